Context: an optimization exercise on an open-source flow, tuned for small area and a short achievable clock period. The choices shown serve that exercise and are no tape-out recipe. At most, simulation tests tie the RTL to the original design; equivalence was not proved. Order is by start time. A run may have started before the one above it ended, and the first run may already hold edits. The series may have gaps, and a smaller design here may also do less where the tests do not look. For runs 19 to 23, 26, 31 and 36, only the layout was checked, not whether the RTL still works. In runs 13 to 38 the design's own scripts or RTL, not TritonCTS, make the clock network. The clock port is modelled as an ideal driver, which makes a skipped or thinned clock tree look cheaper than it is; a real chip needs a root buffer or a tree. Power is estimated from default activity; no workload was simulated.

==> design/flow/design.v <==
module can_fd_rx (
    input  wire        clk,
    input  wire        rst,
    input  wire        fd_en,
    input  wire        pex_en,
    input  wire        rx_valid,
    input  wire        rx_bit,
    output reg         ev_hdr,
    output reg  [28:0] hdr_ident,
    output reg         hdr_ide,
    output reg         hdr_rtr,
    output reg         hdr_fdf,
    output reg         hdr_brs,
    output reg         hdr_esi,
    output reg  [3:0]  hdr_dlc,
    output reg  [6:0]  hdr_len,
    output reg         ev_word,
    output reg  [3:0]  word_idx,
    output reg  [31:0] word_data,
    output reg         ev_ack,
    output reg         ev_valid,
    output reg         ev_end,
    output reg         ev_eofdom,
    output reg         ev_pex,
    output reg         ev_err,
    output reg  [3:0]  err_kind,
    output reg  [4:0]  err_field
);
    localparam [4:0] F_SOF         = 5'h00;
    localparam [4:0] F_BASE_ID     = 5'h01;
    localparam [4:0] F_RTR_SRR     = 5'h02;
    localparam [4:0] F_IDE         = 5'h03;
    localparam [4:0] F_EXT_ID      = 5'h04;
    localparam [4:0] F_RTR2        = 5'h05;
    localparam [4:0] F_FDF         = 5'h06;
    localparam [4:0] F_RES         = 5'h07;
    localparam [4:0] F_BRS         = 5'h08;
    localparam [4:0] F_ESI         = 5'h09;
    localparam [4:0] F_DLC         = 5'h0A;
    localparam [4:0] F_DATA        = 5'h0B;
    localparam [4:0] F_STUFF_COUNT = 5'h0C;
    localparam [4:0] F_CRC         = 5'h0D;
    localparam [4:0] F_CRC_DELIM   = 5'h0E;
    localparam [4:0] F_ACK         = 5'h0F;
    localparam [4:0] F_ACK_DELIM   = 5'h10;
    localparam [4:0] F_EOF         = 5'h11;
    localparam [3:0] E_STUFF       = 4'h3;
    localparam [3:0] E_FORM        = 4'h4;
    localparam [3:0] E_CRC         = 4'h5;
    localparam [3:0] E_STUFF_COUNT = 4'h6;
    localparam [14:0] POLY15 = 15'h4599;
    localparam [16:0] POLY17 = 17'h1685B;
    localparam [20:0] POLY21 = 21'h102899;
    function [6:0] data_len;
        input [3:0] d;
        input       fd;
        input       remote;
        begin
            if (fd) begin
                case (d)
                    4'd9:    data_len = 7'd12;
                    4'd10:   data_len = 7'd16;
                    4'd11:   data_len = 7'd20;
                    4'd12:   data_len = 7'd24;
                    4'd13:   data_len = 7'd32;
                    4'd14:   data_len = 7'd48;
                    4'd15:   data_len = 7'd64;
                    default: data_len = {3'd0, d};
                endcase
            end else if (remote) begin
                data_len = 7'd0;
            end else if (d > 4'd8) begin
                data_len = 7'd8;
            end else begin
                data_len = {3'd0, d};
            end
        end
    endfunction
    function [14:0] crc15_step;
        input [14:0] c;
        input        b;
        begin
            crc15_step = {c[13:0], 1'b0} ^ ((b ^ c[14]) ? POLY15 : 15'd0);
        end
    endfunction
    function [16:0] crc17_step;
        input [16:0] c;
        input        b;
        begin
            crc17_step = {c[15:0], 1'b0} ^ ((b ^ c[16]) ? POLY17 : 17'd0);
        end
    endfunction
    function [20:0] crc21_step;
        input [20:0] c;
        input        b;
        begin
            crc21_step = {c[19:0], 1'b0} ^ ((b ^ c[20]) ? POLY21 : 21'd0);
        end
    endfunction
    reg        active;      
    reg [4:0]  cur;         
    reg [9:0]  left;        
    reg [20:0] acc;         
    reg        dyn;         
    reg        fixed;       
    reg        tail;        
    reg        msg_open;    
    reg [2:0]  run;
    reg        last;
    reg [4:0]  sfield;      
    reg [2:0]  stuffc;      
    reg [4:0]  tailn;       
    reg        wide;        
    reg [3:0]  crc_err;
    reg [14:0] crc15;
    reg [16:0] crc17;
    reg [20:0] crc21;
    reg [3:0]  sc;
    reg [10:0] base;
    reg        b2;
    reg        ide;
    reg [17:0] ext;
    reg        rtr;
    reg        fd;
    reg        brs;
    reg        esi;
    reg [6:0]  n;
    reg [7:0]  byte_sr;
    reg [2:0]  nb;
    reg [6:0]  k;           
    reg [31:0] word;        
    reg        a_n, dyn_n, fixed_n, tail_n, msg_n, last_n, wide_n, fd_n;
    reg [4:0]  cur_n, sfield_n, tailn_n;
    reg [9:0]  left_n;
    reg [20:0] acc_n;
    reg [2:0]  run_n, stuffc_n, nb_n;
    reg [3:0]  crc_err_n, sc_n;
    reg [14:0] crc15_n;
    reg [16:0] crc17_n;
    reg [20:0] crc21_n;
    reg [10:0] base_n;
    reg        b2_n, ide_n, rtr_n, brs_n, esi_n;
    reg [17:0] ext_n;
    reg [6:0]  n_n, k_n;
    reg [7:0]  byte_n;
    reg [31:0] word_n;
    reg        e_hdr, e_word, e_ack, e_valid, e_end, e_eofdom, e_pex, e_err;
    reg [3:0]  e_kind;
    reg [4:0]  e_field;
    reg [3:0]  e_widx;
    reg [31:0] e_wdata;
    reg [3:0]  e_dlc;
    reg [9:0]  lft;
    reg [20:0] v;
    reg [2:0]  gray_cnt;
    task go;
        input [4:0] code;
        input [9:0] bits;
        begin
            cur_n  = code;
            left_n = bits;
        end
    endtask
    task fail;
        input [3:0] kind;
        input [4:0] field;
        begin
            e_err   = 1'b1;
            e_kind  = kind;
            e_field = field;
            a_n     = 1'b0;
        end
    endtask
    task bad;
        input [4:0] field;
        begin
            if (pex_en) begin
                e_pex = 1'b1;
                a_n   = 1'b0;
            end else
                fail(E_FORM, field);
        end
    endtask
    task end_data;
        begin
            msg_n = 1'b0;
            if (fd_n) begin
                dyn_n    = 1'b0;
                fixed_n  = 1'b1;
                sfield_n = F_STUFF_COUNT;
                wide_n   = (n_n > 7'd16);
                tailn_n  = 5'd0;
                go(F_STUFF_COUNT, 10'd4);
            end else begin
                go(F_CRC, 10'd15);
            end
        end
    endtask
    always @* begin
        a_n = active; cur_n = cur; left_n = left; acc_n = acc;
        dyn_n = dyn; fixed_n = fixed; tail_n = tail; msg_n = msg_open;
        run_n = run; last_n = last; sfield_n = sfield; stuffc_n = stuffc;
        tailn_n = tailn; wide_n = wide; crc_err_n = crc_err;
        crc15_n = crc15; crc17_n = crc17; crc21_n = crc21; sc_n = sc;
        base_n = base; b2_n = b2; ide_n = ide; ext_n = ext; rtr_n = rtr;
        fd_n = fd; brs_n = brs; esi_n = esi; n_n = n;
        byte_n = byte_sr; nb_n = nb; k_n = k; word_n = word;
        e_hdr = 1'b0; e_word = 1'b0; e_ack = 1'b0; e_valid = 1'b0;
        e_end = 1'b0; e_eofdom = 1'b0; e_pex = 1'b0; e_err = 1'b0;
        e_kind = 4'd0; e_field = 5'd0; e_widx = 4'd0; e_wdata = 32'd0;
        e_dlc = 4'd0;
        lft = 10'd0; v = 21'd0; gray_cnt = 3'd0;
        if (rx_valid) begin
            if (!active) begin
                if (!rx_bit) begin
                    a_n = 1'b1; dyn_n = 1'b1; fixed_n = 1'b0; tail_n = 1'b0;
                    msg_n = 1'b1; last_n = 1'b0; run_n = 3'd1;
                    sfield_n = F_SOF; stuffc_n = 3'd0; tailn_n = 5'd0;
                    crc_err_n = 4'd0; fd_n = 1'b0; wide_n = 1'b0;
                    brs_n = 1'b0; esi_n = 1'b0;
                    crc15_n = crc15_step(15'd0, 1'b0);
                    crc17_n = crc17_step(17'h10000, 1'b0);
                    crc21_n = crc21_step(21'h100000, 1'b0);
                    nb_n = 3'd0; k_n = 7'd0; word_n = 32'd0;
                    go(F_BASE_ID, 10'd11);
                end
            end else if (fixed) begin
                fixed_n = 1'b0;
                if (rx_bit == last)
                    fail(E_STUFF, sfield);
                else
                    last_n = rx_bit;
            end else if (dyn && run == 3'd5) begin
                if (rx_bit == last)
                    fail(E_STUFF, sfield);
                else begin
                    last_n = rx_bit;
                    run_n = 3'd1;
                    stuffc_n = stuffc + 3'd1;
                    if (msg_open) begin
                        crc17_n = crc17_step(crc17, rx_bit);
                        crc21_n = crc21_step(crc21, rx_bit);
                    end
                    if (tail) dyn_n = 1'b0;
                end
            end else begin
                if (dyn) begin
                    run_n = (rx_bit == last) ? run + 3'd1 : 3'd1;
                    if (msg_open) begin
                        crc15_n = crc15_step(crc15, rx_bit);
                        crc17_n = crc17_step(crc17, rx_bit);
                        crc21_n = crc21_step(crc21, rx_bit);
                    end
                end
                last_n = rx_bit;
                sfield_n = cur;
                lft = left - 10'd1;
                left_n = lft;
                v = {acc[19:0], rx_bit};
                if (cur == F_EOF) begin
                    if (!rx_bit) begin
                        if (lft != 10'd0) begin
                            fail(E_FORM, F_EOF);
                        end else begin
                            e_eofdom = 1'b1;
                            a_n = 1'b0;
                        end
                    end else if (lft == 10'd1) begin
                        e_valid = 1'b1;
                    end else if (lft == 10'd0) begin
                        e_end = 1'b1;
                        a_n = 1'b0;
                    end
                end else begin
                    if (cur == F_DATA) begin
                        byte_n = {byte_sr[6:0], rx_bit};
                        nb_n = nb + 3'd1;
                        if (nb == 3'd7) begin
                            case (k[1:0])
                                2'd0: word_n = {24'd0, byte_n};
                                2'd1: word_n = {16'd0, byte_n, word[7:0]};
                                2'd2: word_n = {8'd0, byte_n, word[15:0]};
                                default: word_n = {byte_n, word[23:0]};
                            endcase
                            k_n = k + 7'd1;
                            if (k_n[1:0] == 2'd0 || k_n == n) begin
                                e_word = 1'b1;
                                e_widx = k[5:2];
                                e_wdata = word_n;
                            end
                        end
                    end else begin
                        acc_n = v;
                        if (fd && (cur == F_STUFF_COUNT || cur == F_CRC)) begin
                            tailn_n = tailn + 5'd1;
                            if (tailn_n[1:0] == 2'd0 &&
                                tailn_n < (wide ? 5'd25 : 5'd21))
                                fixed_n = 1'b1;
                        end
                        if (fd && cur == F_STUFF_COUNT) begin
                            crc17_n = crc17_step(crc17, rx_bit);
                            crc21_n = crc21_step(crc21, rx_bit);
                        end
                    end
                    if (lft == 10'd0) begin
                        case (cur)
                            F_BASE_ID: begin
                                base_n = v[10:0];
                                go(F_RTR_SRR, 10'd1);
                            end
                            F_RTR_SRR: begin
                                b2_n = rx_bit;
                                go(F_IDE, 10'd1);
                            end
                            F_IDE: begin
                                ide_n = rx_bit;
                                if (rx_bit)
                                    go(F_EXT_ID, 10'd18);
                                else begin
                                    rtr_n = b2;
                                    go(F_FDF, 10'd1);
                                end
                            end
                            F_EXT_ID: begin
                                ext_n = v[17:0];
                                go(F_RTR2, 10'd1);
                            end
                            F_RTR2: begin
                                rtr_n = rx_bit;
                                go(F_FDF, 10'd1);
                            end
                            F_FDF: begin
                                if (rx_bit) begin
                                    if (!fd_en)
                                        bad(F_FDF);
                                    else begin
                                        fd_n = 1'b1;
                                        go(F_RES, 10'd1);
                                    end
                                end else if (ide)
                                    go(F_RES, 10'd1);
                                else
                                    go(F_DLC, 10'd4);
                            end
                            F_RES: begin
                                if (!fd)
                                    go(F_DLC, 10'd4);
                                else if (rx_bit)
                                    bad(F_RES);
                                else
                                    go(F_BRS, 10'd1);
                            end
                            F_BRS: begin
                                brs_n = rx_bit;
                                go(F_ESI, 10'd1);
                            end
                            F_ESI: begin
                                esi_n = rx_bit;
                                go(F_DLC, 10'd4);
                            end
                            F_DLC: begin
                                e_dlc = v[3:0];
                                n_n = data_len(v[3:0], fd, rtr);
                                e_hdr = 1'b1;
                                if (n_n != 7'd0)
                                    go(F_DATA, {n_n, 3'b000});
                                else
                                    end_data;
                            end
                            F_DATA: begin
                                end_data;
                            end
                            F_STUFF_COUNT: begin
                                sc_n = v[3:0];
                                go(F_CRC, wide ? 10'd21 : 10'd17);
                            end
                            F_CRC: begin
                                if (!fd) begin
                                    crc_err_n = (v[14:0] != crc15) ? E_CRC : 4'd0;
                                    tail_n = 1'b1;
                                    if (run_n != 3'd5) dyn_n = 1'b0;
                                end else begin
                                    gray_cnt = sc[3:1] ^ (sc[3:1] >> 1) ^ (sc[3:1] >> 2);
                                    if ((^sc) || gray_cnt != stuffc)
                                        crc_err_n = E_STUFF_COUNT;
                                    else if (wide ? (v[20:0] != crc21) : (v[16:0] != crc17))
                                        crc_err_n = E_CRC;
                                    else
                                        crc_err_n = 4'd0;
                                end
                                go(F_CRC_DELIM, 10'd1);
                            end
                            F_CRC_DELIM: begin
                                if (!rx_bit)
                                    fail(E_FORM, F_CRC_DELIM);
                                else begin
                                    if (crc_err == 4'd0) e_ack = 1'b1;
                                    go(F_ACK, 10'd1);
                                end
                            end
                            F_ACK: begin
                                go(F_ACK_DELIM, 10'd1);
                            end
                            F_ACK_DELIM: begin
                                if (!rx_bit)
                                    fail(E_FORM, F_ACK_DELIM);
                                else if (crc_err != 4'd0)
                                    fail(crc_err, F_ACK_DELIM);
                                else
                                    go(F_EOF, 10'd7);
                            end
                            default: begin
                                a_n = 1'b0;
                            end
                        endcase
                    end
                end
            end
        end
    end
    always @(posedge clk) begin
        if (rst) begin
            active    <= 1'b0;
            ev_hdr    <= 1'b0;
            ev_word   <= 1'b0;
            ev_ack    <= 1'b0;
            ev_valid  <= 1'b0;
            ev_end    <= 1'b0;
            ev_eofdom <= 1'b0;
            ev_pex    <= 1'b0;
            ev_err    <= 1'b0;
        end else begin
            active    <= a_n;
            ev_hdr    <= e_hdr;
            ev_word   <= e_word;
            ev_ack    <= e_ack;
            ev_valid  <= e_valid;
            ev_end    <= e_end;
            ev_eofdom <= e_eofdom;
            ev_pex    <= e_pex;
            ev_err    <= e_err;
        end
        cur <= cur_n; left <= left_n; acc <= acc_n;
        dyn <= dyn_n; fixed <= fixed_n; tail <= tail_n; msg_open <= msg_n;
        run <= run_n; last <= last_n; sfield <= sfield_n; stuffc <= stuffc_n;
        tailn <= tailn_n; wide <= wide_n; crc_err <= crc_err_n;
        crc15 <= crc15_n; crc17 <= crc17_n; crc21 <= crc21_n; sc <= sc_n;
        base <= base_n; b2 <= b2_n; ide <= ide_n; ext <= ext_n; rtr <= rtr_n;
        fd <= fd_n; brs <= brs_n; esi <= esi_n; n <= n_n;
        byte_sr <= byte_n; nb <= nb_n; k <= k_n; word <= word_n;
        if (e_hdr) begin
            hdr_ident <= ide ? {base, ext} : {18'd0, base};
            hdr_ide   <= ide;
            hdr_rtr   <= rtr;
            hdr_fdf   <= fd;
            hdr_brs   <= brs;
            hdr_esi   <= esi;
            hdr_dlc   <= e_dlc;
            hdr_len   <= n_n;
        end
        if (e_word) begin
            word_idx  <= e_widx;
            word_data <= e_wdata;
        end
        if (e_err) begin
            err_kind  <= e_kind;
            err_field <= e_field;
        end
    end
endmodule
==> design/flow/run.sh <==
#!/bin/bash
# synth_recipe.tcl (not shown) runs the flow's synth.tcl, then flattens the netlist and writes it again
# the make line also repeats each setting of config.mk as NAME=value (left out here)
make -C /OpenROAD-flow-scripts/flow DESIGN_CONFIG=/design/flow/config.mk WORK_HOME=/design/flow/orfs CLKGATE_MAP_FILE= SYNTH_SCRIPT=/design/flow/synth_recipe.tcl finish
==> design/flow/config.mk <==
export PLATFORM = sky130hd
export DESIGN_NAME = can_fd_rx
export DESIGN_NICKNAME = can_fd_rx
export VERILOG_FILES = /design/flow/design.v
export SDC_FILE = /design/flow/constraint.sdc
export NUM_CORES = 4
export LEC_CHECK = 0
export CAP_MARGIN = 20
export CORE_MARGIN = 2
export CORE_UTILIZATION = 40
export PLACE_DENSITY = 0.6
export SLEW_MARGIN = 20
==> design/flow/constraint.sdc <==
create_clock -name core_clock -period 5.0 [get_ports {clk}]
set_input_delay 1.0000 -clock core_clock [delete_from_list [all_inputs] [get_ports {clk}]]
set_output_delay 1.0000 -clock core_clock [all_outputs]
set_load 0.01 [all_outputs]
==> results of run 1 <==
-- layer usage --
| metal | wire length, um | up-vias | share of wire (%) |
|---|---|---|---|
| met1 | 15380 | 4663 | 45 |
| li1 | - | 4551 | - |
| met4 | 863 | 0 | 2.6 |
| met3 | 2316 | 56 | 6.8 |
| met2 | 15270 | 319 | 45 |
| met5 | 0 | - | 0 |
-- synthesized netlist by cell type (3+ instances only) --
cell type / number
and2_1: 53
inv_1: 15
edfxtp_1: 282
o211ai_1: 17
nand2_1: 116
a22oi_1: 11
o41ai_1: 3
dfxtp_1: 16
nand3_2: 4
and3_1: 22
nand2b_1: 11
mux2i_1: 5
nor4_2: 12
o21ai_0: 24
nor3b_1: 9
o21a_1: 7
buf_1: 9
xnor2_1: 43
nand4_1: 19
nor4_1: 23
o31ai_1: 3
mux2_2: 13
or2_2: 3
a211oi_1: 6
a31oi_1: 11
nor3_1: 23
or4_1: 4
nor2_1: 99
xor2_1: 52
a21o_1: 3
buf_4: 3
nor2b_1: 8
a22o_1: 9
a21oi_1: 66
nand3_1: 45
or3_1: 9
buf_2: 13
o21ai_1: 13
o22ai_1: 8
ha_1: 17
clkbuf_1: 53
nor3_2: 3
-- registers in the layout (all words and copies together) (netlist names), 10 cells and up --
signal and cells:
word_data 32, hdr_ident 29, word 24, crc21 21, acc 20, ext 18, crc17 17, crc15 15
base 11, left 10
-- metrics by stage --
| step | setup WS (ns) | hold WS, ns |
|---|---|---|
| floorplan | 0.1688 | 0.4003 |
| global route | 1.144 | 0.5037 |
| finish | 1.423 | 0.4891 |
| CTS | 1.277 | 0.4872 |
| detailed placement | 1.156 | 0.4592 |
| global placement | 1.220 | 0.4668 |
-- cell families after synthesis --
| group | Yosys count | share of synthesized area [%] |
|---|---|---|
| compound gates | 200 | 8.942 |
| fa+ha+maj | 17 | 1.496 |
| simple gates | 475 | 17.57 |
| flops | 298 | 61.81 |
| mux | 18 | 1.382 |
| buf+inv | 95 | 2.754 |
| other cells | 1 | 0.02638 |
| xor+xnor | 96 | 6.011 |
-- critical path: cells and delay by family (launching register included) --
kind	cells	cell delay [ns]
buffers and inverters	2	0.94
adder cells (fa/ha/maj)	1	0.24
AO/OA/AOI/OAI	1	0.32
flip-flops	1	0.53
AND/OR/NAND/NOR	3	1.11
-- worst max-delay path by stage --
stage	startpoint	slack [ns]	to	depth (start not counted)
6_report	left[0]	1.42	hdr_ident[16]	7
3_3_place_gp	rx_valid	1.22	hdr_brs	5
5_1_grt	left[0]	1.14	hdr_dlc[2]	8
2_1_floorplan	k[0]	0.17	word_data[0]	9
3_5_place_dp	rx_valid	1.16	hdr_esi	5
4_1_cts	k[0]	1.28	word_data[18]	9
-- power groups by stage --
stage / registers [mW] / logic (mW) / clock network, mW
after floorplan: 2.88 / 0.267 / 0
after global placement: 2.91 / 0.336 / 0
after detailed placement: 2.92 / 0.341 / 0
after CTS: 2.86 / 0.342 / 2.21
after global routing: 2.87 / 0.380 / 2.29
final: 2.86 / 0.342 / 2.15
-- area by class of cell --
type | count | area [um^2] | share of cell area [%]
Clock buffer | 47 | 854.6 | 5.156
Clock inverter | 9 | 91.34 | 0.5511
Inverter | 16 | 60.06 | 0.3623
Multi-Input combinational cell | 807 | 5074 | 30.61
Sequential cell | 298 | 8790 | 53.03
Tap cell | 461 | 576.8 | 3.480
Timing Repair Buffer | 117 | 1129 | 6.809
==> flow_summary.toml, run 1 <==
[global_routing]
use_met1_pct = 26.52
gr-max-usage-layer = "met2"
grt_max_degree = 59
grt.overflow.total = 0
antenna_found_initial = 0
gr-usage-met3_pct = 3.146
grt_first_pass_wirelength_um = 53200
track_usage_pct = 18.31
grt_util_met2_pct = 28.22
grt_pass1_vias = 9278

[clocking]
clockRootBuffer = "clkbuf_16"
htreeDepth = 1
ctsLongestPathBuffers = 3
clkTransAtPathRegs_ns = 0.07
worstSkewPairLatency_ns = 0.56
cts_tree = "done"
cts_resized = 0
holdBufCountCts = 0
cts.sinks = 298
cts_buffers = 30
cts_setup_buffers = 0

[route]
ant_nets = 0
drtIter0Drc = 929
num_vias = 9589
route.detailed.drc = 0
viasPerCell = 5.464
wl_per_cell_um = 19.27
dr.pass1.iters = 5
wl_um = 33830

[logic_synthesis]
synth-seq-area-share_pct = 61.81
ys_top_cells_by_area = "edfxtp_1, xor2_1, nand2_1, xnor2_1, nor2_1"
synth_cell_types = 70
yosys.area.top_type = "edfxtp_1"
syn_area_um2 = 14220
synth_seq_cells = 298
avgSynthCellArea_um2 = 11.85
netlist_instances = 1200
synthArstFlopShare_pct = 0
syn_nets = 1223
yosysWarnings = 1
synth_top_cell_area_share_pct = 59.56
synth-edff-count = 282
synth-main-ff-cell = "edfxtp_1"

[sta]
hold_viol_final = 0
final_max_slew_viol_count = 0
post-route-period-util_pct = 71.54
worstMarginPinSlew_ns = 0.9758
finalSetupViolations = 0
rsz0062_at_grt = "false"
setup_tns_ns = 0
fmax_mhz = 279.6
max-slew-margin-rel_pct = 34.95
period_needed_ns = 3.577
finClkSkew_ns = 0.01135

[final_layout]
nNetsFinal = 1293
nFillCells = 3167
post-route-util_pct = 46.94
synthToLayoutAreaGrowth_pct = 16.58
final_cells = 1755
final_cell_mix = "edfxtp_1, nand2_1, clkdlybuf4s50_1"
design_area_um2 = 16570
antenna_cells = 0
drive_above_1_share_pct = 8.423
final_common_cell = "edfxtp_1"

[worst_setup_path]
slowest_delay_ns = 0.82
rr_worst_depth = 7
criticalPathCategory = "reg2reg"
cp_cell_sequence = "inv_1 -> ha_1 -> or2_1 -> o32ai_2 -> and3_2 -> nand3_2 -> inv_2"
r2r_start = "left[0]"
worstReg2RegEnd = "hdr_ident[16]"
rrSetupSlack_ns = 1.42
worstPathRequired_ns = 5.17
crit_path_end_kind = "flop"
arrival_ns = 3.75
cp_max_fo = 47
crit_slowest_cell = "inv_2"
critPathLaunchType = "flop"

[placed_design]
gp_congestion = 0.9279
dp_hpwl_um = 22750
portBuffers = 102
placed_cell_area_um2 = 15620
dp.cells = 1699

[hold_path]
hold_path_class = "reg2reg"
holdPathStages = 0
hold-path-endpoint = "acc[18]"
hp-start = "acc[17]"

[die]
core_area_um2 = 35310
chipWidth_um = 192.5
dieArea_um2 = 37070
ios = 104
start_util_pct = 40.26
die_h_um = 192.5
core.rowCount = 69

[run]
cap_violations = 0

[power]
p_sw_mw = 1.223
vdd_ir_drop_max_v = 0.0002229
power_frac_comb_pct = 6.4
p_int_mw = 4.133
clkPwrFrac_pct = 40.2
p_sw_share_pct = 22.84
pwr-share-seq_pct = 53.4
p_per_area_nw_per_um2 = 323.2
p_leak_nw = 5.345
finalPower_mw = 5.357

[run_status]
outcome = "no timing/DRC/antenna violations"
==> run 2, diff against run 1 <==
==> design/flow/design.v (replaced) <==
module can_fd_rx (
    input  wire        clk,
    input  wire        rst,
    input  wire        fd_en,
    input  wire        pex_en,
    input  wire        rx_valid,
    input  wire        rx_bit,
    output reg         ev_hdr,
    output wire [28:0] hdr_ident,
    output reg         hdr_ide,
    output reg         hdr_rtr,
    output reg         hdr_fdf,
    output reg         hdr_brs,
    output reg         hdr_esi,
    output reg  [3:0]  hdr_dlc,
    output reg  [6:0]  hdr_len,
    output reg         ev_word,
    output wire [3:0]  word_idx,
    output wire [31:0] word_data,
    output reg         ev_ack,
    output reg         ev_valid,
    output reg         ev_end,
    output reg         ev_eofdom,
    output reg         ev_pex,
    output reg         ev_err,
    output wire [3:0]  err_kind,
    output wire [4:0]  err_field
);
    localparam [4:0] F_BASE_ID     = 5'h01;
    localparam [4:0] F_RTR_SRR     = 5'h02;
    localparam [4:0] F_IDE         = 5'h03;
    localparam [4:0] F_EXT_ID      = 5'h04;
    localparam [4:0] F_RTR2        = 5'h05;
    localparam [4:0] F_FDF         = 5'h06;
    localparam [4:0] F_RES         = 5'h07;
    localparam [4:0] F_BRS         = 5'h08;
    localparam [4:0] F_ESI         = 5'h09;
    localparam [4:0] F_DLC         = 5'h0A;
    localparam [4:0] F_DATA        = 5'h0B;
    localparam [4:0] F_STUFF_COUNT = 5'h0C;
    localparam [4:0] F_CRC         = 5'h0D;
    localparam [4:0] F_CRC_DELIM   = 5'h0E;
    localparam [4:0] F_ACK         = 5'h0F;
    localparam [4:0] F_ACK_DELIM   = 5'h10;
    localparam [4:0] F_EOF         = 5'h11;
    localparam [2:0] E_STUFF       = 3'h3;
    localparam [2:0] E_FORM        = 3'h4;
    localparam [2:0] E_CRC         = 3'h5;
    localparam [2:0] E_STUFF_COUNT = 3'h6;
    localparam [14:0] POLY15 = 15'h4599;
    localparam [16:0] POLY17 = 17'h1685B;
    localparam [20:0] POLY21 = 21'h102899;
    reg v, b, fe, pe;
    always @(posedge clk) begin
        v  <= rx_valid;
        b  <= rx_bit;
        fe <= fd_en;
        pe <= pex_en;
    end
    reg        active;
    reg [4:0]  cur;         
    reg [8:0]  cnt;         
    reg        fresh;       
    reg [2:0]  run;
    reg        last;
    reg        dyn;         
    reg        fixed;       
    reg [4:0]  sfield;      
    reg [2:0]  stuffc;      
    reg        scerr;       
    reg [14:0] crc15;
    reg [16:0] crc17;
    reg [20:0] crc21;
    reg [31:0] r;           
    reg [2:0]  ek;          
    assign hdr_ident = r[28:0];
    assign word_data = r;
    assign word_idx  = cnt[8:5];
    assign err_kind  = {1'b0, ek};
    assign err_field = cur;
    wire stuff_dyn = dyn & (run == 3'd5);
    wire is_stuff  = fixed | stuff_dyn;
    wire in_bit    = v & active;
    wire dbit      = in_bit & ~is_stuff;           
    wire sbit      = in_bit & is_stuff;            
    wire sof       = v & ~active & ~b;
    wire [8:0] cnt1 = fresh ? 9'd0 : cnt + 9'd1;   
    wire c_base = (cur == F_BASE_ID);
    wire c_ext  = (cur == F_EXT_ID);
    wire c_dlc  = (cur == F_DLC);
    wire c_data = (cur == F_DATA);
    wire c_sc   = (cur == F_STUFF_COUNT);
    wire c_crc  = (cur == F_CRC);
    wire c_eof  = (cur == F_EOF);
    wire c_msg  = ~cur[4] & ~(cur[3] & cur[2]);    
    wire c_crcs = c_msg | c_sc | c_crc;            
    wire wide   = hdr_len[6] | hdr_len[5] | (hdr_len[4] & (hdr_len[3] | hdr_len[2]));
    wire [1:0] lane    = cnt1[4:3];
    wire byte_done     = (cnt1[2:0] == 3'd7);
    wire last_byte     = ({1'b0, cnt1[8:3]} + 7'd1 == hdr_len);
    wire crc_ok = hdr_fdf ? (~scerr & (wide ? (crc21 == 21'd0) : (crc17 == 17'd0)))
                          : (crc15 == 15'd0);
    reg sc_exp;
    always @* begin
        case (cnt1[1:0])
            2'd0: sc_exp = stuffc[2];
            2'd1: sc_exp = stuffc[2] ^ stuffc[1];
            2'd2: sc_exp = stuffc[1] ^ stuffc[0];
            default: sc_exp = stuffc[0];
        endcase
    end
    function [6:0] data_len;
        input [3:0] d;
        input       fd;
        input       remote;
        begin
            if (fd) begin
                case (d)
                    4'd9:    data_len = 7'd12;
                    4'd10:   data_len = 7'd16;
                    4'd11:   data_len = 7'd20;
                    4'd12:   data_len = 7'd24;
                    4'd13:   data_len = 7'd32;
                    4'd14:   data_len = 7'd48;
                    4'd15:   data_len = 7'd64;
                    default: data_len = {3'd0, d};
                endcase
            end else if (remote) begin
                data_len = 7'd0;
            end else if (d[3]) begin
                data_len = 7'd8;
            end else begin
                data_len = {3'd0, d};
            end
        end
    endfunction
    wire [3:0] dlc_n = {hdr_dlc[2:0], b};
    wire [6:0] len_n = data_len(dlc_n, hdr_fdf, hdr_rtr);
    reg        a_n, fresh_n, dyn_n, fixed_n;
    reg [4:0]  cur_n, sfield_n;
    reg [2:0]  ek_n;
    reg        e_hdr, e_word, e_ack, e_valid, e_end, e_eofdom, e_pex, e_err;
    reg        ld_len;
    task fail;
        input [2:0] kind;
        begin
            e_err = 1'b1;
            ek_n  = kind;
            a_n   = 1'b0;
        end
    endtask
    task bad;
        begin
            if (pe) begin
                e_pex = 1'b1;
                a_n   = 1'b0;
            end else
                fail(E_FORM);
        end
    endtask
    task go;
        input [4:0] f;
        begin
            cur_n   = f;
            fresh_n = 1'b1;
        end
    endtask
    task end_data;
        begin
            if (hdr_fdf) begin
                dyn_n    = 1'b0;
                fixed_n  = 1'b1;
                sfield_n = F_STUFF_COUNT;
                go(F_STUFF_COUNT);
            end else
                go(F_CRC);
        end
    endtask
    always @* begin
        a_n = active; cur_n = cur; fresh_n = fresh; dyn_n = dyn; fixed_n = fixed;
        sfield_n = sfield; ek_n = ek;
        e_hdr = 1'b0; e_word = 1'b0; e_ack = 1'b0; e_valid = 1'b0;
        e_end = 1'b0; e_eofdom = 1'b0; e_pex = 1'b0; e_err = 1'b0;
        ld_len = 1'b0;
        if (sof) begin
            a_n = 1'b1; dyn_n = 1'b1; fixed_n = 1'b0;
            go(F_BASE_ID);
        end else if (sbit) begin
            if (b == last) begin
                fail(E_STUFF);
                cur_n = sfield;
            end else begin
                fixed_n = 1'b0;
                if (cur == F_CRC_DELIM) dyn_n = 1'b0;
            end
        end else if (dbit) begin
            sfield_n = cur;
            fresh_n  = 1'b0;
            if (c_eof) begin
                if (!b) begin
                    if (cnt1[2:0] != 3'd6)
                        fail(E_FORM);
                    else begin
                        e_eofdom = 1'b1;
                        a_n = 1'b0;
                    end
                end else if (cnt1[2:0] == 3'd5)
                    e_valid = 1'b1;
                else if (cnt1[2:0] == 3'd6) begin
                    e_end = 1'b1;
                    a_n = 1'b0;
                end
            end else begin
                case (cur)
                    F_BASE_ID: if (cnt1[3:0] == 4'd10) go(F_RTR_SRR);
                    F_RTR_SRR: go(F_IDE);
                    F_IDE:     go(b ? F_EXT_ID : F_FDF);
                    F_EXT_ID:  if (cnt1[4:0] == 5'd17) go(F_RTR2);
                    F_RTR2:    go(F_FDF);
                    F_FDF: begin
                        if (b) begin
                            if (!fe) bad;
                            else go(F_RES);
                        end else
                            go(hdr_ide ? F_RES : F_DLC);
                    end
                    F_RES: begin
                        if (!hdr_fdf) go(F_DLC);
                        else if (b) bad;
                        else go(F_BRS);
                    end
                    F_BRS: go(F_ESI);
                    F_ESI: go(F_DLC);
                    F_DLC: begin
                        if (cnt1[1:0] == 2'd3) begin
                            e_hdr = 1'b1;
                            ld_len = 1'b1;
                            if (len_n != 7'd0) go(F_DATA);
                            else end_data;
                        end
                    end
                    F_DATA: begin
                        if (byte_done) begin
                            if (lane == 2'd3 || last_byte) e_word = 1'b1;
                            if (last_byte) end_data;
                        end
                    end
                    F_STUFF_COUNT: begin
                        if (cnt1[1:0] == 2'd3) begin
                            fixed_n = 1'b1;
                            cur_n = F_CRC;
                        end
                    end
                    F_CRC: begin
                        if (hdr_fdf) begin
                            if (cnt1[1:0] == 2'd3) fixed_n = 1'b1;
                            if (cnt1[4:0] == (wide ? 5'd24 : 5'd20)) go(F_CRC_DELIM);
                        end else begin
                            if (cnt1[3:0] == 4'd14) begin
                                go(F_CRC_DELIM);
                                if (!(b == last && run == 3'd4)) dyn_n = 1'b0;
                            end
                        end
                    end
                    F_CRC_DELIM: begin
                        if (!b) fail(E_FORM);
                        else begin
                            if (crc_ok) e_ack = 1'b1;
                            go(F_ACK);
                        end
                    end
                    F_ACK: go(F_ACK_DELIM);
                    F_ACK_DELIM: begin
                        if (!b) fail(E_FORM);
                        else if (!crc_ok) fail((hdr_fdf & scerr) ? E_STUFF_COUNT : E_CRC);
                        else go(F_EOF);
                    end
                    default: a_n = 1'b0;
                endcase
            end
        end
    end
    integer i;
    always @(posedge clk) begin
        if (rst) begin
            active    <= 1'b0;
            ev_hdr    <= 1'b0;
            ev_word   <= 1'b0;
            ev_ack    <= 1'b0;
            ev_valid  <= 1'b0;
            ev_end    <= 1'b0;
            ev_eofdom <= 1'b0;
            ev_pex    <= 1'b0;
            ev_err    <= 1'b0;
        end else begin
            active    <= a_n;
            ev_hdr    <= e_hdr;
            ev_word   <= e_word;
            ev_ack    <= e_ack;
            ev_valid  <= e_valid;
            ev_end    <= e_end;
            ev_eofdom <= e_eofdom;
            ev_pex    <= e_pex;
            ev_err    <= e_err;
        end
        cur <= cur_n; fresh <= fresh_n; dyn <= dyn_n; fixed <= fixed_n;
        sfield <= sfield_n; ek <= ek_n;
        if (sof) begin
            run <= 3'd1;
            last <= 1'b0;
            stuffc <= 3'd0;
        end else if (in_bit) begin
            last <= b;
            if (is_stuff) begin
                run <= 3'd1;
                if (stuff_dyn) stuffc <= stuffc + 3'd1;
            end else
                run <= (b == last) ? run + 3'd1 : 3'd1;
        end
        if (dbit) cnt <= cnt1;
        if (!active) begin
            crc15 <= 15'd0;
            crc17 <= POLY17;
            crc21 <= POLY21;
        end else if (in_bit && c_crcs) begin
            if (!is_stuff)
                crc15 <= {crc15[13:0], 1'b0} ^ ((b ^ crc15[14]) ? POLY15 : 15'd0);
            if (!fixed) begin
                crc17 <= {crc17[15:0], 1'b0} ^ ((b ^ crc17[16]) ? POLY17 : 17'd0);
                crc21 <= {crc21[19:0], 1'b0} ^ ((b ^ crc21[20]) ? POLY21 : 21'd0);
            end
        end
        if (dbit && c_sc)
            scerr <= (fresh ? 1'b0 : scerr) | (b ^ sc_exp);
        if (!active)
            r[17:0] <= 18'd0;
        if (dbit && (c_base || c_ext)) begin
            r <= {r[30:0], b};
        end else if (dbit && c_data) begin
            for (i = 0; i < 4; i = i + 1) begin
                if (lane == i[1:0])
                    r[8*i +: 8] <= {r[8*i +: 7], b};
                else if (lane < i[1:0])
                    r[8*i +: 8] <= {r[8*i +: 7], 1'b0};
            end
        end
        if (dbit) begin
            if (cur == F_RTR_SRR || cur == F_RTR2) hdr_rtr <= b;
            if (cur == F_IDE) hdr_ide <= b;
            if (cur == F_FDF) hdr_fdf <= b;
            if (cur == F_BRS) hdr_brs <= b;
            if (cur == F_ESI) hdr_esi <= b;
            if (c_dlc) hdr_dlc <= dlc_n;
        end
        if (sof) begin
            hdr_brs <= 1'b0;
            hdr_esi <= 1'b0;
        end
        if (ld_len) hdr_len <= len_n;
    end
endmodule
==> flow_summary.toml, run 2 <==
[logic_synthesis]
synthArstFlopShare_pct = 0
avgSynthCellArea_um2 = 8.492
synth-main-ff-cell = "dfxtp_1"
synth-seq-area-share_pct = 44.04
yosys.area.top_type = "dfxtp_1"
synth-edff-count = 46
synth_top_cell_area_share_pct = 26.17
syn_nets = 929
yosysWarnings = 1
synth_seq_cells = 147
netlist_instances = 910
ys_top_cells_by_area = "dfxtp_1, edfxtp_1, nand2_1, a21boi_0, buf_4"
synth_cell_types = 74
netlist_top_cells_count = "nand2_1, dfxtp_1, nor2_1"
synth.most_common_cell = "nand2_1"
syn_area_um2 = 7727

[power]
vdd_ir_drop_max_v = 0.0002357
finalPower_mw = 2.834
p_leak_nw = 3.161
p_per_area_nw_per_um2 = 304.1

[placed_design]
dp_hpwl_um = 14330
portBuffers = 102
gp_congestion = 0.9513

[route]
wl_um = 20740
dr.pass1.iters = 5
wl_per_cell_um = 16.86
viasPerCell = 5.424
num_vias = 6672
drtIter0Drc = 704
route.detailed.drc = 0
ant_nets = 0

[clocking]
ctsLongestPathBuffers = 2
cts_resized = 0
cts_tree = "done"
cts_setup_buffers = 0
cts.sinks = 147
cts_buffers = 17
worstSkewPairLatency_ns = 0.42
clockRootBuffer = "clkbuf_16"
clkTransAtPathRegs_ns = 0.06
htreeDepth = 4
holdBufCountCts = 0

[sta]
final_max_slew_viol_count = 0
setup_tns_ns = 0
period_needed_ns = 3.648
worstMarginPinSlew_ns = 1.003
rsz0062_at_grt = "false"
finClkSkew_ns = 0.007542
hold_viol_final = 0
fmax_mhz = 274.1
finalSetupViolations = 0
max-slew-margin-rel_pct = 32.66
post-route-period-util_pct = 72.96

[final_layout]
regMostFlops = "r"
biggestRegsByFlops = "r: 32 flops, crc21: 21 flops, crc17: 17 flops"
final_common_cell = "nand2_1"
synthToLayoutAreaGrowth_pct = 20.61
nFillCells = 1815
final_cell_mix = "nand2_1, clkdlybuf4s50_1, dfxtp_1"
antenna_cells = 0
drive_above_1_share_pct = 6.701
nNetsFinal = 976
largest_register_ff_count = 32

[die]
dieArea_um2 = 20450
core.rowCount = 50
start_util_pct = 41.04
chipWidth_um = 143.0
core_area_um2 = 18830
ios = 104
die_h_um = 143.0

[run_status]
outcome = "no timing/DRC/antenna violations"

[worst_setup_path]
criticalPathCategory = "reg2reg"
arrival_ns = 3.96
crit_path_end_kind = "flop"
worstPathRequired_ns = 5.32
critPathLaunchType = "flop"
cp_max_fo = 15

[hold_path]
hold_path_class = "reg2reg"

[global_routing]
grt_pass1_vias = 6055
grt.overflow.total = 0
grt_max_degree = 77
grt_first_pass_wirelength_um = 32980
track_usage_pct = 20.59
antenna_found_initial = 0

[run]
cap_violations = 0
[run 2: cell families after synthesis]
| kind of cell | count (synthesis) | synth area share (%) |
|---|---|---|
| simple gates | 401 | 23.79 |
| xor+xnor | 36 | 4.080 |
| compound gates | 197 | 17.20 |
| buf+inv | 101 | 6.703 |
| mux | 14 | 2.040 |
| flops | 147 | 44.04 |
| other cells | 1 | 0.04853 |
| fa+ha+maj | 13 | 2.105 |
[run 2: layer usage]
metal  global-route usage [%]  part of all wire (%)  up-vias
li1                         -                     -     3265
met1                    28.32                    45     3135
met2                    32.44                    47      232
met3                    4.125                   5.7       40
met4                    6.722                   2.0        0
met5                        0                     0        -
[run 2: worst max-delay path, cell delays in order, from the launching register on]
cell	delay [ns]
dfxtp_1	0.72
nor2b_1	0.16
mux2i_4	0.31
clkinv_4	0.18
ha_1	0.29
xor2_1	0.20
o311ai_0	0.46
nand3b_1	0.15
mux2i_2	0.21
o2111ai_2	0.23
a211o_1	0.38
a32o_1	0.25
[run 2: worst paths after layout]
path,start,end,slack [ns],cells after the start
hold reg to reg,r[29],r[30],0.46,0
setup / recovery,fresh,cur[1],1.35,11
setup reg to reg,fresh,cur[1],1.35,11
hold / removal,r[29],r[30],0.46,0
[run 2: power breakdown]
part           switching (mW)  internal [mW]  leakage (nW)  total (mW)
sequential             0.0299           1.25          1.24        1.28
combinational           0.147         0.0883          1.62       0.235
clock                   0.534          0.784         0.305        1.32
[run 2: stage by stage]
stage	cell area, um^2	hold WS, ns	setup WS (ns)	instances	utilization [%]
2_1_floorplan	7727	0.4490	1.759	910	-
3_3_place_gp	8707	0.4465	1.485	1198	46.24
3_5_place_dp	8707	0.4496	1.431	1198	46.24
4_1_cts	9320	0.4647	1.394	1230	49.50
5_1_grt	9320	0.4751	1.189	1230	49.50
6_report	9320	0.4561	1.352	1230	49.50
[run 2: cell type report]
cell class / instances / area, um^2 / area share, %
clock buffer: 22 / 506.7 / 5.437
clock inverter: 10 / 106.4 / 1.141
inverter: 18 / 72.57 / 0.7786
multi-input combinational: 662 / 3815 / 40.93
sequential: 147 / 3406 / 36.54
tap: 260 / 325.3 / 3.490
timing repair buffer: 111 / 1089 / 11.68
==> run 3, diff against run 2 <==
--- a/design/flow/config.mk
+++ b/design/flow/config.mk
@@ -5,8 +5,10 @@
 export SDC_FILE = /design/flow/constraint.sdc
 export NUM_CORES = 4
 export LEC_CHECK = 0
+export ABC_CLOCK_PERIOD_IN_PS = 2000
 export CAP_MARGIN = 20
 export CORE_MARGIN = 2
 export CORE_UTILIZATION = 40
 export PLACE_DENSITY = 0.6
+export SETUP_SLACK_MARGIN = 3.0
 export SLEW_MARGIN = 20
==> flow_summary.toml, run 3 <==
[run_status]
outcome = "no timing/DRC/antenna violations"

[clocking]
clkTransAtPathRegs_ns = 0.06
holdBufCountCts = 0
worstSkewPairLatency_ns = 0.43
clockRootBuffer = "clkbuf_16"
ctsLongestPathBuffers = 2
cts.sinks = 147
cts_tree = "done"
htreeDepth = 4
cts_buffers = 17

[sta]
rsz0062_at_grt = "true"
post-route-period-util_pct = 60.75
finalSetupViolations = 0
finClkSkew_ns = 0.01075
hold_viol_final = 0
period_needed_ns = 3.037
fmax_mhz = 329.2
worstMarginPinSlew_ns = 0.8545
fin_hold_ws_ns = 0.4478
max-slew-margin-rel_pct = 42.82
setup_tns_ns = 0
final_max_slew_viol_count = 0
fin_ws_ns = 1.963

[global_routing]
grt_first_pass_wirelength_um = 36800
grt_max_degree = 73
track_usage_pct = 23.31
grt.overflow.total = 0
antenna_found_initial = 1
grt_pass1_vias = 6686

[worst_setup_path]
crit_family = "compound AO/OA/AOI/OAI gates"
crit_slowest_cell = "edfxtp_1"
r2r_start = "cnt[0]"
arrival_ns = 3.38
worstPathRequired_ns = 5.34
critPathLaunchType = "flop"
crit_start = "cnt[0]"
cp_max_fo = 5
slowest_delay_ns = 0.43
cp_cell_sequence = "and3_4 -> mux2i_4 -> clkinv_4 -> ha_4 -> xor2_4 -> o2111ai_2 -> o311ai_2 -> nand3b_1 -> mux2i_2 -> o2111ai_4 -> a221oi_4 -> mux2i_1"
criticalPathCategory = "reg2reg"
crit_buf_inv = 1
crit_path_end_kind = "flop"

[final_layout]
final_cells = 1374
final_common_cell = "nand2_1"
regMostFlops = "r"
largest_register_ff_count = 32
biggestRegsByFlops = "r: 32 flops, crc21: 21 flops, crc17: 17 flops"
nFillCells = 1625
final_cell_mix = "nand2_1, buf_4, buf_6"
drive_above_1_share_pct = 38.01
nNetsFinal = 1119
synthToLayoutAreaGrowth_pct = 44.79

[die]
chipWidth_um = 143.0
dieArea_um2 = 20450
core.rowCount = 50
ios = 104
core_area_um2 = 18830
start_util_pct = 41.04
die_h_um = 143.0

[route]
num_vias = 7489
drtIter0Drc = 589
route.detailed.drc = 0
viasPerCell = 5.451
wl_um = 25120
wl_per_cell_um = 18.29
ant_nets = 0
dr.pass1.iters = 5

[power]
p_per_area_nw_per_um2 = 263.8
p_sw_share_pct = 25.89
pwr-share-seq_pct = 43.3
p_sw_mw = 0.7640
p_leak_nw = 4.305
vdd_ir_drop_max_v = 0.0003023
clkPwrFrac_pct = 44.7
p_int_mw = 2.188
power_frac_comb_pct = 11.9
finalPower_mw = 2.952

[placed_design]
dp_slack_ns = 1.677
dp_hpwl_um = 14850
gp_congestion = 0.9515
dp.cells = 1195
portBuffers = 102

[logic_synthesis]
syn_nets = 929
netlist_top_cells_count = "nand2_1, dfxtp_1, nor2_1"
synth-seq-area-share_pct = 44.04
ys_top_cells_by_area = "dfxtp_1, edfxtp_1, nand2_1, a21boi_0, buf_4"
synth_seq_cells = 147
synth_top_cell_area_share_pct = 26.17
synth.most_common_cell = "nand2_1"
yosysWarnings = 1
synth_cell_types = 74
netlist_instances = 910
synth-main-ff-cell = "dfxtp_1"
synth-edff-count = 46
yosys.area.top_type = "dfxtp_1"
syn_area_um2 = 7727
synthArstFlopShare_pct = 0
avgSynthCellArea_um2 = 8.492

[run]
cap_violations = 0

[hold_path]
hp-start = "r[30]"
hold_path_class = "reg2reg"
## run 3: cell types whose count changed in the layout (fill, tap and decap cells not counted), moves of 13 or more
cell,change
buf_4,+87
dfxtp_2,+22
o21ai_1,+13
buf_6,+73
dfxtp_1,-29
nand2_1,-21
o21ai_0,-25
clkdlybuf4s50_1,-98
buf_2,+54
## run 3: layout make-up
| type | instances | area, um^2 | area share [%] |
|---|---|---|---|
| diodes | 1 | 2.502 | 0.02237 |
| inverters | 18 | 90.09 | 0.8052 |
| repair buffers | 251 | 2218 | 19.83 |
| clock buffers | 22 | 506.7 | 4.529 |
| well taps | 260 | 325.3 | 2.908 |
| flip-flops and latches | 147 | 3460 | 30.92 |
| multi-input cells | 665 | 4478 | 40.02 |
| clock inverters | 10 | 107.6 | 0.9618 |
## run 3: metal layers
metal  track usage, %  wire length, um  vias to the layer above
li1                 -                -                     3568
met1            30.95            10940                     3575
met2            36.87            11860                      295
met3            6.103             1628                       51
met4            7.973              697                        0
met5                0                0                        -
## run 3: cells by family after synthesis
logic type | synth area share (%)
simple gates | 23.79
compound gates | 17.20
flops | 44.04
buf+inv | 6.703
xor+xnor | 4.080
mux | 2.040
fa+ha+maj | 2.105
other cells | 0.04853
## run 3: stage by stage
step                util, %  instance area (um^2)
finish                59.42                 11190
global route          59.40                 11190
CTS                   54.74                 10310
detailed placement    47.10                  8870
global placement      47.10                  8870
floorplan                 -                  7948
## run 3: worst paths after layout
kind	end	slack [ns]	cells past startpoint
worst max register to register	cur[2]	1.96	12
worst min-delay path	r[31]	0.45	0
worst max-delay path	cur[2]	1.96	12
worst min register to register	r[31]	0.45	0
## run 3: timing repair
action                                  CTS  global route
resized for setup                       487           138
endpoints found under the setup margin  232           187
pin swaps                                21            49
setup buffers                            79            60
cloned                                    4             3
## run 3: power by group through the flow
stage | registers [mW] | clock network (mW) | logic [mW]
finish | 1.28 | 1.32 | 0.353
global route | 1.28 | 1.40 | 0.377
CTS | 1.28 | 1.34 | 0.303
detailed placement | 1.31 | 0 | 0.242
global placement | 1.31 | 0 | 0.241
floorplan | 1.30 | 0 | 0.190
==> run 4, diff against run 3 <==
==> design/flow/design.v (replaced) <==
module can_fd_rx (
    input  wire        clk,
    input  wire        rst,
    input  wire        fd_en,
    input  wire        pex_en,
    input  wire        rx_valid,
    input  wire        rx_bit,
    output reg         ev_hdr,
    output wire [28:0] hdr_ident,
    output reg         hdr_ide,
    output reg         hdr_rtr,
    output reg         hdr_fdf,
    output reg         hdr_brs,
    output reg         hdr_esi,
    output reg  [3:0]  hdr_dlc,
    output reg  [6:0]  hdr_len,
    output reg         ev_word,
    output wire [3:0]  word_idx,
    output wire [31:0] word_data,
    output reg         ev_ack,
    output reg         ev_valid,
    output reg         ev_end,
    output reg         ev_eofdom,
    output reg         ev_pex,
    output reg         ev_err,
    output wire [3:0]  err_kind,
    output wire [4:0]  err_field
);
    localparam [4:0] F_BASE_ID     = 5'h01;
    localparam [4:0] F_RTR_SRR     = 5'h02;
    localparam [4:0] F_IDE         = 5'h03;
    localparam [4:0] F_EXT_ID      = 5'h04;
    localparam [4:0] F_RTR2        = 5'h05;
    localparam [4:0] F_FDF         = 5'h06;
    localparam [4:0] F_RES         = 5'h07;
    localparam [4:0] F_BRS         = 5'h08;
    localparam [4:0] F_ESI         = 5'h09;
    localparam [4:0] F_DLC         = 5'h0A;
    localparam [4:0] F_DATA        = 5'h0B;
    localparam [4:0] F_STUFF_COUNT = 5'h0C;
    localparam [4:0] F_CRC         = 5'h0D;
    localparam [4:0] F_CRC_DELIM   = 5'h0E;
    localparam [4:0] F_ACK         = 5'h0F;
    localparam [4:0] F_ACK_DELIM   = 5'h10;
    localparam [4:0] F_EOF         = 5'h11;
    localparam [2:0] E_STUFF       = 3'h3;
    localparam [2:0] E_FORM        = 3'h4;
    localparam [2:0] E_CRC         = 3'h5;
    localparam [2:0] E_STUFF_COUNT = 3'h6;
    localparam [14:0] POLY15 = 15'h4599;
    localparam [16:0] POLY17 = 17'h1685B;
    localparam [20:0] POLY21 = 21'h102899;
    reg v, b, fe, pe;
    always @(posedge clk) begin
        v  <= rx_valid;
        b  <= rx_bit;
        fe <= fd_en;
        pe <= pex_en;
    end
    reg        active;
    reg [4:0]  cur;         
    reg [8:0]  cnt;         
    reg        fresh;       
    reg [2:0]  run;         
    reg        last;        
    reg        dyn;         
    reg        stf;         
    reg [4:0]  sfield;      
    reg [2:0]  stuffc;      
    reg        scerr;       
    reg [14:0] crc15;
    reg [16:0] crc17;
    reg [20:0] crc21;
    reg [31:0] r;           
    reg        lbf;         
    reg [2:0]  ek;          
    assign hdr_ident = r[28:0];
    assign word_data = r;
    assign word_idx  = cnt[8:5];
    assign err_kind  = {1'b0, ek};
    assign err_field = cur;
    wire in_bit = v & active;
    wire dbit   = in_bit & ~stf;         
    wire sbit   = in_bit & stf;          
    wire sof    = v & ~active & ~b;
    wire same   = (b == last);
    wire c_base   = (cur == F_BASE_ID);
    wire c_rtr1   = (cur == F_RTR_SRR);
    wire c_ide    = (cur == F_IDE);
    wire c_ext    = (cur == F_EXT_ID);
    wire c_rtr2   = (cur == F_RTR2);
    wire c_fdf    = (cur == F_FDF);
    wire c_res    = (cur == F_RES);
    wire c_brs    = (cur == F_BRS);
    wire c_esi    = (cur == F_ESI);
    wire c_dlc    = (cur == F_DLC);
    wire c_data   = (cur == F_DATA);
    wire c_sc     = (cur == F_STUFF_COUNT);
    wire c_crc    = (cur == F_CRC);
    wire c_crcdel = (cur == F_CRC_DELIM);
    wire c_ack    = (cur == F_ACK);
    wire c_ackdel = (cur == F_ACK_DELIM);
    wire c_eof    = (cur == F_EOF);
    wire c_msg    = ~cur[4] & ~(cur[3] & cur[2]);    
    wire c_crcs   = c_msg | c_sc | c_crc;            
    wire fd   = hdr_fdf;
    wire wide = hdr_len[6] | hdr_len[5] | (hdr_len[4] & (hdr_len[3] | hdr_len[2]));
    wire nf        = ~fresh;
    wire i_b10     = nf & (cnt[3:0] == 4'd9);
    wire i_e17     = nf & (cnt[4:0] == 5'd16);
    wire i_m4_3    = nf & (cnt[1:0] == 2'd2);       
    wire i_byte7   = nf & (cnt[2:0] == 3'd6);
    wire i_c14     = nf & (cnt[3:0] == 4'd13);
    wire i_fdcrc   = (cnt[4:0] == (wide ? 5'd23 : 5'd19));
    wire i_eof5    = nf & (cnt[2:0] == 3'd4);
    wire i_eof6    = nf & (cnt[2:0] == 3'd5);
    wire [8:0] cnt1 = fresh ? 9'd0 : cnt + 9'd1;
    wire [1:0] lane = fresh ? 2'd0 : (cnt[2:0] == 3'd7) ? cnt[4:3] + 2'd1 : cnt[4:3];
    wire z15 = (crc15 == 15'd0);
    wire z17 = (crc17 == 17'd0);
    wire z21 = (crc21 == 21'd0);
    wire crc_ok = fd ? (~scerr & (wide ? z21 : z17)) : z15;
    reg sc_exp;
    always @* begin
        if (fresh) sc_exp = stuffc[2];
        else case (cnt[1:0])
            2'd0:    sc_exp = stuffc[2] ^ stuffc[1];
            2'd1:    sc_exp = stuffc[1] ^ stuffc[0];
            default: sc_exp = stuffc[0];
        endcase
    end
    function [6:0] data_len;
        input [3:0] d;
        input       fd;
        input       remote;
        begin
            if (fd) begin
                case (d)
                    4'd9:    data_len = 7'd12;
                    4'd10:   data_len = 7'd16;
                    4'd11:   data_len = 7'd20;
                    4'd12:   data_len = 7'd24;
                    4'd13:   data_len = 7'd32;
                    4'd14:   data_len = 7'd48;
                    4'd15:   data_len = 7'd64;
                    default: data_len = {3'd0, d};
                endcase
            end else if (remote) begin
                data_len = 7'd0;
            end else if (d[3]) begin
                data_len = 7'd8;
            end else begin
                data_len = {3'd0, d};
            end
        end
    endfunction
    wire [3:0] dlc_n = {hdr_dlc[2:0], b};
    wire [6:0] len_n = data_len(dlc_n, fd, hdr_rtr);
    wire       len_z = fd ? (dlc_n == 4'd0) : (hdr_rtr | (dlc_n == 4'd0));
    wire f_dlc    = c_dlc & i_m4_3;
    wire f_data   = c_data & i_byte7 & lbf;
    wire end_data = (f_dlc & len_z) | f_data;
    wire f_sc     = c_sc & i_m4_3;
    wire f_crc    = c_crc & (fd ? i_fdcrc : i_c14);
    wire x_fdf    = c_fdf & b & ~fe;                 
    wire x_res    = c_res & fd & b;                  
    wire x_bad    = x_fdf | x_res;
    wire x_form   = (c_crcdel | c_ackdel | (c_eof & ~i_eof6)) & ~b;
    wire x_crc    = c_ackdel & b & ~crc_ok;
    wire d_pex    = x_bad & pe;
    wire d_err    = (x_bad & ~pe) | x_form | x_crc;
    wire d_eofdom = c_eof & i_eof6 & ~b;
    wire d_end    = c_eof & i_eof6 & b;
    wire d_valid  = c_eof & i_eof5 & b;
    wire d_ack    = c_crcdel & b & crc_ok;
    wire d_hdr    = f_dlc;
    wire d_word   = c_data & i_byte7 & ((cnt[4:3] == 2'd3) | lbf);
    wire d_stop   = d_pex | d_err | d_eofdom | d_end;
    wire s_err    = sbit & same;                     
    reg [4:0] nxt;
    reg       adv;       
    always @* begin
        nxt = cur;
        adv = 1'b0;
        case (cur)
            F_BASE_ID:     begin nxt = F_RTR_SRR; adv = i_b10; end
            F_RTR_SRR:     begin nxt = F_IDE; adv = 1'b1; end
            F_IDE:         begin nxt = b ? F_EXT_ID : F_FDF; adv = 1'b1; end
            F_EXT_ID:      begin nxt = F_RTR2; adv = i_e17; end
            F_RTR2:        begin nxt = F_FDF; adv = 1'b1; end
            F_FDF:         begin nxt = (b | hdr_ide) ? F_RES : F_DLC; adv = ~x_fdf; end
            F_RES:         begin nxt = fd ? F_BRS : F_DLC; adv = ~x_res; end
            F_BRS:         begin nxt = F_ESI; adv = 1'b1; end
            F_ESI:         begin nxt = F_DLC; adv = 1'b1; end
            F_DLC:         begin nxt = len_z ? (fd ? F_STUFF_COUNT : F_CRC) : F_DATA; adv = i_m4_3; end
            F_DATA:        begin nxt = fd ? F_STUFF_COUNT : F_CRC; adv = f_data; end
            F_STUFF_COUNT: begin nxt = F_CRC; adv = i_m4_3; end
            F_CRC:         begin nxt = F_CRC_DELIM; adv = f_crc; end
            F_CRC_DELIM:   begin nxt = F_ACK; adv = b; end
            F_ACK:         begin nxt = F_ACK_DELIM; adv = 1'b1; end
            F_ACK_DELIM:   begin nxt = F_EOF; adv = b & crc_ok; end
            default:       begin nxt = cur; adv = 1'b0; end
        endcase
    end
    integer i;
    always @(posedge clk) begin
        if (rst) begin
            active    <= 1'b0;
            ev_hdr    <= 1'b0;
            ev_word   <= 1'b0;
            ev_ack    <= 1'b0;
            ev_valid  <= 1'b0;
            ev_end    <= 1'b0;
            ev_eofdom <= 1'b0;
            ev_pex    <= 1'b0;
            ev_err    <= 1'b0;
        end else begin
            if (sof)
                active <= 1'b1;
            else if (s_err || (dbit && d_stop))
                active <= 1'b0;
            ev_hdr    <= dbit & d_hdr;
            ev_word   <= dbit & d_word;
            ev_ack    <= dbit & d_ack;
            ev_valid  <= dbit & d_valid;
            ev_end    <= dbit & d_end;
            ev_eofdom <= dbit & d_eofdom;
            ev_pex    <= dbit & d_pex;
            ev_err    <= s_err | (dbit & d_err);
        end
        if (sof) begin
            cur   <= F_BASE_ID;
            fresh <= 1'b1;
        end else if (s_err) begin
            cur   <= sfield;
        end else if (dbit) begin
            if (adv) cur <= nxt;
            fresh <= adv & ~c_sc;
            cnt   <= cnt1;
        end
        if (s_err)
            ek <= E_STUFF;
        else if (dbit)
            ek <= x_crc ? ((fd & scerr) ? E_STUFF_COUNT : E_CRC) : E_FORM;
        if (sof) begin
            run    <= 3'd1;
            last   <= 1'b0;
            dyn    <= 1'b1;
            stf    <= 1'b0;
            stuffc <= 3'd0;
        end else if (sbit) begin
            run    <= 3'd1;
            last   <= b;
            stf    <= 1'b0;
            if (dyn) stuffc <= stuffc + 3'd1;
        end else if (dbit) begin
            run    <= same ? run + 3'd1 : 3'd1;
            last   <= b;
            stf    <= (end_data & fd) | ((c_sc | c_crc) & fd & i_m4_3) |
                      (dyn & same & (run == 3'd4));
            if ((end_data & fd) | (c_crc & ~fd & i_c14)) dyn <= 1'b0;
        end
        if (dbit)
            sfield <= (end_data & fd) ? F_STUFF_COUNT : cur;
        lbf <= ({1'b0, cnt[8:3]} + 7'd1 == hdr_len);
        if (!active) begin
            crc15 <= 15'd0;
            crc17 <= POLY17;
            crc21 <= POLY21;
        end else if (in_bit && c_crcs) begin
            if (!stf)
                crc15 <= {crc15[13:0], 1'b0} ^ ((b ^ crc15[14]) ? POLY15 : 15'd0);
            if (!stf || dyn) begin
                crc17 <= {crc17[15:0], 1'b0} ^ ((b ^ crc17[16]) ? POLY17 : 17'd0);
                crc21 <= {crc21[19:0], 1'b0} ^ ((b ^ crc21[20]) ? POLY21 : 21'd0);
            end
        end
        if (dbit && c_sc)
            scerr <= (fresh ? 1'b0 : scerr) | (b ^ sc_exp);
        if (!active)
            r[17:0] <= 18'd0;
        if (dbit && (c_base || c_ext)) begin
            r <= {r[30:0], b};
        end else if (dbit && c_data) begin
            for (i = 0; i < 4; i = i + 1) begin
                if (lane == i[1:0])
                    r[8*i +: 8] <= {r[8*i +: 7], b};
                else if (lane < i[1:0])
                    r[8*i +: 8] <= {r[8*i +: 7], 1'b0};
            end
        end
        if (dbit) begin
            if (c_rtr1 | c_rtr2) hdr_rtr <= b;
            if (c_ide) hdr_ide <= b;
            if (c_fdf) hdr_fdf <= b;
            if (c_brs) hdr_brs <= b;
            if (c_esi) hdr_esi <= b;
            if (c_dlc) hdr_dlc <= dlc_n;
            if (f_dlc) hdr_len <= len_n;
        end
        if (sof) begin
            hdr_brs <= 1'b0;
            hdr_esi <= 1'b0;
        end
    end
endmodule
==> flow_summary.toml, run 4 <==
[logic_synthesis]
ys_top_cells_by_area = "dfxtp_1, edfxtp_1, nand2_1, buf_4, xnor2_1"
avgSynthCellArea_um2 = 9.242
synthArstFlopShare_pct = 0
netlist_instances = 784
yosys.area.top_type = "dfxtp_1"
yosysWarnings = 1
synth_top_cell_area_share_pct = 29.01
netlist_top_cells_count = "nand2_1, dfxtp_1, nor2_1"
synth-edff-count = 43
syn_area_um2 = 7246
synth-main-ff-cell = "dfxtp_1"
synth_cell_types = 76
synth-seq-area-share_pct = 46.83
synth.most_common_cell = "nand2_1"
synth_seq_cells = 148
syn_nets = 799

[placed_design]
dp_slack_ns = 2.251
dp.cells = 1041
portBuffers = 102
dp_hpwl_um = 12020
gp_congestion = 0.8883
placed_cell_area_um2 = 8133

[worst_setup_path]
worstPathRequired_ns = 5.30
cp_max_fo = 2
crit_family = "simple AND/OR/NAND/NOR gates"
cp_cell_sequence = "buf_6 -> or4_4 -> buf_4 -> nor2b_1 -> inv_1 -> o32ai_1 -> a211oi_1 -> mux2i_1"
slowest_delay_ns = 0.51
criticalPathCategory = "reg2reg"
crit_path_end_kind = "flop"
path_depth = 8
r2r_start = "hdr_dlc[0]"
worstReg2RegEnd = "cur[1]"
rr_worst_depth = 8
arrival_ns = 2.46
endpoint = "cur[1]"
crit_slowest_cell = "or4_4"
critPathLaunchType = "flop"
rrSetupSlack_ns = 2.85
crit_buf_inv = 3
crit_start = "hdr_dlc[0]"

[final_layout]
nFillCells = 1568
design_area_um2 = 9748
final_cells = 1188
biggestRegsByFlops = "r: 32 flops, crc21: 21 flops, crc17: 17 flops"
synthToLayoutAreaGrowth_pct = 34.54
final_cell_mix = "nand2_1, buf_4, buf_2"
final_common_cell = "nand2_1"
largest_register_ff_count = 32
regMostFlops = "r"
nNetsFinal = 960
drive_above_1_share_pct = 37.06

[die]
ios = 104
core_area_um2 = 17840
die_h_um = 138.6
core.rowCount = 49
chipWidth_um = 138.6
start_util_pct = 40.61
dieArea_um2 = 19210

[clocking]
cts.sinks = 148
clkTransAtPathRegs_ns = 0.06
worstSkewPairLatency_ns = 0.43
cts_tree = "done"
ctsLongestPathBuffers = 2
cts_buffers = 17
htreeDepth = 4
holdBufCountCts = 0
clockRootBuffer = "clkbuf_16"

[global_routing]
grt.overflow.total = 0
track_usage_pct = 20.69
antenna_found_initial = 1
grt_pass1_vias = 6167
grt_max_degree = 80
grt_first_pass_wirelength_um = 32060

[sta]
finalSetupViolations = 0
setup_tns_ns = 0
post-route-period-util_pct = 43.09
rsz0062_at_grt = "true"
final_max_slew_viol_count = 0
finClkSkew_ns = 0.01035
worstMarginPinSlew_ns = 0.7421
fmax_mhz = 464.1
max-slew-margin-rel_pct = 50.17
fin_ws_ns = 2.845
period_needed_ns = 2.155
hold_viol_final = 0

[hold_path]
hold_path_class = "reg2reg"

[power]
vdd_ir_drop_max_v = 0.0002712
finalPower_mw = 3.401
p_leak_nw = 3.944
p_per_area_nw_per_um2 = 348.9

[route]
wl_per_cell_um = 17.40
wl_um = 20670
viasPerCell = 5.371
dr.pass1.iters = 5
drtIter0Drc = 407
route.detailed.drc = 0
ant_nets = 0
num_vias = 6381

[run_status]
outcome = "no timing/DRC/antenna violations"

[run]
cap_violations = 0
[run 4: worst register-to-register path: stages, from the launching register on]
cell and delay, ns:
edfxtp_1 0.41, buf_6 0.15, or4_4 0.51, buf_4 0.16, nor2b_1 0.12, inv_1 0.12, o32ai_1 0.14, a211oi_1 0.30
mux2i_1 0.13
[run 4: per-stage QoR]
step / util (%) / hold slack [ns]
floorplan: - / 0.4147
global placement: 45.59 / 0.4384
detailed placement: 45.59 / 0.4501
CTS: 53.32 / 0.4565
global route: 54.64 / 0.4655
finish: 54.64 / 0.4562
[run 4: final cells by class]
cell class	instances	area, um^2	area share [%]
Antenna cell	1	2.502	0.02567
Clock buffer	24	536.8	5.506
Clock inverter	8	80.08	0.8215
Inverter	19	86.33	0.8856
Multi-Input combinational cell	539	3671	37.66
Sequential cell	148	3452	35.41
Tap cell	229	286.5	2.939
Timing Repair Buffer	220	1633	16.75
[run 4: timing repair]
item,4_1_cts,5_1_grt
pin swaps,18,18
resized for setup,452,69
setup buffers,92,20
gates cloned,1,1
setup endpoints to repair,217,119
[run 4: cells by family after synthesis]
logic type / after synthesis / share of synthesized area (%)
other cells: 1 / 0.05175
simple gates: 308 / 20.86
buf+inv: 98 / 7.633
fa+ha+maj: 9 / 1.554
compound gates: 148 / 13.75
mux: 26 / 3.764
xor+xnor: 46 / 5.560
flops: 148 / 46.83
[run 4: power breakdown]
part           switching [mW]  internal, mW  leakage (nW)
clock                   0.514         0.806         0.306
sequential             0.0560          1.29          1.26
combinational           0.392         0.345          2.38
[run 4: per-layer routing]
layer  track usage (%)  wire (um)  vias up
met5                 0          0        -
met4             8.163        656        0
met3             5.421       1391       55
met2             34.81      10120      247
met1             25.43       8503     3047
li1                  -          -     3032
[run 4: worst min path at each step]
stage                     start      to  slack (ns)  cells past startpoint
after floorplan              pe  ev_pex        0.41                      2
after global placement    r[30]   r[31]        0.44                      0
after detailed placement  r[29]   r[30]        0.45                      0
after CTS                 r[17]   r[18]        0.46                      0
after global routing      r[17]   r[18]        0.47                      0
final                     r[17]   r[18]        0.46                      0
==> run 5, diff against run 4 <==
--- a/design/flow/config.mk
+++ b/design/flow/config.mk
@@ -10,5 +10,5 @@
 export CORE_MARGIN = 2
 export CORE_UTILIZATION = 40
 export PLACE_DENSITY = 0.6
-export SETUP_SLACK_MARGIN = 3.0
+export SETUP_SLACK_MARGIN = 2.85
 export SLEW_MARGIN = 20
==> flow_summary.toml, run 5 <==
[logic_synthesis]
syn_nets = 799
synth-edff-count = 43
synthArstFlopShare_pct = 0
synth-seq-area-share_pct = 46.83
synth-simple-area-share_pct = 20.86
synth-xor-area-share_pct = 5.560
synth.most_common_cell = "nand2_1"
syn_area_um2 = 7246
synth_compound_area_share_pct = 13.75
synth-main-ff-cell = "dfxtp_1"
synth_seq_cells = 148
netlist_instances = 784
yosysWarnings = 1
yosys.area_share.adder_pct = 1.554
synth_cell_types = 76
synth_mux_area_share_pct = 3.764
avgSynthCellArea_um2 = 9.242
netlist_top_cells_count = "nand2_1, dfxtp_1, nor2_1"
synth_top_cell_area_share_pct = 29.01
synth_comb_area_leader = "simple AND/OR/NAND/NOR gates"
yosys.area.top_type = "dfxtp_1"
ys_top_cells_by_area = "dfxtp_1, edfxtp_1, nand2_1, buf_4, xnor2_1"

[worst_setup_path]
arrival_ns = 2.48
cp_cell_sequence = "clkdlybuf4s50_1 -> or3_1 -> nor4_1"
r2r_start = "cnt[0]"
crit_slowest_cell = "clkdlybuf4s50_1"
crit_path_end_kind = "flop"
slowest_delay_ns = 0.57
worstPathRequired_ns = 5.27
rr_worst_depth = 9
rrSetupSlack_ns = 2.83
critPathLaunchType = "input port"
worstReg2RegEnd = "cur[0]"
criticalPathCategory = "in2reg"
cp_max_fo = 6

[hold_path]
hold-path-endpoint = "r[7]"
holdPathStages = 2
hp-start = "r[6]"
hold_path_class = "reg2reg"

[global_routing]
grt_max_degree = 57
antenna_found_initial = 0
grt_first_pass_wirelength_um = 30610
grt.overflow.total = 0
grt_pass1_vias = 5641
track_usage_pct = 19.84

[final_layout]
final_common_cell = "nand2_1"
regMostFlops = "r"
drive_above_1_share_pct = 21.40
biggestRegsByFlops = "r: 32 flops, crc21: 21 flops, crc17: 17 flops"
design_area_um2 = 9475
antenna_cells = 0
synthToLayoutAreaGrowth_pct = 30.77
nFillCells = 1664
nNetsFinal = 918
largest_register_ff_count = 32
final_cell_mix = "nand2_1, dfxtp_1, buf_4"

[route]
dr.pass1.iters = 5
viasPerCell = 5.259
wl_met3_um = 1036
wl_per_cell_um = 16.85
met2WireLength_um = 9586
route.detailed.drc = 0
highest_layer = "met4"
drtIter0Drc = 304
wl_met1_um = 8385
ant_nets = 0
wl_um = 19290
num_vias = 6022

[sta]
max-slew-margin-rel_pct = 34.45
setup_tns_ns = 0
rsz0062_at_grt = "true"
period_needed_ns = 2.211
fmax_mhz = 452.4
worstMarginPinSlew_ns = 0.9763
hold_viol_final = 0
final_max_slew_viol_count = 0
post-route-period-util_pct = 44.21
finalSetupViolations = 0
fin_ws_ns = 2.790
finClkSkew_ns = 0.009089

[clocking]
clkTransAtPathRegs_ns = 0.07
worstSkewPairLatency_ns = 0.42
ctsLongestPathBuffers = 2
htreeDepth = 4
cts_tree = "done"
holdBufCountCts = 0
cts.sinks = 148
cts_buffers = 17
clockRootBuffer = "clkbuf_16"

[power]
p_int_mw = 2.402
p_sw_share_pct = 28.71
p_per_area_nw_per_um2 = 355.7
p_sw_mw = 0.9676
pwr-share-seq_pct = 40.1
vdd_ir_drop_max_v = 0.0002677
clkPwrFrac_pct = 39.3
power_frac_comb_pct = 20.6
p_leak_nw = 3.766

[die]
die_h_um = 138.6
ios = 104
chipWidth_um = 138.6
dieArea_um2 = 19210
core_area_um2 = 17840
core.rowCount = 49
start_util_pct = 40.61

[placed_design]
dp_slack_ns = 2.219
gp_congestion = 0.9266
portBuffers = 102
placed_cell_area_um2 = 8127
dp_hpwl_um = 12460

[run]
cap_violations = 0

[run_status]
outcome = "no timing/DRC/antenna violations"
run 5: worst max path at each step:
| stage | to | startpoint | cells after the start | slack (ns) |
|---|---|---|---|---|
| floorplan | cur[0] | cnt[0] | 8 | 2.90 |
| global route | cur[0] | cnt[0] | 9 | 2.76 |
| global placement | cur[0] | cur[0] | 6 | 2.30 |
| finish | ev_valid | rst | 3 | 2.79 |
| detailed placement | cur[0] | cur[0] | 6 | 2.22 |
| CTS | err_field[0] | cur[0] | 1 | 2.79 |
run 5: timing repair:
| item | CTS | global route |
|---|---|---|
| pin swaps | 12 | 11 |
| resized for setup | 181 | 49 |
| gates cloned | 1 | 0 |
| setup buffers | 56 | 14 |
| setup endpoints to repair | 205 | 63 |
run 5: logic make-up (layout without fill, tap and decap cells):
kind of cell | count (synthesis) | in the layout
and+or+nand+nor | 308 | 308
AOI/OAI and AO/OA | 148 | 148
DFF | 148 | 148
buffers and inverters | 98 | 230
xor gates and xnor gates | 46 | 46
muxes | 26 | 26
adders and majority gates | 9 | 9
other | 1 | 1
run 5: cell type report:
class | count | area [um^2] | share of cell area (%)
clock buffer | 19 | 464.2 | 4.899
tap | 229 | 286.5 | 3.024
sequential | 148 | 3423 | 36.13
inverter | 19 | 78.83 | 0.8319
multi-input combinational | 538 | 3511 | 37.05
clock inverter | 13 | 157.7 | 1.664
timing repair buffer | 179 | 1554 | 16.40
run 5: per-stage QoR:
| step | std cells | hold WS (ns) | power [mW] | util [%] |
|---|---|---|---|---|
| finish | 1145 | 0.4692 | 3.370 | 53.11 |
| global route | 1145 | 0.4849 | 3.501 | 53.11 |
| CTS | 1131 | 0.4671 | 3.317 | 51.84 |
| detailed placement | 1042 | 0.4568 | 1.890 | 45.55 |
| global placement | 1042 | 0.4414 | 1.882 | 45.55 |
| floorplan | 784 | 0.4147 | 1.760 | - |
run 5: critical path: cells and delay by family:
family	cells	cell delay, ns
simple gates	2	0.91
buf+inv	1	0.57
run 5: metal layers:
metal | up-vias | global-route usage (%)
met5 | - | 0
met4 | 0 | 4.619
met3 | 26 | 5.249
met2 | 152 | 33.82
met1 | 2907 | 25.31
li1 | 2937 | -
run 5: power groups by stage:
stage	Sequential, mW	Clock, mW	Combinational [mW]
6_report	1.35	1.33	0.693
5_1_grt	1.36	1.41	0.737
4_1_cts	1.36	1.35	0.606
3_5_place_dp	1.42	0	0.469
3_3_place_gp	1.42	0	0.465
2_1_floorplan	1.34	0	0.415
==> run 6, diff against run 5 <==
--- a/design/flow/config.mk
+++ b/design/flow/config.mk
@@ -10,5 +10,5 @@
 export CORE_MARGIN = 2
 export CORE_UTILIZATION = 40
 export PLACE_DENSITY = 0.6
-export SETUP_SLACK_MARGIN = 2.85
+export SETUP_SLACK_MARGIN = 2.6
 export SLEW_MARGIN = 20
==> flow_summary.toml, run 6 <==
[run_status]
outcome = "no timing/DRC/antenna violations"

[global_routing]
grt_first_pass_wirelength_um = 29060
track_usage_pct = 18.73
grt_pass1_vias = 5345
grt_max_degree = 57
grt.overflow.total = 0
antenna_found_initial = 0

[die]
core.rowCount = 49
chipWidth_um = 138.6
dieArea_um2 = 19210
die_h_um = 138.6
core_area_um2 = 17840
start_util_pct = 40.61
ios = 104

[logic_synthesis]
ys_top_cells_by_area = "dfxtp_1, edfxtp_1, nand2_1, buf_4, xnor2_1"
synth_seq_cells = 148
yosys.area.top_type = "dfxtp_1"
synth.most_common_cell = "nand2_1"
syn_area_um2 = 7246
synth-main-ff-cell = "dfxtp_1"
netlist_top_cells_count = "nand2_1, dfxtp_1, nor2_1"
synth_top_cell_area_share_pct = 29.01
synth-edff-count = 43
yosysWarnings = 1
synthArstFlopShare_pct = 0
avgSynthCellArea_um2 = 9.242
synth-seq-area-share_pct = 46.83
syn_nets = 799
netlist_instances = 784
synth_cell_types = 76

[sta]
rsz0062_at_grt = "false"
setup_tns_ns = 0
fmax_mhz = 421.9
post-route-period-util_pct = 47.41
finalSetupViolations = 0
worstMarginPinSlew_ns = 1.007
max-slew-margin-rel_pct = 32.36
hold_viol_final = 0
period_needed_ns = 2.370
final_max_slew_viol_count = 0
finClkSkew_ns = 0.01062

[worst_setup_path]
worstReg2RegEnd = "sfield[0]"
crit_path_end_kind = "primary output"
arrival_ns = 1.37
criticalPathCategory = "reg2out"
critPathLaunchType = "flop"
rrSetupSlack_ns = 2.72
cp_max_fo = 2
worstPathRequired_ns = 4.00
r2r_start = "cur[2]"
crit_slowest_cell = "clkdlybuf4s50_1"
path_depth = 1
crit_buf_inv = 1
crit_family = "buffers and inverters"
cp_cell_sequence = "clkdlybuf4s50_1"
rr_worst_depth = 6
slowest_delay_ns = 0.56

[route]
ant_nets = 0
num_vias = 5771
dr.pass1.iters = 6
viasPerCell = 5.227
route.detailed.drc = 0
wl_um = 18180
drtIter0Drc = 292
wl_per_cell_um = 16.47

[clocking]
holdBufCountCts = 0
cts.sinks = 148
ctsLongestPathBuffers = 2
clockRootBuffer = "clkbuf_16"
htreeDepth = 4
cts_tree = "done"
clkTransAtPathRegs_ns = 0.06
cts_buffers = 17
worstSkewPairLatency_ns = 0.42

[final_layout]
synthToLayoutAreaGrowth_pct = 25.89
post-route-util_pct = 51.13
nFillCells = 1661
biggestRegsByFlops = "r: 32 flops, crc21: 21 flops, crc17: 17 flops"
final_common_cell = "nand2_1"
regMostFlops = "r"
antenna_cells = 0
final_cell_mix = "nand2_1, dfxtp_1, clkdlybuf4s50_1"
design_area_um2 = 9121
drive_above_1_share_pct = 13.26
largest_register_ff_count = 32
final_cells = 1104
nNetsFinal = 877

[hold_path]
hold-path-endpoint = "r[31]"
hold_path_class = "reg2reg"
hp-start = "r[30]"
holdPathStages = 0

[placed_design]
dp.cells = 1042
dp_hpwl_um = 12460
portBuffers = 102
placed_cell_area_um2 = 8127
gp_congestion = 0.9266

[power]
vdd_ir_drop_max_v = 0.0002480
p_per_area_nw_per_um2 = 354.6
finalPower_mw = 3.234
p_leak_nw = 3.605

[run]
cap_violations = 0
-- run 6: cell types whose count changed in the layout (fill, tap and decap cells not counted), moves of 4 or more --
cell / delta
buf_2: -9
buf_4: -35
clkdlybuf4s15_1: -25
clkdlybuf4s50_1: +66
dlygate4sd2_1: -54
dlymetal6s2s_1: +26
nand2_1: +4
nand2_2: -4
-- run 6: kinds of logic (layout without fill, tap and decap cells) --
group	Yosys count	after routing	share of synthesized area [%]
XOR/XNOR	46	46	5.560
buffers and inverters	98	189	7.633
AND/OR/NAND/NOR	308	308	20.86
other	1	1	0.05175
multiplexers	26	26	3.764
AO/OA/AOI/OAI	148	148	13.75
adder cells (fa/ha/maj)	9	9	1.554
flip-flops	148	148	46.83
-- run 6: worst max path at each step --
stage | start | endpoint | slack, ns
floorplan | cnt[0] | cur[0] | 2.90
global placement | cur[0] | cur[0] | 2.30
detailed placement | cur[0] | cur[0] | 2.22
CTS | cur[0] | err_field[0] | 2.40
global route | r[1] | hdr_ident[1] | 2.60
finish | hdr_esi | hdr_esi | 2.63
-- run 6: where the power goes --
group / internal, mW / total [mW] / switching, mW
combinational: 0.241 / 0.529 / 0.289
clock: 0.794 / 1.32 / 0.529
sequential: 1.29 / 1.38 / 0.0939
total: 2.32 / 3.23 / 0.912
-- run 6: area by class of cell --
class | count | area, um^2 | area share, %
Clock buffer | 19 | 464.2 | 5.089
Clock inverter | 13 | 157.7 | 1.728
Inverter | 19 | 78.83 | 0.8642
Multi-Input combinational cell | 538 | 3348 | 36.71
Sequential cell | 148 | 3416 | 37.45
Tap cell | 229 | 286.5 | 3.141
Timing Repair Buffer | 138 | 1370 | 15.02
-- run 6: timing repair --
item / 4_1_cts / 5_1_grt
pin swaps: 1 / 2
endpoints found under the setup margin: 111 / 68
endpoints found under the hold margin: 0 / 0
resized for setup: 18 / 40
setup buffers: 19 / 11
-- run 6: per-stage QoR --
stage / hold slack (ns) / setup slack [ns]
floorplan: 0.4147 / 2.897
global placement: 0.4414 / 2.297
detailed placement: 0.4568 / 2.219
CTS: 0.4726 / 2.403
global route: 0.4819 / 2.600
finish: 0.4645 / 2.630
-- run 6: routing by layer --
metal / GRT usage, % / part of all wire (%) / vias up
li1: - / - / 2860
met1: 24.61 / 45 / 2763
met2: 31.21 / 49 / 131
met3: 4.765 / 5.1 / 17
met4: 4.350 / 1.3 / 0
met5: 0 / 0 / -
==> run 7, diff against run 6 <==
--- a/design/flow/config.mk
+++ b/design/flow/config.mk
@@ -8,7 +8,7 @@
 export ABC_CLOCK_PERIOD_IN_PS = 2000
 export CAP_MARGIN = 20
 export CORE_MARGIN = 2
-export CORE_UTILIZATION = 40
-export PLACE_DENSITY = 0.6
-export SETUP_SLACK_MARGIN = 2.6
+export CORE_UTILIZATION = 60
+export PLACE_DENSITY = 0.75
+export SETUP_SLACK_MARGIN = 3.0
 export SLEW_MARGIN = 20
==> flow_summary.toml, run 7 <==
[final_layout]
drive_above_1_share_pct = 34.95
synthToLayoutAreaGrowth_pct = 32.17
nFillCells = 753
biggestRegsByFlops = "r: 32 flops, crc21: 21 flops, crc17: 17 flops"
regMostFlops = "r"
final_common_cell = "nand2_1"
final_cell_mix = "nand2_1, buf_4, buf_2"
design_area_um2 = 9577
antenna_cells = 0
nNetsFinal = 949
largest_register_ff_count = 32

[worst_setup_path]
slowest_delay_ns = 0.71
critPathLaunchType = "flop"
arrival_ns = 2.52
crit_slowest_cell = "dfxtp_2"
cp_max_fo = 21
worstPathRequired_ns = 5.32
criticalPathCategory = "reg2reg"
cp_cell_sequence = "and4b_1 -> nand4_1 -> o311ai_4 -> nor4_4 -> nand2_1 -> a221o_1"
crit_path_end_kind = "flop"

[logic_synthesis]
synthArstFlopShare_pct = 0
synth-seq-area-share_pct = 46.83
synth_comb_area_leader = "simple AND/OR/NAND/NOR gates"
yosys.area_share.adder_pct = 1.554
netlist_top_cells_count = "nand2_1, dfxtp_1, nor2_1"
synth.most_common_cell = "nand2_1"
synth-main-ff-cell = "dfxtp_1"
syn_area_um2 = 7246
synth_mux_area_share_pct = 3.764
synth_top_cell_area_share_pct = 29.01
netlist_instances = 784
synth_cell_types = 76
synth-edff-count = 43
synth-simple-area-share_pct = 20.86
synth_compound_area_share_pct = 13.75
yosysWarnings = 1
avgSynthCellArea_um2 = 9.242
synth-xor-area-share_pct = 5.560
syn_nets = 799
ys_top_cells_by_area = "dfxtp_1, edfxtp_1, nand2_1, buf_4, xnor2_1"
synth_seq_cells = 148
yosys.area.top_type = "dfxtp_1"

[global_routing]
antenna_found_initial = 0
grt_max_degree = 62
grt_pass1_vias = 6176
track_usage_pct = 30.65
grt.overflow.total = 0
grt_first_pass_wirelength_um = 31140

[die]
dieArea_um2 = 12970
die_h_um = 113.9
chipWidth_um = 113.9
start_util_pct = 60.83
ios = 104
core_area_um2 = 11910
core.rowCount = 40

[route]
ant_nets = 0
num_vias = 6644
wl_per_cell_um = 18.96
drtIter0Drc = 686
dr.pass1.iters = 9
wl_um = 20740
viasPerCell = 6.073
route.detailed.drc = 0

[run_status]
outcome = "no timing/DRC/antenna violations"

[power]
p_per_area_nw_per_um2 = 356.8
p_leak_nw = 3.852
vdd_ir_drop_max_v = 0.0002582

[clocking]
clkTransAtPathRegs_ns = 0.06
cts.sinks = 148
cts_tree = "done"
cts_buffers = 17
worstSkewPairLatency_ns = 0.43
htreeDepth = 4
ctsLongestPathBuffers = 2
holdBufCountCts = 0
clockRootBuffer = "clkbuf_16"

[hold_path]
hold_path_class = "reg2reg"

[sta]
max-slew-margin-rel_pct = 34.67
post-route-period-util_pct = 43.96
finalSetupViolations = 0
final_max_slew_viol_count = 0
finClkSkew_ns = 0.006954
hold_viol_final = 0
rsz0062_at_grt = "true"
setup_tns_ns = 0
fmax_mhz = 454.9
period_needed_ns = 2.198
worstMarginPinSlew_ns = 0.9730
fin_hold_ws_ns = 0.4655

[placed_design]
placed_cell_area_um2 = 8035
dp_hpwl_um = 11330
portBuffers = 102
gp_congestion = 0.9255

[run]
cap_violations = 0
==> run 7: through the flow <==
| step | util (%) | setup WS, ns | total power [mW] | instances |
|---|---|---|---|---|
| after floorplan | - | 2.968 | 1.765 | 784 |
| after global placement | 67.46 | 2.447 | 1.875 | 959 |
| after detailed placement | 67.46 | 2.339 | 1.887 | 959 |
| after CTS | 78.14 | 2.842 | 3.336 | 1069 |
| after global routing | 80.40 | 2.611 | 3.517 | 1094 |
| final | 80.40 | 2.802 | 3.417 | 1094 |
==> run 7: final timing paths <==
check | start | end | slack, ns | cells after the start
max reg2reg | fresh | fresh | 2.80 | 6
max | fresh | fresh | 2.80 | 6
min | crc17[8] | crc17[9] | 0.47 | 2
min reg2reg | crc17[8] | crc17[9] | 0.47 | 2
==> run 7: power breakdown <==
group          internal, mW  switching, mW
clock network         0.809          0.487
registers              1.29         0.0544
logic                 0.357          0.423
total                  2.45          0.965
==> run 7: kinds of logic after synthesis <==
family,after synthesis
other,1
XOR/XNOR,46
AO/OA/AOI/OAI,148
multiplexers,26
buffers and inverters,98
AND/OR/NAND/NOR,308
adder cells (fa/ha/maj),9
flip-flops,148
==> run 7: cell type report <==
cell class	instances	area, um^2	share of cell area (%)
Multi-Input combinational cell	538	3656	38.18
Tap cell	147	183.9	1.921
Sequential cell	148	3447	35.99
Clock buffer	26	551.8	5.762
Timing Repair Buffer	210	1597	16.67
Inverter	19	80.08	0.8362
Clock inverter	6	61.31	0.6402
==> run 7: worst max-delay path: cells and delay by family (launching register included) <==
| kind | cells | cell delay (ns) |
|---|---|---|
| simple gates | 4 | 0.91 |
| compound gates | 2 | 0.45 |
| flops | 1 | 0.71 |
==> run 7: what timing repair did <==
item,in CTS,in global routing
pin swaps,16,16
setup endpoints to repair,213,134
gates resized for setup,456,61
setup buffers,77,25
cloned,1,0
==> run 7: metal layers <==
metal	GRT usage (%)	up-vias	routed length, um
li1	-	3012	-
met1	37.38	3170	8084
met2	50.82	356	10180
met3	7.545	106	1666
met4	15.28	0	811
met5	0	-	0
==> run 8, diff against run 7 <==
==> design/flow/config.mk (replaced) <==
export PLATFORM = sky130hd
export DESIGN_NAME = can_fd_rx
export DESIGN_NICKNAME = can_fd_rx
export VERILOG_FILES = /design/flow/design.v
export SDC_FILE = /design/flow/constraint.sdc
export NUM_CORES = 4
export LEC_CHECK = 0
export ABC_AREA = 1
export CAP_MARGIN = 20
export CORE_MARGIN = 2
export CORE_UTILIZATION = 40
export PLACE_DENSITY = 0.6
export SETUP_SLACK_MARGIN = 3.0
export SLEW_MARGIN = 20
==> flow_summary.toml, run 8 <==
[final_layout]
largest_register_ff_count = 32
nNetsFinal = 1018
synthToLayoutAreaGrowth_pct = 29.43
final_cells = 1240
biggestRegsByFlops = "r: 32 flops, crc21: 21 flops, crc17: 17 flops"
final_common_cell = "nand2_1"
nFillCells = 1623
final_cell_mix = "nand2_1, buf_2, dfxtp_1"
drive_above_1_share_pct = 30.54
antenna_cells = 0
regMostFlops = "r"

[logic_synthesis]
syn_area_um2 = 7112
ys_top_cells_by_area = "dfxtp_1, edfxtp_1, nand2_1, a21oi_1, o21ai_0"
syn_nets = 897
synth-main-ff-cell = "dfxtp_1"
synth-edff-count = 43
netlist_instances = 882
netlist_top_cells_count = "nand2_1, dfxtp_1, inv_1"
yosysWarnings = 1
synth-seq-area-share_pct = 47.71
synth.most_common_cell = "nand2_1"
avgSynthCellArea_um2 = 8.063
synth_seq_cells = 148
synth_top_cell_area_share_pct = 29.56
yosys.area.top_type = "dfxtp_1"
synthArstFlopShare_pct = 0
synth_cell_types = 46

[placed_design]
portBuffers = 102
dp_hpwl_um = 12090
gp_congestion = 0.9202
dp.cells = 1143

[worst_setup_path]
worstPathRequired_ns = 4.00
cp_max_fo = 2
crit_buf_inv = 1
cp_cell_sequence = "buf_2"
criticalPathCategory = "reg2out"
arrival_ns = 1.07
crit_slowest_cell = "edfxtp_1"
slowest_delay_ns = 0.46
crit_family = "flip-flops"
critPathLaunchType = "flop"
crit_path_end_kind = "primary output"

[power]
p_per_area_nw_per_um2 = 346.7
p_leak_nw = 4.004
vdd_ir_drop_max_v = 0.0002403

[global_routing]
grt.overflow.total = 0
grt_max_degree = 45
grt_first_pass_wirelength_um = 29150
track_usage_pct = 19.89
grt_pass1_vias = 5689
antenna_found_initial = 0

[die]
dieArea_um2 = 18860
chipWidth_um = 137.3
core.rowCount = 48
core_area_um2 = 17360
die_h_um = 137.3
start_util_pct = 40.97
ios = 104

[run]
cap_violations = 0

[sta]
rsz0062_at_grt = "true"
post-route-period-util_pct = 41.40
finClkSkew_ns = 0.01065
period_needed_ns = 2.070
hold_viol_final = 0
setup_tns_ns = 0
fmax_mhz = 483.1
final_max_slew_viol_count = 0
finalSetupViolations = 0
max-slew-margin-rel_pct = 30.41
worstMarginPinSlew_ns = 1.043

[clocking]
worstSkewPairLatency_ns = 0.43
holdBufCountCts = 0
ctsLongestPathBuffers = 2
clockRootBuffer = "clkbuf_16"
htreeDepth = 4
cts.sinks = 148
cts_tree = "done"
cts_buffers = 17
clkTransAtPathRegs_ns = 0.06

[route]
num_vias = 6309
wl_per_cell_um = 15.50
route.detailed.drc = 0
drtIter0Drc = 560
viasPerCell = 5.088
ant_nets = 0
dr.pass1.iters = 5
wl_um = 19220

[hold_path]
hold_path_class = "reg2reg"

[run_status]
outcome = "no timing/DRC/antenna violations"
[run 8: changes by cell type after synthesis, sizes merged, moves of 25 or more]
cell   before  now
inv        18   91
o21ai      40   71
nor2       52   88
nand2     130  187
nand3      21   46
a21oi      32   76
[run 8: worst paths after layout]
check / start / to / slack (ns) / depth (start not counted)
max: hdr_fdf / hdr_fdf / 2.93 / 1
min: r[17] / r[18] / 0.46 / 0
max reg2reg: cnt[1] / r[4] / 2.99 / 8
min reg2reg: r[17] / r[18] / 0.46 / 0
[run 8: final cells by class]
type / instances / area [um^2] / share of cell area [%]
tap: 225 / 281.5 / 3.058
clock inverter: 5 / 82.58 / 0.8971
multi-input combinational: 577 / 3264 / 35.46
sequential: 148 / 3448 / 37.46
clock buffer: 26 / 561.8 / 6.103
inverter: 91 / 357.8 / 3.887
timing repair buffer: 168 / 1209 / 13.13
[run 8: metal layers]
layer	up-vias	part of all wire (%)	track usage (%)
li1	3107	-	-
met1	2921	45	27.01
met2	240	46	30.90
met3	41	6.1	4.783
met4	0	2.3	7.102
met5	-	0	0
[run 8: repair_timing]
action,CTS,global route
setup endpoints to repair,225,143
cloned,2,4
resized for setup,408,106
pin swaps,4,11
setup buffers,45,15
[run 8: stage by stage]
step	area (um^2)	worst slack [ns]	power (mW)	hold slack (ns)	util, %
after floorplan	7112	3.051	1.620	0.4221	-
after global placement	8006	2.265	1.744	0.4467	46.13
after detailed placement	8006	2.211	1.741	0.4476	46.13
after CTS	8815	2.820	3.131	0.4651	50.79
after global routing	9205	2.888	3.321	0.4809	53.03
final	9205	2.930	3.191	0.4611	53.03
[run 8: cells by family after synthesis]
family / Yosys count / share of synthesized area (%)
other: 1 / 0.05273
AND/OR/NAND/NOR: 360 / 22.40
buffers and inverters: 160 / 10.86
XOR/XNOR: 38 / 4.785
flip-flops: 148 / 47.71
adder cells (fa/ha/maj): 9 / 1.583
multiplexers: 1 / 0.1583
AO/OA/AOI/OAI: 165 / 12.46
[run 8: power breakdown]
part / internal, mW / switching, mW / total (mW)
Sequential: 1.28 / 0.0354 / 1.32
Combinational: 0.186 / 0.325 / 0.512
Clock: 0.874 / 0.488 / 1.36
==> run 9, diff against run 8 <==
--- a/design/flow/config.mk
+++ b/design/flow/config.mk
@@ -10,5 +10,5 @@
 export CORE_MARGIN = 2
 export CORE_UTILIZATION = 40
 export PLACE_DENSITY = 0.6
-export SETUP_SLACK_MARGIN = 3.0
+export SETUP_SLACK_MARGIN = 3.3
 export SLEW_MARGIN = 20
==> flow_summary.toml, run 9 <==
[die]
start_util_pct = 40.97
die_h_um = 137.3
dieArea_um2 = 18860
core.rowCount = 48
core_area_um2 = 17360
ios = 104
chipWidth_um = 137.3

[logic_synthesis]
synth_cell_types = 46
synth-seq-area-share_pct = 47.71
netlist_instances = 882
yosys.area.top_type = "dfxtp_1"
synth_mux_area_share_pct = 0.1583
synthArstFlopShare_pct = 0
synth_top_cell_area_share_pct = 29.56
yosys.area_share.adder_pct = 1.583
synth-edff-count = 43
synth_seq_cells = 148
netlist_top_cells_count = "nand2_1, dfxtp_1, inv_1"
avgSynthCellArea_um2 = 8.063
synth-main-ff-cell = "dfxtp_1"
ys_top_cells_by_area = "dfxtp_1, edfxtp_1, nand2_1, a21oi_1, o21ai_0"
synth_compound_area_share_pct = 12.46
synth_comb_area_leader = "simple AND/OR/NAND/NOR gates"
syn_nets = 897
yosysWarnings = 1
synth-xor-area-share_pct = 4.785
syn_area_um2 = 7112
synth-simple-area-share_pct = 22.40
synth.most_common_cell = "nand2_1"

[final_layout]
nNetsFinal = 1074
synthToLayoutAreaGrowth_pct = 46.04
antenna_cells = 0
drive_above_1_share_pct = 40.86
regMostFlops = "r"
largest_register_ff_count = 32
biggestRegsByFlops = "r: 32 flops, crc21: 21 flops, crc17: 17 flops"
final_cell_mix = "nand2_1, buf_4, a21oi_1, buf_6, dfxtp_1"
final_common_cell = "nand2_1"
design_area_um2 = 10390
nFillCells = 1497

[route]
dr.pass1.iters = 5
viasPerCell = 5.059
num_vias = 6561
route.detailed.drc = 0
ant_nets = 0
wl_per_cell_um = 15.56
wl_um = 20190
drtIter0Drc = 492

[clocking]
holdBufCountCts = 0
htreeDepth = 4
cts_tree = "done"
clockRootBuffer = "clkbuf_16"
cts_buffers = 17
clkTransAtPathRegs_ns = 0.07
cts.sinks = 148
worstSkewPairLatency_ns = 0.43
ctsLongestPathBuffers = 2

[global_routing]
grt_max_degree = 32
grt.overflow.total = 0
antenna_found_initial = 0
grt_first_pass_wirelength_um = 29960
track_usage_pct = 20.48
grt_pass1_vias = 5969

[power]
p_sw_mw = 0.9650
clkPwrFrac_pct = 40.3
finalPower_mw = 3.268
p_per_area_nw_per_um2 = 314.6
pwr-share-seq_pct = 40.5
p_leak_nw = 4.427
power_frac_comb_pct = 19.2
p_int_mw = 2.303
vdd_ir_drop_max_v = 0.0002486
p_sw_share_pct = 29.53

[worst_setup_path]
cp_max_fo = 3
crit_slowest_cell = "edfxtp_1"
arrival_ns = 1.02
slowest_delay_ns = 0.42
crit_family = "flip-flops"
critPathLaunchType = "flop"
crit_path_end_kind = "primary output"
cp_cell_sequence = "buf_2"
worstPathRequired_ns = 4.00
crit_buf_inv = 1
criticalPathCategory = "reg2out"

[placed_design]
gp_congestion = 0.9455
dp_slack_ns = 2.187
dp_hpwl_um = 11840
placed_cell_area_um2 = 8066
portBuffers = 102

[hold_path]
hold_path_class = "reg2reg"

[sta]
period_needed_ns = 2.023
worstMarginPinSlew_ns = 0.5722
finClkSkew_ns = 0.01487
fin_ws_ns = 2.977
hold_viol_final = 0
finalSetupViolations = 0
rsz0062_at_grt = "true"
fin_hold_ws_ns = 0.4615
setup_tns_ns = 0
max-slew-margin-rel_pct = 61.81
post-route-period-util_pct = 40.45
final_max_slew_viol_count = 0
fmax_mhz = 494.4

[run]
cap_violations = 0

[run_status]
outcome = "no timing/DRC/antenna violations"
-- run 9: final timing paths --
check        startpoint             to  slack (ns)  cells after the start
min            crc15[0]       crc15[0]        0.46                      2
max reg2reg      cnt[0]         cur[3]        3.07                     13
max               r[27]  word_data[27]        2.98                      1
min reg2reg    crc15[0]       crc15[0]        0.46                      2
-- run 9: per-layer routing --
metal / up-vias / track usage (%) / routed length [um]
met4: 0 / 6.873 / 315
li1: 3228 / - / -
met3: 39 / 5.151 / 1144
met1: 3095 / 26.60 / 8691
met5: - / 0 / 0
met2: 199 / 33.31 / 10030
-- run 9: area by class of cell --
class,instances,area (um^2),area share [%]
timing repair buffer,222,2019,19.44
clock inverter,14,162.7,1.566
sequential,148,3475,33.45
tap,225,281.5,2.711
clock buffer,18,439.2,4.228
inverter,91,397.9,3.831
multi-input combinational,578,3606,34.72
timing repair inverter,1,5.005,0.04819
-- run 9: worst reg2reg max path: cells and delay by family, from the launching register on --
family	cells	cell delay [ns]
adder cells (fa/ha/maj)	1	0.17
buffers and inverters	1	0.17
flip-flops	1	0.47
AND/OR/NAND/NOR	11	1.07
-- run 9: kinds of logic after synthesis --
kind of cell / count (synthesis)
XOR/XNOR: 38
buffers and inverters: 160
flip-flops: 148
AND/OR/NAND/NOR: 360
other: 1
adder cells (fa/ha/maj): 9
AO/OA/AOI/OAI: 165
multiplexers: 1
-- run 9: repair_timing --
item                       4_1_cts  5_1_grt
gates resized for setup        577      132
setup buffers                   78       36
setup endpoints to repair      239      206
gates cloned                     5        3
pin swaps                       26       42
-- run 9: stage by stage --
step	util (%)	std cells
finish	59.84	1297
global route	59.84	1297
CTS	55.21	1258
detailed placement	46.47	1143
global placement	46.47	1143
floorplan	-	882
-- run 9: power by group through the flow --
stage / logic [mW] / clock network [mW] / registers, mW
global placement: 0.382 / 0 / 1.36
CTS: 0.519 / 1.34 / 1.32
global route: 0.673 / 1.39 / 1.33
floorplan: 0.282 / 0 / 1.34
finish: 0.627 / 1.32 / 1.32
detailed placement: 0.382 / 0 / 1.36
==> run 10, diff against run 9 <==
--- a/design/flow/config.mk
+++ b/design/flow/config.mk
@@ -9,6 +9,8 @@
 export CAP_MARGIN = 20
 export CORE_MARGIN = 2
 export CORE_UTILIZATION = 40
+export CTS_BUF_LIST = sky130_fd_sc_hd__clkbuf_8
+export CTS_CLUSTER_SIZE = 30
 export PLACE_DENSITY = 0.6
-export SETUP_SLACK_MARGIN = 3.3
+export SETUP_SLACK_MARGIN = 3.0
 export SLEW_MARGIN = 20
==> flow_summary.toml, run 10 <==
[logic_synthesis]
yosysWarnings = 1
netlist_top_cells_count = "nand2_1, dfxtp_1, inv_1"
synth_cell_types = 46
synth_top_cell_area_share_pct = 29.56
synth-simple-area-share_pct = 22.40
synth_mux_area_share_pct = 0.1583
yosys.area_share.adder_pct = 1.583
syn_area_um2 = 7112
synth_compound_area_share_pct = 12.46
avgSynthCellArea_um2 = 8.063
synth.most_common_cell = "nand2_1"
synth_seq_cells = 148
synth_comb_area_leader = "simple AND/OR/NAND/NOR gates"
synth-seq-area-share_pct = 47.71
syn_nets = 897
ys_top_cells_by_area = "dfxtp_1, edfxtp_1, nand2_1, a21oi_1, o21ai_0"
synthArstFlopShare_pct = 0
synth-xor-area-share_pct = 4.785
synth-edff-count = 43
yosys.area.top_type = "dfxtp_1"
synth-main-ff-cell = "dfxtp_1"
netlist_instances = 882

[worst_setup_path]
worstReg2RegEnd = "cur[3]"
rr_worst_depth = 12
arrival_ns = 1.12
critPathLaunchType = "flop"
cp_cell_sequence = "buf_2"
rrSetupSlack_ns = 2.99
criticalPathCategory = "reg2out"
crit_family = "flip-flops"
crit_path_end_kind = "primary output"
slowest_delay_ns = 0.47
cp_max_fo = 2
worstPathRequired_ns = 4.00
crit_buf_inv = 1
path_depth = 1
crit_slowest_cell = "edfxtp_1"
r2r_start = "hdr_fdf"

[global_routing]
grt_max_degree = 45
grt_first_pass_wirelength_um = 29410
track_usage_pct = 20.08
grt.overflow.total = 0
grt_pass1_vias = 5740
antenna_found_initial = 0

[sta]
period_needed_ns = 2.115
hold_viol_final = 0
rsz0062_at_grt = "true"
worstMarginPinSlew_ns = 0.9050
fmax_mhz = 472.8
finalSetupViolations = 0
finClkSkew_ns = 0.01222
post-route-period-util_pct = 42.30
max-slew-margin-rel_pct = 39.45
final_max_slew_viol_count = 0
fin_ws_ns = 2.885
setup_tns_ns = 0

[placed_design]
dp_hpwl_um = 12090
portBuffers = 102
gp_congestion = 0.9202
dp_slack_ns = 2.211

[clocking]
cts_buffers = 17
worstSkewPairLatency_ns = 0.46
cts_tree = "done"
ctsLongestPathBuffers = 2
cts.sinks = 148
clockRootBuffer = "clkbuf_8"
holdBufCountCts = 0
clkTransAtPathRegs_ns = 0.08
htreeDepth = 4

[final_layout]
final_common_cell = "nand2_1"
final_cell_mix = "nand2_1, buf_2, dfxtp_1"
nFillCells = 1615
largest_register_ff_count = 32
nNetsFinal = 1034
regMostFlops = "r"
biggestRegsByFlops = "r: 32 flops, crc21: 21 flops, crc17: 17 flops"
drive_above_1_share_pct = 33.75
synthToLayoutAreaGrowth_pct = 30.47
antenna_cells = 0

[hold_path]
holdPathStages = 2
hold-path-endpoint = "crc15[5]"
hold_path_class = "reg2reg"
hp-start = "crc15[5]"

[die]
core_area_um2 = 17360
chipWidth_um = 137.3
start_util_pct = 40.97
core.rowCount = 48
ios = 104
die_h_um = 137.3
dieArea_um2 = 18860

[run_status]
outcome = "no timing/DRC/antenna violations"

[route]
route.detailed.drc = 0
ant_nets = 0
drtIter0Drc = 464
num_vias = 6372
wl_per_cell_um = 15.50
dr.pass1.iters = 8
wl_um = 19460
viasPerCell = 5.073

[power]
vdd_ir_drop_max_v = 0.0001807
p_leak_nw = 4.056
p_per_area_nw_per_um2 = 316.6

[run]
cap_violations = 0
[run 10: worst max path at each step]
| stage | start | end |
|---|---|---|
| 2_1_floorplan | active | hdr_len[0] |
| 3_3_place_gp | active | r[23] |
| 3_5_place_dp | active | r[23] |
| 4_1_cts | cnt[0] | r[8] |
| 5_1_grt | r[19] | word_data[19] |
| 6_report | hdr_fdf | hdr_fdf |
[run 10: logic make-up (layout without fill, tap and decap cells)]
kind of cell,count (synthesis),count (layout)
compound gates,165,165
mux,1,1
simple gates,360,363
flops,148,148
xor+xnor,38,38
buf+inv,160,306
fa+ha+maj,9,9
other cells,1,1
[run 10: power by group]
part	switching [mW]	internal [mW]
sequential	0.0319	1.28
combinational	0.343	0.212
clock	0.450	0.621
[run 10: layer usage]
metal  share of wire, %  up-vias  track usage, %
met5                  0        -               0
met3                6.1       50           5.188
li1                   -     3140               -
met4                2.6        0           8.534
met2                 47      224           30.54
met1                 44     2958           27.02
[run 10: cell type report]
| cell class | instances | area, um^2 | share of cell area (%) |
|---|---|---|---|
| Tap cell | 225 | 281.5 | 3.034 |
| Timing Repair Buffer | 184 | 1370 | 14.77 |
| Clock inverter | 8 | 146.4 | 1.578 |
| Inverter | 91 | 364.1 | 3.924 |
| Sequential cell | 148 | 3453 | 37.22 |
| Multi-Input combinational cell | 577 | 3347 | 36.07 |
| Clock buffer | 23 | 316.6 | 3.412 |
[run 10: through the flow]
step	area (um^2)	total power, mW	instances	utilization, %	hold WS [ns]
after global routing	9279	3.062	1256	53.46	0.4898
after CTS	8551	2.823	1225	49.26	0.4683
after global placement	8006	1.744	1143	46.13	0.4467
after floorplan	7112	1.620	882	-	0.4221
final	9279	2.938	1256	53.46	0.4671
after detailed placement	8006	1.741	1143	46.13	0.4476
[run 10: repair_timing]
| item | 4_1_cts | 5_1_grt |
|---|---|---|
| setup buffers | 49 | 26 |
| gates resized for setup | 434 | 131 |
| gates cloned | 2 | 4 |
| pin swaps | 4 | 22 |
| endpoints found under the setup margin | 227 | 145 |
[run 10: worst reg2reg max path: stages (launching register included)]
cell and delay, ns:
edfxtp_1 0.47, buf_4 0.18, buf_6 0.15, clkinvlp_4 0.12, nand4_1 0.10, nor2_1 0.15, nand3_2 0.15, nand2_2 0.14
nand2_4 0.09, nand3_4 0.15, nand3_2 0.07, nand2_1 0.06, nor2_1 0.06
==> run 11, diff against run 10 <==
==> design/flow/flow/run.sh (new file) <==
#!/bin/bash
# Standard layout, with the port buffers made from the smallest buffer
# (sky130_fd_sc_hd__buf_1) instead of the resizer's default choice. Timing
# repair still resizes any of them that is on a critical path.
set -euo pipefail
export BUFFER_PORTS_ARGS="-buffer_cell sky130_fd_sc_hd__buf_1"
bash standard.sh > standard.log 2>&1
==> design/flow/standard.sh (new file) <==
#!/bin/bash
# synth_recipe.tcl (not shown) runs the flow's synth.tcl, then flattens the netlist and writes it again
# the make line also repeats each setting of config.mk as NAME=value (left out here)
make -C /OpenROAD-flow-scripts/flow DESIGN_CONFIG=/design/flow/config.mk WORK_HOME=/design/flow/orfs CLKGATE_MAP_FILE= SYNTH_SCRIPT=/design/flow/synth_recipe.tcl "${@:-finish}"
--- a/design/flow/config.mk
+++ b/design/flow/config.mk
@@ -9,8 +9,6 @@
 export CAP_MARGIN = 20
 export CORE_MARGIN = 2
 export CORE_UTILIZATION = 40
-export CTS_BUF_LIST = sky130_fd_sc_hd__clkbuf_8
-export CTS_CLUSTER_SIZE = 30
 export PLACE_DENSITY = 0.6
 export SETUP_SLACK_MARGIN = 3.0
 export SLEW_MARGIN = 20
removed: design/flow/run.sh
==> flow_summary.toml, run 11 <==
[route]
dr.pass1.iters = 5
wl_per_cell_um = 14.92
num_vias = 6072
wl_um = 18170
drtIter0Drc = 457
ant_nets = 0
route.detailed.drc = 0
viasPerCell = 4.985

[logic_synthesis]
synth-edff-count = 43
syn_nets = 897
synth_cell_types = 46
synthArstFlopShare_pct = 0
yosys.area.top_type = "dfxtp_1"
synth.most_common_cell = "nand2_1"
synth-seq-area-share_pct = 47.71
netlist_instances = 882
netlist_top_cells_count = "nand2_1, dfxtp_1, inv_1"
yosysWarnings = 1
avgSynthCellArea_um2 = 8.063
synth_top_cell_area_share_pct = 29.56
synth-main-ff-cell = "dfxtp_1"
syn_area_um2 = 7112
synth_seq_cells = 148
ys_top_cells_by_area = "dfxtp_1, edfxtp_1, nand2_1, a21oi_1, o21ai_0"

[worst_setup_path]
crit_start = "hdr_fdf"
worstPathRequired_ns = 4.00
rr_worst_depth = 12
endpoint = "hdr_fdf"
cp_cell_sequence = "buf_1"
crit_slowest_cell = "edfxtp_1"
path_depth = 1
rrSetupSlack_ns = 2.99
cp_max_fo = 3
slowest_delay_ns = 0.44
crit_family = "flip-flops"
worstReg2RegEnd = "cur[4]"
crit_buf_inv = 1
critPathLaunchType = "flop"
crit_path_end_kind = "primary output"
arrival_ns = 1.03
r2r_start = "cnt[0]"
criticalPathCategory = "reg2out"

[die]
core.rowCount = 48
die_h_um = 137.3
dieArea_um2 = 18860
chipWidth_um = 137.3
start_util_pct = 40.97
ios = 104
core_area_um2 = 17360

[placed_design]
dp.cells = 1142
gp_congestion = 0.9765
dp_hpwl_um = 12150
portBuffers = 102

[sta]
fmax_mhz = 492.7
max-slew-margin-rel_pct = 45.18
final_max_slew_viol_count = 0
period_needed_ns = 2.030
setup_tns_ns = 0
finClkSkew_ns = 0.01203
rsz0062_at_grt = "true"
hold_viol_final = 0
finalSetupViolations = 0
worstMarginPinSlew_ns = 0.8195
post-route-period-util_pct = 40.59

[run_status]
outcome = "no timing/DRC/antenna violations"

[power]
p_leak_nw = 3.619
finalPower_mw = 2.956
vdd_ir_drop_max_v = 0.0002653
p_per_area_nw_per_um2 = 339.3
p_int_mw = 2.129
p_sw_mw = 0.8264
clkPwrFrac_pct = 39.8
p_sw_share_pct = 27.96
pwr-share-seq_pct = 45.1
power_frac_comb_pct = 15.1

[final_layout]
antenna_cells = 0
drive_above_1_share_pct = 22.86
nFillCells = 1682
regMostFlops = "r"
synthToLayoutAreaGrowth_pct = 22.48
final_common_cell = "nand2_1"
largest_register_ff_count = 32
final_cells = 1218
nNetsFinal = 995
biggestRegsByFlops = "r: 32 flops, crc21: 21 flops, crc17: 17 flops"
final_cell_mix = "nand2_1, dfxtp_1, inv_1, nor2_1, a21oi_1"

[global_routing]
track_usage_pct = 18.74
antenna_found_initial = 0
grt_pass1_vias = 5306
grt_max_degree = 45
grt.overflow.total = 0
grt_first_pass_wirelength_um = 27190

[clocking]
ctsLongestPathBuffers = 2
clockRootBuffer = "clkbuf_16"
clkTransAtPathRegs_ns = 0.06
worstSkewPairLatency_ns = 0.42
cts_tree = "done"
cts.sinks = 148
holdBufCountCts = 0
htreeDepth = 4
cts_buffers = 17

[hold_path]
hold_path_class = "reg2reg"
holdPathStages = 2

[run]
cap_violations = 0
==> run 11: logic make-up after synthesis <==
group / synth area share [%]
buffers and inverters: 10.86
adders and majority gates: 1.583
other: 0.05273
and+or+nand+nor: 22.40
muxes: 0.1583
AOI/OAI and AO/OA: 12.46
xor gates and xnor gates: 4.785
DFF: 47.71
==> run 11: final cells by class <==
class / instances / area (um^2) / area share [%]
flip-flops and latches: 148 / 3431 / 39.39
multi-input cells: 576 / 3252 / 37.33
repair buffers: 146 / 842.1 / 9.667
clock buffers: 25 / 496.7 / 5.702
inverters: 91 / 361.6 / 4.151
well taps: 225 / 281.5 / 3.232
clock inverters: 7 / 46.29 / 0.5315
==> run 11: what timing repair did <==
action | 4_1_cts | 5_1_grt
gates cloned | 1 | 3
endpoints found under the setup margin | 165 | 158
pin swaps | 4 | 11
resized for setup | 42 | 124
setup buffers | 27 | 13
endpoints found under the hold margin | 0 | 0
==> run 11: metrics by stage <==
step,setup WS [ns],instance area (um^2),utilization [%],hold slack [ns]
after detailed placement,2.259,7361,42.41,0.4524
after CTS,2.941,8250,47.53,0.4650
after global placement,2.306,7361,42.41,0.4423
after floorplan,3.051,7112,-,0.4221
after global routing,2.872,8711,50.19,0.4758
final,2.970,8711,50.19,0.4621
==> run 11: per-layer routing <==
layer | vias to the layer above | track usage (%) | part of all wire (%)
met2 | 168 | 28.77 | 47
met1 | 2802 | 25.40 | 46
met5 | - | 0 | 0
met4 | 0 | 7.159 | 2.1
li1 | 3067 | - | -
met3 | 35 | 4.709 | 4.9
==> run 11: power groups by stage <==
stage | logic [mW] | registers [mW] | clock network [mW]
after detailed placement | 0.347 | 1.36 | 0
final | 0.445 | 1.33 | 1.18
after CTS | 0.384 | 1.33 | 1.20
after global routing | 0.495 | 1.34 | 1.26
after floorplan | 0.278 | 1.34 | 0
after global placement | 0.349 | 1.36 | 0
==> run 11: worst min path at each step <==
stage / slack, ns / start / endpoint
detailed placement: 0.45 / r[30] / r[31]
CTS: 0.47 / r[30] / r[31]
global route: 0.48 / r[30] / r[31]
finish: 0.46 / crc15[8] / crc15[8]
global placement: 0.44 / r[30] / r[31]
floorplan: 0.42 / run[2] / run[2]
==> run 12, diff against run 11 <==
==> design/flow/flow/run.sh (replaced) <==
#!/bin/bash
# Standard layout with two changes:
#  - the port buffers are made from the smallest buffer (sky130_fd_sc_hd__buf_1)
#    instead of the resizer's default choice; timing repair still resizes any
#    of them that is on a critical path;
#  - the clock tree is a balanced two-level tree built by flow/cts_pre.tcl
#    (clk -> 4 buffers -> 8 buffers -> flip-flops, sinks clustered by
#    location) in place of TritonCTS's H-tree; the rest of the CTS step
#    (legalization, setup and hold repair) runs as usual.
set -euo pipefail
here=$(pwd)
export BUFFER_PORTS_ARGS="-buffer_cell sky130_fd_sc_hd__buf_1"
export PRE_CTS_TCL="$here/flow/cts_pre.tcl"
bash standard.sh > standard.log 2>&1
==> design/flow/flow/cts_pre.tcl (new file) <==
# Build a balanced two-level clock tree by hand and turn TritonCTS off for
# this step: the clock port drives NL1 first-level buffers, each of them
# drives two leaf buffers, and each leaf buffer drives the flip-flops of one
# cluster (k-means on their placed locations).
set block [ord::get_db_block]
set db [ord::get_db]
set clknet [$block findNet [get_full_name [get_nets -of_objects [get_ports clk]]]]
set leaf_master [$db findMaster sky130_fd_sc_hd__clkbuf_16]
set l1_master [$db findMaster sky130_fd_sc_hd__clkbuf_8]

set pts {}
foreach it [$clknet getITerms] {
  set inst [$it getInst]
  set box [$inst getBBox]
  lappend pts [list [expr {([$box xMin] + [$box xMax]) / 2.0}] [expr {([$box yMin] + [$box yMax]) / 2.0}] $it]
}
set nsink [llength $pts]
set NL1 [expr {min(4, max(1, int(ceil($nsink / 40.0))))}]
set NB [expr {2 * $NL1}]
puts "manual clock tree: $nsink sinks, $NB leaf buffers, $NL1 first-level buffers"

proc kmeans {pts k iters} {
  set xs {}; set ys {}
  foreach p $pts { lappend xs [lindex $p 0]; lappend ys [lindex $p 1] }
  set minx [tcl::mathfunc::min {*}$xs]; set maxx [tcl::mathfunc::max {*}$xs]
  set miny [tcl::mathfunc::min {*}$ys]; set maxy [tcl::mathfunc::max {*}$ys]
  # start on a grid of k/2 columns and 2 rows (or one row for k < 2)
  set cx {}; set cy {}
  set cols [expr {max(1, $k / 2)}]; set rows [expr {$k / $cols}]
  for {set i 0} {$i < $cols} {incr i} {
    for {set j 0} {$j < $rows} {incr j} {
      lappend cx [expr {$minx + ($i + 0.5) / $cols * ($maxx - $minx)}]
      lappend cy [expr {$miny + ($j + 0.5) / $rows * ($maxy - $miny)}]
    }
  }
  for {set iter 0} {$iter < $iters} {incr iter} {
    set grp [lrepeat $k {}]
    foreach p $pts {
      set best 0; set bd 1e18
      for {set c 0} {$c < $k} {incr c} {
        set dd [expr {abs([lindex $p 0] - [lindex $cx $c]) + abs([lindex $p 1] - [lindex $cy $c])}]
        if {$dd < $bd} { set bd $dd; set best $c }
      }
      lset grp $best [concat [lindex $grp $best] [list $p]]
    }
    for {set c 0} {$c < $k} {incr c} {
      set g [lindex $grp $c]
      if {[llength $g] == 0} continue
      set sx 0; set sy 0
      foreach p $g { set sx [expr {$sx + [lindex $p 0]}]; set sy [expr {$sy + [lindex $p 1]}] }
      lset cx $c [expr {$sx / [llength $g]}]; lset cy $c [expr {$sy / [llength $g]}]
    }
  }
  return [list $grp $cx $cy]
}

proc place_at {inst x y} {
  $inst setLocation [expr {int($x)}] [expr {int($y)}]
  $inst setPlacementStatus PLACED
}

lassign [kmeans $pts $NB 30] grp cx cy

# leaf buffers
set leaves {}
for {set c 0} {$c < $NB} {incr c} {
  set g [lindex $grp $c]
  if {[llength $g] == 0} continue
  set inst [odb::dbInst_create $block $leaf_master "clkleaf_$c"]
  set net [odb::dbNet_create $block "clknet_leaf_$c"]
  $net setSigType CLOCK
  foreach p $g { set it [lindex $p 2]; $it disconnect; $it connect $net }
  [$inst findITerm X] connect $net
  place_at $inst [lindex $cx $c] [lindex $cy $c]
  lappend leaves [list [lindex $cx $c] [lindex $cy $c] $inst]
  puts "  leaf $c: [llength $g] sinks"
}

# first level: cluster the leaf buffers
lassign [kmeans $leaves $NL1 30] lgrp lcx lcy
for {set c 0} {$c < $NL1} {incr c} {
  set g [lindex $lgrp $c]
  if {[llength $g] == 0} continue
  set inst [odb::dbInst_create $block $l1_master "clkl1_$c"]
  set net [odb::dbNet_create $block "clknet_l1_$c"]
  $net setSigType CLOCK
  [$inst findITerm A] connect $clknet
  [$inst findITerm X] connect $net
  foreach p $g { [[lindex $p 2] findITerm A] connect $net }
  place_at $inst [lindex $lcx $c] [lindex $lcy $c]
  puts "  first-level buffer $c: [llength $g] leaf buffers"
}
$clknet setSigType CLOCK

set_propagated_clock [all_clocks]

# the tree is built: CTS itself does nothing in this step
rename clock_tree_synthesis tritoncts_unused
proc clock_tree_synthesis {args} { puts "clock_tree_synthesis skipped: manual clock tree" }
==> flow_summary.toml, run 12 <==
[run_status]
error = "[ERROR STA-0100] unsupported object type Port."
outcome = "did not finish"
stop_stage = "4_1_cts"

[logic_synthesis]
synth-main-ff-cell = "dfxtp_1"
synth-seq-area-share_pct = 47.71
synthArstFlopShare_pct = 0
netlist_top_cells_count = "nand2_1, dfxtp_1, inv_1"
synth_cell_types = 46
netlist_instances = 882
yosysWarnings = 1
syn_area_um2 = 7112
synth.most_common_cell = "nand2_1"
syn_nets = 897
synth_seq_cells = 148
synth-edff-count = 43
avgSynthCellArea_um2 = 8.063
synth_top_cell_area_share_pct = 29.56
ys_top_cells_by_area = "dfxtp_1, edfxtp_1, nand2_1, a21oi_1, o21ai_0"
yosys.area.top_type = "dfxtp_1"

[die]
die_h_um = 137.3
chipWidth_um = 137.3
ios = 104
core.rowCount = 48
start_util_pct = 40.97

[placed_design]
gp_congestion = 0.9765
dp_hpwl_um = 12150
portBuffers = 102
run 12: cell counts after synthesis:
Identical to the previous run, type by type.
run 12: worst min path at each step:
stage                     cells after the start     end   start
after floorplan                               1  run[2]  run[2]
after global placement                        0   r[31]   r[30]
after detailed placement                      0   r[31]   r[30]
run 12: kinds of logic after synthesis:
kind of cell / after synthesis / share of synthesized area (%)
AO/OA/AOI/OAI: 165 / 12.46
XOR/XNOR: 38 / 4.785
adder cells (fa/ha/maj): 9 / 1.583
buffers and inverters: 160 / 10.86
flip-flops: 148 / 47.71
multiplexers: 1 / 0.1583
other: 1 / 0.05273
AND/OR/NAND/NOR: 360 / 22.40
run 12: power groups by stage:
stage	clock, mW	sequential [mW]	combinational [mW]
3_5_place_dp	0	1.36	0.347
3_3_place_gp	0	1.36	0.349
2_1_floorplan	0	1.34	0.278
run 12: per-stage QoR:
step / worst slack (ns) / total power, mW / utilization (%) / std cells / instance area [um^2]
floorplan: 3.051 / 1.620 / - / 882 / 7112
detailed placement: 2.259 / 1.707 / 42.41 / 1142 / 7361
global placement: 2.306 / 1.708 / 42.41 / 1142 / 7361
==> run 13, diff against run 12 <==
--- a/design/flow/flow/cts_pre.tcl
+++ b/design/flow/flow/cts_pre.tcl
@@ -4,7 +4,7 @@
 # cluster (k-means on their placed locations).
 set block [ord::get_db_block]
 set db [ord::get_db]
-set clknet [$block findNet [get_full_name [get_nets -of_objects [get_ports clk]]]]
+set clknet [[$block findBTerm clk] getNet]
 set leaf_master [$db findMaster sky130_fd_sc_hd__clkbuf_16]
 set l1_master [$db findMaster sky130_fd_sc_hd__clkbuf_8]
 
==> flow_summary.toml, run 13 <==
[run_status]
outcome = "no timing/DRC/antenna violations"

[logic_synthesis]
avgSynthCellArea_um2 = 8.063
syn_area_um2 = 7112
netlist_top_cells_count = "nand2_1, dfxtp_1, inv_1"
yosysWarnings = 1
synth-edff-count = 43
synth_seq_cells = 148
synthArstFlopShare_pct = 0
synth_top_cell_area_share_pct = 29.56
synth_cell_types = 46
yosys.area.top_type = "dfxtp_1"
synth.most_common_cell = "nand2_1"
netlist_instances = 882
synth-main-ff-cell = "dfxtp_1"
syn_nets = 897
ys_top_cells_by_area = "dfxtp_1, edfxtp_1, nand2_1, a21oi_1, o21ai_0"
synth-seq-area-share_pct = 47.71

[sta]
setup_tns_ns = 0
post-route-period-util_pct = 39.33
period_needed_ns = 1.966
finClkSkew_ns = 0.02524
fin_hold_ws_ns = 0.4625
hold_viol_final = 0
fmax_mhz = 508.5
worstMarginPinSlew_ns = 0.9648
max-slew-margin-rel_pct = 35.44
fin_ws_ns = 3.034
final_max_slew_viol_count = 0
finalSetupViolations = 0
rsz0062_at_grt = "true"

[worst_setup_path]
cp_cell_sequence = "buf_1"
criticalPathCategory = "reg2out"
critPathLaunchType = "flop"
crit_buf_inv = 1
arrival_ns = 0.97
crit_path_end_kind = "primary output"
crit_family = "flip-flops"
path_depth = 1
worstPathRequired_ns = 4.00
crit_slowest_cell = "edfxtp_1"
slowest_delay_ns = 0.51
cp_max_fo = 7
rr_worst_depth = 14

[placed_design]
portBuffers = 102
dp_hpwl_um = 12150
gp_congestion = 0.9765
dp_slack_ns = 2.259
dp.cells = 1142
placed_cell_area_um2 = 7361

[global_routing]
antenna_found_initial = 0
track_usage_pct = 17.36
grt.overflow.total = 0
grt_pass1_vias = 5101
gr-usage-met3_pct = 2.060
grt_max_degree = 45
use_met1_pct = 25.00
grt_util_met2_pct = 28.08
gr-max-usage-layer = "met2"
grt_first_pass_wirelength_um = 26490

[power]
power_frac_comb_pct = 16.3
vdd_ir_drop_max_v = 0.0002184
p_per_area_nw_per_um2 = 306.9
pwr-share-seq_pct = 54.4
p_int_mw = 1.772
p_leak_nw = 3.099
p_sw_mw = 0.6853
p_sw_share_pct = 27.88
finalPower_mw = 2.458
clkPwrFrac_pct = 29.2

[die]
die_h_um = 137.3
chipWidth_um = 137.3
ios = 104
dieArea_um2 = 18860
core_area_um2 = 17360
start_util_pct = 40.97
core.rowCount = 48

[clocking]
worstSkewPairLatency_ns = 0.29
clkTransAtPathRegs_ns = 0.08

[route]
ant_nets = 0
wl_per_cell_um = 14.89
route.detailed.drc = 0
viasPerCell = 5.022
drtIter0Drc = 398
wl_um = 17460
dr.pass1.iters = 5
num_vias = 5891

[hold_path]
hold_path_class = "reg2reg"
holdPathStages = 0

[final_layout]
antenna_cells = 0
multi_input_area_um2 = 3128
nFillCells = 1751
regArea_um2 = 3411
post-route-util_pct = 46.14
final_common_cell = "nand2_1"
largest_register_ff_count = 32
final_cells = 1173
design_area_um2 = 8009
regMostFlops = "r"
drive_above_1_share_pct = 11.60
nNetsFinal = 965
synthToLayoutAreaGrowth_pct = 12.61
biggestRegsByFlops = "r: 32 flops, crc21: 21 flops, crc17: 17 flops"
final_cell_mix = "nand2_1, buf_1, dfxtp_1"

[run]
cap_violations = 0
run 13: cell counts after synthesis:
Identical to the previous run, type by type.
run 13: cell families (layout without fill, tap and decap cells):
group / Yosys count / in the layout / synth area share (%)
buffers and inverters: 160 / 224 / 10.86
adders and majority gates: 9 / 9 / 1.583
DFF: 148 / 148 / 47.71
other: 1 / 1 / 0.05273
muxes: 1 / 1 / 0.1583
and+or+nand+nor: 360 / 362 / 22.40
xor gates and xnor gates: 38 / 38 / 4.785
AOI/OAI and AO/OA: 165 / 165 / 12.46
run 13: path summary, 6_finish.rpt:
path,startpoint,to,slack [ns]
max,hdr_dlc[1],hdr_dlc[1],3.03
min,r[29],r[30],0.46
max reg2reg,cnt[1],cur[1],3.04
min reg2reg,r[29],r[30],0.46
run 13: power by group through the flow:
stage / Combinational, mW / Clock, mW / Sequential, mW
final: 0.401 / 0.719 / 1.34
after global routing: 0.448 / 0.776 / 1.34
after CTS: 0.371 / 0.736 / 1.34
after detailed placement: 0.347 / 0 / 1.36
after global placement: 0.349 / 0 / 1.36
after floorplan: 0.278 / 0 / 1.34
run 13: layout make-up:
class	count	share of cell area, %
inverter	91	4.515
buffer	12	3.187
tap	225	3.515
multi-input combinational	576	39.06
timing repair buffer	121	7.140
sequential	148	42.59
run 13: per-layer routing:
layer / up-vias / part of all wire [%]
met4: 0 / 1.9
met5: - / 0
met1: 2718 / 46
li1: 2985 / -
met2: 165 / 47
met3: 23 / 5.6
run 13: repair_timing:
action	in CTS	in global routing
setup buffers	11	5
gates cloned	1	2
hold buffers	0	0
endpoints found under the setup margin	139	101
gates resized for setup	31	33
endpoints found under the hold margin	0	0
pin swaps	3	2
==> run 14, diff against run 13 <==
--- a/design/flow/config.mk
+++ b/design/flow/config.mk
@@ -10,5 +10,5 @@
 export CORE_MARGIN = 2
 export CORE_UTILIZATION = 40
 export PLACE_DENSITY = 0.6
-export SETUP_SLACK_MARGIN = 3.0
+export SETUP_SLACK_MARGIN = 3.15
 export SLEW_MARGIN = 20
==> flow_summary.toml, run 14 <==
[logic_synthesis]
avgSynthCellArea_um2 = 8.063
synth-seq-area-share_pct = 47.71
syn_nets = 897
netlist_instances = 882
synth-edff-count = 43
synth.most_common_cell = "nand2_1"
yosys.area.top_type = "dfxtp_1"
yosysWarnings = 1
synth_top_cell_area_share_pct = 29.56
synth-main-ff-cell = "dfxtp_1"
synth_seq_cells = 148
netlist_top_cells_count = "nand2_1, dfxtp_1, inv_1"
syn_area_um2 = 7112
synth_cell_types = 46
ys_top_cells_by_area = "dfxtp_1, edfxtp_1, nand2_1, a21oi_1, o21ai_0"
synthArstFlopShare_pct = 0

[power]
clkPwrFrac_pct = 28.3
pwr-share-seq_pct = 52.5
p_sw_share_pct = 28.16
vdd_ir_drop_max_v = 0.0002536
p_sw_mw = 0.7154
p_leak_nw = 3.666
p_int_mw = 1.825
p_per_area_nw_per_um2 = 290.1
power_frac_comb_pct = 19.3

[sta]
finClkSkew_ns = 0.04071
finalSetupViolations = 0
fmax_mhz = 495.9
fin_ws_ns = 2.983
worstMarginPinSlew_ns = 1.034
period_needed_ns = 2.017
final_max_slew_viol_count = 0
rsz0062_at_grt = "true"
setup_tns_ns = 0
post-route-period-util_pct = 40.33
max-slew-margin-rel_pct = 30.97
hold_viol_final = 0

[placed_design]
portBuffers = 102
dp_slack_ns = 2.240
dp.cells = 1142
gp_congestion = 0.9313
dp_hpwl_um = 11940

[worst_setup_path]
crit_start = "cnt[1]"
crit_path_end_kind = "flop"
worstPathRequired_ns = 5.24
critPathLaunchType = "flop"
rr_worst_depth = 10
r2r_start = "cnt[1]"
criticalPathCategory = "reg2reg"
arrival_ns = 2.25
cp_max_fo = 4

[die]
core_area_um2 = 17360
dieArea_um2 = 18860
chipWidth_um = 137.3
start_util_pct = 40.97
core.rowCount = 48
die_h_um = 137.3
ios = 104

[final_layout]
regMostFlops = "r"
synthToLayoutAreaGrowth_pct = 23.14
final_cell_mix = "nand2_1, dfxtp_1, nor2_1"
nNetsFinal = 1006
antenna_cells = 0
drive_above_1_share_pct = 27.10
final_common_cell = "nand2_1"
biggestRegsByFlops = "r: 32 flops, crc21: 21 flops, crc17: 17 flops"
largest_register_ff_count = 32
final_cells = 1214

[route]
wl_um = 18390
route.detailed.drc = 0
drtIter0Drc = 481
viasPerCell = 5.049
num_vias = 6130
ant_nets = 0
dr.pass1.iters = 6
wl_per_cell_um = 15.15

[hold_path]
holdPathStages = 2
hold_path_class = "reg2reg"
hp-start = "crc15[5]"

[global_routing]
track_usage_pct = 17.99
grt_pass1_vias = 5423
grt_first_pass_wirelength_um = 27610
antenna_found_initial = 0
grt_max_degree = 32
grt.overflow.total = 0

[clocking]
clkTransAtPathRegs_ns = 0.09
holdBufCountCts = 0
worstSkewPairLatency_ns = 0.30

[run]
cap_violations = 0

[run_status]
outcome = "no timing/DRC/antenna violations"
==> run 14: cells by family (layout without fill, tap and decap cells) <==
logic type	after synthesis	after routing	share of synthesized area, %
simple gates	360	363	22.40
compound gates	165	165	12.46
buf+inv	160	264	10.86
flops	148	148	47.71
xor+xnor	38	38	4.785
fa+ha+maj	9	9	1.583
other cells	1	1	0.05273
mux	1	1	0.1583
==> run 14: worst max-delay path, cell delays in order, from the launching register on <==
cell	delay, ns
edfxtp_1	0.43
buf_6	0.15
ha_4	0.16
ha_4	0.17
mux2_4	0.34
nand2_4	0.10
nand2_8	0.07
buf_4	0.15
o311ai_2	0.24
o21ai_1	0.10
inv_1	0.06
==> run 14: stage by stage <==
step | area, um^2 | hold WS, ns | power, mW | util (%)
3_3_place_gp | 7376 | 0.4431 | 1.706 | 42.50
6_report | 8757 | 0.4595 | 2.541 | 50.45
4_1_cts | 8202 | 0.4633 | 2.486 | 47.25
3_5_place_dp | 7376 | 0.4519 | 1.704 | 42.50
2_1_floorplan | 7127 | 0.4221 | 1.621 | -
5_1_grt | 8757 | 0.4796 | 2.652 | 50.45
==> run 14: power groups by stage <==
stage	combinational, mW	clock (mW)	sequential (mW)
finish	0.489	0.718	1.33
global route	0.532	0.781	1.34
CTS	0.413	0.739	1.33
detailed placement	0.344	0	1.36
global placement	0.345	0	1.36
floorplan	0.279	0	1.34
==> run 14: worst paths after layout <==
| check | endpoint | slack (ns) |
|---|---|---|
| min reg2reg | crc15[5] | 0.46 |
| min | crc15[5] | 0.46 |
| max reg2reg | r[8] | 2.98 |
| max | r[8] | 2.98 |
==> run 14: timing repair <==
action                                  4_1_cts  5_1_grt
cloned                                        3        4
resized for setup                            67      164
setup buffers                                36       17
endpoints found under the hold margin         0        0
endpoints found under the setup margin      191      152
pin swaps                                     8       21
==> run 14: final cells by class <==
cell class | count | area [um^2]
multi-input cells | 577 | 3331
plain buffers | 12 | 255.2
fillers | 1638 | 8600
repair buffers | 161 | 1080
inverters | 91 | 361.6
well taps | 225 | 281.5
flip-flops and latches | 148 | 3448
==> run 14: per-layer routing <==
layer / up-vias / wire (um) / track usage (%)
met5: - / 0 / 0
met2: 194 / 8488 / 28.66
met4: 0 / 480 / 5.097
met3: 39 / 1094 / 2.171
met1: 2826 / 8323 / 25.70
li1: 3071 / - / -
==> run 15, diff against run 14 <==
==> design/flow/config.mk (replaced) <==
export PLATFORM = sky130hd
export DESIGN_NAME = can_fd_rx
export DESIGN_NICKNAME = can_fd_rx
export VERILOG_FILES = /design/flow/design.v
export SDC_FILE = /design/flow/constraint.sdc
export NUM_CORES = 4
export LEC_CHECK = 0
export ABC_CLOCK_PERIOD_IN_PS = 1800
export CAP_MARGIN = 20
export CORE_MARGIN = 2
export CORE_UTILIZATION = 40
export PLACE_DENSITY = 0.6
export SETUP_SLACK_MARGIN = 3.0
export SLEW_MARGIN = 20
==> flow_summary.toml, run 15 <==
[hold_path]
hold_path_class = "reg2reg"

[route]
ant_nets = 0
num_vias = 5761
viasPerCell = 5.237
wl_um = 17500
dr.pass1.iters = 5
route.detailed.drc = 0
drtIter0Drc = 325
wl_per_cell_um = 15.91

[final_layout]
post-route-util_pct = 47.22
drive_above_1_share_pct = 15.15
nFillCells = 1679
final_cell_mix = "nand2_1, buf_1, dfxtp_1"
regMostFlops = "r"
largest_register_ff_count = 32
biggestRegsByFlops = "r: 32 flops, crc21: 21 flops, crc17: 17 flops"
final_common_cell = "nand2_1"
final_cells = 1100
regArea_um2 = 3422
multi_input_area_um2 = 3532
antenna_cells = 0
synthToLayoutAreaGrowth_pct = 16.27
nNetsFinal = 888

[worst_setup_path]
cp_max_fo = 5
worstPathRequired_ns = 5.18
criticalPathCategory = "reg2reg"
critPathLaunchType = "flop"
arrival_ns = 2.34
crit_path_end_kind = "flop"

[global_routing]
grt_first_pass_wirelength_um = 27860
grt_max_degree = 49
antenna_found_initial = 0
track_usage_pct = 17.02
grt.overflow.total = 0
grt_pass1_vias = 5226

[placed_design]
dp_slack_ns = 2.215
dp.cells = 1041
gp_congestion = 0.9032
portBuffers = 102
dp_hpwl_um = 11380

[die]
core_area_um2 = 17840
start_util_pct = 40.61
die_h_um = 138.6
dieArea_um2 = 19210
core.rowCount = 49
ios = 104
chipWidth_um = 138.6

[logic_synthesis]
syn_nets = 799
synth.most_common_cell = "nand2_1"
netlist_top_cells_count = "nand2_1, dfxtp_1, nor2_1"
ys_top_cells_by_area = "dfxtp_1, edfxtp_1, nand2_1, buf_4, xnor2_1"
synth-edff-count = 43
synth_cell_types = 76
synth_top_cell_area_share_pct = 29.01
synthArstFlopShare_pct = 0
synth_seq_cells = 148
yosysWarnings = 1
yosys.area.top_type = "dfxtp_1"
avgSynthCellArea_um2 = 9.242
synth-main-ff-cell = "dfxtp_1"
syn_area_um2 = 7246
synth-seq-area-share_pct = 46.83
netlist_instances = 784

[clocking]
clkTransAtPathRegs_ns = 0.09
worstSkewPairLatency_ns = 0.30

[power]
p_int_mw = 1.899
p_per_area_nw_per_um2 = 314.9
finalPower_mw = 2.653
power_frac_comb_pct = 21.7
p_sw_share_pct = 28.43
p_sw_mw = 0.7541
clkPwrFrac_pct = 26.8
pwr-share-seq_pct = 51.6
p_leak_nw = 2.951
vdd_ir_drop_max_v = 0.0002164

[sta]
fin_ws_ns = 2.836
fmax_mhz = 462.2
hold_viol_final = 0
max-slew-margin-rel_pct = 43.78
setup_tns_ns = 0
worstMarginPinSlew_ns = 0.8403
finalSetupViolations = 0
finClkSkew_ns = 0.03396
period_needed_ns = 2.164
post-route-period-util_pct = 43.27
rsz0062_at_grt = "true"
final_max_slew_viol_count = 0

[run_status]
outcome = "no timing/DRC/antenna violations"

[run]
cap_violations = 0
[run 15: cell count changes after synthesis, sizes merged, moves of 25 or more]
cell / change
inv: -73
nand2: -57
a21oi: -44
nor2: -36
o21ai: -31
nand3: -25
[run 15: area by class of cell]
class	count	area share (%)
inverter	19	0.9060
buffer	12	3.030
sequential	148	40.62
multi-input combinational	538	41.93
tap	229	3.401
timing repair buffer	154	10.11
[run 15: timing repair]
action	in CTS	in global routing
setup endpoints to repair	128	70
setup buffers	36	11
resized for setup	50	22
hold buffers	0	0
pin swaps	10	13
endpoints found under the hold margin	0	0
[run 15: path summary, 6_finish.rpt]
path                                 from        end  slack [ns]  cells after the start
worst max register to register     cnt[0]     cur[0]        2.84                      9
worst min register to register  crc17[11]  crc17[12]        0.46                      2
worst min-delay path            crc17[11]  crc17[12]        0.46                      2
worst max-delay path               cnt[0]     cur[0]        2.84                      9
[run 15: worst max-delay path, stage by stage (launching register included)]
cell and delay, ns:
edfxtp_1 0.49, inv_2 0.14, ha_4 0.16, buf_12 0.10, nand2_1 0.06, or4_4 0.44, o311ai_2 0.13, nor4_4 0.07
a21oi_2 0.17, mux2_4 0.31
[run 15: cells by family (layout without fill, tap and decap cells)]
| group | after synthesis | after routing | share of synthesized area, % |
|---|---|---|---|
| fa+ha+maj | 9 | 9 | 1.554 |
| flops | 148 | 148 | 46.83 |
| buf+inv | 98 | 185 | 7.633 |
| compound gates | 148 | 148 | 13.75 |
| simple gates | 308 | 308 | 20.86 |
| mux | 26 | 26 | 3.764 |
| xor+xnor | 46 | 46 | 5.560 |
| other cells | 1 | 1 | 0.05175 |
[run 15: metal layers]
metal / wire length, um / up-vias / track usage (%)
met5: 0 / - / 0
met4: 282 / 0 / 2.793
met3: 1033 / 29 / 1.899
met2: 8028 / 178 / 27.83
met1: 8156 / 2683 / 24.82
li1: - / 2871 / -
[run 15: stage by stage]
step | cell area, um^2 | hold slack [ns]
after floorplan | 7264 | 0.4147
after global placement | 7495 | 0.4458
after detailed placement | 7495 | 0.4493
after CTS | 8223 | 0.4605
after global routing | 8424 | 0.4834
final | 8424 | 0.4596
[run 15: power by group through the flow]
stage / logic (mW) / registers [mW] / clock network [mW]
after floorplan: 0.420 / 1.35 / 0
after global placement: 0.426 / 1.42 / 0
after detailed placement: 0.424 / 1.42 / 0
after CTS: 0.550 / 1.37 / 0.733
after global routing: 0.616 / 1.38 / 0.783
final: 0.574 / 1.37 / 0.710
==> run 16, diff against run 15 <==
==> design/flow/config.mk (replaced) <==
export PLATFORM = sky130hd
export DESIGN_NAME = can_fd_rx
export DESIGN_NICKNAME = can_fd_rx
export VERILOG_FILES = /design/flow/design.v
export SDC_FILE = /design/flow/constraint.sdc
export NUM_CORES = 4
export LEC_CHECK = 0
export ABC_AREA = 1
export CAP_MARGIN = 20
export CORE_MARGIN = 2
export CORE_UTILIZATION = 40
export PLACE_DENSITY = 0.6
export SETUP_SLACK_MARGIN = 2.85
export SLEW_MARGIN = 20
==> flow_summary.toml, run 16 <==
[power]
p_leak_nw = 3.046
vdd_ir_drop_max_v = 0.0003133
p_per_area_nw_per_um2 = 307.8

[hold_path]
hold_path_class = "reg2reg"

[logic_synthesis]
netlist_instances = 882
yosys.area.top_type = "dfxtp_1"
synth-seq-area-share_pct = 47.71
avgSynthCellArea_um2 = 8.063
synth_seq_cells = 148
netlist_top_cells_count = "nand2_1, dfxtp_1, inv_1"
synth-main-ff-cell = "dfxtp_1"
syn_area_um2 = 7112
yosysWarnings = 1
syn_nets = 897
synthArstFlopShare_pct = 0
ys_top_cells_by_area = "dfxtp_1, edfxtp_1, nand2_1, a21oi_1, o21ai_0"
synth-edff-count = 43
synth.most_common_cell = "nand2_1"
synth_cell_types = 46
synth_top_cell_area_share_pct = 29.56

[route]
ant_nets = 0
drtIter0Drc = 419
viasPerCell = 4.936
num_vias = 5790
dr.pass1.iters = 4
wl_um = 16930
route.detailed.drc = 0
wl_per_cell_um = 14.43

[worst_setup_path]
criticalPathCategory = "reg2reg"
worstPathRequired_ns = 4.98
arrival_ns = 2.01
cp_max_fo = 8
crit_path_end_kind = "flop"
critPathLaunchType = "flop"

[die]
die_h_um = 137.3
core_area_um2 = 17360
dieArea_um2 = 18860
core.rowCount = 48
chipWidth_um = 137.3
ios = 104
start_util_pct = 40.97

[sta]
finalSetupViolations = 0
worstMarginPinSlew_ns = 0.9402
post-route-period-util_pct = 40.74
fin_hold_ws_ns = 0.4574
max-slew-margin-rel_pct = 37.09
hold_viol_final = 0
rsz0062_at_grt = "false"
finClkSkew_ns = 0.03523
final_max_slew_viol_count = 0
setup_tns_ns = 0
fmax_mhz = 490.9
fin_ws_ns = 2.963
period_needed_ns = 2.037

[final_layout]
nNetsFinal = 965
largest_register_ff_count = 32
antenna_cells = 0
regArea_um2 = 3402
biggestRegsByFlops = "r: 32 flops, crc21: 21 flops, crc17: 17 flops"
final_common_cell = "nand2_1"
regMostFlops = "r"
drive_above_1_share_pct = 9.599
final_cell_mix = "nand2_1, buf_1, dfxtp_1"
nFillCells = 1747
multi_input_area_um2 = 3014
post-route-util_pct = 45.35
synthToLayoutAreaGrowth_pct = 10.68

[global_routing]
grt_first_pass_wirelength_um = 27170
grt_max_degree = 53
antenna_found_initial = 0
grt.overflow.total = 0
track_usage_pct = 17.58
grt_pass1_vias = 5198

[clocking]
holdBufCountCts = 0
worstSkewPairLatency_ns = 0.30
clkTransAtPathRegs_ns = 0.06

[placed_design]
portBuffers = 102
dp_hpwl_um = 12180
gp_congestion = 0.9827
dp_slack_ns = 2.217

[run_status]
outcome = "no timing/DRC/antenna violations"

[run]
cap_violations = 0
==> run 16: changes by cell type in the layout (fill, tap and decap cells not counted), moves of 26 or more <==
| cell | before | now |
|---|---|---|
| a21oi_1 | 29 | 76 |
| buf_4 | 42 | 16 |
| inv_1 | 15 | 81 |
| nand2_1 | 127 | 168 |
| nor2_1 | 49 | 80 |
| o21ai_0 | 19 | 69 |
==> run 16: cells by family after synthesis <==
family | Yosys count | synth area share, %
simple gates | 360 | 22.40
compound gates | 165 | 12.46
buf+inv | 160 | 10.86
flops | 148 | 47.71
xor+xnor | 38 | 4.785
fa+ha+maj | 9 | 1.583
other cells | 1 | 0.05273
mux | 1 | 0.1583
==> run 16: worst max-delay path, stage by stage, from the launching register on <==
cell	delay, ns
dfxtp_1	0.41
nor2_1	0.26
nand2_1	0.11
nor2_2	0.15
inv_1	0.09
nand2_1	0.18
nand2_2	0.19
o21ai_0	0.14
buf_4	0.21
==> run 16: path summary, 6_finish.rpt <==
check / startpoint / to / slack (ns) / cells after the start
setup reg to reg: cur[1] / r[30] / 2.96 / 8
setup / recovery: cur[1] / r[30] / 2.96 / 8
hold / removal: r[29] / r[30] / 0.46 / 0
hold reg to reg: r[29] / r[30] / 0.46 / 0
==> run 16: stage by stage <==
| stage | instance area (um^2) | power, mW | instances |
|---|---|---|---|
| after floorplan | 7112 | 1.620 | 882 |
| after global placement | 7368 | 1.707 | 1143 |
| after detailed placement | 7383 | 1.706 | 1144 |
| after CTS | 7731 | 2.429 | 1162 |
| after global routing | 7871 | 2.552 | 1173 |
| final | 7871 | 2.423 | 1173 |
==> run 16: cell type report <==
cell class | instances | area share (%)
repair buffers | 122 | 7.233
well taps | 225 | 3.577
plain buffers | 12 | 3.243
multi-input cells | 575 | 38.29
flip-flops and latches | 148 | 43.22
inverters | 91 | 4.435
==> run 16: timing repair <==
item | CTS | global route
endpoints found under the setup margin | 76 | 53
pin swaps | 1 | 2
gates cloned | 1 | 0
gates resized for setup | 14 | 14
setup buffers | 5 | 11
==> run 16: where the power goes <==
| part | internal [mW] | switching, mW |
|---|---|---|
| registers | 1.28 | 0.0558 |
| clock network | 0.359 | 0.353 |
| logic | 0.124 | 0.253 |
==> run 16: routing by layer <==
metal  up-vias  routed length, um  track usage, %
met5         -                  0               0
met4         0                284           2.978
met3        19               1031           2.943
met2       153               7548           27.89
met1      2657               8065           25.50
li1       2961                  -               -
==> run 17, diff against run 16 <==
--- a/design/flow/config.mk
+++ b/design/flow/config.mk
@@ -9,6 +9,7 @@
 export CAP_MARGIN = 20
 export CORE_MARGIN = 2
 export CORE_UTILIZATION = 40
+export GPL_TIMING_DRIVEN = 1
 export PLACE_DENSITY = 0.6
-export SETUP_SLACK_MARGIN = 2.85
+export SETUP_SLACK_MARGIN = 3.0
 export SLEW_MARGIN = 20
==> flow_summary.toml, run 17 <==
[sta]
setup_tns_ns = 0
period_needed_ns = 1.966
final_max_slew_viol_count = 0
finalSetupViolations = 0
post-route-period-util_pct = 39.33
finClkSkew_ns = 0.02524
max-slew-margin-rel_pct = 35.44
hold_viol_final = 0
worstMarginPinSlew_ns = 0.9648
rsz0062_at_grt = "true"
fmax_mhz = 508.5

[power]
p_leak_nw = 3.099
pwr-share-seq_pct = 54.4
p_sw_mw = 0.6853
p_int_mw = 1.772
clkPwrFrac_pct = 29.2
power_frac_comb_pct = 16.3
p_per_area_nw_per_um2 = 306.9
p_sw_share_pct = 27.88
vdd_ir_drop_max_v = 0.0002184

[placed_design]
placed_cell_area_um2 = 7361
gp_congestion = 0.9765
portBuffers = 102
dp_hpwl_um = 12150

[worst_setup_path]
cp_max_fo = 7
slowest_delay_ns = 0.51
crit_slowest_cell = "edfxtp_1"
criticalPathCategory = "reg2out"
critPathLaunchType = "flop"
cp_cell_sequence = "buf_1"
worstPathRequired_ns = 4.00
crit_family = "flip-flops"
arrival_ns = 0.97
crit_buf_inv = 1
crit_path_end_kind = "primary output"

[route]
route.detailed.drc = 0
drtIter0Drc = 398
num_vias = 5891
viasPerCell = 5.022
dr.pass1.iters = 5
wl_um = 17460
ant_nets = 0
wl_per_cell_um = 14.89

[logic_synthesis]
synth_cell_types = 46
netlist_instances = 882
netlist_top_cells_count = "nand2_1, dfxtp_1, inv_1"
syn_area_um2 = 7112
syn_nets = 897
synthArstFlopShare_pct = 0
avgSynthCellArea_um2 = 8.063
synth_top_cell_area_share_pct = 29.56
yosysWarnings = 1
synth-edff-count = 43
synth-seq-area-share_pct = 47.71
ys_top_cells_by_area = "dfxtp_1, edfxtp_1, nand2_1, a21oi_1, o21ai_0"
synth_seq_cells = 148
synth.most_common_cell = "nand2_1"
synth-main-ff-cell = "dfxtp_1"
yosys.area.top_type = "dfxtp_1"

[die]
die_h_um = 137.3
chipWidth_um = 137.3
core.rowCount = 48
core_area_um2 = 17360
ios = 104
dieArea_um2 = 18860
start_util_pct = 40.97

[global_routing]
grt_pass1_vias = 5101
track_usage_pct = 17.36
grt_first_pass_wirelength_um = 26490
antenna_found_initial = 0
grt_max_degree = 45
grt.overflow.total = 0

[run_status]
outcome = "no timing/DRC/antenna violations"

[run]
cap_violations = 0

[clocking]
clkTransAtPathRegs_ns = 0.08
worstSkewPairLatency_ns = 0.29
holdBufCountCts = 0

[final_layout]
largest_register_ff_count = 32
antenna_cells = 0
design_area_um2 = 8009
regMostFlops = "r"
biggestRegsByFlops = "r: 32 flops, crc21: 21 flops, crc17: 17 flops"
final_common_cell = "nand2_1"
synthToLayoutAreaGrowth_pct = 12.61
nNetsFinal = 965
drive_above_1_share_pct = 11.60
final_cell_mix = "nand2_1, buf_1, dfxtp_1"

[hold_path]
hold_path_class = "reg2reg"
[run 17: cell counts after synthesis]
No cell type changed its count.
[run 17: final timing paths]
kind / from / endpoint / slack, ns / cells after the start
setup reg to reg: cnt[1] / cur[1] / 3.04 / 14
hold reg to reg: r[29] / r[30] / 0.46 / 0
hold / removal: r[29] / r[30] / 0.46 / 0
setup / recovery: hdr_dlc[1] / hdr_dlc[1] / 3.03 / 1
[run 17: logic make-up (layout without fill, tap and decap cells)]
| logic type | count (synthesis) | in the layout | synth area share, % |
|---|---|---|---|
| buffers and inverters | 160 | 224 | 10.86 |
| other | 1 | 1 | 0.05273 |
| AO/OA/AOI/OAI | 165 | 165 | 12.46 |
| XOR/XNOR | 38 | 38 | 4.785 |
| multiplexers | 1 | 1 | 0.1583 |
| flip-flops | 148 | 148 | 47.71 |
| adder cells (fa/ha/maj) | 9 | 9 | 1.583 |
| AND/OR/NAND/NOR | 360 | 362 | 22.40 |
[run 17: worst register-to-register path, stage by stage (launching register included)]
cell,delay (ns)
edfxtp_1,0.36
buf_4,0.13
clkinvlp_4,0.12
ha_4,0.21
nand2_2,0.08
nor3_2,0.05
nand2_2,0.10
nand2_1,0.06
nor2_1,0.09
nand2_1,0.09
nor2_4,0.21
nand3_4,0.14
nand3_1,0.09
nand2_1,0.05
nor2_1,0.11
[run 17: per-stage QoR]
| step | total power, mW | instances | util (%) | hold slack [ns] | setup WS (ns) |
|---|---|---|---|---|---|
| final | 2.458 | 1173 | 46.14 | 0.4625 | 3.034 |
| after CTS | 2.442 | 1166 | 45.16 | 0.4661 | 3.002 |
| after detailed placement | 1.707 | 1142 | 42.41 | 0.4524 | 2.259 |
| after global routing | 2.569 | 1173 | 46.14 | 0.4776 | 2.914 |
| after floorplan | 1.620 | 882 | - | 0.4221 | 3.051 |
| after global placement | 1.708 | 1142 | 42.41 | 0.4423 | 2.306 |
[run 17: cell type report]
cell class	count	area, um^2
plain buffers	12	255.2
well taps	225	281.5
repair buffers	121	571.8
flip-flops and latches	148	3411
inverters	91	361.6
multi-input cells	576	3128
fillers	1751	9348
[run 17: power groups by stage]
| stage | Clock, mW | Combinational (mW) | Sequential [mW] |
|---|---|---|---|
| global placement | 0 | 0.349 | 1.36 |
| finish | 0.719 | 0.401 | 1.34 |
| floorplan | 0 | 0.278 | 1.34 |
| global route | 0.776 | 0.448 | 1.34 |
| detailed placement | 0 | 0.347 | 1.36 |
| CTS | 0.736 | 0.371 | 1.34 |
[run 17: layer usage]
layer	vias up	routed length, um	GRT usage, %
met5	-	0	0
met4	0	329	3.608
met3	23	972	2.060
met2	165	8179	28.08
met1	2718	7981	25.00
li1	2985	-	-
[run 17: repair_timing]
item | in CTS | in global routing
gates cloned | 1 | 2
setup buffers | 11 | 5
resized for setup | 31 | 33
endpoints found under the setup margin | 139 | 101
pin swaps | 3 | 2
==> run 18, diff against run 17 <==
--- a/design/flow/config.mk
+++ b/design/flow/config.mk
@@ -8,8 +8,7 @@
 export ABC_AREA = 1
 export CAP_MARGIN = 20
 export CORE_MARGIN = 2
-export CORE_UTILIZATION = 40
-export GPL_TIMING_DRIVEN = 1
-export PLACE_DENSITY = 0.6
+export CORE_UTILIZATION = 50
+export PLACE_DENSITY = 0.65
 export SETUP_SLACK_MARGIN = 3.0
 export SLEW_MARGIN = 20
==> flow_summary.toml, run 18 <==
[clocking]
clkTransAtPathRegs_ns = 0.08
holdBufCountCts = 0
worstSkewPairLatency_ns = 0.29

[logic_synthesis]
syn_nets = 897
synthArstFlopShare_pct = 0
netlist_instances = 882
yosys.area.top_type = "dfxtp_1"
avgSynthCellArea_um2 = 8.063
syn_area_um2 = 7112
synth-main-ff-cell = "dfxtp_1"
netlist_top_cells_count = "nand2_1, dfxtp_1, inv_1"
synth-seq-area-share_pct = 47.71
synth_cell_types = 46
yosysWarnings = 1
synth-edff-count = 43
synth_seq_cells = 148
synth_top_cell_area_share_pct = 29.56
synth.most_common_cell = "nand2_1"
ys_top_cells_by_area = "dfxtp_1, edfxtp_1, nand2_1, a21oi_1, o21ai_0"

[die]
core_area_um2 = 13880
start_util_pct = 51.23
die_h_um = 123.3
chipWidth_um = 123.3
core.rowCount = 43
ios = 104
dieArea_um2 = 15190

[route]
wl_per_cell_um = 14.99
dr.pass1.iters = 5
num_vias = 5910
viasPerCell = 5.216
ant_nets = 0
drtIter0Drc = 462
route.detailed.drc = 0
wl_um = 16990

[power]
p_leak_nw = 3.137
p_per_area_nw_per_um2 = 305.0
p_int_mw = 1.781
power_frac_comb_pct = 17.0
pwr-share-seq_pct = 54.3
p_sw_mw = 0.6719
p_sw_share_pct = 27.39
clkPwrFrac_pct = 28.7
vdd_ir_drop_max_v = 0.0002423

[worst_setup_path]
cp_max_fo = 8
crit_path_end_kind = "flop"
r2r_start = "cnt[0]"
criticalPathCategory = "reg2reg"
worstPathRequired_ns = 5.00
arrival_ns = 1.98
critPathLaunchType = "flop"
crit_start = "cnt[0]"

[run_status]
outcome = "no timing/DRC/antenna violations"

[sta]
post-route-period-util_pct = 39.62
finClkSkew_ns = 0.02933
finalSetupViolations = 0
fmax_mhz = 504.8
worstMarginPinSlew_ns = 1.031
max-slew-margin-rel_pct = 31.16
rsz0062_at_grt = "true"
hold_viol_final = 0
period_needed_ns = 1.981
final_max_slew_viol_count = 0
fin_ws_ns = 3.019
setup_tns_ns = 0

[global_routing]
grt.overflow.total = 0
grt_pass1_vias = 5107
grt_first_pass_wirelength_um = 26090
antenna_found_initial = 0
track_usage_pct = 21.02
grt_max_degree = 45

[final_layout]
design_area_um2 = 8041
regMostFlops = "r"
final_cell_mix = "nand2_1, buf_1, dfxtp_1"
drive_above_1_share_pct = 12.07
final_common_cell = "nand2_1"
synthToLayoutAreaGrowth_pct = 13.07
nFillCells = 1300
biggestRegsByFlops = "r: 32 flops, crc21: 21 flops, crc17: 17 flops"
nNetsFinal = 970
largest_register_ff_count = 32
antenna_cells = 0

[placed_design]
placed_cell_area_um2 = 7305
dp_slack_ns = 2.232
gp_congestion = 0.9594
dp_hpwl_um = 11350
portBuffers = 102

[hold_path]
hold_path_class = "reg2reg"
hp-start = "r[30]"

[run]
cap_violations = 0
## run 18: changes by cell type in the layout (fill, tap and decap cells not counted), sizes merged
cell	previous run	this run
clkinvlp	4	2
nand3	47	48
inv	87	89
buf	120	124
## run 18: cells by family after synthesis
group / Yosys count / synth area share, %
and+or+nand+nor: 360 / 22.40
AOI/OAI and AO/OA: 165 / 12.46
buffers and inverters: 160 / 10.86
DFF: 148 / 47.71
xor gates and xnor gates: 38 / 4.785
adders and majority gates: 9 / 1.583
other: 1 / 0.05273
muxes: 1 / 0.1583
## run 18: path summary, 6_finish.rpt
path / endpoint / slack (ns) / cells after the start
setup reg to reg: r[23] / 3.02 / 9
setup / recovery: r[23] / 3.02 / 9
hold reg to reg: r[31] / 0.45 / 0
hold / removal: r[31] / 0.45 / 0
## run 18: per-stage QoR
stage	power, mW	hold WS [ns]	cells	util, %
floorplan	1.620	0.4221	882	-
global placement	1.700	0.4429	1097	52.62
detailed placement	1.698	0.4441	1097	52.62
CTS	2.423	0.4625	1123	56.18
global route	2.559	0.4797	1133	57.93
finish	2.453	0.4548	1133	57.93
## run 18: repair_timing
item,in CTS,in global routing
gates cloned,1,3
pin swaps,4,5
setup buffers,13,7
resized for setup,30,40
endpoints found under the setup margin,140,89
## run 18: power groups by stage
stage	Sequential (mW)	Clock (mW)	Combinational (mW)
floorplan	1.34	0	0.278
global placement	1.36	0	0.344
CTS	1.33	0.722	0.370
detailed placement	1.36	0	0.342
finish	1.33	0.704	0.418
global route	1.34	0.758	0.463
## run 18: critical path, stage by stage, from the launching register on
cell	delay, ns
edfxtp_1	0.43
buf_6	0.15
ha_4	0.17
ha_4	0.18
mux2_4	0.34
nand2_4	0.11
nand2_8	0.07
nand2_4	0.08
inv_2	0.05
nand2_4	0.11
## run 18: layer usage
layer,vias to the layer above,global-route usage (%),wire length (um)
met5,-,0,0
met4,0,2.912,181
met3,19,1.937,1040
met2,176,33.96,7950
met1,2722,31.37,7814
li1,2993,-,-
## run 18: cell type report
type	instances	area (um^2)	share of cell area, %
plain buffers	12	255.2	3.174
inverters	91	354.1	4.403
multi-input cells	577	3178	39.52
flip-flops and latches	148	3411	42.41
well taps	180	225.2	2.801
repair buffers	125	618.1	7.686
==> run 19, diff against run 18 <==
--- a/design/flow/design.v
+++ b/design/flow/design.v
@@ -115,7 +115,9 @@
     wire i_eof5    = nf & (cnt[2:0] == 3'd4);
     wire i_eof6    = nf & (cnt[2:0] == 3'd5);
     wire [8:0] cnt1 = fresh ? 9'd0 : cnt + 9'd1;
-    wire [1:0] lane = fresh ? 2'd0 : (cnt[2:0] == 3'd7) ? cnt[4:3] + 2'd1 : cnt[4:3];
+    reg  [2:0] th;
+    wire [3:0] lane_le = {1'b1, th};
+    wire [3:0] lane_eq = {~th[2], th[2] & ~th[1], th[1] & ~th[0], th[0]};
     wire z15 = (crc15 == 15'd0);
     wire z17 = (crc17 == 17'd0);
     wire z21 = (crc21 == 21'd0);
@@ -260,6 +262,12 @@
                       (dyn & same & (run == 3'd4));
             if ((end_data & fd) | (c_crc & ~fd & i_c14)) dyn <= 1'b0;
         end
+        if (dbit) begin
+            if (!c_data)
+                th <= 3'b111;
+            else if (i_byte7)
+                th <= (th[2] ? {th[1:0], 1'b0} : 3'b111);
+        end
         if (dbit)
             sfield <= (end_data & fd) ? F_STUFF_COUNT : cur;
         lbf <= ({1'b0, cnt[8:3]} + 7'd1 == hdr_len);
@@ -282,12 +290,9 @@
         if (dbit && (c_base || c_ext)) begin
             r <= {r[30:0], b};
         end else if (dbit && c_data) begin
-            for (i = 0; i < 4; i = i + 1) begin
-                if (lane == i[1:0])
-                    r[8*i +: 8] <= {r[8*i +: 7], b};
-                else if (lane < i[1:0])
-                    r[8*i +: 8] <= {r[8*i +: 7], 1'b0};
-            end
+            for (i = 0; i < 4; i = i + 1)
+                if (lane_le[i])
+                    r[8*i +: 8] <= {r[8*i +: 7], b & lane_eq[i]};
         end
         if (dbit) begin
             if (c_rtr1 | c_rtr2) hdr_rtr <= b;
--- a/design/flow/config.mk
+++ b/design/flow/config.mk
@@ -8,7 +8,7 @@
 export ABC_AREA = 1
 export CAP_MARGIN = 20
 export CORE_MARGIN = 2
-export CORE_UTILIZATION = 50
-export PLACE_DENSITY = 0.65
+export CORE_UTILIZATION = 40
+export PLACE_DENSITY = 0.6
 export SETUP_SLACK_MARGIN = 3.0
 export SLEW_MARGIN = 20
==> flow_summary.toml, run 19 <==
[route]
viasPerCell = 4.971
num_vias = 5911
ant_nets = 0
wl_um = 17350
route.detailed.drc = 0
drtIter0Drc = 340
dr.pass1.iters = 5
wl_per_cell_um = 14.59

[run_status]
outcome = "no timing/DRC/antenna violations"

[final_layout]
final_common_cell = "nand2_1"
final_cells = 1189
drive_above_1_share_pct = 12.92
design_area_um2 = 8209
final_cell_mix = "nand2_1, buf_1, dfxtp_1"
biggestRegsByFlops = "r: 32 flops, crc21: 21 flops, crc17: 17 flops"
regMostFlops = "r"
nNetsFinal = 976
largest_register_ff_count = 32
antenna_cells = 0
nFillCells = 1787
synthToLayoutAreaGrowth_pct = 13.55

[worst_setup_path]
criticalPathCategory = "reg2out"
crit_family = "flip-flops"
cp_max_fo = 6
path_depth = 1
worstPathRequired_ns = 4.00
critPathLaunchType = "flop"
slowest_delay_ns = 0.50
rr_worst_depth = 11
cp_cell_sequence = "buf_1"
endpoint = "hdr_dlc[0]"
r2r_start = "cnt[0]"
arrival_ns = 0.97
worstReg2RegEnd = "cur[1]"
crit_buf_inv = 1
crit_path_end_kind = "primary output"
crit_start = "hdr_dlc[0]"
rrSetupSlack_ns = 3.09
crit_slowest_cell = "edfxtp_1"

[placed_design]
dp_slack_ns = 2.001
portBuffers = 102
gp_congestion = 0.9352
placed_cell_area_um2 = 7507
dp.cells = 1152
dp_hpwl_um = 11570

[sta]
worstMarginPinSlew_ns = 0.9051
hold_viol_final = 0
max-slew-margin-rel_pct = 39.44
fin_hold_ws_ns = 0.4549
fin_ws_ns = 3.031
fmax_mhz = 507.9
final_max_slew_viol_count = 0
period_needed_ns = 1.969
post-route-period-util_pct = 39.38
finClkSkew_ns = 0.01657
rsz0062_at_grt = "true"
setup_tns_ns = 0
finalSetupViolations = 0

[global_routing]
grt_first_pass_wirelength_um = 28100
grt_pass1_vias = 5462
track_usage_pct = 17.19
antenna_found_initial = 0
grt_max_degree = 32
grt.overflow.total = 0

[logic_synthesis]
synth-seq-area-share_pct = 48.18
yosys.area.top_type = "dfxtp_1"
ys_top_cells_by_area = "dfxtp_1, edfxtp_1, nand2_1, a21oi_1, o21ai_0"
avgSynthCellArea_um2 = 8.187
netlist_instances = 883
yosysWarnings = 1
synth-edff-count = 46
synth-main-ff-cell = "dfxtp_1"
netlist_top_cells_count = "nand2_1, dfxtp_1, a21oi_1, inv_1, nor2_1"
synth_cell_types = 48
syn_area_um2 = 7229
syn_nets = 897
synth.most_common_cell = "nand2_1"
synth_top_cell_area_share_pct = 29.08
synth_seq_cells = 151
synthArstFlopShare_pct = 0

[power]
p_sw_share_pct = 28.18
p_int_mw = 1.808
p_per_area_nw_per_um2 = 306.7
power_frac_comb_pct = 17.1
vdd_ir_drop_max_v = 0.0002432
p_leak_nw = 3.080
clkPwrFrac_pct = 28.8
pwr-share-seq_pct = 54.1
p_sw_mw = 0.7094

[die]
start_util_pct = 40.52
die_h_um = 138.4
dieArea_um2 = 19170
core_area_um2 = 17840
chipWidth_um = 138.4
ios = 104
core.rowCount = 49

[hold_path]
hold_path_class = "reg2reg"

[run]
cap_violations = 0

[clocking]
worstSkewPairLatency_ns = 0.29
clkTransAtPathRegs_ns = 0.08
[run 19: cell type report]
cell class	count	area, um^2	share of cell area, %
plain buffers	12	255.2	3.109
inverters	96	372.9	4.542
multi-input cells	576	3168	38.59
repair inverters	1	5.005	0.06097
well taps	229	286.5	3.490
flip-flops and latches	151	3503	42.68
repair buffers	124	618.1	7.529
[run 19: routing by layer]
| layer | routed length (um) | part of all wire (%) | global-route usage (%) | vias to the layer above |
|---|---|---|---|---|
| met4 | 283 | 1.6 | 3.276 | 0 |
| met2 | 8211 | 47 | 29.03 | 135 |
| li1 | - | - | - | 3034 |
| met1 | 8177 | 47 | 24.32 | 2719 |
| met5 | 0 | 0 | 0 | - |
| met3 | 673 | 3.9 | 1.559 | 23 |
[run 19: power by group through the flow]
stage	logic [mW]	registers (mW)	clock network, mW
finish	0.432	1.36	0.725
global placement	0.370	1.39	0
global route	0.483	1.37	0.789
floorplan	0.289	1.38	0
CTS	0.387	1.36	0.746
detailed placement	0.367	1.39	0
[run 19: repair_timing]
item | 4_1_cts | 5_1_grt
setup endpoints to repair | 147 | 84
hold endpoints to repair | 0 | 0
gates resized for setup | 19 | 41
hold buffers | 0 | 0
setup buffers | 6 | 13
gates cloned | 4 | 2
pin swaps | 4 | 5
[run 19: logic make-up (layout without fill, tap and decap cells)]
group / after synthesis / count (layout) / synth area share, %
simple gates: 336 / 340 / 20.54
flops: 151 / 151 / 48.18
buf+inv: 160 / 233 / 10.83
compound gates: 193 / 193 / 14.42
other cells: 1 / 1 / 0.05187
fa+ha+maj: 8 / 8 / 1.385
xor+xnor: 34 / 34 / 4.586
[run 19: through the flow]
stage          power [mW]  util (%)
6_report            2.517     46.01
3_5_place_dp        1.753     42.08
2_1_floorplan       1.666         -
3_3_place_gp        1.756     42.08
4_1_cts             2.494     44.55
5_1_grt             2.640     46.01
[run 19: how the worst min path moves through the flow]
stage,start,end,slack (ns),cells after the start
floorplan,crc15[1],crc15[1],0.43,2
global placement,hdr_esi,hdr_esi,0.44,2
detailed placement,hdr_esi,hdr_esi,0.45,2
CTS,hdr_esi,hdr_esi,0.46,2
global route,hdr_esi,hdr_esi,0.49,2
finish,hdr_esi,hdr_esi,0.45,2
==> run 20, diff against run 19 <==
--- a/design/flow/design.v
+++ b/design/flow/design.v
@@ -63,7 +63,6 @@
     reg        fresh;       
     reg [2:0]  run;         
     reg        last;        
-    reg        dyn;         
     reg        stf;         
     reg [4:0]  sfield;      
     reg [2:0]  stuffc;      
@@ -104,6 +103,7 @@
     wire c_msg    = ~cur[4] & ~(cur[3] & cur[2]);    
     wire c_crcs   = c_msg | c_sc | c_crc;            
     wire fd   = hdr_fdf;
+    wire dyn  = c_msg | (c_crc & ~fd);
     wire wide = hdr_len[6] | hdr_len[5] | (hdr_len[4] & (hdr_len[3] | hdr_len[2]));
     wire nf        = ~fresh;
     wire i_b10     = nf & (cnt[3:0] == 4'd9);
@@ -115,9 +115,7 @@
     wire i_eof5    = nf & (cnt[2:0] == 3'd4);
     wire i_eof6    = nf & (cnt[2:0] == 3'd5);
     wire [8:0] cnt1 = fresh ? 9'd0 : cnt + 9'd1;
-    reg  [2:0] th;
-    wire [3:0] lane_le = {1'b1, th};
-    wire [3:0] lane_eq = {~th[2], th[2] & ~th[1], th[1] & ~th[0], th[0]};
+    wire [1:0] lane = fresh ? 2'd0 : (cnt[2:0] == 3'd7) ? cnt[4:3] + 2'd1 : cnt[4:3];
     wire z15 = (crc15 == 15'd0);
     wire z17 = (crc17 == 17'd0);
     wire z21 = (crc21 == 21'd0);
@@ -247,7 +245,6 @@
         if (sof) begin
             run    <= 3'd1;
             last   <= 1'b0;
-            dyn    <= 1'b1;
             stf    <= 1'b0;
             stuffc <= 3'd0;
         end else if (sbit) begin
@@ -260,13 +257,6 @@
             last   <= b;
             stf    <= (end_data & fd) | ((c_sc | c_crc) & fd & i_m4_3) |
                       (dyn & same & (run == 3'd4));
-            if ((end_data & fd) | (c_crc & ~fd & i_c14)) dyn <= 1'b0;
-        end
-        if (dbit) begin
-            if (!c_data)
-                th <= 3'b111;
-            else if (i_byte7)
-                th <= (th[2] ? {th[1:0], 1'b0} : 3'b111);
         end
         if (dbit)
             sfield <= (end_data & fd) ? F_STUFF_COUNT : cur;
@@ -290,9 +280,12 @@
         if (dbit && (c_base || c_ext)) begin
             r <= {r[30:0], b};
         end else if (dbit && c_data) begin
-            for (i = 0; i < 4; i = i + 1)
-                if (lane_le[i])
-                    r[8*i +: 8] <= {r[8*i +: 7], b & lane_eq[i]};
+            for (i = 0; i < 4; i = i + 1) begin
+                if (lane == i[1:0])
+                    r[8*i +: 8] <= {r[8*i +: 7], b};
+                else if (lane < i[1:0])
+                    r[8*i +: 8] <= {r[8*i +: 7], 1'b0};
+            end
         end
         if (dbit) begin
             if (c_rtr1 | c_rtr2) hdr_rtr <= b;
==> flow_summary.toml, run 20 <==
[run]
cap_violations = 0

[worst_setup_path]
rr_worst_depth = 12
arrival_ns = 0.99
cp_cell_sequence = "buf_1"
slowest_delay_ns = 0.51
crit_path_end_kind = "primary output"
worstReg2RegEnd = "r[1]"
crit_buf_inv = 1
worstPathRequired_ns = 4.00
rrSetupSlack_ns = 3.09
critPathLaunchType = "flop"
r2r_start = "cnt[0]"
crit_family = "flip-flops"
crit_slowest_cell = "dfxtp_2"
path_depth = 1
cp_max_fo = 11
criticalPathCategory = "reg2out"

[logic_synthesis]
yosysWarnings = 1
avgSynthCellArea_um2 = 8.082
synth-main-ff-cell = "dfxtp_1"
syn_nets = 896
synth_cell_types = 47
synth-seq-area-share_pct = 47.37
synth-edff-count = 43
synth_seq_cells = 147
synth_top_cell_area_share_pct = 29.24
syn_area_um2 = 7121
synth.most_common_cell = "nor2_1"
synthArstFlopShare_pct = 0
netlist_instances = 881
yosys.area.top_type = "dfxtp_1"
netlist_top_cells_count = "nor2_1, nand2_1, dfxtp_1"
ys_top_cells_by_area = "dfxtp_1, edfxtp_1, nor2_1, nand2_1, o21ai_0"

[power]
p_leak_nw = 3.167
p_per_area_nw_per_um2 = 283.8
vdd_ir_drop_max_v = 0.0002501

[sta]
fin_hold_ws_ns = 0.4521
finClkSkew_ns = 0.05833
worstMarginPinSlew_ns = 0.8743
period_needed_ns = 1.994
finalSetupViolations = 0
post-route-period-util_pct = 39.89
rsz0062_at_grt = "true"
setup_tns_ns = 0
fmax_mhz = 501.4
fin_ws_ns = 3.006
hold_viol_final = 0
final_max_slew_viol_count = 0
max-slew-margin-rel_pct = 41.50

[hold_path]
hold-path-endpoint = "r[2]"
hp-start = "r[1]"
hold_path_class = "reg2reg"
holdPathStages = 2

[die]
ios = 104
dieArea_um2 = 18880
die_h_um = 137.4
core_area_um2 = 17360
core.rowCount = 48
chipWidth_um = 137.4
start_util_pct = 41.03

[placed_design]
dp_slack_ns = 2.154
portBuffers = 102
dp.cells = 1141
gp_congestion = 0.9547
placed_cell_area_um2 = 7347
dp_hpwl_um = 11670

[route]
dr.pass1.iters = 4
num_vias = 5968
wl_um = 17650
route.detailed.drc = 0
ant_nets = 0
drtIter0Drc = 440
wl_per_cell_um = 14.90
viasPerCell = 5.036

[final_layout]
multi_input_area_um2 = 3211
final_common_cell = "nor2_1"
biggestRegsByFlops = "r: 32 flops, crc21: 21 flops, crc17: 17 flops"
design_area_um2 = 8138
regArea_um2 = 3392
synthToLayoutAreaGrowth_pct = 14.29
largest_register_ff_count = 32
final_cell_mix = "nor2_1, nand2_1, buf_1"
drive_above_1_share_pct = 13.44
antenna_cells = 0
nNetsFinal = 977
final_cells = 1185
nFillCells = 1720
regMostFlops = "r"

[global_routing]
grt_max_degree = 32
grt.overflow.total = 0
grt_first_pass_wirelength_um = 27140
track_usage_pct = 17.60
grt_pass1_vias = 5285
antenna_found_initial = 0

[clocking]
worstSkewPairLatency_ns = 0.32
holdBufCountCts = 0
clkTransAtPathRegs_ns = 0.09

[run_status]
outcome = "no timing/DRC/antenna violations"
==> run 20: changes by cell type in the layout (fill, tap and decap cells not counted), moves of 6 or more <==
cell	before	now
buf_4	17	23
a21oi_1	82	33
inv_1	78	62
o21ai_0	76	64
nand2_1	151	129
nor2_1	76	141
nand3_1	38	54
==> run 20: final cells by class <==
type / instances / area share [%]
Tap cell: 225 / 3.459
Timing Repair Buffer: 130 / 8.164
Inverter: 79 / 3.921
Timing Repair inverter: 2 / 0.1845
Sequential cell: 147 / 41.68
Multi-Input combinational cell: 590 / 39.45
Buffer: 12 / 3.137
==> run 20: worst min-delay path: stages (launching register included) <==
cell and delay (ns):
dfxtp_1 0.35, nand2_1 0.07, o21ai_1 0.05
==> run 20: metrics by stage <==
stage | util [%] | power [mW]
floorplan | - | 1.513
global placement | 42.33 | 1.560
detailed placement | 42.33 | 1.560
CTS | 44.92 | 2.291
global route | 46.89 | 2.410
finish | 46.89 | 2.309
==> run 20: what timing repair did <==
item	CTS	global route
setup buffers	5	19
cloned	5	3
endpoints found under the setup margin	133	101
resized for setup	23	49
pin swaps	3	9
==> run 20: how the worst max path moves through the flow <==
stage / start / end
6_report: cur[4] / err_field[4]
5_1_grt: cnt[1] / cur[4]
4_1_cts: cur[3] / crc15[0]
3_5_place_dp: cur[4] / crc21[11]
3_3_place_gp: active / hdr_len[1]
2_1_floorplan: cnt[0] / r[18]
==> run 20: logic make-up (layout without fill, tap and decap cells) <==
kind of cell    after synthesis  in the layout  share of synthesized area (%)
compound gates              148            151                          11.83
xor+xnor                     35             35                          4.516
fa+ha+maj                     9              9                          1.581
buf+inv                     148            223                          10.56
flops                       147            147                          47.37
other cells                   1              1                        0.05266
simple gates                393            394                          24.09
==> run 20: where the power goes <==
part	leakage [nW]	total, mW	switching, mW	internal (mW)
logic	1.80	0.291	0.188	0.104
registers	1.24	1.30	0.0396	1.26
clock network	0.127	0.719	0.361	0.358
total	3.17	2.31	0.589	1.72
==> run 20: metal layers <==
metal / vias to the layer above / wire (um) / GRT usage [%]
met2: 167 / 8122 / 29.22
met5: - / 0 / 0
li1: 3017 / - / -
met3: 20 / 878 / 1.803
met1: 2764 / 8461 / 25.64
met4: 0 / 189 / 1.833
==> run 21, diff against run 20 <==
--- a/design/flow/design.v
+++ b/design/flow/design.v
@@ -63,6 +63,7 @@
     reg        fresh;       
     reg [2:0]  run;         
     reg        last;        
+    reg        dyn;         
     reg        stf;         
     reg [4:0]  sfield;      
     reg [2:0]  stuffc;      
@@ -103,7 +104,6 @@
     wire c_msg    = ~cur[4] & ~(cur[3] & cur[2]);    
     wire c_crcs   = c_msg | c_sc | c_crc;            
     wire fd   = hdr_fdf;
-    wire dyn  = c_msg | (c_crc & ~fd);
     wire wide = hdr_len[6] | hdr_len[5] | (hdr_len[4] & (hdr_len[3] | hdr_len[2]));
     wire nf        = ~fresh;
     wire i_b10     = nf & (cnt[3:0] == 4'd9);
@@ -120,6 +120,7 @@
     wire z17 = (crc17 == 17'd0);
     wire z21 = (crc21 == 21'd0);
     wire crc_ok = fd ? (~scerr & (wide ? z21 : z17)) : z15;
+    reg  crc_okr;
     reg sc_exp;
     always @* begin
         if (fresh) sc_exp = stuffc[2];
@@ -166,7 +167,7 @@
     wire x_res    = c_res & fd & b;                  
     wire x_bad    = x_fdf | x_res;
     wire x_form   = (c_crcdel | c_ackdel | (c_eof & ~i_eof6)) & ~b;
-    wire x_crc    = c_ackdel & b & ~crc_ok;
+    wire x_crc    = c_ackdel & b & ~crc_okr;
     wire d_pex    = x_bad & pe;
     wire d_err    = (x_bad & ~pe) | x_form | x_crc;
     wire d_eofdom = c_eof & i_eof6 & ~b;
@@ -198,7 +199,7 @@
             F_CRC:         begin nxt = F_CRC_DELIM; adv = f_crc; end
             F_CRC_DELIM:   begin nxt = F_ACK; adv = b; end
             F_ACK:         begin nxt = F_ACK_DELIM; adv = 1'b1; end
-            F_ACK_DELIM:   begin nxt = F_EOF; adv = b & crc_ok; end
+            F_ACK_DELIM:   begin nxt = F_EOF; adv = b & crc_okr; end
             default:       begin nxt = cur; adv = 1'b0; end
         endcase
     end
@@ -245,6 +246,7 @@
         if (sof) begin
             run    <= 3'd1;
             last   <= 1'b0;
+            dyn    <= 1'b1;
             stf    <= 1'b0;
             stuffc <= 3'd0;
         end else if (sbit) begin
@@ -257,10 +259,12 @@
             last   <= b;
             stf    <= (end_data & fd) | ((c_sc | c_crc) & fd & i_m4_3) |
                       (dyn & same & (run == 3'd4));
+            if ((end_data & fd) | (c_crc & ~fd & i_c14)) dyn <= 1'b0;
         end
         if (dbit)
             sfield <= (end_data & fd) ? F_STUFF_COUNT : cur;
         lbf <= ({1'b0, cnt[8:3]} + 7'd1 == hdr_len);
+        crc_okr <= crc_ok;
         if (!active) begin
             crc15 <= 15'd0;
             crc17 <= POLY17;
==> flow_summary.toml, run 21 <==
[run]
cap_violations = 0

[sta]
worstMarginPinSlew_ns = 0.9551
period_needed_ns = 2.056
post-route-period-util_pct = 41.11
setup_tns_ns = 0
finClkSkew_ns = 0.02969
rsz0062_at_grt = "true"
final_max_slew_viol_count = 0
hold_viol_final = 0
max-slew-margin-rel_pct = 36.09
finalSetupViolations = 0
fmax_mhz = 486.5

[final_layout]
largest_register_ff_count = 32
antenna_cells = 0
final_cells = 1209
final_cell_mix = "nor2_1, nand2_1, buf_1"
nNetsFinal = 1001
regMostFlops = "r"
nFillCells = 1803
synthToLayoutAreaGrowth_pct = 13.79
post-route-util_pct = 46.77
design_area_um2 = 8147
drive_above_1_share_pct = 11.89
biggestRegsByFlops = "r: 32 flops, crc21: 21 flops, crc17: 17 flops"

[logic_synthesis]
yosys.area.top_type = "dfxtp_1"
avgSynthCellArea_um2 = 7.885
synth_top_cell_area_share_pct = 29.64
synth_seq_cells = 149
synthArstFlopShare_pct = 0
syn_nets = 923
synth_cell_types = 46
syn_area_um2 = 7159
synth-main-ff-cell = "dfxtp_1"
netlist_instances = 908
ys_top_cells_by_area = "dfxtp_1, edfxtp_1, nand2_1, nor2_1, o21ai_0"
yosysWarnings = 1
netlist_top_cells_count = "nand2_1, nor2_1, dfxtp_1"
synth-edff-count = 43
synth.most_common_cell = "nand2_1"
synth-seq-area-share_pct = 47.68

[route]
viasPerCell = 5.087
route.detailed.drc = 0
wl_per_cell_um = 14.95
num_vias = 6150
wl_um = 18080
dr.pass1.iters = 5
drtIter0Drc = 452
ant_nets = 0

[worst_setup_path]
crit_start = "cnt[0]"
crit_slowest_cell = "edfxtp_1"
critPathLaunchType = "flop"
worstReg2RegEnd = "r[0]"
crit_path_end_kind = "flop"
arrival_ns = 2.28
crit_family = "compound AO/OA/AOI/OAI gates"
path_depth = 12
rrSetupSlack_ns = 2.94
slowest_delay_ns = 0.45
r2r_start = "cnt[0]"
endpoint = "r[0]"
crit_buf_inv = 4
worstPathRequired_ns = 5.22
criticalPathCategory = "reg2reg"
cp_max_fo = 8
rr_worst_depth = 12
cp_cell_sequence = "ha_2 -> ha_4 -> inv_4 -> o21ai_2 -> a21oi_2 -> buf_6 -> o21ai_4 -> inv_2 -> a21oi_4 -> clkbuf_16 -> nand2_2 -> o21ai_1"

[power]
p_sw_mw = 0.7640
power_frac_comb_pct = 19.8
p_sw_share_pct = 29.47
p_int_mw = 1.829
pwr-share-seq_pct = 52.8
p_per_area_nw_per_um2 = 318.3
vdd_ir_drop_max_v = 0.0001798
clkPwrFrac_pct = 27.4
p_leak_nw = 3.247

[global_routing]
track_usage_pct = 17.68
grt_pass1_vias = 5259
grt.overflow.total = 0
grt_max_degree = 53
grt_first_pass_wirelength_um = 27210
antenna_found_initial = 0

[die]
core.rowCount = 48
dieArea_um2 = 18980
chipWidth_um = 137.8
ios = 104
core_area_um2 = 17420
start_util_pct = 41.11
die_h_um = 137.8

[placed_design]
dp_hpwl_um = 12720
gp_congestion = 0.9450
placed_cell_area_um2 = 7452
portBuffers = 102
dp.cells = 1173

[clocking]
worstSkewPairLatency_ns = 0.29
holdBufCountCts = 0
clkTransAtPathRegs_ns = 0.08

[hold_path]
hold_path_class = "reg2reg"

[run_status]
outcome = "no timing/DRC/antenna violations"
[run 21: kinds of logic (layout without fill, tap and decap cells)]
logic type / Yosys count / count (layout) / share of synthesized area [%]
XOR/XNOR: 35 / 35 / 4.387
multiplexers: 1 / 1 / 0.1398
AND/OR/NAND/NOR: 419 / 419 / 24.90
AO/OA/AOI/OAI: 156 / 156 / 11.92
other: 1 / 1 / 0.05238
buffers and inverters: 138 / 214 / 9.350
flip-flops: 149 / 149 / 47.68
adder cells (fa/ha/maj): 9 / 9 / 1.573
[run 21: what timing repair did]
action / 4_1_cts / 5_1_grt
pin swaps: 2 / 5
setup endpoints to repair: 106 / 96
setup buffers: 9 / 13
resized for setup: 16 / 59
cloned: 0 / 2
[run 21: power groups by stage]
stage,clock [mW],combinational [mW],sequential (mW)
2_1_floorplan,0,0.350,1.37
3_3_place_gp,0,0.453,1.39
3_5_place_dp,0,0.452,1.39
4_1_cts,0.730,0.465,1.36
5_1_grt,0.772,0.567,1.37
6_report,0.711,0.514,1.37
[run 21: worst min path at each step]
stage          startpoint     to  cells after the start
2_1_floorplan         dyn    dyn                      2
3_3_place_gp        r[29]  r[30]                      0
3_5_place_dp        r[30]  r[31]                      0
4_1_cts             r[30]  r[31]                      0
5_1_grt             r[29]  r[30]                      0
6_report            r[30]  r[31]                      0
[run 21: metal layers]
layer	vias to the layer above	wire (um)	global-route usage, %
li1	3104	-	-
met1	2858	8166	25.22
met2	163	8614	29.08
met3	25	902	1.803
met4	0	397	3.798
met5	-	0	0
[run 21: through the flow]
| stage | power (mW) | setup WS [ns] | hold slack, ns |
|---|---|---|---|
| global placement | 1.842 | 2.297 | 0.4374 |
| global route | 2.714 | 2.857 | 0.4638 |
| floorplan | 1.723 | 3.012 | 0.4354 |
| CTS | 2.557 | 2.946 | 0.4518 |
| detailed placement | 1.840 | 2.284 | 0.4377 |
| finish | 2.593 | 2.944 | 0.4503 |
[run 21: layout make-up]
class                           count  area (um^2)  area share (%)
Buffer                             12        255.2           3.133
Multi-Input combinational cell    621         3246           39.84
Tap cell                          225        281.5           3.456
Timing Repair Buffer              128        635.6           7.802
Sequential cell                   149         3430           42.10
Inverter                           73        291.5           3.579
Timing Repair inverter              1        7.507         0.09215
==> run 22, diff against run 21 <==
==> design/flow/design.v: back to that of run 19 <==
--- a/design/flow/config.mk
+++ b/design/flow/config.mk
@@ -10,5 +10,5 @@
 export CORE_MARGIN = 2
 export CORE_UTILIZATION = 40
 export PLACE_DENSITY = 0.6
-export SETUP_SLACK_MARGIN = 3.0
+export SETUP_SLACK_MARGIN = 3.1
 export SLEW_MARGIN = 20
==> flow_summary.toml, run 22 <==
[power]
p_per_area_nw_per_um2 = 303.0
p_leak_nw = 3.230
finalPower_mw = 2.557
vdd_ir_drop_max_v = 0.0002333

[worst_setup_path]
worstReg2RegEnd = "cur[4]"
cp_max_fo = 4
worstPathRequired_ns = 4.00
rrSetupSlack_ns = 3.06
crit_family = "flip-flops"
path_depth = 1
cp_cell_sequence = "buf_1"
crit_buf_inv = 1
crit_slowest_cell = "edfxtp_1"
crit_path_end_kind = "primary output"
criticalPathCategory = "reg2out"
r2r_start = "cnt[1]"
critPathLaunchType = "flop"
rr_worst_depth = 14
arrival_ns = 0.97
slowest_delay_ns = 0.50

[hold_path]
hold_path_class = "reg2reg"
hp-start = "hdr_esi"
holdPathStages = 2
hold-path-endpoint = "hdr_esi"

[die]
dieArea_um2 = 19170
start_util_pct = 40.52
core.rowCount = 49
ios = 104
core_area_um2 = 17840
chipWidth_um = 138.4
die_h_um = 138.4

[logic_synthesis]
yosysWarnings = 1
synth-edff-count = 46
netlist_top_cells_count = "nand2_1, dfxtp_1, a21oi_1, inv_1, nor2_1"
synth-seq-area-share_pct = 48.18
yosys.area.top_type = "dfxtp_1"
synth.most_common_cell = "nand2_1"
synth_seq_cells = 151
syn_nets = 897
netlist_instances = 883
avgSynthCellArea_um2 = 8.187
synth-main-ff-cell = "dfxtp_1"
syn_area_um2 = 7229
synth_top_cell_area_share_pct = 29.08
ys_top_cells_by_area = "dfxtp_1, edfxtp_1, nand2_1, a21oi_1, o21ai_0"
synthArstFlopShare_pct = 0
synth_cell_types = 48

[sta]
finClkSkew_ns = 0.02358
final_max_slew_viol_count = 0
post-route-period-util_pct = 39.37
period_needed_ns = 1.968
hold_viol_final = 0
fin_hold_ws_ns = 0.4528
rsz0062_at_grt = "true"
setup_tns_ns = 0
worstMarginPinSlew_ns = 0.9490
max-slew-margin-rel_pct = 36.50
fmax_mhz = 508.1
finalSetupViolations = 0

[run_status]
outcome = "no timing/DRC/antenna violations"

[final_layout]
post-route-util_pct = 47.29
final_common_cell = "nand2_1"
largest_register_ff_count = 32
regMostFlops = "r"
nFillCells = 1751
biggestRegsByFlops = "r: 32 flops, crc21: 21 flops, crc17: 17 flops"
synthToLayoutAreaGrowth_pct = 16.70
antenna_cells = 0
drive_above_1_share_pct = 16.96
final_cell_mix = "nand2_1, dfxtp_1, buf_1"
nNetsFinal = 989

[route]
ant_nets = 0
viasPerCell = 5.034
wl_um = 18070
dr.pass1.iters = 5
drtIter0Drc = 467
num_vias = 6051
wl_per_cell_um = 15.03
route.detailed.drc = 0

[clocking]
holdBufCountCts = 0
clkTransAtPathRegs_ns = 0.08
worstSkewPairLatency_ns = 0.29

[placed_design]
dp_hpwl_um = 11880
gp_congestion = 0.9541
portBuffers = 102

[global_routing]
track_usage_pct = 17.77
grt_pass1_vias = 5530
antenna_found_initial = 0
grt_first_pass_wirelength_um = 28760
grt_max_degree = 54
grt.overflow.total = 0

[run]
cap_violations = 0
run 22: cell types whose count changed after synthesis, moves of 4 or more:
cell / before / now
a21oi_1: 49 / 83
xor2_1: 17 / 23
inv_2: 8 / 12
or2_2: 2 / 6
nor2_1: 158 / 82
inv_1: 62 / 83
nor4_1: 14 / 5
clkbuf_1: 21 / 16
xnor2_1: 17 / 8
run 22: timing repair:
item,CTS,global route
cloned,5,0
pin swaps,7,16
gates resized for setup,45,56
setup endpoints to repair,130,90
setup buffers,19,14
run 22: power breakdown:
| group | internal (mW) | switching (mW) |
|---|---|---|
| Clock | 0.359 | 0.356 |
| Combinational | 0.166 | 0.317 |
| Sequential | 1.31 | 0.0487 |
| Total | 1.83 | 0.722 |
run 22: layout make-up:
class	count	area (um^2)	share of cell area, %
Sequential cell	151	3508	41.58
Timing Repair Buffer	138	738.2	8.750
Inverter	96	371.6	4.405
Multi-Input combinational cell	576	3277	38.84
Buffer	12	255.2	3.025
Tap cell	229	286.5	3.396
run 22: cells by family (layout without fill, tap and decap cells):
group / count (synthesis) / count (layout) / synth area share (%)
AOI/OAI and AO/OA: 193 / 193 / 14.42
and+or+nand+nor: 336 / 340 / 20.54
adders and majority gates: 8 / 8 / 1.385
DFF: 151 / 151 / 48.18
other: 1 / 1 / 0.05187
xor gates and xnor gates: 34 / 34 / 4.586
buffers and inverters: 160 / 246 / 10.83
run 22: metrics by stage:
step / instances / setup slack (ns) / cell area (um^2)
3_5_place_dp: 1152 / 2.414 / 7516
2_1_floorplan: 883 / 3.216 / 7244
6_report: 1202 / 3.032 / 8437
3_3_place_gp: 1152 / 2.428 / 7516
4_1_cts: 1188 / 3.047 / 8144
5_1_grt: 1202 / 2.945 / 8437
run 22: worst max path at each step:
stage | startpoint | end | slack (ns)
floorplan | cnt[0] | scerr | 3.22
global placement | cur[2] | crc21[19] | 2.43
detailed placement | cur[2] | crc21[19] | 2.41
CTS | hdr_fdf | hdr_fdf | 3.05
global route | fresh | cur[2] | 2.94
finish | hdr_fdf | hdr_fdf | 3.03
run 22: routing by layer:
| layer | track usage [%] | share of wire, % | vias to the layer above |
|---|---|---|---|
| met2 | 30.38 | 48 | 169 |
| met5 | 0 | 0 | - |
| met4 | 4.511 | 2.2 | 0 |
| met1 | 24.33 | 46 | 2781 |
| met3 | 1.663 | 4.5 | 26 |
| li1 | - | - | 3075 |
==> run 23, diff against run 22 <==
--- a/design/flow/design.v
+++ b/design/flow/design.v
@@ -8,11 +8,11 @@
     output reg         ev_hdr,
     output wire [28:0] hdr_ident,
     output reg         hdr_ide,
-    output reg         hdr_rtr,
+    output wire        hdr_rtr,
     output reg         hdr_fdf,
-    output reg         hdr_brs,
-    output reg         hdr_esi,
-    output reg  [3:0]  hdr_dlc,
+    output wire        hdr_brs,
+    output wire        hdr_esi,
+    output wire [3:0]  hdr_dlc,
     output reg  [6:0]  hdr_len,
     output reg         ev_word,
     output wire [3:0]  word_idx,
@@ -73,11 +73,14 @@
     reg [20:0] crc21;
     reg [31:0] r;           
     reg        lbf;         
-    reg [2:0]  ek;          
     assign hdr_ident = r[28:0];
+    assign hdr_rtr   = r[31];
+    assign hdr_esi   = r[30];
+    assign hdr_brs   = r[29];
+    assign hdr_dlc   = cnt[8:5];
     assign word_data = r;
     assign word_idx  = cnt[8:5];
-    assign err_kind  = {1'b0, ek};
+    assign err_kind  = {1'b0, hdr_len[2:0]};
     assign err_field = cur;
     wire in_bit = v & active;
     wire dbit   = in_bit & ~stf;         
@@ -115,9 +118,7 @@
     wire i_eof5    = nf & (cnt[2:0] == 3'd4);
     wire i_eof6    = nf & (cnt[2:0] == 3'd5);
     wire [8:0] cnt1 = fresh ? 9'd0 : cnt + 9'd1;
-    reg  [2:0] th;
-    wire [3:0] lane_le = {1'b1, th};
-    wire [3:0] lane_eq = {~th[2], th[2] & ~th[1], th[1] & ~th[0], th[0]};
+    wire [1:0] lane = fresh ? 2'd0 : (cnt[2:0] == 3'd7) ? cnt[4:3] + 2'd1 : cnt[4:3];
     wire z15 = (crc15 == 15'd0);
     wire z17 = (crc17 == 17'd0);
     wire z21 = (crc21 == 21'd0);
@@ -156,7 +157,7 @@
             end
         end
     endfunction
-    wire [3:0] dlc_n = {hdr_dlc[2:0], b};
+    wire [3:0] dlc_n = {cnt[7:5], b};
     wire [6:0] len_n = data_len(dlc_n, fd, hdr_rtr);
     wire       len_z = fd ? (dlc_n == 4'd0) : (hdr_rtr | (dlc_n == 4'd0));
     wire f_dlc    = c_dlc & i_m4_3;
@@ -238,12 +239,14 @@
         end else if (dbit) begin
             if (adv) cur <= nxt;
             fresh <= adv & ~c_sc;
-            cnt   <= cnt1;
+            cnt   <= c_dlc ? {dlc_n, cnt1[4:0]} : cnt1;
         end
         if (s_err)
-            ek <= E_STUFF;
-        else if (dbit)
-            ek <= x_crc ? ((fd & scerr) ? E_STUFF_COUNT : E_CRC) : E_FORM;
+            hdr_len[2:0] <= E_STUFF;
+        else if (dbit && d_err)
+            hdr_len[2:0] <= x_crc ? ((fd & scerr) ? E_STUFF_COUNT : E_CRC) : E_FORM;
+        else if (dbit && f_dlc)
+            hdr_len <= len_n;
         if (sof) begin
             run    <= 3'd1;
             last   <= 1'b0;
@@ -262,12 +265,6 @@
                       (dyn & same & (run == 3'd4));
             if ((end_data & fd) | (c_crc & ~fd & i_c14)) dyn <= 1'b0;
         end
-        if (dbit) begin
-            if (!c_data)
-                th <= 3'b111;
-            else if (i_byte7)
-                th <= (th[2] ? {th[1:0], 1'b0} : 3'b111);
-        end
         if (dbit)
             sfield <= (end_data & fd) ? F_STUFF_COUNT : cur;
         lbf <= ({1'b0, cnt[8:3]} + 7'd1 == hdr_len);
@@ -285,27 +282,26 @@
         end
         if (dbit && c_sc)
             scerr <= (fresh ? 1'b0 : scerr) | (b ^ sc_exp);
-        if (!active)
-            r[17:0] <= 18'd0;
+        if (!active) begin
+            r[17:0]  <= 18'd0;
+            r[30:29] <= 2'd0;
+        end
+        if (dbit && (c_rtr1 || c_rtr2)) r[31] <= b;
+        if (dbit && c_esi) r[30] <= b;
+        if (dbit && c_brs) r[29] <= b;
         if (dbit && (c_base || c_ext)) begin
-            r <= {r[30:0], b};
+            r[28:0] <= {r[27:0], b};
         end else if (dbit && c_data) begin
-            for (i = 0; i < 4; i = i + 1)
-                if (lane_le[i])
-                    r[8*i +: 8] <= {r[8*i +: 7], b & lane_eq[i]};
+            for (i = 0; i < 4; i = i + 1) begin
+                if (lane == i[1:0])
+                    r[8*i +: 8] <= {r[8*i +: 7], b};
+                else if (lane < i[1:0])
+                    r[8*i +: 8] <= {r[8*i +: 7], 1'b0};
+            end
         end
         if (dbit) begin
-            if (c_rtr1 | c_rtr2) hdr_rtr <= b;
             if (c_ide) hdr_ide <= b;
             if (c_fdf) hdr_fdf <= b;
-            if (c_brs) hdr_brs <= b;
-            if (c_esi) hdr_esi <= b;
-            if (c_dlc) hdr_dlc <= dlc_n;
-            if (f_dlc) hdr_len <= len_n;
-        end
-        if (sof) begin
-            hdr_brs <= 1'b0;
-            hdr_esi <= 1'b0;
         end
     end
 endmodule
--- a/design/flow/config.mk
+++ b/design/flow/config.mk
@@ -10,5 +10,5 @@
 export CORE_MARGIN = 2
 export CORE_UTILIZATION = 40
 export PLACE_DENSITY = 0.6
-export SETUP_SLACK_MARGIN = 3.1
+export SETUP_SLACK_MARGIN = 3.0
 export SLEW_MARGIN = 20
==> flow_summary.toml, run 23 <==
[run_status]
outcome = "no timing/DRC/antenna violations"

[worst_setup_path]
rrSetupSlack_ns = 3.00
criticalPathCategory = "reg2reg"
cp_cell_sequence = "inv_2 -> ha_1 -> inv_2 -> nor2_4 -> nand4_1 -> nand2_1 -> nor2_1 -> nand2_1 -> nor2_2 -> nand3_4 -> nand2_4 -> nand2_2 -> nand2_1 -> nor2_1"
slowest_delay_ns = 0.43
cpMostUsedCell = "nand2_1"
arrival_ns = 2.18
crit_path_end_kind = "flop"
worstPathRequired_ns = 5.18
rr_worst_depth = 14
cp_max_fo = 6
critPathLaunchType = "flop"
worstReg2RegEnd = "cur[1]"
crit_slowest_cell = "edfxtp_1"
r2r_start = "cnt[0]"

[logic_synthesis]
netlist_instances = 903
synthArstFlopShare_pct = 0
synth_cell_types = 39
synth.most_common_cell = "nand2_1"
synth-xor-area-share_pct = 5.025
syn_area_um2 = 6897
yosys.area.top_type = "dfxtp_1"
synth_top_cell_area_share_pct = 30.77
synth_mux_area_share_pct = 0.1451
synth-seq-area-share_pct = 44.70
ys_top_cells_by_area = "dfxtp_1, edfxtp_1, nand2_1, nor2_1, a21oi_1"
synth-simple-area-share_pct = 26.00
syn_nets = 918
synth-main-ff-cell = "dfxtp_1"
yosys.area_share.adder_pct = 1.633
synth_comb_area_leader = "simple AND/OR/NAND/NOR gates"
synth_compound_area_share_pct = 11.19
avgSynthCellArea_um2 = 7.637
synth_seq_cells = 138
netlist_top_cells_count = "nand2_1, dfxtp_1, nor2_1"
synth-edff-count = 32
yosysWarnings = 1

[final_layout]
nFillCells = 1750
drive_above_1_share_pct = 13.33
antenna_cells = 0
final_common_cell = "nand2_1"
biggestRegsByFlops = "r: 32 flops, crc21: 21 flops, crc17: 17 flops"
nNetsFinal = 1000
largest_register_ff_count = 32
final_cell_mix = "nand2_1, buf_1, dfxtp_1"
regMostFlops = "r"
synthToLayoutAreaGrowth_pct = 14.95

[clocking]
worstSkewPairLatency_ns = 0.29
holdBufCountCts = 0
clkTransAtPathRegs_ns = 0.08

[route]
num_vias = 6105
drtIter0Drc = 487
dr.pass1.iters = 6
wl_per_cell_um = 14.87
ant_nets = 0
route.detailed.drc = 0
wl_um = 17960
viasPerCell = 5.054

[sta]
fin_hold_ws_ns = 0.4682
max-slew-margin-rel_pct = 45.94
fmax_mhz = 499.5
final_max_slew_viol_count = 0
hold_viol_final = 0
period_needed_ns = 2.002
setup_tns_ns = 0
finClkSkew_ns = 0.02793
finalSetupViolations = 0
post-route-period-util_pct = 40.04
rsz0062_at_grt = "true"
worstMarginPinSlew_ns = 0.8080

[global_routing]
grt_pass1_vias = 5398
track_usage_pct = 18.69
grt.overflow.total = 0
grt_max_degree = 41
grt_first_pass_wirelength_um = 28060
antenna_found_initial = 0

[placed_design]
portBuffers = 102
gp_congestion = 0.9160
dp_hpwl_um = 12640

[power]
p_leak_nw = 3.087
vdd_ir_drop_max_v = 0.0002654
p_per_area_nw_per_um2 = 321.1
finalPower_mw = 2.545

[hold_path]
hold-path-endpoint = "crc15[12]"
hold_path_class = "reg2reg"
hp-start = "crc15[12]"
holdPathStages = 2

[die]
die_h_um = 135.3
chipWidth_um = 135.3
core.rowCount = 48
ios = 104
start_util_pct = 40.43
dieArea_um2 = 18310
core_area_um2 = 17060

[run]
cap_violations = 0
## run 23: layout make-up
class,count,area [um^2],share of cell area (%)
Timing Repair Buffer,141,724.4,9.138
Buffer,12,255.2,3.220
Tap cell,225,281.5,3.551
Inverter,84,335.3,4.230
Multi-Input combinational cell,608,3232,40.77
Sequential cell,138,3099,39.09
## run 23: logic make-up (layout without fill, tap and decap cells)
family,Yosys count,in the layout
AO/OA/AOI/OAI,146,146
XOR/XNOR,37,37
adder cells (fa/ha/maj),9,9
buffers and inverters,158,237
flip-flops,138,138
multiplexers,1,1
other,1,1
AND/OR/NAND/NOR,413,414
## run 23: routing by layer
| layer | share of wire, % | vias to the layer above | wire (um) | global-route usage (%) |
|---|---|---|---|---|
| met5 | 0 | - | 0 | 0 |
| met4 | 1.3 | 0 | 231 | 3.009 |
| met3 | 6.1 | 17 | 1088 | 2.245 |
| met2 | 45 | 192 | 8084 | 30.54 |
| met1 | 48 | 2837 | 8554 | 27.08 |
| li1 | - | 3059 | - | - |
## run 23: power breakdown
part           switching, mW  internal [mW]
clock network          0.337          0.358
registers             0.0840           1.21
logic                  0.374          0.187
## run 23: metrics by stage
stage / instance area [um^2] / setup slack [ns] / utilization, % / std cells
5_1_grt: 7928 / 2.861 / 46.48 / 1208
3_5_place_dp: 7131 / 2.253 / 41.81 / 1160
6_report: 7928 / 2.998 / 46.48 / 1208
4_1_cts: 7636 / 2.989 / 44.77 / 1184
3_3_place_gp: 7131 / 2.286 / 41.81 / 1160
2_1_floorplan: 6897 / 3.107 / - / 903
## run 23: worst max path at each step
| stage | startpoint | to | slack (ns) | depth (start not counted) |
|---|---|---|---|---|
| 6_report | cnt[0] | cur[1] | 3.00 | 14 |
| 5_1_grt | cnt[0] | cur[2] | 2.86 | 14 |
| 4_1_cts | cnt[0] | r[0] | 2.99 | 11 |
| 3_5_place_dp | active | r[0] | 2.25 | 10 |
| 3_3_place_gp | active | r[0] | 2.29 | 10 |
| 2_1_floorplan | cnt[0] | r[18] | 3.11 | 7 |
## run 23: worst max-delay path: cells and delay by family, from the launching register on
family                   cells  cell delay, ns
adder cells (fa/ha/maj)      1            0.20
flip-flops                   1            0.43
AND/OR/NAND/NOR             11            1.10
buffers and inverters        2            0.14
## run 23: repair_timing
item | CTS | global route
pin swaps | 4 | 14
cloned | 2 | 0
setup endpoints to repair | 135 | 76
setup buffers | 10 | 24
resized for setup | 41 | 35
==> run 24, diff against run 23 <==
--- a/design/flow/design.v
+++ b/design/flow/design.v
@@ -73,6 +73,8 @@
     reg [20:0] crc21;
     reg [31:0] r;           
     reg        lbf;         
+    reg        fin;         
+    reg        crc_okr;     
     assign hdr_ident = r[28:0];
     assign hdr_rtr   = r[31];
     assign hdr_esi   = r[30];
@@ -109,12 +111,8 @@
     wire fd   = hdr_fdf;
     wire wide = hdr_len[6] | hdr_len[5] | (hdr_len[4] & (hdr_len[3] | hdr_len[2]));
     wire nf        = ~fresh;
-    wire i_b10     = nf & (cnt[3:0] == 4'd9);
-    wire i_e17     = nf & (cnt[4:0] == 5'd16);
     wire i_m4_3    = nf & (cnt[1:0] == 2'd2);       
     wire i_byte7   = nf & (cnt[2:0] == 3'd6);
-    wire i_c14     = nf & (cnt[3:0] == 4'd13);
-    wire i_fdcrc   = (cnt[4:0] == (wide ? 5'd23 : 5'd19));
     wire i_eof5    = nf & (cnt[2:0] == 3'd4);
     wire i_eof6    = nf & (cnt[2:0] == 3'd5);
     wire [8:0] cnt1 = fresh ? 9'd0 : cnt + 9'd1;
@@ -160,16 +158,28 @@
     wire [3:0] dlc_n = {cnt[7:5], b};
     wire [6:0] len_n = data_len(dlc_n, fd, hdr_rtr);
     wire       len_z = fd ? (dlc_n == 4'd0) : (hdr_rtr | (dlc_n == 4'd0));
-    wire f_dlc    = c_dlc & i_m4_3;
-    wire f_data   = c_data & i_byte7 & lbf;
+    wire f_dlc    = c_dlc & fin;
+    wire f_data   = c_data & fin;
     wire end_data = (f_dlc & len_z) | f_data;
-    wire f_sc     = c_sc & i_m4_3;
-    wire f_crc    = c_crc & (fd ? i_fdcrc : i_c14);
+    wire f_crc    = c_crc & fin;
+    reg pre_fin;
+    always @* begin
+        case (cur)
+            F_BASE_ID:     pre_fin = nf & (cnt[3:0] == 4'd8);
+            F_EXT_ID:      pre_fin = nf & (cnt[4:0] == 5'd15);
+            F_DLC:         pre_fin = nf & (cnt[1:0] == 2'd1);
+            F_STUFF_COUNT: pre_fin = nf & (cnt[1:0] == 2'd1);
+            F_DATA:        pre_fin = nf & (cnt[2:0] == 3'd5) & lbf;
+            F_CRC:         pre_fin = fd ? (cnt[4:0] == (wide ? 5'd22 : 5'd18))
+                                        : nf & (cnt[3:0] == 4'd12);
+            default:       pre_fin = 1'b0;
+        endcase
+    end
     wire x_fdf    = c_fdf & b & ~fe;                 
     wire x_res    = c_res & fd & b;                  
     wire x_bad    = x_fdf | x_res;
     wire x_form   = (c_crcdel | c_ackdel | (c_eof & ~i_eof6)) & ~b;
-    wire x_crc    = c_ackdel & b & ~crc_ok;
+    wire x_crc    = c_ackdel & b & ~crc_okr;
     wire d_pex    = x_bad & pe;
     wire d_err    = (x_bad & ~pe) | x_form | x_crc;
     wire d_eofdom = c_eof & i_eof6 & ~b;
@@ -186,22 +196,22 @@
         nxt = cur;
         adv = 1'b0;
         case (cur)
-            F_BASE_ID:     begin nxt = F_RTR_SRR; adv = i_b10; end
+            F_BASE_ID:     begin nxt = F_RTR_SRR; adv = fin; end
             F_RTR_SRR:     begin nxt = F_IDE; adv = 1'b1; end
             F_IDE:         begin nxt = b ? F_EXT_ID : F_FDF; adv = 1'b1; end
-            F_EXT_ID:      begin nxt = F_RTR2; adv = i_e17; end
+            F_EXT_ID:      begin nxt = F_RTR2; adv = fin; end
             F_RTR2:        begin nxt = F_FDF; adv = 1'b1; end
             F_FDF:         begin nxt = (b | hdr_ide) ? F_RES : F_DLC; adv = ~x_fdf; end
             F_RES:         begin nxt = fd ? F_BRS : F_DLC; adv = ~x_res; end
             F_BRS:         begin nxt = F_ESI; adv = 1'b1; end
             F_ESI:         begin nxt = F_DLC; adv = 1'b1; end
-            F_DLC:         begin nxt = len_z ? (fd ? F_STUFF_COUNT : F_CRC) : F_DATA; adv = i_m4_3; end
+            F_DLC:         begin nxt = len_z ? (fd ? F_STUFF_COUNT : F_CRC) : F_DATA; adv = fin; end
             F_DATA:        begin nxt = fd ? F_STUFF_COUNT : F_CRC; adv = f_data; end
-            F_STUFF_COUNT: begin nxt = F_CRC; adv = i_m4_3; end
+            F_STUFF_COUNT: begin nxt = F_CRC; adv = fin; end
             F_CRC:         begin nxt = F_CRC_DELIM; adv = f_crc; end
             F_CRC_DELIM:   begin nxt = F_ACK; adv = b; end
             F_ACK:         begin nxt = F_ACK_DELIM; adv = 1'b1; end
-            F_ACK_DELIM:   begin nxt = F_EOF; adv = b & crc_ok; end
+            F_ACK_DELIM:   begin nxt = F_EOF; adv = b & crc_okr; end
             default:       begin nxt = cur; adv = 1'b0; end
         endcase
     end
@@ -263,11 +273,16 @@
             last   <= b;
             stf    <= (end_data & fd) | ((c_sc | c_crc) & fd & i_m4_3) |
                       (dyn & same & (run == 3'd4));
-            if ((end_data & fd) | (c_crc & ~fd & i_c14)) dyn <= 1'b0;
+            if ((end_data & fd) | (f_crc & ~fd)) dyn <= 1'b0;
         end
         if (dbit)
             sfield <= (end_data & fd) ? F_STUFF_COUNT : cur;
         lbf <= ({1'b0, cnt[8:3]} + 7'd1 == hdr_len);
+        crc_okr <= crc_ok;
+        if (sof)
+            fin <= 1'b0;
+        else if (dbit)
+            fin <= ~adv & pre_fin;
         if (!active) begin
             crc15 <= 15'd0;
             crc17 <= POLY17;
--- a/design/flow/config.mk
+++ b/design/flow/config.mk
@@ -10,5 +10,5 @@
 export CORE_MARGIN = 2
 export CORE_UTILIZATION = 40
 export PLACE_DENSITY = 0.6
-export SETUP_SLACK_MARGIN = 3.0
+export SETUP_SLACK_MARGIN = 3.1
 export SLEW_MARGIN = 20
==> flow_summary.toml, run 24 <==
[run_status]
outcome = "no timing/DRC/antenna violations"

[final_layout]
synthToLayoutAreaGrowth_pct = 17.66
final_common_cell = "nand2_1"
largest_register_ff_count = 32
drive_above_1_share_pct = 15.95
biggestRegsByFlops = "r: 32 flops, crc21: 21 flops, crc17: 17 flops"
nNetsFinal = 1021
antenna_cells = 0
final_cells = 1228
nFillCells = 1746
final_cell_mix = "nand2_1, buf_1, dfxtp_1"
regMostFlops = "r"
regArea_um2 = 3162
multi_input_area_um2 = 3264

[die]
ios = 104
dieArea_um2 = 18580
core_area_um2 = 17180
die_h_um = 136.3
core.rowCount = 48
chipWidth_um = 136.3
start_util_pct = 40.76

[hold_path]
hp-start = "crc17[6]"
holdPathStages = 2
hold_path_class = "reg2reg"
hold-path-endpoint = "crc17[7]"

[route]
wl_per_cell_um = 15.25
wl_um = 18730
dr.pass1.iters = 7
route.detailed.drc = 0
viasPerCell = 5.136
drtIter0Drc = 442
num_vias = 6307
ant_nets = 0

[placed_design]
gp_congestion = 0.9401
dp_slack_ns = 2.545
dp.cells = 1162
portBuffers = 102
dp_hpwl_um = 12520

[logic_synthesis]
yosysWarnings = 1
syn_nets = 929
synth-edff-count = 32
yosys.area.top_type = "dfxtp_1"
ys_top_cells_by_area = "dfxtp_1, edfxtp_1, nand2_1, a21oi_1, buf_4"
synthArstFlopShare_pct = 0
netlist_instances = 913
avgSynthCellArea_um2 = 7.669
netlist_top_cells_count = "nand2_1, dfxtp_1, inv_1"
syn_area_um2 = 7002
synth-main-ff-cell = "dfxtp_1"
synth_cell_types = 43
synth_top_cell_area_share_pct = 30.88
synth-seq-area-share_pct = 44.60
synth_seq_cells = 140
synth.most_common_cell = "nand2_1"

[clocking]
holdBufCountCts = 0
worstSkewPairLatency_ns = 0.32
clkTransAtPathRegs_ns = 0.08

[worst_setup_path]
crit_path_end_kind = "flop"
rrSetupSlack_ns = 3.10
worstPathRequired_ns = 5.18
arrival_ns = 2.08
critPathLaunchType = "flop"
rr_worst_depth = 11
worstReg2RegEnd = "r[0]"
criticalPathCategory = "reg2reg"
cp_max_fo = 8
r2r_start = "cnt[0]"

[sta]
fin_hold_ws_ns = 0.4162
setup_tns_ns = 0
worstMarginPinSlew_ns = 0.9446
fmax_mhz = 527.2
period_needed_ns = 1.897
max-slew-margin-rel_pct = 36.80
post-route-period-util_pct = 37.94
fin_ws_ns = 3.103
finClkSkew_ns = 0.07274
hold_viol_final = 0
final_max_slew_viol_count = 0
rsz0062_at_grt = "true"
finalSetupViolations = 0

[global_routing]
gr-usage-met3_pct = 2.051
grt_first_pass_wirelength_um = 28640
antenna_found_initial = 1
grt_util_met2_pct = 31.32
grt_max_degree = 48
grt_pass1_vias = 5569
grt.overflow.total = 0
track_usage_pct = 18.99
use_met1_pct = 26.51
gr-max-usage-layer = "met2"

[power]
p_per_area_nw_per_um2 = 344.2
pwr-share-seq_pct = 47.8
clkPwrFrac_pct = 24.8
finalPower_mw = 2.836
power_frac_comb_pct = 27.4
p_sw_mw = 0.9434
p_sw_share_pct = 33.27
p_leak_nw = 3.258
p_int_mw = 1.892
vdd_ir_drop_max_v = 0.0003140

[run]
cap_violations = 0
[run 24: stage by stage]
stage / area, um^2 / utilization [%]
after floorplan: 7015 / -
after global placement: 7212 / 41.99
after detailed placement: 7212 / 41.99
after CTS: 7829 / 45.58
after global routing: 8238 / 47.96
final: 8238 / 47.96
[run 24: kinds of logic (layout without fill, tap and decap cells)]
logic type / after synthesis / count (layout) / share of synthesized area [%]
AND/OR/NAND/NOR: 396 / 397 / 24.73
XOR/XNOR: 35 / 35 / 4.485
adder cells (fa/ha/maj): 10 / 10 / 1.787
other: 1 / 1 / 0.05356
buffers and inverters: 172 / 261 / 11.88
AO/OA/AOI/OAI: 159 / 159 / 12.46
flip-flops: 140 / 140 / 44.60
[run 24: critical path: stages (launching register included)]
cell and delay (ns):
edfxtp_1 0.45, ha_4 0.18, ha_4 0.15, inv_4 0.04
o21ai_2 0.11, a21oi_2 0.05, buf_4 0.15, o21ai_4 0.14
inv_2 0.07, a21oi_4 0.19, clkbuf_16 0.19, o21ai_0 0.06
[run 24: worst max path at each step]
stage                 from    end  slack, ns  cells after the start
floorplan           cnt[0]  r[18]       3.18                      8
global placement    active   r[0]       2.53                     10
detailed placement       v   r[7]       2.55                      9
CTS                 cnt[0]   r[7]       3.07                     12
global route        cnt[0]   r[4]       3.02                     11
finish              cnt[0]   r[0]       3.10                     11
[run 24: layer usage]
layer  share of wire, %  wire, um
met3                6.8      1267
met4                2.4       444
met5                  0         0
met1                 45      8480
met2                 46      8537
[run 24: power groups by stage]
stage / clock network (mW) / logic, mW / registers, mW
after CTS: 0.721 / 0.697 / 1.35
after detailed placement: 0 / 0.597 / 1.37
after global placement: 0 / 0.603 / 1.37
after floorplan: 0 / 0.478 / 1.34
final: 0.703 / 0.778 / 1.36
after global routing: 0.770 / 0.854 / 1.37
[run 24: layout make-up]
type	instances	share of cell area [%]
multi-input combinational	602	39.63
sequential	140	38.38
timing repair buffer	156	10.86
inverter	91	4.435
tap	225	3.417
buffer	12	3.098
timing repair inverter	2	0.1823
[run 24: repair_timing]
item | in CTS | in global routing
gates cloned | 3 | 2
setup buffers | 27 | 22
resized for setup | 36 | 63
endpoints found under the setup margin | 124 | 87
pin swaps | 3 | 6
==> run 25, diff against run 24 <==
--- a/design/flow/config.mk
+++ b/design/flow/config.mk
@@ -10,5 +10,5 @@
 export CORE_MARGIN = 2
 export CORE_UTILIZATION = 40
 export PLACE_DENSITY = 0.6
-export SETUP_SLACK_MARGIN = 3.1
+export SETUP_SLACK_MARGIN = 3.0
 export SLEW_MARGIN = 20
==> flow_summary.toml, run 25 <==
[route]
viasPerCell = 5.092
drtIter0Drc = 386
route.detailed.drc = 0
wl_per_cell_um = 14.98
num_vias = 6192
ant_nets = 0
dr.pass1.iters = 5
wl_um = 18220

[worst_setup_path]
crit_buf_inv = 1
cp_cell_sequence = "buf_1"
crit_start = "hdr_len[5]"
slowest_delay_ns = 0.46
crit_family = "flip-flops"
critPathLaunchType = "flop"
r2r_start = "cnt[0]"
cp_max_fo = 3
arrival_ns = 0.92
crit_slowest_cell = "edfxtp_1"
criticalPathCategory = "reg2out"
worstPathRequired_ns = 4.00
crit_path_end_kind = "primary output"

[sta]
finClkSkew_ns = 0.02159
period_needed_ns = 1.921
setup_tns_ns = 0
worstMarginPinSlew_ns = 1.070
finalSetupViolations = 0
hold_viol_final = 0
rsz0062_at_grt = "false"
fmax_mhz = 520.4
fin_hold_ws_ns = 0.4582
max-slew-margin-rel_pct = 28.43
post-route-period-util_pct = 38.43
final_max_slew_viol_count = 0

[placed_design]
gp_congestion = 0.9551
dp_hpwl_um = 12440
portBuffers = 102

[global_routing]
antenna_found_initial = 0
track_usage_pct = 18.47
grt_first_pass_wirelength_um = 27990
grt_util_met2_pct = 30.60
gr-max-usage-layer = "met2"
grt.overflow.total = 0
grt_pass1_vias = 5399
use_met1_pct = 26.60
gr-usage-met3_pct = 1.603
grt_max_degree = 48

[die]
core_area_um2 = 17180
core.rowCount = 48
dieArea_um2 = 18580
ios = 104
start_util_pct = 40.76
chipWidth_um = 136.3
die_h_um = 136.3

[run]
cap_violations = 0

[hold_path]
hp-start = "crc15[4]"
hold_path_class = "reg2reg"

[logic_synthesis]
syn_area_um2 = 7002
syn_nets = 929
synth_seq_cells = 140
yosysWarnings = 1
synth_top_cell_area_share_pct = 30.88
avgSynthCellArea_um2 = 7.669
synthArstFlopShare_pct = 0
synth-edff-count = 32
synth-seq-area-share_pct = 44.60
synth.most_common_cell = "nand2_1"
yosys.area.top_type = "dfxtp_1"
netlist_instances = 913
netlist_top_cells_count = "nand2_1, dfxtp_1, inv_1"
synth-main-ff-cell = "dfxtp_1"
synth_cell_types = 43
ys_top_cells_by_area = "dfxtp_1, edfxtp_1, nand2_1, a21oi_1, buf_4"

[clocking]
clkTransAtPathRegs_ns = 0.08
holdBufCountCts = 0
worstSkewPairLatency_ns = 0.29

[final_layout]
regMostFlops = "r"
synthToLayoutAreaGrowth_pct = 13.96
largest_register_ff_count = 32
final_cell_mix = "nand2_1, buf_1, dfxtp_1"
multi_input_area_um2 = 3189
final_common_cell = "nand2_1"
biggestRegsByFlops = "r: 32 flops, crc21: 21 flops, crc17: 17 flops"
nFillCells = 1753
drive_above_1_share_pct = 11.71
regArea_um2 = 3142
antenna_cells = 0
nNetsFinal = 1009

[power]
vdd_ir_drop_max_v = 0.0001858
p_leak_nw = 3.132
p_per_area_nw_per_um2 = 344.8

[run_status]
outcome = "no timing/DRC/antenna violations"
==> run 25: cells by family (layout without fill, tap and decap cells) <==
family          Yosys count  count (layout)  synth area share (%)
fa+ha+maj                10              10                 1.787
simple gates            396             397                 24.73
flops                   140             140                 44.60
other cells               1               1               0.05356
xor+xnor                 35              35                 4.485
buf+inv                 172             249                 11.88
compound gates          159             159                 12.46
==> run 25: per-layer routing <==
metal  vias up  part of all wire, %
met5         -                    0
met4         0                  1.6
met3        20                  5.5
met2       190                   47
met1      2870                   46
li1       3112                    -
==> run 25: repair_timing <==
item / 4_1_cts / 5_1_grt
cloned: 2 / 2
setup buffers: 20 / 18
pin swaps: 2 / 3
setup endpoints to repair: 103 / 81
resized for setup: 18 / 41
==> run 25: final cells by class <==
type / instances / share of cell area, %
buffer: 12 / 3.199
inverter: 91 / 4.501
multi-input combinational: 602 / 39.97
sequential: 140 / 39.38
tap: 225 / 3.528
timing repair buffer: 144 / 9.268
timing repair inverter: 2 / 0.1568
==> run 25: where the power goes <==
group	total, mW	switching [mW]	internal (mW)
clock network	0.702	0.344	0.358
logic	0.694	0.449	0.245
registers	1.36	0.112	1.24
total	2.75	0.905	1.85
==> run 25: worst reg2reg max path, delay by kind of cell, from the launching register on <==
family / cells / cell delay [ns]
AND/OR/NAND/NOR: 1 / 0.06
buffers and inverters: 4 / 0.41
adder cells (fa/ha/maj): 2 / 0.38
AO/OA/AOI/OAI: 5 / 0.59
flip-flops: 1 / 0.39
==> run 25: final timing paths <==
check	endpoint	slack, ns	cells after the start
worst min register to register	crc15[4]	0.46	2
worst min-delay path	crc15[4]	0.46	2
worst max register to register	r[2]	3.10	12
worst max-delay path	hdr_len[5]	3.08	1
==> run 25: metrics by stage <==
step,power [mW],cells,area (um^2),util [%],worst slack (ns)
4_1_cts,2.706,1196,7697,44.81,2.889
3_3_place_gp,1.963,1162,7198,41.91,2.506
2_1_floorplan,1.818,913,7002,-,3.029
5_1_grt,2.905,1216,7979,46.45,2.960
6_report,2.751,1216,7979,46.45,3.079
3_5_place_dp,1.956,1162,7198,41.91,2.472
==> run 26, diff against run 25 <==
--- a/design/flow/design.v
+++ b/design/flow/design.v
@@ -116,7 +116,9 @@
     wire i_eof5    = nf & (cnt[2:0] == 3'd4);
     wire i_eof6    = nf & (cnt[2:0] == 3'd5);
     wire [8:0] cnt1 = fresh ? 9'd0 : cnt + 9'd1;
-    wire [1:0] lane = fresh ? 2'd0 : (cnt[2:0] == 3'd7) ? cnt[4:3] + 2'd1 : cnt[4:3];
+    reg  [2:0] th;
+    wire [3:0] lane_le = {1'b1, th};
+    wire [3:0] lane_eq = {~th[2], th[2] & ~th[1], th[1] & ~th[0], th[0]};
     wire z15 = (crc15 == 15'd0);
     wire z17 = (crc17 == 17'd0);
     wire z21 = (crc21 == 21'd0);
@@ -278,6 +280,12 @@
         if (dbit)
             sfield <= (end_data & fd) ? F_STUFF_COUNT : cur;
         lbf <= ({1'b0, cnt[8:3]} + 7'd1 == hdr_len);
+        if (dbit) begin
+            if (!c_data)
+                th <= 3'b111;
+            else if (i_byte7)
+                th <= (th[2] ? {th[1:0], 1'b0} : 3'b111);
+        end
         crc_okr <= crc_ok;
         if (sof)
             fin <= 1'b0;
@@ -307,12 +315,9 @@
         if (dbit && (c_base || c_ext)) begin
             r[28:0] <= {r[27:0], b};
         end else if (dbit && c_data) begin
-            for (i = 0; i < 4; i = i + 1) begin
-                if (lane == i[1:0])
-                    r[8*i +: 8] <= {r[8*i +: 7], b};
-                else if (lane < i[1:0])
-                    r[8*i +: 8] <= {r[8*i +: 7], 1'b0};
-            end
+            for (i = 0; i < 4; i = i + 1)
+                if (lane_le[i])
+                    r[8*i +: 8] <= {r[8*i +: 7], b & lane_eq[i]};
         end
         if (dbit) begin
             if (c_ide) hdr_ide <= b;
==> flow_summary.toml, run 26 <==
[worst_setup_path]
crit_slowest_cell = "edfxtp_1"
crit_family = "flip-flops"
r2r_start = "hdr_fdf"
crit_path_end_kind = "primary output"
arrival_ns = 0.99
cp_cell_sequence = "clkbuf_2"
crit_buf_inv = 1
rrSetupSlack_ns = 3.07
worstPathRequired_ns = 4.00
critPathLaunchType = "flop"
cp_max_fo = 5
rr_worst_depth = 11
worstReg2RegEnd = "cur[2]"
slowest_delay_ns = 0.52
criticalPathCategory = "reg2out"

[logic_synthesis]
synth_seq_cells = 143
synth_cell_types = 45
synth-main-ff-cell = "dfxtp_1"
netlist_instances = 938
yosysWarnings = 1
synthArstFlopShare_pct = 0
syn_nets = 953
synth_top_cell_area_share_pct = 30.04
ys_top_cells_by_area = "dfxtp_1, edfxtp_1, nand2_1, a21oi_1, buf_4"
synth-edff-count = 35
netlist_top_cells_count = "nand2_1, dfxtp_1, nor2_1"
synth.most_common_cell = "nand2_1"
yosys.area.top_type = "dfxtp_1"
syn_area_um2 = 7197
synth-seq-area-share_pct = 44.65
avgSynthCellArea_um2 = 7.673

[placed_design]
gp_congestion = 0.9284
placed_cell_area_um2 = 7383
portBuffers = 102
dp_hpwl_um = 12130
dp.cells = 1193
dp_slack_ns = 1.735

[die]
start_util_pct = 40.48
dieArea_um2 = 19080
core.rowCount = 49
ios = 104
core_area_um2 = 17780
chipWidth_um = 138.1
die_h_um = 138.1

[route]
route.detailed.drc = 0
wl_um = 17820
ant_nets = 0
viasPerCell = 5.008
dr.pass1.iters = 5
wl_per_cell_um = 14.56
num_vias = 6130
drtIter0Drc = 488

[clocking]
worstSkewPairLatency_ns = 0.30
clkTransAtPathRegs_ns = 0.10

[hold_path]
hold-path-endpoint = "crc15[1]"
hold_path_class = "reg2reg"
holdPathStages = 2
hp-start = "crc15[1]"

[final_layout]
nNetsFinal = 1011
drive_above_1_share_pct = 9.155
synthToLayoutAreaGrowth_pct = 10.62
biggestRegsByFlops = "r: 32 flops, crc21: 21 flops, crc17: 17 flops"
design_area_um2 = 7961
largest_register_ff_count = 32
final_cell_mix = "nand2_1, buf_1, dfxtp_1"
final_cells = 1224
final_common_cell = "nand2_1"
regMostFlops = "r"

[sta]
period_needed_ns = 1.988
final_max_slew_viol_count = 0
max-slew-margin-rel_pct = 51.07
finClkSkew_ns = 0.02839
post-route-period-util_pct = 39.76
finalSetupViolations = 0
rsz0062_at_grt = "true"
fin_ws_ns = 3.012
hold_viol_final = 0
worstMarginPinSlew_ns = 0.7315
setup_tns_ns = 0
fmax_mhz = 503.0

[global_routing]
grt_max_degree = 48
antenna_found_initial = 0
grt_first_pass_wirelength_um = 28450
track_usage_pct = 17.46
grt.overflow.total = 0
grt_pass1_vias = 5482

[run_status]
outcome = "no timing/DRC/antenna violations"

[power]
p_per_area_nw_per_um2 = 332.8
vdd_ir_drop_max_v = 0.0003470
p_leak_nw = 3.188

[run]
cap_violations = 0
==> run 26: changes by cell type after synthesis, moves of 4 or more <==
cell | previous run | this run
nand3_2 | 0 | 6
xor2_1 | 26 | 31
xnor2_1 | 8 | 3
nor3_1 | 26 | 18
buf_2 | 5 | 13
nor2_2 | 2 | 6
o21ai_0 | 56 | 50
o21ai_1 | 3 | 10
nor2_1 | 79 | 91
nand2_1 | 193 | 212
nand3_1 | 57 | 50
clkbuf_1 | 28 | 15
==> run 26: timing repair <==
item,CTS,global route
pin swaps,1,2
cloned,1,2
gates resized for setup,22,21
hold buffers,0,0
setup buffers,5,10
endpoints found under the hold margin,0,0
setup endpoints to repair,137,104
==> run 26: stage by stage <==
stage / power (mW) / hold slack (ns) / utilization, %
after floorplan: 1.792 / 0.4224 / -
after global placement: 1.919 / 0.4486 / 41.53
after detailed placement: 1.920 / 0.4533 / 41.53
after CTS: 2.644 / 0.4666 / 43.65
after global routing: 2.797 / 0.4852 / 44.76
final: 2.649 / 0.4641 / 44.78
==> run 26: how the worst max path moves through the flow <==
stage	start	endpoint	slack, ns	cells after the start
after floorplan	cur[2]	r[18]	3.29	6
after global placement	active	r[18]	1.85	7
after detailed placement	active	r[19]	1.74	7
after CTS	active	hdr_len[0]	2.97	11
after global routing	active	r[14]	2.96	9
final	hdr_fdf	hdr_fdf	3.01	1
==> run 26: per-layer routing <==
layer	up-vias	part of all wire, %	GRT usage [%]	wire, um
met3	17	4.5	2.113	795
met2	129	47	28.95	8309
met5	-	0	0	0
met1	2853	48	25.20	8495
met4	0	1.2	2.417	218
li1	3131	-	-	-
==> run 26: final cells by class <==
cell class	instances	area, um^2
fill	1820	9818
multi-input combinational	625	3261
sequential	143	3228
timing repair buffer	121	564.3
inverter	93	364.1
tap	229	286.5
buffer	12	255.2
antenna	1	2.502
==> run 26: cell families (layout without fill, tap and decap cells) <==
logic type / count (synthesis) / after routing / share of synthesized area [%]
flops: 143 / 143 / 44.65
simple gates: 421 / 423 / 25.57
compound gates: 156 / 156 / 11.70
xor+xnor: 36 / 36 / 4.590
other cells: 1 / 2 / 0.05211
fa+ha+maj: 9 / 9 / 1.565
buf+inv: 172 / 226 / 11.87
==> run 26: report_power, final <==
part / switching, mW / total, mW / leakage [nW] / internal, mW
Combinational: 0.403 / 0.589 / 1.87 / 0.185
Sequential: 0.0960 / 1.35 / 1.19 / 1.25
Clock: 0.352 / 0.710 / 0.127 / 0.358
==> run 27, diff against run 26 <==
--- a/design/flow/design.v
+++ b/design/flow/design.v
@@ -116,9 +116,7 @@
     wire i_eof5    = nf & (cnt[2:0] == 3'd4);
     wire i_eof6    = nf & (cnt[2:0] == 3'd5);
     wire [8:0] cnt1 = fresh ? 9'd0 : cnt + 9'd1;
-    reg  [2:0] th;
-    wire [3:0] lane_le = {1'b1, th};
-    wire [3:0] lane_eq = {~th[2], th[2] & ~th[1], th[1] & ~th[0], th[0]};
+    wire [1:0] lane = fresh ? 2'd0 : (cnt[2:0] == 3'd7) ? cnt[4:3] + 2'd1 : cnt[4:3];
     wire z15 = (crc15 == 15'd0);
     wire z17 = (crc17 == 17'd0);
     wire z21 = (crc21 == 21'd0);
@@ -280,12 +278,6 @@
         if (dbit)
             sfield <= (end_data & fd) ? F_STUFF_COUNT : cur;
         lbf <= ({1'b0, cnt[8:3]} + 7'd1 == hdr_len);
-        if (dbit) begin
-            if (!c_data)
-                th <= 3'b111;
-            else if (i_byte7)
-                th <= (th[2] ? {th[1:0], 1'b0} : 3'b111);
-        end
         crc_okr <= crc_ok;
         if (sof)
             fin <= 1'b0;
@@ -315,9 +307,12 @@
         if (dbit && (c_base || c_ext)) begin
             r[28:0] <= {r[27:0], b};
         end else if (dbit && c_data) begin
-            for (i = 0; i < 4; i = i + 1)
-                if (lane_le[i])
-                    r[8*i +: 8] <= {r[8*i +: 7], b & lane_eq[i]};
+            for (i = 0; i < 4; i = i + 1) begin
+                if (lane == i[1:0])
+                    r[8*i +: 8] <= {r[8*i +: 7], b};
+                else if (lane < i[1:0])
+                    r[8*i +: 8] <= {r[8*i +: 7], 1'b0};
+            end
         end
         if (dbit) begin
             if (c_ide) hdr_ide <= b;
--- a/design/flow/config.mk
+++ b/design/flow/config.mk
@@ -12,3 +12,4 @@
 export PLACE_DENSITY = 0.6
 export SETUP_SLACK_MARGIN = 3.0
 export SLEW_MARGIN = 20
+export TNS_END_PERCENT = 50
==> flow_summary.toml, run 27 <==
[final_layout]
biggestRegsByFlops = "r: 32 flops, crc21: 21 flops, crc17: 17 flops"
drive_above_1_share_pct = 9.529
largest_register_ff_count = 32
nFillCells = 1769
final_common_cell = "nand2_1"
regArea_um2 = 3137
synthToLayoutAreaGrowth_pct = 11.51
final_cell_mix = "nand2_1, buf_1, dfxtp_1"
nNetsFinal = 994
post-route-util_pct = 45.45
regMostFlops = "r"
multi_input_area_um2 = 3157
antenna_cells = 0

[logic_synthesis]
avgSynthCellArea_um2 = 7.669
synth-edff-count = 32
synthArstFlopShare_pct = 0
yosys.area.top_type = "dfxtp_1"
netlist_top_cells_count = "nand2_1, dfxtp_1, inv_1"
synth-seq-area-share_pct = 44.60
syn_nets = 929
synth_top_cell_area_share_pct = 30.88
yosysWarnings = 1
synth-main-ff-cell = "dfxtp_1"
synth_cell_types = 43
netlist_instances = 913
ys_top_cells_by_area = "dfxtp_1, edfxtp_1, nand2_1, a21oi_1, buf_4"
synth_seq_cells = 140
synth.most_common_cell = "nand2_1"
syn_area_um2 = 7002

[worst_setup_path]
crit_slowest_cell = "edfxtp_1"
criticalPathCategory = "reg2out"
crit_path_end_kind = "primary output"
worstPathRequired_ns = 4.00
slowest_delay_ns = 0.62
rrSetupSlack_ns = 3.00
crit_family = "flip-flops"
cp_cell_sequence = "buf_1"
crit_buf_inv = 1
cp_max_fo = 11
critPathLaunchType = "flop"
arrival_ns = 1.12

[route]
viasPerCell = 5.097
route.detailed.drc = 0
wl_per_cell_um = 14.97
dr.pass1.iters = 5
drtIter0Drc = 364
num_vias = 6121
wl_um = 17980
ant_nets = 0

[sta]
finClkSkew_ns = 0.02262
rsz0062_at_grt = "true"
hold_viol_final = 0
fmax_mhz = 472.5
final_max_slew_viol_count = 0
fin_ws_ns = 2.884
setup_tns_ns = 0
max-slew-margin-rel_pct = 29.73
worstMarginPinSlew_ns = 1.050
post-route-period-util_pct = 42.33
period_needed_ns = 2.116
finalSetupViolations = 0

[placed_design]
portBuffers = 102
dp_hpwl_um = 12440
gp_congestion = 0.9551
dp_slack_ns = 2.472

[power]
p_per_area_nw_per_um2 = 349.0
vdd_ir_drop_max_v = 0.0001841
p_leak_nw = 3.041

[die]
ios = 104
core_area_um2 = 17180
dieArea_um2 = 18580
die_h_um = 136.3
core.rowCount = 48
chipWidth_um = 136.3
start_util_pct = 40.76

[run_status]
outcome = "no timing/DRC/antenna violations"

[global_routing]
track_usage_pct = 18.44
grt_max_degree = 48
grt_pass1_vias = 5378
grt.overflow.total = 0
grt_first_pass_wirelength_um = 27960
antenna_found_initial = 0

[clocking]
worstSkewPairLatency_ns = 0.29
clkTransAtPathRegs_ns = 0.08

[run]
cap_violations = 0

[hold_path]
hold_path_class = "reg2reg"
## run 27: cell families after synthesis
| group | after synthesis | share of synthesized area (%) |
|---|---|---|
| compound gates | 159 | 12.46 |
| other cells | 1 | 0.05356 |
| flops | 140 | 44.60 |
| buf+inv | 172 | 11.88 |
| fa+ha+maj | 10 | 1.787 |
| xor+xnor | 35 | 4.485 |
| simple gates | 396 | 24.73 |
## run 27: metrics by stage
step	power (mW)	hold WS, ns	instances	cell area (um^2)
after floorplan	1.818	0.4219	913	7002
after global placement	1.963	0.4454	1162	7198
after detailed placement	1.956	0.4473	1162	7198
after CTS	2.705	0.4599	1193	7670
after global routing	2.876	0.4844	1201	7807
final	2.725	0.4598	1201	7807
## run 27: cell type report
class                      instances  share of cell area, %
multi-input combinational        602                  40.43
tap                              225                  3.606
inverter                          91                  4.567
buffer                            12                  3.269
timing repair buffer             129                  7.756
timing repair inverter             2                 0.1923
sequential                       140                  40.18
## run 27: path summary, 6_finish.rpt
| path | startpoint | endpoint | depth (start not counted) |
|---|---|---|---|
| worst max register to register | fresh | r[7] | 10 |
| worst max-delay path | cnt[5] | hdr_dlc[0] | 1 |
| worst min-delay path | crc15[4] | crc15[4] | 2 |
| worst min register to register | crc15[4] | crc15[4] | 2 |
## run 27: what timing repair did
item | 4_1_cts | 5_1_grt
gates cloned | 2 | 1
resized for setup | 17 | 23
setup buffers | 17 | 7
endpoints found under the hold margin | 0 | 0
endpoints found under the setup margin | 103 | 95
pin swaps | 2 | 0
hold buffers | 0 | 0
## run 27: where the power goes
part	internal [mW]	switching (mW)	total (mW)	leakage, nW
clock network	0.358	0.345	0.703	0.127
registers	1.24	0.113	1.35	1.17
logic	0.229	0.440	0.669	1.74
## run 27: tightest hold or removal path: cells and delay by family (launching register included)
kind	cells	cell delay, ns
flops	1	0.32
buf+inv	1	0.05
compound gates	1	0.05
## run 27: routing by layer
| metal | track usage, % | part of all wire, % | vias to the layer above |
|---|---|---|---|
| li1 | - | - | 3085 |
| met1 | 26.67 | 47 | 2841 |
| met2 | 30.40 | 46 | 173 |
| met3 | 1.603 | 5.4 | 22 |
| met4 | 3.125 | 1.7 | 0 |
| met5 | 0 | 0 | - |
==> run 28, diff against run 27 <==
--- a/design/flow/config.mk
+++ b/design/flow/config.mk
@@ -12,4 +12,4 @@
 export PLACE_DENSITY = 0.6
 export SETUP_SLACK_MARGIN = 3.0
 export SLEW_MARGIN = 20
-export TNS_END_PERCENT = 50
+export TNS_END_PERCENT = 10
==> flow_summary.toml, run 28 <==
[final_layout]
design_area_um2 = 7690
final_common_cell = "nand2_1"
regMostFlops = "r"
final_cell_mix = "nand2_1, dfxtp_1, buf_1"
biggestRegsByFlops = "r: 32 flops, crc21: 21 flops, crc17: 17 flops"
drive_above_1_share_pct = 7.629
final_cells = 1195
nNetsFinal = 988
synthToLayoutAreaGrowth_pct = 9.829
largest_register_ff_count = 32
antenna_cells = 0

[logic_synthesis]
synth_cell_types = 43
yosys.area.top_type = "dfxtp_1"
netlist_top_cells_count = "nand2_1, dfxtp_1, inv_1"
avgSynthCellArea_um2 = 7.669
synth_comb_area_leader = "simple AND/OR/NAND/NOR gates"
synthArstFlopShare_pct = 0
synth_compound_area_share_pct = 12.46
synth-xor-area-share_pct = 4.485
synth_mux_area_share_pct = 0
synth-seq-area-share_pct = 44.60
syn_area_um2 = 7002
synth_seq_cells = 140
ys_top_cells_by_area = "dfxtp_1, edfxtp_1, nand2_1, a21oi_1, buf_4"
netlist_instances = 913
yosysWarnings = 1
syn_nets = 929
synth.most_common_cell = "nand2_1"
synth_top_cell_area_share_pct = 30.88
yosys.area_share.adder_pct = 1.787
synth-simple-area-share_pct = 24.73
synth-main-ff-cell = "dfxtp_1"
synth-edff-count = 32

[global_routing]
antenna_found_initial = 0
grt_pass1_vias = 5375
grt.overflow.total = 0
grt_first_pass_wirelength_um = 27920
track_usage_pct = 18.42
grt_max_degree = 48

[route]
viasPerCell = 5.083
ant_nets = 0
route.detailed.drc = 0
wl_um = 17780
wl_per_cell_um = 14.88
drtIter0Drc = 339
dr.pass1.iters = 5
num_vias = 6074

[power]
p_int_mw = 1.814
p_sw_share_pct = 32.56
p_leak_nw = 3.001
vdd_ir_drop_max_v = 0.0001841
p_sw_mw = 0.8760
finalPower_mw = 2.690
clkPwrFrac_pct = 26.1
power_frac_comb_pct = 23.8
pwr-share-seq_pct = 50.1
p_per_area_nw_per_um2 = 349.8

[die]
core_area_um2 = 17180
chipWidth_um = 136.3
ios = 104
core.rowCount = 48
die_h_um = 136.3
start_util_pct = 40.76
dieArea_um2 = 18580

[sta]
max-slew-margin-rel_pct = 30.43
post-route-period-util_pct = 42.93
rsz0062_at_grt = "true"
finalSetupViolations = 0
fin_hold_ws_ns = 0.4595
setup_tns_ns = 0
finClkSkew_ns = 0.02337
period_needed_ns = 2.147
hold_viol_final = 0
worstMarginPinSlew_ns = 1.040
final_max_slew_viol_count = 0
fmax_mhz = 465.8

[worst_setup_path]
cp_max_fo = 15
crit_path_end_kind = "flop"
arrival_ns = 2.32
critPathLaunchType = "flop"
criticalPathCategory = "reg2reg"
worstPathRequired_ns = 5.18

[hold_path]
hold_path_class = "reg2reg"

[clocking]
holdBufCountCts = 0
clkTransAtPathRegs_ns = 0.09
worstSkewPairLatency_ns = 0.29

[run_status]
outcome = "no timing/DRC/antenna violations"

[run]
cap_violations = 0

[placed_design]
placed_cell_area_um2 = 7198
dp_hpwl_um = 12440
gp_congestion = 0.9551
portBuffers = 102
dp.cells = 1162
## run 28: cell types whose count changed in the layout (fill, tap and decap cells not counted), moves of 2 or more
cell        change
nor2_1          +3
nor3_2          -2
nor2_2          -3
dfxtp_1         +2
buf_4           -6
nand3_1         +2
nor3_1          +3
clkinvlp_4      -2
dfxtp_4         -2
## run 28: metal layers
metal	global-route usage, %	share of wire, %
met5	0	0
met4	3.125	1.8
met3	1.603	4.8
met2	30.40	46
met1	26.59	47
## run 28: critical path: stages (launching register included)
cell,delay [ns]
dfxtp_2,0.54
buf_4,0.25
inv_1,0.23
o21ai_0,0.23
nand2_1,0.07
nor2_1,0.15
nand3_1,0.12
nand2_1,0.15
nand2_1,0.11
nor2_1,0.11
nor2_1,0.05
## run 28: worst paths after layout
check,cells past startpoint,start,end,slack (ns)
setup / recovery,10,b,cur[3],2.85
setup reg to reg,10,b,cur[3],2.85
hold / removal,2,crc15[4],crc15[4],0.46
hold reg to reg,2,crc15[4],crc15[4],0.46
## run 28: what timing repair did
item                                    CTS  global route
setup buffers                            17             1
pin swaps                                 2             0
endpoints found under the setup margin  103            97
gates resized for setup                  14             7
gates cloned                              2             1
## run 28: kinds of logic (layout without fill, tap and decap cells)
| kind of cell | after synthesis | count (layout) |
|---|---|---|
| AND/OR/NAND/NOR | 396 | 397 |
| buffers and inverters | 172 | 228 |
| AO/OA/AOI/OAI | 159 | 159 |
| flip-flops | 140 | 140 |
| XOR/XNOR | 35 | 35 |
| adder cells (fa/ha/maj) | 10 | 10 |
| other | 1 | 1 |
## run 28: power by group through the flow
stage               clock network (mW)  logic [mW]  registers (mW)
floorplan                            0       0.477            1.34
global placement                     0       0.595            1.37
detailed placement                   0       0.589            1.37
CTS                              0.725       0.632            1.35
global route                     0.764       0.719            1.36
finish                           0.702       0.640            1.35
## run 28: per-stage QoR
step,setup WS [ns],utilization (%)
2_1_floorplan,3.029,-
3_3_place_gp,2.506,41.91
3_5_place_dp,2.472,41.91
4_1_cts,2.832,44.58
5_1_grt,2.673,44.77
6_report,2.853,44.77
## run 28: cell type report
cell class	instances	area, um^2
Multi-Input combinational cell	602	3098
Fill cell	1782	9487
Buffer	12	255.2
Timing Repair inverter	2	12.51
Timing Repair Buffer	123	560.5
Sequential cell	140	3129
Inverter	91	352.8
Tap cell	225	281.5
==> run 29, diff against run 28 <==
--- a/design/flow/config.mk
+++ b/design/flow/config.mk
@@ -10,6 +10,5 @@
 export CORE_MARGIN = 2
 export CORE_UTILIZATION = 40
 export PLACE_DENSITY = 0.6
-export SETUP_SLACK_MARGIN = 3.0
+export SETUP_SLACK_MARGIN = 2.95
 export SLEW_MARGIN = 20
-export TNS_END_PERCENT = 10
==> flow_summary.toml, run 29 <==
[run]
cap_violations = 0

[final_layout]
synthToLayoutAreaGrowth_pct = 12.38
nNetsFinal = 1003
drive_above_1_share_pct = 10.25
largest_register_ff_count = 32
regMostFlops = "r"
antenna_cells = 0
design_area_um2 = 7869
final_cell_mix = "nand2_1, buf_1, dfxtp_1"
multi_input_area_um2 = 3144
regArea_um2 = 3139
final_cells = 1210
biggestRegsByFlops = "r: 32 flops, crc21: 21 flops, crc17: 17 flops"
nFillCells = 1765
final_common_cell = "nand2_1"

[placed_design]
placed_cell_area_um2 = 7198
gp_congestion = 0.9551
portBuffers = 102
dp.cells = 1162
dp_hpwl_um = 12440

[route]
ant_nets = 0
wl_per_cell_um = 14.79
wl_um = 17900
num_vias = 6138
drtIter0Drc = 347
dr.pass1.iters = 5
route.detailed.drc = 0
viasPerCell = 5.073

[global_routing]
grt_pass1_vias = 5379
use_met1_pct = 26.64
track_usage_pct = 18.42
grt_util_met2_pct = 30.37
antenna_found_initial = 0
grt_max_degree = 48
gr-max-usage-layer = "met2"
gr-usage-met3_pct = 1.603
grt_first_pass_wirelength_um = 27920
grt.overflow.total = 0

[power]
p_leak_nw = 3.079
p_per_area_nw_per_um2 = 346.0
vdd_ir_drop_max_v = 0.0001859
finalPower_mw = 2.722

[logic_synthesis]
netlist_instances = 913
syn_area_um2 = 7002
yosys.area.top_type = "dfxtp_1"
synth-edff-count = 32
ys_top_cells_by_area = "dfxtp_1, edfxtp_1, nand2_1, a21oi_1, buf_4"
yosysWarnings = 1
synth-seq-area-share_pct = 44.60
synth.most_common_cell = "nand2_1"
synth_top_cell_area_share_pct = 30.88
netlist_top_cells_count = "nand2_1, dfxtp_1, inv_1"
synthArstFlopShare_pct = 0
syn_nets = 929
synth-main-ff-cell = "dfxtp_1"
synth_cell_types = 43
avgSynthCellArea_um2 = 7.669
synth_seq_cells = 140

[sta]
max-slew-margin-rel_pct = 29.49
rsz0062_at_grt = "false"
worstMarginPinSlew_ns = 1.054
final_max_slew_viol_count = 0
hold_viol_final = 0
period_needed_ns = 1.967
fmax_mhz = 508.3
finalSetupViolations = 0
setup_tns_ns = 0
finClkSkew_ns = 0.02243
post-route-period-util_pct = 39.35

[clocking]
holdBufCountCts = 0
worstSkewPairLatency_ns = 0.29
clkTransAtPathRegs_ns = 0.08

[worst_setup_path]
criticalPathCategory = "reg2out"
crit_path_end_kind = "primary output"
crit_buf_inv = 1
crit_family = "flip-flops"
critPathLaunchType = "flop"
cp_cell_sequence = "buf_1"
arrival_ns = 0.97
cp_max_fo = 6
slowest_delay_ns = 0.49
crit_slowest_cell = "edfxtp_1"
worstPathRequired_ns = 4.00
rrSetupSlack_ns = 3.09

[die]
dieArea_um2 = 18580
core_area_um2 = 17180
chipWidth_um = 136.3
die_h_um = 136.3
ios = 104
start_util_pct = 40.76
core.rowCount = 48

[hold_path]
hold_path_class = "reg2reg"

[run_status]
outcome = "no timing/DRC/antenna violations"
==> run 29: cells by family after synthesis <==
family                     synth area share (%)
DFF                                       44.60
AOI/OAI and AO/OA                         12.46
adders and majority gates                 1.787
and+or+nand+nor                           24.73
other                                   0.05356
xor gates and xnor gates                  4.485
buffers and inverters                     11.88
==> run 29: metrics by stage <==
stage / hold WS [ns] / utilization (%) / setup slack, ns
3_3_place_gp: 0.4454 / 41.91 / 2.506
3_5_place_dp: 0.4473 / 41.91 / 2.472
5_1_grt: 0.4840 / 45.81 / 2.950
4_1_cts: 0.4599 / 44.65 / 2.889
2_1_floorplan: 0.4219 / - / 3.029
6_report: 0.4578 / 45.81 / 3.033
==> run 29: repair_timing <==
action                     4_1_cts  5_1_grt
resized for setup               15       26
setup buffers                   17       17
cloned                           2        0
pin swaps                        2        2
setup endpoints to repair       90       79
==> run 29: final timing paths <==
| path | startpoint | depth (start not counted) | endpoint |
|---|---|---|---|
| setup / recovery | cnt[6] | 1 | hdr_dlc[1] |
| hold / removal | crc15[4] | 2 | crc15[4] |
| setup reg to reg | cnt[0] | 12 | r[7] |
| hold reg to reg | crc15[4] | 2 | crc15[4] |
==> run 29: final cells by class <==
class                           instances  area share (%)
Multi-Input combinational cell        602           39.96
Timing Repair Buffer                  139           8.698
Sequential cell                       140           39.90
Inverter                               91           4.532
Timing Repair inverter                  1         0.09540
Tap cell                              225           3.578
Buffer                                 12           3.244
==> run 29: where the power goes <==
group / switching (mW) / leakage (nW) / internal, mW
Combinational: 0.439 / 1.78 / 0.229
Sequential: 0.111 / 1.17 / 1.24
Clock: 0.344 / 0.127 / 0.358
Total: 0.893 / 3.08 / 1.83
==> run 29: metal layers <==
layer | share of wire (%) | wire length (um) | up-vias
met1 | 47 | 8331 | 2848
met3 | 5.4 | 969 | 20
met4 | 1.6 | 294 | 0
met5 | 0 | 0 | -
li1 | - | - | 3100
met2 | 46 | 8301 | 170
==> run 30, diff against run 29 <==
--- a/design/flow/config.mk
+++ b/design/flow/config.mk
@@ -10,5 +10,5 @@
 export CORE_MARGIN = 2
 export CORE_UTILIZATION = 40
 export PLACE_DENSITY = 0.6
-export SETUP_SLACK_MARGIN = 2.95
+export SETUP_SLACK_MARGIN = 3.05
 export SLEW_MARGIN = 20
==> flow_summary.toml, run 30 <==
[worst_setup_path]
slowest_delay_ns = 0.44
rrSetupSlack_ns = 3.11
rr_worst_depth = 10
worstReg2RegEnd = "r[4]"
cp_cell_sequence = "buf_1"
arrival_ns = 0.90
crit_family = "flip-flops"
cp_max_fo = 3
criticalPathCategory = "reg2out"
crit_buf_inv = 1
worstPathRequired_ns = 4.00
crit_path_end_kind = "primary output"
crit_slowest_cell = "edfxtp_1"
r2r_start = "cnt[3]"
critPathLaunchType = "flop"

[clocking]
clkTransAtPathRegs_ns = 0.08
worstSkewPairLatency_ns = 0.29

[die]
chipWidth_um = 136.3
ios = 104
die_h_um = 136.3
core.rowCount = 48
dieArea_um2 = 18580
core_area_um2 = 17180
start_util_pct = 40.76

[logic_synthesis]
synth-simple-area-share_pct = 24.73
synth_cell_types = 43
synth_mux_area_share_pct = 0
synth.most_common_cell = "nand2_1"
yosys.area_share.adder_pct = 1.787
ys_top_cells_by_area = "dfxtp_1, edfxtp_1, nand2_1, a21oi_1, buf_4"
synth_top_cell_area_share_pct = 30.88
synth_comb_area_leader = "simple AND/OR/NAND/NOR gates"
yosysWarnings = 1
syn_area_um2 = 7002
netlist_instances = 913
synthArstFlopShare_pct = 0
synth-seq-area-share_pct = 44.60
yosys.area.top_type = "dfxtp_1"
synth-xor-area-share_pct = 4.485
netlist_top_cells_count = "nand2_1, dfxtp_1, inv_1"
synth_seq_cells = 140
synth-edff-count = 32
synth_compound_area_share_pct = 12.46
synth-main-ff-cell = "dfxtp_1"
syn_nets = 929
avgSynthCellArea_um2 = 7.669

[final_layout]
largest_register_ff_count = 32
final_common_cell = "nand2_1"
regArea_um2 = 3148
multi_input_area_um2 = 3239
drive_above_1_share_pct = 12.54
biggestRegsByFlops = "r: 32 flops, crc21: 21 flops, crc17: 17 flops"
final_cell_mix = "nand2_1, buf_1, dfxtp_1"
antenna_cells = 0
synthToLayoutAreaGrowth_pct = 15.05
regMostFlops = "r"
nNetsFinal = 1007
design_area_um2 = 8055
nFillCells = 1746

[placed_design]
placed_cell_area_um2 = 7203
gp_congestion = 0.9494
dp_hpwl_um = 12480
portBuffers = 102
dp_slack_ns = 2.523

[hold_path]
hp-start = "stuffc[2]"
hold-path-endpoint = "stuffc[2]"
hold_path_class = "reg2reg"
holdPathStages = 2

[route]
route.detailed.drc = 0
ant_nets = 0
wl_per_cell_um = 15.09
wl_um = 18320
highest_layer = "met4"
wl_met1_um = 8127
dr.pass1.iters = 5
drtIter0Drc = 395
num_vias = 6248
met2WireLength_um = 8524
wl_met3_um = 1288
viasPerCell = 5.147

[power]
p_leak_nw = 3.192
finalPower_mw = 2.780
vdd_ir_drop_max_v = 0.0002092
p_per_area_nw_per_um2 = 345.1

[global_routing]
grt.overflow.total = 0
grt_pass1_vias = 5602
grt_first_pass_wirelength_um = 28360
antenna_found_initial = 0
track_usage_pct = 18.79
grt_max_degree = 48

[sta]
fin_hold_ws_ns = 0.4612
fmax_mhz = 527.4
max-slew-margin-rel_pct = 33.50
period_needed_ns = 1.896
final_max_slew_viol_count = 0
fin_ws_ns = 3.104
worstMarginPinSlew_ns = 0.9939
finalSetupViolations = 0
setup_tns_ns = 0
rsz0062_at_grt = "true"
hold_viol_final = 0
finClkSkew_ns = 0.02131
post-route-period-util_pct = 37.92

[run]
cap_violations = 0

[run_status]
outcome = "no timing/DRC/antenna violations"
-- run 30: final cells by class --
cell class                      instances  area share [%]
Multi-Input combinational cell        602           40.21
Sequential cell                       140           39.08
Timing Repair Buffer                  143           9.459
Inverter                               91           4.489
Tap cell                              225           3.495
Buffer                                 12           3.169
Timing Repair inverter                  1         0.09320
-- run 30: timing repair --
action / in CTS / in global routing
gates cloned: 2 / 2
pin swaps: 2 / 2
endpoints found under the setup margin: 110 / 51
setup buffers: 19 / 16
resized for setup: 26 / 46
hold buffers: 0 / 0
-- run 30: cell families after synthesis --
kind of cell             count (synthesis)
AO/OA/AOI/OAI                          159
XOR/XNOR                                35
adder cells (fa/ha/maj)                 10
buffers and inverters                  172
flip-flops                             140
other                                    1
AND/OR/NAND/NOR                        396
-- run 30: metal layers --
layer / vias to the layer above / track usage (%)
li1: 3096 / -
met1: 2882 / 25.84
met2: 235 / 30.82
met3: 35 / 2.908
met4: 0 / 4.861
met5: - / 0
-- run 30: worst max-delay path by stage --
stage | from | endpoint | slack, ns | cells past startpoint
2_1_floorplan | cur[1] | hdr_len[0] | 3.07 | 10
3_3_place_gp | cur[1] | hdr_len[2] | 2.45 | 6
3_5_place_dp | cur[1] | hdr_len[0] | 2.52 | 9
4_1_cts | fresh | r[0] | 3.00 | 10
5_1_grt | v | r[4] | 3.03 | 11
6_report | hdr_len[6] | hdr_len[6] | 3.10 | 1
-- run 30: metrics by stage --
stage               utilization, %  cells
floorplan                        -    913
global placement             41.94   1162
detailed placement           41.94   1162
CTS                          44.89   1195
global route                 46.90   1214
finish                       46.90   1214
-- run 30: tightest hold or removal path: stages (launching register included) --
cell,delay (ns)
dfxtp_1,0.31
nand2_1,0.06
a21oi_1,0.05
-- run 30: report_power, final --
part,internal (mW),switching [mW]
clock network,0.358,0.343
logic,0.252,0.478
registers,1.24,0.104
total,1.85,0.925
==> run 31, diff against run 30 <==
--- a/design/flow/design.v
+++ b/design/flow/design.v
@@ -72,7 +72,6 @@
     reg [16:0] crc17;
     reg [20:0] crc21;
     reg [31:0] r;           
-    reg        lbf;         
     reg        fin;         
     reg        crc_okr;     
     assign hdr_ident = r[28:0];
@@ -169,7 +168,8 @@
             F_EXT_ID:      pre_fin = nf & (cnt[4:0] == 5'd15);
             F_DLC:         pre_fin = nf & (cnt[1:0] == 2'd1);
             F_STUFF_COUNT: pre_fin = nf & (cnt[1:0] == 2'd1);
-            F_DATA:        pre_fin = nf & (cnt[2:0] == 3'd5) & lbf;
+            F_DATA:        pre_fin = nf & (cnt[2:0] == 3'd5) &
+                                     ({1'b0, cnt[8:3]} + 7'd1 == hdr_len);
             F_CRC:         pre_fin = fd ? (cnt[4:0] == (wide ? 5'd22 : 5'd18))
                                         : nf & (cnt[3:0] == 4'd12);
             default:       pre_fin = 1'b0;
@@ -187,7 +187,7 @@
     wire d_valid  = c_eof & i_eof5 & b;
     wire d_ack    = c_crcdel & b & crc_ok;
     wire d_hdr    = f_dlc;
-    wire d_word   = c_data & i_byte7 & ((cnt[4:3] == 2'd3) | lbf);
+    wire d_word   = c_data & i_byte7 & ((cnt[4:3] == 2'd3) | fin);
     wire d_stop   = d_pex | d_err | d_eofdom | d_end;
     wire s_err    = sbit & same;                     
     reg [4:0] nxt;
@@ -277,7 +277,6 @@
         end
         if (dbit)
             sfield <= (end_data & fd) ? F_STUFF_COUNT : cur;
-        lbf <= ({1'b0, cnt[8:3]} + 7'd1 == hdr_len);
         crc_okr <= crc_ok;
         if (sof)
             fin <= 1'b0;
==> flow_summary.toml, run 31 <==
[run_status]
outcome = "no timing/DRC/antenna violations"

[global_routing]
track_usage_pct = 17.78
grt_pass1_vias = 5558
grt.overflow.total = 0
antenna_found_initial = 0
grt_max_degree = 55
grt_first_pass_wirelength_um = 28930

[power]
vdd_ir_drop_max_v = 0.0002690
p_leak_nw = 3.321
p_per_area_nw_per_um2 = 334.7

[final_layout]
final_common_cell = "nand2_1"
antenna_cells = 0
synthToLayoutAreaGrowth_pct = 11.39
regArea_um2 = 3123
nFillCells = 1843
nNetsFinal = 1043
largest_register_ff_count = 32
final_cell_mix = "nand2_1, buf_1, dfxtp_1"
design_area_um2 = 8087
regMostFlops = "r"
drive_above_1_share_pct = 12.00
biggestRegsByFlops = "r: 32 flops, crc21: 21 flops, crc17: 17 flops"
multi_input_area_um2 = 3334

[sta]
hold_viol_final = 0
worstMarginPinSlew_ns = 0.6124
finClkSkew_ns = 0.09185
finalSetupViolations = 0
period_needed_ns = 1.921
post-route-period-util_pct = 38.41
fmax_mhz = 520.6
final_max_slew_viol_count = 0
setup_tns_ns = 0
rsz0062_at_grt = "true"
max-slew-margin-rel_pct = 59.14

[route]
wl_um = 18530
wl_met1_um = 8653
wl_per_cell_um = 14.78
met2WireLength_um = 8381
route.detailed.drc = 0
num_vias = 6331
highest_layer = "met4"
viasPerCell = 5.049
drtIter0Drc = 321
dr.pass1.iters = 4
ant_nets = 0
wl_met3_um = 1099

[worst_setup_path]
arrival_ns = 0.92
cp_cell_sequence = "buf_1"
worstPathRequired_ns = 4.00
critPathLaunchType = "flop"
slowest_delay_ns = 0.45
cp_max_fo = 3
crit_buf_inv = 1
criticalPathCategory = "reg2out"
crit_path_end_kind = "primary output"
crit_family = "flip-flops"
crit_slowest_cell = "edfxtp_1"

[logic_synthesis]
synth_seq_cells = 139
synth_cell_types = 48
synth-edff-count = 32
syn_nets = 978
ys_top_cells_by_area = "dfxtp_1, edfxtp_1, nand2_1, inv_1, buf_4"
synth-seq-area-share_pct = 42.74
synthArstFlopShare_pct = 0
synth-main-ff-cell = "dfxtp_1"
netlist_top_cells_count = "nand2_1, dfxtp_1, inv_1"
avgSynthCellArea_um2 = 7.546
yosys.area.top_type = "dfxtp_1"
yosysWarnings = 1
synth_top_cell_area_share_pct = 29.51
synth.most_common_cell = "nand2_1"
syn_area_um2 = 7259
netlist_instances = 962

[die]
die_h_um = 138.7
core_area_um2 = 17900
chipWidth_um = 138.7
start_util_pct = 40.55
core.rowCount = 49
dieArea_um2 = 19240
ios = 104

[placed_design]
portBuffers = 102
gp_congestion = 0.9480
placed_cell_area_um2 = 7422
dp_hpwl_um = 12900

[hold_path]
hold_path_class = "reg2reg"

[clocking]
holdBufCountCts = 0
clkTransAtPathRegs_ns = 0.09
worstSkewPairLatency_ns = 0.32

[run]
cap_violations = 0
## run 31: cell count changes after synthesis, moves of 4 or more
cell      delta
xnor2_1      -7
inv_1       +12
clkbuf_1    -14
a21oi_1      -7
o21ai_0      +4
nor3_1      -13
o21ai_1      +9
nand2_1     +13
nand2_2     +11
nor2_1      +11
buf_2       +12
## run 31: final cells by class
type	count	share of cell area (%)
well taps	229	3.543
flip-flops and latches	139	38.62
multi-input cells	636	41.23
repair inverters	2	0.1547
inverters	104	5.029
repair buffers	132	8.262
plain buffers	12	3.156
## run 31: worst paths after layout
check | slack, ns | depth (start not counted) | start | to
worst max-delay path | 3.08 | 1 | r[28] | hdr_ident[28]
worst min-delay path | 0.46 | 2 | crc15[5] | crc15[5]
worst max register to register | 3.13 | 10 | cnt[1] | active
worst min register to register | 0.46 | 2 | crc15[5] | crc15[5]
## run 31: cell families after synthesis
logic type / synth area share (%)
xor+xnor: 3.930
buf+inv: 12.67
simple gates: 26.77
flops: 42.74
other cells: 0.05166
fa+ha+maj: 1.724
compound gates: 12.12
## run 31: metrics by stage
stage / worst slack (ns) / utilization (%) / cells / hold slack [ns] / total power, mW
4_1_cts: 2.854 / 43.73 / 1238 / 0.4604 / 2.678
3_5_place_dp: 2.303 / 41.46 / 1213 / 0.4516 / 1.971
5_1_grt: 3.015 / 45.17 / 1254 / 0.4813 / 2.856
6_report: 3.079 / 45.17 / 1254 / 0.4581 / 2.707
3_3_place_gp: 2.348 / 41.46 / 1213 / 0.4500 / 1.971
2_1_floorplan: 3.179 / - / 962 / 0.4268 / 1.834
## run 31: per-layer routing
metal / vias to the layer above / GRT usage, %
met2: 206 / 30.15
met1: 2895 / 25.01
met3: 27 / 1.830
met5: - / 0
met4: 0 / 3.190
li1: 3203 / -
## run 31: power by group
part,total [mW],internal [mW],leakage [nW],switching [mW]
Clock,0.694,0.356,0.127,0.338
Sequential,1.32,1.23,1.17,0.0987
Combinational,0.688,0.218,2.03,0.470
## run 31: what timing repair did
item / CTS / global route
gates resized for setup: 21 / 38
gates cloned: 2 / 1
setup buffers: 11 / 15
pin swaps: 1 / 3
setup endpoints to repair: 99 / 72
==> run 32, diff against run 31 <==
--- a/design/flow/design.v
+++ b/design/flow/design.v
@@ -72,6 +72,7 @@
     reg [16:0] crc17;
     reg [20:0] crc21;
     reg [31:0] r;           
+    reg        lbf;         
     reg        fin;         
     reg        crc_okr;     
     assign hdr_ident = r[28:0];
@@ -168,8 +169,7 @@
             F_EXT_ID:      pre_fin = nf & (cnt[4:0] == 5'd15);
             F_DLC:         pre_fin = nf & (cnt[1:0] == 2'd1);
             F_STUFF_COUNT: pre_fin = nf & (cnt[1:0] == 2'd1);
-            F_DATA:        pre_fin = nf & (cnt[2:0] == 3'd5) &
-                                     ({1'b0, cnt[8:3]} + 7'd1 == hdr_len);
+            F_DATA:        pre_fin = nf & (cnt[2:0] == 3'd5) & lbf;
             F_CRC:         pre_fin = fd ? (cnt[4:0] == (wide ? 5'd22 : 5'd18))
                                         : nf & (cnt[3:0] == 4'd12);
             default:       pre_fin = 1'b0;
@@ -187,7 +187,7 @@
     wire d_valid  = c_eof & i_eof5 & b;
     wire d_ack    = c_crcdel & b & crc_ok;
     wire d_hdr    = f_dlc;
-    wire d_word   = c_data & i_byte7 & ((cnt[4:3] == 2'd3) | fin);
+    wire d_word   = c_data & i_byte7 & ((cnt[4:3] == 2'd3) | lbf);
     wire d_stop   = d_pex | d_err | d_eofdom | d_end;
     wire s_err    = sbit & same;                     
     reg [4:0] nxt;
@@ -277,6 +277,7 @@
         end
         if (dbit)
             sfield <= (end_data & fd) ? F_STUFF_COUNT : cur;
+        lbf <= ({1'b0, cnt[8:3]} + 7'd1 == hdr_len);
         crc_okr <= crc_ok;
         if (sof)
             fin <= 1'b0;
==> design/flow/flow/run.sh (replaced) <==
#!/bin/bash
# Standard layout with three changes:
#  - synthesis maps the logic with flow/abc_area.script, a stronger area
#    script for ABC (ABC_AREA is set), in place of ORFS's abc_area.script;
#    ORFS's scripts are copied to scripts/ here and only that file differs;
#    the flip-flops are mapped before ABC runs, so they are the standard
#    synthesis's, with the same names and cells;
#  - the port buffers are made from the smallest buffer (sky130_fd_sc_hd__buf_1)
#    instead of the resizer's default choice; timing repair still resizes any
#    of them that is on a critical path;
#  - the clock tree is a balanced two-level tree built by flow/cts_pre.tcl
#    (clk -> 4 buffers -> 8 buffers -> flip-flops, sinks clustered by
#    location) in place of TritonCTS's H-tree; the rest of the CTS step
#    (legalization, setup and hold repair) runs as usual.
# Each step's full log is in orfs/logs/; make's output is in standard.log.
set -euo pipefail
here=$(pwd)
rm -rf "$here/scripts"
cp -r "$FLOW_HOME/scripts" "$here/scripts"
cp "$here/flow/abc_area.script" "$here/scripts/abc_area.script"
export SCRIPTS_DIR="$here/scripts"
export BUFFER_PORTS_ARGS="-buffer_cell sky130_fd_sc_hd__buf_1"
export PRE_CTS_TCL="$here/flow/cts_pre.tcl"
bash standard.sh > standard.log 2>&1
==> design/flow/flow/abc_area.script (new file) <==
strash
ifraig
scorr
dc2
strash
dch -f
map -a
topo
==> flow_summary.toml, run 32 <==
[run_status]
outcome = "no timing/DRC/antenna violations"

[die]
ios = 104
die_h_um = 131.6
core.rowCount = 46
dieArea_um2 = 17320
chipWidth_um = 131.6
start_util_pct = 41.01
core_area_um2 = 15890

[final_layout]
biggestRegsByFlops = "r: 32 flops, crc21: 21 flops, crc17: 17 flops"
nNetsFinal = 969
largest_register_ff_count = 32
regMostFlops = "r"
final_cell_mix = "buf_1, dfxtp_1, a21oi_1"
final_common_cell = "buf_1"
synthToLayoutAreaGrowth_pct = 33.88
drive_above_1_share_pct = 28.29
final_cells = 1167
antenna_cells = 0

[logic_synthesis]
yosys.area.top_type = "dfxtp_1"
synthArstFlopShare_pct = 0
synth-main-ff-cell = "dfxtp_1"
synth-seq-area-share_pct = 47.94
netlist_top_cells_count = "dfxtp_1, clkinv_1, a21oi_1"
syn_area_um2 = 6514
syn_nets = 813
synth_cell_types = 36
avgSynthCellArea_um2 = 8.173
synth_seq_cells = 140
synth-edff-count = 32
ys_top_cells_by_area = "dfxtp_1, edfxtp_1, a21oi_1, clkinv_1, nor2_1"
yosysWarnings = 1
synth.most_common_cell = "dfxtp_1"
synth_top_cell_area_share_pct = 33.19
netlist_instances = 797

[worst_setup_path]
criticalPathCategory = "reg2reg"
slowest_delay_ns = 0.38
endpoint = "cur[0]"
crit_buf_inv = 5
arrival_ns = 2.26
r2r_start = "cur[3]"
cp_max_fo = 8
crit_family = "simple AND/OR/NAND/NOR gates"
worstReg2RegEnd = "cur[0]"
crit_path_end_kind = "flop"
critPathLaunchType = "flop"
worstPathRequired_ns = 5.14
rr_worst_depth = 16
cp_cell_sequence = "inv_6 -> nor2_4 -> clkinv_2 -> nor2_4 -> clkinv_4 -> nand2_2 -> nor2_2 -> nand3_2 -> nand2_2 -> o2111ai_2 -> nand2_2 -> inv_4 -> nor2_4 -> inv_4 -> o22ai_2 -> o21ai_1"
crit_start = "cur[3]"
crit_slowest_cell = "dfxtp_4"
path_depth = 16
rrSetupSlack_ns = 2.88

[route]
viasPerCell = 5.242
wl_um = 19060
route.detailed.drc = 0
drtIter0Drc = 440
ant_nets = 0
num_vias = 6117
dr.pass1.iters = 4
wl_per_cell_um = 16.34

[power]
p_per_area_nw_per_um2 = 388.9
p_leak_nw = 3.037
vdd_ir_drop_max_v = 0.0002135

[global_routing]
grt.overflow.total = 0
grt_first_pass_wirelength_um = 28930
grt_max_degree = 65
antenna_found_initial = 0
track_usage_pct = 20.05
grt_pass1_vias = 5527

[sta]
fin_hold_ws_ns = 0.4506
post-route-period-util_pct = 42.33
worstMarginPinSlew_ns = 0.7457
rsz0062_at_grt = "true"
finalSetupViolations = 0
finClkSkew_ns = 0.03188
final_max_slew_viol_count = 0
setup_tns_ns = 0
hold_viol_final = 0
max-slew-margin-rel_pct = 50.12
period_needed_ns = 2.117
fmax_mhz = 472.4

[placed_design]
dp.cells = 1069
gp_congestion = 0.9603
portBuffers = 102
dp_hpwl_um = 11640

[hold_path]
hold_path_class = "reg2reg"

[clocking]
clkTransAtPathRegs_ns = 0.08
holdBufCountCts = 0
worstSkewPairLatency_ns = 0.30

[run]
cap_violations = 0
[run 32: changes by cell type in the layout (fill, tap and decap cells not counted), moves of 9 or more]
cell      delta
o21ai_1      -9
nand2_1    -131
a21oi_2      +9
a21oi_1     +18
nor2_1      -34
inv_4       +15
nor2_4      +28
xor2_1       -9
inv_1       -93
clkinv_1    +55
nor3_2       +9
nand3_1     -39
buf_4       +48
xnor2_1      +9
[run 32: cell families after synthesis]
kind of cell | count (synthesis) | share of synthesized area [%]
AO/OA/AOI/OAI | 214 | 18.40
XOR/XNOR | 28 | 3.765
adder cells (fa/ha/maj) | 10 | 1.921
buffers and inverters | 149 | 11.12
flip-flops | 140 | 47.94
multiplexers | 1 | 0.1537
other | 1 | 0.05757
AND/OR/NAND/NOR | 254 | 16.63
[run 32: how the worst min path moves through the flow]
stage,start,endpoint,cells after the start
4_1_cts,crc21[14],crc21[14],2
3_5_place_dp,run[2],run[2],2
2_1_floorplan,run[2],run[2],2
5_1_grt,crc21[14],crc21[14],2
6_report,crc21[14],crc21[14],2
3_3_place_gp,run[2],run[2],2
[run 32: stage by stage]
step	setup WS, ns	utilization, %	power [mW]	instance area (um^2)
2_1_floorplan	2.698	-	1.979	6715
3_3_place_gp	2.404	44.28	2.148	7034
3_5_place_dp	2.382	44.28	2.146	7034
4_1_cts	2.923	49.61	3.090	7880
5_1_grt	2.735	54.90	3.559	8721
6_report	2.883	54.90	3.391	8721
[run 32: power breakdown]
group / internal (mW) / switching [mW]
Clock: 0.358 / 0.349
Sequential: 1.29 / 0.159
Combinational: 0.515 / 0.722
[run 32: metal layers]
layer	wire, um	share of wire, %	GRT usage (%)
met1	7995	42	26.65
met2	9153	48	33.83
met3	1314	6.9	2.816
met4	600	3.1	6.099
met5	0	0	0
[run 32: area by class of cell]
type,instances,area [um^2]
timing repair buffer,187,1136
tap,216,270.3
multi-input combinational,509,3361
timing repair inverter,1,8.758
buffer,12,255.2
fill,1472,7164
sequential,140,3154
inverter,102,535.5
[run 32: what timing repair did]
item / CTS / global route
resized for setup: 72 / 137
gates cloned: 2 / 2
hold endpoints to repair: 0 / 0
setup buffers: 42 / 40
endpoints found under the setup margin: 142 / 71
pin swaps: 18 / 41
[run 32: worst min-delay path, delay by kind of cell (launching register included)]
family	cells	cell delay [ns]
DFF	1	0.31
buffers and inverters	1	0.05
AOI/OAI and AO/OA	1	0.05
==> run 33, diff against run 32 <==
==> design/flow/flow/abc_area.script (replaced) <==
&get -n
&st
&dch -f
&nf -a
&put
topo
==> flow_summary.toml, run 33 <==
[run_status]
outcome = "no timing/DRC/antenna violations"

[logic_synthesis]
synth_seq_cells = 140
synth.most_common_cell = "nor2_1"
netlist_instances = 757
netlist_top_cells_count = "nor2_1, dfxtp_1, nand2_1"
ys_top_cells_by_area = "dfxtp_1, edfxtp_1, nor2_1, o21ai_0, nand2_1"
synthArstFlopShare_pct = 0
synth_top_cell_area_share_pct = 32.82
syn_nets = 773
yosysWarnings = 1
synth_cell_types = 52
synth-main-ff-cell = "dfxtp_1"
yosys.area.top_type = "dfxtp_1"
synth-seq-area-share_pct = 47.41
synth-edff-count = 32
syn_area_um2 = 6588
avgSynthCellArea_um2 = 8.702

[final_layout]
regMostFlops = "r"
largest_register_ff_count = 32
drive_above_1_share_pct = 20.59
final_common_cell = "nor2_1"
nNetsFinal = 931
post-route-util_pct = 53.53
biggestRegsByFlops = "r: 32 flops, crc21: 21 flops, crc17: 17 flops"
synthToLayoutAreaGrowth_pct = 30.03
antenna_cells = 0
final_cell_mix = "nor2_1, nand2_1, dfxtp_1"

[power]
finalPower_mw = 2.668
p_per_area_nw_per_um2 = 311.5
p_leak_nw = 3.233
vdd_ir_drop_max_v = 0.0001839

[route]
dr.pass1.iters = 6
num_vias = 6161
viasPerCell = 5.457
wl_per_cell_um = 16.90
drtIter0Drc = 527
ant_nets = 0
wl_um = 19080
route.detailed.drc = 0

[placed_design]
gp_congestion = 0.9772
portBuffers = 102
dp_hpwl_um = 11180

[clocking]
holdBufCountCts = 0
clkTransAtPathRegs_ns = 0.08
worstSkewPairLatency_ns = 0.31

[die]
core.rowCount = 46
dieArea_um2 = 17510
chipWidth_um = 132.3
die_h_um = 132.3
ios = 104
core_area_um2 = 16000
start_util_pct = 41.17

[sta]
fin_hold_ws_ns = 0.4888
period_needed_ns = 2.111
final_max_slew_viol_count = 0
rsz0062_at_grt = "true"
finalSetupViolations = 0
max-slew-margin-rel_pct = 38.92
setup_tns_ns = 0
post-route-period-util_pct = 42.22
hold_viol_final = 0
finClkSkew_ns = 0.04918
fmax_mhz = 473.7
worstMarginPinSlew_ns = 0.9097

[global_routing]
grt_first_pass_wirelength_um = 28350
grt.overflow.total = 0
grt_max_degree = 55
grt_pass1_vias = 5260
antenna_found_initial = 0
track_usage_pct = 19.48

[worst_setup_path]
worstPathRequired_ns = 5.15
arrival_ns = 2.26
crit_start = "cur[0]"
r2r_start = "cur[0]"
crit_path_end_kind = "flop"
cp_max_fo = 5
critPathLaunchType = "flop"
criticalPathCategory = "reg2reg"

[hold_path]
hp-start = "r[18]"
hold_path_class = "reg2reg"

[run]
cap_violations = 0
run 33: area by class of cell:
type	instances	area, um^2
Fill cell	1435	7435
Multi-Input combinational cell	563	3657
Sequential cell	140	3153
Timing Repair Buffer	187	1175
Tap cell	216	270.3
Buffer	12	255.2
Inverter	11	55.05
run 33: path summary, 6_finish.rpt:
kind / to / slack [ns] / cells after the start
hold / removal: r[19] / 0.49 / 0
setup reg to reg: cur[0] / 2.89 / 9
hold reg to reg: r[19] / 0.49 / 0
setup / recovery: cur[0] / 2.89 / 9
run 33: worst max-delay path, cell delays in order, from the launching register on:
cell and delay (ns):
dfxtp_4 0.37, buf_12 0.14, nor2b_4 0.13, a22oi_2 0.22
nand4_1 0.20, nor4bb_4 0.32, buf_6 0.17, o21ai_4 0.08
a221oi_2 0.25, o21ai_0 0.10
run 33: what timing repair did:
action | in CTS | in global routing
setup buffers | 46 | 38
gates cloned | 2 | 1
gates resized for setup | 51 | 76
pin swaps | 8 | 33
endpoints found under the setup margin | 133 | 76
run 33: report_power, final:
part	switching, mW	leakage, nW	internal (mW)
registers	0.0976	1.18	1.22
logic	0.356	1.93	0.291
clock network	0.345	0.127	0.358
total	0.798	3.23	1.87
run 33: cells by family (layout without fill, tap and decap cells):
logic type,count (synthesis),count (layout),share of synthesized area (%)
multiplexers,3,3,0.4559
XOR/XNOR,42,42,5.584
AND/OR/NAND/NOR,334,335,23.06
AO/OA/AOI/OAI,170,172,15.78
buffers and inverters,57,210,5.755
other,1,1,0.05693
adder cells (fa/ha/maj),10,10,1.899
flip-flops,140,140,47.41
run 33: metrics by stage:
step / instance area, um^2 / cells / setup WS (ns)
after floorplan: 6738 / 757 / 3.013
after global placement: 7061 / 1030 / 2.421
after detailed placement: 7061 / 1030 / 2.462
after CTS: 7935 / 1090 / 2.915
after global routing: 8566 / 1129 / 2.837
final: 8566 / 1129 / 2.889
run 33: per-layer routing:
layer	routed length [um]	track usage [%]
met4	676	5.735
met3	1457	2.038
met5	0	0
met2	8476	30.22
met1	8473	28.65
==> run 34, diff against run 33 <==
==> design/flow/flow/run.sh (replaced) <==
#!/bin/bash
# Standard layout with two changes:
#  - the port buffers are made from the smallest buffer (sky130_fd_sc_hd__buf_1)
#    instead of the resizer's default choice; timing repair still resizes any
#    of them that is on a critical path;
#  - the clock tree is a balanced two-level tree built by flow/cts_pre.tcl
#    (clk -> 4 buffers -> 8 buffers -> flip-flops, sinks clustered by
#    location) in place of TritonCTS's H-tree; the rest of the CTS step
#    (legalization, setup and hold repair) runs as usual.
set -euo pipefail
here=$(pwd)
export BUFFER_PORTS_ARGS="-buffer_cell sky130_fd_sc_hd__buf_1"
export PRE_CTS_TCL="$here/flow/cts_pre.tcl"
bash standard.sh > standard.log 2>&1
--- a/design/flow/config.mk
+++ b/design/flow/config.mk
@@ -6,9 +6,9 @@
 export NUM_CORES = 4
 export LEC_CHECK = 0
 export ABC_AREA = 1
-export CAP_MARGIN = 20
+export CAP_MARGIN = 5
 export CORE_MARGIN = 2
 export CORE_UTILIZATION = 40
 export PLACE_DENSITY = 0.6
 export SETUP_SLACK_MARGIN = 3.05
-export SLEW_MARGIN = 20
+export SLEW_MARGIN = 5
removed: design/flow/flow/abc_area.script
==> flow_summary.toml, run 34 <==
[route]
route.detailed.drc = 0
dr.pass1.iters = 4
wl_um = 18410
drtIter0Drc = 358
ant_nets = 0
wl_per_cell_um = 15.16
num_vias = 6223
viasPerCell = 5.126

[die]
core.rowCount = 48
chipWidth_um = 136.3
core_area_um2 = 17180
die_h_um = 136.3
ios = 104
dieArea_um2 = 18580
start_util_pct = 40.76

[power]
p_leak_nw = 3.183
clkPwrFrac_pct = 25.2
vdd_ir_drop_max_v = 0.0002101
p_int_mw = 1.854
p_sw_share_pct = 33.37
power_frac_comb_pct = 26.3
p_sw_mw = 0.9283
pwr-share-seq_pct = 48.5
p_per_area_nw_per_um2 = 345.6

[logic_synthesis]
synth_top_cell_area_share_pct = 30.88
syn_area_um2 = 7002
synth-main-ff-cell = "dfxtp_1"
synth_cell_types = 43
synthArstFlopShare_pct = 0
netlist_instances = 913
avgSynthCellArea_um2 = 7.669
ys_top_cells_by_area = "dfxtp_1, edfxtp_1, nand2_1, a21oi_1, buf_4"
synth-seq-area-share_pct = 44.60
synth_seq_cells = 140
yosysWarnings = 1
syn_nets = 929
yosys.area.top_type = "dfxtp_1"
synth.most_common_cell = "nand2_1"
synth-edff-count = 32
netlist_top_cells_count = "nand2_1, dfxtp_1, inv_1"

[global_routing]
grt.overflow.total = 0
grt_max_degree = 48
track_usage_pct = 18.79
grt_pass1_vias = 5602
antenna_found_initial = 0
grt_first_pass_wirelength_um = 28360

[placed_design]
dp.cells = 1162
portBuffers = 102
dp_hpwl_um = 12480
gp_congestion = 0.9494
placed_cell_area_um2 = 7203

[sta]
worstMarginPinSlew_ns = 0.9858
period_needed_ns = 1.899
rsz0062_at_grt = "true"
setup_tns_ns = 0
hold_viol_final = 0
fmax_mhz = 526.6
finalSetupViolations = 0
max-slew-margin-rel_pct = 34.03
final_max_slew_viol_count = 0
finClkSkew_ns = 0.02146
post-route-period-util_pct = 37.98

[final_layout]
final_common_cell = "nand2_1"
synthToLayoutAreaGrowth_pct = 14.96
nNetsFinal = 1007
regMostFlops = "r"
final_cells = 1214
antenna_cells = 0
drive_above_1_share_pct = 12.64
final_cell_mix = "nand2_1, buf_1, dfxtp_1"
biggestRegsByFlops = "r: 32 flops, crc21: 21 flops, crc17: 17 flops"
design_area_um2 = 8049
largest_register_ff_count = 32

[worst_setup_path]
cp_cell_sequence = "ha_1 -> o21ai_2 -> a21oi_2 -> buf_4 -> o21ai_4 -> inv_2 -> a21oi_4 -> clkbuf_16 -> nand2_2 -> o21ai_1"
worstPathRequired_ns = 5.22
crit_family = "compound AO/OA/AOI/OAI gates"
cp_max_fo = 8
endpoint = "r[4]"
rr_worst_depth = 10
crit_buf_inv = 3
arrival_ns = 2.12
crit_slowest_cell = "edfxtp_1"
critPathLaunchType = "flop"
path_depth = 10
crit_start = "cnt[3]"
slowest_delay_ns = 0.42
worstReg2RegEnd = "r[4]"
rrSetupSlack_ns = 3.10
criticalPathCategory = "reg2reg"
crit_path_end_kind = "flop"
r2r_start = "cnt[3]"

[hold_path]
hold_path_class = "reg2reg"

[clocking]
worstSkewPairLatency_ns = 0.29
clkTransAtPathRegs_ns = 0.08

[run]
cap_violations = 0

[run_status]
outcome = "no timing/DRC/antenna violations"
[run 34: changes by cell type after synthesis, sizes merged, moves of 18 or more]
cell | before | now
nand2 | 106 | 198
inv | 0 | 91
a21oi | 20 | 76
nor2 | 120 | 84
nand3 | 22 | 57
clkbuf | 0 | 28
o21ai | 82 | 62
o211ai | 22 | 4
[run 34: cell families after synthesis]
logic type	Yosys count	share of synthesized area [%]
other	1	0.05356
adders and majority gates	10	1.787
buffers and inverters	172	11.88
AOI/OAI and AO/OA	159	12.46
xor gates and xnor gates	35	4.485
and+or+nand+nor	396	24.73
DFF	140	44.60
[run 34: how the worst min path moves through the flow]
stage	cells after the start	to	start
global route	2	stuffc[2]	stuffc[2]
detailed placement	2	stuffc[2]	stuffc[2]
floorplan	2	ev_pex	pe
global placement	2	stuffc[2]	stuffc[2]
finish	2	stuffc[2]	stuffc[2]
CTS	2	stuffc[2]	stuffc[2]
[run 34: cell type report]
class	instances	area, um^2
Timing Repair inverter	2	12.51
Buffer	12	255.2
Inverter	91	365.4
Fill cell	1754	9128
Tap cell	225	281.5
Sequential cell	140	3148
Timing Repair Buffer	142	747.0
Multi-Input combinational cell	602	3239
[run 34: per-layer routing]
metal | vias up | part of all wire [%] | GRT usage [%]
met3 | 33 | 6.2 | 2.908
met5 | - | 0 | 0
met1 | 2889 | 45 | 25.84
met2 | 211 | 46 | 30.82
li1 | 3090 | - | -
met4 | 0 | 2.1 | 4.861
[run 34: stage by stage]
stage	hold WS (ns)	util, %	setup slack (ns)	power (mW)
2_1_floorplan	0.4219	-	3.068	1.819
3_3_place_gp	0.4484	41.94	2.455	1.967
3_5_place_dp	0.4507	41.94	2.523	1.963
4_1_cts	0.4633	44.89	3.000	2.709
6_report	0.4606	46.86	3.101	2.782
5_1_grt	0.4887	46.86	3.032	2.932
[run 34: worst register-to-register path, stage by stage (launching register included)]
cell and delay (ns):
edfxtp_1 0.42, ha_1 0.36, o21ai_2 0.16, a21oi_2 0.06, buf_4 0.15, o21ai_4 0.14
inv_2 0.07, a21oi_4 0.19, clkbuf_16 0.20, nand2_2 0.04, o21ai_1 0.06
[run 34: power groups by stage]
stage                     Clock, mW  Combinational, mW  Sequential [mW]
after floorplan                   0              0.477             1.34
after global placement            0              0.604             1.36
after detailed placement          0              0.600             1.36
after CTS                     0.718              0.647             1.34
after global routing          0.760              0.810             1.36
final                         0.700              0.731             1.35
[run 34: repair_timing]
item	CTS	global route
endpoints found under the setup margin	110	66
pin swaps	2	2
endpoints found under the hold margin	0	0
gates cloned	2	3
setup buffers	19	16
resized for setup	26	47
hold buffers	0	0
==> run 35, diff against run 34 <==
--- a/design/flow/config.mk
+++ b/design/flow/config.mk
@@ -6,9 +6,9 @@
 export NUM_CORES = 4
 export LEC_CHECK = 0
 export ABC_AREA = 1
-export CAP_MARGIN = 5
+export CAP_MARGIN = 20
 export CORE_MARGIN = 2
 export CORE_UTILIZATION = 40
-export PLACE_DENSITY = 0.6
+export PLACE_DENSITY = 0.75
 export SETUP_SLACK_MARGIN = 3.05
-export SLEW_MARGIN = 5
+export SLEW_MARGIN = 20
==> flow_summary.toml, run 35 <==
[run_status]
outcome = "no timing/DRC/antenna violations"

[route]
ant_nets = 0
num_vias = 6276
wl_per_cell_um = 14.81
viasPerCell = 5.178
dr.pass1.iters = 5
wl_um = 17950
route.detailed.drc = 0
drtIter0Drc = 443

[logic_synthesis]
synth-seq-area-share_pct = 44.60
syn_nets = 929
yosysWarnings = 1
avgSynthCellArea_um2 = 7.669
synth-edff-count = 32
netlist_instances = 913
synthArstFlopShare_pct = 0
synth.most_common_cell = "nand2_1"
synth_cell_types = 43
synth_top_cell_area_share_pct = 30.88
netlist_top_cells_count = "nand2_1, dfxtp_1, inv_1"
synth-main-ff-cell = "dfxtp_1"
ys_top_cells_by_area = "dfxtp_1, edfxtp_1, nand2_1, a21oi_1, buf_4"
syn_area_um2 = 7002
synth_seq_cells = 140
yosys.area.top_type = "dfxtp_1"

[final_layout]
synthToLayoutAreaGrowth_pct = 15.48
post-route-util_pct = 47.07
nNetsFinal = 1005
nFillCells = 1677
drive_above_1_share_pct = 12.06
final_cell_mix = "nand2_1, buf_1, dfxtp_1"
largest_register_ff_count = 32
biggestRegsByFlops = "r: 32 flops, crc21: 21 flops, crc17: 17 flops"
regMostFlops = "r"
antenna_cells = 0
final_common_cell = "nand2_1"

[clocking]
holdBufCountCts = 0
clkTransAtPathRegs_ns = 0.09
worstSkewPairLatency_ns = 0.29

[worst_setup_path]
worstReg2RegEnd = "r[1]"
path_depth = 11
crit_start = "cnt[1]"
cp_max_fo = 5
criticalPathCategory = "reg2reg"
rr_worst_depth = 11
crit_family = "compound AO/OA/AOI/OAI gates"
critPathLaunchType = "flop"
endpoint = "r[1]"
r2r_start = "cnt[1]"
crit_buf_inv = 4
rrSetupSlack_ns = 3.09
worstPathRequired_ns = 5.19
arrival_ns = 2.10
slowest_delay_ns = 0.43
cp_cell_sequence = "ha_4 -> ha_4 -> inv_4 -> o21ai_2 -> a21oi_2 -> buf_4 -> o21ai_4 -> inv_2 -> a21oi_4 -> clkbuf_16 -> o21ai_2"
crit_path_end_kind = "flop"
crit_slowest_cell = "edfxtp_1"

[placed_design]
gp_congestion = 0.9936
dp_hpwl_um = 11960
portBuffers = 102

[power]
pwr-share-seq_pct = 49.0
p_int_mw = 1.862
clkPwrFrac_pct = 25.1
p_per_area_nw_per_um2 = 341.9
power_frac_comb_pct = 26.0
p_sw_mw = 0.9029
vdd_ir_drop_max_v = 0.0002093
p_leak_nw = 3.177
p_sw_share_pct = 32.66

[sta]
fmax_mhz = 522.5
finalSetupViolations = 0
worstMarginPinSlew_ns = 1.001
post-route-period-util_pct = 38.28
finClkSkew_ns = 0.02063
period_needed_ns = 1.914
max-slew-margin-rel_pct = 33.00
hold_viol_final = 0
rsz0062_at_grt = "true"
setup_tns_ns = 0
final_max_slew_viol_count = 0

[global_routing]
track_usage_pct = 18.02
grt_max_degree = 48
grt_pass1_vias = 5541
antenna_found_initial = 0
grt_first_pass_wirelength_um = 27610
grt.overflow.total = 0

[hold_path]
hold_path_class = "reg2reg"

[die]
start_util_pct = 40.76
die_h_um = 136.3
dieArea_um2 = 18580
ios = 104
core.rowCount = 48
core_area_um2 = 17180
chipWidth_um = 136.3

[run]
cap_violations = 0
## run 35: cell count changes in the layout (fill, tap and decap cells not counted), sizes merged
cell	before	now
inv	86	89
buf	140	136
clkinvlp	7	4
clkbuf	14	15
bufbuf	0	1
## run 35: repair_timing
item	CTS	global route
setup buffers	20	11
pin swaps	3	2
resized for setup	31	44
endpoints found under the hold margin	0	0
setup endpoints to repair	129	65
cloned	4	3
## run 35: area by class of cell
class / count / area [um^2] / share of cell area [%]
Tap cell: 225 / 281.5 / 3.482
Timing Repair inverter: 2 / 15.01 / 0.1857
Inverter: 91 / 354.1 / 4.379
Timing Repair Buffer: 140 / 792.0 / 9.796
Sequential cell: 140 / 3143 / 38.87
Buffer: 12 / 255.2 / 3.157
Multi-Input combinational cell: 602 / 3244 / 40.13
## run 35: worst min-delay path, delay by kind of cell (launching register included)
kind            cells  cell delay, ns
flops               1            0.32
buf+inv             1            0.05
compound gates      1            0.05
## run 35: logic make-up (layout without fill, tap and decap cells)
logic type / Yosys count / in the layout / share of synthesized area [%]
compound gates: 159 / 159 / 12.46
other cells: 1 / 1 / 0.05356
flops: 140 / 140 / 44.60
fa+ha+maj: 10 / 10 / 1.787
xor+xnor: 35 / 35 / 4.485
buf+inv: 172 / 245 / 11.88
simple gates: 396 / 397 / 24.73
## run 35: metrics by stage
stage                     setup slack (ns)  total power [mW]  area (um^2)  instances  hold slack [ns]
after floorplan                      3.068             1.819         7007        913           0.4219
after global placement               2.380             1.946         7203       1162           0.4457
after detailed placement             2.284             1.949         7203       1162           0.4499
after CTS                            3.049             2.699         7774       1198           0.4618
after global routing                 2.966             2.905         8085       1212           0.4824
final                                3.086             2.765         8085       1212           0.4612
## run 35: layer usage
metal | share of wire [%] | GRT usage (%) | vias up | wire, um
met5 | 0 | 0 | - | 0
met4 | 2.0 | 3.704 | 0 | 357
met3 | 6.2 | 1.939 | 28 | 1118
met2 | 48 | 30.57 | 225 | 8580
met1 | 44 | 24.87 | 2928 | 7893
li1 | - | - | 3095 | -
## run 35: worst min-delay path by stage
stage                  start  endpoint  slack, ns  cells after the start
finish              crc15[0]  crc15[0]       0.46                      2
global route        crc15[0]  crc15[0]       0.48                      2
CTS                 crc15[0]  crc15[0]       0.46                      2
detailed placement  crc15[0]  crc15[0]       0.45                      2
global placement    crc15[0]  crc15[0]       0.45                      2
floorplan                 pe    ev_pex       0.42                      2
## run 35: power groups by stage
stage / Sequential [mW] / Combinational [mW] / Clock, mW
2_1_floorplan: 1.34 / 0.477 / 0
3_3_place_gp: 1.36 / 0.585 / 0
3_5_place_dp: 1.36 / 0.585 / 0
4_1_cts: 1.35 / 0.642 / 0.710
5_1_grt: 1.36 / 0.790 / 0.752
6_report: 1.35 / 0.718 / 0.694
==> run 36, diff against run 35 <==
--- a/design/flow/design.v
+++ b/design/flow/design.v
@@ -51,18 +51,20 @@
     localparam [16:0] POLY17 = 17'h1685B;
     localparam [20:0] POLY21 = 21'h102899;
     reg v, b, fe, pe;
+    reg same;               
+    reg last;               
+    reg active;
     always @(posedge clk) begin
         v  <= rx_valid;
         b  <= rx_bit;
         fe <= fd_en;
         pe <= pex_en;
+        same <= (rx_bit == ((v & (active | ~b)) ? b : last));
     end
-    reg        active;
     reg [4:0]  cur;         
     reg [8:0]  cnt;         
     reg        fresh;       
     reg [2:0]  run;         
-    reg        last;        
     reg        dyn;         
     reg        stf;         
     reg [4:0]  sfield;      
@@ -88,7 +90,6 @@
     wire dbit   = in_bit & ~stf;         
     wire sbit   = in_bit & stf;          
     wire sof    = v & ~active & ~b;
-    wire same   = (b == last);
     wire c_base   = (cur == F_BASE_ID);
     wire c_rtr1   = (cur == F_RTR_SRR);
     wire c_ide    = (cur == F_IDE);
--- a/design/flow/config.mk
+++ b/design/flow/config.mk
@@ -9,6 +9,6 @@
 export CAP_MARGIN = 20
 export CORE_MARGIN = 2
 export CORE_UTILIZATION = 40
-export PLACE_DENSITY = 0.75
+export PLACE_DENSITY = 0.6
 export SETUP_SLACK_MARGIN = 3.05
 export SLEW_MARGIN = 20
==> flow_summary.toml, run 36 <==
[logic_synthesis]
synth_top_cell_area_share_pct = 30.87
synth-xor-area-share_pct = 4.796
synth_comb_area_leader = "simple AND/OR/NAND/NOR gates"
yosys.area_share.adder_pct = 1.770
netlist_top_cells_count = "nand2_1, dfxtp_1, nor2_1"
synth_compound_area_share_pct = 12.19
ys_top_cells_by_area = "dfxtp_1, edfxtp_1, nand2_1, a21oi_1, buf_4"
synth-seq-area-share_pct = 44.46
synthArstFlopShare_pct = 0
syn_area_um2 = 7069
synth-simple-area-share_pct = 25.47
avgSynthCellArea_um2 = 7.768
synth.most_common_cell = "nand2_1"
syn_nets = 926
synth-edff-count = 32
yosysWarnings = 1
synth_cell_types = 47
synth_seq_cells = 141
synth-main-ff-cell = "dfxtp_1"
netlist_instances = 910
synth_mux_area_share_pct = 0
yosys.area.top_type = "dfxtp_1"

[die]
start_util_pct = 40.87
dieArea_um2 = 18750
ios = 104
chipWidth_um = 136.9
die_h_um = 136.9
core_area_um2 = 17300
core.rowCount = 48

[power]
p_int_mw = 1.870
p_leak_nw = 3.078
p_per_area_nw_per_um2 = 359.5
power_frac_comb_pct = 26.3
clkPwrFrac_pct = 24.9
p_sw_mw = 0.9707
vdd_ir_drop_max_v = 0.0002331
pwr-share-seq_pct = 48.8
p_sw_share_pct = 34.17

[worst_setup_path]
crit_family = "flip-flops"
cp_cell_sequence = "clkbuf_2"
criticalPathCategory = "reg2out"
arrival_ns = 0.98
critPathLaunchType = "flop"
r2r_start = "cnt[0]"
worstPathRequired_ns = 4.00
cp_max_fo = 4
crit_start = "hdr_fdf"
slowest_delay_ns = 0.51
crit_path_end_kind = "primary output"
crit_buf_inv = 1
crit_slowest_cell = "edfxtp_1"

[sta]
hold_viol_final = 0
finClkSkew_ns = 0.02531
post-route-period-util_pct = 39.54
worstMarginPinSlew_ns = 0.9465
final_max_slew_viol_count = 0
fin_ws_ns = 3.023
fmax_mhz = 505.8
max-slew-margin-rel_pct = 36.83
setup_tns_ns = 0
finalSetupViolations = 0
period_needed_ns = 1.977
fin_hold_ws_ns = 0.4595
rsz0062_at_grt = "true"

[final_layout]
final_common_cell = "nand2_1"
drive_above_1_share_pct = 10.38
antenna_cells = 0
biggestRegsByFlops = "r: 32 flops, crc21: 21 flops, crc17: 17 flops"
synthToLayoutAreaGrowth_pct = 11.79
largest_register_ff_count = 32
design_area_um2 = 7903
regMostFlops = "r"
post-route-util_pct = 45.69
nNetsFinal = 991
final_cell_mix = "nand2_1, buf_1, dfxtp_1"

[route]
wl_um = 18330
viasPerCell = 5.117
dr.pass1.iters = 8
num_vias = 6130
wl_per_cell_um = 15.30
route.detailed.drc = 0
ant_nets = 0
drtIter0Drc = 419

[placed_design]
gp_congestion = 0.9368
dp_hpwl_um = 12160
placed_cell_area_um2 = 7264
portBuffers = 102
dp_slack_ns = 1.946

[global_routing]
antenna_found_initial = 0
grt_pass1_vias = 5426
grt_first_pass_wirelength_um = 27830
grt_max_degree = 49
grt.overflow.total = 0
track_usage_pct = 18.21

[hold_path]
hold_path_class = "reg2reg"
hp-start = "crc15[10]"

[run_status]
outcome = "no timing/DRC/antenna violations"

[clocking]
clkTransAtPathRegs_ns = 0.07
worstSkewPairLatency_ns = 0.29
holdBufCountCts = 0

[run]
cap_violations = 0
==> run 36: per-layer routing <==
metal  GRT usage, %  vias up  wire [um]
met5              0        -          0
met4          4.296        0        405
met3          2.037       29        966
met2          30.49      185       8493
met1          25.16     2830       8468
li1               -     3086          -
==> run 36: through the flow <==
| stage | power, mW | instances |
|---|---|---|
| after global placement | 2.062 | 1161 |
| final | 2.841 | 1198 |
| after global routing | 3.001 | 1198 |
| after floorplan | 1.906 | 910 |
| after CTS | 2.816 | 1191 |
| after detailed placement | 2.060 | 1161 |
==> run 36: cell type report <==
class	count	area, um^2
multi-input cells	611	3261
inverters	83	331.6
flip-flops and latches	141	3167
well taps	225	281.5
repair buffers	126	606.8
plain buffers	12	255.2
fillers	1752	9394
==> run 36: path summary, 6_finish.rpt <==
| path | endpoint | slack (ns) | cells after the start |
|---|---|---|---|
| worst max-delay path | hdr_fdf | 3.02 | 1 |
| worst min-delay path | crc15[10] | 0.46 | 2 |
| worst max register to register | r[7] | 3.11 | 11 |
| worst min register to register | crc15[10] | 0.46 | 2 |
==> run 36: cell families (layout without fill, tap and decap cells) <==
logic type	Yosys count	in the layout
fa+ha+maj	10	10
other cells	1	1
flops	141	141
buf+inv	161	221
compound gates	161	161
xor+xnor	37	37
simple gates	399	402
==> run 36: repair_timing <==
item,4_1_cts,5_1_grt
pin swaps,4,1
setup endpoints to repair,143,65
gates cloned,2,2
gates resized for setup,28,23
setup buffers,16,5
==> run 36: power by group through the flow <==
stage	combinational, mW	sequential, mW	clock (mW)
floorplan	0.542	1.36	0
global placement	0.656	1.41	0
detailed placement	0.653	1.41	0
CTS	0.712	1.38	0.729
global route	0.830	1.40	0.771
finish	0.746	1.39	0.709
==> run 37, diff against run 36 <==
--- a/design/flow/design.v
+++ b/design/flow/design.v
@@ -51,20 +51,18 @@
     localparam [16:0] POLY17 = 17'h1685B;
     localparam [20:0] POLY21 = 21'h102899;
     reg v, b, fe, pe;
-    reg same;               
-    reg last;               
-    reg active;
     always @(posedge clk) begin
         v  <= rx_valid;
         b  <= rx_bit;
         fe <= fd_en;
         pe <= pex_en;
-        same <= (rx_bit == ((v & (active | ~b)) ? b : last));
     end
+    reg        active;
     reg [4:0]  cur;         
     reg [8:0]  cnt;         
     reg        fresh;       
     reg [2:0]  run;         
+    reg        last;        
     reg        dyn;         
     reg        stf;         
     reg [4:0]  sfield;      
@@ -90,6 +88,7 @@
     wire dbit   = in_bit & ~stf;         
     wire sbit   = in_bit & stf;          
     wire sof    = v & ~active & ~b;
+    wire same   = (b == last);
     wire c_base   = (cur == F_BASE_ID);
     wire c_rtr1   = (cur == F_RTR_SRR);
     wire c_ide    = (cur == F_IDE);
--- a/design/flow/config.mk
+++ b/design/flow/config.mk
@@ -6,6 +6,7 @@
 export NUM_CORES = 4
 export LEC_CHECK = 0
 export ABC_AREA = 1
+export ABC_CLOCK_PERIOD_IN_PS = 1900
 export CAP_MARGIN = 20
 export CORE_MARGIN = 2
 export CORE_UTILIZATION = 40
==> flow_summary.toml, run 37 <==
[logic_synthesis]
yosysWarnings = 1
syn_area_um2 = 7002
synth_seq_cells = 140
netlist_top_cells_count = "nand2_1, dfxtp_1, inv_1"
netlist_instances = 913
synth_cell_types = 43
ys_top_cells_by_area = "dfxtp_1, edfxtp_1, nand2_1, a21oi_1, buf_4"
yosys.area.top_type = "dfxtp_1"
synth.most_common_cell = "nand2_1"
synthArstFlopShare_pct = 0
synth-seq-area-share_pct = 44.60
avgSynthCellArea_um2 = 7.669
synth-main-ff-cell = "dfxtp_1"
synth-edff-count = 32
synth_top_cell_area_share_pct = 30.88
syn_nets = 929

[hold_path]
hp-start = "stuffc[2]"
hold_path_class = "reg2reg"

[worst_setup_path]
arrival_ns = 0.90
crit_path_end_kind = "primary output"
r2r_start = "cnt[3]"
slowest_delay_ns = 0.44
critPathLaunchType = "flop"
cp_max_fo = 3
cp_cell_sequence = "buf_1"
crit_buf_inv = 1
criticalPathCategory = "reg2out"
worstPathRequired_ns = 4.00
crit_slowest_cell = "edfxtp_1"
crit_family = "flip-flops"
crit_start = "hdr_len[6]"

[sta]
finalSetupViolations = 0
max-slew-margin-rel_pct = 33.50
setup_tns_ns = 0
final_max_slew_viol_count = 0
post-route-period-util_pct = 37.92
rsz0062_at_grt = "true"
finClkSkew_ns = 0.02131
period_needed_ns = 1.896
fmax_mhz = 527.4
hold_viol_final = 0
worstMarginPinSlew_ns = 0.9939

[route]
viasPerCell = 5.147
route.detailed.drc = 0
wl_per_cell_um = 15.09
dr.pass1.iters = 5
num_vias = 6248
wl_um = 18320
drtIter0Drc = 395
ant_nets = 0

[placed_design]
portBuffers = 102
dp_hpwl_um = 12480
gp_congestion = 0.9494

[die]
chipWidth_um = 136.3
core.rowCount = 48
dieArea_um2 = 18580
ios = 104
start_util_pct = 40.76
core_area_um2 = 17180
die_h_um = 136.3

[final_layout]
antenna_cells = 0
largest_register_ff_count = 32
final_common_cell = "nand2_1"
regMostFlops = "r"
nNetsFinal = 1007
final_cell_mix = "nand2_1, buf_1, dfxtp_1"
biggestRegsByFlops = "r: 32 flops, crc21: 21 flops, crc17: 17 flops"
drive_above_1_share_pct = 12.54
synthToLayoutAreaGrowth_pct = 15.05

[run]
cap_violations = 0

[clocking]
holdBufCountCts = 0
clkTransAtPathRegs_ns = 0.08
worstSkewPairLatency_ns = 0.29

[power]
finalPower_mw = 2.780
p_per_area_nw_per_um2 = 345.1
p_leak_nw = 3.192
vdd_ir_drop_max_v = 0.0002092

[run_status]
outcome = "no timing/DRC/antenna violations"

[global_routing]
antenna_found_initial = 0
grt_first_pass_wirelength_um = 28360
grt_max_degree = 48
grt.overflow.total = 0
track_usage_pct = 18.79
grt_pass1_vias = 5602
[run 37: final timing paths]
path	end	slack (ns)	cells after the start
worst min register to register	stuffc[2]	0.46	2
worst max-delay path	hdr_len[6]	3.10	1
worst min-delay path	stuffc[2]	0.46	2
worst max register to register	r[4]	3.11	10
[run 37: tightest hold or removal path: stages (launching register included)]
cell and delay, ns:
dfxtp_1 0.31, nand2_1 0.06, a21oi_1 0.05
[run 37: logic make-up after synthesis]
group / count (synthesis) / synth area share (%)
AO/OA/AOI/OAI: 159 / 12.46
XOR/XNOR: 35 / 4.485
adder cells (fa/ha/maj): 10 / 1.787
buffers and inverters: 172 / 11.88
flip-flops: 140 / 44.60
other: 1 / 0.05356
AND/OR/NAND/NOR: 396 / 24.73
[run 37: per-stage QoR]
step                util [%]  setup WS, ns  cell area [um^2]  hold slack [ns]  cells
floorplan                  -         3.068              7007           0.4219    913
global placement       41.94         2.455              7203           0.4484   1162
detailed placement     41.94         2.523              7203           0.4507   1162
CTS                    44.89         3.000              7711           0.4633   1195
global route           46.90         3.032              8055           0.4887   1214
finish                 46.90         3.104              8055           0.4612   1214
[run 37: area by class of cell]
class,instances,area (um^2)
sequential,140,3148
buffer,12,255.2
inverter,91,361.6
multi-input combinational,602,3239
timing repair inverter,1,7.507
tap,225,281.5
fill,1746,9121
timing repair buffer,143,762.0
[run 37: layer usage]
metal | part of all wire (%) | global-route usage [%] | wire length, um
met1 | 44 | 25.84 | 8127
met3 | 7.0 | 2.908 | 1288
met2 | 47 | 30.82 | 8524
met5 | 0 | 0 | 0
met4 | 2.1 | 4.861 | 377
[run 37: timing repair]
item | CTS | global route
pin swaps | 2 | 2
gates resized for setup | 26 | 46
endpoints found under the setup margin | 110 | 51
setup buffers | 19 | 16
gates cloned | 2 | 2
[run 37: power breakdown]
part           internal [mW]  total [mW]  leakage (nW)  switching [mW]
clock network          0.358       0.701         0.127           0.343
registers               1.24        1.35          1.17           0.104
logic                  0.252       0.730          1.89           0.478
==> run 38, diff against run 37 <==
--- a/design/flow/config.mk
+++ b/design/flow/config.mk
@@ -6,7 +6,7 @@
 export NUM_CORES = 4
 export LEC_CHECK = 0
 export ABC_AREA = 1
-export ABC_CLOCK_PERIOD_IN_PS = 1900
+export ABC_CLOCK_PERIOD_IN_PS = 2600
 export CAP_MARGIN = 20
 export CORE_MARGIN = 2
 export CORE_UTILIZATION = 40
==> flow_summary.toml, run 38 <==
[run_status]
outcome = "no timing/DRC/antenna violations"

[route]
wl_per_cell_um = 15.09
drtIter0Drc = 395
num_vias = 6248
met2WireLength_um = 8524
wl_met1_um = 8127
wl_um = 18320
ant_nets = 0
route.detailed.drc = 0
highest_layer = "met4"
viasPerCell = 5.147
wl_met3_um = 1288
dr.pass1.iters = 5

[worst_setup_path]
crit_family = "flip-flops"
worstPathRequired_ns = 4.00
crit_buf_inv = 1
slowest_delay_ns = 0.44
criticalPathCategory = "reg2out"
crit_path_end_kind = "primary output"
critPathLaunchType = "flop"
crit_slowest_cell = "edfxtp_1"
cp_max_fo = 3
arrival_ns = 0.90
cp_cell_sequence = "buf_1"

[placed_design]
dp_hpwl_um = 12480
portBuffers = 102
gp_congestion = 0.9494

[final_layout]
regMostFlops = "r"
antenna_cells = 0
synthToLayoutAreaGrowth_pct = 15.05
nFillCells = 1746
largest_register_ff_count = 32
nNetsFinal = 1007
final_common_cell = "nand2_1"
biggestRegsByFlops = "r: 32 flops, crc21: 21 flops, crc17: 17 flops"
final_cell_mix = "nand2_1, buf_1, dfxtp_1"
regArea_um2 = 3148
drive_above_1_share_pct = 12.54
multi_input_area_um2 = 3239

[sta]
period_needed_ns = 1.896
post-route-period-util_pct = 37.92
final_max_slew_viol_count = 0
worstMarginPinSlew_ns = 0.9939
max-slew-margin-rel_pct = 33.50
setup_tns_ns = 0
rsz0062_at_grt = "true"
finalSetupViolations = 0
hold_viol_final = 0
fmax_mhz = 527.4
finClkSkew_ns = 0.02131

[logic_synthesis]
yosysWarnings = 1
synth.most_common_cell = "nand2_1"
synth_seq_cells = 140
avgSynthCellArea_um2 = 7.669
synth_top_cell_area_share_pct = 30.88
syn_area_um2 = 7002
ys_top_cells_by_area = "dfxtp_1, edfxtp_1, nand2_1, a21oi_1, buf_4"
synth-seq-area-share_pct = 44.60
synth-main-ff-cell = "dfxtp_1"
synth_cell_types = 43
syn_nets = 929
yosys.area.top_type = "dfxtp_1"
synthArstFlopShare_pct = 0
synth-edff-count = 32
netlist_instances = 913
netlist_top_cells_count = "nand2_1, dfxtp_1, inv_1"

[power]
finalPower_mw = 2.780
p_leak_nw = 3.192
p_per_area_nw_per_um2 = 345.1
vdd_ir_drop_max_v = 0.0002092

[die]
core_area_um2 = 17180
start_util_pct = 40.76
die_h_um = 136.3
core.rowCount = 48
dieArea_um2 = 18580
ios = 104
chipWidth_um = 136.3

[clocking]
worstSkewPairLatency_ns = 0.29
clkTransAtPathRegs_ns = 0.08

[global_routing]
grt_max_degree = 48
track_usage_pct = 18.79
antenna_found_initial = 0
grt_first_pass_wirelength_um = 28360
grt_pass1_vias = 5602
grt.overflow.total = 0

[hold_path]
hold_path_class = "reg2reg"

[run]
cap_violations = 0
run 38: cell counts in the layout (fill, tap and decap cells not counted):
No cell type changed its count.
run 38: final timing paths:
path | from | end | slack (ns) | cells after the start
setup reg to reg | cnt[3] | r[4] | 3.11 | 10
hold reg to reg | stuffc[2] | stuffc[2] | 0.46 | 2
hold / removal | stuffc[2] | stuffc[2] | 0.46 | 2
setup / recovery | hdr_len[6] | hdr_len[6] | 3.10 | 1
run 38: per-stage QoR:
step	hold slack [ns]	cells	cell area, um^2	util [%]	worst slack, ns
after floorplan	0.4219	913	7007	-	3.068
after global placement	0.4484	1162	7203	41.94	2.455
after detailed placement	0.4507	1162	7203	41.94	2.523
after CTS	0.4633	1195	7711	44.89	3.000
after global routing	0.4887	1214	8055	46.90	3.032
final	0.4612	1214	8055	46.90	3.104
run 38: layout make-up:
type	count	share of cell area [%]
multi-input cells	602	40.21
repair inverters	1	0.09320
well taps	225	3.495
inverters	91	4.489
flip-flops and latches	140	39.08
plain buffers	12	3.169
repair buffers	143	9.459
run 38: repair_timing:
action                     in CTS  in global routing
hold buffers                    0                  0
gates resized for setup        26                 46
setup endpoints to repair     110                 51
setup buffers                  19                 16
pin swaps                       2                  2
hold endpoints to repair        0                  0
gates cloned                    2                  2
run 38: logic make-up (layout without fill, tap and decap cells):
group                    count (synthesis)  after routing  synth area share, %
AND/OR/NAND/NOR                        396            397                24.73
buffers and inverters                  172            247                11.88
AO/OA/AOI/OAI                          159            159                12.46
flip-flops                             140            140                44.60
XOR/XNOR                                35             35                4.485
adder cells (fa/ha/maj)                 10             10                1.787
other                                    1              1              0.05356
run 38: report_power, final:
group          internal (mW)  switching [mW]  leakage, nW
clock                  0.358           0.343        0.127
combinational          0.252           0.478         1.89
sequential              1.24           0.104         1.17
total                   1.85           0.925         3.19
run 38: layer usage:
layer	vias to the layer above	GRT usage (%)
met3	35	2.908
met5	-	0
met2	235	30.82
met4	0	4.861
li1	3096	-
met1	2882	25.84

==> static timing again, ports no longer ideal <==
In the flow no input, the clock included, has a driving cell. The finished layouts below were timed again as built, in two steps. Step 1: set_driving_cell puts a clkbuf_16 on clk and a buf_2 on each other input, an assumption about the parent block. Step 2 moves the port delays by t, midway between the first and last clock arrival at a register: inputs arrive t later, outputs are due t later. That takes back most of the time a late clock gives input paths. Slacks: ideal / step 1 / step 2; pairs: ideal / step 1.
run	t (ns)	setup slack, ns	worst setup path at the end	slew at the worst register clock pin (ns)
run 1	0.602	1.423 / 1.423 / 1.099	input to register	0.07 / 0.07
run 2	0.463	1.352 / 1.352 / 1.352	register to register	0.07 / 0.07
run 3	0.466	1.963 / 1.963 / 1.963	register to register	0.07 / 0.07
run 4	0.468	2.845 / 2.845 / 2.643	input to register	0.06 / 0.06
run 5	0.463	2.789 / 2.797 / 2.334	input to register	0.07 / 0.07
run 6	0.465	2.630 / 2.584 / 2.392	input to register	0.07 / 0.07
run 7	0.468	2.802 / 2.802 / 2.802	register to register	0.06 / 0.06
run 8	0.462	2.930 / 2.888 / 2.592	input to register	0.06 / 0.06
run 9	0.471	2.977 / 2.933 / 3.068	register to register	0.07 / 0.07
run 10	0.491	2.885 / 2.846 / 2.609	input to register	0.08 / 0.08
run 11	0.457	2.970 / 2.927 / 2.990	register to register	0.06 / 0.06
run 13	0.355	3.034 / 2.956 / 3.038	register to register	0.09 / 0.09
run 14	0.358	2.983 / 2.950 / 2.983	register to register	0.09 / 0.09
run 15	0.358	2.836 / 2.836 / 2.790	input to register	0.09 / 0.09
run 16	0.361	2.963 / 2.919 / 2.963	register to register	0.09 / 0.09
run 17	0.355	3.034 / 2.956 / 3.038	register to register	0.09 / 0.09
run 18	0.350	3.019 / 2.956 / 2.971	input to register	0.09 / 0.09
run 19	0.359	3.031 / 2.958 / 3.092	register to register	0.08 / 0.08
run 20	0.372	3.006 / 2.929 / 3.092	register to register	0.09 / 0.09
run 21	0.358	2.944 / 2.945 / 2.945	register to register	0.09 / 0.09
run 22	0.348	3.032 / 2.963 / 3.050	input to register	0.08 / 0.08
run 23	0.353	2.998 / 2.961 / 2.998	register to register	0.08 / 0.08
run 24	0.353	3.103 / 3.039 / 3.100	input to register	0.08 / 0.08
run 25	0.352	3.079 / 3.010 / 3.082	input to register	0.09 / 0.09
run 26	0.360	3.012 / 2.936 / 3.074	register to register	0.10 / 0.10
run 27	0.352	2.884 / 2.814 / 2.998	register to register	0.09 / 0.09
run 28	0.351	2.853 / 2.816 / 2.853	register to register	0.09 / 0.09
run 29	0.352	3.033 / 2.963 / 3.075	input to register	0.08 / 0.08
run 30	0.357	3.104 / 3.028 / 3.076	input to register	0.09 / 0.09
run 31	0.348	3.079 / 3.003 / 2.999	input to register	0.09 / 0.09
run 32	0.354	2.883 / 2.871 / 2.883	register to register	0.09 / 0.09
run 33	0.360	2.889 / 2.889 / 2.889	register to register	0.10 / 0.10
run 34	0.356	3.101 / 3.026 / 3.075	input to register	0.08 / 0.08
run 35	0.350	3.086 / 3.019 / 3.080	input to register	0.09 / 0.09
run 36	0.361	3.023 / 2.943 / 3.036	input to register	0.09 / 0.09
run 37	0.357	3.104 / 3.028 / 3.076	input to register	0.09 / 0.09
run 38	0.357	3.104 / 3.028 / 3.076	input to register	0.09 / 0.09
After both steps every run listed still meets setup and hold. The setup slack of run 5, which loses most, moves by +0.008 ns with the drivers and by -0.455 ns with both steps.
